What follows belongs to an exercise in optimizing a design on an open flow for small area and a short achievable clock period; a production flow would make more cautious choices.
At most, simulation tests tie the RTL to the original design; equivalence was not proved.
The runs stand in the order in which they began. Some may have run side by side, so a run need not build on the results above it, and the first need not be the original design.
The series may have gaps, and a smaller design here may also do less where the tests do not look.
For runs 2 to 10, 12, 14, 18, 19, 22, 28, 29, 32 and 33, only the layout was checked, not whether the RTL still works.
Power figures rest on the tool's default switching activity, not on a simulated workload.

## design/flow/run.sh

```bash
#!/bin/bash
# synth_recipe.tcl (not shown) runs the flow's synth.tcl, then flattens the netlist and writes it again
# the make line also repeats each setting of config.mk as NAME=value (left out here)
make -C /OpenROAD-flow-scripts/flow DESIGN_CONFIG=/design/flow/config.mk WORK_HOME=/design/flow/orfs CLKGATE_MAP_FILE= SYNTH_SCRIPT=/design/flow/synth_recipe.tcl finish
```

## design/flow/config.mk

```make
export PLATFORM = sky130hd
export DESIGN_NAME = red_combine
export DESIGN_NICKNAME = red_combine
export VERILOG_FILES = /design/flow/design.v
export SDC_FILE = /design/flow/constraint.sdc
export NUM_CORES = 4
export LEC_CHECK = 0
export CAP_MARGIN = 20
export CORE_MARGIN = 2
export CORE_UTILIZATION = 40
export SLEW_MARGIN = 20
```

## design/flow/constraint.sdc

```tcl
create_clock -name core_clock -period 32.0 [get_ports {clk}]
set_input_delay 6.4000 -clock core_clock [delete_from_list [all_inputs] [get_ports {clk}]]
set_output_delay 6.4000 -clock core_clock [all_outputs]
set_load 0.01 [all_outputs]
```

## design/flow/design.v

```verilog
module red_combine (
    input  wire        clk,
    input  wire        rst,
    input  wire        in_valid,
    input  wire [31:0] in_a,
    input  wire [31:0] in_b,
    input  wire [1:0]  in_op,
    input  wire [1:0]  in_rmode,
    input  wire [15:0] in_rand,
    output reg         out_valid,
    output reg  [31:0] out_res
);
    localparam [1:0] OP_MIN = 2'd1;
    localparam [1:0] OP_MAX = 2'd2;
    localparam [1:0] RM_RTZ  = 2'd1;
    localparam [1:0] RM_STOC = 2'd2;
    localparam [31:0] QNAN = 32'h7FC0_0000;
    wire a_nan = (in_a[30:23] == 8'hFF) && (in_a[22:0] != 23'd0);
    wire b_nan = (in_b[30:23] == 8'hFF) && (in_b[22:0] != 23'd0);
    wire a_inf = (in_a[30:23] == 8'hFF) && (in_a[22:0] == 23'd0);
    wire b_inf = (in_b[30:23] == 8'hFF) && (in_b[22:0] == 23'd0);
    function [31:0] order_key;
        input [31:0] x;
        begin
            order_key = x[31] ? ~x : (x | 32'h8000_0000);
        end
    endfunction
    wire        a_le_b  = (order_key(in_a) <= order_key(in_b));
    reg  [31:0] minmax;
    always @(*) begin
        if (a_nan && b_nan)
            minmax = QNAN;
        else if (a_nan)
            minmax = in_b;
        else if (b_nan)
            minmax = in_a;
        else if (in_op == OP_MIN)
            minmax = a_le_b ? in_a : in_b;
        else
            minmax = a_le_b ? in_b : in_a;
    end
    wire        swap    = (in_b[30:0] > in_a[30:0]);
    wire [31:0] bg     = swap ? in_b : in_a;
    wire [31:0] sml     = swap ? in_a : in_b;
    wire [7:0]  e_big   = (bg[30:23]   == 8'd0) ? 8'd1 : bg[30:23];
    wire [7:0]  e_small = (sml[30:23] == 8'd0) ? 8'd1 : sml[30:23];
    wire [23:0] m_big   = {bg[30:23]   != 8'd0, bg[22:0]};
    wire [23:0] m_small = {sml[30:23] != 8'd0, sml[22:0]};
    wire [7:0]  dexp    = e_big - e_small;
    wire        subtract = bg[31] ^ sml[31];
    wire [43:0] w_big   = {1'b0, m_big, 19'd0};
    wire [43:0] w_sm0   = {1'b0, m_small, 19'd0};
    wire [5:0]  sh_sm   = (dexp > 8'd44) ? 6'd44 : dexp[5:0];
    wire [87:0] sm_full = {w_sm0, 44'd0} >> sh_sm;
    wire [43:0] w_small = {sm_full[87:45], sm_full[44] | (|sm_full[43:0])};
    wire [43:0] r       = subtract ? (w_big - w_small) : (w_big + w_small);
    function [5:0] lead_pos44;
        input [43:0] v;
        integer i;
        begin
            lead_pos44 = 6'd0;
            for (i = 0; i < 44; i = i + 1)
                if (v[i])
                    lead_pos44 = i[5:0];
        end
    endfunction
    wire [5:0]  p       = lead_pos44(r);
    wire signed [10:0] e_res = $signed({3'b000, e_big}) + $signed({5'd0, p}) - 11'sd42;
    wire signed [10:0] lsb_norm = $signed({5'd0, p}) - 11'sd23;
    wire signed [10:0] lsb_sub  = 11'sd20 - $signed({3'b000, e_big});
    wire signed [10:0] lsbpos   = (lsb_norm > lsb_sub) ? lsb_norm : lsb_sub;
    wire [6:0]  sh_r    = lsbpos[6:0] + 7'd24;      
    wire [67:0] t       = {r, 24'd0};
    wire [83:0] v       = {t, 16'd0} >> sh_r;
    wire [24:0] n       = v[40:16];
    wire [15:0] d       = v[15:0];
    wire        rbit    = d[15];
    wire [67:0] lowmask = (68'd1 << sh_r) - 68'd1;
    wire [67:0] lowbits = t & lowmask;
    wire        sticky  = |(lowbits & ~(68'd1 << (sh_r - 7'd1)));
    reg round_up;
    always @(*) begin
        case (in_rmode)
            RM_RTZ:  round_up = 1'b0;
            RM_STOC: round_up = (d > in_rand);
            default: round_up = rbit & (sticky | n[0]);
        endcase
    end
    wire [24:0] n_r     = n + {24'd0, round_up};
    wire [10:0] e_base  = (e_res > 11'sd1) ? (e_res - 11'sd1) : 11'd0;
    wire [33:0] code    = ({23'd0, e_base} << 23) + {9'd0, n_r};
    reg  [31:0] sum;
    always @(*) begin
        if (a_nan || b_nan || (a_inf && b_inf && subtract))
            sum = QNAN;
        else if (a_inf || b_inf)
            sum = bg;
        else if (r == 44'd0)
            sum = {in_a[31] & in_b[31], 31'd0};
        else if (code >= 34'h0_7F80_0000)
            sum = {bg[31], (in_rmode == RM_RTZ) ? 31'h7F7F_FFFF : 31'h7F80_0000};
        else
            sum = {bg[31], code[30:0]};
    end
    wire [31:0] result = (in_op == OP_MIN || in_op == OP_MAX) ? minmax : sum;
    always @(posedge clk) begin
        if (rst)
            out_valid <= 1'b0;
        else
            out_valid <= in_valid;
        if (in_valid)
            out_res <= result;
    end
endmodule
```

==> metrics.md, run 1 <==
| Metric | Value |
|---|---|
| Status | `finished clean` |
| Setup violations, final | `0` |
| Crit-path most repeated cell | `a21oi_1` |
| Initial Utilization | `0.405` |
| Reg power frac | `0.035` |
| Cts bufs inserted | `5` |
| CP Capture Type | `flip-flop` |
| Non-Filler Instances | `3,870` |
| Post-Route Utilization | `0.454` |
| Synth unique cells | `119` |
| Main synth FF type | `edfxtp_1` |
| DRT Wirelength | `116 mm` |
| Remaining Overflow, GRT | `0` |
| Maxcap violations | `0` |
| FMAX | `32.3 MHz` |
| Post-route ant nets | `0` |
| Mapped Cells | `3,100` |
| CTS H-tree lvls | `2` |
| Die Y-Extent | `235 um` |
| Clock Tree Buf Depth | `2` |
| Worst path slowest cell | `and2_1` |
| CTS tree | `done` |
| Reg area | `981 um2` |
| # DRC | `0` |
| WP data required | `32.13 ns` |
| Via density | `7.08` |
| Synthesis warning total | `1` |
| Period utilisation layout | `0.967` |
| Vias in the first global route | `25,534` |
| Sw frac | `0.640` |
| Final max-slew violation count | `0` |
| Routability-driven placement congestion ratio | `1.01` |
| Startpoint type of the worst setup path | `input pin` |
| Hold WC Path Type | `in -> reg` |
| Core area | `0.0526 mm2` |
| Leakage | `9.55 nW` |
| Min-delay src | `rst` |
| Die W | `235 um` |
| Post-Synthesis Net Count | `3,365` |
| Endpoints failing hold | `0` |
| Drt wl/cell | `29.9 um` |
| Largest net degree at the start of global routing | `69` |
| Hold path depth | `2` |
| CTS Sinks | `33` |
| First-pass GRT wire length | `168 mm` |
| Synth Cell Area | `0.0213 mm2` |
| Layout cell share with drive strength beyond 1 | `0.107` |
| Internal power | `0.771 mW` |
| Detailed Route Iter0 Violations | `3,771` |
| Slew @ Worst Pin | `1.12 ns` |
| Syn Area/Cell | `6.86 um2` |
| Area of the multi-input gates | `0.0188 mm2` |
| Site Rows | `84` |
| Final net count | `3,446` |
| Clock share of power | `0.021` |
| Kind of critical path | `in -> reg` |
| Port Buffers | `119` |
| Hold buffers post-CTS | `0` |
| Die Area | `0.0551 mm2` |
| Relative slew slack | `0.251` |
| Hold_ws | `6.69 ns` |
| Crit path time final | `30.96 ns` |
| Post-synth EDFFs | `32` |
| Antenna violations before repair | `0` |
| Sequential-to-total area share from yosys stat | `0.0461` |
| Worst Path Max Fanout | `33` |
| Critical Path AT | `31.09 ns` |
| Placed cell count | `3,851` |
| Slowest stage delay, CP | `0.87 ns` |
| All-Layer GR Usage | `0.395` |
| Power Density | `89.8 mW/mm2` |
| Comb pwr share | `0.945` |
| Ant. Diodes | `0` |
| Clk pin slew, worst setup/hold paths | `0.05 ns` |
| Synth-to-layout area growth | `12.1%` |
| Hold endpoint | `out_valid` |
| P_sw | `1.37 mW` |
| Filler Cells Inserted | `5,423` |
| Register bit total from synthesis | `33` |
| Async SR Flop Fraction | `0` |
| IR Drop Worst-Case VDD | `0.0000546 V` |
| DPL Wire Length | `91.0 mm` |
| IO Pins | `120` |
| Vias | `27,405` |
| Drt pass-1 iters | `6` |
| Root Driver | `clkbuf_16` |
==> cells in the final DEF (no fill, tap or decap), types with 21 or more instances in the layout <==
| cell | n |
|---|---|
| o211ai_1 | 50 |
| a21oi_1 | 258 |
| xor2_1 | 59 |
| nand2_1 | 262 |
| a221oi_1 | 24 |
| nor2_1 | 281 |
| a22oi_1 | 55 |
| mux2_2 | 51 |
| o22ai_1 | 40 |
| nand4_1 | 59 |
| a31oi_1 | 45 |
| nand2b_1 | 42 |
| o31ai_1 | 26 |
| clkdlybuf4s50_1 | 113 |
| edfxtp_1 | 32 |
| and2_1 | 24 |
| or3_1 | 24 |
| nand3_1 | 105 |
| nor4_1 | 37 |
| xnor2_1 | 86 |
| a21o_1 | 46 |
| and3_1 | 37 |
| inv_1 | 143 |
| mux2i_1 | 129 |
| ha_1 | 173 |
| buf_4 | 156 |
| o21ai_0 | 173 |
| o21ai_1 | 21 |
| a211oi_1 | 37 |
| nor3_1 | 137 |
==> cell usage after synthesis, types with 46 or more instances <==
cell / instances / area share
a21oi_1: 258 / 0.061
a21o_1: 47 / 0.017
ha_1: 174 / 0.10
mux2i_1: 131 / 0.062
mux2_2: 51 / 0.027
o211ai_1: 50 / 0.018
xnor2_1: 87 / 0.036
nand4_1: 59 / 0.017
a31oi_1: 46 / 0.014
nor3_1: 137 / 0.032
a22oi_1: 55 / 0.019
nand2_1: 263 / 0.046
nor2_1: 283 / 0.050
xor2_1: 59 / 0.024
clkbuf_1: 112 / 0.020
nand3_1: 105 / 0.025
inv_1: 143 / 0.025
o21ai_0: 174 / 0.041
==> metal layers <==
metal,up-vias,GRT usage,wire length (um)
met3,377,0.0694,12500
met2,1940,0.605,49000
met4,0,0.187,6540
met1,13095,0.536,47700
li1,11993,-,-
met5,-,0,0
==> how the worst max path moves through the flow <==
stage / startpoint / slack [ns] / to / cells after the start
3_5_place_dp: in_a[14] / 0.87 / out_res[3] / 109
3_3_place_gp: in_a[14] / 1.67 / out_res[3] / 109
6_report: in_b[13] / 1.04 / out_res[3] / 104
5_1_grt: in_b[13] / -0.16 / out_res[3] / 113
4_1_cts: in_a[14] / 1.01 / out_res[3] / 109
2_1_floorplan: in_a[30] / 3.82 / out_res[12] / 116
==> per-stage QoR <==
step | total power [mW] | cell area [um2] | TNS (ns) | setup slack [ns]
after CTS | 2.04 | 23700 | 0 | 1.01
after floorplan | 1.31 | 21300 | 0 | 3.82
after detailed placement | 1.99 | 23500 | 0 | 0.874
after global placement | 1.99 | 23500 | 0 | 1.67
final | 2.14 | 23800 | 0 | 1.04
after global routing | 2.24 | 23800 | -0.585 | -0.163
==> worst max-delay path: cells and delay by family <==
kind	cells	cell delay, ns
compound gates	46	10.26
xor+xnor	1	0.35
fa+ha+maj	11	3.42
buf+inv	13	2.65
mux	1	0.23
simple gates	32	7.70
==> power by group through the flow <==
stage	registers (mW)	clock network (mW)	logic, mW
final	0.0742	0.0445	2.02
after CTS	0.0743	0.0449	1.93
after global placement	0.0753	0	1.92
after global routing	0.0755	0.0469	2.12
after detailed placement	0.0751	0	1.92
after floorplan	0.0805	0	1.23
==> registers in the layout, indices dropped and copies added (netlist names) <==
signal / cells
out_res: 32
out_valid: 1
==> kinds of logic after synthesis <==
logic type / count (synthesis) / synth area share
AND/OR/NAND/NOR: 1127 / 0.268
AO/OA/AOI/OAI: 1067 / 0.346
buffers and inverters: 354 / 0.0748
multiplexers: 190 / 0.0946
adder cells (fa/ha/maj): 178 / 0.106
XOR/XNOR: 151 / 0.0639
flip-flops: 33 / 0.0461
==> repair_timing <==
item	in CTS	in global routing
setup endpoints to repair	0	31
setup buffers	0	11
gates resized for setup	0	11
==> final cells by class <==
class,count,area share
Clock buffer,5,0.00525
Clock inverter,3,0.000525
Inverter,147,0.0231
Multi-Input combinational cell,2713,0.790
Sequential cell,33,0.0411
Tap cell,688,0.0361
Timing Repair Buffer,281,0.104
==> inputs of run 2 (changes only) <==
==> design/flow/design.v (replaced) <==
module red_combine (
    input  wire        clk,
    input  wire        rst,
    input  wire        in_valid,
    input  wire [31:0] in_a,
    input  wire [31:0] in_b,
    input  wire [1:0]  in_op,
    input  wire [1:0]  in_rmode,
    input  wire [15:0] in_rand,
    output reg         out_valid,
    output reg  [31:0] out_res
);
    reg        v1;
    reg [31:0] a, b;
    reg [1:0]  op, rm;
    reg [15:0] rnd1;
    always @(posedge clk) begin
        v1   <= ~rst & in_valid;
        a    <= in_a;
        b    <= in_b;
        op   <= in_op;
        rm   <= in_rmode;
        rnd1 <= in_rand;
    end
    wire a_emax = &a[30:23];
    wire b_emax = &b[30:23];
    wire a_mz   = ~|a[22:0];
    wire b_mz   = ~|b[22:0];
    wire a_nan  = a_emax & ~a_mz;
    wire b_nan  = b_emax & ~b_mz;
    wire a_inf  = a_emax & a_mz;
    wire b_inf  = b_emax & b_mz;
    wire sa = a[31];
    wire sb = b[31];
    wire is_mm  = op[0] ^ op[1];
    wire is_max = op[1];
    wire gt_ba = b[30:0] > a[30:0];
    wire pick_a_mm = b_nan | (~a_nan & (sa ^ is_max ^ (gt_ba & ~(sa ^ sb))));
    wire sel_b = is_mm ? ~pick_a_mm : gt_ba;
    wire [31:0] bg = sel_b ? b : a;
    wire [30:0] sm = sel_b ? a[30:0] : b[30:0];
    wire sub = (sa ^ sb) & ~is_mm;
    wire zero_small = is_mm | a_inf | b_inf;
    wire nan_out = is_mm ? (a_nan & b_nan) : (a_nan | b_nan | (a_inf & b_inf & (sa ^ sb)));
    wire bg_e0 = ~|bg[30:23];
    wire sm_e0 = ~|sm[30:23];
    wire [7:0]  e_big = {bg[30:24], bg[23] | bg_e0};
    wire [7:0]  e_sm  = {sm[30:24], sm[23] | sm_e0};
    wire [23:0] m_big = {~bg_e0, bg[22:0]};
    wire [23:0] m_sm  = zero_small ? 24'd0 : {~sm_e0, sm[22:0]};
    wire [7:0]  dexp  = e_big - e_sm;
    wire [5:0]  sh    = (|dexp[7:6]) ? 6'd63 : dexp[5:0];
    reg [41:0] x;
    reg        jam;
    integer k;
    always @(*) begin
        x = {m_sm, 18'd0};
        jam = 1'b0;
        for (k = 0; k < 6; k = k + 1) begin
            if (sh[k]) begin
                jam = jam | |(x & ((42'd1 << (1 << k)) - 42'd1));
                x = x >> (1 << k);
            end
        end
    end
    wire [41:0] y = {x[41:1], x[0] | jam};
    wire [42:0] bw = {1'b0, m_big, 18'd0};
    wire [42:0] r1 = bw + ({1'b0, y} ^ {43{sub}}) + {42'd0, sub};
    reg        v2;
    reg [42:0] r;
    reg [7:0]  eb2;
    reg        sg2, nan2, sub2, inf2, rtz2, stoc2;
    reg [15:0] rnd2;
    always @(posedge clk) begin
        v2    <= ~rst & v1;
        r     <= r1;
        eb2   <= e_big;
        sg2   <= bg[31];
        nan2  <= nan_out;
        sub2  <= sub;
        rtz2  <= (rm == 2'd1);
        stoc2 <= (rm == 2'd2);
        inf2  <= zero_small | (rm != 2'd1);
        rnd2  <= rnd1;
    end
    wire carry = r[42];
    wire [24:0] xs = r[41:17];
    reg  [4:0] lz;
    integer i;
    always @(*) begin
        lz = 5'd25;
        for (i = 0; i < 25; i = i + 1)
            if (xs[i]) lz = 5'd24 - i[4:0];
    end
    wire [7:0] lim = eb2 - 8'd1;
    wire [4:0] L = (lim < {3'd0, lz}) ? lim[4:0] : lz;
    wire [24:0] shl = xs << L;
    wire [23:0] n  = carry ? r[42:19] : shl[24:1];
    wire [15:0] d  = carry ? r[18:3] : (L == 5'd0) ? r[17:2] : (L == 5'd1) ? r[16:1] : 16'd0;
    wire        st = carry ? |r[2:0] : (L == 5'd0) ? |r[1:0] : (L == 5'd1) ? r[0] : 1'b0;
    wire [7:0]  e_field = carry ? eb2 + 8'd1 : (n[23] ? eb2 - {3'd0, L} : 8'd0);
    wire r_zero = ~|r[42:17];
    wire round_up = stoc2 ? (d > rnd2) : (~rtz2 & d[15] & ((|d[14:0]) | st | n[0]));
    wire [31:0] code = {1'b0, e_field, n[22:0]} + {31'd0, round_up};
    wire ovf = code[31] | &code[30:23];
    wire sign = sg2 & ~(sub2 & r_zero);
    wire [31:0] result = nan2 ? 32'h7FC0_0000 :
                         {sign, ovf ? (inf2 ? 31'h7F80_0000 : 31'h7F7F_FFFF) : code[30:0]};
    always @(posedge clk) begin
        out_valid <= ~rst & v2;
        out_res   <= result;
    end
endmodule
--- a/design/flow/config.mk
+++ b/design/flow/config.mk
@@ -7,2 +7,3 @@
 export LEC_CHECK = 0
+export ABC_AREA = 1
 export CAP_MARGIN = 20
==> run 2 against run 1 <==
Against the previous run:
- still clean on timing, DRC and antenna
- synthesized cell count down 9.2%
- critical path depth down 53
- wire length down 40%
- via count down 31%
- global-route usage down 7.9 points
- cell area down 21%
- sequential power rose to 4.6 times the previous value
- maximum frequency rose to 3.2 times the previous value
- clock-buffer cell count up 12
- worst setup slack better by 21 ns
- critical endpoint is now r[22]
- highest routed layer is now met5
==> metrics.md, run 2 <==
| Metric | Value |
|---|---|
| IO Pins | `120` |
| Main synth FF type | `dfxtp_1` |
| Register with the most flip-flops | `r` |
| Antenna violations before repair | `2` |
| DPL Wire Length | `56.2 mm` |
| Comb pwr share | `0.646` |
| Slew @ Worst Pin | `1.06 ns` |
| Worst R2R End | `r[22]` |
| Filler Cells Inserted | `4,572` |
| Mapped Cells | `2,816` |
| FF-to-FF setup slack | `22.19 ns` |
| CTS Sinks | `192` |
| Leakage | `9.45 nW` |
| P_sw | `0.873 mW` |
| Site Rows | `75` |
| Maxcap violations | `0` |
| Slowest stage delay, CP | `0.57 ns` |
| Post-synth EDFFs | `0` |
| CTS H-tree lvls | `4` |
| Clock Tree Buf Depth | `2` |
| Clk pin slew, worst setup/hold paths | `0.07 ns` |
| Most common cell after layout, fill and taps aside | `nand2_1` |
| Skew-Pair Late Insertion Delay | `0.48 ns` |
| Internal power | `0.718 mW` |
| Post-route ant nets | `0` |
| Most frequent cells in the layout | `833 x nand2_1, 490 x nand3_1, 298 x inv_1, 243 x nor2_1, 192 x dfxtp_1` |
| Worst Path Max Fanout | `51` |
| Synth unique cells | `64` |
| Root Driver | `clkbuf_16` |
| Kind of critical path | `reg -> reg` |
| Hold path depth | `0` |
| Syn Area/Cell | `5.98 um2` |
| Critical Path AT | `10.20 ns` |
| Final net count | `3,041` |
| Synth Cell Area | `0.0169 mm2` |
| Synth top cells by count | `834 x nand2_1, 490 x nand3_1, 299 x inv_1, 245 x nor2_1, 192 x dfxtp_1` |
| Crit-path most repeated cell | `nand2_1` |
| Via density | `5.57` |
| Final max-slew violation count | `0` |
| Hold WC Path Type | `reg -> reg` |
| Relative slew slack | `0.289` |
| Initial Utilization | `0.404` |
| DRT Wirelength | `69.2 mm` |
| Sw frac | `0.549` |
| CTS tree | `done` |
| Power Density | `84.0 mW/mm2` |
| R2R cell count | `51` |
| Post-synth top area cell | `dfxtp_1` |
| Detailed Route Iter0 Violations | `1,828` |
| All-Layer GR Usage | `0.316` |
| IR Drop Worst-Case VDD | `0.0000451 V` |
| FMAX | `102 MHz` |
| Design area | `0.0189 mm2` |
| Async SR Flop Fraction | `0` |
| Setup violations, final | `0` |
| Reg area | `0.00384 mm2` |
| Layout cell share with drive strength beyond 1 | `0.0483` |
| Reg power frac | `0.213` |
| Core area | `0.0418 mm2` |
| # DRC | `0` |
| Period utilisation layout | `0.307` |
| Endpoints failing hold | `0` |
| Share of the synthesized area in the top cell type | `0.228` |
| RSZ-0062 raised after global routing | `false` |
| Remaining Overflow, GRT | `0` |
| Area of the multi-input gates | `0.0113 mm2` |
| Max reg flops | `43` |
| Crit path time final | `9.81 ns` |
| Min-delay src | `rnd1[15]` |
| Startpoint type of the worst setup path | `flip-flop` |
| CP Capture Type | `flip-flop` |
| Most common cell in the synthesized netlist | `nand2_1` |
| Hold buffers post-CTS | `0` |
| Port Buffers | `119` |
| Post-Synthesis Net Count | `2,992` |
| Drt wl/cell | `20.2 um` |
| Die Y-Extent | `209 um` |
| First-pass GRT wire length | `106 mm` |
| Hold endpoint | `rnd2[15]` |
| Top cells by area, synth | `dfxtp_1 23%, nand2_1 19%, nand3_1 15%` |
| Hold_ws | `0.331 ns` |
| Cts bufs inserted | `17` |
| Post-cts repair resize count | `0` |
| Sequential-to-total area share from yosys stat | `0.228` |
| Setup Skew | `0.0200 ns` |
| Status | `finished clean` |
| Synthesis warning total | `1` |
| Vias in the first global route | `18,071` |
| Clock share of power | `0.141` |
| Largest net degree at the start of global routing | `53` |
| Die W | `209 um` |
| Synth-to-layout area growth | `12.4%` |
| Drt pass-1 iters | `8` |
| Routability-driven placement congestion ratio | `1.04` |
| Worst path slowest cell | `nand4_2` |
| Setup Fix Bufs, Post-CTS | `0` |
| Vias | `19,028` |
| Ant. Diodes | `0` |
| Setup TNS | `0 ns` |
| Reg2Reg Launch Point | `a[26]` |
| Register bit total from synthesis | `192` |
| Die Area | `0.0438 mm2` |
| Area after DPL | `0.0183 mm2` |
| WP data required | `32.39 ns` |
-- run 2: cell count changes in the layout (fill, tap and decap cells not counted), sizes merged, moves of 130 or more --
| cell | previous run | this run |
|---|---|---|
| inv | 145 | 325 |
| nand3 | 107 | 496 |
| buf | 164 | 14 |
| dfxtp | 1 | 192 |
| mux2i | 131 | 1 |
| nand2 | 264 | 853 |
| a21oi | 265 | 82 |
-- run 2: how the worst max path moves through the flow --
| stage | slack [ns] | end | start | depth (start not counted) |
|---|---|---|---|---|
| 2_1_floorplan | 24.92 | r[38] | a[25] | 52 |
| 3_3_place_gp | 22.49 | r[22] | a[25] | 51 |
| 3_5_place_dp | 22.40 | r[22] | a[27] | 49 |
| 4_1_cts | 22.37 | r[22] | a[27] | 49 |
| 5_1_grt | 21.23 | r[22] | a[26] | 51 |
| 6_report | 22.19 | r[22] | a[26] | 51 |
-- run 2: worst max-delay path: cells and delay by family, from the launching register on --
kind | cells | cell delay, ns
AND/OR/NAND/NOR | 30 | 4.84
buffers and inverters | 7 | 1.77
adder cells (fa/ha/maj) | 5 | 1.32
AO/OA/AOI/OAI | 8 | 1.24
flip-flops | 1 | 0.31
XOR/XNOR | 1 | 0.17
-- run 2: kinds of logic (layout without fill, tap and decap cells) --
family,count (synthesis),in the layout,synth area share
AO/OA/AOI/OAI,241,241,0.0852
XOR/XNOR,79,79,0.0411
adder cells (fa/ha/maj),89,89,0.0665
buffers and inverters,425,487,0.103
flip-flops,192,192,0.228
multiplexers,1,1,0.000594
AND/OR/NAND/NOR,1789,1789,0.476
-- run 2: layer usage --
metal,vias to the layer above,global-route usage,part of all wire
met5,-,0,0.00017
met4,2,0.171,0.057
met1,8820,0.398,0.42
met3,138,0.0461,0.060
li1,9360,-,-
met2,708,0.524,0.46
-- run 2: final cells by class --
type	count	share of cell area
Sequential cell	192	0.203
Tap cell	539	0.0356
Inverter	322	0.0638
Clock inverter	15	0.0107
Timing Repair Buffer	133	0.0684
Clock buffer	17	0.0225
Multi-Input combinational cell	2199	0.596
-- run 2: power by group through the flow --
| stage | Clock (mW) | Combinational, mW | Sequential (mW) |
|---|---|---|---|
| 6_report | 0.224 | 1.03 | 0.339 |
| 5_1_grt | 0.239 | 1.13 | 0.342 |
| 4_1_cts | 0.229 | 1.01 | 0.337 |
| 3_5_place_dp | 0 | 1.01 | 0.342 |
| 3_3_place_gp | 0 | 1.01 | 0.342 |
| 2_1_floorplan | 0 | 0.695 | 0.330 |
-- run 2: stage by stage --
| step | setup slack (ns) | utilization | std cells | power (mW) |
|---|---|---|---|---|
| after CTS | 22.37 | 0.454 | 3417 | 1.58 |
| after global routing | 21.23 | 0.454 | 3417 | 1.71 |
| after global placement | 22.49 | 0.439 | 3385 | 1.35 |
| final | 22.19 | 0.454 | 3417 | 1.59 |
| after floorplan | 24.92 | - | 2816 | 1.03 |
| after detailed placement | 22.40 | 0.439 | 3385 | 1.35 |
==> inputs of run 3 (changes only) <==
--- a/design/flow/design.v
+++ b/design/flow/design.v
@@ -24,2 +24,4 @@
     end
+    wire a_e0   = ~|a[30:23];
+    wire b_e0   = ~|b[30:23];
     wire a_emax = &a[30:23];
@@ -36,7 +38,4 @@
     wire is_max = op[1];
-    wire gt_ba = b[30:0] > a[30:0];
     wire pick_a_mm = b_nan | (~a_nan & (sa ^ is_max ^ (gt_ba & ~(sa ^ sb))));
     wire sel_b = is_mm ? ~pick_a_mm : gt_ba;
-    wire [31:0] bg = sel_b ? b : a;
-    wire [30:0] sm = sel_b ? a[30:0] : b[30:0];
     wire sub = (sa ^ sb) & ~is_mm;
@@ -44,26 +43,37 @@
     wire nan_out = is_mm ? (a_nan & b_nan) : (a_nan | b_nan | (a_inf & b_inf & (sa ^ sb)));
-    wire bg_e0 = ~|bg[30:23];
-    wire sm_e0 = ~|sm[30:23];
-    wire [7:0]  e_big = {bg[30:24], bg[23] | bg_e0};
-    wire [7:0]  e_sm  = {sm[30:24], sm[23] | sm_e0};
-    wire [23:0] m_big = {~bg_e0, bg[22:0]};
-    wire [23:0] m_sm  = zero_small ? 24'd0 : {~sm_e0, sm[22:0]};
-    wire [7:0]  dexp  = e_big - e_sm;
-    wire [5:0]  sh    = (|dexp[7:6]) ? 6'd63 : dexp[5:0];
-    reg [41:0] x;
-    reg        jam;
+    wire [7:0] ea = {a[30:24], a[23] | a_e0};
+    wire [7:0] eb = {b[30:24], b[23] | b_e0};
+    wire [8:0] d_ab = {1'b0, ea} - {1'b0, eb};
+    wire [7:0] d_ba = eb - ea;
+    wire [7:0] dexp = d_ab[8] ? d_ba : d_ab[7:0];
+    wire [5:0] sh   = (|dexp[7:6]) ? 6'd63 : dexp[5:0];
+    wire m_gt_ba;
+    gt_t #(24) u_gtm (.a({~b_e0, b[22:0]}), .b({~a_e0, a[22:0]}), .gt(m_gt_ba));
+    wire gt_ba = d_ab[8] | (~|d_ab[7:0] & m_gt_ba);
+    wire [31:0] bg    = sel_b ? b : a;
+    wire [22:0] sm_m  = sel_b ? a[22:0] : b[22:0];
+    wire        sm_h  = sel_b ? ~a_e0 : ~b_e0;
+    wire [7:0]  e_big = sel_b ? eb : ea;
+    wire [23:0] m_big = {sel_b ? ~b_e0 : ~a_e0, bg[22:0]};
+    wire [23:0] m_sm  = zero_small ? 24'd0 : {sm_h, sm_m};
+    wire [41:0] x0 = {m_sm ^ {24{sub}}, {18{sub}}};
+    wire [41:0] x1 = sh[0] ? {{ 1{sub}}, x0[41:1]}  : x0;
+    wire [41:0] x2 = sh[1] ? {{ 2{sub}}, x1[41:2]}  : x1;
+    wire [41:0] x3 = sh[2] ? {{ 4{sub}}, x2[41:4]}  : x2;
+    wire [41:0] x4 = sh[3] ? {{ 8{sub}}, x3[41:8]}  : x3;
+    wire [41:0] x5 = sh[4] ? {{16{sub}}, x4[41:16]} : x4;
+    wire [41:0] x6 = sh[5] ? {{32{sub}}, x5[41:32]} : x5;
+    reg jam;
     integer k;
     always @(*) begin
-        x = {m_sm, 18'd0};
         jam = 1'b0;
-        for (k = 0; k < 6; k = k + 1) begin
-            if (sh[k]) begin
-                jam = jam | |(x & ((42'd1 << (1 << k)) - 42'd1));
-                x = x >> (1 << k);
-            end
-        end
+        for (k = 0; k < 24; k = k + 1)
+            if (m_sm[k] && (sh > k + 18)) jam = 1'b1;
     end
-    wire [41:0] y = {x[41:1], x[0] | jam};
-    wire [42:0] bw = {1'b0, m_big, 18'd0};
-    wire [42:0] r1 = bw + ({1'b0, y} ^ {43{sub}}) + {42'd0, sub};
+    wire [41:0] y = {x6[41:1], sub ? (x6[0] & ~jam) : (x6[0] | jam)};
+    wire [42:0] r1;
+    wire [18:0] lo_inc;
+    inc_g #(18) u_lo (.a(y[17:0]), .c(sub), .y(lo_inc));
+    assign r1[17:0] = lo_inc[17:0];
+    add_bk #(25) u_hi (.a({1'b0, m_big}), .b({sub, y[41:18]}), .c(lo_inc[18]), .y(r1[42:18]));
     reg        v2;
@@ -94,4 +104,4 @@
     end
-    wire [7:0] lim = eb2 - 8'd1;
-    wire [4:0] L = (lim < {3'd0, lz}) ? lim[4:0] : lz;
+    wire lz_ok = (|eb2[7:5]) | (lz < eb2[4:0]);
+    wire [4:0] L = lz_ok ? lz : (eb2[4:0] - 5'd1);
     wire [24:0] shl = xs << L;
@@ -100,6 +110,9 @@
     wire        st = carry ? |r[2:0] : (L == 5'd0) ? |r[1:0] : (L == 5'd1) ? r[0] : 1'b0;
-    wire [7:0]  e_field = carry ? eb2 + 8'd1 : (n[23] ? eb2 - {3'd0, L} : 8'd0);
+    wire [7:0]  e_field = carry ? eb2 + 8'd1 : (n[23] ? eb2 - {3'd0, lz} : 8'd0);
     wire r_zero = ~|r[42:17];
-    wire round_up = stoc2 ? (d > rnd2) : (~rtz2 & d[15] & ((|d[14:0]) | st | n[0]));
-    wire [31:0] code = {1'b0, e_field, n[22:0]} + {31'd0, round_up};
+    wire d_gt_r;
+    gt_t #(16) u_gtr (.a(d), .b(rnd2), .gt(d_gt_r));
+    wire round_up = stoc2 ? d_gt_r : (~rtz2 & d[15] & ((|d[14:0]) | st | n[0]));
+    wire [31:0] code;
+    inc_g #(31) u_rnd (.a({e_field, n[22:0]}), .c(round_up), .y(code));
     wire ovf = code[31] | &code[30:23];
@@ -113 +126,73 @@
 endmodule
+module inc_g #(parameter N=31) (input [N-1:0] a, input c, output [N:0] y);
+  localparam G = (N+4)/4;
+  wire [4*G-1:0] ap = {{(4*G-N){1'b0}}, a};
+  wire [4*G-1:0] s;
+  wire [G:0] gc;             
+  assign gc[0] = c;
+  genvar g;
+  generate for (g = 0; g < G; g = g + 1) begin: grp
+    wire [3:0] q = ap[4*g+3:4*g];
+    assign gc[g+1] = gc[g] & (&q);
+    wire c1 = gc[g] & q[0];
+    wire c2 = c1 & q[1];
+    wire c3 = c2 & q[2];
+    assign s[4*g+3:4*g] = q ^ {c3, c2, c1, gc[g]};
+  end endgenerate
+  assign y = s[N:0];
+endmodule
+module gt_t #(parameter N=23) (input [N-1:0] a, input [N-1:0] b, output gt);
+  localparam LG = $clog2(N);
+  localparam M = 1 << LG;
+  wire [M-1:0] g0 = {{(M-N){1'b0}}, a & ~b};
+  wire [M-1:0] e0 = {{(M-N){1'b1}}, ~(a ^ b)};
+  genvar l, i;
+  generate for (l = 0; l < LG; l = l + 1) begin: lv
+    wire [(M>>(l+1))-1:0] gg, ee;
+    for (i = 0; i < (M>>(l+1)); i = i + 1) begin: nd
+      wire gh, gl, eh, el;
+      if (l == 0) begin: f0
+        assign gh = g0[2*i+1]; assign gl = g0[2*i]; assign eh = e0[2*i+1]; assign el = e0[2*i];
+      end else begin: fn
+        assign gh = lv[l-1].gg[2*i+1]; assign gl = lv[l-1].gg[2*i]; assign eh = lv[l-1].ee[2*i+1]; assign el = lv[l-1].ee[2*i];
+      end
+      assign gg[i] = gh | (eh & gl);
+      assign ee[i] = eh & el;
+    end
+  end endgenerate
+  assign gt = lv[LG-1].gg[0];
+endmodule
+module add_bk #(parameter N=43) (input [N-1:0] a, input [N-1:0] b, input c, output [N-1:0] y);
+  localparam M = N+1;
+  localparam LG = $clog2(M);
+  wire [M-1:0] g [0:2*LG];
+  wire [M-1:0] p [0:2*LG];
+  assign g[0] = {a & b, c};
+  assign p[0] = {a ^ b, 1'b0};
+  genvar l, i;
+  generate
+    for (l = 0; l < LG; l = l + 1) begin: up
+      for (i = 0; i < M; i = i + 1) begin: b
+        if ((i % (2<<l)) == (2<<l)-1) begin: n
+          assign g[l+1][i] = g[l][i] | (p[l][i] & g[l][i-(1<<l)]);
+          assign p[l+1][i] = p[l][i] & p[l][i-(1<<l)];
+        end else begin: w
+          assign g[l+1][i] = g[l][i];
+          assign p[l+1][i] = p[l][i];
+        end
+      end
+    end
+    for (l = LG-1; l > 0; l = l - 1) begin: dn
+      for (i = 0; i < M; i = i + 1) begin: b
+        if (i >= (3<<(l-1))-1 && ((i - ((3<<(l-1))-1)) % (2<<(l-1))) == 0) begin: n
+          assign g[2*LG-l][i] = g[2*LG-l-1][i] | (p[2*LG-l-1][i] & g[2*LG-l-1][i-(1<<(l-1))]);
+          assign p[2*LG-l][i] = p[2*LG-l-1][i] & p[2*LG-l-1][i-(1<<(l-1))];
+        end else begin: w
+          assign g[2*LG-l][i] = g[2*LG-l-1][i];
+          assign p[2*LG-l][i] = p[2*LG-l-1][i];
+        end
+      end
+    end
+  endgenerate
+  assign y = p[0][M-1:1] ^ g[2*LG-1][M-2:0];
+endmodule
--- a/design/flow/config.mk
+++ b/design/flow/config.mk
@@ -8,5 +8,5 @@
 export ABC_AREA = 1
-export CAP_MARGIN = 20
+export CAP_MARGIN = 70
 export CORE_MARGIN = 2
-export CORE_UTILIZATION = 40
-export SLEW_MARGIN = 20
+export CORE_UTILIZATION = 65
+export SLEW_MARGIN = 70
==> run 3 against run 2 <==
Against the previous run:
- wire length decreased by 34%
- maximum frequency increased by 1.8%
- clock skew increased by 0.0051 ns
- critical endpoint is now r[42]
- still clean
- largest power group unchanged
- first-iteration DRC count decreased by 4.0%
- largest cell class unchanged
- core utilization increased by 30 points
==> metrics.md, run 3 <==
| Metric | Value |
|---|---|
| Setup Fix Bufs, Post-CTS | `0` |
| Met3 WL | `3.98 mm` |
| Worst Path Max Fanout | `52` |
| Site Rows | `54` |
| Power Density | `83.4 mW/mm2` |
| Core area | `0.0220 mm2` |
| Total power | `1.39 mW` |
| Most common cell after layout, fill and taps aside | `nand2_1` |
| Main synth FF type | `dfxtp_1` |
| Remaining Overflow, GRT | `0` |
| Final max-slew violation count | `0` |
| Top sig layer | `met4` |
| Hold WC Path Type | `reg -> reg` |
| Synthesis warning total | `2` |
| Synth top cells by count | `623 x nand2_1, 313 x nand3_1, 237 x inv_1, 192 x dfxtp_1, 135 x o21ai_0` |
| RSZ-0062 raised after global routing | `false` |
| IO Pins | `120` |
| Vias | `15,745` |
| Reg power frac | `0.240` |
| Ant. Diodes | `0` |
| Antenna violations before repair | `0` |
| Synth Cell Area | `0.0146 mm2` |
| Die Y-Extent | `154 um` |
| Final setup margin | `22.36 ns` |
| Startpoint type of the worst setup path | `flip-flop` |
| CTS H-tree lvls | `4` |
| Top cells by area, synth | `dfxtp_1 26%, nand2_1 16%, ha_1 11%` |
| DPL Wire Length | `34.8 mm` |
| Period utilisation layout | `0.301` |
| Drt wl/cell | `17.7 um` |
| CP Capture Type | `flip-flop` |
| Synth unique cells | `58` |
| Hold_ws | `0.324 ns` |
| WP data required | `32.33 ns` |
| Simple-gate portion of the synthesized area | `0.363` |
| FMAX | `104 MHz` |
| Clock share of power | `0.164` |
| Register with the most flip-flops | `r` |
| Relative slew slack | `0.699` |
| Internal power | `0.699 mW` |
| DR WL met2 | `21.1 mm` |
| Slew @ Worst Pin | `0.452 ns` |
| Post-Synthesis Net Count | `2,453` |
| Routability-driven placement congestion ratio | `1.01` |
| Crit path time final | `9.64 ns` |
| Compound-cell area share of the yosys netlist | `0.116` |
| Share of the synthesized area in the top cell type | `0.263` |
| Post-Route Utilization | `0.757` |
| Final net count | `2,509` |
| Skew-Pair Late Insertion Delay | `0.47 ns` |
| Xor/xnor share of the synthesized area | `0.0263` |
| Sw frac | `0.496` |
| Root Driver | `clkbuf_16` |
| # DRC | `0` |
| Fraction of synthesized area in multiplexers | `0.00145` |
| Layout cell share with drive strength beyond 1 | `0.0702` |
| Setup Skew | `0.0251 ns` |
| Post-synth EDFFs | `0` |
| DRT Wirelength | `45.4 mm` |
| Slowest stage delay, CP | `0.42 ns` |
| All-Layer GR Usage | `0.378` |
| Comb pwr share | `0.595` |
| Max reg flops | `43` |
| Async SR Flop Fraction | `0` |
| Clock Tree Buf Depth | `2` |
| Port Buffers | `119` |
| IR Drop Worst-Case VDD | `0.0000449 V` |
| Setup TNS | `0 ns` |
| CTS tree | `done` |
| Vias in the first global route | `15,063` |
| Status | `finished clean` |
| Largest net degree at the start of global routing | `67` |
| Endpoints failing hold | `0` |
| Worst path slowest cell | `fa_1` |
| Post-Place Worst Slack | `22.72 ns` |
| Cts bufs inserted | `17` |
| Die Area | `0.0237 mm2` |
| Kind of critical path | `reg -> reg` |
| Most common cell in the synthesized netlist | `nand2_1` |
| Syn Area/Cell | `6.58 um2` |
| P_sw | `0.687 mW` |
| Drt pass-1 iters | `13` |
| Adder-cell area share of the yosys netlist | `0.130` |
| Detailed Route Iter0 Violations | `1,755` |
| Maxcap violations | `0` |
| Post-route ant nets | `0` |
| Die W | `154 um` |
| Post-cts repair resize count | `0` |
| Met1 Wirelength | `18.0 mm` |
| Clk pin slew, worst setup/hold paths | `0.09 ns` |
| First-pass GRT wire length | `73.1 mm` |
| Register bit total from synthesis | `192` |
| Synth-to-layout area growth | `13.6%` |
| Setup violations, final | `0` |
| Most frequent cells in the layout | `621 x nand2_1, 312 x nand3_1, 234 x inv_1, 192 x dfxtp_1, 126 x ha_1` |
| Largest family of logic cells by synthesized area | `simple AND/OR/NAND/NOR gates` |
| Via density | `6.12` |
| Initial Utilization | `0.666` |
| Hold buffers post-CTS | `0` |
| CTS Sinks | `192` |
| Mapped Cells | `2,224` |
| Crit-path most repeated cell | `nand2_1` |
| Sequential-to-total area share from yosys stat | `0.263` |
| Critical Path AT | `9.96 ns` |
| Post-synth top area cell | `dfxtp_1` |
| Leakage | `8.58 nW` |
-- run 3: cell types whose count changed in the layout (fill, tap and decap cells not counted), sizes merged, moves of 9 or more --
| cell | previous run | this run |
|---|---|---|
| a31oi | 18 | 8 |
| fa | 1 | 16 |
| ha | 88 | 126 |
| inv | 325 | 264 |
| nand2 | 853 | 644 |
| nand3 | 496 | 320 |
| nand4 | 74 | 60 |
| nor2 | 273 | 108 |
| nor3 | 51 | 11 |
| nor4 | 24 | 15 |
| o21ai | 98 | 160 |
| o22ai | 3 | 18 |
| or2 | 2 | 13 |
| xor2 | 64 | 33 |
-- run 3: routing by layer --
metal / vias to the layer above / global-route usage
met1: 7061 / 0.468
met2: 1000 / 0.636
met3: 224 / 0.0589
met4: 0 / 0.195
li1: 7460 / -
met5: - / 0
-- run 3: power by group through the flow --
| stage | logic (mW) | clock network [mW] | registers, mW |
|---|---|---|---|
| finish | 0.825 | 0.228 | 0.333 |
| global route | 0.920 | 0.238 | 0.336 |
| CTS | 0.803 | 0.228 | 0.331 |
| detailed placement | 0.795 | 0 | 0.336 |
| global placement | 0.764 | 0 | 0.333 |
| floorplan | 0.564 | 0 | 0.335 |
-- run 3: cells by family after synthesis --
group,after synthesis
xor+xnor,44
mux,2
simple gates,1183
compound gates,301
flops,192
buf+inv,360
fa+ha+maj,142
-- run 3: stage by stage --
step	instances	cell area [um2]
5_1_grt	2573	16600
3_5_place_dp	2541	15900
3_3_place_gp	2538	15800
4_1_cts	2573	16600
6_report	2573	16600
2_1_floorplan	2224	14600
-- run 3: cell type report --
class	count	area, um2
repair buffers	134	1330
flip-flops and latches	192	3840
clock buffers	18	439
clock inverters	14	188
well taps	280	350
multi-input cells	1672	9450
inverters	263	1010
fillers	1681	5340
-- run 3: final timing paths --
path	from	to	slack, ns	cells past startpoint
setup / recovery	a[24]	r[42]	22.36	63
hold / removal	rnd1[9]	rnd2[9]	0.32	0
setup reg to reg	a[24]	r[42]	22.36	63
hold reg to reg	rnd1[9]	rnd2[9]	0.32	0
-- run 3: critical path, delay by kind of cell (launching register included) --
kind                     cells  cell delay (ns)
flip-flops                   1             0.38
buffers and inverters        7             0.87
AND/OR/NAND/NOR             32             3.48
adder cells (fa/ha/maj)      6             1.85
AO/OA/AOI/OAI               16             2.51
XOR/XNOR                     2             0.40
==> inputs of run 4 (changes only) <==
--- a/design/flow/config.mk
+++ b/design/flow/config.mk
@@ -8,5 +8,5 @@
 export ABC_AREA = 1
-export CAP_MARGIN = 70
+export CAP_MARGIN = 20
 export CORE_MARGIN = 2
 export CORE_UTILIZATION = 65
-export SLEW_MARGIN = 70
+export SLEW_MARGIN = 20
==> run 4 against run 3 <==
Against the previous run:
- worst hold slack better by 0.0033 ns
- clock power down 3%
- area after synthesis unchanged
- via count decreased by 0.38%
- combinational power is 1% lower
- non-clock buffer count fell by 3
- clock skew down 0.0076 ns
- largest power group unchanged
- highest routed layer unchanged
==> metrics.md, run 4 <==
| Metric | Value |
|---|---|
| Status | `finished clean` |
| Setup Skew | `0.0175 ns` |
| Syn Area/Cell | `6.58 um2` |
| Endpoints failing hold | `0` |
| Post-synth EDFFs | `0` |
| Worst Path Max Fanout | `34` |
| Post-Place Worst Slack | `22.49 ns` |
| Routability-driven placement congestion ratio | `1.01` |
| IO Pins | `120` |
| Via density | `6.10` |
| Reg area | `0.00384 mm2` |
| Synth-to-layout area growth | `12.1%` |
| Kind of critical path | `reg -> reg` |
| Die Area | `0.0237 mm2` |
| Worst Setup SP | `a[27]` |
| Min-delay src | `rnd1[13]` |
| Period utilisation layout | `0.305` |
| Startpoint type of the worst setup path | `flip-flop` |
| Maxcap violations | `0` |
| Port Buffers | `119` |
| Setup TNS | `0 ns` |
| CTS Sinks | `192` |
| Die W | `154 um` |
| Most common cell in the synthesized netlist | `nand2_1` |
| Clock Tree Buf Depth | `2` |
| Die Y-Extent | `154 um` |
| Area after DPL | `0.0158 mm2` |
| DRT Wirelength | `45.2 mm` |
| IR Drop Worst-Case VDD | `0.0000521 V` |
| Root Driver | `clkbuf_16` |
| Vias in the first global route | `14,809` |
| Vias | `15,685` |
| Synth unique cells | `58` |
| Synth top cells by count | `623 x nand2_1, 313 x nand3_1, 237 x inv_1, 192 x dfxtp_1, 135 x o21ai_0` |
| Main synth FF type | `dfxtp_1` |
| Slowest stage delay, CP | `0.85 ns` |
| Leakage | `8.50 nW` |
| Placed cell count | `2,538` |
| Setup Fix Bufs, Post-CTS | `0` |
| Remaining Overflow, GRT | `0` |
| Relative slew slack | `0.363` |
| Layout cell share with drive strength beyond 1 | `0.0590` |
| Final max-slew violation count | `0` |
| WP data required | `32.31 ns` |
| Skew-Pair Late Insertion Delay | `0.45 ns` |
| Design area | `0.0164 mm2` |
| # DRC | `0` |
| Register bit total from synthesis | `192` |
| Reg2Reg Launch Point | `a[27]` |
| CP Capture Type | `flip-flop` |
| Sequential-to-total area share from yosys stat | `0.263` |
| Power Density | `83.5 mW/mm2` |
| CTS H-tree lvls | `4` |
| Async SR Flop Fraction | `0` |
| Non-Filler Instances | `2,570` |
| RSZ-0062 raised after global routing | `false` |
| Register with the most flip-flops | `r` |
| Antenna violations before repair | `0` |
| Most frequent cells in the layout | `623 x nand2_1, 313 x nand3_1, 237 x inv_1, 192 x dfxtp_1, 134 x o21ai_0` |
| Clk pin slew, worst setup/hold paths | `0.09 ns` |
| Detailed Route Iter0 Violations | `1,872` |
| Post-Route Utilization | `0.747` |
| DPL Wire Length | `34.8 mm` |
| Hold buffers post-CTS | `0` |
| Critical Path AT | `10.07 ns` |
| First-pass GRT wire length | `72.8 mm` |
| Initial Utilization | `0.666` |
| Post-Synthesis Net Count | `2,453` |
| CTS tree | `done` |
| Filler Cells Inserted | `1,756` |
| Hold WC Path Type | `reg -> reg` |
| Max reg flops | `43` |
| Synthesis warning total | `2` |
| Site Rows | `54` |
| Setup violations, final | `0` |
| Final net count | `2,506` |
| Area of the multi-input gates | `0.00932 mm2` |
| Most common cell after layout, fill and taps aside | `nand2_1` |
| Crit path time final | `9.76 ns` |
| Ant. Diodes | `0` |
| Largest net degree at the start of global routing | `91` |
| Drt pass-1 iters | `7` |
| Post-route ant nets | `0` |
| Mapped Cells | `2,224` |
| Slew @ Worst Pin | `0.949 ns` |
| FMAX | `102 MHz` |
| Worst path slowest cell | `clkinv_1` |
| Post-synth top area cell | `dfxtp_1` |
| Top cells by area, synth | `dfxtp_1 26%, nand2_1 16%, ha_1 11%` |
| Cts bufs inserted | `17` |
| Share of the synthesized area in the top cell type | `0.263` |
| Post-cts repair resize count | `0` |
| Final setup margin | `22.24 ns` |
| Synth Cell Area | `0.0146 mm2` |
| Drt wl/cell | `17.6 um` |
| All-Layer GR Usage | `0.376` |
| Core area | `0.0220 mm2` |
==> run 4: cell types whose count changed in the layout (fill, tap and decap cells not counted), sizes merged <==
cell    delta
clkbuf     -2
bufinv     -1
inv        +1
clkinv     +1
buf        -2
==> run 4: report_power, final <==
part / leakage, nW / internal, mW / switching, mW / total (mW)
clock network: 0.294 / 0.107 / 0.114 / 0.221
logic: 6.59 / 0.283 / 0.533 / 0.816
registers: 1.62 / 0.296 / 0.0366 / 0.332
==> run 4: cell type report <==
class,instances,share of cell area
Sequential cell,192,0.234
Inverter,263,0.0605
Clock buffer,17,0.0259
Timing Repair Buffer,131,0.0781
Multi-Input combinational cell,1672,0.568
Clock inverter,15,0.0114
Tap cell,280,0.0214
==> run 4: cell families (layout without fill, tap and decap cells) <==
logic type                 after synthesis  after routing  share of synthesized area
adders and majority gates              142            142                      0.130
xor gates and xnor gates                44             44                     0.0263
muxes                                    2              2                    0.00145
AOI/OAI and AO/OA                      301            301                      0.116
and+or+nand+nor                       1183           1183                      0.363
buffers and inverters                  360            426                      0.101
DFF                                    192            192                      0.263
==> run 4: worst max-delay path: cells and delay by family (launching register included) <==
kind,cells,cell delay (ns)
xor gates and xnor gates,1,0.16
AOI/OAI and AO/OA,17,2.70
buffers and inverters,6,1.68
DFF,1,0.34
and+or+nand+nor,25,2.85
adders and majority gates,6,1.84
==> run 4: metal layers <==
metal / part of all wire / track usage
met3: 0.087 / 0.0507
met4: 0.048 / 0.183
met2: 0.47 / 0.641
met5: 0 / 0
met1: 0.40 / 0.470
==> run 4: path summary, 6_finish.rpt <==
path / slack, ns / to / cells past startpoint
worst max register to register: 22.24 / r[42] / 55
worst min register to register: 0.33 / rnd2[13] / 0
worst max-delay path: 22.24 / r[42] / 55
worst min-delay path: 0.33 / rnd2[13] / 0
==> run 4: through the flow <==
step | hold slack [ns] | power, mW
final | 0.327 | 1.37
after global routing | 0.333 | 1.48
after CTS | 0.333 | 1.35
after detailed placement | 0.314 | 1.12
after global placement | 0.310 | 1.10
after floorplan | 0.310 | 0.899
==> inputs of run 5 (changes only) <==
--- a/design/flow/design.v
+++ b/design/flow/design.v
@@ -24,56 +24,9 @@
     end
-    wire a_e0   = ~|a[30:23];
-    wire b_e0   = ~|b[30:23];
-    wire a_emax = &a[30:23];
-    wire b_emax = &b[30:23];
-    wire a_mz   = ~|a[22:0];
-    wire b_mz   = ~|b[22:0];
-    wire a_nan  = a_emax & ~a_mz;
-    wire b_nan  = b_emax & ~b_mz;
-    wire a_inf  = a_emax & a_mz;
-    wire b_inf  = b_emax & b_mz;
-    wire sa = a[31];
-    wire sb = b[31];
-    wire is_mm  = op[0] ^ op[1];
-    wire is_max = op[1];
-    wire pick_a_mm = b_nan | (~a_nan & (sa ^ is_max ^ (gt_ba & ~(sa ^ sb))));
-    wire sel_b = is_mm ? ~pick_a_mm : gt_ba;
-    wire sub = (sa ^ sb) & ~is_mm;
-    wire zero_small = is_mm | a_inf | b_inf;
-    wire nan_out = is_mm ? (a_nan & b_nan) : (a_nan | b_nan | (a_inf & b_inf & (sa ^ sb)));
-    wire [7:0] ea = {a[30:24], a[23] | a_e0};
-    wire [7:0] eb = {b[30:24], b[23] | b_e0};
-    wire [8:0] d_ab = {1'b0, ea} - {1'b0, eb};
-    wire [7:0] d_ba = eb - ea;
-    wire [7:0] dexp = d_ab[8] ? d_ba : d_ab[7:0];
-    wire [5:0] sh   = (|dexp[7:6]) ? 6'd63 : dexp[5:0];
-    wire m_gt_ba;
-    gt_t #(24) u_gtm (.a({~b_e0, b[22:0]}), .b({~a_e0, a[22:0]}), .gt(m_gt_ba));
-    wire gt_ba = d_ab[8] | (~|d_ab[7:0] & m_gt_ba);
-    wire [31:0] bg    = sel_b ? b : a;
-    wire [22:0] sm_m  = sel_b ? a[22:0] : b[22:0];
-    wire        sm_h  = sel_b ? ~a_e0 : ~b_e0;
-    wire [7:0]  e_big = sel_b ? eb : ea;
-    wire [23:0] m_big = {sel_b ? ~b_e0 : ~a_e0, bg[22:0]};
-    wire [23:0] m_sm  = zero_small ? 24'd0 : {sm_h, sm_m};
-    wire [41:0] x0 = {m_sm ^ {24{sub}}, {18{sub}}};
-    wire [41:0] x1 = sh[0] ? {{ 1{sub}}, x0[41:1]}  : x0;
-    wire [41:0] x2 = sh[1] ? {{ 2{sub}}, x1[41:2]}  : x1;
-    wire [41:0] x3 = sh[2] ? {{ 4{sub}}, x2[41:4]}  : x2;
-    wire [41:0] x4 = sh[3] ? {{ 8{sub}}, x3[41:8]}  : x3;
-    wire [41:0] x5 = sh[4] ? {{16{sub}}, x4[41:16]} : x4;
-    wire [41:0] x6 = sh[5] ? {{32{sub}}, x5[41:32]} : x5;
-    reg jam;
-    integer k;
-    always @(*) begin
-        jam = 1'b0;
-        for (k = 0; k < 24; k = k + 1)
-            if (m_sm[k] && (sh > k + 18)) jam = 1'b1;
-    end
-    wire [41:0] y = {x6[41:1], sub ? (x6[0] & ~jam) : (x6[0] | jam)};
+    wire [31:0] bg; wire [23:0] m_big, m_sm; wire [7:0] e_big; wire [5:0] sh;
+    wire sub, zero_small, nan_out;
+    s1_order u_order(.a(a), .b(b), .op(op), .bg(bg), .m_big(m_big), .m_sm(m_sm), .e_big(e_big), .sh(sh), .sub(sub), .zero_small(zero_small), .nan_out(nan_out));
+    wire [41:0] y;
+    s1_align u_align(.m_sm(m_sm), .sh(sh), .y(y));
     wire [42:0] r1;
-    wire [18:0] lo_inc;
-    inc_g #(18) u_lo (.a(y[17:0]), .c(sub), .y(lo_inc));
-    assign r1[17:0] = lo_inc[17:0];
-    add_bk #(25) u_hi (.a({1'b0, m_big}), .b({sub, y[41:18]}), .c(lo_inc[18]), .y(r1[42:18]));
+    s1_add u_add(.m_big(m_big), .y(y), .sub(sub), .r1(r1));
     reg        v2;
@@ -95,18 +48,83 @@
     end
-    wire carry = r[42];
-    wire [24:0] xs = r[41:17];
-    reg  [4:0] lz;
+    wire [23:0] n; wire [15:0] d; wire st; wire [4:0] lz;
+    s2_norm u_norm(.r(r), .eb2(eb2), .n(n), .d(d), .st(st), .lz(lz));
+    wire [31:0] result;
+    s2_round u_round(.r(r), .eb2(eb2), .n(n), .d(d), .st(st), .lz(lz), .rnd2(rnd2), .stoc2(stoc2), .rtz2(rtz2), .inf2(inf2), .nan2(nan2), .sg2(sg2), .sub2(sub2), .result(result));
+    always @(posedge clk) begin
+        out_valid <= ~rst & v2;
+        out_res   <= result;
+    end
+endmodule
+module s1_order(input [31:0] a, input [31:0] b, input [1:0] op, output [31:0] bg, output [23:0] m_big, output [23:0] m_sm,
+   output [7:0] e_big, output [5:0] sh, output sub, output zero_small, output nan_out);
+    wire a_e0   = ~|a[30:23];
+    wire b_e0   = ~|b[30:23];
+    wire a_emax = &a[30:23];
+    wire b_emax = &b[30:23];
+    wire a_mz   = ~|a[22:0];
+    wire b_mz   = ~|b[22:0];
+    wire a_nan  = a_emax & ~a_mz;
+    wire b_nan  = b_emax & ~b_mz;
+    wire a_inf  = a_emax & a_mz;
+    wire b_inf  = b_emax & b_mz;
+    wire sa = a[31];
+    wire sb = b[31];
+    wire is_mm  = op[0] ^ op[1];
+    wire is_max = op[1];
+    assign sub = (sa ^ sb) & ~is_mm;
+    assign zero_small = is_mm | a_inf | b_inf;
+    assign nan_out = is_mm ? (a_nan & b_nan) : (a_nan | b_nan | (a_inf & b_inf & (sa ^ sb)));
+    wire [7:0] ea = {a[30:24], a[23] | a_e0};
+    wire [7:0] eb = {b[30:24], b[23] | b_e0};
+    wire [8:0] d_ab = {1'b0, ea} - {1'b0, eb};
+    wire [7:0] d_ba = eb - ea;
+    wire [7:0] dexp = d_ab[8] ? d_ba : d_ab[7:0];
+    assign sh   = (|dexp[7:6]) ? 6'd63 : dexp[5:0];
+    wire m_gt_ba;
+    gt_t #(24) u_gtm (.a({~b_e0, b[22:0]}), .b({~a_e0, a[22:0]}), .gt(m_gt_ba));
+    wire gt_ba = d_ab[8] | ((ea == eb) & m_gt_ba);
+    wire pick_a_mm = b_nan | (~a_nan & (sa ^ is_max ^ (gt_ba & ~(sa ^ sb))));
+    wire sel_b = is_mm ? ~pick_a_mm : gt_ba;
+    assign bg    = sel_b ? b : a;
+    wire [22:0] sm_m  = sel_b ? a[22:0] : b[22:0];
+    wire        sm_h  = sel_b ? ~a_e0 : ~b_e0;
+    assign e_big = sel_b ? eb : ea;
+    assign m_big = {sel_b ? ~b_e0 : ~a_e0, bg[22:0]};
+    assign m_sm  = zero_small ? 24'd0 : {sm_h, sm_m};
+endmodule
+module s1_align(input [23:0] m_sm, input [5:0] sh, output [41:0] y);
+    wire [41:0] x0 = {m_sm, 18'd0};
+    wire [41:0] x1 = sh[0] ? { 1'd0, x0[41:1]}  : x0;
+    wire [41:0] x2 = sh[1] ? { 2'd0, x1[41:2]}  : x1;
+    wire [41:0] x3 = sh[2] ? { 4'd0, x2[41:4]}  : x2;
+    wire [41:0] x4 = sh[3] ? { 8'd0, x3[41:8]}  : x3;
+    wire [41:0] x5 = sh[4] ? {16'd0, x4[41:16]} : x4;
+    wire [41:0] x6 = sh[5] ? {32'd0, x5[41:32]} : x5;
+    wire jam = (sh[4] & (|x4[15:0])) | (sh[5] & (|x5[31:0]));
+    assign y = {x6[41:1], x6[0] | jam};
+endmodule
+module s1_add(input [23:0] m_big, input [41:0] y, input sub, output [42:0] r1);
+    wire [18:0] lo_any;
+    or_prefix #(18) u_lo (.a(y[17:0]), .y(lo_any));
+    assign r1[17:0] = y[17:0] ^ ({18{sub}} & lo_any[17:0]);
+    add_bk #(25) u_hi (.a({1'b0, m_big}), .b({1'b0, y[41:18]} ^ {25{sub}}), .c(sub & ~lo_any[18]), .y(r1[42:18]));
+endmodule
+module s2_norm(input [42:0] r, input [7:0] eb2, output [23:0] n, output [15:0] d, output st, output reg [4:0] lz);
+    wire [25:0] xs = r[42:17];
     integer i;
     always @(*) begin
-        lz = 5'd25;
-        for (i = 0; i < 25; i = i + 1)
-            if (xs[i]) lz = 5'd24 - i[4:0];
-    end
-    wire lz_ok = (|eb2[7:5]) | (lz < eb2[4:0]);
-    wire [4:0] L = lz_ok ? lz : (eb2[4:0] - 5'd1);
-    wire [24:0] shl = xs << L;
-    wire [23:0] n  = carry ? r[42:19] : shl[24:1];
-    wire [15:0] d  = carry ? r[18:3] : (L == 5'd0) ? r[17:2] : (L == 5'd1) ? r[16:1] : 16'd0;
-    wire        st = carry ? |r[2:0] : (L == 5'd0) ? |r[1:0] : (L == 5'd1) ? r[0] : 1'b0;
-    wire [7:0]  e_field = carry ? eb2 + 8'd1 : (n[23] ? eb2 - {3'd0, lz} : 8'd0);
+        lz = 5'd26;
+        for (i = 0; i < 26; i = i + 1)
+            if (xs[i]) lz = 5'd25 - i[4:0];
+    end
+    wire lz_ok = (|eb2[7:5]) | (lz <= eb2[4:0]);
+    wire [4:0] L = lz_ok ? lz : eb2[4:0];
+    wire [25:0] shl = xs << L;
+    assign n  = shl[25:2];
+    assign d  = (L == 5'd0) ? r[18:3] : (L == 5'd1) ? r[17:2] : (L == 5'd2) ? r[16:1] : 16'd0;
+    assign st = (L == 5'd0) ? |r[2:0] : (L == 5'd1) ? |r[1:0] : (L == 5'd2) ? r[0] : 1'b0;
+endmodule
+module s2_round(input [42:0] r, input [7:0] eb2, input [23:0] n, input [15:0] d, input st, input [4:0] lz,
+  input [15:0] rnd2, input stoc2, input rtz2, input inf2, input nan2, input sg2, input sub2, output [31:0] result);
+    wire [7:0]  e_field = n[23] ? eb2 + 8'd1 - {3'd0, lz} : 8'd0;
     wire r_zero = ~|r[42:17];
@@ -115,12 +133,9 @@
     wire round_up = stoc2 ? d_gt_r : (~rtz2 & d[15] & ((|d[14:0]) | st | n[0]));
-    wire [31:0] code;
-    inc_g #(31) u_rnd (.a({e_field, n[22:0]}), .c(round_up), .y(code));
+    wire [31:0] ones;
+    and_prefix #(31) u_rnd (.a({e_field, n[22:0]}), .y(ones));
+    wire [31:0] code = {1'b0, e_field, n[22:0]} ^ ({32{round_up}} & ones);
     wire ovf = code[31] | &code[30:23];
     wire sign = sg2 & ~(sub2 & r_zero);
-    wire [31:0] result = nan2 ? 32'h7FC0_0000 :
+    assign result = nan2 ? 32'h7FC0_0000 :
                          {sign, ovf ? (inf2 ? 31'h7F80_0000 : 31'h7F7F_FFFF) : code[30:0]};
-    always @(posedge clk) begin
-        out_valid <= ~rst & v2;
-        out_res   <= result;
-    end
 endmodule
@@ -140,2 +155,36 @@
     assign s[4*g+3:4*g] = q ^ {c3, c2, c1, gc[g]};
+  end endgenerate
+  assign y = s[N:0];
+endmodule
+module or_prefix #(parameter N=18) (input [N-1:0] a, output [N:0] y);
+  localparam G = (N+4)/4;
+  wire [4*G-1:0] ap = {{(4*G-N){1'b0}}, a};
+  wire [4*G-1:0] s;
+  wire [G:0] gc;
+  assign gc[0] = 1'b0;
+  genvar g;
+  generate for (g = 0; g < G; g = g + 1) begin: grp
+    wire [3:0] q = ap[4*g+3:4*g];
+    assign gc[g+1] = gc[g] | (|q);
+    wire c1 = gc[g] | q[0];
+    wire c2 = c1 | q[1];
+    wire c3 = c2 | q[2];
+    assign s[4*g+3:4*g] = {c3, c2, c1, gc[g]};
+  end endgenerate
+  assign y = s[N:0];
+endmodule
+module and_prefix #(parameter N=31) (input [N-1:0] a, output [N:0] y);
+  localparam G = (N+4)/4;
+  wire [4*G-1:0] ap = {{(4*G-N){1'b0}}, a};
+  wire [4*G-1:0] s;
+  wire [G:0] gc;
+  assign gc[0] = 1'b1;
+  genvar g;
+  generate for (g = 0; g < G; g = g + 1) begin: grp
+    wire [3:0] q = ap[4*g+3:4*g];
+    assign gc[g+1] = gc[g] & (&q);
+    wire c1 = gc[g] & q[0];
+    wire c2 = c1 & q[1];
+    wire c3 = c2 & q[2];
+    assign s[4*g+3:4*g] = {c3, c2, c1, gc[g]};
   end endgenerate
==> design/flow/flow/run.sh (new file) <==
#!/bin/bash
set -euo pipefail
MARGIN=$(cat flow/setup_margin)
sed "s|CLKGATE_MAP_FILE= |CLKGATE_MAP_FILE= SETUP_SLACK_MARGIN=$MARGIN |" standard.sh > standard_margin.sh
bash standard_margin.sh > flow_make.log 2>&1
==> design/flow/flow/setup_margin (new file) <==
24
==> design/flow/standard.sh (new file) <==
#!/bin/bash
# synth_recipe.tcl (not shown) runs the flow's synth.tcl, then flattens the netlist and writes it again
# the make line also repeats each setting of config.mk as NAME=value (left out here)
make -C /OpenROAD-flow-scripts/flow DESIGN_CONFIG=/design/flow/config.mk WORK_HOME=/design/flow/orfs CLKGATE_MAP_FILE= SYNTH_SCRIPT=/design/flow/synth_recipe.tcl "${@:-finish}"
--- a/design/flow/config.mk
+++ b/design/flow/config.mk
@@ -10,3 +10,3 @@
 export CORE_MARGIN = 2
-export CORE_UTILIZATION = 65
+export CORE_UTILIZATION = 50
 export SLEW_MARGIN = 20
removed: design/flow/run.sh
==> run 5 against run 4 <==
Against the previous run:
- largest cell class unchanged
- sequential cell count is the same
- register-to-register slack gained 1.9 ns
- largest power group unchanged
- cell count grew 7.3%
- via count shrank 2.6%
- core utilization shrank 10 points
- still clean
- sequential share of layout area shrank 2.1 points
- worst hold slack gained 0.0016 ns
- global-route usage shrank 8.5 points
- critical path type unchanged
- power grew 18%
==> metrics.md, run 5 <==
| Metric | Value |
|---|---|
| Power Density | `89.7 mW/mm2` |
| Root Driver | `clkbuf_16` |
| Port Buffers | `119` |
| Register bit total from synthesis | `192` |
| Initial Utilization | `0.512` |
| Setup violations, final | `0` |
| Kind of critical path | `reg -> reg` |
| Vias in the first global route | `13,943` |
| All-Layer GR Usage | `0.291` |
| FMAX | `127 MHz` |
| Sequential-to-total area share from yosys stat | `0.269` |
| WP data required | `32.34 ns` |
| Setup TNS | `0 ns` |
| Detailed Route Iter0 Violations | `1,325` |
| Total power | `1.62 mW` |
| Die Y-Extent | `173 um` |
| Slowest stage delay, CP | `0.46 ns` |
| Clk pin slew, worst setup/hold paths | `0.07 ns` |
| Antenna violations before repair | `0` |
| DPL Wire Length | `33.7 mm` |
| Post-Route Utilization | `0.647` |
| R2R cell count | `54` |
| Clock share of power | `0.128` |
| Cts bufs inserted | `17` |
| Skew-Pair Late Insertion Delay | `0.46 ns` |
| Most common cell after layout, fill and taps aside | `nand2_1` |
| Hold WC Path Type | `reg -> reg` |
| Register with the most flip-flops | `r` |
| Drt wl/cell | `16.4 um` |
| Reg power frac | `0.203` |
| Internal power | `0.809 mW` |
| IO Pins | `120` |
| Maxcap violations | `0` |
| P_sw | `0.812 mW` |
| Final max-slew violation count | `0` |
| Synth-to-layout area growth | `26.4%` |
| Sw frac | `0.501` |
| Syn Area/Cell | `6.47 um2` |
| Endpoints failing hold | `0` |
| Most frequent cells in the layout | `581 x nand2_1, 287 x nand3_1, 224 x inv_1, 182 x dfxtp_1, 134 x nor2_1` |
| Site Rows | `61` |
| CP delay by family, top | `simple AND/OR/NAND/NOR gates` |
| Post-synth top area cell | `dfxtp_1` |
| Ant. Diodes | `0` |
| Buf+Inv Stages, Crit Path | `6` |
| Worst Setup SP | `b[24]` |
| Remaining Overflow, GRT | `0` |
| CTS tree | `done` |
| Setup Skew | `0.00763 ns` |
| Post-Synthesis Net Count | `2,406` |
| First-pass GRT wire length | `70.6 mm` |
| Crit path time final | `7.86 ns` |
| Async SR Flop Fraction | `0` |
| DRT Wirelength | `45.2 mm` |
| # DRC | `0` |
| Hold path depth | `0` |
| Core area | `0.0279 mm2` |
| Comb pwr share | `0.669` |
| RSZ-0062 raised after global routing | `true` |
| Critical Path AT | `8.20 ns` |
| CTS H-tree lvls | `4` |
| Relative slew slack | `0.279` |
| Reg2Reg Launch Point | `b[24]` |
| Worst Path Max Fanout | `25` |
| Final net count | `2,563` |
| CTS Sinks | `192` |
| Synth unique cells | `52` |
| Worst R2R End | `r[41]` |
| CP Capture Type | `flip-flop` |
| Max reg flops | `43` |
| Final setup margin | `24.14 ns` |
| Post-synth EDFFs | `0` |
| Hold endpoint | `rnd2[14]` |
| Synth top cells by count | `639 x nand2_1, 367 x nand3_1, 231 x inv_1, 192 x dfxtp_1, 145 x nor2_1` |
| Layout cell share with drive strength beyond 1 | `0.162` |
| IR Drop Worst-Case VDD | `0.0000501 V` |
| Drt pass-1 iters | `7` |
| Largest net degree at the start of global routing | `90` |
| Post-route ant nets | `0` |
| Startpoint type of the worst setup path | `flip-flop` |
| Main synth FF type | `dfxtp_1` |
| Most common cell in the synthesized netlist | `nand2_1` |
| Slew @ Worst Pin | `1.07 ns` |
| Vias | `15,271` |
| Die Area | `0.0300 mm2` |
| Mapped Cells | `2,210` |
| Synthesis warning total | `3` |
| Status | `finished clean` |
| Synth Cell Area | `0.0143 mm2` |
| Worst path slowest cell | `fa_2` |
| Via density | `5.54` |
| Period utilisation layout | `0.246` |
| Clock Tree Buf Depth | `2` |
| Share of the synthesized area in the top cell type | `0.269` |
| Routability-driven placement congestion ratio | `0.964` |
| FF-to-FF setup slack | `24.14 ns` |
| Top cells by area, synth | `dfxtp_1 27%, nand2_1 17%, nand3_1 13%` |
| Post-Place Worst Slack | `22.76 ns` |
| Die W | `173 um` |
| Leakage | `8.94 nW` |
| Min-delay src | `rnd1[14]` |
[run 5: cell count changes in the layout (fill, tap and decap cells not counted), sizes merged, moves of 10 or more]
cell      previous run  this run
ha                 126        92
a21oi               77        53
buf                 12        97
nand3              320       373
xnor2               11        21
nand4               60        98
inv                265       245
xor2                33        59
o22ai               18         1
clkinvlp             1        12
or2                 13         2
o21ai              160        79
nor2               108       160
[run 5: how the worst max path moves through the flow]
stage	cells past startpoint	slack (ns)	end
after floorplan	53	24.65	r[41]
after global placement	53	22.94	r[41]
after detailed placement	53	22.76	r[41]
after CTS	57	23.92	r[41]
after global routing	55	23.57	r[41]
final	54	24.14	r[41]
[run 5: worst register-to-register path: cells and delay by family (launching register included)]
family | cells | cell delay, ns
simple gates | 30 | 3.49
fa+ha+maj | 4 | 1.30
mux | 1 | 0.11
buf+inv | 6 | 0.66
flops | 1 | 0.37
xor+xnor | 1 | 0.20
compound gates | 12 | 1.60
[run 5: power groups by stage]
stage	clock [mW]	combinational, mW	sequential, mW
6_report	0.208	1.08	0.330
3_3_place_gp	0	0.946	0.333
5_1_grt	0.222	1.21	0.336
3_5_place_dp	0	0.956	0.335
4_1_cts	0.211	0.995	0.329
2_1_floorplan	0	0.717	0.336
[run 5: final cells by class]
type                       instances  area (um2)
multi-input combinational       1686       10000
fill                            2594        9870
sequential                       192        3860
timing repair buffer             220        2140
inverter                         246         956
tap                              378         473
clock buffer                      20         447
clock inverter                    12         123
timing repair inverter             4        27.5
[run 5: logic make-up (layout without fill, tap and decap cells)]
| kind of cell | Yosys count | count (layout) | share of synthesized area |
|---|---|---|---|
| AOI/OAI and AO/OA | 168 | 168 | 0.0678 |
| buffers and inverters | 334 | 502 | 0.0931 |
| DFF | 192 | 192 | 0.269 |
| and+or+nand+nor | 1323 | 1325 | 0.414 |
| adders and majority gates | 109 | 109 | 0.104 |
| muxes | 4 | 4 | 0.00289 |
| xor gates and xnor gates | 80 | 80 | 0.0490 |
[run 5: timing repair]
action | CTS | global route
setup buffers | 28 | 52
pin swaps | 21 | 90
setup endpoints to repair | 36 | 41
hold buffers | 0 | 0
resized for setup | 75 | 202
cloned | 7 | 5
[run 5: metrics by stage]
stage               std cells  hold WS (ns)  area [um2]
CTS                      2700         0.329       16800
floorplan                2210         0.310       14300
global placement         2633         0.310       15700
finish                   2758         0.329       18100
detailed placement       2633         0.312       15700
global route             2758         0.334       18100
[run 5: layer usage]
metal  routed length, um  track usage  share of wire
met1               19600        0.376           0.43
met2               21500        0.490           0.48
met3                2570       0.0438          0.057
met4                1510        0.109          0.033
met5                   0            0              0
==> inputs of run 6 (changes only) <==
--- a/design/flow/design.v
+++ b/design/flow/design.v
@@ -12,17 +12,62 @@
 );
+    wire a_e0   = ~|in_a[30:23];
+    wire b_e0   = ~|in_b[30:23];
+    wire a_emax = &in_a[30:23];
+    wire b_emax = &in_b[30:23];
+    wire a_mz   = ~|in_a[22:0];
+    wire b_mz   = ~|in_b[22:0];
+    wire a_nan  = a_emax & ~a_mz;
+    wire b_nan  = b_emax & ~b_mz;
+    wire a_inf  = a_emax & a_mz;
+    wire b_inf  = b_emax & b_mz;
+    wire sa = in_a[31];
+    wire sb = in_b[31];
+    wire is_mm  = in_op[0] ^ in_op[1];
+    wire is_max = in_op[1];
+    wire [7:0] r_ab, r_ba;
+    add_bk #(8) u_dab (.a(in_a[30:23]), .b(~in_b[30:23]), .c(1'b1), .y(r_ab));
+    add_bk #(8) u_dba (.a(in_b[30:23]), .b(~in_a[30:23]), .c(1'b1), .y(r_ba));
+    wire [7:0] d_ab = a_e0 ? 8'd0 : b_e0 ? in_a[30:23] - 8'd1 : r_ab;
+    wire [7:0] d_ba = b_e0 ? 8'd0 : a_e0 ? in_b[30:23] - 8'd1 : r_ba;
+    wire gt_hi, gt_lo;
+    gt_t #(16) u_gth (.a(in_b[30:15]), .b(in_a[30:15]), .gt(gt_hi));
+    gt_t #(15) u_gtl (.a(in_b[14:0]), .b(in_a[14:0]), .gt(gt_lo));
+    wire eq_hi = (in_b[30:15] == in_a[30:15]);
+    wire pick_a_gt = b_nan | (~a_nan & (sa ^ is_max ^ ~(sa ^ sb)));
+    wire pick_a_le = b_nan | (~a_nan & (sa ^ is_max));
     reg        v1;
     reg [31:0] a, b;
-    reg [1:0]  op, rm;
+    reg        sel_gt, sel_le, gt_hi1, eq_hi1, gt_lo1, sub, zero_small, nan1, rtz1, stoc1;
+    reg [5:0]  sh_ab, sh_ba;
     reg [15:0] rnd1;
     always @(posedge clk) begin
-        v1   <= ~rst & in_valid;
-        a    <= in_a;
-        b    <= in_b;
-        op   <= in_op;
-        rm   <= in_rmode;
-        rnd1 <= in_rand;
-    end
-    wire [31:0] bg; wire [23:0] m_big, m_sm; wire [7:0] e_big; wire [5:0] sh;
-    wire sub, zero_small, nan_out;
-    s1_order u_order(.a(a), .b(b), .op(op), .bg(bg), .m_big(m_big), .m_sm(m_sm), .e_big(e_big), .sh(sh), .sub(sub), .zero_small(zero_small), .nan_out(nan_out));
+        v1         <= ~rst & in_valid;
+        a          <= in_a;
+        b          <= in_b;
+        sel_gt     <= is_mm ? ~pick_a_gt : 1'b1;
+        sel_le     <= is_mm ? ~pick_a_le : 1'b0;
+        gt_hi1     <= gt_hi;
+        eq_hi1     <= eq_hi;
+        gt_lo1     <= gt_lo;
+        sub        <= (sa ^ sb) & ~is_mm;
+        zero_small <= is_mm | a_inf | b_inf;
+        nan1       <= is_mm ? (a_nan & b_nan) : (a_nan | b_nan | (a_inf & b_inf & (sa ^ sb)));
+        rtz1       <= (in_rmode == 2'd1);
+        stoc1      <= (in_rmode == 2'd2);
+        sh_ab      <= (|d_ab[7:6]) ? 6'd63 : d_ab[5:0];
+        sh_ba      <= (|d_ba[7:6]) ? 6'd63 : d_ba[5:0];
+        rnd1       <= in_rand;
+    end
+    wire gt_ba = gt_hi1 | (eq_hi1 & gt_lo1);       
+    wire sel_b = gt_ba ? sel_gt : sel_le;
+    wire a1_e0 = ~|a[30:23];
+    wire b1_e0 = ~|b[30:23];
+    wire [31:0] bg    = sel_b ? b : a;
+    wire [22:0] sm_m  = sel_b ? a[22:0] : b[22:0];
+    wire        sm_h  = sel_b ? ~a1_e0 : ~b1_e0;
+    wire        bg_e0 = sel_b ? b1_e0 : a1_e0;
+    wire [7:0]  e_big = {bg[30:24], bg[23] | bg_e0};
+    wire [23:0] m_big = {~bg_e0, bg[22:0]};
+    wire [23:0] m_sm  = zero_small ? 24'd0 : {sm_h, sm_m};
+    wire [5:0]  sh    = sel_b ? sh_ba : sh_ab;
     wire [41:0] y;
@@ -41,7 +86,7 @@
         sg2   <= bg[31];
-        nan2  <= nan_out;
+        nan2  <= nan1;
         sub2  <= sub;
-        rtz2  <= (rm == 2'd1);
-        stoc2 <= (rm == 2'd2);
-        inf2  <= zero_small | (rm != 2'd1);
+        rtz2  <= rtz1;
+        stoc2 <= stoc1;
+        inf2  <= zero_small | ~rtz1;
         rnd2  <= rnd1;
@@ -56,39 +101,2 @@
     end
-endmodule
-module s1_order(input [31:0] a, input [31:0] b, input [1:0] op, output [31:0] bg, output [23:0] m_big, output [23:0] m_sm,
-   output [7:0] e_big, output [5:0] sh, output sub, output zero_small, output nan_out);
-    wire a_e0   = ~|a[30:23];
-    wire b_e0   = ~|b[30:23];
-    wire a_emax = &a[30:23];
-    wire b_emax = &b[30:23];
-    wire a_mz   = ~|a[22:0];
-    wire b_mz   = ~|b[22:0];
-    wire a_nan  = a_emax & ~a_mz;
-    wire b_nan  = b_emax & ~b_mz;
-    wire a_inf  = a_emax & a_mz;
-    wire b_inf  = b_emax & b_mz;
-    wire sa = a[31];
-    wire sb = b[31];
-    wire is_mm  = op[0] ^ op[1];
-    wire is_max = op[1];
-    assign sub = (sa ^ sb) & ~is_mm;
-    assign zero_small = is_mm | a_inf | b_inf;
-    assign nan_out = is_mm ? (a_nan & b_nan) : (a_nan | b_nan | (a_inf & b_inf & (sa ^ sb)));
-    wire [7:0] ea = {a[30:24], a[23] | a_e0};
-    wire [7:0] eb = {b[30:24], b[23] | b_e0};
-    wire [8:0] d_ab = {1'b0, ea} - {1'b0, eb};
-    wire [7:0] d_ba = eb - ea;
-    wire [7:0] dexp = d_ab[8] ? d_ba : d_ab[7:0];
-    assign sh   = (|dexp[7:6]) ? 6'd63 : dexp[5:0];
-    wire m_gt_ba;
-    gt_t #(24) u_gtm (.a({~b_e0, b[22:0]}), .b({~a_e0, a[22:0]}), .gt(m_gt_ba));
-    wire gt_ba = d_ab[8] | ((ea == eb) & m_gt_ba);
-    wire pick_a_mm = b_nan | (~a_nan & (sa ^ is_max ^ (gt_ba & ~(sa ^ sb))));
-    wire sel_b = is_mm ? ~pick_a_mm : gt_ba;
-    assign bg    = sel_b ? b : a;
-    wire [22:0] sm_m  = sel_b ? a[22:0] : b[22:0];
-    wire        sm_h  = sel_b ? ~a_e0 : ~b_e0;
-    assign e_big = sel_b ? eb : ea;
-    assign m_big = {sel_b ? ~b_e0 : ~a_e0, bg[22:0]};
-    assign m_sm  = zero_small ? 24'd0 : {sm_h, sm_m};
 endmodule
==> design/flow/flow/setup_margin (replaced) <==
24.5
==> run 6 against run 5 <==
Against the previous run:
- still clean on timing, DRC and antenna
- cell count decreased by 1.3%
- die area increased by 1.8%
- sequential power increased by 11%
- cell area increased by 1.5%
- clock skew increased by 0.0064 ns
- worst setup slack got worse by 0.029 ns
- sequential cell count increased by 18
- largest cell class unchanged
==> metrics.md, run 6 <==
| Metric | Value |
|---|---|
| Status | `finished clean` |
| Most frequent cells in the layout | `554 x nand2_1, 233 x inv_1, 208 x dfxtp_1, 207 x nand3_1, 143 x nor2_1` |
| Register bit total from synthesis | `210` |
| Area after DPL | `0.0161 mm2` |
| Top cells by area, synth | `dfxtp_1 29%, nand2_1 15%, ha_1 8.2%` |
| Comb pwr share | `0.626` |
| Main synth FF type | `dfxtp_1` |
| Fraction of synthesized area in multiplexers | `0.0124` |
| Core area | `0.0287 mm2` |
| Synth unique cells | `57` |
| Detailed Route Iter0 Violations | `1,006` |
| Sw frac | `0.480` |
| Skew-Pair Late Insertion Delay | `0.53 ns` |
| Die W | `175 um` |
| Relative slew slack | `0.352` |
| Largest net degree at the start of global routing | `59` |
| Drt pass-1 iters | `5` |
| Cts bufs inserted | `24` |
| Compound-cell area share of the yosys netlist | `0.121` |
| Post-Route Utilization | `0.638` |
| CTS tree | `done` |
| Post-synth EDFFs | `0` |
| Clk pin slew, worst setup/hold paths | `0.06 ns` |
| Post-Place Worst Slack | `22.53 ns` |
| Post-route ant nets | `0` |
| CP Capture Type | `flip-flop` |
| Max reg flops | `43` |
| Remaining Overflow, GRT | `0` |
| P_sw | `0.817 mW` |
| Synth-to-layout area growth | `25.9%` |
| DPL Wire Length | `31.0 mm` |
| Hold buffers post-CTS | `0` |
| Total power | `1.70 mW` |
| # DRC | `0` |
| Vias in the first global route | `13,414` |
| Via density | `5.28` |
| Register with the most flip-flops | `r` |
| Antenna violations before repair | `0` |
| Routability-driven placement congestion ratio | `0.960` |
| Placed cell count | `2,587` |
| Final net count | `2,525` |
| Root Driver | `clkbuf_16` |
| Internal power | `0.886 mW` |
| Startpoint type of the worst setup path | `input pin` |
| Drt wl/cell | `15.5 um` |
| Setup Skew | `0.0140 ns` |
| Critical Path AT | `8.28 ns` |
| Adder-cell area share of the yosys netlist | `0.111` |
| Final setup margin | `24.11 ns` |
| Design area | `0.0183 mm2` |
| Mapped Cells | `2,159` |
| Xor/xnor share of the synthesized area | `0.0523` |
| Sequential-to-total area share from yosys stat | `0.289` |
| R2R cell count | `53` |
| Crit path time final | `7.89 ns` |
| IO Pins | `120` |
| Maxcap violations | `0` |
| Post-synth top area cell | `dfxtp_1` |
| Die Y-Extent | `175 um` |
| IR Drop Worst-Case VDD | `0.0000539 V` |
| Reg power frac | `0.214` |
| Site Rows | `62` |
| Non-Filler Instances | `2,722` |
| CTS Sinks | `210` |
| Clock share of power | `0.160` |
| WP data required | `32.40 ns` |
| Port Buffers | `119` |
| Vias | `14,383` |
| Endpoints failing hold | `0` |
| Setup violations, final | `0` |
| Initial Utilization | `0.507` |
| Final max-slew violation count | `0` |
| Kind of critical path | `in -> reg` |
| Synthesis warning total | `4` |
| Async SR Flop Fraction | `0` |
| Share of the synthesized area in the top cell type | `0.289` |
| First-pass GRT wire length | `66.3 mm` |
| Most common cell in the synthesized netlist | `nand2_1` |
| Simple-gate portion of the synthesized area | `0.319` |
| Largest family of logic cells by synthesized area | `simple AND/OR/NAND/NOR gates` |
| Layout cell share with drive strength beyond 1 | `0.159` |
| Hold WC Path Type | `reg -> reg` |
| CTS H-tree lvls | `1` |
| Worst Path Max Fanout | `6` |
| Setup TNS | `0 ns` |
| All-Layer GR Usage | `0.263` |
| Hold path depth | `0` |
| Syn Area/Cell | `6.74 um2` |
| RSZ-0062 raised after global routing | `true` |
| Period utilisation layout | `0.247` |
| Synth Cell Area | `0.0146 mm2` |
| Clock Tree Buf Depth | `3` |
| DRT Wirelength | `42.2 mm` |
| Ant. Diodes | `0` |
| Die Area | `0.0305 mm2` |
| Post-Synthesis Net Count | `2,362` |
| Leakage | `8.94 nW` |
| FMAX | `127 MHz` |
| Slew @ Worst Pin | `0.962 ns` |
| Power Density | `92.9 mW/mm2` |
| Most common cell after layout, fill and taps aside | `nand2_1` |
| Synth top cells by count | `573 x nand2_1, 257 x inv_1, 215 x nand3_1, 210 x dfxtp_1, 154 x o21ai_0` |
| Filler Cells Inserted | `2,651` |
| Hold_ws | `0.323 ns` |
## run 6: cells by family (layout without fill, tap and decap cells)
kind of cell	Yosys count	in the layout
AO/OA/AOI/OAI	312	312
flip-flops	210	210
XOR/XNOR	87	87
multiplexers	18	18
AND/OR/NAND/NOR	1064	1067
buffers and inverters	352	528
adder cells (fa/ha/maj)	116	116
## run 6: worst paths after layout
path,from,endpoint,slack (ns)
max reg2reg,gt_lo1,r[41],24.55
min reg2reg,rnd1[3],rnd2[3],0.32
max,in_a[25],sh_ba[3],24.11
min,rnd1[3],rnd2[3],0.32
## run 6: repair_timing
item,CTS,global route
setup buffers,24,56
pin swaps,35,78
gates cloned,6,7
resized for setup,215,187
endpoints found under the setup margin,100,77
## run 6: area by class of cell
| class | instances | area [um2] | share of cell area |
|---|---|---|---|
| timing repair inverter | 5 | 30.0 | 0.00164 |
| clock inverter | 10 | 96.3 | 0.00526 |
| timing repair buffer | 215 | 1980 | 0.108 |
| tap | 384 | 480 | 0.0262 |
| multi-input combinational | 1600 | 9770 | 0.533 |
| clock buffer | 32 | 702 | 0.0383 |
| sequential | 210 | 4210 | 0.230 |
| inverter | 266 | 1060 | 0.0579 |
## run 6: per-layer routing
metal / routed length (um) / share of wire / track usage / up-vias
met5: 0 / 0 / 0 / -
met4: 845 / 0.020 / 0.0590 / 0
met3: 1960 / 0.046 / 0.0272 / 68
met2: 20000 / 0.47 / 0.456 / 355
met1: 19400 / 0.46 / 0.353 / 6576
li1: - / - / - / 7384
## run 6: worst max-delay path, cell delays in order
cell and delay [ns]:
buf_8 0.08, clkinvlp_4 0.09, ha_4 0.32, nand2_4 0.08, o21ai_4 0.18, a221oi_4 0.10, buf_4 0.15, fa_2 0.34
xor2_1 0.13, nor2_1 0.07, o21ai_2 0.22, o21ai_1 0.10
## run 6: power by group through the flow
stage | clock [mW] | sequential (mW) | combinational [mW]
after floorplan | 0 | 0.368 | 0.722
after global placement | 0 | 0.368 | 0.952
after detailed placement | 0 | 0.369 | 0.963
after CTS | 0.278 | 0.364 | 0.984
after global routing | 0.288 | 0.372 | 1.20
final | 0.272 | 0.365 | 1.07
==> inputs of run 7 (changes only) <==
==> design/flow/flow/run.sh (replaced) <==
#!/bin/bash
# The standard ORFS layout (standard.sh, standard synthesis unchanged) with two changes
# to how the layout is made; the clock, its period and the constraints stay the design's:
#  - repair_timing is asked for extra setup slack (flow/setup_margin, in ns), so that it
#    sizes and buffers the logic for a shorter period than the constraint's;
#  - port buffers (every input and output still gets one) use flow/port_buffer.
set -euo pipefail
MARGIN=$(cat flow/setup_margin)
PBUF=$(cat flow/port_buffer)
sed "s|CLKGATE_MAP_FILE= |CLKGATE_MAP_FILE= SETUP_SLACK_MARGIN=$MARGIN 'BUFFER_PORTS_ARGS=-buffer_cell $PBUF' |" \
    standard.sh > standard_tuned.sh
bash standard_tuned.sh > flow_make.log 2>&1
==> design/flow/flow/port_buffer (new file) <==
sky130_fd_sc_hd__buf_2
--- a/design/flow/config.mk
+++ b/design/flow/config.mk
@@ -10,3 +10,3 @@
 export CORE_MARGIN = 2
-export CORE_UTILIZATION = 50
+export CORE_UTILIZATION = 60
 export SLEW_MARGIN = 20
==> run 7 against run 6 <==
Against the previous run:
- cell count decreased by 2.2%
- clock power decreased by 7%
- register-to-register slack improved by 0.03 ns
- core utilization increased by 8.7 points
- critical path depth unchanged
- wire length increased by 1.9%
- sequential power about the same
- sequential share of layout area increased by 1.1 points
- die area decreased by 16%
==> metrics.md, run 7 <==
| Metric | Value |
|---|---|
| Kind of critical path | `in -> reg` |
| Clock Tree Buf Depth | `3` |
| Crit path time final | `7.92 ns` |
| Synth unique cells | `57` |
| Critical Path AT | `8.31 ns` |
| All-Layer GR Usage | `0.310` |
| Root Driver | `clkbuf_16` |
| Synth top cells by count | `573 x nand2_1, 257 x inv_1, 215 x nand3_1, 210 x dfxtp_1, 154 x o21ai_0` |
| Endpoints failing hold | `0` |
| Most common cell in the synthesized netlist | `nand2_1` |
| Setup violations, final | `0` |
| CTS Sinks | `210` |
| Via density | `5.66` |
| Drt pass-1 iters | `7` |
| Power Density | `96.3 mW/mm2` |
| Non-Filler Instances | `2,662` |
| FF-to-FF setup slack | `24.58 ns` |
| Final net count | `2,524` |
| WP data required | `32.39 ns` |
| Share of the synthesized area in the top cell type | `0.289` |
| Synth-to-layout area growth | `20.0%` |
| Synth Cell Area | `0.0146 mm2` |
| Routability-driven placement congestion ratio | `1.02` |
| Vias in the first global route | `13,761` |
| Remaining Overflow, GRT | `0` |
| Relative slew slack | `0.344` |
| DRT Wirelength | `43.0 mm` |
| Post-Synthesis Net Count | `2,362` |
| Detailed Route Iter0 Violations | `1,357` |
| Register bit total from synthesis | `210` |
| Largest net degree at the start of global routing | `59` |
| Most common cell after layout, fill and taps aside | `nand2_1` |
| IO Pins | `120` |
| Reg2Reg Launch Point | `zero_small` |
| Worst Setup EP | `sh_ab[2]` |
| FMAX | `126 MHz` |
| Clk pin slew, worst setup/hold paths | `0.06 ns` |
| Leakage | `8.77 nW` |
| Setup Skew | `0.0121 ns` |
| Drt wl/cell | `16.1 um` |
| Synthesis warning total | `4` |
| Most frequent cells in the layout | `558 x nand2_1, 243 x inv_1, 209 x nand3_1, 207 x dfxtp_1, 147 x nor2_1` |
| Layout cell share with drive strength beyond 1 | `0.180` |
| Worst R2R End | `r[41]` |
| Worst Setup SP | `in_a[25]` |
| Skew-Pair Late Insertion Delay | `0.52 ns` |
| Filler Cells Inserted | `1,996` |
| Sequential-to-total area share from yosys stat | `0.289` |
| Startpoint type of the worst setup path | `input pin` |
| Max reg flops | `43` |
| Placed cell count | `2,526` |
| Top cells by area, synth | `dfxtp_1 29%, nand2_1 15%, ha_1 8.2%` |
| Initial Utilization | `0.604` |
| Slew @ Worst Pin | `0.974 ns` |
| Post-synth EDFFs | `0` |
| Period utilisation layout | `0.247` |
| First-pass GRT wire length | `66.1 mm` |
| Die W | `160 um` |
| Die Y-Extent | `160 um` |
| Register with the most flip-flops | `r` |
| Die Area | `0.0255 mm2` |
| CTS H-tree lvls | `1` |
| R2R cell count | `50` |
| IR Drop Worst-Case VDD | `0.0000626 V` |
| RSZ-0062 raised after global routing | `true` |
| Site Rows | `57` |
| Port Buffers | `119` |
| Hold WC Path Type | `reg -> reg` |
| Mapped Cells | `2,159` |
| Core area | `0.0241 mm2` |
| Main synth FF type | `dfxtp_1` |
| Cts bufs inserted | `23` |
| Syn Area/Cell | `6.74 um2` |
| Post-synth top area cell | `dfxtp_1` |
| Status | `finished clean` |
| Async SR Flop Fraction | `0` |
| Antenna violations before repair | `1` |
| CTS tree | `done` |
| # DRC | `0` |
| Maxcap violations | `0` |
| Setup TNS | `0 ns` |
| Worst Path Max Fanout | `6` |
| Final max-slew violation count | `0` |
| CP Capture Type | `flip-flop` |
| Post-route ant nets | `0` |
| Vias | `15,065` |
| DPL Wire Length | `30.5 mm` |
## run 7: cell counts after synthesis
Identical to the previous run, type by type.
## run 7: how the worst min path moves through the flow
stage	startpoint	to	slack, ns	cells after the start
3_3_place_gp	rnd1[2]	rnd2[2]	0.31	0
4_1_cts	rnd1[6]	rnd2[6]	0.33	0
2_1_floorplan	nan1	nan2	0.31	0
6_report	rnd1[13]	rnd2[13]	0.32	0
3_5_place_dp	rnd1[6]	rnd2[6]	0.31	0
5_1_grt	rnd1[2]	rnd2[2]	0.33	0
## run 7: layer usage
metal | track usage | share of wire
met1 | 0.398 | 0.42
met2 | 0.545 | 0.48
met3 | 0.0413 | 0.069
met4 | 0.0897 | 0.034
met5 | 0 | 0
## run 7: timing repair
| action | in CTS | in global routing |
|---|---|---|
| gates cloned | 8 | 10 |
| gates resized for setup | 48 | 126 |
| hold buffers | 0 | 0 |
| pin swaps | 23 | 54 |
| setup buffers | 17 | 59 |
| setup endpoints to repair | 66 | 58 |
## run 7: kinds of logic (layout without fill, tap and decap cells)
family,after synthesis,count (layout),synth area share
simple gates,1064,1067,0.319
buf+inv,352,525,0.0962
compound gates,312,314,0.121
flops,210,210,0.289
fa+ha+maj,116,116,0.110
xor+xnor,87,87,0.0523
mux,18,18,0.0124
other cells,0,1,0
## run 7: through the flow
stage | utilization | setup slack, ns | cell area [um2] | power (mW) | hold slack [ns]
after detailed placement | 0.640 | 22.67 | 15400 | 1.30 | 0.312
after global placement | 0.640 | 23.02 | 15400 | 1.28 | 0.311
final | 0.725 | 24.08 | 17500 | 1.68 | 0.325
after CTS | 0.688 | 24.08 | 16600 | 1.58 | 0.327
after global routing | 0.725 | 24.01 | 17500 | 1.83 | 0.332
after floorplan | - | 23.85 | 14700 | 1.09 | 0.310
## run 7: cell type report
type | count | area, um2 | share of cell area
Multi-Input combinational cell | 1602 | 9600 | 0.549
Sequential cell | 210 | 4210 | 0.241
Clock inverter | 12 | 101 | 0.00580
Tap cell | 324 | 405 | 0.0232
Antenna cell | 1 | 2.50 | 0.000143
Inverter | 266 | 1060 | 0.0604
Timing Repair inverter | 6 | 37.5 | 0.00215
Clock buffer | 29 | 618 | 0.0354
Timing Repair Buffer | 212 | 1450 | 0.0832
## run 7: critical path, cell delays in order
cell and delay (ns):
buf_8 0.08, clkinvlp_4 0.09, ha_4 0.26, a21oi_2 0.13
o21a_1 0.18, o21ai_2 0.10, a221oi_2 0.26, xor2_1 0.20
nand2_1 0.07, a32o_2 0.24, o21ai_4 0.21, o21ai_1 0.10
## run 7: report_power, final
part	leakage (nW)	total [mW]	internal (mW)	switching, mW
logic	6.65	1.07	0.387	0.679
registers	1.77	0.363	0.327	0.0364
clock network	0.354	0.254	0.146	0.108
total	8.77	1.68	0.859	0.824
==> inputs of run 8 (changes only) <==
--- a/design/flow/config.mk
+++ b/design/flow/config.mk
@@ -11,2 +11,4 @@
 export CORE_UTILIZATION = 60
+export CTS_BUF_LIST = sky130_fd_sc_hd__clkbuf_8
+export CTS_CLUSTER_SIZE = 25
 export SLEW_MARGIN = 20
==> run 8 against run 7 <==
Against the previous run:
- still clean on timing, DRC and antenna
- clock skew rose by 0.014 ns
- first-iteration DRC count fell by 5.6%
- non-clock buffer count down 18
- critical path depth stayed put
- clock power shrank 6%
- cell count fell by 0.11%
- clock-buffer cell count increased by 13
- area after synthesis is the same
- cell area fell by 1.2%
- die area did not move
- wire length is 0.18% lower
- sequential cell count did not move
- critical endpoint unchanged
- highest routed layer unchanged
==> metrics.md, run 8 <==
| Metric | Value |
|---|---|
| Cts bufs inserted | `36` |
| Leakage | `8.70 nW` |
| Synth unique cells | `57` |
| Reg power frac | `0.221` |
| Main synth FF type | `dfxtp_1` |
| WP data required | `32.42 ns` |
| Detailed Route Iter0 Violations | `1,281` |
| Clock share of power | `0.144` |
| Syn Area/Cell | `6.74 um2` |
| Layout cell share with drive strength beyond 1 | `0.175` |
| CTS H-tree lvls | `2` |
| Maxcap violations | `0` |
| Ant. Diodes | `0` |
| IR Drop Worst-Case VDD | `0.0000528 V` |
| Register bit total from synthesis | `210` |
| Drt wl/cell | `16.1 um` |
| Setup Skew | `0.0261 ns` |
| Die Y-Extent | `160 um` |
| GRT busiest layer | `met2` |
| Slew @ Worst Pin | `1.04 ns` |
| Sw frac | `0.495` |
| Routability-driven placement congestion ratio | `1.02` |
| Clk pin slew, worst setup/hold paths | `0.06 ns` |
| Sequential-to-total area share from yosys stat | `0.289` |
| Internal power | `0.832 mW` |
| # DRC | `0` |
| Register with the most flip-flops | `r` |
| Skew-Pair Late Insertion Delay | `0.56 ns` |
| CTS Sinks | `210` |
| Synthesis warning total | `4` |
| Die W | `160 um` |
| Relative slew slack | `0.297` |
| Critical Path AT | `8.33 ns` |
| Synth Cell Area | `0.0146 mm2` |
| Crit path time final | `7.91 ns` |
| CTS tree | `done` |
| Met2 Use GR | `0.546` |
| Post-route ant nets | `0` |
| Port Buffers | `119` |
| Area after DPL | `0.0154 mm2` |
| Largest net degree at the start of global routing | `59` |
| FF-to-FF setup slack | `24.53 ns` |
| Via density | `5.64` |
| Startpoint type of the worst setup path | `input pin` |
| Share of the synthesized area in the top cell type | `0.289` |
| Final net count | `2,518` |
| Worst Path Max Fanout | `6` |
| Clock Tree Buf Depth | `3` |
| Post-Synthesis Net Count | `2,362` |
| IO Pins | `120` |
| Synth top cells by count | `573 x nand2_1, 257 x inv_1, 215 x nand3_1, 210 x dfxtp_1, 154 x o21ai_0` |
| Core area | `0.0241 mm2` |
| FMAX | `126 MHz` |
| Top cells by area, synth | `dfxtp_1 29%, nand2_1 15%, ha_1 8.2%` |
| Max reg flops | `43` |
| Vias in the first global route | `13,887` |
| DPL Wire Length | `30.5 mm` |
| Setup violations, final | `0` |
| Async SR Flop Fraction | `0` |
| CP Capture Type | `flip-flop` |
| DRT Wirelength | `42.9 mm` |
| Status | `finished clean` |
| Synth-to-layout area growth | `18.6%` |
| First-pass GRT wire length | `66.4 mm` |
| RSZ-0062 raised after global routing | `true` |
| Antenna violations before repair | `0` |
| Drt pass-1 iters | `6` |
| P_sw | `0.815 mW` |
| Power Density | `95.3 mW/mm2` |
| Kind of critical path | `in -> reg` |
| Most common cell in the synthesized netlist | `nand2_1` |
| Remaining Overflow, GRT | `0` |
| Comb pwr share | `0.635` |
| Die Area | `0.0255 mm2` |
| Setup TNS | `0 ns` |
| Period utilisation layout | `0.247` |
| Root Driver | `clkbuf_8` |
| Hold WC Path Type | `reg -> reg` |
| Vias | `14,991` |
| All-Layer GR Usage | `0.313` |
| Design area | `0.0173 mm2` |
| Grt met1 use | `0.396` |
| Most common cell after layout, fill and taps aside | `nand2_1` |
| Mapped Cells | `2,159` |
| Endpoints failing hold | `0` |
| M3 GR Usage | `0.0506` |
| Post-synth EDFFs | `0` |
| Site Rows | `57` |
| Final max-slew violation count | `0` |
| Most frequent cells in the layout | `557 x nand2_1, 254 x inv_1, 208 x nand3_1, 207 x dfxtp_1, 147 x nor2_1` |
| Initial Utilization | `0.604` |
| Post-synth top area cell | `dfxtp_1` |
[run 8: cell type report]
cell class                 count  area, um2
clock buffer                  42        578
multi-input combinational   1602       9550
timing repair inverter         5       30.0
inverter                     266       1060
fill                        2014       6830
clock inverter                16        119
sequential                   210       4210
tap                          324        405
timing repair buffer         194       1320
[run 8: worst max-delay path, cell delays in order]
cell and delay, ns:
buf_8 0.08, clkinvlp_4 0.09, ha_4 0.26, a21oi_2 0.13, o21a_1 0.19, o21ai_2 0.10
a221oi_2 0.26, xor2_1 0.19, nand2_1 0.07, a32o_2 0.24, o21ai_4 0.21, o21ai_1 0.11
[run 8: power groups by stage]
| stage | Combinational [mW] | Clock [mW] | Sequential, mW |
|---|---|---|---|
| final | 1.05 | 0.238 | 0.363 |
| after detailed placement | 0.933 | 0 | 0.366 |
| after global placement | 0.915 | 0 | 0.365 |
| after global routing | 1.18 | 0.252 | 0.369 |
| after CTS | 0.962 | 0.241 | 0.361 |
| after floorplan | 0.722 | 0 | 0.368 |
[run 8: logic make-up after synthesis]
logic type | count (synthesis) | synth area share
adder cells (fa/ha/maj) | 116 | 0.110
AND/OR/NAND/NOR | 1064 | 0.319
multiplexers | 18 | 0.0124
AO/OA/AOI/OAI | 312 | 0.121
XOR/XNOR | 87 | 0.0523
buffers and inverters | 352 | 0.0962
flip-flops | 210 | 0.289
[run 8: layer usage]
metal / part of all wire / wire length, um
met3: 0.073 / 3120
met2: 0.48 / 20400
met5: 0 / 0
met4: 0.035 / 1500
met1: 0.42 / 17900
[run 8: worst paths after layout]
kind | start | endpoint | depth (start not counted)
worst max-delay path | in_a[25] | sh_ab[2] | 12
worst min-delay path | rnd1[4] | rnd2[4] | 0
worst max register to register | gt_hi1 | r[41] | 57
worst min register to register | rnd1[4] | rnd2[4] | 0
[run 8: timing repair]
| action | in CTS | in global routing |
|---|---|---|
| setup buffers | 15 | 44 |
| cloned | 8 | 8 |
| pin swaps | 20 | 44 |
| hold buffers | 0 | 0 |
| endpoints found under the setup margin | 66 | 59 |
| gates resized for setup | 47 | 104 |
[run 8: through the flow]
| step | instances | utilization | hold slack (ns) | setup WS [ns] | power [mW] |
|---|---|---|---|---|---|
| after global routing | 2659 | 0.716 | 0.331 | 24.01 | 1.80 |
| after global placement | 2526 | 0.640 | 0.311 | 23.02 | 1.28 |
| final | 2659 | 0.716 | 0.324 | 24.09 | 1.65 |
| after floorplan | 2159 | - | 0.310 | 23.85 | 1.09 |
| after CTS | 2607 | 0.686 | 0.325 | 24.12 | 1.56 |
| after detailed placement | 2526 | 0.640 | 0.312 | 22.67 | 1.30 |
==> inputs of run 9 (changes only) <==
--- a/design/flow/design.v
+++ b/design/flow/design.v
@@ -26,7 +26,12 @@
     wire is_max = in_op[1];
-    wire [7:0] r_ab, r_ba;
-    add_bk #(8) u_dab (.a(in_a[30:23]), .b(~in_b[30:23]), .c(1'b1), .y(r_ab));
-    add_bk #(8) u_dba (.a(in_b[30:23]), .b(~in_a[30:23]), .c(1'b1), .y(r_ba));
-    wire [7:0] d_ab = a_e0 ? 8'd0 : b_e0 ? in_a[30:23] - 8'd1 : r_ab;
-    wire [7:0] d_ba = b_e0 ? 8'd0 : a_e0 ? in_b[30:23] - 8'd1 : r_ba;
+    wire [6:0] r_ab = {1'b0, in_a[28:23]} - {1'b0, in_b[28:23]};
+    wire [6:0] r_ba = {1'b0, in_b[28:23]} - {1'b0, in_a[28:23]};
+    wire [5:0] d_ab = a_e0 ? 6'd0 : b_e0 ? in_a[28:23] - 6'd1 : r_ab[5:0];
+    wire [5:0] d_ba = b_e0 ? 6'd0 : a_e0 ? in_b[28:23] - 6'd1 : r_ba[5:0];
+    wire [1:0] ha = in_a[30:29];
+    wire [1:0] hb = in_b[30:29];
+    wire ge_ab = ~a_e0 & (b_e0 ? (ha[1] | (ha[0] & |in_a[28:23]))
+                                : ((ha == hb + 2'd1) & ~r_ab[6]) | ({1'b0, ha} >= {1'b0, hb} + 3'd2));
+    wire ge_ba = ~b_e0 & (a_e0 ? (hb[1] | (hb[0] & |in_b[28:23]))
+                                : ((hb == ha + 2'd1) & ~r_ba[6]) | ({1'b0, hb} >= {1'b0, ha} + 3'd2));
     wire gt_hi, gt_lo;
@@ -41,2 +46,3 @@
     reg [5:0]  sh_ab, sh_ba;
+    reg        big_ab, big_ba;
     reg [15:0] rnd1;
@@ -56,4 +62,6 @@
         stoc1      <= (in_rmode == 2'd2);
-        sh_ab      <= (|d_ab[7:6]) ? 6'd63 : d_ab[5:0];
-        sh_ba      <= (|d_ba[7:6]) ? 6'd63 : d_ba[5:0];
+        sh_ab      <= d_ab;
+        sh_ba      <= d_ba;
+        big_ab     <= ge_ab;
+        big_ba     <= ge_ba;
         rnd1       <= in_rand;
@@ -71,3 +79,3 @@
     wire [23:0] m_sm  = zero_small ? 24'd0 : {sm_h, sm_m};
-    wire [5:0]  sh    = sel_b ? sh_ba : sh_ab;
+    wire [7:0]  sh    = sel_b ? {big_ba, 1'b0, sh_ba} : {big_ab, 1'b0, sh_ab};
     wire [41:0] y;
@@ -102,3 +110,4 @@
 endmodule
-module s1_align(input [23:0] m_sm, input [5:0] sh, output [41:0] y);
+module s1_align(input [23:0] m_sm, input [7:0] sh, output [41:0] y);
+    wire big = |sh[7:6];
     wire [41:0] x0 = {m_sm, 18'd0};
@@ -109,4 +118,4 @@
     wire [41:0] x5 = sh[4] ? {16'd0, x4[41:16]} : x4;
-    wire [41:0] x6 = sh[5] ? {32'd0, x5[41:32]} : x5;
-    wire jam = (sh[4] & (|x4[15:0])) | (sh[5] & (|x5[31:0]));
+    wire [41:0] x6 = (sh[5] | big) ? {32'd0, x5[41:32] & {10{~big}}} : x5;
+    wire jam = (sh[4] & (|x4[15:0])) | ((sh[5] | big) & (|x5[31:0])) | (big & (|x5[41:32]));
     assign y = {x6[41:1], x6[0] | jam};
--- a/design/flow/config.mk
+++ b/design/flow/config.mk
@@ -11,4 +11,2 @@
 export CORE_UTILIZATION = 60
-export CTS_BUF_LIST = sky130_fd_sc_hd__clkbuf_8
-export CTS_CLUSTER_SIZE = 25
 export SLEW_MARGIN = 20
==> run 9 against run 8 <==
Against the previous run:
- still clean on timing, DRC and antenna
- non-clock buffer count rose by 19
- sequential power rose by 2%
- maximum frequency rose by 5.9%
- worst hold slack got worse by 0.00052 ns
- synthesized cell count rose by 1.2%
- cell area rose by 5.1%
- wire length rose by 2.7%
- first-iteration DRC count fell by 7.6%
- die area rose by 3.0%
- core utilization rose by 2.5 points
- sequential cell count rose by 2
- critical path type unchanged
- critical endpoint is now sh_ba[4]
==> metrics.md, run 9 <==
| Metric | Value |
|---|---|
| Area of the multi-input gates | `0.00986 mm2` |
| Cts bufs inserted | `24` |
| Antenna violations before repair | `0` |
| Max reg flops | `43` |
| Share of the synthesized area in the top cell type | `0.283` |
| Status | `finished clean` |
| Post-synth top area cell | `dfxtp_1` |
| Synthesis warning total | `3` |
| Critical Path AT | `7.91 ns` |
| Hold WC Path Type | `reg -> reg` |
| CTS H-tree lvls | `1` |
| Kind of critical path | `in -> reg` |
| RSZ-0062 raised after global routing | `true` |
| Final max-slew violation count | `0` |
| Post-synth EDFFs | `0` |
| CTS Sinks | `212` |
| CP delay by family, top | `adder cells` |
| Root Driver | `clkbuf_16` |
| Top sig layer | `met4` |
| FMAX | `134 MHz` |
| Met3 WL | `2.54 mm` |
| Hold buffers post-CTS | `0` |
| Site Rows | `57` |
| Setup violations, final | `0` |
| Drt wl/cell | `16.4 um` |
| First-pass GRT wire length | `66.0 mm` |
| Worst path slowest cell | `ha_1` |
| Final setup margin | `24.53 ns` |
| Worst Path Max Fanout | `5` |
| DRT Wirelength | `44.1 mm` |
| Power Density | `102 mW/mm2` |
| Die W | `162 um` |
| Endpoints failing hold | `0` |
| DR WL met2 | `21.5 mm` |
| P_sw | `0.906 mW` |
| Largest net degree at the start of global routing | `67` |
| Remaining Overflow, GRT | `0` |
| Die Y-Extent | `162 um` |
| IO Pins | `120` |
| Mapped Cells | `2,184` |
| Layout cell share with drive strength beyond 1 | `0.204` |
| Core area | `0.0245 mm2` |
| Port Buffers | `119` |
| Crit path time final | `7.47 ns` |
| IR Drop Worst-Case VDD | `0.0000638 V` |
| Clk pin slew, worst setup/hold paths | `0.06 ns` |
| Met1 Wirelength | `18.5 mm` |
| Skew-Pair Late Insertion Delay | `0.55 ns` |
| Synth-to-layout area growth | `20.9%` |
| Initial Utilization | `0.614` |
| Post-Place Worst Slack | `23.73 ns` |
| Period utilisation layout | `0.233` |
| Register bit total from synthesis | `212` |
| Slowest stage delay, CP | `0.28 ns` |
| Final net count | `2,552` |
| Setup TNS | `0 ns` |
| Synth top cells by count | `551 x nand2_1, 260 x inv_1, 212 x dfxtp_1, 181 x nand3_1, 161 x nor2_1` |
| Reg2Reg Launch Point | `gt_lo1` |
| Slew @ Worst Pin | `1.05 ns` |
| WP data required | `32.44 ns` |
| All-Layer GR Usage | `0.307` |
| Synth Cell Area | `0.0150 mm2` |
| Main synth FF type | `dfxtp_1` |
| Filler Cells Inserted | `1,954` |
| Detailed Route Iter0 Violations | `1,184` |
| Most common cell after layout, fill and taps aside | `nand2_1` |
| Hold_ws | `0.324 ns` |
| Sequential-to-total area share from yosys stat | `0.283` |
| Clock Tree Buf Depth | `3` |
| Syn Area/Cell | `6.87 um2` |
| CTS tree | `done` |
| Ant. Diodes | `0` |
| Die Area | `0.0263 mm2` |
| Routability-driven placement congestion ratio | `0.984` |
| Vias | `14,943` |
| DPL Wire Length | `31.8 mm` |
| Buf+Inv Stages, Crit Path | `3` |
| Via density | `5.56` |
| Most frequent cells in the layout | `536 x nand2_1, 244 x inv_1, 210 x dfxtp_1, 175 x nand3_1, 159 x nor2_1` |
| Maxcap violations | `0` |
| Setup Skew | `0.0282 ns` |
| Top cells by area, synth | `dfxtp_1 28%, nand2_1 14%, ha_1 8.7%` |
| Register with the most flip-flops | `r` |
| Reg power frac | `0.200` |
| Critical Path, Cell by Cell | `buf_6 > inv_2 > ha_1 > fa_2 > o21ai_2 > buf_4 > or2_2 > a31oi_1` |
| Sw frac | `0.488` |
| CP Capture Type | `flip-flop` |
| Comb pwr share | `0.638` |
| Min-delay src | `rnd1[3]` |
| Relative slew slack | `0.289` |
| Internal power | `0.950 mW` |
| Async SR Flop Fraction | `0` |
| Reg area | `0.00425 mm2` |
| Clock share of power | `0.162` |
| # DRC | `0` |
| Startpoint type of the worst setup path | `input pin` |
| Total power | `1.86 mW` |
| Vias in the first global route | `13,693` |
| Drt pass-1 iters | `6` |
| Most common cell in the synthesized netlist | `nand2_1` |
| Post-Synthesis Net Count | `2,392` |
| Worst Setup SP | `in_b[23]` |
| Post-route ant nets | `0` |
| Leakage | `9.02 nW` |
| Synth unique cells | `67` |
## run 9: path summary, 6_finish.rpt
kind                   end  slack [ns]  cells after the start
setup / recovery  sh_ba[4]       24.53                      8
hold reg to reg    rnd2[3]        0.32                      0
setup reg to reg     r[41]       24.77                     52
hold / removal     rnd2[3]        0.32                      0
## run 9: through the flow
step / util / std cells / area (um2)
2_1_floorplan: - / 2184 / 15200
4_1_cts: 0.690 / 2612 / 16900
6_report: 0.742 / 2686 / 18100
3_3_place_gp: 0.646 / 2553 / 15800
3_5_place_dp: 0.646 / 2553 / 15800
5_1_grt: 0.742 / 2686 / 18100
## run 9: worst register-to-register path: cells and delay by family (launching register included)
family	cells	cell delay, ns
AO/OA/AOI/OAI	13	2.00
adder cells (fa/ha/maj)	2	0.78
buffers and inverters	6	0.56
flip-flops	1	0.34
AND/OR/NAND/NOR	31	3.41
## run 9: cell families after synthesis
group           share of synthesized area
fa+ha+maj                           0.109
xor+xnor                           0.0519
compound gates                      0.119
simple gates                        0.329
flops                               0.283
buf+inv                            0.0993
mux                               0.00800
## run 9: repair_timing
| item | 4_1_cts | 5_1_grt |
|---|---|---|
| gates cloned | 2 | 14 |
| setup endpoints to repair | 48 | 55 |
| gates resized for setup | 20 | 190 |
| pin swaps | 5 | 69 |
| setup buffers | 13 | 60 |
| hold endpoints to repair | 0 | 0 |
## run 9: power groups by stage
stage / combinational [mW] / clock [mW] / sequential, mW
after global placement: 1.02 / 0 / 0.373
after floorplan: 0.821 / 0 / 0.375
after CTS: 1.07 / 0.302 / 0.370
after detailed placement: 1.05 / 0 / 0.375
after global routing: 1.33 / 0.313 / 0.378
final: 1.18 / 0.300 / 0.371
## run 9: layout make-up
class | count | area share
Clock buffer | 32 | 0.0358
Timing Repair Buffer | 213 | 0.0900
Multi-Input combinational cell | 1609 | 0.543
Tap cell | 324 | 0.0223
Clock inverter | 12 | 0.0116
Inverter | 280 | 0.0615
Sequential cell | 212 | 0.234
Timing Repair inverter | 4 | 0.00138
## run 9: per-layer routing
metal  GRT usage  up-vias
met5           0        -
met4      0.0998        0
met3      0.0393      106
met2       0.536      525
met1       0.393     6848
li1            -     7464
==> inputs of run 10 (changes only) <==
--- a/design/flow/design.v
+++ b/design/flow/design.v
@@ -26,2 +26,10 @@
     wire is_max = in_op[1];
+    wire zero_small = is_mm | a_inf | b_inf;
+    wire gt_ba;                                     
+    gt_t #(31) u_gt (.a(in_b[30:0]), .b(in_a[30:0]), .gt(gt_ba));
+    wire pick_a_mm = b_nan | (~a_nan & (sa ^ is_max ^ (gt_ba & ~(sa ^ sb))));
+    wire sel_b = is_mm ? ~pick_a_mm : gt_ba;
+    wire [31:0] bg   = sel_b ? in_b : in_a;
+    wire [22:0] sm_m = sel_b ? in_a[22:0] : in_b[22:0];
+    wire        sm_h = sel_b ? ~a_e0 : ~b_e0;
     wire [6:0] r_ab = {1'b0, in_a[28:23]} - {1'b0, in_b[28:23]};
@@ -36,48 +44,28 @@
                                 : ((hb == ha + 2'd1) & ~r_ba[6]) | ({1'b0, hb} >= {1'b0, ha} + 3'd2));
-    wire gt_hi, gt_lo;
-    gt_t #(16) u_gth (.a(in_b[30:15]), .b(in_a[30:15]), .gt(gt_hi));
-    gt_t #(15) u_gtl (.a(in_b[14:0]), .b(in_a[14:0]), .gt(gt_lo));
-    wire eq_hi = (in_b[30:15] == in_a[30:15]);
-    wire pick_a_gt = b_nan | (~a_nan & (sa ^ is_max ^ ~(sa ^ sb)));
-    wire pick_a_le = b_nan | (~a_nan & (sa ^ is_max));
+    wire e_lt;                                      
+    gt_t #(8) u_ge (.a(in_b[30:23]), .b(in_a[30:23]), .gt(e_lt));
     reg        v1;
-    reg [31:0] a, b;
-    reg        sel_gt, sel_le, gt_hi1, eq_hi1, gt_lo1, sub, zero_small, nan1, rtz1, stoc1;
-    reg [5:0]  sh_ab, sh_ba;
-    reg        big_ab, big_ba;
+    reg [31:0] bg1;
+    reg [23:0] m_sm;
+    reg [5:0]  sh;
+    reg        big, sub, zs1, nan1, rtz1, stoc1;
     reg [15:0] rnd1;
     always @(posedge clk) begin
-        v1         <= ~rst & in_valid;
-        a          <= in_a;
-        b          <= in_b;
-        sel_gt     <= is_mm ? ~pick_a_gt : 1'b1;
-        sel_le     <= is_mm ? ~pick_a_le : 1'b0;
-        gt_hi1     <= gt_hi;
-        eq_hi1     <= eq_hi;
-        gt_lo1     <= gt_lo;
-        sub        <= (sa ^ sb) & ~is_mm;
-        zero_small <= is_mm | a_inf | b_inf;
-        nan1       <= is_mm ? (a_nan & b_nan) : (a_nan | b_nan | (a_inf & b_inf & (sa ^ sb)));
-        rtz1       <= (in_rmode == 2'd1);
-        stoc1      <= (in_rmode == 2'd2);
-        sh_ab      <= d_ab;
-        sh_ba      <= d_ba;
-        big_ab     <= ge_ab;
-        big_ba     <= ge_ba;
-        rnd1       <= in_rand;
-    end
-    wire gt_ba = gt_hi1 | (eq_hi1 & gt_lo1);       
-    wire sel_b = gt_ba ? sel_gt : sel_le;
-    wire a1_e0 = ~|a[30:23];
-    wire b1_e0 = ~|b[30:23];
-    wire [31:0] bg    = sel_b ? b : a;
-    wire [22:0] sm_m  = sel_b ? a[22:0] : b[22:0];
-    wire        sm_h  = sel_b ? ~a1_e0 : ~b1_e0;
-    wire        bg_e0 = sel_b ? b1_e0 : a1_e0;
-    wire [7:0]  e_big = {bg[30:24], bg[23] | bg_e0};
-    wire [23:0] m_big = {~bg_e0, bg[22:0]};
-    wire [23:0] m_sm  = zero_small ? 24'd0 : {sm_h, sm_m};
-    wire [7:0]  sh    = sel_b ? {big_ba, 1'b0, sh_ba} : {big_ab, 1'b0, sh_ab};
+        v1    <= ~rst & in_valid;
+        bg1   <= bg;
+        m_sm  <= zero_small ? 24'd0 : {sm_h, sm_m};
+        sh    <= e_lt ? d_ba : d_ab;
+        big   <= e_lt ? ge_ba : ge_ab;
+        sub   <= (sa ^ sb) & ~is_mm;
+        zs1   <= zero_small;
+        nan1  <= is_mm ? (a_nan & b_nan) : (a_nan | b_nan | (a_inf & b_inf & (sa ^ sb)));
+        rtz1  <= (in_rmode == 2'd1);
+        stoc1 <= (in_rmode == 2'd2);
+        rnd1  <= in_rand;
+    end
+    wire        bg_e0 = ~|bg1[30:23];
+    wire [7:0]  e_big = {bg1[30:24], bg1[23] | bg_e0};
+    wire [23:0] m_big = {~bg_e0, bg1[22:0]};
     wire [41:0] y;
-    s1_align u_align(.m_sm(m_sm), .sh(sh), .y(y));
+    s1_align u_align(.m_sm(m_sm), .sh({big, 1'b0, sh}), .y(y));
     wire [42:0] r1;
@@ -93,3 +81,3 @@
         eb2   <= e_big;
-        sg2   <= bg[31];
+        sg2   <= bg1[31];
         nan2  <= nan1;
@@ -98,3 +86,3 @@
         stoc2 <= stoc1;
-        inf2  <= zero_small | ~rtz1;
+        inf2  <= zs1 | ~rtz1;
         rnd2  <= rnd1;
==> run 10 against run 9 <==
Against the previous run:
- wire length increased by 0.37%
- worst hold slack got worse by 0.0034 ns
- worst setup slack worse by 1.6 ns
- sequential share of layout area fell by 1.2 points
- power is 15% lower
- critical endpoint is now m_sm[16]
- sequential power decreased by 3%
- synthesized cell count fell by 1.7%
- die area down 4.9%
- clock skew fell by 0.0027 ns
- via count about the same
==> metrics.md, run 10 <==
| Metric | Value |
|---|---|
| Register with the most flip-flops | `r` |
| CTS tree | `done` |
| DRT Wirelength | `44.2 mm` |
| Remaining Overflow, GRT | `0` |
| DPL Wire Length | `30.0 mm` |
| CTS Sinks | `192` |
| Reg2Reg Launch Point | `sh[0]` |
| Vias in the first global route | `13,754` |
| CTS H-tree lvls | `4` |
| Status | `finished clean` |
| Final max-slew violation count | `0` |
| RSZ-0062 raised after global routing | `true` |
| Initial Utilization | `0.609` |
| Leakage | `8.58 nW` |
| Via density | `5.71` |
| Setup violations, final | `0` |
| Largest net degree at the start of global routing | `40` |
| Design area | `0.0174 mm2` |
| Synth unique cells | `63` |
| Biggest regs | `r (43), bg1 (32), out_res (32)` |
| Synth-to-layout area growth | `22.0%` |
| Drt wl/cell | `16.9 um` |
| First-pass GRT wire length | `66.8 mm` |
| Worst Path Max Fanout | `7` |
| Die Y-Extent | `158 um` |
| Skew-Pair Late Insertion Delay | `0.46 ns` |
| Hold WC Path Type | `reg -> reg` |
| CP Capture Type | `flip-flop` |
| Simple-gate portion of the synthesized area | `0.331` |
| Routability-driven placement congestion ratio | `0.997` |
| Area after DPL | `0.0152 mm2` |
| WP data required | `32.32 ns` |
| IO Pins | `120` |
| Final net count | `2,494` |
| Ant. Diodes | `0` |
| Main synth FF type | `dfxtp_1` |
| Most common cell in the synthesized netlist | `nand2_1` |
| Top cells by area, synth | `dfxtp_1 27%, nand2_1 15%, ha_1 9.2%` |
| Syn Area/Cell | `6.64 um2` |
| Fraction of synthesized area in multiplexers | `0.00641` |
| Reg area | `0.00386 mm2` |
| IR Drop Worst-Case VDD | `0.0000484 V` |
| Post-synth top area cell | `dfxtp_1` |
| Vias | `14,951` |
| Mapped Cells | `2,147` |
| Clock Tree Buf Depth | `2` |
| Async SR Flop Fraction | `0` |
| Worst Setup SP | `in_a[1]` |
| Placed cell count | `2,509` |
| Power Density | `90.5 mW/mm2` |
| Startpoint type of the worst setup path | `input pin` |
| Sequential-to-total area share from yosys stat | `0.270` |
| Max reg flops | `43` |
| Detailed Route Iter0 Violations | `1,315` |
| Synthesis warning total | `3` |
| # DRC | `0` |
| Critical Path AT | `9.39 ns` |
| Crit path time final | `9.07 ns` |
| Die W | `158 um` |
| Relative slew slack | `0.426` |
| Total power | `1.57 mW` |
| Clk pin slew, worst setup/hold paths | `0.09 ns` |
| Min-delay src | `rnd1[2]` |
| Compound-cell area share of the yosys netlist | `0.126` |
| Adder-cell area share of the yosys netlist | `0.116` |
| Endpoints failing hold | `0` |
| Die Area | `0.0250 mm2` |
| Post-route ant nets | `0` |
| Area of the multi-input gates | `0.00981 mm2` |
| Period utilisation layout | `0.283` |
| Xor/xnor share of the synthesized area | `0.0504` |
| Kind of critical path | `in -> reg` |
| Most frequent cells in the layout | `537 x nand2_1, 245 x inv_1, 191 x nand3_1, 187 x dfxtp_1, 163 x nor2_1` |
| Port Buffers | `119` |
| Synth Cell Area | `0.0143 mm2` |
| Setup Skew | `0.0255 ns` |
| Non-Filler Instances | `2,617` |
| Layout cell share with drive strength beyond 1 | `0.193` |
| Antenna violations before repair | `0` |
| Setup TNS | `0 ns` |
| All-Layer GR Usage | `0.336` |
| Cts bufs inserted | `17` |
| Largest family of logic cells by synthesized area | `simple AND/OR/NAND/NOR gates` |
| Share of the synthesized area in the top cell type | `0.270` |
| FF-to-FF setup slack | `24.81 ns` |
| Most common cell after layout, fill and taps aside | `nand2_1` |
| Site Rows | `56` |
| Root Driver | `clkbuf_16` |
| Filler Cells Inserted | `1,895` |
| Synth top cells by count | `557 x nand2_1, 266 x inv_1, 193 x nand3_1, 192 x dfxtp_1, 181 x nor2_1` |
| Maxcap violations | `0` |
| Core area | `0.0234 mm2` |
| Post-Synthesis Net Count | `2,356` |
| Drt pass-1 iters | `6` |
| Register bit total from synthesis | `192` |
| FMAX | `110 MHz` |
| Slew @ Worst Pin | `0.855 ns` |
| Post-synth EDFFs | `0` |
==> run 10: cell types whose count changed after synthesis, moves of 11 or more <==
cell / change
a211oi_1: +24
buf_2: -13
clkbuf_1: +13
dfxtp_1: -20
nand2_2: -18
nand3_1: +12
nand3_2: -11
nor2_1: +20
o211ai_1: -14
o21ai_0: +20
o21ai_1: -18
xor2_1: -17
==> run 10: cell families (layout without fill, tap and decap cells) <==
kind of cell             after synthesis  count (layout)
AND/OR/NAND/NOR                     1075            1079
buffers and inverters                364             511
AO/OA/AOI/OAI                        303             303
flip-flops                           192             192
adder cells (fa/ha/maj)              122             122
XOR/XNOR                              82              82
multiplexers                           9               9
==> run 10: power breakdown <==
| part | internal [mW] | switching [mW] |
|---|---|---|
| combinational | 0.369 | 0.623 |
| sequential | 0.310 | 0.0488 |
| clock | 0.108 | 0.116 |
==> run 10: metrics by stage <==
stage	hold WS [ns]	setup slack, ns	utilization
after CTS	0.318	23.16	0.706
after detailed placement	0.312	22.14	0.648
after global routing	0.326	22.92	0.743
after global placement	0.311	22.24	0.647
after floorplan	0.310	23.10	-
final	0.321	22.93	0.743
==> run 10: path summary, 6_finish.rpt <==
check                  end  cells past startpoint
setup / recovery  m_sm[16]                     21
hold / removal     rnd2[2]                      0
setup reg to reg     r[39]                     42
hold reg to reg    rnd2[2]                      0
==> run 10: final cells by class <==
cell class              instances  share of cell area
clock buffers                  17              0.0245
clock inverters                15              0.0117
inverters                     278              0.0634
multi-input cells            1595               0.564
flip-flops and latches        192               0.222
well taps                     319              0.0229
repair buffers                197              0.0901
repair inverters                4             0.00144
==> run 10: worst max-delay path, stage by stage <==
cell and delay (ns):
buf_8 0.09, inv_12 0.03, ha_4 0.22, a31o_4 0.22, a21o_1 0.17, a21oi_2 0.11
o221a_2 0.20, o221a_4 0.18, o221ai_2 0.12, nand4_1 0.15, o311ai_4 0.13, nor2_1 0.16
a21oi_1 0.08, nand2_1 0.09, nand2_1 0.05, o211ai_1 0.27, nand2_4 0.17, buf_12 0.18
clkbuf_16 0.17, nor2_1 0.13, a211oi_1 0.06
==> run 10: layer usage <==
layer  share of wire  GRT usage  wire length (um)  vias up
met4           0.053      0.157              2350        0
li1                -          -                 -     7319
met2            0.47      0.571             21000      691
met3           0.067     0.0605              2980      172
met5               0          0                 0        -
met1            0.40      0.411             17900     6769
==> run 10: timing repair <==
action | 4_1_cts | 5_1_grt
pin swaps | 27 | 36
setup buffers | 31 | 26
resized for setup | 86 | 176
gates cloned | 10 | 9
hold buffers | 0 | 0
endpoints found under the setup margin | 102 | 104
==> inputs of run 11 (changes only) <==
--- a/design/flow/design.v
+++ b/design/flow/design.v
@@ -26,10 +26,2 @@
     wire is_max = in_op[1];
-    wire zero_small = is_mm | a_inf | b_inf;
-    wire gt_ba;                                     
-    gt_t #(31) u_gt (.a(in_b[30:0]), .b(in_a[30:0]), .gt(gt_ba));
-    wire pick_a_mm = b_nan | (~a_nan & (sa ^ is_max ^ (gt_ba & ~(sa ^ sb))));
-    wire sel_b = is_mm ? ~pick_a_mm : gt_ba;
-    wire [31:0] bg   = sel_b ? in_b : in_a;
-    wire [22:0] sm_m = sel_b ? in_a[22:0] : in_b[22:0];
-    wire        sm_h = sel_b ? ~a_e0 : ~b_e0;
     wire [6:0] r_ab = {1'b0, in_a[28:23]} - {1'b0, in_b[28:23]};
@@ -44,28 +36,48 @@
                                 : ((hb == ha + 2'd1) & ~r_ba[6]) | ({1'b0, hb} >= {1'b0, ha} + 3'd2));
-    wire e_lt;                                      
-    gt_t #(8) u_ge (.a(in_b[30:23]), .b(in_a[30:23]), .gt(e_lt));
+    wire gt_hi, gt_lo;
+    gt_t #(16) u_gth (.a(in_b[30:15]), .b(in_a[30:15]), .gt(gt_hi));
+    gt_t #(15) u_gtl (.a(in_b[14:0]), .b(in_a[14:0]), .gt(gt_lo));
+    wire eq_hi = (in_b[30:15] == in_a[30:15]);
+    wire pick_a_gt = b_nan | (~a_nan & (sa ^ is_max ^ ~(sa ^ sb)));
+    wire pick_a_le = b_nan | (~a_nan & (sa ^ is_max));
     reg        v1;
-    reg [31:0] bg1;
-    reg [23:0] m_sm;
-    reg [5:0]  sh;
-    reg        big, sub, zs1, nan1, rtz1, stoc1;
+    reg [31:0] a, b;
+    reg        sel_gt, sel_le, gt_hi1, eq_hi1, gt_lo1, sub, zero_small, nan1, rtz1, stoc1;
+    reg [5:0]  sh_ab, sh_ba;
+    reg        big_ab, big_ba;
     reg [15:0] rnd1;
     always @(posedge clk) begin
-        v1    <= ~rst & in_valid;
-        bg1   <= bg;
-        m_sm  <= zero_small ? 24'd0 : {sm_h, sm_m};
-        sh    <= e_lt ? d_ba : d_ab;
-        big   <= e_lt ? ge_ba : ge_ab;
-        sub   <= (sa ^ sb) & ~is_mm;
-        zs1   <= zero_small;
-        nan1  <= is_mm ? (a_nan & b_nan) : (a_nan | b_nan | (a_inf & b_inf & (sa ^ sb)));
-        rtz1  <= (in_rmode == 2'd1);
-        stoc1 <= (in_rmode == 2'd2);
-        rnd1  <= in_rand;
-    end
-    wire        bg_e0 = ~|bg1[30:23];
-    wire [7:0]  e_big = {bg1[30:24], bg1[23] | bg_e0};
-    wire [23:0] m_big = {~bg_e0, bg1[22:0]};
+        v1         <= ~rst & in_valid;
+        a          <= in_a;
+        b          <= in_b;
+        sel_gt     <= is_mm ? ~pick_a_gt : 1'b1;
+        sel_le     <= is_mm ? ~pick_a_le : 1'b0;
+        gt_hi1     <= gt_hi;
+        eq_hi1     <= eq_hi;
+        gt_lo1     <= gt_lo;
+        sub        <= (sa ^ sb) & ~is_mm;
+        zero_small <= is_mm | a_inf | b_inf;
+        nan1       <= is_mm ? (a_nan & b_nan) : (a_nan | b_nan | (a_inf & b_inf & (sa ^ sb)));
+        rtz1       <= (in_rmode == 2'd1);
+        stoc1      <= (in_rmode == 2'd2);
+        sh_ab      <= d_ab;
+        sh_ba      <= d_ba;
+        big_ab     <= ge_ab;
+        big_ba     <= ge_ba;
+        rnd1       <= in_rand;
+    end
+    wire gt_ba = gt_hi1 | (eq_hi1 & gt_lo1);       
+    wire sel_b = gt_ba ? sel_gt : sel_le;
+    wire a1_e0 = ~|a[30:23];
+    wire b1_e0 = ~|b[30:23];
+    wire [31:0] bg    = sel_b ? b : a;
+    wire [22:0] sm_m  = sel_b ? a[22:0] : b[22:0];
+    wire        sm_h  = sel_b ? ~a1_e0 : ~b1_e0;
+    wire        bg_e0 = sel_b ? b1_e0 : a1_e0;
+    wire [7:0]  e_big = {bg[30:24], bg[23] | bg_e0};
+    wire [23:0] m_big = {~bg_e0, bg[22:0]};
+    wire [23:0] m_sm  = zero_small ? 24'd0 : {sm_h, sm_m};
+    wire [7:0]  sh    = sel_b ? {big_ba, 1'b0, sh_ba} : {big_ab, 1'b0, sh_ab};
     wire [41:0] y;
-    s1_align u_align(.m_sm(m_sm), .sh({big, 1'b0, sh}), .y(y));
+    s1_align u_align(.m_sm(m_sm), .sh(sh), .y(y));
     wire [42:0] r1;
@@ -81,3 +93,3 @@
         eb2   <= e_big;
-        sg2   <= bg1[31];
+        sg2   <= bg[31];
         nan2  <= nan1;
@@ -86,3 +98,3 @@
         stoc2 <= stoc1;
-        inf2  <= zs1 | ~rtz1;
+        inf2  <= zero_small | ~rtz1;
         rnd2  <= rnd1;
@@ -198,3 +210,11 @@
 module gt_t #(parameter N=23) (input [N-1:0] a, input [N-1:0] b, output gt);
-  localparam LG = $clog2(N);
+  function integer lg2;
+    input integer v;
+    integer t;
+    begin
+      lg2 = 0;
+      for (t = 1; t < v; t = t * 2) lg2 = lg2 + 1;
+    end
+  endfunction
+  localparam LG = lg2(N);
   localparam M = 1 << LG;
@@ -219,4 +239,12 @@
 module add_bk #(parameter N=43) (input [N-1:0] a, input [N-1:0] b, input c, output [N-1:0] y);
+  function integer lg2;
+    input integer v;
+    integer t;
+    begin
+      lg2 = 0;
+      for (t = 1; t < v; t = t * 2) lg2 = lg2 + 1;
+    end
+  endfunction
   localparam M = N+1;
-  localparam LG = $clog2(M);
+  localparam LG = lg2(M);
   wire [M-1:0] g [0:2*LG];
==> run 11 against run 10 <==
Against the previous run:
- cell count increased by 2.6%
- critical path depth shrank 13
- sequential cell count grew 20
- power increased by 18%
- register-to-register slack lost 0.04 ns
- clock skew grew 0.0027 ns
- worst setup slack improved by 1.6 ns
- sequential power up 3%
- area after synthesis increased by 5.3%
- global-route usage shrank 2.9 points
- largest power group unchanged
- highest routed layer unchanged
==> metrics.md, run 11 <==
| Metric | Value |
|---|---|
| Root Driver | `clkbuf_16` |
| Simple-gate portion of the synthesized area | `0.329` |
| Layout cell share with drive strength beyond 1 | `0.204` |
| Site Rows | `57` |
| Routability-driven placement congestion ratio | `0.984` |
| Remaining Overflow, GRT | `0` |
| Core area | `0.0245 mm2` |
| All-Layer GR Usage | `0.307` |
| First-pass GRT wire length | `66.0 mm` |
| Most common cell after layout, fill and taps aside | `nand2_1` |
| Setup violations, final | `0` |
| Post-Synthesis Net Count | `2,392` |
| Maxcap violations | `0` |
| Mapped Cells | `2,184` |
| CTS tree | `done` |
| Clock share of power | `0.162` |
| DRT Wirelength | `44.1 mm` |
| WP data required | `32.44 ns` |
| Period utilisation layout | `0.233` |
| Synth-to-layout area growth | `20.9%` |
| Vias | `14,943` |
| Hold WC Path Type | `reg -> reg` |
| Synth top cells by count | `551 x nand2_1, 260 x inv_1, 212 x dfxtp_1, 181 x nand3_1, 161 x nor2_1` |
| Register bit total from synthesis | `212` |
| Kind of critical path | `in -> reg` |
| Most common cell in the synthesized netlist | `nand2_1` |
| Reg power frac | `0.200` |
| Die Y-Extent | `162 um` |
| Syn Area/Cell | `6.87 um2` |
| Post-route ant nets | `0` |
| CTS Sinks | `212` |
| Async SR Flop Fraction | `0` |
| Endpoints failing hold | `0` |
| Post-synth EDFFs | `0` |
| IO Pins | `120` |
| Slew @ Worst Pin | `1.05 ns` |
| Clock Tree Buf Depth | `3` |
| Die Area | `0.0263 mm2` |
| Initial Utilization | `0.614` |
| Comb pwr share | `0.638` |
| Clk pin slew, worst setup/hold paths | `0.06 ns` |
| Leakage | `9.02 nW` |
| Via density | `5.56` |
| FMAX | `134 MHz` |
| Post-synth top area cell | `dfxtp_1` |
| Main synth FF type | `dfxtp_1` |
| Startpoint type of the worst setup path | `input pin` |
| CTS H-tree lvls | `1` |
| Largest net degree at the start of global routing | `67` |
| Final max-slew violation count | `0` |
| Vias in the first global route | `13,693` |
| Fraction of synthesized area in multiplexers | `0.00800` |
| Drt wl/cell | `16.4 um` |
| IR Drop Worst-Case VDD | `0.0000638 V` |
| # DRC | `0` |
| Adder-cell area share of the yosys netlist | `0.109` |
| Setup TNS | `0 ns` |
| Die W | `162 um` |
| Xor/xnor share of the synthesized area | `0.0519` |
| Cts bufs inserted | `24` |
| Max reg flops | `43` |
| Internal power | `0.950 mW` |
| Worst Path Max Fanout | `5` |
| CP Capture Type | `flip-flop` |
| Most frequent cells in the layout | `536 x nand2_1, 244 x inv_1, 210 x dfxtp_1, 175 x nand3_1, 159 x nor2_1` |
| Sequential-to-total area share from yosys stat | `0.283` |
| P_sw | `0.906 mW` |
| Antenna violations before repair | `0` |
| RSZ-0062 raised after global routing | `true` |
| Sw frac | `0.488` |
| Detailed Route Iter0 Violations | `1,184` |
| DPL Wire Length | `31.8 mm` |
| Hold path depth | `0` |
| Status | `finished clean` |
| Total power | `1.86 mW` |
| Synth Cell Area | `0.0150 mm2` |
| Port Buffers | `119` |
| Register with the most flip-flops | `r` |
| Critical Path AT | `7.91 ns` |
| Top cells by area, synth | `dfxtp_1 28%, nand2_1 14%, ha_1 8.7%` |
| Synthesis warning total | `3` |
| Relative slew slack | `0.289` |
| R2R cell count | `52` |
| Ant. Diodes | `0` |
| Compound-cell area share of the yosys netlist | `0.119` |
| Setup Skew | `0.0282 ns` |
| Final net count | `2,552` |
| Crit path time final | `7.47 ns` |
| Filler Cells Inserted | `1,954` |
| Drt pass-1 iters | `6` |
| Power Density | `102 mW/mm2` |
| Synth unique cells | `67` |
| Share of the synthesized area in the top cell type | `0.283` |
| Largest family of logic cells by synthesized area | `simple AND/OR/NAND/NOR gates` |
| Skew-Pair Late Insertion Delay | `0.55 ns` |
-- run 11: changes by cell type after synthesis, moves of 13 or more --
cell / previous run / this run
a211oi_1: 32 / 8
buf_2: 10 / 23
clkbuf_1: 60 / 47
dfxtp_1: 192 / 212
nand2_2: 9 / 27
nor2_1: 181 / 161
o211ai_1: 8 / 22
o21ai_0: 141 / 121
o21ai_1: 9 / 27
xor2_1: 55 / 72
-- run 11: cell type report --
type | count | area (um2) | share of cell area
clock inverters | 12 | 210 | 0.0116
multi-input cells | 1609 | 9860 | 0.543
repair inverters | 4 | 25.0 | 0.00138
repair buffers | 213 | 1630 | 0.0900
clock buffers | 32 | 651 | 0.0358
flip-flops and latches | 212 | 4250 | 0.234
inverters | 280 | 1120 | 0.0615
well taps | 324 | 405 | 0.0223
-- run 11: what timing repair did --
action                     4_1_cts  5_1_grt
pin swaps                        5       69
setup endpoints to repair       48       55
setup buffers                   13       60
gates cloned                     2       14
hold buffers                     0        0
resized for setup               20      190
-- run 11: logic make-up after synthesis --
kind of cell / Yosys count
DFF: 212
muxes: 12
xor gates and xnor gates: 89
buffers and inverters: 365
and+or+nand+nor: 1083
adders and majority gates: 121
AOI/OAI and AO/OA: 302
-- run 11: power by group through the flow --
stage | clock (mW) | combinational [mW] | sequential (mW)
floorplan | 0 | 0.821 | 0.375
global placement | 0 | 1.02 | 0.373
detailed placement | 0 | 1.05 | 0.375
CTS | 0.302 | 1.07 | 0.370
global route | 0.313 | 1.33 | 0.378
finish | 0.300 | 1.18 | 0.371
-- run 11: worst paths after layout --
check | startpoint | to | slack [ns]
setup / recovery | in_b[23] | sh_ba[4] | 24.53
hold / removal | rnd1[3] | rnd2[3] | 0.32
setup reg to reg | gt_lo1 | r[41] | 24.77
hold reg to reg | rnd1[3] | rnd2[3] | 0.32
-- run 11: critical path, cell delays in order --
cell and delay, ns:
buf_6 0.11, inv_2 0.10, ha_1 0.28, fa_2 0.28, o21ai_2 0.08, buf_4 0.15
or2_2 0.27, a31oi_1 0.24
-- run 11: metal layers --
layer / share of wire / GRT usage
met3: 0.058 / 0.0393
met1: 0.42 / 0.393
met4: 0.035 / 0.0998
met2: 0.49 / 0.536
met5: 0 / 0
-- run 11: through the flow --
step | std cells | setup WS [ns] | hold slack [ns] | utilization | instance area [um2]
after CTS | 2612 | 24.39 | 0.323 | 0.690 | 16900
after global placement | 2553 | 23.76 | 0.310 | 0.646 | 15800
after detailed placement | 2553 | 23.73 | 0.312 | 0.646 | 15800
after floorplan | 2184 | 24.26 | 0.310 | - | 15200
after global routing | 2686 | 24.19 | 0.342 | 0.742 | 18100
final | 2686 | 24.53 | 0.324 | 0.742 | 18100
==> inputs of run 12 (changes only) <==
--- a/design/flow/design.v
+++ b/design/flow/design.v
@@ -26,2 +26,13 @@
     wire is_max = in_op[1];
+    wire zero_small = ~is_mm & (a_inf | b_inf);
+    wire e_lt;                                      
+    gt_t #(8) u_ge (.a(in_b[30:23]), .b(in_a[30:23]), .gt(e_lt));
+    wire m_gt;                                      
+    gt_t #(23) u_gm (.a(in_b[22:0]), .b(in_a[22:0]), .gt(m_gt));
+    wire e_eq = (in_a[30:23] == in_b[30:23]);
+    wire pick_a_mm = b_nan | (~a_nan & (sa ^ is_max ^ (e_lt & ~(sa ^ sb))));
+    wire sel_b = is_mm ? ~pick_a_mm : e_lt;
+    wire [31:0] bg   = sel_b ? in_b : in_a;
+    wire [22:0] sm_m = sel_b ? in_a[22:0] : in_b[22:0];
+    wire        sm_h = sel_b ? ~a_e0 : ~b_e0;
     wire [6:0] r_ab = {1'b0, in_a[28:23]} - {1'b0, in_b[28:23]};
@@ -36,50 +47,41 @@
                                 : ((hb == ha + 2'd1) & ~r_ba[6]) | ({1'b0, hb} >= {1'b0, ha} + 3'd2));
-    wire gt_hi, gt_lo;
-    gt_t #(16) u_gth (.a(in_b[30:15]), .b(in_a[30:15]), .gt(gt_hi));
-    gt_t #(15) u_gtl (.a(in_b[14:0]), .b(in_a[14:0]), .gt(gt_lo));
-    wire eq_hi = (in_b[30:15] == in_a[30:15]);
-    wire pick_a_gt = b_nan | (~a_nan & (sa ^ is_max ^ ~(sa ^ sb)));
-    wire pick_a_le = b_nan | (~a_nan & (sa ^ is_max));
     reg        v1;
-    reg [31:0] a, b;
-    reg        sel_gt, sel_le, gt_hi1, eq_hi1, gt_lo1, sub, zero_small, nan1, rtz1, stoc1;
-    reg [5:0]  sh_ab, sh_ba;
-    reg        big_ab, big_ba;
+    reg [31:0] bg1;
+    reg [23:0] m_sm;
+    reg [5:0]  sh;
+    reg        big, sub, zs1, nan1, rtz1, stoc1, mgt, mmflip, mm1, s_sm;
     reg [15:0] rnd1;
     always @(posedge clk) begin
-        v1         <= ~rst & in_valid;
-        a          <= in_a;
-        b          <= in_b;
-        sel_gt     <= is_mm ? ~pick_a_gt : 1'b1;
-        sel_le     <= is_mm ? ~pick_a_le : 1'b0;
-        gt_hi1     <= gt_hi;
-        eq_hi1     <= eq_hi;
-        gt_lo1     <= gt_lo;
-        sub        <= (sa ^ sb) & ~is_mm;
-        zero_small <= is_mm | a_inf | b_inf;
-        nan1       <= is_mm ? (a_nan & b_nan) : (a_nan | b_nan | (a_inf & b_inf & (sa ^ sb)));
-        rtz1       <= (in_rmode == 2'd1);
-        stoc1      <= (in_rmode == 2'd2);
-        sh_ab      <= d_ab;
-        sh_ba      <= d_ba;
-        big_ab     <= ge_ab;
-        big_ba     <= ge_ba;
-        rnd1       <= in_rand;
-    end
-    wire gt_ba = gt_hi1 | (eq_hi1 & gt_lo1);       
-    wire sel_b = gt_ba ? sel_gt : sel_le;
-    wire a1_e0 = ~|a[30:23];
-    wire b1_e0 = ~|b[30:23];
-    wire [31:0] bg    = sel_b ? b : a;
-    wire [22:0] sm_m  = sel_b ? a[22:0] : b[22:0];
-    wire        sm_h  = sel_b ? ~a1_e0 : ~b1_e0;
-    wire        bg_e0 = sel_b ? b1_e0 : a1_e0;
-    wire [7:0]  e_big = {bg[30:24], bg[23] | bg_e0};
-    wire [23:0] m_big = {~bg_e0, bg[22:0]};
-    wire [23:0] m_sm  = zero_small ? 24'd0 : {sm_h, sm_m};
-    wire [7:0]  sh    = sel_b ? {big_ba, 1'b0, sh_ba} : {big_ab, 1'b0, sh_ab};
+        v1    <= ~rst & in_valid;
+        bg1   <= bg;
+        m_sm  <= zero_small ? 24'd0 : {sm_h, sm_m};
+        sh    <= is_mm ? 6'd0 : e_lt ? d_ba : d_ab;
+        big   <= ~is_mm & (e_lt ? ge_ba : ge_ab);
+        sub   <= (sa ^ sb) & ~is_mm;
+        zs1   <= is_mm | a_inf | b_inf;
+        mgt   <= e_eq & m_gt;
+        mmflip <= ~a_nan & ~b_nan & ~(sa ^ sb);
+        mm1   <= is_mm;
+        s_sm  <= sel_b ? sa : sb;
+        nan1  <= is_mm ? (a_nan & b_nan) : (a_nan | b_nan | (a_inf & b_inf & (sa ^ sb)));
+        rtz1  <= (in_rmode == 2'd1);
+        stoc1 <= (in_rmode == 2'd2);
+        rnd1  <= in_rand;
+    end
+    wire        bg_e0 = ~|bg1[30:23];
+    wire [7:0]  e_big = {bg1[30:24], bg1[23] | bg_e0};
+    wire [23:0] m_big = {~bg_e0, bg1[22:0]};
     wire [41:0] y;
-    s1_align u_align(.m_sm(m_sm), .sh(sh), .y(y));
+    s1_align u_align(.m_sm(m_sm), .sh({big, 1'b0, sh}), .y(y));
     wire [42:0] r1;
-    s1_add u_add(.m_big(m_big), .y(y), .sub(sub), .r1(r1));
+    reg any_lo;
+    integer k;
+    always @(*) begin
+        any_lo = 1'b0;
+        for (k = 0; k < 24; k = k + 1)
+            if (m_sm[k] && (big || sh > k)) any_lo = 1'b1;
+    end
+    wire swap_mm = mm1 & mgt & mmflip;
+    s1_add u_add(.m_big(m_big & {24{~swap_mm}}), .y(y), .en_y(~mm1 | swap_mm),
+                 .inv_big(sub & mgt), .inv_y(sub & ~mgt), .no_lo(~any_lo), .r1(r1));
     reg        v2;
@@ -93,3 +95,3 @@
         eb2   <= e_big;
-        sg2   <= bg[31];
+        sg2   <= (mgt & ~mm1) ? s_sm : bg1[31];
         nan2  <= nan1;
@@ -98,3 +100,3 @@
         stoc2 <= stoc1;
-        inf2  <= zero_small | ~rtz1;
+        inf2  <= zs1 | ~rtz1;
         rnd2  <= rnd1;
@@ -122,7 +124,9 @@
 endmodule
-module s1_add(input [23:0] m_big, input [41:0] y, input sub, output [42:0] r1);
+module s1_add(input [23:0] m_big, input [41:0] y, input en_y, input inv_big, input inv_y,
+              input no_lo, output [42:0] r1);
     wire [18:0] lo_any;
     or_prefix #(18) u_lo (.a(y[17:0]), .y(lo_any));
-    assign r1[17:0] = y[17:0] ^ ({18{sub}} & lo_any[17:0]);
-    add_bk #(25) u_hi (.a({1'b0, m_big}), .b({1'b0, y[41:18]} ^ {25{sub}}), .c(sub & ~lo_any[18]), .y(r1[42:18]));
+    assign r1[17:0] = y[17:0] ^ ({18{inv_y}} & lo_any[17:0]);
+    add_bk #(25) u_hi (.a({1'b0, m_big} ^ {25{inv_big}}), .b({1'b0, y[41:18] & {24{en_y}}} ^ {25{inv_y}}),
+                       .c((inv_big | inv_y) & no_lo), .y(r1[42:18]));
 endmodule
==> run 12 against run 11 <==
Against the previous run:
- synthesized cell count rose by 1.7%
- first-iteration DRC count rose by 51%
- worst setup slack got worse by 0.77 ns
- still clean
- wire length rose by 10%
- power fell by 11%
- critical endpoint is now m_sm[13]
- via count rose by 7.0%
- sequential power barely moved
- area after synthesis fell by 1.8%
- global-route usage rose by 5.2 points
==> metrics.md, run 12 <==
| Metric | Value |
|---|---|
| Root Driver | `clkbuf_16` |
| WP data required | `32.34 ns` |
| Setup TNS | `0 ns` |
| CTS H-tree lvls | `4` |
| Status | `finished clean` |
| Via density | `5.96` |
| Post-synth top area cell | `dfxtp_1` |
| Most common cell in the synthesized netlist | `nand2_1` |
| Routability-driven placement congestion ratio | `0.977` |
| Sequential-to-total area share from yosys stat | `0.266` |
| Setup Skew | `0.0172 ns` |
| Period utilisation layout | `0.258` |
| Post-synth EDFFs | `0` |
| Async SR Flop Fraction | `0` |
| Worst path slowest cell | `fa_2` |
| Largest net degree at the start of global routing | `37` |
| Hold buffers post-CTS | `0` |
| Clock Tree Buf Depth | `2` |
| Setup violations, final | `0` |
| RSZ-0062 raised after global routing | `true` |
| Main synth FF type | `dfxtp_1` |
| Maxcap violations | `0` |
| Filler Cells Inserted | `1,957` |
| Max reg flops | `43` |
| Relative slew slack | `0.225` |
| Ant. Diodes | `0` |
| Post-Synthesis Net Count | `2,431` |
| First-pass GRT wire length | `75.3 mm` |
| Top cells by area, synth | `dfxtp_1 27%, nand2_1 14%, ha_1 8.9%` |
| DPL Wire Length | `33.5 mm` |
| Power Density | `93.1 mW/mm2` |
| Total power | `1.65 mW` |
| Die Y-Extent | `161 um` |
| Drt pass-1 iters | `10` |
| Vias | `15,984` |
| Synth unique cells | `64` |
| Initial Utilization | `0.608` |
| Area after DPL | `0.0156 mm2` |
| IO Pins | `120` |
| Register bit total from synthesis | `196` |
| Clk pin slew, worst setup/hold paths | `0.08 ns` |
| DRT Wirelength | `48.6 mm` |
| Core area | `0.0242 mm2` |
| Most frequent cells in the layout | `528 x nand2_1, 253 x nand3_1, 214 x inv_1, 194 x dfxtp_1, 159 x nor2_1` |
| Worst Path Max Fanout | `8` |
| Leakage | `8.61 nW` |
| Mapped Cells | `2,222` |
| Synthesis warning total | `3` |
| Final net count | `2,554` |
| Crit-path most repeated cell | `o21ai_2` |
| Endpoints failing hold | `0` |
| Slew @ Worst Pin | `1.16 ns` |
| Die Area | `0.0258 mm2` |
| Synth Cell Area | `0.0147 mm2` |
| Startpoint type of the worst setup path | `input pin` |
| Kind of critical path | `in -> reg` |
| Slowest stage delay, CP | `0.37 ns` |
| Crit path time final | `8.24 ns` |
| Final setup margin | `23.76 ns` |
| Drt wl/cell | `18.1 um` |
| Final max-slew violation count | `0` |
| Register with the most flip-flops | `r` |
| Vias in the first global route | `15,187` |
| Skew-Pair Late Insertion Delay | `0.45 ns` |
| Detailed Route Iter0 Violations | `1,782` |
| All-Layer GR Usage | `0.359` |
| Biggest regs | `r (43), bg1 (32), out_res (32)` |
| Layout cell share with drive strength beyond 1 | `0.179` |
| Synth top cells by count | `563 x nand2_1, 254 x nand3_1, 233 x inv_1, 196 x dfxtp_1, 168 x nor2_1` |
| Share of the synthesized area in the top cell type | `0.266` |
| # DRC | `0` |
| Critical Path, Cell by Cell | `buf_6 > inv_16 > ha_4 > inv_2 > fa_2 > o21ai_2 > nand2_1 > nand2_2 > o21ai_2 > xor2_2 > o21ai_4 > clkbuf_16 > nand2_8 > o22ai_2 > a21oi_2` |
| Most common cell after layout, fill and taps aside | `nand2_1` |
| Non-Filler Instances | `2,682` |
| Antenna violations before repair | `0` |
| IR Drop Worst-Case VDD | `0.0000499 V` |
| Post-route ant nets | `0` |
| Placed cell count | `2,591` |
| Port Buffers | `119` |
| Synth-to-layout area growth | `20.3%` |
| Remaining Overflow, GRT | `0` |
| CTS Sinks | `196` |
| Critical Path AT | `8.58 ns` |
| CP Capture Type | `flip-flop` |
| Cts bufs inserted | `17` |
| FMAX | `121 MHz` |
| Site Rows | `57` |
| Post-Place Worst Slack | `22.74 ns` |
| Design area | `0.0177 mm2` |
| Die W | `161 um` |
| Syn Area/Cell | `6.64 um2` |
| Hold WC Path Type | `reg -> reg` |
| CTS tree | `done` |
-- run 12: through the flow --
step | utilization | hold WS (ns)
finish | 0.732 | 0.328
global route | 0.732 | 0.328
CTS | 0.712 | 0.329
detailed placement | 0.643 | 0.312
global placement | 0.643 | 0.312
floorplan | - | 0.310
-- run 12: worst paths after layout --
path	from	to	slack, ns	cells past startpoint
worst min register to register	rnd1[4]	rnd2[4]	0.33	0
worst max register to register	r[17]	out_res[15]	25.06	56
worst min-delay path	rnd1[4]	rnd2[4]	0.33	0
worst max-delay path	in_a[23]	m_sm[13]	23.76	15
-- run 12: repair_timing --
action,4_1_cts,5_1_grt
setup buffers,32,7
setup endpoints to repair,98,101
resized for setup,133,114
cloned,15,5
pin swaps,45,45
-- run 12: layout make-up --
type / instances / area (um2) / area share
timing repair inverter: 2 / 23.8 / 0.00134
sequential: 196 / 3930 / 0.221
timing repair buffer: 174 / 1130 / 0.0635
tap: 324 / 405 / 0.0229
multi-input combinational: 1705 / 10600 / 0.598
clock inverter: 15 / 211 / 0.0119
clock buffer: 17 / 425 / 0.0240
inverter: 249 / 1010 / 0.0569
-- run 12: logic make-up after synthesis --
| group | share of synthesized area |
|---|---|
| and+or+nand+nor | 0.320 |
| adders and majority gates | 0.112 |
| xor gates and xnor gates | 0.0683 |
| DFF | 0.266 |
| muxes | 0.00882 |
| buffers and inverters | 0.0903 |
| AOI/OAI and AO/OA | 0.134 |
-- run 12: power by group --
| group | internal, mW | switching [mW] | leakage (nW) |
|---|---|---|---|
| registers | 0.319 | 0.0511 | 1.65 |
| logic | 0.369 | 0.684 | 6.66 |
| clock network | 0.110 | 0.119 | 0.303 |
| total | 0.798 | 0.853 | 8.61 |
-- run 12: routing by layer --
metal  GRT usage  part of all wire  vias up
li1            -                 -     7612
met1       0.408              0.37     7233
met2       0.647              0.49      877
met3      0.0529             0.076      262
met4       0.196             0.071        0
met5           0                 0        -
-- run 12: critical path, delay by kind of cell --
family	cells	cell delay, ns
AOI/OAI and AO/OA	5	0.64
xor gates and xnor gates	1	0.19
adders and majority gates	2	0.50
buffers and inverters	4	0.51
and+or+nand+nor	3	0.31
==> inputs of run 13 (changes only) <==
--- a/design/flow/design.v
+++ b/design/flow/design.v
@@ -34,5 +34,2 @@
     wire sel_b = is_mm ? ~pick_a_mm : e_lt;
-    wire [31:0] bg   = sel_b ? in_b : in_a;
-    wire [22:0] sm_m = sel_b ? in_a[22:0] : in_b[22:0];
-    wire        sm_h = sel_b ? ~a_e0 : ~b_e0;
     wire [6:0] r_ab = {1'b0, in_a[28:23]} - {1'b0, in_b[28:23]};
@@ -48,6 +45,6 @@
     reg        v1;
-    reg [31:0] bg1;
-    reg [23:0] m_sm;
+    reg [31:0] a1, b1;
+    reg        sel1;
     reg [5:0]  sh;
-    reg        big, sub, zs1, nan1, rtz1, stoc1, mgt, mmflip, mm1, s_sm;
+    reg        big, sub, zs1, zsm1, nan1, rtz1, stoc1, mgt, mmflip, mm1;
     reg [15:0] rnd1;
@@ -55,4 +52,5 @@
         v1    <= ~rst & in_valid;
-        bg1   <= bg;
-        m_sm  <= zero_small ? 24'd0 : {sm_h, sm_m};
+        a1    <= in_a;
+        b1    <= in_b;
+        sel1  <= sel_b;
         sh    <= is_mm ? 6'd0 : e_lt ? d_ba : d_ab;
@@ -61,2 +59,3 @@
         zs1   <= is_mm | a_inf | b_inf;
+        zsm1  <= zero_small;
         mgt   <= e_eq & m_gt;
@@ -64,3 +63,2 @@
         mm1   <= is_mm;
-        s_sm  <= sel_b ? sa : sb;
         nan1  <= is_mm ? (a_nan & b_nan) : (a_nan | b_nan | (a_inf & b_inf & (sa ^ sb)));
@@ -70,2 +68,7 @@
     end
+    wire [31:0] bg1  = sel1 ? b1 : a1;
+    wire [22:0] sm_m = sel1 ? a1[22:0] : b1[22:0];
+    wire        sm_h = sel1 ? |a1[30:23] : |b1[30:23];
+    wire        s_sm = sel1 ? a1[31] : b1[31];
+    wire [23:0] m_sm = zsm1 ? 24'd0 : {sm_h, sm_m};
     wire        bg_e0 = ~|bg1[30:23];
==> run 13 against run 12 <==
Against the previous run:
- still clean
- sequential share of layout area is 2.1 points higher
- wire length fell by 13%
- via count is 4.9% lower
- die area up 1.7%
- sequential power down 4%
- first-iteration DRC count decreased by 9.8%
- clock power grew 18%
- critical path type unchanged
- largest cell class unchanged
- largest power group unchanged
==> metrics.md, run 13 <==
| Metric | Value |
|---|---|
| Status | `finished clean` |
| Sw frac | `0.483` |
| Clock Tree Buf Depth | `3` |
| Sequential-to-total area share from yosys stat | `0.274` |
| Post-synth EDFFs | `0` |
| Remaining Overflow, GRT | `0` |
| Largest net degree at the start of global routing | `56` |
| DRT Wirelength | `42.3 mm` |
| Post-Place Worst Slack | `23.58 ns` |
| Reg area | `0.00411 mm2` |
| Drt wl/cell | `15.7 um` |
| Final net count | `2,568` |
| Cts bufs inserted | `23` |
| FF-to-FF setup slack | `25.20 ns` |
| Comb pwr share | `0.606` |
| Top sig layer | `met4` |
| Setup Skew | `0.0106 ns` |
| Slew @ Worst Pin | `0.945 ns` |
| DR WL met2 | `19.6 mm` |
| Root Driver | `clkbuf_16` |
| Die Y-Extent | `162 um` |
| Layout cell share with drive strength beyond 1 | `0.123` |
| Crit path time final | `7.73 ns` |
| Die Area | `0.0263 mm2` |
| Critical Path AT | `8.16 ns` |
| Worst R2R End | `r[41]` |
| Ant. Diodes | `0` |
| Hold WC Path Type | `reg -> reg` |
| Most frequent cells in the layout | `625 x nand2_1, 226 x inv_1, 204 x dfxtp_1, 197 x nand3_1, 188 x nor2_1` |
| Post-synth top area cell | `dfxtp_1` |
| Synth-to-layout area growth | `13.1%` |
| Syn Area/Cell | `6.64 um2` |
| Leakage | `8.55 nW` |
| Met1 Wirelength | `18.2 mm` |
| Clock share of power | `0.169` |
| Worst Setup EP | `sh[3]` |
| Final max-slew violation count | `0` |
| Hold buffers post-CTS | `0` |
| Most common cell in the synthesized netlist | `nand2_1` |
| Initial Utilization | `0.613` |
| Worst Setup SP | `in_a[23]` |
| Share of the synthesized area in the top cell type | `0.274` |
| Setup TNS | `0 ns` |
| Synth top cells by count | `628 x nand2_1, 236 x inv_1, 205 x dfxtp_1, 197 x nand3_1, 189 x nor2_1` |
| Filler Cells Inserted | `2,130` |
| Internal power | `0.821 mW` |
| IO Pins | `120` |
| Synth Cell Area | `0.0150 mm2` |
| Antenna violations before repair | `0` |
| Drt pass-1 iters | `8` |
| Site Rows | `57` |
| Kind of critical path | `in -> reg` |
| Routability-driven placement congestion ratio | `1.01` |
| Skew-Pair Late Insertion Delay | `0.51 ns` |
| Relative slew slack | `0.365` |
| First-pass GRT wire length | `68.5 mm` |
| All-Layer GR Usage | `0.315` |
| WP data required | `32.43 ns` |
| Reg2Reg Launch Point | `sel1` |
| Synth unique cells | `62` |
| Core area | `0.0245 mm2` |
| # DRC | `0` |
| Die W | `162 um` |
| Area of the multi-input gates | `0.00983 mm2` |
| Power Density | `93.6 mW/mm2` |
| Reg power frac | `0.224` |
| Worst Path Max Fanout | `6` |
| CTS tree | `done` |
| RSZ-0062 raised after global routing | `true` |
| Endpoints failing hold | `0` |
| CTS Sinks | `205` |
| R2R cell count | `37` |
| Period utilisation layout | `0.242` |
| Setup violations, final | `0` |
| CP Capture Type | `flip-flop` |
| Vias in the first global route | `14,312` |
| Mapped Cells | `2,261` |
| Register bit total from synthesis | `205` |
| Synthesis warning total | `3` |
| Most common cell after layout, fill and taps aside | `nand2_1` |
| Port Buffers | `119` |
| Startpoint type of the worst setup path | `input pin` |
| Post-route ant nets | `0` |
| Clk pin slew, worst setup/hold paths | `0.06 ns` |
| Via density | `5.63` |
| IR Drop Worst-Case VDD | `0.0000687 V` |
| Detailed Route Iter0 Violations | `1,608` |
| CTS H-tree lvls | `1` |
| Register with the most flip-flops | `r` |
| Async SR Flop Fraction | `0` |
| Max reg flops | `43` |
| Top cells by area, synth | `dfxtp_1 27%, nand2_1 16%, ha_1 8.8%` |
| DPL Wire Length | `33.3 mm` |
| Maxcap violations | `0` |
| Final setup margin | `24.27 ns` |
| FMAX | `129 MHz` |
| Vias | `15,195` |
| Main synth FF type | `dfxtp_1` |
| Met3 WL | `2.77 mm` |
| Post-Synthesis Net Count | `2,470` |
| P_sw | `0.768 mW` |
-- run 13: changes by cell type in the layout (fill, tap and decap cells not counted), sizes merged, moves of 6 or more --
| cell | delta |
|---|---|
| dfxtp | +9 |
| o21ai | +17 |
| inv | -8 |
| nand4 | -6 |
| nand3 | -56 |
| nor3 | +10 |
| nor2 | +26 |
| clkbuf | +13 |
| o22ai | -20 |
| buf | -18 |
| nand2 | +52 |
| xor2 | -8 |
-- run 13: power by group through the flow --
stage / Combinational (mW) / Clock, mW / Sequential, mW
final: 0.964 / 0.269 / 0.357
after global routing: 1.09 / 0.283 / 0.363
after CTS: 0.940 / 0.272 / 0.356
after detailed placement: 0.925 / 0 / 0.361
after global placement: 0.904 / 0 / 0.360
after floorplan: 0.713 / 0 / 0.362
-- run 13: area by class of cell --
| cell class | count | share of cell area |
|---|---|---|
| Tap cell | 324 | 0.0239 |
| Timing Repair Buffer | 156 | 0.0533 |
| Inverter | 248 | 0.0560 |
| Sequential cell | 205 | 0.242 |
| Clock buffer | 30 | 0.0378 |
| Clock inverter | 10 | 0.00811 |
| Multi-Input combinational cell | 1725 | 0.579 |
-- run 13: how the worst min path moves through the flow --
stage / start / endpoint / cells past startpoint
2_1_floorplan: nan1 / nan2 / 0
3_3_place_gp: rnd1[6] / rnd2[6] / 0
3_5_place_dp: rnd1[1] / rnd2[1] / 0
4_1_cts: rnd1[1] / rnd2[1] / 0
5_1_grt: rnd1[4] / rnd2[4] / 0
6_report: rnd1[3] / rnd2[3] / 0
-- run 13: metrics by stage --
step / instances / area (um2) / power, mW / hold WS (ns) / util
final: 2698 / 17000 / 1.59 / 0.319 / 0.694
after global routing: 2698 / 17000 / 1.74 / 0.325 / 0.694
after CTS: 2684 / 16700 / 1.57 / 0.325 / 0.683
after detailed placement: 2633 / 15700 / 1.29 / 0.312 / 0.644
after global placement: 2633 / 15700 / 1.26 / 0.311 / 0.644
after floorplan: 2261 / 15100 / 1.07 / 0.310 / -
-- run 13: repair_timing --
item,CTS,global route
gates cloned,0,1
pin swaps,17,12
setup buffers,11,13
gates resized for setup,24,37
endpoints found under the setup margin,10,43
-- run 13: cells by family (layout without fill, tap and decap cells) --
kind of cell | count (synthesis) | in the layout | synth area share
and+or+nand+nor | 1129 | 1130 | 0.322
AOI/OAI and AO/OA | 348 | 348 | 0.131
buffers and inverters | 332 | 444 | 0.0892
DFF | 205 | 205 | 0.274
adders and majority gates | 122 | 122 | 0.110
xor gates and xnor gates | 109 | 109 | 0.0636
muxes | 16 | 16 | 0.0108
-- run 13: layer usage --
metal / global-route usage / vias up
li1: - / 7570
met1: 0.407 / 6893
met2: 0.540 / 616
met3: 0.0391 / 116
met4: 0.116 / 0
met5: 0 / -
-- run 13: critical path, stage by stage --
cell and delay, ns:
buf_8 0.10, clkinvlp_4 0.08, ha_4 0.14, inv_2 0.04
fa_2 0.38, o21ai_2 0.12, nand2_1 0.08, o211ai_1 0.25
nand2_1 0.18, inv_2 0.13, o311ai_2 0.10, a21oi_1 0.17
==> inputs of run 14 (changes only) <==
--- a/design/flow/design.v
+++ b/design/flow/design.v
@@ -47,4 +47,5 @@
     reg        sel1;
-    reg [5:0]  sh;
-    reg        big, sub, zs1, zsm1, nan1, rtz1, stoc1, mgt, mmflip, mm1;
+    reg [5:0]  sh_ab, sh_ba;
+    reg        big_ab, big_ba;
+    reg        sub, zs1, zsm1, nan1, rtz1, stoc1, mgt, mmflip, mm1;
     reg [15:0] rnd1;
@@ -55,4 +56,6 @@
         sel1  <= sel_b;
-        sh    <= is_mm ? 6'd0 : e_lt ? d_ba : d_ab;
-        big   <= ~is_mm & (e_lt ? ge_ba : ge_ab);
+        sh_ab <= d_ab;
+        sh_ba <= d_ba;
+        big_ab <= ge_ab;
+        big_ba <= ge_ba;
         sub   <= (sa ^ sb) & ~is_mm;
@@ -73,2 +76,4 @@
     wire [23:0] m_sm = zsm1 ? 24'd0 : {sm_h, sm_m};
+    wire [5:0]  sh   = mm1 ? 6'd0 : sel1 ? sh_ba : sh_ab;
+    wire        big  = ~mm1 & (sel1 ? big_ba : big_ab);
     wire        bg_e0 = ~|bg1[30:23];
==> run 14 against run 13 <==
Against the previous run:
- still clean on timing, DRC and antenna
- critical path depth fell by 1
- clock skew rose by 0.0065 ns
- maximum frequency rose by 2.9%
- worst hold slack improved by 0.0037 ns
==> metrics.md, run 14 <==
| Metric | Value |
|---|---|
| Clock Tree Buf Depth | `3` |
| Worst Path Max Fanout | `6` |
| Design area | `0.0177 mm2` |
| All-Layer GR Usage | `0.316` |
| Most frequent cells in the layout | `595 x nand2_1, 239 x inv_1, 210 x dfxtp_1, 209 x nand3_1, 179 x nor2_1` |
| Post-route ant nets | `0` |
| Status | `finished clean` |
| Drt pass-1 iters | `6` |
| Startpoint type of the worst setup path | `input pin` |
| CP Capture Type | `flip-flop` |
| Kind of critical path | `in -> reg` |
| FMAX | `133 MHz` |
| Most common cell after layout, fill and taps aside | `nand2_1` |
| Via density | `5.61` |
| Final net count | `2,637` |
| Relative slew slack | `0.399` |
| Area of the multi-input gates | `0.0101 mm2` |
| Filler Cells Inserted | `2,274` |
| Register bit total from synthesis | `212` |
| Most common cell in the synthesized netlist | `nand2_1` |
| Synth-to-layout area growth | `13.8%` |
| Share of the synthesized area in the top cell type | `0.273` |
| Root Driver | `clkbuf_16` |
| Synth top cells by count | `602 x nand2_1, 258 x inv_1, 212 x dfxtp_1, 209 x nand3_1, 182 x nor2_1` |
| Post-synth top area cell | `dfxtp_1` |
| # DRC | `0` |
| Max reg flops | `43` |
| Clk pin slew, worst setup/hold paths | `0.06 ns` |
| Skew-Pair Late Insertion Delay | `0.51 ns` |
| Die Area | `0.0272 mm2` |
| Ant. Diodes | `0` |
| Final max-slew violation count | `0` |
| Reg area | `0.00425 mm2` |
| Synth unique cells | `59` |
| Register with the most flip-flops | `r` |
| Vias | `15,545` |
| Buf+Inv Stages, Crit Path | `2` |
| Port Buffers | `119` |
| Leakage | `8.88 nW` |
| Total power | `1.65 mW` |
| Area after DPL | `0.0163 mm2` |
| Remaining Overflow, GRT | `0` |
| First-pass GRT wire length | `69.6 mm` |
| Slew @ Worst Pin | `0.897 ns` |
| Die W | `165 um` |
| Endpoints failing hold | `0` |
| CTS H-tree lvls | `1` |
| Cts bufs inserted | `23` |
| Placed cell count | `2,698` |
| Sequential-to-total area share from yosys stat | `0.273` |
| CTS tree | `done` |
| Vias in the first global route | `14,433` |
| WP data required | `32.38 ns` |
| Async SR Flop Fraction | `0` |
| Post-synth EDFFs | `0` |
| Power Density | `93.4 mW/mm2` |
| DRT Wirelength | `43.9 mm` |
| Synth Cell Area | `0.0155 mm2` |
| Initial Utilization | `0.615` |
| IO Pins | `120` |
| CTS Sinks | `212` |
| Non-Filler Instances | `2,772` |
| Core area | `0.0253 mm2` |
| Setup TNS | `0 ns` |
| DPL Wire Length | `34.1 mm` |
| Slowest stage delay, CP | `0.27 ns` |
| Site Rows | `58` |
| CP delay by family, top | `compound AO/OA/AOI/OAI gates` |
| Mapped Cells | `2,333` |
| Hold WC Path Type | `reg -> reg` |
| Syn Area/Cell | `6.65 um2` |
| Critical Path AT | `7.89 ns` |
| Layout cell share with drive strength beyond 1 | `0.140` |
| Setup Skew | `0.0172 ns` |
| Top cells by area, synth | `dfxtp_1 27%, nand2_1 15%, ha_1 8.5%` |
| Detailed Route Iter0 Violations | `1,301` |
| Worst path slowest cell | `a221oi_2` |
| Main synth FF type | `dfxtp_1` |
| RSZ-0062 raised after global routing | `true` |
| Critical Path, Cell by Cell | `buf_8 > inv_12 > ha_4 > a21o_1 > a221oi_2 > nand2_2 > nand2_2 > o21ai_2 > xor2_1 > o21ai_1 > o21ai_1` |
| Maxcap violations | `0` |
| Setup violations, final | `0` |
| Drt wl/cell | `15.8 um` |
| Die Y-Extent | `165 um` |
| Reg2Reg Launch Point | `r[17]` |
| IR Drop Worst-Case VDD | `0.0000799 V` |
| Post-Synthesis Net Count | `2,542` |
| Antenna violations before repair | `0` |
| Routability-driven placement congestion ratio | `0.961` |
| Largest net degree at the start of global routing | `103` |
| Period utilisation layout | `0.235` |
| Synthesis warning total | `3` |
| Worst Setup SP | `in_a[28]` |
| Min-delay src | `rnd1[2]` |
| Crit path time final | `7.52 ns` |
==> run 14: cell types whose count changed in the layout (fill, tap and decap cells not counted), sizes merged, moves of 14 or more <==
cell / before / now
nand3: 202 / 218
o21ai: 183 / 197
nand2: 638 / 615
a21oi: 92 / 74
nand4: 25 / 50
inv: 243 / 271
==> run 14: logic make-up (layout without fill, tap and decap cells) <==
| group | Yosys count | in the layout | synth area share |
|---|---|---|---|
| compound gates | 348 | 348 | 0.125 |
| xor+xnor | 111 | 111 | 0.0626 |
| fa+ha+maj | 122 | 122 | 0.107 |
| buf+inv | 376 | 484 | 0.0984 |
| flops | 212 | 212 | 0.273 |
| mux | 14 | 14 | 0.00911 |
| simple gates | 1150 | 1151 | 0.325 |
==> run 14: layout make-up <==
class | instances | share of cell area
Tap cell | 330 | 0.0234
Multi-Input combinational cell | 1746 | 0.571
Inverter | 278 | 0.0629
Timing Repair inverter | 3 | 0.000850
Clock buffer | 30 | 0.0358
Timing Repair Buffer | 164 | 0.0609
Sequential cell | 212 | 0.240
Clock inverter | 9 | 0.00460
==> run 14: timing repair <==
item,4_1_cts,5_1_grt
cloned,0,4
hold buffers,0,0
setup buffers,8,23
pin swaps,10,37
endpoints found under the setup margin,41,47
resized for setup,16,85
==> run 14: final timing paths <==
check | endpoint | slack (ns) | cells after the start
worst max-delay path | sel1 | 24.48 | 11
worst min-delay path | rnd2[2] | 0.32 | 0
worst min register to register | rnd2[2] | 0.32 | 0
worst max register to register | out_res[13] | 25.20 | 44
==> run 14: metal layers <==
| metal | track usage | routed length (um) | part of all wire |
|---|---|---|---|
| met5 | 0 | 0 | 0 |
| met3 | 0.0372 | 2810 | 0.064 |
| met1 | 0.400 | 18600 | 0.42 |
| met2 | 0.552 | 20900 | 0.48 |
| met4 | 0.115 | 1560 | 0.036 |
==> run 14: metrics by stage <==
step                worst slack (ns)  utilization  hold WS (ns)
global placement               23.84        0.647         0.310
floorplan                      24.16            -         0.310
global route                   24.43        0.699         0.328
CTS                            24.43        0.680         0.326
detailed placement             23.78        0.647         0.313
finish                         24.48        0.699         0.323
==> run 14: power breakdown <==
group          internal (mW)  total (mW)  switching, mW
sequential             0.331       0.367         0.0359
clock                  0.147       0.251          0.104
combinational          0.363        1.03          0.670
total                  0.841        1.65          0.810
==> inputs of run 15 (changes only) <==
--- a/design/flow/design.v
+++ b/design/flow/design.v
@@ -47,5 +47,4 @@
     reg        sel1;
-    reg [5:0]  sh_ab, sh_ba;
-    reg        big_ab, big_ba;
-    reg        sub, zs1, zsm1, nan1, rtz1, stoc1, mgt, mmflip, mm1;
+    reg [5:0]  sh;
+    reg        big, sub, zs1, zsm1, nan1, rtz1, stoc1, mgt, mmflip, mm1;
     reg [15:0] rnd1;
@@ -56,6 +55,4 @@
         sel1  <= sel_b;
-        sh_ab <= d_ab;
-        sh_ba <= d_ba;
-        big_ab <= ge_ab;
-        big_ba <= ge_ba;
+        sh    <= is_mm ? 6'd0 : e_lt ? d_ba : d_ab;
+        big   <= ~is_mm & (e_lt ? ge_ba : ge_ab);
         sub   <= (sa ^ sb) & ~is_mm;
@@ -76,4 +73,2 @@
     wire [23:0] m_sm = zsm1 ? 24'd0 : {sm_h, sm_m};
-    wire [5:0]  sh   = mm1 ? 6'd0 : sel1 ? sh_ba : sh_ab;
-    wire        big  = ~mm1 & (sel1 ? big_ba : big_ab);
     wire        bg_e0 = ~|bg1[30:23];
==> design/flow/flow/setup_margin (replaced) <==
24.2
==> run 15 against run 14 <==
Against the previous run:
- still clean on timing, DRC and antenna
- clock-buffer cell count did not move
- first-iteration DRC count up 20%
- via count fell by 2.9%
- combinational power is 7% lower
- register-to-register slack lost 0.22 ns
- core utilization decreased by 1.6 points
- cell area is 5.3% lower
- critical path depth increased by 1
- area after synthesis decreased by 3.3%
- wire length shrank 4.7%
- critical path type unchanged
- highest routed layer unchanged
==> metrics.md, run 15 <==
| Metric | Value |
|---|---|
| Status | `finished clean` |
| Routability-driven placement congestion ratio | `1.01` |
| CTS tree | `done` |
| Post-Place Worst Slack | `23.58 ns` |
| Drt wl/cell | `15.6 um` |
| CTS H-tree lvls | `1` |
| Reg area | `0.00411 mm2` |
| Setup violations, final | `0` |
| Die W | `162 um` |
| Cts bufs inserted | `23` |
| Share of the synthesized area in the top cell type | `0.274` |
| Synth Cell Area | `0.0150 mm2` |
| Synthesis warning total | `3` |
| Main synth FF type | `dfxtp_1` |
| Top cells by area, synth | `dfxtp_1 27%, nand2_1 16%, ha_1 8.8%` |
| Port Buffers | `119` |
| Leakage | `8.48 nW` |
| Hold WC Path Type | `reg -> reg` |
| Die Y-Extent | `162 um` |
| CP delay by family, top | `compound AO/OA/AOI/OAI gates` |
| Worst path slowest cell | `fa_2` |
| Slew @ Worst Pin | `0.838 ns` |
| Mapped Cells | `2,261` |
| Ant. Diodes | `0` |
| Slowest stage delay, CP | `0.42 ns` |
| Maxcap violations | `0` |
| WP data required | `32.41 ns` |
| Final net count | `2,558` |
| Post-route ant nets | `0` |
| # DRC | `0` |
| Syn Area/Cell | `6.64 um2` |
| Synth top cells by count | `628 x nand2_1, 236 x inv_1, 205 x dfxtp_1, 197 x nand3_1, 189 x nor2_1` |
| Power Density | `94.6 mW/mm2` |
| Skew-Pair Late Insertion Delay | `0.51 ns` |
| M3 GR Usage | `0.0396` |
| Startpoint type of the worst setup path | `input pin` |
| Vias in the first global route | `14,223` |
| RSZ-0062 raised after global routing | `true` |
| Site Rows | `57` |
| First-pass GRT wire length | `68.1 mm` |
| Clk pin slew, worst setup/hold paths | `0.06 ns` |
| Hold buffers post-CTS | `0` |
| Grt met1 use | `0.406` |
| Post-synth EDFFs | `0` |
| DPL Wire Length | `33.3 mm` |
| Register with the most flip-flops | `r` |
| Detailed Route Iter0 Violations | `1,562` |
| Drt pass-1 iters | `8` |
| Layout cell share with drive strength beyond 1 | `0.111` |
| FMAX | `128 MHz` |
| Clock Tree Buf Depth | `3` |
| Crit path time final | `7.81 ns` |
| Kind of critical path | `in -> reg` |
| Worst Path Max Fanout | `6` |
| Filler Cells Inserted | `2,163` |
| Vias | `15,091` |
| Initial Utilization | `0.613` |
| IR Drop Worst-Case VDD | `0.0000688 V` |
| CTS Sinks | `205` |
| IO Pins | `120` |
| Async SR Flop Fraction | `0` |
| Met2 Use GR | `0.538` |
| Comb pwr share | `0.605` |
| Final max-slew violation count | `0` |
| Endpoints failing hold | `0` |
| Via density | `5.61` |
| Critical Path, Cell by Cell | `buf_8 > clkinvlp_4 > ha_4 > inv_2 > fa_2 > o21ai_2 > nand2_1 > o211ai_1 > buf_4 > buf_6 > a21oi_2 > a311oi_1` |
| P_sw | `0.765 mW` |
| Most common cell after layout, fill and taps aside | `nand2_1` |
| DRT Wirelength | `41.8 mm` |
| Most common cell in the synthesized netlist | `nand2_1` |
| CP Capture Type | `flip-flop` |
| Clock share of power | `0.169` |
| GRT busiest layer | `met2` |
| Post-Synthesis Net Count | `2,470` |
| Critical Path AT | `8.21 ns` |
| Period utilisation layout | `0.244` |
| Most frequent cells in the layout | `626 x nand2_1, 232 x inv_1, 204 x dfxtp_1, 197 x nand3_1, 188 x nor2_1` |
| Setup TNS | `0 ns` |
| Synth unique cells | `62` |
| All-Layer GR Usage | `0.313` |
| Die Area | `0.0263 mm2` |
| Buf+Inv Stages, Crit Path | `5` |
| Remaining Overflow, GRT | `0` |
| Core area | `0.0245 mm2` |
| Final setup margin | `24.19 ns` |
| Max reg flops | `43` |
| Internal power | `0.817 mW` |
| Sequential-to-total area share from yosys stat | `0.274` |
| Setup Skew | `0.0112 ns` |
| Largest net degree at the start of global routing | `56` |
| Root Driver | `clkbuf_16` |
| Relative slew slack | `0.438` |
| Synth-to-layout area growth | `11.5%` |
| Area of the multi-input gates | `0.00968 mm2` |
| Sw frac | `0.483` |
| Post-synth top area cell | `dfxtp_1` |
| Antenna violations before repair | `0` |
| Register bit total from synthesis | `205` |
| Reg power frac | `0.225` |
[run 15: changes by cell type in the layout (fill, tap and decap cells not counted), sizes merged, moves of 8 or more]
cell | before | now
buf | 163 | 147
inv | 271 | 244
clkinvlp | 11 | 3
nand2 | 615 | 638
a21oi | 74 | 92
nand3 | 218 | 201
o21ai | 197 | 183
nand4 | 50 | 25
nor3 | 35 | 26
[run 15: kinds of logic (layout without fill, tap and decap cells)]
kind of cell,after synthesis,in the layout,synth area share
fa+ha+maj,122,122,0.110
simple gates,1129,1129,0.322
mux,16,16,0.0108
buf+inv,332,435,0.0892
xor+xnor,109,109,0.0636
compound gates,348,348,0.131
flops,205,205,0.274
[run 15: through the flow]
step | instances | hold slack, ns | utilization | instance area, um2 | power (mW)
global route | 2688 | 0.325 | 0.684 | 16700 | 1.73
detailed placement | 2633 | 0.312 | 0.644 | 15700 | 1.29
CTS | 2678 | 0.325 | 0.677 | 16600 | 1.56
finish | 2688 | 0.319 | 0.684 | 16700 | 1.58
global placement | 2633 | 0.311 | 0.644 | 15700 | 1.26
floorplan | 2261 | 0.310 | - | 15100 | 1.07
[run 15: what timing repair did]
item,4_1_cts,5_1_grt
setup buffers,5,10
pin swaps,3,14
endpoints found under the setup margin,5,39
gates resized for setup,1,29
[run 15: final timing paths]
check        slack [ns]  startpoint    endpoint  depth (start not counted)
min reg2reg        0.32     rnd1[3]     rnd2[3]                          0
min                0.32     rnd1[3]     rnd2[3]                          0
max reg2reg       24.98       r[19]  out_res[5]                         53
max               24.19    in_a[23]       sh[0]                         12
[run 15: power by group through the flow]
stage / registers, mW / clock network, mW / logic (mW)
6_report: 0.357 / 0.268 / 0.958
5_1_grt: 0.363 / 0.283 / 1.08
4_1_cts: 0.356 / 0.272 / 0.937
3_5_place_dp: 0.361 / 0 / 0.925
3_3_place_gp: 0.360 / 0 / 0.904
2_1_floorplan: 0.362 / 0 / 0.713
[run 15: final cells by class]
type                    instances  area share
multi-input cells            1724       0.578
flip-flops and latches        205       0.245
repair buffers                147      0.0490
well taps                     324      0.0242
clock buffers                  30      0.0384
inverters                     248      0.0565
clock inverters                10     0.00823
[run 15: per-layer routing]
metal  share of wire  up-vias
li1                -     7558
met5               0        -
met1            0.43     6847
met3           0.064       94
met4           0.034        0
met2            0.47      592
==> inputs of run 16 (changes only) <==
--- a/design/flow/config.mk
+++ b/design/flow/config.mk
@@ -11,2 +11,3 @@
 export CORE_UTILIZATION = 60
+export CTS_BUF_LIST = sky130_fd_sc_hd__clkbuf_4 sky130_fd_sc_hd__clkbuf_8
 export SLEW_MARGIN = 20
==> run 16 against run 15 <==
Against the previous run:
- core utilization rose by 0.056 points
- sequential share of layout area barely moved
- worst setup slack improved by 0.028 ns
- non-clock buffer count fell by 1
- highest routed layer unchanged
- combinational power fell by 0.7%
- worst hold slack got worse by 0.0044 ns
- sequential cell count did not move
- cell area barely moved
- still clean on timing, DRC and antenna
- clock skew rose by 0.032 ns
- critical path depth fell by 1
- synthesized cell count did not move
==> metrics.md, run 16 <==
| Metric | Value |
|---|---|
| Clock Tree Buf Depth | `3` |
| Most common cell in the synthesized netlist | `nand2_1` |
| Routability-driven placement congestion ratio | `1.01` |
| Reg2Reg Launch Point | `sel1` |
| Leakage | `8.50 nW` |
| Drt pass-1 iters | `6` |
| Min-delay src | `rnd1[1]` |
| Share of the synthesized area in the top cell type | `0.274` |
| Area of the multi-input gates | `0.00971 mm2` |
| Top cells by area, synth | `dfxtp_1 27%, nand2_1 16%, ha_1 8.8%` |
| Synth Cell Area | `0.0150 mm2` |
| Site Rows | `57` |
| Endpoints failing hold | `0` |
| All-Layer GR Usage | `0.312` |
| Skew-Pair Late Insertion Delay | `0.54 ns` |
| Setup TNS | `0 ns` |
| Detailed Route Iter0 Violations | `1,417` |
| DRT Wirelength | `41.6 mm` |
| Core area | `0.0245 mm2` |
| Register bit total from synthesis | `205` |
| Startpoint type of the worst setup path | `input pin` |
| First-pass GRT wire length | `67.6 mm` |
| Synth top cells by count | `628 x nand2_1, 236 x inv_1, 205 x dfxtp_1, 197 x nand3_1, 189 x nor2_1` |
| CTS H-tree lvls | `2` |
| Post-synth EDFFs | `0` |
| Filler Cells Inserted | `2,217` |
| Reg area | `0.00411 mm2` |
| CTS tree | `done` |
| Ant. Diodes | `0` |
| Syn Area/Cell | `6.64 um2` |
| IR Drop Worst-Case VDD | `0.0000677 V` |
| Layout cell share with drive strength beyond 1 | `0.122` |
| Port Buffers | `119` |
| # DRC | `0` |
| Power Density | `93.0 mW/mm2` |
| Root Driver | `clkbuf_8` |
| Post-Synthesis Net Count | `2,470` |
| Antenna violations before repair | `0` |
| Die Area | `0.0263 mm2` |
| Most common cell after layout, fill and taps aside | `nand2_1` |
| Largest net degree at the start of global routing | `56` |
| Post-route ant nets | `0` |
| Hold buffers post-CTS | `0` |
| Period utilisation layout | `0.243` |
| Vias | `15,147` |
| Critical Path AT | `8.21 ns` |
| Final net count | `2,570` |
| Area after DPL | `0.0157 mm2` |
| R2R cell count | `37` |
| Post-synth top area cell | `dfxtp_1` |
| Initial Utilization | `0.613` |
| Most frequent cells in the layout | `625 x nand2_1, 230 x inv_1, 204 x dfxtp_1, 197 x nand3_1, 187 x nor2_1` |
| Max reg flops | `43` |
| Mapped Cells | `2,261` |
| FF-to-FF setup slack | `24.98 ns` |
| Sequential-to-total area share from yosys stat | `0.274` |
| Total power | `1.56 mW` |
| Cts bufs inserted | `36` |
| CP Capture Type | `flip-flop` |
| FMAX | `129 MHz` |
| Crit path time final | `7.78 ns` |
| Slew @ Worst Pin | `0.882 ns` |
| Hold path depth | `0` |
| Synthesis warning total | `3` |
| Main synth FF type | `dfxtp_1` |
| Synth unique cells | `62` |
| WP data required | `32.43 ns` |
| Maxcap violations | `0` |
| Die W | `162 um` |
| Hold endpoint | `rnd2[1]` |
| Via density | `5.59` |
| Worst Path Max Fanout | `6` |
| Kind of critical path | `in -> reg` |
| Relative slew slack | `0.408` |
| Setup violations, final | `0` |
| Setup Skew | `0.0431 ns` |
| Status | `finished clean` |
| IO Pins | `120` |
| Remaining Overflow, GRT | `0` |
| Register with the most flip-flops | `r` |
| Die Y-Extent | `162 um` |
| Clk pin slew, worst setup/hold paths | `0.06 ns` |
| Hold WC Path Type | `reg -> reg` |
| Worst R2R End | `r[41]` |
| Design area | `0.0167 mm2` |
| RSZ-0062 raised after global routing | `true` |
| Drt wl/cell | `15.4 um` |
| Final max-slew violation count | `0` |
| Synth-to-layout area growth | `11.6%` |
| Vias in the first global route | `14,198` |
| CTS Sinks | `205` |
| Async SR Flop Fraction | `0` |
| DPL Wire Length | `33.3 mm` |
run 16: cell count changes in the layout (fill, tap and decap cells not counted), sizes merged:
cell,delta
buf,-2
clkbuf,+25
bufinv,-2
inv,-1
clkinv,+1
run 16: layer usage:
metal	global-route usage	wire length, um	up-vias
met2	0.530	19200	598
met1	0.406	18300	6860
met3	0.0403	2680	103
met5	0	0	-
li1	-	-	7586
met4	0.116	1430	0
run 16: area by class of cell:
type | instances | share of cell area
tap | 324 | 0.0242
inverter | 248 | 0.0566
clock buffer | 54 | 0.0410
sequential | 205 | 0.245
clock inverter | 8 | 0.00448
multi-input combinational | 1724 | 0.580
timing repair buffer | 146 | 0.0486
run 16: per-stage QoR:
| stage | instances | setup slack [ns] | hold slack, ns | util |
|---|---|---|---|---|
| after global placement | 2633 | 23.62 | 0.311 | 0.644 |
| after global routing | 2709 | 24.15 | 0.330 | 0.684 |
| after detailed placement | 2633 | 23.58 | 0.312 | 0.644 |
| after CTS | 2698 | 24.21 | 0.317 | 0.676 |
| final | 2709 | 24.22 | 0.315 | 0.684 |
| after floorplan | 2261 | 24.04 | 0.310 | - |
run 16: critical path, cell delays in order:
cell and delay, ns:
buf_2 0.14, inv_1 0.10, ha_2 0.39, nand2_1 0.08, nor2_2 0.15, nand2_1 0.10
o211ai_1 0.27, buf_4 0.21, buf_6 0.09, a21oi_2 0.04, a311oi_1 0.24
run 16: how the worst max path moves through the flow:
| stage | from | endpoint | slack (ns) | depth (start not counted) |
|---|---|---|---|---|
| after detailed placement | in_a[23] | sel1 | 23.58 | 13 |
| after global routing | in_a[27] | sel1 | 24.15 | 12 |
| after CTS | in_a[23] | sh[2] | 24.21 | 11 |
| after floorplan | in_a[23] | sel1 | 24.04 | 12 |
| after global placement | in_a[23] | sel1 | 23.62 | 13 |
| final | in_a[27] | sh[0] | 24.22 | 11 |
run 16: power by group:
part | leakage [nW] | total, mW | switching (mW) | internal, mW
Sequential | 1.72 | 0.356 | 0.0357 | 0.321
Clock | 0.404 | 0.250 | 0.105 | 0.146
Combinational | 6.37 | 0.951 | 0.621 | 0.330
Total | 8.50 | 1.56 | 0.761 | 0.796
run 16: repair_timing:
action                     in CTS  in global routing
cloned                          0                  0
gates resized for setup         1                 36
setup endpoints to repair       5                 39
setup buffers                   3                 11
pin swaps                       2                 15
run 16: kinds of logic after synthesis:
kind of cell / count (synthesis) / synth area share
buffers and inverters: 332 / 0.0892
adders and majority gates: 122 / 0.110
xor gates and xnor gates: 109 / 0.0636
AOI/OAI and AO/OA: 348 / 0.131
DFF: 205 / 0.274
and+or+nand+nor: 1129 / 0.322
muxes: 16 / 0.0108
==> inputs of run 17 (changes only) <==
==> design/flow/flow/port_buffer (replaced) <==
sky130_fd_sc_hd__buf_1
--- a/design/flow/config.mk
+++ b/design/flow/config.mk
@@ -11,3 +11,2 @@
 export CORE_UTILIZATION = 60
-export CTS_BUF_LIST = sky130_fd_sc_hd__clkbuf_4 sky130_fd_sc_hd__clkbuf_8
 export SLEW_MARGIN = 20
==> run 17 against run 16 <==
Against the previous run:
- critical path type unchanged
- worst hold slack improved by 0.0087 ns
- highest routed layer unchanged
- largest power group unchanged
- critical path depth did not move
- core utilization is 0.89 points lower
==> metrics.md, run 17 <==
| Metric | Value |
|---|---|
| Final net count | `2,549` |
| Worst Path Max Fanout | `2` |
| Clock share of power | `0.170` |
| Slowest stage delay, CP | `0.22 ns` |
| Mapped Cells | `2,261` |
| Largest net degree at the start of global routing | `46` |
| Post-Route Utilization | `0.676` |
| Critical Path AT | `8.11 ns` |
| Post-synth EDFFs | `0` |
| Post-synth top area cell | `dfxtp_1` |
| # DRC | `0` |
| Period utilisation layout | `0.241` |
| Crit path time final | `7.73 ns` |
| Internal power | `0.811 mW` |
| Share of the synthesized area in the top cell type | `0.274` |
| All-Layer GR Usage | `0.313` |
| Via density | `5.57` |
| Die Y-Extent | `162 um` |
| Largest family of logic cells by synthesized area | `simple AND/OR/NAND/NOR gates` |
| Vias in the first global route | `13,751` |
| Antenna violations before repair | `0` |
| Post-route ant nets | `0` |
| Max reg flops | `43` |
| Relative slew slack | `0.460` |
| Worst Setup SP | `in_a[1]` |
| Detailed Route Iter0 Violations | `1,331` |
| Sw frac | `0.484` |
| Compound-cell area share of the yosys netlist | `0.131` |
| Syn Area/Cell | `6.64 um2` |
| Fraction of synthesized area in multiplexers | `0.0108` |
| Register bit total from synthesis | `205` |
| Hold buffers post-CTS | `0` |
| IR Drop Worst-Case VDD | `0.0000677 V` |
| Buf+Inv Stages, Crit Path | `2` |
| Port Buffers | `119` |
| Worst path slowest cell | `o221a_2` |
| Drt wl/cell | `15.6 um` |
| Leakage | `8.12 nW` |
| IO Pins | `120` |
| Drt pass-1 iters | `6` |
| Async SR Flop Fraction | `0` |
| Min-delay src | `rnd1[2]` |
| Synth-to-layout area growth | `10.2%` |
| Die Area | `0.0263 mm2` |
| RSZ-0062 raised after global routing | `true` |
| Main synth FF type | `dfxtp_1` |
| Register with the most flip-flops | `r` |
| Adder-cell area share of the yosys netlist | `0.110` |
| Kind of critical path | `in -> reg` |
| Final max-slew violation count | `0` |
| CP Capture Type | `flip-flop` |
| Layout cell share with drive strength beyond 1 | `0.0620` |
| Reg2Reg Launch Point | `r[19]` |
| Synth unique cells | `62` |
| Synth Cell Area | `0.0150 mm2` |
| Comb pwr share | `0.602` |
| Site Rows | `57` |
| Slew @ Worst Pin | `0.804 ns` |
| Startpoint type of the worst setup path | `input pin` |
| Setup TNS | `0 ns` |
| CP delay by family, top | `compound AO/OA/AOI/OAI gates` |
| Die W | `162 um` |
| Root Driver | `clkbuf_16` |
| Simple-gate portion of the synthesized area | `0.322` |
| Core area | `0.0245 mm2` |
| Synthesis warning total | `3` |
| DRT Wirelength | `41.8 mm` |
| Hold WC Path Type | `reg -> reg` |
| Clock Tree Buf Depth | `3` |
| WP data required | `32.39 ns` |
| Clk pin slew, worst setup/hold paths | `0.06 ns` |
| Power Density | `95.2 mW/mm2` |
| Sequential-to-total area share from yosys stat | `0.274` |
| Synth top cells by count | `628 x nand2_1, 236 x inv_1, 205 x dfxtp_1, 197 x nand3_1, 189 x nor2_1` |
| Remaining Overflow, GRT | `0` |
| FMAX | `129 MHz` |
| Setup violations, final | `0` |
| DPL Wire Length | `33.4 mm` |
| Total power | `1.57 mW` |
| Skew-Pair Late Insertion Delay | `0.51 ns` |
| Reg power frac | `0.228` |
| Vias | `14,931` |
| CTS Sinks | `205` |
| Routability-driven placement congestion ratio | `1.02` |
| Setup Skew | `0.0130 ns` |
| Post-Synthesis Net Count | `2,470` |
| First-pass GRT wire length | `67.2 mm` |
| Maxcap violations | `0` |
| Ant. Diodes | `0` |
| Most common cell after layout, fill and taps aside | `nand2_1` |
| Cts bufs inserted | `23` |
| Initial Utilization | `0.613` |
| Top cells by area, synth | `dfxtp_1 27%, nand2_1 16%, ha_1 8.8%` |
| Most common cell in the synthesized netlist | `nand2_1` |
| Status | `finished clean` |
| CTS H-tree lvls | `1` |
| P_sw | `0.762 mW` |
| Endpoints failing hold | `0` |
| Most frequent cells in the layout | `626 x nand2_1, 229 x inv_1, 204 x dfxtp_1, 197 x nand3_1, 188 x nor2_1` |
| Xor/xnor share of the synthesized area | `0.0636` |
| Critical Path, Cell by Cell | `buf_1 > inv_8 > ha_4 > a31o_4 > a21o_1 > a21oi_1 > o221a_2 > o221a_2 > nor3_2 > o21ai_1 > a21oi_1` |
| CTS tree | `done` |
-- run 17: changes by cell type in the layout (fill, tap and decap cells not counted), sizes merged --
cell / before / now
buf: 145 / 131
clkbuf: 55 / 38
clkinvlp: 3 / 2
bufinv: 1 / 3
-- run 17: per-stage QoR --
stage	hold WS, ns	setup slack [ns]	cells	cell area (um2)
after floorplan	0.310	24.04	2261	15100
after global placement	0.311	23.47	2634	15600
after detailed placement	0.312	23.45	2634	15600
after CTS	0.325	24.20	2677	16400
after global routing	0.329	24.19	2679	16500
final	0.324	24.27	2679	16500
-- run 17: per-layer routing --
metal	GRT usage	up-vias	routed length, um
li1	-	7530	-
met2	0.535	547	19500
met5	0	-	0
met3	0.0380	107	2560
met4	0.113	0	1510
met1	0.406	6747	18200
-- run 17: layout make-up --
cell class | count | area (um2)
repair buffers | 138 | 602
clock buffers | 31 | 656
clock inverters | 9 | 123
inverters | 248 | 945
multi-input cells | 1724 | 9690
fillers | 2142 | 7940
flip-flops and latches | 205 | 4110
well taps | 324 | 405
-- run 17: power by group through the flow --
| stage | clock [mW] | sequential (mW) | combinational (mW) |
|---|---|---|---|
| after floorplan | 0 | 0.362 | 0.713 |
| after global placement | 0 | 0.361 | 0.898 |
| after detailed placement | 0 | 0.363 | 0.917 |
| after CTS | 0.272 | 0.358 | 0.927 |
| after global routing | 0.282 | 0.365 | 1.07 |
| final | 0.267 | 0.359 | 0.947 |
-- run 17: worst paths after layout --
path | to | slack (ns) | depth (start not counted)
worst max-delay path | mgt | 24.27 | 11
worst min-delay path | rnd2[2] | 0.32 | 0
worst max register to register | out_res[3] | 25.10 | 56
worst min register to register | rnd2[2] | 0.32 | 0
-- run 17: logic make-up after synthesis --
logic type | count (synthesis)
mux | 16
xor+xnor | 109
simple gates | 1129
buf+inv | 332
compound gates | 348
fa+ha+maj | 122
flops | 205
-- run 17: timing repair --
item,4_1_cts,5_1_grt
setup buffers,3,2
gates resized for setup,4,33
setup endpoints to repair,8,40
pin swaps,1,2
==> inputs of run 18 (changes only) <==
--- a/design/flow/design.v
+++ b/design/flow/design.v
@@ -29,5 +29,2 @@
     gt_t #(8) u_ge (.a(in_b[30:23]), .b(in_a[30:23]), .gt(e_lt));
-    wire m_gt;                                      
-    gt_t #(23) u_gm (.a(in_b[22:0]), .b(in_a[22:0]), .gt(m_gt));
-    wire e_eq = (in_a[30:23] == in_b[30:23]);
     wire pick_a_mm = b_nan | (~a_nan & (sa ^ is_max ^ (e_lt & ~(sa ^ sb))));
@@ -48,3 +45,3 @@
     reg [5:0]  sh;
-    reg        big, sub, zs1, zsm1, nan1, rtz1, stoc1, mgt, mmflip, mm1;
+    reg        big, sub, zs1, zsm1, nan1, rtz1, stoc1, mmflip, mm1;
     reg [15:0] rnd1;
@@ -60,3 +57,2 @@
         zsm1  <= zero_small;
-        mgt   <= e_eq & m_gt;
         mmflip <= ~a_nan & ~b_nan & ~(sa ^ sb);
@@ -68,2 +64,5 @@
     end
+    wire m_gt;
+    gt_t #(23) u_gm (.a(b1[22:0]), .b(a1[22:0]), .gt(m_gt));
+    wire mgt = (a1[30:23] == b1[30:23]) & m_gt;
     wire [31:0] bg1  = sel1 ? b1 : a1;
@@ -88,3 +87,3 @@
     s1_add u_add(.m_big(m_big & {24{~swap_mm}}), .y(y), .en_y(~mm1 | swap_mm),
-                 .inv_big(sub & mgt), .inv_y(sub & ~mgt), .no_lo(~any_lo), .r1(r1));
+                 .sub(sub), .rev(sub & mgt), .no_lo(~any_lo), .r1(r1));
     reg        v2;
@@ -127,3 +126,3 @@
 endmodule
-module s1_add(input [23:0] m_big, input [41:0] y, input en_y, input inv_big, input inv_y,
+module s1_add(input [23:0] m_big, input [41:0] y, input en_y, input sub, input rev,
               input no_lo, output [42:0] r1);
@@ -131,5 +130,7 @@
     or_prefix #(18) u_lo (.a(y[17:0]), .y(lo_any));
-    assign r1[17:0] = y[17:0] ^ ({18{inv_y}} & lo_any[17:0]);
-    add_bk #(25) u_hi (.a({1'b0, m_big} ^ {25{inv_big}}), .b({1'b0, y[41:18] & {24{en_y}}} ^ {25{inv_y}}),
-                       .c((inv_big | inv_y) & no_lo), .y(r1[42:18]));
+    assign r1[17:0] = y[17:0] ^ ({18{sub}} & lo_any[17:0]);
+    wire [24:0] s;
+    add_bk #(25) u_hi (.a({1'b0, m_big}), .b({1'b0, y[41:18] & {24{en_y}}} ^ {25{sub}}),
+                       .c(sub & ~rev & no_lo), .y(s));
+    assign r1[42:18] = s ^ {25{rev}};
 endmodule
==> run 18 against run 17 <==
Against the previous run:
- still clean on timing, DRC and antenna
- clock-buffer cell count is 1 lower
- sequential cell count is 1 lower
- die area is 0.76% higher
- worst setup slack better by 0.013 ns
- synthesized cell count is 0.49% lower
- clock skew is 0.0024 ns higher
- power is 4.3% higher
- cell area is 2.0% higher
- wire length is 5.3% higher
- via count is 1.7% higher
==> metrics.md, run 18 <==
| Metric | Value |
|---|---|
| Status | `finished clean` |
| Kind of critical path | `in -> reg` |
| Initial Utilization | `0.606` |
| # DRC | `0` |
| First-pass GRT wire length | `69.6 mm` |
| Post-synth top area cell | `dfxtp_1` |
| Final setup margin | `24.29 ns` |
| Synth unique cells | `65` |
| Root Driver | `clkbuf_16` |
| Die W | `163 um` |
| CTS H-tree lvls | `1` |
| Sequential-to-total area share from yosys stat | `0.270` |
| Final net count | `2,549` |
| Skew-Pair Late Insertion Delay | `0.54 ns` |
| Simple-gate portion of the synthesized area | `0.317` |
| Synth Cell Area | `0.0151 mm2` |
| Compound-cell area share of the yosys netlist | `0.140` |
| Filler Cells Inserted | `2,248` |
| Top sig layer | `met4` |
| DRT Wirelength | `44.0 mm` |
| Most frequent cells in the layout | `556 x nand2_1, 247 x inv_1, 205 x nand3_1, 203 x dfxtp_1, 151 x o21ai_0` |
| Main synth FF type | `dfxtp_1` |
| Endpoints failing hold | `0` |
| Vias | `15,190` |
| Vias in the first global route | `14,169` |
| Most common cell in the synthesized netlist | `nand2_1` |
| Met3 WL | `3.09 mm` |
| FF-to-FF setup slack | `24.78 ns` |
| P_sw | `0.793 mW` |
| Detailed Route Iter0 Violations | `1,250` |
| Setup TNS | `0 ns` |
| Register with the most flip-flops | `r` |
| Hold WC Path Type | `reg -> reg` |
| Share of the synthesized area in the top cell type | `0.270` |
| Mapped Cells | `2,250` |
| Max reg flops | `43` |
| Synth-to-layout area growth | `11.5%` |
| Setup violations, final | `0` |
| Site Rows | `58` |
| Core area | `0.0250 mm2` |
| Via density | `5.65` |
| Startpoint type of the worst setup path | `input pin` |
| Post-Place Worst Slack | `23.33 ns` |
| DR WL met2 | `21.0 mm` |
| Clk pin slew, worst setup/hold paths | `0.06 ns` |
| Die Y-Extent | `163 um` |
| Placed cell count | `2,627` |
| Design area | `0.0169 mm2` |
| Reg power frac | `0.217` |
| Xor/xnor share of the synthesized area | `0.0631` |
| Drt pass-1 iters | `6` |
| Area after DPL | `0.0158 mm2` |
| Worst Path Max Fanout | `6` |
| Clock Tree Buf Depth | `3` |
| FMAX | `130 MHz` |
| Comb pwr share | `0.609` |
| Relative slew slack | `0.326` |
| Final max-slew violation count | `0` |
| CP Capture Type | `flip-flop` |
| Cts bufs inserted | `24` |
| Power Density | `97.3 mW/mm2` |
| Post-Synthesis Net Count | `2,458` |
| Period utilisation layout | `0.241` |
| Register bit total from synthesis | `204` |
| Post-synth EDFFs | `0` |
| Largest family of logic cells by synthesized area | `simple AND/OR/NAND/NOR gates` |
| Hold buffers post-CTS | `0` |
| Post-route ant nets | `0` |
| Synthesis warning total | `3` |
| Most common cell after layout, fill and taps aside | `nand2_1` |
| Die Area | `0.0265 mm2` |
| Maxcap violations | `0` |
| IO Pins | `120` |
| Met1 Wirelength | `17.8 mm` |
| Sw frac | `0.484` |
| Non-Filler Instances | `2,688` |
| Drt wl/cell | `16.4 um` |
| Leakage | `8.11 nW` |
| Async SR Flop Fraction | `0` |
| Antenna violations before repair | `0` |
| Largest net degree at the start of global routing | `64` |
| Layout cell share with drive strength beyond 1 | `0.0810` |
| CTS tree | `done` |
| Adder-cell area share of the yosys netlist | `0.109` |
| IR Drop Worst-Case VDD | `0.0000690 V` |
| All-Layer GR Usage | `0.325` |
| Slew @ Worst Pin | `1.01 ns` |
| Ant. Diodes | `0` |
| Routability-driven placement congestion ratio | `1.02` |
| Crit path time final | `7.71 ns` |
| Synth top cells by count | `559 x nand2_1, 252 x inv_1, 205 x nand3_1, 204 x dfxtp_1, 160 x o21ai_0` |
| Syn Area/Cell | `6.72 um2` |
| Fraction of synthesized area in multiplexers | `0.00339` |
| RSZ-0062 raised after global routing | `true` |
| Clock share of power | `0.174` |
| WP data required | `32.43 ns` |
| Port Buffers | `119` |
| Critical Path AT | `8.14 ns` |
| Setup Skew | `0.0154 ns` |
| Remaining Overflow, GRT | `0` |
| Internal power | `0.846 mW` |
| DPL Wire Length | `34.4 mm` |
| Top cells by area, synth | `dfxtp_1 27%, nand2_1 14%, ha_1 8.6%` |
| CTS Sinks | `204` |
[run 18: changes by cell type after synthesis, sizes merged, moves of 14 or more]
cell,previous run,this run
o211ai,7,24
inv,244,267
xor2,91,74
nand2,638,574
xnor2,18,35
nand3,201,215
nor2,203,165
nand4,25,44
[run 18: power groups by stage]
stage | Combinational, mW | Clock (mW) | Sequential (mW)
floorplan | 0.751 | 0 | 0.360
global placement | 0.935 | 0 | 0.359
detailed placement | 0.960 | 0 | 0.360
CTS | 0.970 | 0.288 | 0.355
global route | 1.13 | 0.298 | 0.363
finish | 0.999 | 0.285 | 0.356
[run 18: logic make-up after synthesis]
| group | after synthesis |
|---|---|
| xor gates and xnor gates | 109 |
| DFF | 204 |
| and+or+nand+nor | 1080 |
| adders and majority gates | 121 |
| AOI/OAI and AO/OA | 369 |
| muxes | 5 |
| buffers and inverters | 362 |
[run 18: critical path, stage by stage]
cell and delay (ns):
buf_6 0.13, inv_16 0.06, ha_4 0.11, inv_2 0.04
fa_2 0.38, o21ai_2 0.13, nand3_1 0.09, a21oi_2 0.14
o21ai_1 0.09, nand2_2 0.14, nand2_1 0.08, o21ai_2 0.07
xor2_1 0.08, o21ai_1 0.14, nand2_1 0.06
[run 18: worst paths after layout]
kind / startpoint / to / cells past startpoint
setup / recovery: in_a[23] / sel1 / 15
hold / removal: rnd1[0] / rnd2[0] / 0
setup reg to reg: a1[1] / r[41] / 44
hold reg to reg: rnd1[0] / rnd2[0] / 0
[run 18: repair_timing]
action / 4_1_cts / 5_1_grt
endpoints found under the hold margin: 0 / 0
setup buffers: 4 / 14
gates resized for setup: 9 / 30
pin swaps: 2 / 11
setup endpoints to repair: 9 / 46
[run 18: area by class of cell]
type,count,area [um2],area share
tap,330,413,0.0245
clock inverter,13,171,0.0102
timing repair buffer,154,757,0.0449
multi-input combinational,1684,9710,0.576
clock buffer,30,663,0.0393
inverter,273,1050,0.0626
sequential,204,4090,0.242
[run 18: per-layer routing]
metal  vias up  track usage
met5         -            0
met4         0        0.146
met3       143       0.0489
met2       595        0.573
met1      6837        0.390
li1       7615            -
[run 18: per-stage QoR]
stage | power (mW) | hold slack, ns | util
final | 1.64 | 0.326 | 0.675
after global routing | 1.79 | 0.331 | 0.675
after CTS | 1.61 | 0.327 | 0.667
after detailed placement | 1.32 | 0.314 | 0.632
after global placement | 1.29 | 0.310 | 0.631
after floorplan | 1.11 | 0.310 | -
==> inputs of run 19 (changes only) <==
--- a/design/flow/design.v
+++ b/design/flow/design.v
@@ -44,4 +44,5 @@
     reg        sel1;
-    reg [5:0]  sh;
-    reg        big, sub, zs1, zsm1, nan1, rtz1, stoc1, mmflip, mm1;
+    reg [5:0]  sh_ab, sh_ba;
+    reg        big_ab, big_ba;
+    reg        sub, zs1, zsm1, nan1, rtz1, stoc1, mmflip, mm1;
     reg [15:0] rnd1;
@@ -52,4 +53,6 @@
         sel1  <= sel_b;
-        sh    <= is_mm ? 6'd0 : e_lt ? d_ba : d_ab;
-        big   <= ~is_mm & (e_lt ? ge_ba : ge_ab);
+        sh_ab <= d_ab;
+        sh_ba <= d_ba;
+        big_ab <= ge_ab;
+        big_ba <= ge_ba;
         sub   <= (sa ^ sb) & ~is_mm;
@@ -72,2 +75,4 @@
     wire [23:0] m_sm = zsm1 ? 24'd0 : {sm_h, sm_m};
+    wire [5:0]  sh   = mm1 ? 6'd0 : sel1 ? sh_ba : sh_ab;
+    wire        big  = ~mm1 & (sel1 ? big_ba : big_ab);
     wire        bg_e0 = ~|bg1[30:23];
==> run 19 against run 18 <==
Against the previous run:
- still clean
- worst hold slack barely moved
- clock skew is 0.0032 ns lower
- power rose by 2.2%
- cell count increased by 1.7%
- register-to-register slack about the same
- synthesized cell count is 2.6% higher
- first-iteration DRC count rose by 11%
- wire length down 0.29%
- sequential cell count up 7
- sequential power grew 4%
- non-clock buffer count fell by 11
- combinational power hardly changed
- critical path type unchanged
- largest power group unchanged
==> metrics.md, run 19 <==
| Metric | Value |
|---|---|
| Status | `finished clean` |
| Antenna violations before repair | `0` |
| Power Density | `97.8 mW/mm2` |
| Post-synth top area cell | `dfxtp_1` |
| Period utilisation layout | `0.242` |
| Syn Area/Cell | `6.70 um2` |
| Synth Cell Area | `0.0155 mm2` |
| Core area | `0.0253 mm2` |
| RSZ-0062 raised after global routing | `true` |
| Top cells by area, synth | `dfxtp_1 27%, nand2_1 14%, ha_1 8.4%` |
| Layout cell share with drive strength beyond 1 | `0.0749` |
| FMAX | `129 MHz` |
| CTS H-tree lvls | `1` |
| Critical Path AT | `8.14 ns` |
| Total power | `1.68 mW` |
| Most frequent cells in the layout | `589 x nand2_1, 255 x inv_1, 218 x nand3_1, 209 x dfxtp_1, 166 x nor2_1` |
| Via density | `5.67` |
| Design area | `0.0171 mm2` |
| Clk pin slew, worst setup/hold paths | `0.06 ns` |
| Detailed Route Iter0 Violations | `1,392` |
| Die Area | `0.0271 mm2` |
| R2R cell count | `40` |
| Filler Cells Inserted | `2,279` |
| Port Buffers | `119` |
| Skew-Pair Late Insertion Delay | `0.52 ns` |
| Die W | `164 um` |
| First-pass GRT wire length | `69.9 mm` |
| Setup TNS | `0 ns` |
| Routability-driven placement congestion ratio | `1.02` |
| Crit path time final | `7.74 ns` |
| Final net count | `2,593` |
| Area after DPL | `0.0160 mm2` |
| Most common cell in the synthesized netlist | `nand2_1` |
| Post-Route Utilization | `0.678` |
| Hold WC Path Type | `reg -> reg` |
| Worst Path Max Fanout | `6` |
| Sequential-to-total area share from yosys stat | `0.273` |
| Root Driver | `clkbuf_16` |
| Share of the synthesized area in the top cell type | `0.273` |
| Leakage | `8.33 nW` |
| Mapped Cells | `2,308` |
| Startpoint type of the worst setup path | `input pin` |
| Main synth FF type | `dfxtp_1` |
| IR Drop Worst-Case VDD | `0.0000749 V` |
| Slew @ Worst Pin | `0.891 ns` |
| Worst R2R End | `r[41]` |
| Drt wl/cell | `16.1 um` |
| All-Layer GR Usage | `0.319` |
| Vias in the first global route | `14,292` |
| WP data required | `32.40 ns` |
| Setup violations, final | `0` |
| Initial Utilization | `0.612` |
| Hold path depth | `0` |
| Synth-to-layout area growth | `10.8%` |
| Synth unique cells | `64` |
| CP Capture Type | `flip-flop` |
| Register bit total from synthesis | `211` |
| DPL Wire Length | `34.0 mm` |
| Min-delay src | `rnd1[0]` |
| Relative slew slack | `0.405` |
| Post-route ant nets | `0` |
| Cts bufs inserted | `24` |
| Hold endpoint | `rnd2[0]` |
| Clock Tree Buf Depth | `3` |
| Drt pass-1 iters | `7` |
| CTS Sinks | `211` |
| Synthesis warning total | `3` |
| Vias | `15,509` |
| Maxcap violations | `0` |
| Endpoints failing hold | `0` |
| Post-Synthesis Net Count | `2,516` |
| Ant. Diodes | `0` |
| Setup Skew | `0.0122 ns` |
| Reg2Reg Launch Point | `sel1` |
| Largest net degree at the start of global routing | `71` |
| CTS tree | `done` |
| Remaining Overflow, GRT | `0` |
| Register with the most flip-flops | `r` |
| Max reg flops | `43` |
| # DRC | `0` |
| FF-to-FF setup slack | `24.78 ns` |
| Site Rows | `58` |
| IO Pins | `120` |
| Kind of critical path | `in -> reg` |
| Post-synth EDFFs | `0` |
| Most common cell after layout, fill and taps aside | `nand2_1` |
| Final max-slew violation count | `0` |
| Async SR Flop Fraction | `0` |
| DRT Wirelength | `43.9 mm` |
| Die Y-Extent | `164 um` |
| Synth top cells by count | `593 x nand2_1, 262 x inv_1, 218 x nand3_1, 211 x dfxtp_1, 167 x nor2_1` |
-- run 19: power by group --
group          internal, mW  switching [mW]  leakage [nW]
Combinational         0.356           0.672          6.15
Sequential            0.331          0.0395          1.78
Clock                 0.167           0.109         0.401
-- run 19: layer usage --
metal | vias up | wire length [um] | GRT usage
met5 | - | 0 | 0
met4 | 0 | 1420 | 0.108
met3 | 102 | 2680 | 0.0344
met2 | 581 | 20500 | 0.548
met1 | 7129 | 19200 | 0.417
li1 | 7697 | - | -
-- run 19: how the worst max path moves through the flow --
stage | from | cells past startpoint | endpoint | slack [ns]
4_1_cts | in_a[23] | 12 | sel1 | 24.20
2_1_floorplan | in_a[23] | 12 | sel1 | 24.05
5_1_grt | in_a[26] | 14 | sel1 | 24.13
3_5_place_dp | r[17] | 55 | out_res[14] | 23.50
3_3_place_gp | in_a[26] | 14 | sel1 | 23.58
6_report | in_a[26] | 14 | sel1 | 24.26
-- run 19: cell type report --
type	instances	area (um2)	share of cell area
inverter	274	1040	0.0608
tap	330	413	0.0241
clock inverter	13	138	0.00804
timing repair buffer	143	682	0.0398
multi-input combinational	1729	9940	0.580
timing repair inverter	2	10.0	0.000584
sequential	211	4230	0.247
clock buffer	31	678	0.0396
-- run 19: what timing repair did --
action	in CTS	in global routing
gates cloned	1	4
hold buffers	0	0
setup buffers	2	5
pin swaps	2	12
setup endpoints to repair	42	50
resized for setup	13	44
-- run 19: cell families (layout without fill, tap and decap cells) --
family,count (synthesis),in the layout,share of synthesized area
compound gates,353,353,0.132
xor+xnor,116,116,0.0657
fa+ha+maj,121,121,0.106
buf+inv,371,463,0.0962
flops,211,211,0.273
mux,7,7,0.00461
simple gates,1129,1132,0.322
-- run 19: metrics by stage --
step / hold slack [ns] / setup slack, ns / cells
after floorplan: 0.310 / 24.05 / 2308
after global placement: 0.310 / 23.58 / 2677
after detailed placement: 0.314 / 23.50 / 2677
after CTS: 0.327 / 24.20 / 2724
after global routing: 0.333 / 24.13 / 2733
final: 0.326 / 24.26 / 2733
-- run 19: worst max-delay path, stage by stage --
cell	delay, ns
buf_2	0.16
inv_2	0.08
ha_4	0.28
a21oi_2	0.14
inv_1	0.07
a31oi_2	0.15
o21bai_1	0.14
a21oi_2	0.17
o21ai_2	0.09
nand2_1	0.08
o21ai_2	0.06
xor2_1	0.16
nor2_1	0.10
o21ai_1	0.07
==> inputs of run 20 (changes only) <==
==> design/flow/design.v: back to that of run 13 <==
--- a/design/flow/config.mk
+++ b/design/flow/config.mk
@@ -7,3 +7,3 @@
 export LEC_CHECK = 0
-export ABC_AREA = 1
+export ABC_AREA = 0
 export CAP_MARGIN = 20
==> run 20 against run 19 <==
Against the previous run:
- still clean on timing, DRC and antenna
- power is 3.5% higher
- combinational power hardly changed
- via count hardly changed
- worst hold slack hardly changed
==> metrics.md, run 20 <==
| Metric | Value |
|---|---|
| Hold buffers post-CTS | `0` |
| Post-Route Utilization | `0.677` |
| Final max-slew violation count | `0` |
| Clk pin slew, worst setup/hold paths | `0.06 ns` |
| Ant. Diodes | `0` |
| CTS H-tree lvls | `1` |
| Slowest stage delay, CP | `0.33 ns` |
| Reg power frac | `0.226` |
| Post-synth EDFFs | `0` |
| Layout cell share with drive strength beyond 1 | `0.121` |
| Max reg flops | `43` |
| Buf+Inv Stages, Crit Path | `2` |
| Hold WC Path Type | `reg -> reg` |
| Post-route ant nets | `0` |
| Site Rows | `60` |
| Relative slew slack | `0.325` |
| Largest net degree at the start of global routing | `60` |
| Cts bufs inserted | `23` |
| Kind of critical path | `in -> reg` |
| Drt wl/cell | `20.6 um` |
| Placed cell count | `2,321` |
| Antenna violations before repair | `0` |
| Setup Skew | `0.00906 ns` |
| Power Density | `95.3 mW/mm2` |
| Top cells by area, synth | `dfxtp_1 25%, ha_1 8.0%, mux2i_1 7.2%` |
| IR Drop Worst-Case VDD | `0.0000503 V` |
| Async SR Flop Fraction | `0` |
| Synthesis warning total | `3` |
| Maxcap violations | `0` |
| RSZ-0062 raised after global routing | `true` |
| DRT Wirelength | `48.9 mm` |
| DPL Wire Length | `37.1 mm` |
| Sequential-to-total area share from yosys stat | `0.251` |
| Most common cell after layout, fill and taps aside | `dfxtp_1` |
| Via density | `6.52` |
| Synth top cells by count | `205 x dfxtp_1, 178 x nor2_1, 154 x nand2_1, 122 x a21oi_1, 118 x mux2i_1` |
| Startpoint type of the worst setup path | `input pin` |
| Endpoints failing hold | `0` |
| Status | `finished clean` |
| Synth-to-layout area growth | `11.4%` |
| Initial Utilization | `0.608` |
| Drt pass-1 iters | `8` |
| Non-Filler Instances | `2,377` |
| Crit path time final | `8.04 ns` |
| Die Area | `0.0286 mm2` |
| Clock Tree Buf Depth | `3` |
| Clock share of power | `0.172` |
| Slew @ Worst Pin | `0.998 ns` |
| Port Buffers | `119` |
| Setup TNS | `0 ns` |
| Crit-path most repeated cell | `a21o_1` |
| Worst path slowest cell | `or3_1` |
| Leakage | `7.84 nW` |
| Vias in the first global route | `14,443` |
| Setup violations, final | `0` |
| CTS tree | `done` |
| # DRC | `0` |
| Most common cell in the synthesized netlist | `dfxtp_1` |
| Comb pwr share | `0.602` |
| Synth unique cells | `94` |
| CTS Sinks | `205` |
| P_sw | `0.803 mW` |
| Remaining Overflow, GRT | `0` |
| Post-synth top area cell | `dfxtp_1` |
| FMAX | `124 MHz` |
| Share of the synthesized area in the top cell type | `0.251` |
| Internal power | `0.930 mW` |
| Root Driver | `clkbuf_16` |
| Die W | `169 um` |
| Critical Path AT | `8.47 ns` |
| Total power | `1.73 mW` |
| Main synth FF type | `dfxtp_1` |
| IO Pins | `120` |
| Detailed Route Iter0 Violations | `1,906` |
| CP delay by family, top | `compound AO/OA/AOI/OAI gates` |
| Syn Area/Cell | `8.36 um2` |
| All-Layer GR Usage | `0.333` |
| Worst Path Max Fanout | `2` |
| Period utilisation layout | `0.251` |
| Core area | `0.0269 mm2` |
| Routability-driven placement congestion ratio | `1.01` |
| Skew-Pair Late Insertion Delay | `0.51 ns` |
| Die Y-Extent | `169 um` |
| WP data required | `32.43 ns` |
| Register with the most flip-flops | `r` |
| First-pass GRT wire length | `77.2 mm` |
| Critical Path, Cell by Cell | `buf_8 > inv_8 > ha_4 > nand2_2 > o21bai_1 > a21o_1 > a21o_1 > a21o_1 > a21o_1 > a21o_1 > a21o_1 > a21oi_2 > o211ai_1 > a21oi_1 > or3_1 > a211oi_2` |
| Sw frac | `0.463` |
| Most frequent cells in the layout | `202 x dfxtp_1, 175 x nor2_1, 152 x nand2_1, 118 x mux2i_1, 116 x a21oi_1` |
| Final net count | `2,231` |
| Vias | `15,498` |
| Synth Cell Area | `0.0163 mm2` |
| Register bit total from synthesis | `205` |
| CP Capture Type | `flip-flop` |
| Post-Synthesis Net Count | `2,162` |
| Mapped Cells | `1,953` |
-- run 20: cell types whose count changed in the layout (fill, tap and decap cells not counted), sizes merged, moves of 19 or more --
cell / delta
a21o: +32
a21oi: +60
inv: -168
mux2: +33
mux2i: +113
mux4: +31
nand2: -447
nand3: -186
nor2b: +19
nor3: +30
o21ai: -104
xnor2: +42
xor2: -44
-- run 20: per-layer routing --
layer  track usage  routed length [um]  vias up
met3        0.0419                3940      169
met5             0                   0        -
met4         0.140                2330        0
met1         0.446               20200     7156
li1              -                   -     7279
met2         0.547               22400      894
-- run 20: layout make-up --
cell class / instances / area, um2
well taps: 341 / 427
multi-input cells: 1529 / 11600
clock inverters: 13 / 262
repair buffers: 159 / 821
clock buffers: 26 / 597
flip-flops and latches: 205 / 4110
inverters: 104 / 414
fillers: 2338 / 8680
-- run 20: power groups by stage --
stage	Combinational [mW]	Clock, mW	Sequential [mW]
after CTS	1.01	0.302	0.388
after detailed placement	0.998	0	0.394
after global routing	1.13	0.312	0.398
after global placement	0.986	0	0.393
after floorplan	0.777	0	0.365
final	1.04	0.298	0.392
-- run 20: cells by family (layout without fill, tap and decap cells) --
family | count (synthesis) | count (layout) | synth area share
buf+inv | 219 | 302 | 0.0547
compound gates | 488 | 488 | 0.206
simple gates | 620 | 620 | 0.186
xor+xnor | 114 | 114 | 0.0611
flops | 205 | 205 | 0.251
mux | 184 | 184 | 0.139
fa+ha+maj | 123 | 123 | 0.102
-- run 20: timing repair --
action,CTS,global route
endpoints found under the hold margin,0,0
pin swaps,13,26
setup buffers,6,11
resized for setup,32,40
endpoints found under the setup margin,40,44
-- run 20: final timing paths --
path                              start          to  slack [ns]  cells after the start
worst min-delay path            rnd1[4]     rnd2[4]        0.33                      0
worst max-delay path            in_a[1]         mgt       23.96                     16
worst max register to register    r[40]  out_res[4]       24.57                     19
worst min register to register  rnd1[4]     rnd2[4]        0.33                      0
-- run 20: stage by stage --
| stage | setup slack [ns] | instance area (um2) | hold slack, ns |
|---|---|---|---|
| 6_report | 23.96 | 18200 | 0.326 |
| 5_1_grt | 23.90 | 18200 | 0.333 |
| 4_1_cts | 23.96 | 17900 | 0.328 |
| 3_5_place_dp | 23.21 | 17000 | 0.312 |
| 3_3_place_gp | 23.29 | 17000 | 0.313 |
| 2_1_floorplan | 23.76 | 16400 | 0.310 |
==> inputs of run 21 (changes only) <==
--- a/design/flow/config.mk
+++ b/design/flow/config.mk
@@ -7,3 +7,3 @@
 export LEC_CHECK = 0
-export ABC_AREA = 0
+export ABC_AREA = 1
 export CAP_MARGIN = 20
@@ -11,2 +11,3 @@
 export CORE_UTILIZATION = 60
+export GPL_ROUTABILITY_DRIVEN = 0
 export SLEW_MARGIN = 20
==> run 21 against run 20 <==
Against the previous run:
- die area is 7.9% lower
- maximum frequency rose by 4.0%
- core utilization rose by 0.23 points
- critical endpoint is now sh[5]
- sequential power shrank 9.2%
- cell area down 8.7%
- first-iteration DRC count fell by 31%
- clock power down 7.4%
- sequential share of layout area grew 2.1 points
- synthesized cell count increased by 16%
==> metrics.md, run 21 <==
| Metric | Value |
|---|---|
| Status | `finished clean` |
| Post-route ant nets | `0` |
| Vias in the first global route | `13,765` |
| Drt wl/cell | `14.9 um` |
| Most common cell in the synthesized netlist | `nand2_1` |
| Share of the synthesized area in the top cell type | `0.274` |
| Root Driver | `clkbuf_16` |
| Synth unique cells | `62` |
| Mapped Cells | `2,261` |
| Drt pass-1 iters | `6` |
| RSZ-0062 raised after global routing | `true` |
| Startpoint type of the worst setup path | `input pin` |
| Filler Cells Inserted | `2,252` |
| Post-synth EDFFs | `0` |
| DPL Wire Length | `31.6 mm` |
| Relative slew slack | `0.463` |
| Clk pin slew, worst setup/hold paths | `0.06 ns` |
| Hold path depth | `0` |
| Layout cell share with drive strength beyond 1 | `0.0664` |
| Async SR Flop Fraction | `0` |
| Setup Skew | `0.0117 ns` |
| CTS tree | `done` |
| Max reg flops | `43` |
| # DRC | `0` |
| Final max-slew violation count | `0` |
| Clock Tree Buf Depth | `3` |
| Maxcap violations | `0` |
| Period utilisation layout | `0.242` |
| CTS H-tree lvls | `1` |
| Skew-Pair Late Insertion Delay | `0.51 ns` |
| Site Rows | `57` |
| Die Area | `0.0263 mm2` |
| IR Drop Worst-Case VDD | `0.0000914 V` |
| First-pass GRT wire length | `65.8 mm` |
| Die W | `162 um` |
| Post-synth top area cell | `dfxtp_1` |
| Remaining Overflow, GRT | `0` |
| Antenna violations before repair | `0` |
| IO Pins | `120` |
| Most common cell after layout, fill and taps aside | `nand2_1` |
| Sequential-to-total area share from yosys stat | `0.274` |
| Synth-to-layout area growth | `10.8%` |
| Setup TNS | `0 ns` |
| Via density | `5.55` |
| Cts bufs inserted | `24` |
| Setup violations, final | `0` |
| Port Buffers | `119` |
| Post-Route Utilization | `0.679` |
| Leakage | `8.18 nW` |
| Top cells by area, synth | `dfxtp_1 27%, nand2_1 16%, ha_1 8.8%` |
| Synth Cell Area | `0.0150 mm2` |
| Slew @ Worst Pin | `0.803 ns` |
| Worst R2R End | `out_res[9]` |
| Hold endpoint | `rnd2[2]` |
| Reg2Reg Launch Point | `r[19]` |
| Syn Area/Cell | `6.64 um2` |
| Synth top cells by count | `628 x nand2_1, 236 x inv_1, 205 x dfxtp_1, 197 x nand3_1, 189 x nor2_1` |
| Worst Path Max Fanout | `7` |
| Die Y-Extent | `162 um` |
| R2R cell count | `54` |
| Final net count | `2,557` |
| DRT Wirelength | `40.0 mm` |
| Ant. Diodes | `0` |
| Hold buffers post-CTS | `0` |
| Register with the most flip-flops | `r` |
| Largest net degree at the start of global routing | `71` |
| Crit path time final | `7.73 ns` |
| FMAX | `129 MHz` |
| Main synth FF type | `dfxtp_1` |
| Min-delay src | `rnd1[2]` |
| CP Capture Type | `flip-flop` |
| WP data required | `32.44 ns` |
| Critical Path AT | `8.17 ns` |
| Synthesis warning total | `3` |
| Vias | `14,936` |
| Initial Utilization | `0.613` |
| FF-to-FF setup slack | `25.07 ns` |
| Detailed Route Iter0 Violations | `1,309` |
| CTS Sinks | `205` |
| Post-Synthesis Net Count | `2,470` |
| Hold WC Path Type | `reg -> reg` |
| Power Density | `94.4 mW/mm2` |
| Most frequent cells in the layout | `626 x nand2_1, 229 x inv_1, 204 x dfxtp_1, 197 x nand3_1, 188 x nor2_1` |
| All-Layer GR Usage | `0.302` |
| Core area | `0.0245 mm2` |
| Kind of critical path | `in -> reg` |
| Register bit total from synthesis | `205` |
| Endpoints failing hold | `0` |
## run 21: per-stage QoR
step | total power, mW | setup WS [ns] | hold WS [ns] | cell area, um2 | cells
after floorplan | 1.07 | 24.04 | 0.310 | 15100 | 2261
after global placement | 1.26 | 23.58 | 0.311 | 15600 | 2635
after detailed placement | 1.27 | 23.51 | 0.314 | 15600 | 2635
after CTS | 1.56 | 24.19 | 0.320 | 16500 | 2683
after global routing | 1.73 | 24.15 | 0.325 | 16600 | 2689
final | 1.57 | 24.27 | 0.319 | 16600 | 2689
## run 21: how the worst max path moves through the flow
stage | depth (start not counted) | slack, ns | endpoint | startpoint
2_1_floorplan | 12 | 24.04 | sel1 | in_a[23]
3_3_place_gp | 13 | 23.58 | sh[4] | in_a[23]
3_5_place_dp | 13 | 23.51 | sh[4] | in_a[23]
4_1_cts | 13 | 24.19 | sel1 | in_a[23]
5_1_grt | 13 | 24.15 | sh[5] | in_a[25]
6_report | 12 | 24.27 | sh[5] | in_a[25]
## run 21: area by class of cell
type                    instances  area [um2]  share of cell area
inverters                     248         942              0.0567
repair buffers                145         666              0.0401
multi-input cells            1724        9690               0.583
flip-flops and latches        205        4110               0.247
clock buffers                  33         686              0.0413
clock inverters                10         128             0.00768
well taps                     324         405              0.0244
## run 21: repair_timing
action | in CTS | in global routing
setup buffers | 5 | 6
gates resized for setup | 4 | 36
endpoints found under the setup margin | 8 | 39
pin swaps | 3 | 10
## run 21: cells by family after synthesis
group                    Yosys count  synth area share
AO/OA/AOI/OAI                    348             0.131
XOR/XNOR                         109            0.0636
adder cells (fa/ha/maj)          122             0.110
buffers and inverters            332            0.0892
flip-flops                       205             0.274
multiplexers                      16            0.0108
AND/OR/NAND/NOR                 1129             0.322
## run 21: critical path, stage by stage
cell and delay [ns]:
buf_2 0.16, inv_1 0.06, ha_2 0.33, a21oi_1 0.19, o21ai_1 0.12, inv_1 0.07, nor2_1 0.04, o21ai_0 0.20
nand2_1 0.10, o21ai_0 0.19, o211ai_1 0.13, a21oi_1 0.17
## run 21: metal layers
layer	track usage	vias to the layer above	wire, um	share of wire
li1	-	7557	-	-
met2	0.508	617	18300	0.46
met1	0.400	6645	17400	0.43
met5	0	-	0	0
met3	0.0329	117	2770	0.069
met4	0.113	0	1560	0.039
## run 21: report_power, final
group	switching [mW]	total, mW	internal (mW)
sequential	0.0357	0.356	0.321
clock	0.103	0.276	0.173
combinational	0.613	0.937	0.323
==> inputs of run 22 (changes only) <==
--- a/design/flow/design.v
+++ b/design/flow/design.v
@@ -29,5 +29,2 @@
     gt_t #(8) u_ge (.a(in_b[30:23]), .b(in_a[30:23]), .gt(e_lt));
-    wire m_gt;                                      
-    gt_t #(23) u_gm (.a(in_b[22:0]), .b(in_a[22:0]), .gt(m_gt));
-    wire e_eq = (in_a[30:23] == in_b[30:23]);
     wire pick_a_mm = b_nan | (~a_nan & (sa ^ is_max ^ (e_lt & ~(sa ^ sb))));
@@ -48,3 +45,3 @@
     reg [5:0]  sh;
-    reg        big, sub, zs1, zsm1, nan1, rtz1, stoc1, mgt, mmflip, mm1;
+    reg        big, sub, zs1, zsm1, nan1, rtz1, stoc1, mmflip, mm1;
     reg [15:0] rnd1;
@@ -60,3 +57,2 @@
         zsm1  <= zero_small;
-        mgt   <= e_eq & m_gt;
         mmflip <= ~a_nan & ~b_nan & ~(sa ^ sb);
@@ -68,2 +64,5 @@
     end
+    wire m_gt;
+    gt_t #(23) u_gm (.a(b1[22:0]), .b(a1[22:0]), .gt(m_gt));
+    wire mgt = (a1[30:23] == b1[30:23]) & m_gt;
     wire [31:0] bg1  = sel1 ? b1 : a1;
@@ -88,3 +87,3 @@
     s1_add u_add(.m_big(m_big & {24{~swap_mm}}), .y(y), .en_y(~mm1 | swap_mm),
-                 .inv_big(sub & mgt), .inv_y(sub & ~mgt), .no_lo(~any_lo), .r1(r1));
+                 .sub(sub), .rev(sub & mgt), .no_lo(~any_lo), .r1(r1));
     reg        v2;
@@ -127,3 +126,3 @@
 endmodule
-module s1_add(input [23:0] m_big, input [41:0] y, input en_y, input inv_big, input inv_y,
+module s1_add(input [23:0] m_big, input [41:0] y, input en_y, input sub, input rev,
               input no_lo, output [42:0] r1);
@@ -131,5 +130,7 @@
     or_prefix #(18) u_lo (.a(y[17:0]), .y(lo_any));
-    assign r1[17:0] = y[17:0] ^ ({18{inv_y}} & lo_any[17:0]);
-    add_bk #(25) u_hi (.a({1'b0, m_big} ^ {25{inv_big}}), .b({1'b0, y[41:18] & {24{en_y}}} ^ {25{inv_y}}),
-                       .c((inv_big | inv_y) & no_lo), .y(r1[42:18]));
+    assign r1[17:0] = y[17:0] ^ ({18{sub}} & lo_any[17:0]);
+    wire [24:0] s;
+    add_bk #(25) u_hi (.a({1'b0, m_big}), .b({1'b0, y[41:18] & {24{en_y}}} ^ {25{sub}}),
+                       .c(sub & ~rev & no_lo), .y(s));
+    assign r1[42:18] = s ^ {25{rev}};
 endmodule
==> design/flow/flow/setup_margin (replaced) <==
24.5
--- a/design/flow/config.mk
+++ b/design/flow/config.mk
@@ -11,3 +11,2 @@
 export CORE_UTILIZATION = 60
-export GPL_ROUTABILITY_DRIVEN = 0
 export SLEW_MARGIN = 20
==> run 22 against run 21 <==
Against the previous run:
- still clean
- global-route usage up 3.3 points
- area after synthesis rose by 0.78%
- synthesized cell count is 0.49% lower
- non-clock buffer count up 13
- first-iteration DRC count rose by 4.7%
- clock skew increased by 0.0014 ns
- sequential cell count shrank 1
- cell count grew 0.15%
- cell area rose by 2.4%
- critical endpoint is now sh[1]
- largest cell class unchanged
==> metrics.md, run 22 <==
| Metric | Value |
|---|---|
| Synthesis warning total | `3` |
| Post-synth top area cell | `dfxtp_1` |
| Filler Cells Inserted | `2,242` |
| Most frequent cells in the layout | `554 x nand2_1, 243 x inv_1, 205 x nand3_1, 202 x dfxtp_1, 150 x o21ai_0` |
| Min-delay src | `rnd1[11]` |
| DRT Wirelength | `45.2 mm` |
| Vias in the first global route | `14,497` |
| Post-Synthesis Net Count | `2,458` |
| Mapped Cells | `2,250` |
| CTS Sinks | `204` |
| CTS H-tree lvls | `1` |
| All-Layer GR Usage | `0.335` |
| Drt wl/cell | `16.8 um` |
| Clock Tree Buf Depth | `3` |
| Register with the most flip-flops | `r` |
| Clock share of power | `0.166` |
| Die Area | `0.0265 mm2` |
| Relative slew slack | `0.319` |
| Crit path time final | `7.73 ns` |
| Die W | `163 um` |
| Hold path depth | `0` |
| Syn Area/Cell | `6.72 um2` |
| Top cells by area, synth | `dfxtp_1 27%, nand2_1 14%, ha_1 8.6%` |
| GRT busiest layer | `met2` |
| Synth top cells by count | `559 x nand2_1, 252 x inv_1, 205 x nand3_1, 204 x dfxtp_1, 160 x o21ai_0` |
| Status | `finished clean` |
| Synth unique cells | `65` |
| Post-synth EDFFs | `0` |
| Critical Path AT | `8.14 ns` |
| Hold WC Path Type | `reg -> reg` |
| Die Y-Extent | `163 um` |
| Endpoints failing hold | `0` |
| IO Pins | `120` |
| Skew-Pair Late Insertion Delay | `0.54 ns` |
| Most common cell after layout, fill and taps aside | `nand2_1` |
| Remaining Overflow, GRT | `0` |
| Drt pass-1 iters | `6` |
| Final net count | `2,554` |
| Worst Path Max Fanout | `8` |
| Setup violations, final | `0` |
| Port Buffers | `119` |
| Initial Utilization | `0.606` |
| Internal power | `0.838 mW` |
| Share of the synthesized area in the top cell type | `0.270` |
| P_sw | `0.795 mW` |
| # DRC | `0` |
| DPL Wire Length | `34.9 mm` |
| Kind of critical path | `in -> reg` |
| Total power | `1.63 mW` |
| FMAX | `129 MHz` |
| CTS tree | `done` |
| Worst R2R End | `r[41]` |
| Site Rows | `58` |
| IR Drop Worst-Case VDD | `0.0000754 V` |
| Comb pwr share | `0.614` |
| Via density | `5.68` |
| Period utilisation layout | `0.241` |
| Largest net degree at the start of global routing | `63` |
| Register bit total from synthesis | `204` |
| Root Driver | `clkbuf_16` |
| Grt met1 use | `0.401` |
| Sw frac | `0.487` |
| Setup TNS | `0 ns` |
| Routability-driven placement congestion ratio | `1.01` |
| Setup Skew | `0.0130 ns` |
| Final max-slew violation count | `0` |
| Cts bufs inserted | `24` |
| Met2 Use GR | `0.598` |
| Hold endpoint | `rnd2[11]` |
| R2R cell count | `44` |
| Startpoint type of the worst setup path | `input pin` |
| Max reg flops | `43` |
| Area after DPL | `0.0157 mm2` |
| Power Density | `95.9 mW/mm2` |
| Vias | `15,295` |
| Antenna violations before repair | `0` |
| Ant. Diodes | `0` |
| Sequential-to-total area share from yosys stat | `0.270` |
| Clk pin slew, worst setup/hold paths | `0.06 ns` |
| Synth-to-layout area growth | `12.6%` |
| FF-to-FF setup slack | `24.97 ns` |
| RSZ-0062 raised after global routing | `true` |
| Reg power frac | `0.220` |
| First-pass GRT wire length | `71.5 mm` |
| Reg2Reg Launch Point | `a1[1]` |
| Design area | `0.0170 mm2` |
| CP Capture Type | `flip-flop` |
| Core area | `0.0250 mm2` |
| WP data required | `32.41 ns` |
| Post-route ant nets | `0` |
| Detailed Route Iter0 Violations | `1,371` |
| Async SR Flop Fraction | `0` |
| Hold buffers post-CTS | `0` |
| Main synth FF type | `dfxtp_1` |
| Most common cell in the synthesized netlist | `nand2_1` |
| Leakage | `8.14 nW` |
| Synth Cell Area | `0.0151 mm2` |
| M3 GR Usage | `0.0466` |
| Maxcap violations | `0` |
| Layout cell share with drive strength beyond 1 | `0.0893` |
| Slew @ Worst Pin | `1.02 ns` |
## run 22: changes by cell type after synthesis, moves of 9 or more
cell,change
nand2_1,-69
nor2_1,-39
nand4_1,+19
o211ai_1,+17
xnor2_1,+17
xor2_1,-17
inv_1,+16
mux2i_1,-11
buf_2,+9
## run 22: through the flow
stage	std cells	worst slack, ns	util	hold WS (ns)
2_1_floorplan	2250	24.00	-	0.310
3_3_place_gp	2623	23.32	0.630	0.311
3_5_place_dp	2623	23.29	0.630	0.312
4_1_cts	2676	24.29	0.668	0.324
5_1_grt	2693	24.15	0.682	0.326
6_report	2693	24.27	0.682	0.323
## run 22: area by class of cell
cell class | instances | area (um2) | area share
inverter | 273 | 1060 | 0.0621
clock inverter | 14 | 154 | 0.00904
multi-input combinational | 1685 | 9840 | 0.578
tap | 330 | 413 | 0.0243
timing repair buffer | 158 | 831 | 0.0488
clock buffer | 29 | 639 | 0.0376
sequential | 204 | 4090 | 0.240
## run 22: logic make-up after synthesis
family                   synth area share
AND/OR/NAND/NOR                     0.317
AO/OA/AOI/OAI                       0.140
buffers and inverters              0.0971
flip-flops                          0.270
adder cells (fa/ha/maj)             0.109
XOR/XNOR                           0.0631
multiplexers                      0.00339
## run 22: power groups by stage
stage                     clock (mW)  combinational [mW]  sequential [mW]
final                          0.270                1.00            0.360
after global placement             0               0.929            0.362
after detailed placement           0               0.954            0.363
after floorplan                    0               0.751            0.360
after CTS                      0.273               0.966            0.358
after global routing           0.284                1.14            0.366
## run 22: what timing repair did
action	CTS	global route
pin swaps	9	12
setup buffers	10	16
setup endpoints to repair	41	45
resized for setup	27	43
cloned	0	1
## run 22: worst max-delay path by stage
stage | from | endpoint | slack [ns] | depth (start not counted)
detailed placement | in_a[23] | sh[1] | 23.29 | 9
floorplan | in_a[23] | sel1 | 24.00 | 13
finish | in_a[23] | sh[1] | 24.27 | 15
global placement | in_a[23] | sh[1] | 23.32 | 9
CTS | in_a[23] | sel1 | 24.29 | 15
global route | in_a[23] | sel1 | 24.15 | 15
## run 22: metal layers
layer	vias to the layer above	share of wire
li1	7613	-
met3	151	0.061
met2	623	0.49
met4	0	0.049
met5	-	0
met1	6908	0.40
## run 22: critical path: stages
cell	delay, ns
buf_12	0.12
inv_16	0.05
ha_4	0.11
inv_2	0.04
fa_2	0.38
o21ai_2	0.13
nand3_1	0.10
a21oi_2	0.12
o21ai_1	0.08
nand2_2	0.18
buf_4	0.15
buf_6	0.09
nor2_4	0.04
o211ai_1	0.08
a21oi_1	0.08
==> inputs of run 23 (changes only) <==
--- a/design/flow/design.v
+++ b/design/flow/design.v
@@ -29,2 +29,5 @@
     gt_t #(8) u_ge (.a(in_b[30:23]), .b(in_a[30:23]), .gt(e_lt));
+    wire m_gt;                                      
+    gt_t #(23) u_gm (.a(in_b[22:0]), .b(in_a[22:0]), .gt(m_gt));
+    wire e_eq = (in_a[30:23] == in_b[30:23]);
     wire pick_a_mm = b_nan | (~a_nan & (sa ^ is_max ^ (e_lt & ~(sa ^ sb))));
@@ -45,3 +48,3 @@
     reg [5:0]  sh;
-    reg        big, sub, zs1, zsm1, nan1, rtz1, stoc1, mmflip, mm1;
+    reg        big, sub, zs1, zsm1, nan1, rtz1, stoc1, mgt, mmflip, mm1;
     reg [15:0] rnd1;
@@ -57,2 +60,3 @@
         zsm1  <= zero_small;
+        mgt   <= e_eq & m_gt;
         mmflip <= ~a_nan & ~b_nan & ~(sa ^ sb);
@@ -64,5 +68,2 @@
     end
-    wire m_gt;
-    gt_t #(23) u_gm (.a(b1[22:0]), .b(a1[22:0]), .gt(m_gt));
-    wire mgt = (a1[30:23] == b1[30:23]) & m_gt;
     wire [31:0] bg1  = sel1 ? b1 : a1;
@@ -87,3 +88,3 @@
     s1_add u_add(.m_big(m_big & {24{~swap_mm}}), .y(y), .en_y(~mm1 | swap_mm),
-                 .sub(sub), .rev(sub & mgt), .no_lo(~any_lo), .r1(r1));
+                 .inv_big(sub & mgt), .inv_y(sub & ~mgt), .no_lo(~any_lo), .r1(r1));
     reg        v2;
@@ -126,3 +127,3 @@
 endmodule
-module s1_add(input [23:0] m_big, input [41:0] y, input en_y, input sub, input rev,
+module s1_add(input [23:0] m_big, input [41:0] y, input en_y, input inv_big, input inv_y,
               input no_lo, output [42:0] r1);
@@ -130,7 +131,5 @@
     or_prefix #(18) u_lo (.a(y[17:0]), .y(lo_any));
-    assign r1[17:0] = y[17:0] ^ ({18{sub}} & lo_any[17:0]);
-    wire [24:0] s;
-    add_bk #(25) u_hi (.a({1'b0, m_big}), .b({1'b0, y[41:18] & {24{en_y}}} ^ {25{sub}}),
-                       .c(sub & ~rev & no_lo), .y(s));
-    assign r1[42:18] = s ^ {25{rev}};
+    assign r1[17:0] = y[17:0] ^ ({18{inv_y}} & lo_any[17:0]);
+    add_bk #(25) u_hi (.a({1'b0, m_big} ^ {25{inv_big}}), .b({1'b0, y[41:18] & {24{en_y}}} ^ {25{inv_y}}),
+                       .c((inv_big | inv_y) & no_lo), .y(r1[42:18]));
 endmodule
==> design/flow/flow/setup_margin (replaced) <==
24.2
--- a/design/flow/config.mk
+++ b/design/flow/config.mk
@@ -11,2 +11,5 @@
 export CORE_UTILIZATION = 60
+export CTS_BUF_LIST = sky130_fd_sc_hd__clkbuf_16
+export CTS_CLUSTER_DIAMETER = 200
+export CTS_CLUSTER_SIZE = 30
 export SLEW_MARGIN = 20
==> run 23 against run 22 <==
Against the previous run:
- combinational power fell by 6%
- synthesized cell count increased by 0.49%
- register-to-register slack better by 0.22 ns
- critical path depth down 6
==> metrics.md, run 23 <==
| Metric | Value |
|---|---|
| Async SR Flop Fraction | `0` |
| DPL Wire Length | `33.4 mm` |
| Core area | `0.0245 mm2` |
| Crit path time final | `7.74 ns` |
| Layout cell share with drive strength beyond 1 | `0.0528` |
| Top cells by area, synth | `dfxtp_1 27%, nand2_1 16%, ha_1 8.8%` |
| CP Capture Type | `flip-flop` |
| Synth unique cells | `62` |
| Die Y-Extent | `162 um` |
| Synth-to-layout area growth | `7.13%` |
| FMAX | `129 MHz` |
| Clock Tree Buf Depth | `3` |
| Most common cell in the synthesized netlist | `nand2_1` |
| Share of the synthesized area in the top cell type | `0.274` |
| Port Buffers | `119` |
| Skew-Pair Late Insertion Delay | `0.49 ns` |
| Drt pass-1 iters | `7` |
| Maxcap violations | `0` |
| Relative slew slack | `0.467` |
| Synthesis warning total | `3` |
| Ant. Diodes | `0` |
| Fraction of synthesized area in multiplexers | `0.0108` |
| Simple-gate portion of the synthesized area | `0.322` |
| CTS tree | `done` |
| Hold buffers post-CTS | `0` |
| Remaining Overflow, GRT | `0` |
| IR Drop Worst-Case VDD | `0.0000624 V` |
| Die W | `162 um` |
| IO Pins | `120` |
| RSZ-0062 raised after global routing | `true` |
| Slowest stage delay, CP | `0.68 ns` |
| Post-synth top area cell | `dfxtp_1` |
| Main synth FF type | `dfxtp_1` |
| Compound-cell area share of the yosys netlist | `0.131` |
| Synth top cells by count | `628 x nand2_1, 236 x inv_1, 205 x dfxtp_1, 197 x nand3_1, 189 x nor2_1` |
| Sequential-to-total area share from yosys stat | `0.274` |
| Synth Cell Area | `0.0150 mm2` |
| Detailed Route Iter0 Violations | `1,329` |
| Largest net degree at the start of global routing | `46` |
| Mapped Cells | `2,261` |
| Critical Path AT | `8.13 ns` |
| Most frequent cells in the layout | `626 x nand2_1, 229 x inv_1, 204 x dfxtp_1, 197 x nand3_1, 187 x nor2_1` |
| Max reg flops | `43` |
| Xor/xnor share of the synthesized area | `0.0636` |
| First-pass GRT wire length | `66.6 mm` |
| Reg area | `0.00411 mm2` |
| Root Driver | `clkbuf_16` |
| Antenna violations before repair | `0` |
| Clk pin slew, worst setup/hold paths | `0.11 ns` |
| Cts bufs inserted | `10` |
| Syn Area/Cell | `6.64 um2` |
| CTS Sinks | `205` |
| Routability-driven placement congestion ratio | `1.02` |
| Worst Setup SP | `in_b[29]` |
| Post-synth EDFFs | `0` |
| Endpoints failing hold | `0` |
| Post-route ant nets | `0` |
| Filler Cells Inserted | `2,228` |
| CTS H-tree lvls | `1` |
| Worst Path Max Fanout | `6` |
| Via density | `5.59` |
| Setup violations, final | `0` |
| CP delay by family, top | `simple AND/OR/NAND/NOR gates` |
| Initial Utilization | `0.613` |
| Buf+Inv Stages, Crit Path | `3` |
| All-Layer GR Usage | `0.309` |
| Setup TNS | `0 ns` |
| Slew @ Worst Pin | `0.797 ns` |
| Most common cell after layout, fill and taps aside | `nand2_1` |
| Startpoint type of the worst setup path | `input pin` |
| Drt wl/cell | `15.5 um` |
| Largest family of logic cells by synthesized area | `simple AND/OR/NAND/NOR gates` |
| Die Area | `0.0263 mm2` |
| Period utilisation layout | `0.242` |
| DRT Wirelength | `41.1 mm` |
| Site Rows | `57` |
| Post-Synthesis Net Count | `2,470` |
| Worst path slowest cell | `nor4_1` |
| # DRC | `0` |
| Min-delay src | `rnd1[15]` |
| Area of the multi-input gates | `0.00969 mm2` |
| Reg2Reg Launch Point | `sel1` |
| Status | `finished clean` |
| Vias | `14,825` |
| WP data required | `32.39 ns` |
| Adder-cell area share of the yosys netlist | `0.110` |
| Kind of critical path | `in -> reg` |
| Vias in the first global route | `13,611` |
| Leakage | `7.89 nW` |
| Register bit total from synthesis | `205` |
| Power Density | `89.7 mW/mm2` |
| Final net count | `2,538` |
| Final max-slew violation count | `0` |
| Hold_ws | `0.338 ns` |
| Setup Skew | `0.0260 ns` |
| Register with the most flip-flops | `r` |
| Hold WC Path Type | `reg -> reg` |
| Critical Path, Cell by Cell | `buf_1 > ha_1 > inv_1 > nor4_1 > nand2_1 > inv_1 > nor2_1 > o21ai_1 > nand2_1` |
[run 23: path summary, 6_finish.rpt]
path	endpoint	slack, ns	cells past startpoint
worst max-delay path	sel1	24.26	9
worst min-delay path	rnd2[15]	0.34	0
worst max register to register	r[41]	25.19	36
worst min register to register	rnd2[15]	0.34	0
[run 23: metrics by stage]
stage	power [mW]	cell area, um2	instances	setup slack, ns	utilization
2_1_floorplan	1.07	15100	2261	24.04	-
5_1_grt	1.59	16100	2653	24.17	0.657
4_1_cts	1.43	15900	2649	24.18	0.651
3_3_place_gp	1.26	15600	2634	23.47	0.638
3_5_place_dp	1.28	15600	2634	23.45	0.638
6_report	1.44	16100	2653	24.26	0.657
[run 23: routing by layer]
layer | share of wire | GRT usage
met5 | 0 | 0
met4 | 0.034 | 0.109
met3 | 0.061 | 0.0329
met2 | 0.47 | 0.528
met1 | 0.44 | 0.407
[run 23: power breakdown]
| group | total (mW) | switching, mW | internal (mW) |
|---|---|---|---|
| Sequential | 0.358 | 0.0378 | 0.320 |
| Clock | 0.144 | 0.0813 | 0.0624 |
| Combinational | 0.941 | 0.618 | 0.322 |
[run 23: final cells by class]
type,count,share of cell area
Tap cell,324,0.0252
Inverter,248,0.0588
Clock inverter,1,0.000467
Multi-Input combinational cell,1724,0.603
Clock buffer,11,0.0171
Sequential cell,205,0.255
Timing Repair Buffer,140,0.0398
[run 23: what timing repair did]
| item | 4_1_cts | 5_1_grt |
|---|---|---|
| cloned | 0 | 0 |
| pin swaps | 2 | 8 |
| gates resized for setup | 7 | 38 |
| setup buffers | 3 | 4 |
| endpoints found under the setup margin | 8 | 40 |
[run 23: kinds of logic (layout without fill, tap and decap cells)]
group / count (synthesis) / count (layout)
compound gates: 348 / 348
buf+inv: 332 / 400
flops: 205 / 205
xor+xnor: 109 / 109
simple gates: 1129 / 1129
mux: 16 / 16
fa+ha+maj: 122 / 122
[run 23: worst reg2reg max path, delay by kind of cell (launching register included)]
family | cells | cell delay, ns
AND/OR/NAND/NOR | 15 | 1.73
flip-flops | 1 | 0.51
buffers and inverters | 4 | 0.87
XOR/XNOR | 1 | 0.17
adder cells (fa/ha/maj) | 2 | 0.84
AO/OA/AOI/OAI | 14 | 2.58
==> inputs of run 24 (changes only) <==
--- a/design/flow/config.mk
+++ b/design/flow/config.mk
@@ -12,3 +12,3 @@
 export CTS_BUF_LIST = sky130_fd_sc_hd__clkbuf_16
-export CTS_CLUSTER_DIAMETER = 200
+export CTS_CLUSTER_DIAMETER = 100
 export CTS_CLUSTER_SIZE = 30
==> run 24 against run 23 <==
Against the previous run:
- clock skew decreased by 0.0068 ns
- area after synthesis unchanged
- combinational power barely moved
- worst hold slack got worse by 0.0088 ns
- global-route usage grew 0.16 points
- sequential cell count unchanged
- wire length rose by 0.94%
- critical path type unchanged
==> metrics.md, run 24 <==
| Metric | Value |
|---|---|
| Startpoint type of the worst setup path | `input pin` |
| # DRC | `0` |
| Kind of critical path | `in -> reg` |
| R2R cell count | `56` |
| WP data required | `32.39 ns` |
| Hold buffers post-CTS | `0` |
| Worst Path Max Fanout | `2` |
| Status | `finished clean` |
| Power Density | `91.7 mW/mm2` |
| Post-synth top area cell | `dfxtp_1` |
| Post-Route Utilization | `0.661` |
| FMAX | `130 MHz` |
| Share of the synthesized area in the top cell type | `0.274` |
| DRT Wirelength | `41.5 mm` |
| Initial Utilization | `0.613` |
| Grt met1 use | `0.409` |
| Period utilisation layout | `0.241` |
| Worst Setup SP | `in_a[1]` |
| Endpoints failing hold | `0` |
| CTS tree | `done` |
| Most common cell after layout, fill and taps aside | `nand2_1` |
| Synth-to-layout area growth | `7.75%` |
| Sequential-to-total area share from yosys stat | `0.274` |
| Clock Tree Buf Depth | `3` |
| DPL Wire Length | `33.4 mm` |
| CTS Sinks | `205` |
| Post-route ant nets | `0` |
| Via density | `5.58` |
| CP Capture Type | `flip-flop` |
| Synth top cells by count | `628 x nand2_1, 236 x inv_1, 205 x dfxtp_1, 197 x nand3_1, 189 x nor2_1` |
| Drt pass-1 iters | `6` |
| Async SR Flop Fraction | `0` |
| Setup TNS | `0 ns` |
| Synth unique cells | `62` |
| Die Area | `0.0263 mm2` |
| Worst path slowest cell | `o221a_2` |
| Final max-slew violation count | `0` |
| Most common cell in the synthesized netlist | `nand2_1` |
| RSZ-0062 raised after global routing | `true` |
| GRT busiest layer | `met2` |
| Main synth FF type | `dfxtp_1` |
| Min-delay src | `stoc1` |
| Critical Path AT | `8.11 ns` |
| Slowest stage delay, CP | `0.22 ns` |
| Drt wl/cell | `15.6 um` |
| Maxcap violations | `0` |
| Die W | `162 um` |
| Register with the most flip-flops | `r` |
| Critical Path, Cell by Cell | `buf_1 > inv_8 > ha_4 > a31o_4 > a21o_1 > a21oi_1 > o221a_2 > o221a_2 > nor3_2 > o21ai_1 > a21oi_1` |
| Vias | `14,818` |
| Detailed Route Iter0 Violations | `1,359` |
| Syn Area/Cell | `6.64 um2` |
| CTS H-tree lvls | `1` |
| Clk pin slew, worst setup/hold paths | `0.11 ns` |
| First-pass GRT wire length | `66.9 mm` |
| M3 GR Usage | `0.0332` |
| Hold path depth | `0` |
| Root Driver | `clkbuf_16` |
| IR Drop Worst-Case VDD | `0.0000649 V` |
| Most frequent cells in the layout | `626 x nand2_1, 229 x inv_1, 204 x dfxtp_1, 197 x nand3_1, 188 x nor2_1` |
| Antenna violations before repair | `0` |
| Post-Synthesis Net Count | `2,470` |
| Die Y-Extent | `162 um` |
| Hold WC Path Type | `reg -> reg` |
| Ant. Diodes | `0` |
| Vias in the first global route | `13,614` |
| Relative slew slack | `0.452` |
| Setup violations, final | `0` |
| Core area | `0.0245 mm2` |
| Port Buffers | `119` |
| Crit path time final | `7.71 ns` |
| Mapped Cells | `2,261` |
| Met2 Use GR | `0.532` |
| Layout cell share with drive strength beyond 1 | `0.0540` |
| Reg2Reg Launch Point | `r[19]` |
| Top cells by area, synth | `dfxtp_1 27%, nand2_1 16%, ha_1 8.8%` |
| Final net count | `2,537` |
| Site Rows | `57` |
| Synth Cell Area | `0.0150 mm2` |
| Remaining Overflow, GRT | `0` |
| Largest net degree at the start of global routing | `46` |
| Routability-driven placement congestion ratio | `1.02` |
| Setup Skew | `0.0192 ns` |
| Synthesis warning total | `3` |
| Cts bufs inserted | `12` |
| IO Pins | `120` |
| Post-synth EDFFs | `0` |
| Skew-Pair Late Insertion Delay | `0.50 ns` |
| Leakage | `7.94 nW` |
| Max reg flops | `43` |
| Register bit total from synthesis | `205` |
| Slew @ Worst Pin | `0.816 ns` |
| All-Layer GR Usage | `0.311` |
-- run 24: worst paths after layout --
kind / slack [ns] / to
setup reg to reg: 25.05 / out_res[5]
hold / removal: 0.33 / stoc2
setup / recovery: 24.29 / mgt
hold reg to reg: 0.33 / stoc2
-- run 24: power by group --
group / internal [mW] / switching (mW)
sequential: 0.320 / 0.0380
combinational: 0.322 / 0.621
clock: 0.0870 / 0.0950
-- run 24: cell type report --
| cell class | instances | area, um2 |
|---|---|---|
| clock buffer | 13 | 325 |
| clock inverter | 6 | 113 |
| fill | 2205 | 8300 |
| inverter | 248 | 942 |
| multi-input combinational | 1724 | 9680 |
| sequential | 205 | 4110 |
| tap | 324 | 405 |
| timing repair buffer | 137 | 594 |
-- run 24: critical path, delay by kind of cell --
family,cells,cell delay [ns]
AOI/OAI and AO/OA,7,1.19
adders and majority gates,1,0.21
buffers and inverters,2,0.25
and+or+nand+nor,1,0.05
-- run 24: cell families (layout without fill, tap and decap cells) --
family	Yosys count	in the layout	share of synthesized area
compound gates	348	348	0.131
xor+xnor	109	109	0.0636
fa+ha+maj	122	122	0.110
buf+inv	332	404	0.0892
flops	205	205	0.274
mux	16	16	0.0108
simple gates	1129	1129	0.322
-- run 24: layer usage --
metal	wire, um	up-vias
met5	0	-
met4	1380	0
met3	2780	100
met2	19200	594
met1	18100	6638
li1	-	7486
-- run 24: stage by stage --
step / std cells / total power, mW / hold WS (ns) / setup slack, ns / instance area [um2]
floorplan: 2261 / 1.07 / 0.310 / 24.04 / 15100
global placement: 2634 / 1.26 / 0.311 / 23.47 / 15600
detailed placement: 2634 / 1.28 / 0.312 / 23.45 / 15600
CTS: 2656 / 1.47 / 0.335 / 24.19 / 16100
global route: 2657 / 1.63 / 0.330 / 24.19 / 16200
finish: 2657 / 1.48 / 0.329 / 24.29 / 16200
-- run 24: what timing repair did --
item | in CTS | in global routing
endpoints found under the setup margin | 8 | 40
pin swaps | 1 | 3
gates resized for setup | 4 | 31
setup buffers | 3 | 1
endpoints found under the hold margin | 0 | 0
cloned | 0 | 0
==> inputs of run 25 (changes only) <==
==> design/flow/flow/setup_margin (replaced) <==
24.35
==> run 25 against run 24 <==
Against the previous run:
- critical path depth rose by 3
- wire length is 0.40% higher
- global-route usage is 0.065 points higher
- area after synthesis stayed put
- core utilization rose by 0.68 points
- sequential cell count unchanged
- clock skew increased by 0.0024 ns
- clock power hardly changed
- cell count is 0.23% higher
- via count increased by 0.61%
==> metrics.md, run 25 <==
| Metric | Value |
|---|---|
| Status | `finished clean` |
| Crit path time final | `7.62 ns` |
| Clock Tree Buf Depth | `3` |
| Post-synth EDFFs | `0` |
| CP Capture Type | `flip-flop` |
| Post-route ant nets | `0` |
| # DRC | `0` |
| Most common cell after layout, fill and taps aside | `nand2_1` |
| Drt pass-1 iters | `9` |
| Synthesis warning total | `3` |
| First-pass GRT wire length | `67.0 mm` |
| Post-Synthesis Net Count | `2,470` |
| Setup violations, final | `0` |
| DRT Wirelength | `41.7 mm` |
| Endpoints failing hold | `0` |
| Register with the most flip-flops | `r` |
| Skew-Pair Late Insertion Delay | `0.50 ns` |
| Hold buffers post-CTS | `0` |
| Syn Area/Cell | `6.64 um2` |
| Mapped Cells | `2,261` |
| Most common cell in the synthesized netlist | `nand2_1` |
| CTS Sinks | `205` |
| Top cells by area, synth | `dfxtp_1 27%, nand2_1 16%, ha_1 8.8%` |
| Main synth FF type | `dfxtp_1` |
| Layout cell share with drive strength beyond 1 | `0.0641` |
| Cts bufs inserted | `12` |
| IO Pins | `120` |
| Placed cell count | `2,634` |
| Startpoint type of the worst setup path | `input pin` |
| Die Area | `0.0263 mm2` |
| Root Driver | `clkbuf_16` |
| Synth Cell Area | `0.0150 mm2` |
| Leakage | `7.99 nW` |
| Critical Path AT | `8.02 ns` |
| Final max-slew violation count | `0` |
| Worst Path Max Fanout | `7` |
| Final setup margin | `24.38 ns` |
| Sequential-to-total area share from yosys stat | `0.274` |
| Setup TNS | `0 ns` |
| Most frequent cells in the layout | `624 x nand2_1, 225 x inv_1, 204 x dfxtp_1, 196 x nand3_1, 186 x nor2_1` |
| Antenna violations before repair | `0` |
| Vias in the first global route | `13,632` |
| Die W | `162 um` |
| Initial Utilization | `0.613` |
| Via density | `5.60` |
| Largest net degree at the start of global routing | `46` |
| CTS tree | `done` |
| Port Buffers | `119` |
| Post-Place Worst Slack | `23.45 ns` |
| Clk pin slew, worst setup/hold paths | `0.11 ns` |
| Drt wl/cell | `15.6 um` |
| Detailed Route Iter0 Violations | `1,412` |
| CTS H-tree lvls | `1` |
| Relative slew slack | `0.439` |
| Routability-driven placement congestion ratio | `1.02` |
| FMAX | `131 MHz` |
| IR Drop Worst-Case VDD | `0.0000649 V` |
| Maxcap violations | `0` |
| All-Layer GR Usage | `0.312` |
| Kind of critical path | `in -> reg` |
| RSZ-0062 raised after global routing | `true` |
| Register bit total from synthesis | `205` |
| DPL Wire Length | `33.4 mm` |
| Synth-to-layout area growth | `8.85%` |
| Hold WC Path Type | `reg -> reg` |
| Post-synth top area cell | `dfxtp_1` |
| WP data required | `32.40 ns` |
| Die Y-Extent | `162 um` |
| Setup Skew | `0.0216 ns` |
| Site Rows | `57` |
| Core area | `0.0245 mm2` |
| Share of the synthesized area in the top cell type | `0.274` |
| Synth unique cells | `62` |
| Max reg flops | `43` |
| Slew @ Worst Pin | `0.835 ns` |
| Period utilisation layout | `0.238` |
| Synth top cells by count | `628 x nand2_1, 236 x inv_1, 205 x dfxtp_1, 197 x nand3_1, 189 x nor2_1` |
| Non-Filler Instances | `2,663` |
| Ant. Diodes | `0` |
| Power Density | `91.1 mW/mm2` |
| Final net count | `2,543` |
| Vias | `14,909` |
| Remaining Overflow, GRT | `0` |
| Async SR Flop Fraction | `0` |
==> run 25: changes by cell type in the layout (fill, tap and decap cells not counted), sizes merged <==
cell,previous run,this run
clkbuf,20,14
buf,130,142
==> run 25: routing by layer <==
metal,GRT usage,vias up,wire [um],share of wire
met2,0.534,588,19500,0.47
li1,-,7498,-,-
met3,0.0329,97,2770,0.067
met1,0.410,6726,18100,0.44
met5,0,-,0,0
met4,0.105,0,1310,0.032
==> run 25: through the flow <==
stage	util	power, mW	area (um2)	hold WS, ns
after floorplan	-	1.07	15100	0.310
after global placement	0.638	1.26	15600	0.311
after detailed placement	0.638	1.28	15600	0.312
after CTS	0.659	1.47	16100	0.335
after global routing	0.668	1.63	16300	0.330
final	0.668	1.49	16300	0.331
==> run 25: cells by family after synthesis <==
family,Yosys count,synth area share
AND/OR/NAND/NOR,1129,0.322
multiplexers,16,0.0108
buffers and inverters,332,0.0892
adder cells (fa/ha/maj),122,0.110
AO/OA/AOI/OAI,348,0.131
flip-flops,205,0.274
XOR/XNOR,109,0.0636
==> run 25: power breakdown <==
group | internal [mW] | switching (mW)
registers | 0.320 | 0.0382
logic | 0.324 | 0.623
clock network | 0.0870 | 0.0949
total | 0.731 | 0.756
==> run 25: cell type report <==
cell class	count	area, um2
Multi-Input combinational cell	1724	9780
Fill cell	2182	8130
Sequential cell	205	4110
Inverter	248	945
Timing Repair Buffer	143	658
Tap cell	324	405
Clock buffer	13	325
Clock inverter	6	113
==> run 25: path summary, 6_finish.rpt <==
kind | startpoint | to | slack (ns) | cells past startpoint
worst max-delay path | in_a[23] | sel1 | 24.38 | 14
worst min-delay path | stoc1 | stoc2 | 0.33 | 0
worst max register to register | r[17] | out_res[5] | 25.19 | 45
worst min register to register | stoc1 | stoc2 | 0.33 | 0
==> run 25: worst max-delay path, stage by stage <==
cell and delay, ns:
buf_8 0.10, clkinvlp_4 0.08, ha_4 0.13, inv_2 0.03, fa_2 0.38, o21ai_2 0.13, nand2_1 0.07, o211ai_1 0.08
buf_4 0.21, nor2_4 0.05, a21oi_2 0.13, nor2_1 0.06, o21ai_1 0.11, nand2_1 0.06
==> run 25: timing repair <==
action | 4_1_cts | 5_1_grt
setup buffers | 3 | 7
setup endpoints to repair | 10 | 41
resized for setup | 24 | 42
pin swaps | 7 | 11
==> inputs of run 26 (changes only) <==
==> design/flow/flow/setup_margin (replaced) <==
24.2
--- a/design/flow/config.mk
+++ b/design/flow/config.mk
@@ -10,3 +10,3 @@
 export CORE_MARGIN = 2
-export CORE_UTILIZATION = 60
+export CORE_UTILIZATION = 64
 export CTS_BUF_LIST = sky130_fd_sc_hd__clkbuf_16
@@ -14,2 +14,3 @@
 export CTS_CLUSTER_SIZE = 30
+export PLACE_DENSITY = 0.72
 export SLEW_MARGIN = 20
==> run 26 against run 25 <==
Against the previous run:
- clock power decreased by 18%
- global-route usage increased by 2.0 points
- core utilization increased by 3.0 points
- clock-buffer cell count decreased by 2
- highest routed layer is now met5
==> metrics.md, run 26 <==
| Metric | Value |
|---|---|
| Total power | `1.46 mW` |
| Post-Synthesis Net Count | `2,470` |
| Status | `finished clean` |
| Final net count | `2,551` |
| Hold buffers post-CTS | `0` |
| Final setup margin | `24.24 ns` |
| Setup TNS | `0 ns` |
| Antenna violations before repair | `1` |
| Slew @ Worst Pin | `0.999 ns` |
| Largest net degree at the start of global routing | `59` |
| Vias | `15,008` |
| Cts bufs inserted | `11` |
| WP data required | `32.38 ns` |
| Power Density | `89.8 mW/mm2` |
| # DRC | `0` |
| Max reg flops | `43` |
| Drt wl/cell | `15.5 um` |
| Synth-to-layout area growth | `8.22%` |
| Worst R2R End | `out_res[15]` |
| Filler Cells Inserted | `2,043` |
| Most frequent cells in the layout | `626 x nand2_1, 228 x inv_1, 204 x dfxtp_1, 197 x nand3_1, 187 x nor2_1` |
| IO Pins | `120` |
| Reg2Reg Launch Point | `r[19]` |
| Met3 WL | `2.69 mm` |
| Skew-Pair Late Insertion Delay | `0.48 ns` |
| Relative slew slack | `0.328` |
| Post-route ant nets | `0` |
| Setup violations, final | `0` |
| Placed cell count | `2,630` |
| Main synth FF type | `dfxtp_1` |
| Most common cell after layout, fill and taps aside | `nand2_1` |
| Hold_ws | `0.332 ns` |
| Worst Path Max Fanout | `4` |
| Non-Filler Instances | `2,663` |
| Vias in the first global route | `13,937` |
| Ant. Diodes | `0` |
| Sequential-to-total area share from yosys stat | `0.274` |
| Top cells by area, synth | `dfxtp_1 27%, nand2_1 16%, ha_1 8.8%` |
| Setup Skew | `0.0246 ns` |
| Synth Cell Area | `0.0150 mm2` |
| Post-Place Worst Slack | `23.44 ns` |
| Die Y-Extent | `157 um` |
| FMAX | `129 MHz` |
| Synthesis warning total | `3` |
| Site Rows | `56` |
| Top sig layer | `met5` |
| Mapped Cells | `2,261` |
| Core area | `0.0233 mm2` |
| DRT Wirelength | `41.3 mm` |
| Layout cell share with drive strength beyond 1 | `0.0610` |
| R2R cell count | `54` |
| Port Buffers | `119` |
| Die W | `157 um` |
| Via density | `5.64` |
| Clk pin slew, worst setup/hold paths | `0.11 ns` |
| Area after DPL | `0.0156 mm2` |
| RSZ-0062 raised after global routing | `true` |
| Drt pass-1 iters | `6` |
| Most common cell in the synthesized netlist | `nand2_1` |
| Detailed Route Iter0 Violations | `1,238` |
| Syn Area/Cell | `6.64 um2` |
| Startpoint type of the worst setup path | `input pin` |
| Kind of critical path | `in -> reg` |
| CTS tree | `done` |
| CTS Sinks | `205` |
| FF-to-FF setup slack | `24.92 ns` |
| Die Area | `0.0247 mm2` |
| First-pass GRT wire length | `67.0 mm` |
| All-Layer GR Usage | `0.332` |
| Crit path time final | `7.76 ns` |
| Final max-slew violation count | `0` |
| Hold WC Path Type | `reg -> reg` |
| Clock Tree Buf Depth | `3` |
| Maxcap violations | `0` |
| Register with the most flip-flops | `r` |
| Post-synth top area cell | `dfxtp_1` |
| IR Drop Worst-Case VDD | `0.0000497 V` |
| DPL Wire Length | `33.0 mm` |
| Routability-driven placement congestion ratio | `1.01` |
| Register bit total from synthesis | `205` |
| Critical Path AT | `8.14 ns` |
| Post-Route Utilization | `0.698` |
| Endpoints failing hold | `0` |
| Initial Utilization | `0.645` |
| Worst Setup EP | `sel1` |
| Met1 Wirelength | `17.5 mm` |
| Synth top cells by count | `628 x nand2_1, 236 x inv_1, 205 x dfxtp_1, 197 x nand3_1, 189 x nor2_1` |
| Leakage | `7.98 nW` |
| Share of the synthesized area in the top cell type | `0.274` |
| Remaining Overflow, GRT | `0` |
| CP Capture Type | `flip-flop` |
| Root Driver | `clkbuf_16` |
| Period utilisation layout | `0.243` |
| Async SR Flop Fraction | `0` |
| Synth unique cells | `62` |
| Post-synth EDFFs | `0` |
| Worst Setup SP | `in_a[23]` |
| Design area | `0.0162 mm2` |
| CTS H-tree lvls | `1` |
| DR WL met2 | `19.6 mm` |
[run 26: cell counts after synthesis]
Identical to the previous run, type by type.
[run 26: repair_timing]
action,4_1_cts,5_1_grt
setup buffers,5,13
gates resized for setup,12,34
endpoints found under the setup margin,8,41
pin swaps,2,10
[run 26: power by group]
part	switching (mW)	internal, mW
Clock	0.0847	0.0653
Combinational	0.621	0.329
Sequential	0.0370	0.320
[run 26: worst min path at each step]
stage | start | endpoint | slack [ns] | cells after the start
global route | rnd1[3] | rnd2[3] | 0.34 | 0
detailed placement | rnd1[0] | rnd2[0] | 0.31 | 0
finish | rnd1[3] | rnd2[3] | 0.33 | 0
CTS | rnd1[0] | rnd2[0] | 0.33 | 0
global placement | rnd1[6] | rnd2[6] | 0.31 | 0
floorplan | nan1 | nan2 | 0.31 | 0
[run 26: cell type report]
class                           instances  area, um2  share of cell area
Multi-Input combinational cell       1724       9740               0.600
Sequential cell                       205       4110               0.253
Inverter                              248        942              0.0580
Timing Repair Buffer                  152        727              0.0448
Tap cell                              319        399              0.0246
Clock buffer                           11        275              0.0170
Clock inverter                          4       43.8             0.00270
[run 26: layer usage]
layer	vias to the layer above	global-route usage
met4	2	0.118
met2	557	0.582
met5	-	0
li1	7523	-
met1	6806	0.418
met3	120	0.0430
[run 26: worst max-delay path, cell delays in order]
cell        delay [ns]
buf_8             0.10
clkinvlp_4        0.09
ha_4              0.14
inv_2             0.03
fa_2              0.36
o21ai_2           0.15
nand2_1           0.07
o211ai_1          0.18
buf_4             0.20
nor2_1            0.05
a21oi_2           0.12
nor2_1            0.06
o21ai_1           0.13
nand2_1           0.06
[run 26: kinds of logic (layout without fill, tap and decap cells)]
logic type / count (synthesis) / in the layout / share of synthesized area
AOI/OAI and AO/OA: 348 / 348 / 0.131
DFF: 205 / 205 / 0.274
buffers and inverters: 332 / 415 / 0.0892
xor gates and xnor gates: 109 / 109 / 0.0636
and+or+nand+nor: 1129 / 1129 / 0.322
adders and majority gates: 122 / 122 / 0.110
muxes: 16 / 16 / 0.0108
==> inputs of run 27 (changes only) <==
--- a/design/flow/config.mk
+++ b/design/flow/config.mk
@@ -10,3 +10,3 @@
 export CORE_MARGIN = 2
-export CORE_UTILIZATION = 64
+export CORE_UTILIZATION = 60
 export CTS_BUF_LIST = sky130_fd_sc_hd__clkbuf_16
@@ -14,3 +14,3 @@
 export CTS_CLUSTER_SIZE = 30
-export PLACE_DENSITY = 0.72
+export PLACE_DENSITY = 0.85
 export SLEW_MARGIN = 20
==> run 27 against run 26 <==
Against the previous run:
- first-iteration DRC count grew 19%
- critical path depth unchanged
- power rose by 1.3%
- worst hold slack worse by 0.025 ns
- clock skew up 0.0021 ns
- combinational power barely moved
- critical endpoint unchanged
- maximum frequency is 0.77% lower
- synthesized cell count stayed put
- die area is 6.5% higher
- sequential share of layout area up 0.066 points
- global-route usage decreased by 2.1 points
==> metrics.md, run 27 <==
| Metric | Value |
|---|---|
| Post-synth EDFFs | `0` |
| DPL Wire Length | `33.2 mm` |
| Initial Utilization | `0.613` |
| Remaining Overflow, GRT | `0` |
| Detailed Route Iter0 Violations | `1,471` |
| Mapped Cells | `2,261` |
| Drt wl/cell | `15.7 um` |
| Vias | `15,011` |
| Leakage | `7.95 nW` |
| Worst Path Max Fanout | `6` |
| FMAX | `128 MHz` |
| Hold WC Path Type | `reg -> reg` |
| CTS Sinks | `205` |
| CTS tree | `done` |
| Setup TNS | `0 ns` |
| Post-route ant nets | `0` |
| Syn Area/Cell | `6.64 um2` |
| Root Driver | `clkbuf_16` |
| CP Capture Type | `flip-flop` |
| Most common cell after layout, fill and taps aside | `nand2_1` |
| Final max-slew violation count | `0` |
| Layout cell share with drive strength beyond 1 | `0.0561` |
| All-Layer GR Usage | `0.311` |
| Register with the most flip-flops | `r` |
| Die Y-Extent | `162 um` |
| Die W | `162 um` |
| IR Drop Worst-Case VDD | `0.0000745 V` |
| Synth Cell Area | `0.0150 mm2` |
| Ant. Diodes | `0` |
| Total power | `1.48 mW` |
| CTS H-tree lvls | `1` |
| Antenna violations before repair | `0` |
| # DRC | `0` |
| Power Density | `91.2 mW/mm2` |
| Port Buffers | `119` |
| Via density | `5.64` |
| Core area | `0.0245 mm2` |
| RSZ-0062 raised after global routing | `true` |
| Post-synth top area cell | `dfxtp_1` |
| Kind of critical path | `in -> reg` |
| WP data required | `32.38 ns` |
| Post-Place Worst Slack | `23.36 ns` |
| Clock Tree Buf Depth | `3` |
| IO Pins | `120` |
| Top cells by area, synth | `dfxtp_1 27%, nand2_1 16%, ha_1 8.8%` |
| Relative slew slack | `0.421` |
| Vias in the first global route | `13,826` |
| Clk pin slew, worst setup/hold paths | `0.11 ns` |
| Sequential-to-total area share from yosys stat | `0.274` |
| Drt pass-1 iters | `6` |
| Status | `finished clean` |
| Routability-driven placement congestion ratio | `0.976` |
| Hold buffers post-CTS | `0` |
| Critical Path AT | `8.21 ns` |
| Die Area | `0.0263 mm2` |
| Synthesis warning total | `3` |
| Setup violations, final | `0` |
| Most frequent cells in the layout | `626 x nand2_1, 230 x inv_1, 204 x dfxtp_1, 197 x nand3_1, 188 x nor2_1` |
| Most common cell in the synthesized netlist | `nand2_1` |
| Skew-Pair Late Insertion Delay | `0.49 ns` |
| Final setup margin | `24.18 ns` |
| Share of the synthesized area in the top cell type | `0.274` |
| Slew @ Worst Pin | `0.861 ns` |
| Synth top cells by count | `628 x nand2_1, 236 x inv_1, 205 x dfxtp_1, 197 x nand3_1, 189 x nor2_1` |
| Post-Synthesis Net Count | `2,470` |
| Endpoints failing hold | `0` |
| First-pass GRT wire length | `67.1 mm` |
| Cts bufs inserted | `12` |
| Setup Skew | `0.0267 ns` |
| Maxcap violations | `0` |
| Largest net degree at the start of global routing | `72` |
| Synth-to-layout area growth | `7.93%` |
| Site Rows | `57` |
| Crit path time final | `7.82 ns` |
| Synth unique cells | `62` |
| DRT Wirelength | `41.7 mm` |
| Register bit total from synthesis | `205` |
| Final net count | `2,541` |
| Period utilisation layout | `0.245` |
| Max reg flops | `43` |
| Main synth FF type | `dfxtp_1` |
| Startpoint type of the worst setup path | `input pin` |
| Async SR Flop Fraction | `0` |
==> run 27: worst max-delay path, cell delays in order <==
cell and delay, ns:
buf_8 0.10, clkinvlp_4 0.09, ha_4 0.14, inv_2 0.04
fa_2 0.41, o21ai_2 0.15, nand2_1 0.07, o211ai_1 0.15
buf_4 0.25, nor2_4 0.04, a21oi_2 0.12, nor2_1 0.05
o21ai_1 0.13, nand2_1 0.06
==> run 27: cell families after synthesis <==
kind of cell,synth area share
fa+ha+maj,0.110
xor+xnor,0.0636
buf+inv,0.0892
flops,0.274
compound gates,0.131
simple gates,0.322
mux,0.0108
==> run 27: final timing paths <==
check	cells after the start	slack [ns]	endpoint	from
setup / recovery	14	24.18	sel1	in_a[23]
hold / removal	0	0.31	rnd2[0]	rnd1[0]
setup reg to reg	54	24.87	out_res[7]	r[19]
hold reg to reg	0	0.31	rnd2[0]	rnd1[0]
==> run 27: stage by stage <==
step	std cells	hold WS, ns	utilization	instance area, um2
2_1_floorplan	2261	0.310	-	15100
3_3_place_gp	2634	0.310	0.638	15600
3_5_place_dp	2634	0.313	0.638	15600
4_1_cts	2655	0.307	0.656	16100
5_1_grt	2661	0.303	0.662	16200
6_report	2661	0.307	0.662	16200
==> run 27: routing by layer <==
layer,GRT usage,routed length (um),vias to the layer above
met3,0.0332,2630,89
met1,0.409,18200,6829
met5,0,0,-
li1,-,-,7495
met2,0.537,19500,598
met4,0.0969,1290,0
==> run 27: power by group <==
group	internal [mW]	switching, mW	total (mW)
clock network	0.0782	0.0920	0.170
logic	0.324	0.626	0.950
registers	0.320	0.0366	0.357
==> run 27: layout make-up <==
type                            instances  area [um2]
Multi-Input combinational cell       1724        9690
Fill cell                            2235        8270
Sequential cell                       205        4110
Inverter                              248         948
Timing Repair Buffer                  141         637
Tap cell                              324         405
Clock buffer                           13         325
Clock inverter                          6        78.8
==> run 27: timing repair <==
action,4_1_cts,5_1_grt
setup buffers,2,6
pin swaps,1,11
gates resized for setup,14,28
endpoints found under the setup margin,8,39
==> inputs of run 28 (changes only) <==
--- a/design/flow/design.v
+++ b/design/flow/design.v
@@ -36,10 +36,6 @@
     wire [6:0] r_ba = {1'b0, in_b[28:23]} - {1'b0, in_a[28:23]};
-    wire [5:0] d_ab = a_e0 ? 6'd0 : b_e0 ? in_a[28:23] - 6'd1 : r_ab[5:0];
-    wire [5:0] d_ba = b_e0 ? 6'd0 : a_e0 ? in_b[28:23] - 6'd1 : r_ba[5:0];
     wire [1:0] ha = in_a[30:29];
     wire [1:0] hb = in_b[30:29];
-    wire ge_ab = ~a_e0 & (b_e0 ? (ha[1] | (ha[0] & |in_a[28:23]))
-                                : ((ha == hb + 2'd1) & ~r_ab[6]) | ({1'b0, ha} >= {1'b0, hb} + 3'd2));
-    wire ge_ba = ~b_e0 & (a_e0 ? (hb[1] | (hb[0] & |in_b[28:23]))
-                                : ((hb == ha + 2'd1) & ~r_ba[6]) | ({1'b0, hb} >= {1'b0, ha} + 3'd2));
+    wire ge_ab = ((ha == hb + 2'd1) & ~r_ab[6]) | ({1'b0, ha} >= {1'b0, hb} + 3'd2);
+    wire ge_ba = ((hb == ha + 2'd1) & ~r_ba[6]) | ({1'b0, hb} >= {1'b0, ha} + 3'd2);
     reg        v1;
@@ -55,3 +51,3 @@
         sel1  <= sel_b;
-        sh    <= is_mm ? 6'd0 : e_lt ? d_ba : d_ab;
+        sh    <= is_mm ? 6'd0 : e_lt ? r_ba[5:0] : r_ab[5:0];
         big   <= ~is_mm & (e_lt ? ge_ba : ge_ab);
@@ -70,6 +66,9 @@
     wire [22:0] sm_m = sel1 ? a1[22:0] : b1[22:0];
-    wire        sm_h = sel1 ? |a1[30:23] : |b1[30:23];
+    wire        a1_e0 = ~|a1[30:23];
+    wire        b1_e0 = ~|b1[30:23];
+    wire        sm_e0 = sel1 ? a1_e0 : b1_e0;
+    wire        bg_e0 = sel1 ? b1_e0 : a1_e0;
+    wire        fix1 = sm_e0 & ~bg_e0;
     wire        s_sm = sel1 ? a1[31] : b1[31];
-    wire [23:0] m_sm = zsm1 ? 24'd0 : {sm_h, sm_m};
-    wire        bg_e0 = ~|bg1[30:23];
+    wire [23:0] m_sm = zsm1 ? 24'd0 : fix1 ? {sm_m, 1'b0} : {~sm_e0, sm_m};
     wire [7:0]  e_big = {bg1[30:24], bg1[23] | bg_e0};
--- a/design/flow/config.mk
+++ b/design/flow/config.mk
@@ -14,3 +14,2 @@
 export CTS_CLUSTER_SIZE = 30
-export PLACE_DENSITY = 0.85
 export SLEW_MARGIN = 20
==> run 28 against run 27 <==
Against the previous run:
- largest cell class unchanged
- clock skew down 0.012 ns
- largest power group unchanged
- clock power down 6%
- still clean on timing, DRC and antenna
- sequential cell count unchanged
==> metrics.md, run 28 <==
| Metric | Value |
|---|---|
| Leakage | `7.91 nW` |
| Core area | `0.0244 mm2` |
| DPL Wire Length | `33.2 mm` |
| FF-to-FF setup slack | `24.94 ns` |
| CTS H-tree lvls | `1` |
| Register bit total from synthesis | `205` |
| Async SR Flop Fraction | `0` |
| Most common cell after layout, fill and taps aside | `nand2_1` |
| Status | `finished clean` |
| WP data required | `32.39 ns` |
| Root Driver | `clkbuf_16` |
| Mapped Cells | `2,262` |
| IO Pins | `120` |
| Hold buffers post-CTS | `0` |
| Synth-to-layout area growth | `8.46%` |
| Most common cell in the synthesized netlist | `nand2_1` |
| Slew @ Worst Pin | `0.796 ns` |
| Critical Path AT | `8.16 ns` |
| Worst Path Max Fanout | `3` |
| Ant. Diodes | `0` |
| Largest net degree at the start of global routing | `104` |
| Max reg flops | `43` |
| Post-Synthesis Net Count | `2,463` |
| Layout cell share with drive strength beyond 1 | `0.0665` |
| Remaining Overflow, GRT | `0` |
| Post-synth top area cell | `dfxtp_1` |
| Die Area | `0.0262 mm2` |
| Setup Skew | `0.0144 ns` |
| First-pass GRT wire length | `66.7 mm` |
| Drt wl/cell | `15.7 um` |
| R2R cell count | `43` |
| FMAX | `129 MHz` |
| Die W | `162 um` |
| Startpoint type of the worst setup path | `input pin` |
| Final net count | `2,529` |
| Worst R2R End | `r[41]` |
| CP Capture Type | `flip-flop` |
| Site Rows | `57` |
| Post-synth EDFFs | `0` |
| Main synth FF type | `dfxtp_1` |
| Synth top cells by count | `586 x nand2_1, 262 x inv_1, 205 x dfxtp_1, 182 x nor2_1, 181 x nand3_1` |
| Clock Tree Buf Depth | `3` |
| Initial Utilization | `0.613` |
| Synth unique cells | `57` |
| IR Drop Worst-Case VDD | `0.0000697 V` |
| Hold WC Path Type | `reg -> reg` |
| CTS Sinks | `205` |
| Period utilisation layout | `0.243` |
| Die Y-Extent | `162 um` |
| Drt pass-1 iters | `6` |
| Via density | `5.60` |
| Relative slew slack | `0.465` |
| Detailed Route Iter0 Violations | `1,300` |
| Syn Area/Cell | `6.61 um2` |
| Worst Setup SP | `in_a[23]` |
| Antenna violations before repair | `0` |
| Routability-driven placement congestion ratio | `0.978` |
| Synthesis warning total | `3` |
| Power Density | `94.9 mW/mm2` |
| Kind of critical path | `in -> reg` |
| Synth Cell Area | `0.0150 mm2` |
| RSZ-0062 raised after global routing | `true` |
| Top cells by area, synth | `dfxtp_1 27%, nand2_1 15%, ha_1 8.1%` |
| Post-route ant nets | `0` |
| Port Buffers | `119` |
| Reg2Reg Launch Point | `b1[24]` |
| Skew-Pair Late Insertion Delay | `0.49 ns` |
| Vias in the first global route | `13,576` |
| Sequential-to-total area share from yosys stat | `0.274` |
| CTS tree | `done` |
| Setup TNS | `0 ns` |
| # DRC | `0` |
| Maxcap violations | `0` |
| Most frequent cells in the layout | `580 x nand2_1, 257 x inv_1, 204 x dfxtp_1, 181 x nand3_1, 179 x nor2_1` |
| Register with the most flip-flops | `r` |
| Vias | `14,865` |
| All-Layer GR Usage | `0.311` |
| Endpoints failing hold | `0` |
| Crit path time final | `7.77 ns` |
| Cts bufs inserted | `11` |
| Final max-slew violation count | `0` |
| Total power | `1.54 mW` |
| Clk pin slew, worst setup/hold paths | `0.11 ns` |
| Share of the synthesized area in the top cell type | `0.274` |
| Worst Setup EP | `sh[5]` |
| Setup violations, final | `0` |
| Hold path depth | `0` |
| DRT Wirelength | `41.8 mm` |
## run 28: cell count changes in the layout (fill, tap and decap cells not counted), sizes merged, moves of 7 or more
cell | previous run | this run
a21oi | 92 | 81
ha | 105 | 97
inv | 243 | 276
mux2i | 15 | 6
nand2 | 638 | 602
nand3 | 201 | 188
nand4 | 25 | 51
nor2 | 203 | 196
nor3 | 26 | 17
o211ai | 7 | 39
o21ai | 183 | 193
o22ai | 16 | 8
or2 | 7 | 18
## run 28: per-layer routing
metal,share of wire,vias to the layer above,global-route usage
met5,0,-,0
met4,0.033,0,0.104
met3,0.058,97,0.0317
met1,0.44,6704,0.413
li1,-,7514,-
met2,0.47,550,0.529
## run 28: layout make-up
class	instances	area, um2
multi-input combinational	1687	9600
timing repair buffer	144	704
fill	2219	8170
tap	324	405
clock buffer	11	275
inverter	279	1060
sequential	205	4110
clock inverter	4	70.1
## run 28: worst min path at each step
| stage | endpoint | start |
|---|---|---|
| after floorplan | nan2 | nan1 |
| after CTS | rnd2[3] | rnd1[3] |
| after detailed placement | rnd2[3] | rnd1[3] |
| final | rnd2[3] | rnd1[3] |
| after global routing | rnd2[3] | rnd1[3] |
| after global placement | rnd2[3] | rnd1[3] |
## run 28: logic make-up (layout without fill, tap and decap cells)
group                      after synthesis  count (layout)  share of synthesized area
adders and majority gates              114             114                      0.104
DFF                                    205             205                      0.274
and+or+nand+nor                       1094            1095                      0.319
AOI/OAI and AO/OA                      370             370                      0.141
muxes                                    7               7                    0.00477
xor gates and xnor gates               101             101                     0.0591
buffers and inverters                  371             438                     0.0979
## run 28: through the flow
stage,setup slack [ns],utilization,area (um2),std cells,hold slack [ns]
6_report,24.23,0.665,16200,2654,0.324
5_1_grt,24.12,0.665,16200,2654,0.327
4_1_cts,24.11,0.654,16000,2644,0.323
3_5_place_dp,23.31,0.639,15600,2628,0.312
3_3_place_gp,23.45,0.639,15600,2628,0.310
2_1_floorplan,24.00,-,15000,2262,0.310
## run 28: worst max-delay path, cell delays in order
cell,delay (ns)
buf_8,0.08
inv_4,0.03
ha_4,0.16
fa_2,0.41
nand2_1,0.08
nand2_1,0.05
nand2_1,0.07
nand2_2,0.07
mux2i_1,0.17
inv_1,0.08
nand2_1,0.09
a21oi_2,0.06
a211oi_2,0.13
inv_1,0.10
o21ai_2,0.13
a21oi_1,0.05
## run 28: what timing repair did
| action | in CTS | in global routing |
|---|---|---|
| endpoints found under the setup margin | 34 | 42 |
| pin swaps | 1 | 16 |
| setup buffers | 1 | 9 |
| cloned | 0 | 1 |
| gates resized for setup | 8 | 67 |
## run 28: where the power goes
part | internal (mW) | switching [mW]
combinational | 0.355 | 0.669
sequential | 0.320 | 0.0366
clock | 0.0736 | 0.0866
==> inputs of run 29 (changes only) <==
--- a/design/flow/design.v
+++ b/design/flow/design.v
@@ -27,4 +27,6 @@
     wire zero_small = ~is_mm & (a_inf | b_inf);
-    wire e_lt;                                      
-    gt_t #(8) u_ge (.a(in_b[30:23]), .b(in_a[30:23]), .gt(e_lt));
+    wire e_gt_hi, e_gt_lo;
+    gt_t #(4) u_geh (.a(in_b[30:27]), .b(in_a[30:27]), .gt(e_gt_hi));
+    gt_t #(4) u_gel (.a(in_b[26:23]), .b(in_a[26:23]), .gt(e_gt_lo));
+    wire e_eq_hi = (in_b[30:27] == in_a[30:27]);
     wire m_gt;                                      
@@ -32,4 +34,4 @@
     wire e_eq = (in_a[30:23] == in_b[30:23]);
-    wire pick_a_mm = b_nan | (~a_nan & (sa ^ is_max ^ (e_lt & ~(sa ^ sb))));
-    wire sel_b = is_mm ? ~pick_a_mm : e_lt;
+    wire pick_a_lt = b_nan | (~a_nan & (sa ^ is_max ^ ~(sa ^ sb)));
+    wire pick_a_ge = b_nan | (~a_nan & (sa ^ is_max));
     wire [6:0] r_ab = {1'b0, in_a[28:23]} - {1'b0, in_b[28:23]};
@@ -42,5 +44,6 @@
     reg [31:0] a1, b1;
-    reg        sel1;
-    reg [5:0]  sh;
-    reg        big, sub, zs1, zsm1, nan1, rtz1, stoc1, mgt, mmflip, mm1;
+    reg        sel_lt, sel_ge, egh1, eqh1, egl1;
+    reg [5:0]  sh_ab, sh_ba;
+    reg        big_ab, big_ba;
+    reg        sub, zs1, zsm1, nan1, rtz1, stoc1, mgt, mmflip, mm1;
     reg [15:0] rnd1;
@@ -50,5 +53,11 @@
         b1    <= in_b;
-        sel1  <= sel_b;
-        sh    <= is_mm ? 6'd0 : e_lt ? r_ba[5:0] : r_ab[5:0];
-        big   <= ~is_mm & (e_lt ? ge_ba : ge_ab);
+        sel_lt <= is_mm ? ~pick_a_lt : 1'b1;
+        sel_ge <= is_mm ? ~pick_a_ge : 1'b0;
+        egh1  <= e_gt_hi;
+        eqh1  <= e_eq_hi;
+        egl1  <= e_gt_lo;
+        sh_ab <= r_ab[5:0];
+        sh_ba <= r_ba[5:0];
+        big_ab <= ge_ab;
+        big_ba <= ge_ba;
         sub   <= (sa ^ sb) & ~is_mm;
@@ -64,2 +73,6 @@
     end
+    wire e_lt = egh1 | (eqh1 & egl1);                
+    wire sel1 = e_lt ? sel_lt : sel_ge;
+    wire [5:0] sh  = mm1 ? 6'd0 : sel1 ? sh_ba : sh_ab;
+    wire       big = ~mm1 & (sel1 ? big_ba : big_ab);
     wire [31:0] bg1  = sel1 ? b1 : a1;
==> run 29 against run 28 <==
Against the previous run:
- still clean
- cell count increased by 1.2%
- worst hold slack got worse by 0.0060 ns
- critical path depth fell by 5
==> metrics.md, run 29 <==
| Metric | Value |
|---|---|
| Drt wl/cell | `15.6 um` |
| Routability-driven placement congestion ratio | `0.999` |
| Initial Utilization | `0.612` |
| Main synth FF type | `dfxtp_1` |
| Die W | `164 um` |
| Mapped Cells | `2,282` |
| Antenna violations before repair | `0` |
| CTS tree | `done` |
| Cts bufs inserted | `12` |
| Setup violations, final | `0` |
| Period utilisation layout | `0.238` |
| Setup TNS | `0 ns` |
| Clock Tree Buf Depth | `3` |
| P_sw | `0.838 mW` |
| First-pass GRT wire length | `67.0 mm` |
| Crit-path most repeated cell | `o221a_2` |
| Final max-slew violation count | `0` |
| Largest family of logic cells by synthesized area | `simple AND/OR/NAND/NOR gates` |
| Final net count | `2,554` |
| Worst path slowest cell | `ha_1` |
| Synth top cells by count | `535 x nand2_1, 279 x inv_1, 215 x dfxtp_1, 182 x nand3_1, 180 x nor2_1` |
| FF-to-FF setup slack | `24.92 ns` |
| Post-route ant nets | `0` |
| Clk pin slew, worst setup/hold paths | `0.11 ns` |
| Fraction of synthesized area in multiplexers | `0.00591` |
| Post-Route Utilization | `0.657` |
| CTS H-tree lvls | `1` |
| Sw frac | `0.515` |
| Root Driver | `clkbuf_16` |
| CTS Sinks | `215` |
| Post-synth top area cell | `dfxtp_1` |
| Post-Synthesis Net Count | `2,483` |
| Synth-to-layout area growth | `7.38%` |
| Critical Path AT | `7.99 ns` |
| Reg power frac | `0.227` |
| Sequential-to-total area share from yosys stat | `0.279` |
| Status | `finished clean` |
| Syn Area/Cell | `6.77 um2` |
| All-Layer GR Usage | `0.305` |
| Ant. Diodes | `0` |
| Most common cell in the synthesized netlist | `nand2_1` |
| FMAX | `131 MHz` |
| Slowest stage delay, CP | `0.28 ns` |
| Maxcap violations | `0` |
| Top cells by area, synth | `dfxtp_1 28%, nand2_1 13%, ha_1 7.9%` |
| Slew @ Worst Pin | `0.896 ns` |
| Crit path time final | `7.61 ns` |
| Site Rows | `58` |
| Synthesis warning total | `3` |
| Worst Setup EP | `mgt` |
| Most frequent cells in the layout | `533 x nand2_1, 274 x inv_1, 215 x dfxtp_1, 182 x nand3_1, 179 x nor2_1` |
| Max reg flops | `43` |
| RSZ-0062 raised after global routing | `true` |
| Async SR Flop Fraction | `0` |
| DRT Wirelength | `41.8 mm` |
| Synth Cell Area | `0.0154 mm2` |
| R2R cell count | `43` |
| Comb pwr share | `0.669` |
| Most common cell after layout, fill and taps aside | `nand2_1` |
| Register with the most flip-flops | `r` |
| CP delay by family, top | `compound AO/OA/AOI/OAI gates` |
| Placed cell count | `2,650` |
| Die Y-Extent | `164 um` |
| WP data required | `32.38 ns` |
| Post-synth EDFFs | `0` |
| Cell depth of the worst setup path | `11` |
| Leakage | `8.04 nW` |
| Simple-gate portion of the synthesized area | `0.311` |
| # DRC | `0` |
| DPL Wire Length | `33.3 mm` |
| IR Drop Worst-Case VDD | `0.0000756 V` |
| Kind of critical path | `in -> reg` |
| Internal power | `0.790 mW` |
| Layout cell share with drive strength beyond 1 | `0.0658` |
| Drt pass-1 iters | `7` |
| Compound-cell area share of the yosys netlist | `0.141` |
| Startpoint type of the worst setup path | `input pin` |
| Via density | `5.64` |
| Reg2Reg Launch Point | `eqh1` |
| Xor/xnor share of the synthesized area | `0.0612` |
| Port Buffers | `119` |
| Die Area | `0.0270 mm2` |
| Core area | `0.0253 mm2` |
| Hold WC Path Type | `reg -> reg` |
| IO Pins | `120` |
| Vias | `15,150` |
| Register bit total from synthesis | `215` |
| Skew-Pair Late Insertion Delay | `0.49 ns` |
| Setup Skew | `0.0250 ns` |
| Filler Cells Inserted | `2,382` |
| Hold buffers post-CTS | `0` |
| Largest net degree at the start of global routing | `103` |
| Relative slew slack | `0.400` |
| Detailed Route Iter0 Violations | `1,309` |
| Share of the synthesized area in the top cell type | `0.279` |
| Clock share of power | `0.104` |
| Worst Path Max Fanout | `2` |
| Buf+Inv Stages, Crit Path | `2` |
| Remaining Overflow, GRT | `0` |
| Worst R2R End | `r[41]` |
| Vias in the first global route | `13,885` |
| Adder-cell area share of the yosys netlist | `0.101` |
| CP Capture Type | `flip-flop` |
| Endpoints failing hold | `0` |
| Synth unique cells | `66` |
| Power Density | `98.2 mW/mm2` |
| Non-Filler Instances | `2,686` |
| Worst Setup SP | `in_a[1]` |
| Hold_ws | `0.318 ns` |
| Critical Path, Cell by Cell | `buf_1 > inv_1 > ha_1 > a31o_2 > a21o_1 > a21oi_1 > o221a_2 > o221a_2 > o211ai_1 > nand4_1 > a31oi_1` |
## run 29: cell count changes in the layout (fill, tap and decap cells not counted), sizes merged, moves of 9 or more
| cell | previous run | this run |
|---|---|---|
| xor2 | 89 | 68 |
| nor3 | 17 | 26 |
| dfxtp | 205 | 215 |
| inv | 276 | 287 |
| xnor2 | 12 | 40 |
| clkinvlp | 0 | 11 |
| nand2 | 602 | 555 |
## run 29: through the flow
stage,total power [mW],cell area [um2],setup slack (ns)
6_report,1.63,16600,24.39
5_1_grt,1.79,16600,24.16
4_1_cts,1.61,16400,24.19
3_5_place_dp,1.43,16000,23.87
3_3_place_gp,1.41,16000,23.89
2_1_floorplan,1.20,15400,24.14
## run 29: cell families after synthesis
kind of cell / count (synthesis)
muxes: 9
xor gates and xnor gates: 108
DFF: 215
and+or+nand+nor: 1072
AOI/OAI and AO/OA: 375
buffers and inverters: 389
adders and majority gates: 114
## run 29: power by group through the flow
stage	clock, mW	sequential, mW	combinational (mW)
after floorplan	0	0.378	0.827
after global placement	0	0.374	1.03
after detailed placement	0	0.376	1.05
after CTS	0.175	0.370	1.06
after global routing	0.183	0.378	1.23
final	0.169	0.370	1.09
## run 29: layer usage
metal  track usage  routed length [um]  up-vias
met5             0                   0        -
met4         0.104                1560        0
met3        0.0342                2480      105
met2         0.527               19700      519
met1         0.395               18100     6920
li1              -                   -     7606
## run 29: worst min-delay path by stage
| stage | endpoint | cells past startpoint | startpoint |
|---|---|---|---|
| after detailed placement | rnd2[5] | 0 | rnd1[5] |
| after CTS | rnd2[3] | 0 | rnd1[3] |
| after global placement | rnd2[3] | 0 | rnd1[3] |
| after global routing | rnd2[3] | 0 | rnd1[3] |
| after floorplan | nan2 | 0 | nan1 |
| final | rnd2[3] | 0 | rnd1[3] |
## run 29: area by class of cell
| type | instances | area [um2] | share of cell area |
|---|---|---|---|
| Clock buffer | 13 | 325 | 0.0196 |
| Timing Repair Buffer | 145 | 674 | 0.0407 |
| Inverter | 296 | 1140 | 0.0685 |
| Clock inverter | 4 | 71.3 | 0.00430 |
| Multi-Input combinational cell | 1678 | 9630 | 0.581 |
| Tap cell | 330 | 413 | 0.0249 |
| Sequential cell | 215 | 4300 | 0.260 |
| Timing Repair inverter | 5 | 27.5 | 0.00166 |
## run 29: what timing repair did
| action | 4_1_cts | 5_1_grt |
|---|---|---|
| pin swaps | 0 | 4 |
| cloned | 0 | 5 |
| setup buffers | 0 | 14 |
| hold endpoints to repair | 0 | 0 |
| endpoints found under the setup margin | 34 | 41 |
| resized for setup | 4 | 25 |
## run 29: worst register-to-register path: cells and delay by family (launching register included)
family          cells  cell delay, ns
fa+ha+maj           2            0.82
mux                 1            0.29
flops               1            0.31
compound gates     15            2.48
xor+xnor            1            0.11
buf+inv             6            1.04
simple gates       18            1.93
==> inputs of run 30 (changes only) <==
==> design/flow/design.v: back to that of run 13 <==
==> design/flow/flow/setup_margin (replaced) <==
24.4
--- a/design/flow/config.mk
+++ b/design/flow/config.mk
@@ -15 +15,2 @@
 export SLEW_MARGIN = 20
+export TNS_END_PERCENT = 30
==> run 30 against run 29 <==
Against the previous run:
- still clean on timing, DRC and antenna
- clock-buffer cell count shrank 2
- power fell by 9.4%
- core utilization grew 0.84 points
- critical path depth is 2 higher
- global-route usage up 0.87 points
- worst hold slack worse by 0.0029 ns
- sequential power down 4%
- largest cell class unchanged
- highest routed layer unchanged
==> metrics.md, run 30 <==
| Metric | Value |
|---|---|
| Status | `finished clean` |
| Max reg flops | `43` |
| # DRC | `0` |
| Clock Tree Buf Depth | `3` |
| IR Drop Worst-Case VDD | `0.0000650 V` |
| Worst Path Max Fanout | `4` |
| Sw frac | `0.509` |
| CTS H-tree lvls | `1` |
| Sequential-to-total area share from yosys stat | `0.274` |
| FF-to-FF setup slack | `25.16 ns` |
| Slowest stage delay, CP | `0.35 ns` |
| Post-route ant nets | `0` |
| Mapped Cells | `2,261` |
| Synth Cell Area | `0.0150 mm2` |
| Crit path time final | `7.73 ns` |
| CP Capture Type | `flip-flop` |
| Antenna violations before repair | `0` |
| Routability-driven placement congestion ratio | `0.960` |
| Setup violations, final | `0` |
| FMAX | `129 MHz` |
| Drt pass-1 iters | `6` |
| Non-Filler Instances | `2,672` |
| CTS tree | `done` |
| Skew-Pair Late Insertion Delay | `0.48 ns` |
| Top cells by area, synth | `dfxtp_1 27%, nand2_1 16%, ha_1 8.8%` |
| Vias | `14,885` |
| Final max-slew violation count | `0` |
| Setup TNS | `0 ns` |
| Die Area | `0.0263 mm2` |
| Register bit total from synthesis | `205` |
| Synth top cells by count | `628 x nand2_1, 236 x inv_1, 205 x dfxtp_1, 197 x nand3_1, 189 x nor2_1` |
| Reg power frac | `0.241` |
| Layout cell share with drive strength beyond 1 | `0.0626` |
| Slew @ Worst Pin | `0.792 ns` |
| RSZ-0062 raised after global routing | `true` |
| Power Density | `90.6 mW/mm2` |
| DRT Wirelength | `41.8 mm` |
| Critical Path AT | `8.14 ns` |
| Synth-to-layout area growth | `8.45%` |
| Post-Route Utilization | `0.665` |
| Die W | `162 um` |
| Post-Synthesis Net Count | `2,470` |
| Main synth FF type | `dfxtp_1` |
| Critical Path, Cell by Cell | `buf_8 > clkinvlp_4 > ha_4 > inv_2 > fa_2 > o21ai_2 > nand2_1 > o211ai_1 > buf_4 > nand2_1 > inv_2 > o311ai_2 > a21oi_1` |
| Largest net degree at the start of global routing | `71` |
| All-Layer GR Usage | `0.313` |
| Synthesis warning total | `3` |
| Root Driver | `clkbuf_16` |
| Initial Utilization | `0.613` |
| Ant. Diodes | `0` |
| Clk pin slew, worst setup/hold paths | `0.11 ns` |
| Most frequent cells in the layout | `625 x nand2_1, 230 x inv_1, 204 x dfxtp_1, 197 x nand3_1, 187 x nor2_1` |
| Share of the synthesized area in the top cell type | `0.274` |
| Via density | `5.57` |
| Most common cell in the synthesized netlist | `nand2_1` |
| Setup Skew | `0.0206 ns` |
| P_sw | `0.750 mW` |
| Kind of critical path | `in -> reg` |
| Clock share of power | `0.109` |
| Relative slew slack | `0.470` |
| Leakage | `8.03 nW` |
| CP delay by family, top | `compound AO/OA/AOI/OAI gates` |
| IO Pins | `120` |
| Hold WC Path Type | `reg -> reg` |
| Die Y-Extent | `162 um` |
| WP data required | `32.41 ns` |
| Synth unique cells | `62` |
| Startpoint type of the worst setup path | `input pin` |
| CTS Sinks | `205` |
| Placed cell count | `2,633` |
| Internal power | `0.725 mW` |
| Drt wl/cell | `15.6 um` |
| Worst path slowest cell | `fa_2` |
| Detailed Route Iter0 Violations | `1,287` |
| Register with the most flip-flops | `r` |
| Endpoints failing hold | `0` |
| Comb pwr share | `0.650` |
| Syn Area/Cell | `6.64 um2` |
| Most common cell after layout, fill and taps aside | `nand2_1` |
| Core area | `0.0245 mm2` |
| First-pass GRT wire length | `67.8 mm` |
| Async SR Flop Fraction | `0` |
| Post-synth top area cell | `dfxtp_1` |
| Cts bufs inserted | `11` |
| Site Rows | `57` |
| Maxcap violations | `0` |
| Remaining Overflow, GRT | `0` |
| Buf+Inv Stages, Crit Path | `5` |
| Port Buffers | `119` |
| Period utilisation layout | `0.241` |
| Vias in the first global route | `13,940` |
| Final net count | `2,553` |
| DPL Wire Length | `33.6 mm` |
| Post-synth EDFFs | `0` |
==> run 30: per-layer routing <==
metal	global-route usage	part of all wire
met1	0.400	0.44
met2	0.562	0.48
met3	0.0314	0.056
met4	0.0885	0.028
met5	0	0
==> run 30: cell type report <==
class | count | area [um2]
multi-input cells | 1724 | 9730
fillers | 2282 | 8190
flip-flops and latches | 205 | 4110
inverters | 248 | 937
repair buffers | 154 | 744
well taps | 324 | 405
clock buffers | 11 | 275
clock inverters | 6 | 70.1
==> run 30: logic make-up (layout without fill, tap and decap cells) <==
logic type,Yosys count,after routing,share of synthesized area
buf+inv,332,419,0.0892
fa+ha+maj,122,122,0.110
compound gates,348,348,0.131
simple gates,1129,1129,0.322
mux,16,16,0.0108
xor+xnor,109,109,0.0636
flops,205,205,0.274
==> run 30: what timing repair did <==
item                                    in CTS  in global routing
setup buffers                               10                 12
cloned                                       0                  0
gates resized for setup                     37                 23
hold buffers                                 0                  0
pin swaps                                   11                  8
endpoints found under the setup margin       9                 41
==> run 30: worst paths after layout <==
path | startpoint | endpoint | cells past startpoint
min | rnd1[4] | rnd2[4] | 0
min reg2reg | rnd1[4] | rnd2[4] | 0
max reg2reg | r[19] | out_res[10] | 58
max | in_a[23] | sh[3] | 13
==> run 30: worst reg2reg max path, delay by kind of cell, from the launching register on <==
family | cells | cell delay, ns
AOI/OAI and AO/OA | 4 | 1.02
adders and majority gates | 2 | 0.62
buffers and inverters | 6 | 0.70
DFF | 1 | 0.39
and+or+nand+nor | 46 | 4.00
==> run 30: power by group through the flow <==
stage,registers (mW),clock network [mW],logic [mW]
after global placement,0.359,0,0.900
after global routing,0.362,0.173,1.09
after detailed placement,0.361,0,0.922
after floorplan,0.362,0,0.712
final,0.356,0.160,0.959
after CTS,0.355,0.163,0.933
==> run 30: stage by stage <==
step / setup WS, ns / hold slack (ns) / power [mW] / cell area, um2
floorplan: 24.04 / 0.310 / 1.07 / 15000
finish: 24.27 / 0.315 / 1.47 / 16300
global placement: 23.39 / 0.310 / 1.26 / 15600
global route: 24.19 / 0.320 / 1.63 / 16300
detailed placement: 23.35 / 0.312 / 1.28 / 15600
CTS: 24.35 / 0.319 / 1.45 / 16100
==> inputs of run 31 (changes only) <==
--- a/design/flow/flow/run.sh
+++ b/design/flow/flow/run.sh
@@ -5,2 +5,3 @@
 #    sizes and buffers the logic for a shorter period than the constraint's;
+#  - repair_timing does not clone gates;
 #  - port buffers (every input and output still gets one) use flow/port_buffer.
@@ -9,3 +10,3 @@
 PBUF=$(cat flow/port_buffer)
-sed "s|CLKGATE_MAP_FILE= |CLKGATE_MAP_FILE= SETUP_SLACK_MARGIN=$MARGIN 'BUFFER_PORTS_ARGS=-buffer_cell $PBUF' |" \
+sed "s|CLKGATE_MAP_FILE= |CLKGATE_MAP_FILE= SETUP_SLACK_MARGIN=$MARGIN SKIP_GATE_CLONING=1 'BUFFER_PORTS_ARGS=-buffer_cell $PBUF' |" \
     standard.sh > standard_tuned.sh
==> design/flow/flow/setup_margin (replaced) <==
24.2
--- a/design/flow/config.mk
+++ b/design/flow/config.mk
@@ -15,2 +15 @@
 export SLEW_MARGIN = 20
-export TNS_END_PERCENT = 30
==> run 31 against run 30 <==
Against the previous run:
- critical path type unchanged
- still clean
- highest routed layer unchanged
- global-route usage shrank 0.23 points
- non-clock buffer count shrank 17
- critical endpoint is now mgt
- wire length shrank 0.67%
- maximum frequency grew 0.20%
- cell count shrank 0.56%
- first-iteration DRC count grew 5.6%
==> metrics.md, run 31 <==
| Metric | Value |
|---|---|
| Remaining Overflow, GRT | `0` |
| FF-to-FF setup slack | `25.05 ns` |
| Reg2Reg Launch Point | `r[19]` |
| Die Y-Extent | `162 um` |
| Die Area | `0.0263 mm2` |
| Placed cell count | `2,634` |
| Drt wl/cell | `15.6 um` |
| Synth-to-layout area growth | `7.75%` |
| Endpoints failing hold | `0` |
| Final setup margin | `24.29 ns` |
| Largest net degree at the start of global routing | `46` |
| Via density | `5.58` |
| Most common cell after layout, fill and taps aside | `nand2_1` |
| All-Layer GR Usage | `0.311` |
| Ant. Diodes | `0` |
| Met1 Wirelength | `18.1 mm` |
| Post-route ant nets | `0` |
| Root Driver | `clkbuf_16` |
| Clock Tree Buf Depth | `3` |
| Detailed Route Iter0 Violations | `1,359` |
| CTS tree | `done` |
| R2R cell count | `56` |
| Synth unique cells | `62` |
| Final max-slew violation count | `0` |
| Post-Route Utilization | `0.661` |
| Worst Setup EP | `mgt` |
| Power Density | `91.7 mW/mm2` |
| Core area | `0.0245 mm2` |
| IR Drop Worst-Case VDD | `0.0000649 V` |
| Post-Synthesis Net Count | `2,470` |
| Slew @ Worst Pin | `0.816 ns` |
| Sequential-to-total area share from yosys stat | `0.274` |
| Vias in the first global route | `13,614` |
| DPL Wire Length | `33.4 mm` |
| Worst Path Max Fanout | `2` |
| Drt pass-1 iters | `6` |
| Relative slew slack | `0.452` |
| Die W | `162 um` |
| Antenna violations before repair | `0` |
| Setup Skew | `0.0192 ns` |
| Vias | `14,818` |
| Syn Area/Cell | `6.64 um2` |
| Synth Cell Area | `0.0150 mm2` |
| Top cells by area, synth | `dfxtp_1 27%, nand2_1 16%, ha_1 8.8%` |
| Synth top cells by count | `628 x nand2_1, 236 x inv_1, 205 x dfxtp_1, 197 x nand3_1, 189 x nor2_1` |
| Port Buffers | `119` |
| Skew-Pair Late Insertion Delay | `0.50 ns` |
| Leakage | `7.94 nW` |
| # DRC | `0` |
| Register bit total from synthesis | `205` |
| Worst Setup SP | `in_a[1]` |
| Synthesis warning total | `3` |
| Met3 WL | `2.78 mm` |
| Non-Filler Instances | `2,657` |
| Kind of critical path | `in -> reg` |
| Main synth FF type | `dfxtp_1` |
| Total power | `1.48 mW` |
| Design area | `0.0162 mm2` |
| Cts bufs inserted | `12` |
| Post-Place Worst Slack | `23.45 ns` |
| Most frequent cells in the layout | `626 x nand2_1, 229 x inv_1, 204 x dfxtp_1, 197 x nand3_1, 188 x nor2_1` |
| IO Pins | `120` |
| Setup TNS | `0 ns` |
| Area after DPL | `0.0156 mm2` |
| Final net count | `2,537` |
| Post-synth EDFFs | `0` |
| Maxcap violations | `0` |
| Async SR Flop Fraction | `0` |
| FMAX | `130 MHz` |
| DRT Wirelength | `41.5 mm` |
| CTS Sinks | `205` |
| Site Rows | `57` |
| RSZ-0062 raised after global routing | `true` |
| Period utilisation layout | `0.241` |
| Share of the synthesized area in the top cell type | `0.274` |
| Crit path time final | `7.71 ns` |
| Setup violations, final | `0` |
| Top sig layer | `met4` |
| Layout cell share with drive strength beyond 1 | `0.0540` |
| Register with the most flip-flops | `r` |
| Most common cell in the synthesized netlist | `nand2_1` |
| DR WL met2 | `19.2 mm` |
| Max reg flops | `43` |
| Routability-driven placement congestion ratio | `1.02` |
| Initial Utilization | `0.613` |
| Hold WC Path Type | `reg -> reg` |
| WP data required | `32.39 ns` |
| Worst R2R End | `out_res[5]` |
| CP Capture Type | `flip-flop` |
| CTS H-tree lvls | `1` |
| Mapped Cells | `2,261` |
| Hold_ws | `0.329 ns` |
| Startpoint type of the worst setup path | `input pin` |
| Status | `finished clean` |
| Post-synth top area cell | `dfxtp_1` |
| Clk pin slew, worst setup/hold paths | `0.11 ns` |
| Critical Path AT | `8.11 ns` |
| First-pass GRT wire length | `66.9 mm` |
[run 31: metal layers]
metal  track usage  vias up
met5             0        -
met4         0.105        0
met3        0.0332      100
met2         0.532      594
met1         0.409     6638
li1              -     7486
[run 31: cell families (layout without fill, tap and decap cells)]
| kind of cell | Yosys count | after routing | synth area share |
|---|---|---|---|
| AND/OR/NAND/NOR | 1129 | 1129 | 0.322 |
| AO/OA/AOI/OAI | 348 | 348 | 0.131 |
| buffers and inverters | 332 | 404 | 0.0892 |
| flip-flops | 205 | 205 | 0.274 |
| adder cells (fa/ha/maj) | 122 | 122 | 0.110 |
| XOR/XNOR | 109 | 109 | 0.0636 |
| multiplexers | 16 | 16 | 0.0108 |
[run 31: worst min-delay path by stage]
stage                       start  cells after the start       to
after global placement    rnd1[7]                      0  rnd2[7]
final                       stoc1                      0    stoc2
after floorplan              nan1                      0     nan2
after global routing        stoc1                      0    stoc2
after CTS                 rnd1[2]                      0  rnd2[2]
after detailed placement  rnd1[7]                      0  rnd2[7]
[run 31: power breakdown]
group / switching [mW] / internal (mW)
Clock: 0.0950 / 0.0870
Combinational: 0.621 / 0.322
Sequential: 0.0380 / 0.320
[run 31: cell type report]
type,count,area [um2]
sequential,205,4110
clock inverter,6,113
inverter,248,942
timing repair buffer,137,594
clock buffer,13,325
tap,324,405
fill,2205,8300
multi-input combinational,1724,9680
[run 31: critical path, stage by stage]
cell	delay (ns)
buf_1	0.21
inv_8	0.04
ha_4	0.21
a31o_4	0.21
a21o_1	0.16
a21oi_1	0.18
o221a_2	0.22
o221a_2	0.20
nor3_2	0.05
o21ai_1	0.14
a21oi_1	0.08
[run 31: repair_timing]
item / 4_1_cts / 5_1_grt
pin swaps: 1 / 3
gates resized for setup: 4 / 31
hold buffers: 0 / 0
setup buffers: 3 / 1
setup endpoints to repair: 8 / 40
==> inputs of run 32 (changes only) <==
--- a/design/flow/design.v
+++ b/design/flow/design.v
@@ -27,24 +27,25 @@
     wire zero_small = ~is_mm & (a_inf | b_inf);
-    wire e_lt;                                      
-    gt_t #(8) u_ge (.a(in_b[30:23]), .b(in_a[30:23]), .gt(e_lt));
-    wire m_gt;                                      
-    gt_t #(23) u_gm (.a(in_b[22:0]), .b(in_a[22:0]), .gt(m_gt));
-    wire e_eq = (in_a[30:23] == in_b[30:23]);
-    wire pick_a_mm = b_nan | (~a_nan & (sa ^ is_max ^ (e_lt & ~(sa ^ sb))));
-    wire sel_b = is_mm ? ~pick_a_mm : e_lt;
+    wire e_gt_hi, e_gt_lo;
+    gt_t #(4) u_geh (.a(in_b[30:27]), .b(in_a[30:27]), .gt(e_gt_hi));
+    gt_t #(4) u_gel (.a(in_b[26:23]), .b(in_a[26:23]), .gt(e_gt_lo));
+    wire e_eq_hi = (in_b[30:27] == in_a[30:27]);
+    wire m_gt_hi, m_gt_lo;
+    gt_t #(12) u_gmh (.a(in_b[22:11]), .b(in_a[22:11]), .gt(m_gt_hi));
+    gt_t #(11) u_gml (.a(in_b[10:0]), .b(in_a[10:0]), .gt(m_gt_lo));
+    wire m_eq_hi = (in_b[22:11] == in_a[22:11]);
+    wire e_eq_lo = (in_b[26:23] == in_a[26:23]);
+    wire pick_a_lt = b_nan | (~a_nan & (sa ^ is_max ^ ~(sa ^ sb)));
+    wire pick_a_ge = b_nan | (~a_nan & (sa ^ is_max));
     wire [6:0] r_ab = {1'b0, in_a[28:23]} - {1'b0, in_b[28:23]};
     wire [6:0] r_ba = {1'b0, in_b[28:23]} - {1'b0, in_a[28:23]};
-    wire [5:0] d_ab = a_e0 ? 6'd0 : b_e0 ? in_a[28:23] - 6'd1 : r_ab[5:0];
-    wire [5:0] d_ba = b_e0 ? 6'd0 : a_e0 ? in_b[28:23] - 6'd1 : r_ba[5:0];
     wire [1:0] ha = in_a[30:29];
     wire [1:0] hb = in_b[30:29];
-    wire ge_ab = ~a_e0 & (b_e0 ? (ha[1] | (ha[0] & |in_a[28:23]))
-                                : ((ha == hb + 2'd1) & ~r_ab[6]) | ({1'b0, ha} >= {1'b0, hb} + 3'd2));
-    wire ge_ba = ~b_e0 & (a_e0 ? (hb[1] | (hb[0] & |in_b[28:23]))
-                                : ((hb == ha + 2'd1) & ~r_ba[6]) | ({1'b0, hb} >= {1'b0, ha} + 3'd2));
+    wire ge_ab = ((ha == hb + 2'd1) & ~r_ab[6]) | ({1'b0, ha} >= {1'b0, hb} + 3'd2);
+    wire ge_ba = ((hb == ha + 2'd1) & ~r_ba[6]) | ({1'b0, hb} >= {1'b0, ha} + 3'd2);
     reg        v1;
     reg [31:0] a1, b1;
-    reg        sel1;
-    reg [5:0]  sh;
-    reg        big, sub, zs1, zsm1, nan1, rtz1, stoc1, mgt, mmflip, mm1;
+    reg        sel_lt, sel_ge, egh1, eqh1, egl1;
+    reg [5:0]  sh_ab, sh_ba;
+    reg        big_ab, big_ba;
+    reg        sub, zs1, zsm1, nan1, rtz1, stoc1, mgh1, meqh1, mgl1, eql1, mmflip, mm1;
     reg [15:0] rnd1;
@@ -54,5 +55,11 @@
         b1    <= in_b;
-        sel1  <= sel_b;
-        sh    <= is_mm ? 6'd0 : e_lt ? d_ba : d_ab;
-        big   <= ~is_mm & (e_lt ? ge_ba : ge_ab);
+        sel_lt <= is_mm ? ~pick_a_lt : 1'b1;
+        sel_ge <= is_mm ? ~pick_a_ge : 1'b0;
+        egh1  <= e_gt_hi;
+        eqh1  <= e_eq_hi;
+        egl1  <= e_gt_lo;
+        sh_ab <= r_ab[5:0];
+        sh_ba <= r_ba[5:0];
+        big_ab <= ge_ab;
+        big_ba <= ge_ba;
         sub   <= (sa ^ sb) & ~is_mm;
@@ -60,3 +67,6 @@
         zsm1  <= zero_small;
-        mgt   <= e_eq & m_gt;
+        mgh1  <= m_gt_hi;
+        meqh1 <= m_eq_hi;
+        mgl1  <= m_gt_lo;
+        eql1  <= e_eq_lo;
         mmflip <= ~a_nan & ~b_nan & ~(sa ^ sb);
@@ -68,8 +78,16 @@
     end
+    wire e_lt = egh1 | (eqh1 & egl1);                
+    wire mgt  = eqh1 & eql1 & (mgh1 | (meqh1 & mgl1));
+    wire sel1 = e_lt ? sel_lt : sel_ge;
+    wire [5:0] sh  = mm1 ? 6'd0 : sel1 ? sh_ba : sh_ab;
+    wire       big = ~mm1 & (sel1 ? big_ba : big_ab);
     wire [31:0] bg1  = sel1 ? b1 : a1;
     wire [22:0] sm_m = sel1 ? a1[22:0] : b1[22:0];
-    wire        sm_h = sel1 ? |a1[30:23] : |b1[30:23];
+    wire        a1_e0 = ~|a1[30:23];
+    wire        b1_e0 = ~|b1[30:23];
+    wire        sm_e0 = sel1 ? a1_e0 : b1_e0;
+    wire        bg_e0 = sel1 ? b1_e0 : a1_e0;
+    wire        fix1 = sm_e0 & ~bg_e0;
     wire        s_sm = sel1 ? a1[31] : b1[31];
-    wire [23:0] m_sm = zsm1 ? 24'd0 : {sm_h, sm_m};
-    wire        bg_e0 = ~|bg1[30:23];
+    wire [23:0] m_sm = zsm1 ? 24'd0 : fix1 ? {sm_m, 1'b0} : {~sm_e0, sm_m};
     wire [7:0]  e_big = {bg1[30:24], bg1[23] | bg_e0};
--- a/design/flow/flow/run.sh
+++ b/design/flow/flow/run.sh
@@ -5,3 +5,2 @@
 #    sizes and buffers the logic for a shorter period than the constraint's;
-#  - repair_timing does not clone gates;
 #  - port buffers (every input and output still gets one) use flow/port_buffer.
@@ -10,3 +9,3 @@
 PBUF=$(cat flow/port_buffer)
-sed "s|CLKGATE_MAP_FILE= |CLKGATE_MAP_FILE= SETUP_SLACK_MARGIN=$MARGIN SKIP_GATE_CLONING=1 'BUFFER_PORTS_ARGS=-buffer_cell $PBUF' |" \
+sed "s|CLKGATE_MAP_FILE= |CLKGATE_MAP_FILE= SETUP_SLACK_MARGIN=$MARGIN 'BUFFER_PORTS_ARGS=-buffer_cell $PBUF' |" \
     standard.sh > standard_tuned.sh
==> run 32 against run 31 <==
Against the previous run:
- clock skew is 0.0026 ns lower
- maximum frequency is 1.1% higher
- die area is 2.5% higher
- core utilization is 0.33 points lower
- synthesized cell count is 2.3% higher
- sequential share of layout area is 0.96 points higher
- cell count is 2.1% higher
- power is 8.7% higher
- register-to-register slack worse by 0.40 ns
- clock power is 5% lower
- combinational power is 12% higher
==> metrics.md, run 32 <==
| Metric | Value |
|---|---|
| Endpoints failing hold | `0` |
| Synth-to-layout area growth | `7.59%` |
| Met1 Wirelength | `18.3 mm` |
| Power Density | `97.3 mW/mm2` |
| All-Layer GR Usage | `0.317` |
| Post-Synthesis Net Count | `2,515` |
| Filler Cells Inserted | `2,350` |
| Post-synth EDFFs | `0` |
| CTS tree | `done` |
| Root Driver | `clkbuf_16` |
| Top sig layer | `met4` |
| Status | `finished clean` |
| Die Y-Extent | `164 um` |
| Synth unique cells | `62` |
| Kind of critical path | `in -> reg` |
| Buf+Inv Stages, Crit Path | `2` |
| DRT Wirelength | `43.7 mm` |
| Met3 WL | `2.73 mm` |
| Main synth FF type | `dfxtp_1` |
| Setup Skew | `0.0166 ns` |
| DR WL met2 | `20.6 mm` |
| Hold buffers post-CTS | `0` |
| # DRC | `0` |
| Design area | `0.0166 mm2` |
| Syn Area/Cell | `6.65 um2` |
| Die Area | `0.0269 mm2` |
| Drt pass-1 iters | `6` |
| Clk pin slew, worst setup/hold paths | `0.10 ns` |
| Port Buffers | `119` |
| Post-Place Worst Slack | `23.82 ns` |
| Remaining Overflow, GRT | `0` |
| Total power | `1.61 mW` |
| Synth top cells by count | `583 x nand2_1, 261 x inv_1, 229 x nand3_1, 218 x dfxtp_1, 204 x nor2_1` |
| Critical Path, Cell by Cell | `buf_1 > inv_1 > ha_1 > fa_1 > o21ai_1 > nand3_1 > a221o_1 > o211ai_1` |
| Register with the most flip-flops | `r` |
| Setup violations, final | `0` |
| CTS Sinks | `218` |
| Antenna violations before repair | `0` |
| Slew @ Worst Pin | `0.772 ns` |
| Hold WC Path Type | `reg -> reg` |
| Routability-driven placement congestion ratio | `0.969` |
| Share of the synthesized area in the top cell type | `0.284` |
| Maxcap violations | `0` |
| Worst Path Max Fanout | `3` |
| Register bit total from synthesis | `218` |
| Most common cell in the synthesized netlist | `nand2_1` |
| Clock Tree Buf Depth | `3` |
| DPL Wire Length | `34.5 mm` |
| Hold_ws | `0.337 ns` |
| Sequential-to-total area share from yosys stat | `0.284` |
| Period utilisation layout | `0.238` |
| Vias | `15,298` |
| Placed cell count | `2,683` |
| Most frequent cells in the layout | `580 x nand2_1, 258 x inv_1, 229 x nand3_1, 218 x dfxtp_1, 201 x nor2_1` |
| Synth Cell Area | `0.0154 mm2` |
| Largest net degree at the start of global routing | `63` |
| Critical Path AT | `8.05 ns` |
| FMAX | `131 MHz` |
| CTS H-tree lvls | `1` |
| Via density | `5.64` |
| Post-synth top area cell | `dfxtp_1` |
| First-pass GRT wire length | `68.9 mm` |
| WP data required | `32.42 ns` |
| IO Pins | `120` |
| Area after DPL | `0.0159 mm2` |
| Skew-Pair Late Insertion Delay | `0.49 ns` |
| Final setup margin | `24.37 ns` |
| Die W | `164 um` |
| IR Drop Worst-Case VDD | `0.0000948 V` |
| Top cells by area, synth | `dfxtp_1 28%, nand2_1 14%, ha_1 7.9%` |
| Initial Utilization | `0.611` |
| Post-Route Utilization | `0.657` |
| Max reg flops | `43` |
| Crit path time final | `7.63 ns` |
| Async SR Flop Fraction | `0` |
| CP Capture Type | `flip-flop` |
| Synthesis warning total | `3` |
| Layout cell share with drive strength beyond 1 | `0.0512` |
| Detailed Route Iter0 Violations | `1,310` |
| Core area | `0.0252 mm2` |
| Leakage | `8.07 nW` |
| CP delay by family, top | `compound AO/OA/AOI/OAI gates` |
| Ant. Diodes | `0` |
| Setup TNS | `0 ns` |
| Vias in the first global route | `14,006` |
| Final max-slew violation count | `0` |
| Non-Filler Instances | `2,713` |
| Post-route ant nets | `0` |
| Mapped Cells | `2,314` |
| RSZ-0062 raised after global routing | `true` |
| Startpoint type of the worst setup path | `input pin` |
| Slowest stage delay, CP | `0.41 ns` |
| Site Rows | `58` |
| Cts bufs inserted | `12` |
| Relative slew slack | `0.483` |
| Final net count | `2,580` |
| Most common cell after layout, fill and taps aside | `nand2_1` |
| Drt wl/cell | `16.1 um` |
| Worst path slowest cell | `fa_1` |
run 32: cell types whose count changed in the layout (fill, tap and decap cells not counted), moves of 9 or more:
| cell | delta |
|---|---|
| a21oi_1 | -28 |
| buf_1 | +10 |
| dfxtp_1 | +14 |
| inv_1 | +29 |
| mux2i_1 | -9 |
| nand2_1 | -46 |
| nand3_1 | +32 |
| nand4_1 | +21 |
| nor2_1 | +13 |
| o211ai_1 | +26 |
| o21ai_0 | +23 |
| o22ai_1 | -9 |
run 32: report_power, final:
part           total [mW]  switching (mW)  leakage [nW]  internal, mW
Combinational        1.06           0.698          6.05         0.360
Sequential          0.381          0.0409          1.83         0.340
Clock               0.173          0.0953         0.187        0.0774
Total                1.61           0.834          8.07         0.777
run 32: kinds of logic after synthesis:
| group | after synthesis | share of synthesized area |
|---|---|---|
| buf+inv | 373 | 0.0968 |
| xor+xnor | 106 | 0.0603 |
| flops | 218 | 0.284 |
| mux | 7 | 0.00464 |
| simple gates | 1149 | 0.324 |
| fa+ha+maj | 114 | 0.101 |
| compound gates | 347 | 0.130 |
run 32: worst register-to-register path: cells and delay by family (launching register included):
kind            cells  cell delay [ns]
buf+inv             5             0.53
xor+xnor            1             0.11
fa+ha+maj           2             0.85
simple gates       17             1.90
compound gates     17             3.48
flops               1             0.33
run 32: timing repair:
item / in CTS / in global routing
gates cloned: 0 / 3
gates resized for setup: 7 / 38
setup endpoints to repair: 35 / 41
pin swaps: 0 / 5
setup buffers: 0 / 9
run 32: cell type report:
cell class | instances | area, um2 | area share
Clock buffer | 13 | 325 | 0.0196
Clock inverter | 5 | 55.1 | 0.00333
Inverter | 278 | 1060 | 0.0643
Multi-Input combinational cell | 1723 | 9630 | 0.582
Sequential cell | 218 | 4360 | 0.264
Tap cell | 330 | 413 | 0.0249
Timing Repair Buffer | 144 | 688 | 0.0416
Timing Repair inverter | 2 | 12.5 | 0.000756
run 32: routing by layer:
layer	up-vias	global-route usage
met1	6893	0.405
met3	123	0.0311
met5	-	0
met4	0	0.134
met2	609	0.544
li1	7673	-
run 32: worst paths after layout:
| kind | end | depth (start not counted) | slack [ns] | from |
|---|---|---|---|---|
| setup / recovery | big_ba | 8 | 24.37 | in_b[23] |
| hold / removal | rnd2[13] | 0 | 0.34 | rnd1[13] |
| setup reg to reg | r[41] | 42 | 24.65 | eqh1 |
| hold reg to reg | rnd2[13] | 0 | 0.34 | rnd1[13] |
==> inputs of run 33 (changes only) <==
==> design/flow/flow/setup_margin (replaced) <==
24.5
==> run 33 against run 32 <==
Against the previous run:
- via count rose by 3.1%
- combinational power rose by 4%
- largest power group unchanged
- clock skew rose by 0.0052 ns
- clock-buffer cell count did not move
- maximum frequency rose by 2.4%
- global-route usage rose by 0.90 points
- power rose by 2.9%
- first-iteration DRC count rose by 22%
- clock power rose by 2%
- worst setup slack improved by 0.18 ns
- critical path depth rose by 1
==> metrics.md, run 33 <==
| Metric | Value |
|---|---|
| Status | `finished clean` |
| Register bit total from synthesis | `218` |
| Syn Area/Cell | `6.65 um2` |
| Main synth FF type | `dfxtp_1` |
| Die Y-Extent | `164 um` |
| All-Layer GR Usage | `0.326` |
| Clk pin slew, worst setup/hold paths | `0.10 ns` |
| Leakage | `8.19 nW` |
| Setup TNS | `0 ns` |
| Power Density | `97.5 mW/mm2` |
| Startpoint type of the worst setup path | `input pin` |
| CTS tree | `done` |
| Most frequent cells in the layout | `575 x nand2_1, 250 x inv_1, 228 x nand3_1, 215 x dfxtp_1, 198 x nor2_1` |
| Hold buffers post-CTS | `0` |
| Synth Cell Area | `0.0154 mm2` |
| CTS Sinks | `218` |
| Period utilisation layout | `0.233` |
| Crit path time final | `7.45 ns` |
| Detailed Route Iter0 Violations | `1,596` |
| IO Pins | `120` |
| Share of the synthesized area in the top cell type | `0.284` |
| Endpoints failing hold | `0` |
| Slew @ Worst Pin | `0.761 ns` |
| Site Rows | `58` |
| Async SR Flop Fraction | `0` |
| Cts bufs inserted | `12` |
| Mapped Cells | `2,314` |
| CTS H-tree lvls | `1` |
| Synthesis warning total | `3` |
| Kind of critical path | `in -> reg` |
| Hold WC Path Type | `reg -> reg` |
| Skew-Pair Late Insertion Delay | `0.51 ns` |
| Setup Skew | `0.0218 ns` |
| WP data required | `32.39 ns` |
| Layout cell share with drive strength beyond 1 | `0.0785` |
| Post-Synthesis Net Count | `2,515` |
| Post-synth top area cell | `dfxtp_1` |
| Core area | `0.0252 mm2` |
| Routability-driven placement congestion ratio | `0.993` |
| Largest net degree at the start of global routing | `66` |
| Register with the most flip-flops | `r` |
| First-pass GRT wire length | `70.5 mm` |
| Final net count | `2,605` |
| Max reg flops | `43` |
| FMAX | `134 MHz` |
| Vias in the first global route | `14,260` |
| RSZ-0062 raised after global routing | `true` |
| Clock Tree Buf Depth | `3` |
| Total power | `1.66 mW` |
| Sequential-to-total area share from yosys stat | `0.284` |
| Die W | `164 um` |
| Via density | `5.76` |
| Synth top cells by count | `583 x nand2_1, 261 x inv_1, 229 x nand3_1, 218 x dfxtp_1, 204 x nor2_1` |
| Post-synth EDFFs | `0` |
| Filler Cells Inserted | `2,264` |
| Most common cell in the synthesized netlist | `nand2_1` |
| Antenna violations before repair | `1` |
| Worst Path Max Fanout | `2` |
| Vias | `15,765` |
| Setup violations, final | `0` |
| DRT Wirelength | `46.8 mm` |
| FF-to-FF setup slack | `24.99 ns` |
| DPL Wire Length | `35.5 mm` |
| Drt wl/cell | `17.1 um` |
| Ant. Diodes | `0` |
| Port Buffers | `119` |
| CP Capture Type | `flip-flop` |
| Drt pass-1 iters | `6` |
| Remaining Overflow, GRT | `0` |
| Die Area | `0.0269 mm2` |
| Critical Path AT | `7.84 ns` |
| # DRC | `0` |
| Final max-slew violation count | `0` |
| Most common cell after layout, fill and taps aside | `nand2_1` |
| Relative slew slack | `0.491` |
| Post-route ant nets | `0` |
| IR Drop Worst-Case VDD | `0.0000787 V` |
| Maxcap violations | `0` |
| Synth unique cells | `62` |
| Synth-to-layout area growth | `10.5%` |
| Top cells by area, synth | `dfxtp_1 28%, nand2_1 14%, ha_1 7.9%` |
| Initial Utilization | `0.611` |
| Root Driver | `clkbuf_16` |
## run 33: cell counts after synthesis
Identical to the previous run, type by type.
## run 33: through the flow
| step | cell area, um2 | utilization | worst slack, ns | hold WS, ns | std cells |
|---|---|---|---|---|---|
| finish | 17000 | 0.675 | 24.55 | 0.338 | 2738 |
| global route | 17000 | 0.675 | 24.41 | 0.344 | 2738 |
| CTS | 16500 | 0.656 | 24.51 | 0.340 | 2703 |
| detailed placement | 16000 | 0.637 | 23.90 | 0.316 | 2684 |
| global placement | 16000 | 0.637 | 23.94 | 0.311 | 2684 |
| floorplan | 15500 | - | 24.38 | 0.310 | 2314 |
## run 33: area by class of cell
| type | count | area, um2 | area share |
|---|---|---|---|
| Multi-Input combinational cell | 1730 | 9880 | 0.581 |
| Sequential cell | 218 | 4370 | 0.257 |
| Inverter | 278 | 1090 | 0.0643 |
| Timing Repair Buffer | 159 | 835 | 0.0491 |
| Tap cell | 330 | 413 | 0.0243 |
| Clock buffer | 13 | 325 | 0.0191 |
| Clock inverter | 5 | 61.3 | 0.00361 |
| Timing Repair inverter | 5 | 30.0 | 0.00177 |
## run 33: metal layers
| metal | routed length (um) | part of all wire | up-vias | track usage |
|---|---|---|---|---|
| met2 | 22700 | 0.48 | 694 | 0.575 |
| met5 | 0 | 0 | - | 0 |
| met3 | 3090 | 0.066 | 145 | 0.0331 |
| met4 | 2080 | 0.044 | 0 | 0.131 |
| met1 | 19000 | 0.41 | 7197 | 0.405 |
| li1 | - | - | 7729 | - |
## run 33: what timing repair did
action	4_1_cts	5_1_grt
hold endpoints to repair	0	0
gates cloned	1	13
setup buffers	0	22
endpoints found under the setup margin	40	44
gates resized for setup	18	73
pin swaps	1	14
## run 33: logic make-up (layout without fill, tap and decap cells)
group	Yosys count	after routing	synth area share
buffers and inverters	373	460	0.0968
adders and majority gates	114	114	0.101
DFF	218	218	0.284
AOI/OAI and AO/OA	347	347	0.130
muxes	7	7	0.00464
and+or+nand+nor	1149	1156	0.324
xor gates and xnor gates	106	106	0.0603
## run 33: final timing paths
kind	startpoint	to	cells past startpoint
worst max-delay path	in_a[1]	mgl1	9
worst min-delay path	rnd1[0]	rnd2[0]	0
worst max register to register	eqh1	r[41]	45
worst min register to register	rnd1[0]	rnd2[0]	0
## run 33: critical path: stages
cell      delay (ns)
buf_1           0.27
inv_8           0.04
ha_4            0.21
a31o_4          0.21
a21o_1          0.17
a21oi_1         0.16
o221ai_1        0.17
nand4_1         0.12
nand3b_1        0.07
## run 33: report_power, final
group / switching (mW) / internal [mW]
logic: 0.725 / 0.375
registers: 0.0407 / 0.340
clock network: 0.0989 / 0.0781
==> inputs of run 34 (changes only) <==
==> design/flow/design.v: back to that of run 13 <==
==> design/flow/flow/setup_margin (replaced) <==
23.9
==> run 34 against run 33 <==
Against the previous run:
- die area shrank 2.4%
- critical path type unchanged
- sequential cell count shrank 13
- still clean
- sequential power shrank 6.6%
- maximum frequency shrank 6.9%
- sequential share of layout area grew 0.068 points
==> metrics.md, run 34 <==
| Metric | Value |
|---|---|
| # DRC | `0` |
| Setup violations, final | `0` |
| Reg2Reg Launch Point | `r[19]` |
| Relative slew slack | `0.401` |
| Critical Path AT | `8.37 ns` |
| M3 GR Usage | `0.0294` |
| Core area | `0.0245 mm2` |
| Leakage | `7.88 nW` |
| Layout cell share with drive strength beyond 1 | `0.0420` |
| Max reg flops | `43` |
| CP delay by family, top | `compound AO/OA/AOI/OAI gates` |
| Period utilisation layout | `0.250` |
| Clk pin slew, worst setup/hold paths | `0.11 ns` |
| CTS Sinks | `205` |
| Register bit total from synthesis | `205` |
| Cts bufs inserted | `11` |
| Most common cell after layout, fill and taps aside | `nand2_1` |
| CTS H-tree lvls | `1` |
| Power Density | `91.2 mW/mm2` |
| Ant. Diodes | `0` |
| Die Y-Extent | `162 um` |
| Met2 Use GR | `0.569` |
| Hold WC Path Type | `reg -> reg` |
| Skew-Pair Late Insertion Delay | `0.47 ns` |
| Kind of critical path | `in -> reg` |
| Non-Filler Instances | `2,655` |
| RSZ-0062 raised after global routing | `true` |
| Worst Setup EP | `sel1` |
| DRT Wirelength | `42.1 mm` |
| Detailed Route Iter0 Violations | `1,232` |
| Setup TNS | `0 ns` |
| Site Rows | `57` |
| Die W | `162 um` |
| Largest net degree at the start of global routing | `71` |
| Worst path slowest cell | `fa_1` |
| Post-Synthesis Net Count | `2,470` |
| Setup Skew | `0.0206 ns` |
| Synth-to-layout area growth | `6.22%` |
| Post-Route Utilization | `0.651` |
| Drt wl/cell | `15.9 um` |
| Post-synth EDFFs | `0` |
| Routability-driven placement congestion ratio | `0.990` |
| Critical Path, Cell by Cell | `buf_2 > clkinvlp_4 > ha_1 > inv_1 > fa_1 > o21ai_1 > nand2_1 > o211ai_1 > buf_4 > nor2_1 > a21oi_1 > nor2_1 > o21ai_0 > nand2_1` |
| Synthesis warning total | `3` |
| Most common cell in the synthesized netlist | `nand2_1` |
| Vias | `14,853` |
| Vias in the first global route | `13,935` |
| Maxcap violations | `0` |
| Post-synth top area cell | `dfxtp_1` |
| Post-route ant nets | `0` |
| Top cells by area, synth | `dfxtp_1 27%, nand2_1 16%, ha_1 8.8%` |
| Endpoints failing hold | `0` |
| Share of the synthesized area in the top cell type | `0.274` |
| Async SR Flop Fraction | `0` |
| R2R cell count | `54` |
| GRT busiest layer | `met2` |
| Sequential-to-total area share from yosys stat | `0.274` |
| CP Capture Type | `flip-flop` |
| Worst Setup SP | `in_a[23]` |
| Initial Utilization | `0.613` |
| Clock Tree Buf Depth | `3` |
| Synth top cells by count | `628 x nand2_1, 236 x inv_1, 205 x dfxtp_1, 197 x nand3_1, 189 x nor2_1` |
| Mapped Cells | `2,261` |
| FF-to-FF setup slack | `24.74 ns` |
| Worst Path Max Fanout | `6` |
| Register with the most flip-flops | `r` |
| FMAX | `125 MHz` |
| Slew @ Worst Pin | `0.892 ns` |
| Startpoint type of the worst setup path | `input pin` |
| Cell depth of the worst setup path | `14` |
| Drt pass-1 iters | `6` |
| Final max-slew violation count | `0` |
| Status | `finished clean` |
| Root Driver | `clkbuf_16` |
| Syn Area/Cell | `6.64 um2` |
| Final net count | `2,537` |
| Synth unique cells | `62` |
| Placed cell count | `2,634` |
| Buf+Inv Stages, Crit Path | `4` |
| Port Buffers | `119` |
| First-pass GRT wire length | `68.2 mm` |
| Most frequent cells in the layout | `627 x nand2_1, 234 x inv_1, 204 x dfxtp_1, 197 x nand3_1, 189 x nor2_1` |
| Main synth FF type | `dfxtp_1` |
| Remaining Overflow, GRT | `0` |
| Die Area | `0.0263 mm2` |
| IR Drop Worst-Case VDD | `0.0000644 V` |
| All-Layer GR Usage | `0.315` |
| Grt met1 use | `0.401` |
| Slowest stage delay, CP | `0.43 ns` |
| Worst R2R End | `out_res[8]` |
| Crit path time final | `8.00 ns` |
| WP data required | `32.37 ns` |
| CTS tree | `done` |
| Synth Cell Area | `0.0150 mm2` |
| Via density | `5.59` |
| DPL Wire Length | `34.3 mm` |
| Antenna violations before repair | `0` |
| IO Pins | `120` |
-- run 34: through the flow --
stage / hold WS (ns) / power, mW / cell area [um2] / worst slack (ns)
final: 0.333 / 1.45 / 15900 / 24.00
after floorplan: 0.310 / 1.07 / 15000 / 23.95
after global placement: 0.310 / 1.26 / 15600 / 23.21
after detailed placement: 0.312 / 1.28 / 15600 / 23.16
after global routing: 0.340 / 1.60 / 15900 / 23.82
after CTS: 0.334 / 1.44 / 15900 / 23.89
-- run 34: worst min path at each step --
stage,to,cells after the start,startpoint,slack (ns)
after CTS,rnd2[0],0,rnd1[0],0.33
after global placement,rnd2[2],0,rnd1[2],0.31
after global routing,rnd2[15],0,rnd1[15],0.34
after floorplan,nan2,0,nan1,0.31
final,rnd2[15],0,rnd1[15],0.33
after detailed placement,rnd2[0],0,rnd1[0],0.31
-- run 34: routing by layer --
layer	vias to the layer above	wire, um
met3	84	2290
met4	0	1240
met1	6740	18200
li1	7497	-
met5	-	0
met2	532	20400
-- run 34: area by class of cell --
type / count / area, um2
clock buffers: 11 / 275
clock inverters: 5 / 46.3
fillers: 2242 / 8530
inverters: 248 / 935
multi-input cells: 1724 / 9570
flip-flops and latches: 205 / 4110
well taps: 324 / 405
repair buffers: 138 / 594
-- run 34: what timing repair did --
item | CTS | global route
pin swaps | 0 | 1
setup buffers | 3 | 2
resized for setup | 1 | 10
hold buffers | 0 | 0
setup endpoints to repair | 8 | 37
-- run 34: cell families after synthesis --
group,Yosys count,synth area share
flops,205,0.274
simple gates,1129,0.322
xor+xnor,109,0.0636
fa+ha+maj,122,0.110
mux,16,0.0108
compound gates,348,0.131
buf+inv,332,0.0892
-- run 34: report_power, final --
group	leakage, nW	switching (mW)	internal [mW]
Sequential	1.72	0.0357	0.320
Clock	0.159	0.0848	0.0657
Combinational	6.00	0.627	0.321
Total	7.88	0.747	0.707
==> inputs of run 35 (changes only) <==
==> design/flow/flow/setup_margin (replaced) <==
24.05
==> run 35 against run 34 <==
Against the previous run:
- still clean
- sequential cell count unchanged
- combinational power decreased by 0.7%
- largest cell class unchanged
- clock skew is 0.0058 ns higher
- cell area grew 0.68%
- critical endpoint is now sh[3]
- worst hold slack is essentially flat
- die area unchanged
==> metrics.md, run 35 <==
| Metric | Value |
|---|---|
| Post-route ant nets | `0` |
| Routability-driven placement congestion ratio | `0.950` |
| Detailed Route Iter0 Violations | `1,283` |
| Status | `finished clean` |
| Final net count | `2,539` |
| Skew-Pair Late Insertion Delay | `0.48 ns` |
| Filler Cells Inserted | `2,266` |
| Power Density | `90.2 mW/mm2` |
| Final max-slew violation count | `0` |
| Most common cell in the synthesized netlist | `nand2_1` |
| DRT Wirelength | `40.8 mm` |
| Main synth FF type | `dfxtp_1` |
| Clock Tree Buf Depth | `3` |
| Synth top cells by count | `628 x nand2_1, 236 x inv_1, 205 x dfxtp_1, 197 x nand3_1, 189 x nor2_1` |
| Worst R2R End | `out_res[5]` |
| First-pass GRT wire length | `66.6 mm` |
| Remaining Overflow, GRT | `0` |
| Maxcap violations | `0` |
| Synth Cell Area | `0.0150 mm2` |
| Worst Path Max Fanout | `5` |
| Synth unique cells | `62` |
| FMAX | `128 MHz` |
| Max reg flops | `43` |
| Synth-to-layout area growth | `6.95%` |
| Vias | `14,882` |
| Syn Area/Cell | `6.64 um2` |
| Post-synth top area cell | `dfxtp_1` |
| Hold_ws | `0.333 ns` |
| Design area | `0.0160 mm2` |
| Synthesis warning total | `3` |
| Non-Filler Instances | `2,657` |
| CTS tree | `done` |
| Port Buffers | `119` |
| Post-synth EDFFs | `0` |
| Core area | `0.0245 mm2` |
| Hold WC Path Type | `reg -> reg` |
| Leakage | `7.92 nW` |
| Slew @ Worst Pin | `1.01 ns` |
| Cts bufs inserted | `11` |
| IR Drop Worst-Case VDD | `0.0000664 V` |
| Hold endpoint | `rnd2[0]` |
| Via density | `5.60` |
| Die Area | `0.0263 mm2` |
| IO Pins | `120` |
| Largest net degree at the start of global routing | `71` |
| Placed cell count | `2,633` |
| Crit path time final | `7.83 ns` |
| DPL Wire Length | `33.2 mm` |
| Initial Utilization | `0.613` |
| Total power | `1.45 mW` |
| Site Rows | `57` |
| CP Capture Type | `flip-flop` |
| Relative slew slack | `0.323` |
| Register bit total from synthesis | `205` |
| # DRC | `0` |
| Share of the synthesized area in the top cell type | `0.274` |
| Hold path depth | `0` |
| Antenna violations before repair | `0` |
| Kind of critical path | `in -> reg` |
| CTS H-tree lvls | `1` |
| Most common cell after layout, fill and taps aside | `nand2_1` |
| Die W | `162 um` |
| Sequential-to-total area share from yosys stat | `0.274` |
| Register with the most flip-flops | `r` |
| Layout cell share with drive strength beyond 1 | `0.0540` |
| RSZ-0062 raised after global routing | `false` |
| Most frequent cells in the layout | `627 x nand2_1, 232 x inv_1, 204 x dfxtp_1, 197 x nand3_1, 187 x nor2_1` |
| Reg2Reg Launch Point | `r[19]` |
| Ant. Diodes | `0` |
| Setup violations, final | `0` |
| Post-Synthesis Net Count | `2,470` |
| Endpoints failing hold | `0` |
| Drt wl/cell | `15.4 um` |
| Setup Skew | `0.0263 ns` |
| R2R cell count | `56` |
| Critical Path AT | `8.24 ns` |
| Vias in the first global route | `13,819` |
| Top cells by area, synth | `dfxtp_1 27%, nand2_1 16%, ha_1 8.8%` |
| Clk pin slew, worst setup/hold paths | `0.12 ns` |
| CTS Sinks | `205` |
| Die Y-Extent | `162 um` |
| Startpoint type of the worst setup path | `input pin` |
| Area after DPL | `0.0156 mm2` |
| Drt pass-1 iters | `5` |
| All-Layer GR Usage | `0.308` |
| Min-delay src | `rnd1[0]` |
| WP data required | `32.41 ns` |
| Async SR Flop Fraction | `0` |
| Root Driver | `clkbuf_16` |
| Setup TNS | `0 ns` |
| Hold buffers post-CTS | `0` |
| Mapped Cells | `2,261` |
| FF-to-FF setup slack | `24.97 ns` |
| Period utilisation layout | `0.245` |
-- run 35: cell types whose count changed in the layout (fill, tap and decap cells not counted), moves of 3 or more --
cell	before	now
a21oi_1	91	87
a21oi_2	1	5
buf_1	115	106
clkbuf_2	3	11
ha_1	105	99
ha_2	0	3
ha_4	0	3
inv_2	9	12
-- run 35: worst max-delay path: stages --
cell        delay, ns
clkbuf_4         0.16
clkinvlp_4       0.10
ha_4             0.13
inv_2            0.03
fa_2             0.37
o21ai_2          0.13
nand2_1          0.09
o211ai_1         0.12
buf_4            0.19
nand2_1          0.10
inv_2            0.12
o311ai_0         0.12
a21oi_1          0.18
-- run 35: cells by family (layout without fill, tap and decap cells) --
group | after synthesis | after routing | share of synthesized area
compound gates | 348 | 348 | 0.131
xor+xnor | 109 | 109 | 0.0636
fa+ha+maj | 122 | 122 | 0.110
buf+inv | 332 | 404 | 0.0892
flops | 205 | 205 | 0.274
mux | 16 | 16 | 0.0108
simple gates | 1129 | 1129 | 0.322
-- run 35: power breakdown --
part	internal, mW	switching [mW]
clock	0.0656	0.0854
sequential	0.320	0.0352
combinational	0.322	0.619
-- run 35: repair_timing --
action / 4_1_cts / 5_1_grt
resized for setup: 1 / 37
setup endpoints to repair: 8 / 39
pin swaps: 2 / 5
setup buffers: 3 / 5
endpoints found under the hold margin: 0 / 0
-- run 35: through the flow --
step | util | worst slack (ns)
2_1_floorplan | - | 24.04
3_3_place_gp | 0.636 | 23.30
3_5_place_dp | 0.636 | 23.28
4_1_cts | 0.650 | 24.03
5_1_grt | 0.656 | 24.05
6_report | 0.656 | 24.17
-- run 35: worst max path at each step --
| stage | start | endpoint | slack [ns] | cells past startpoint |
|---|---|---|---|---|
| after floorplan | in_a[23] | sel1 | 24.04 | 12 |
| after global placement | in_a[23] | sh[4] | 23.30 | 13 |
| after detailed placement | in_a[23] | sh[4] | 23.28 | 13 |
| after CTS | in_a[26] | sh[4] | 24.03 | 13 |
| after global routing | in_a[23] | sh[3] | 24.05 | 13 |
| final | in_a[23] | sh[3] | 24.17 | 13 |
-- run 35: cell type report --
type / instances / area, um2 / share of cell area
repair buffers: 140 / 626 / 0.0390
multi-input cells: 1724 / 9650 / 0.602
well taps: 324 / 405 / 0.0253
clock buffers: 11 / 275 / 0.0172
inverters: 248 / 935 / 0.0583
flip-flops and latches: 205 / 4110 / 0.256
clock inverters: 5 / 45.0 / 0.00281
-- run 35: routing by layer --
layer / wire length [um] / vias up / part of all wire / track usage
met3: 2530 / 88 / 0.062 / 0.0314
met2: 19300 / 538 / 0.47 / 0.536
li1: - / 7503 / - / -
met5: 0 / - / 0 / 0
met1: 17700 / 6753 / 0.43 / 0.402
met4: 1230 / 0 / 0.030 / 0.0969

==> what the ideal ports hide <==
In the flow no input, the clock included, has a driving cell. The finished layouts below were timed again as built, in two steps.
Step 1, drivers: a clkbuf_16 drives clk and a buf_2 each remaining input, both assumed.
Step 2, shift: input delay + t, output delay - t, t = (earliest + latest rising clock arrival at the registers) / 2. This alone moves slack from input paths to output paths.
a / b / c = ideal ports / drivers / drivers and shift; a / b = the first two.
run | t, ns | setup slack, ns | worst register clock-pin slew, ns
run 1 | 0.302 | 1.043 / 1.047 / 0.745 | 0.05 / 0.05
run 2 | 0.528 | 22.191 / 22.191 / 22.191 | 0.09 / 0.09
run 3 | 0.508 | 22.364 / 22.364 / 22.364 | 0.10 / 0.10
run 4 | 0.494 | 22.239 / 22.239 / 22.239 | 0.09 / 0.09
run 5 | 0.509 | 24.140 / 24.140 / 24.140 | 0.07 / 0.07
run 6 | 0.570 | 24.112 / 24.111 / 23.541 | 0.07 / 0.07
run 7 | 0.562 | 24.084 / 24.083 / 23.521 | 0.06 / 0.06
run 8 | 0.593 | 24.092 / 24.088 / 23.495 | 0.07 / 0.07
run 9 | 0.581 | 24.530 / 24.538 / 23.956 | 0.07 / 0.07
run 10 | 0.495 | 22.931 / 22.929 / 22.434 | 0.10 / 0.10
run 11 | 0.581 | 24.530 / 24.538 / 23.956 | 0.07 / 0.07
run 12 | 0.495 | 23.756 / 23.779 / 23.284 | 0.09 / 0.09
run 13 | 0.553 | 24.268 / 24.280 / 23.727 | 0.06 / 0.06
run 14 | 0.556 | 24.485 / 24.477 / 23.921 | 0.06 / 0.06
run 15 | 0.550 | 24.195 / 24.204 / 23.654 | 0.06 / 0.06
run 16 | 0.568 | 24.223 / 24.230 / 23.663 | 0.07 / 0.07
run 17 | 0.552 | 24.274 / 24.299 / 23.746 | 0.07 / 0.07
run 18 | 0.584 | 24.288 / 24.305 / 23.721 | 0.06 / 0.06
run 19 | 0.559 | 24.264 / 24.287 / 23.727 | 0.06 / 0.06
run 20 | 0.564 | 23.961 / 23.963 / 23.399 | 0.06 / 0.06
run 21 | 0.556 | 24.271 / 24.284 / 23.728 | 0.06 / 0.06
run 22 | 0.588 | 24.274 / 24.284 / 23.696 | 0.06 / 0.06
run 23 | 0.523 | 24.262 / 24.279 / 23.756 | 0.12 / 0.12
run 24 | 0.538 | 24.288 / 24.314 / 23.776 | 0.11 / 0.11
run 25 | 0.536 | 24.375 / 24.386 / 23.851 | 0.11 / 0.11
run 26 | 0.515 | 24.236 / 24.247 / 23.732 | 0.11 / 0.11
run 27 | 0.526 | 24.175 / 24.187 / 23.662 | 0.11 / 0.11
run 28 | 0.530 | 24.229 / 24.232 / 23.702 | 0.11 / 0.11
run 29 | 0.524 | 24.393 / 24.420 / 23.896 | 0.11 / 0.11
run 30 | 0.524 | 24.272 / 24.285 / 23.762 | 0.11 / 0.11
run 31 | 0.538 | 24.288 / 24.314 / 23.776 | 0.11 / 0.11
run 32 | 0.538 | 24.369 / 24.400 / 23.862 | 0.11 / 0.11
run 33 | 0.548 | 24.550 / 24.551 / 24.032 | 0.11 / 0.11
run 34 | 0.512 | 24.000 / 24.031 / 23.519 | 0.11 / 0.11
run 35 | 0.520 | 24.169 / 24.198 / 23.678 | 0.12 / 0.12
After both steps setup and hold are still met in every run listed. For run 8, which loses most, drivers alone change the setup slack by -0.004 ns; drivers and shift together by -0.597 ns.
